This design comes from an exercise in tuning for small area, a short achievable clock period and few clock cycles per item on the open sky130 flow, not from production work. In this exercise RTL edits were held to simulation tests only and were not proved equivalent to the original. Order is by start time. A run may have started before the one above it ended, and the first run may already hold edits. The series may have gaps, and a smaller design here may also do less where the tests do not look.

$ cat flow/run.sh
#!/bin/bash
# synth_recipe.tcl (not shown) runs the flow's synth.tcl, then flattens the netlist and writes it again
# the make line also repeats each setting of config.mk as NAME=value (left out here)
make -C /OpenROAD-flow-scripts/flow DESIGN_CONFIG=/design/flow/config.mk WORK_HOME=/design/flow/orfs CLKGATE_MAP_FILE= SYNTH_SCRIPT=/design/flow/synth_recipe.tcl finish
$ cat flow/config.mk
export PLATFORM = sky130hd
export DESIGN_NAME = ime_ks
export DESIGN_NICKNAME = ime_ks
export VERILOG_FILES = /design/flow/design.v
export SDC_FILE = /design/flow/constraint.sdc
export NUM_CORES = 8
export LEC_CHECK = 0
export CAP_MARGIN = 20
export CORE_MARGIN = 2
export CORE_UTILIZATION = 40
export SLEW_MARGIN = 20
$ cat flow/constraint.sdc
create_clock -name core_clock -period 8.0 [get_ports {clk}]
set_input_delay 1.6000 -clock core_clock [delete_from_list [all_inputs] [get_ports {clk}]]
set_output_delay 1.6000 -clock core_clock [all_outputs]
set_load 0.01 [all_outputs]
$ cat flow/design.v
module ime_sbox (
  input  wire [7:0] a,
  output reg  [7:0] y
);
  always @(*) begin
    case (a)
      8'h00: y = 8'h63;
      8'h01: y = 8'h7c;
      8'h02: y = 8'h77;
      8'h03: y = 8'h7b;
      8'h04: y = 8'hf2;
      8'h05: y = 8'h6b;
      8'h06: y = 8'h6f;
      8'h07: y = 8'hc5;
      8'h08: y = 8'h30;
      8'h09: y = 8'h01;
      8'h0a: y = 8'h67;
      8'h0b: y = 8'h2b;
      8'h0c: y = 8'hfe;
      8'h0d: y = 8'hd7;
      8'h0e: y = 8'hab;
      8'h0f: y = 8'h76;
      8'h10: y = 8'hca;
      8'h11: y = 8'h82;
      8'h12: y = 8'hc9;
      8'h13: y = 8'h7d;
      8'h14: y = 8'hfa;
      8'h15: y = 8'h59;
      8'h16: y = 8'h47;
      8'h17: y = 8'hf0;
      8'h18: y = 8'had;
      8'h19: y = 8'hd4;
      8'h1a: y = 8'ha2;
      8'h1b: y = 8'haf;
      8'h1c: y = 8'h9c;
      8'h1d: y = 8'ha4;
      8'h1e: y = 8'h72;
      8'h1f: y = 8'hc0;
      8'h20: y = 8'hb7;
      8'h21: y = 8'hfd;
      8'h22: y = 8'h93;
      8'h23: y = 8'h26;
      8'h24: y = 8'h36;
      8'h25: y = 8'h3f;
      8'h26: y = 8'hf7;
      8'h27: y = 8'hcc;
      8'h28: y = 8'h34;
      8'h29: y = 8'ha5;
      8'h2a: y = 8'he5;
      8'h2b: y = 8'hf1;
      8'h2c: y = 8'h71;
      8'h2d: y = 8'hd8;
      8'h2e: y = 8'h31;
      8'h2f: y = 8'h15;
      8'h30: y = 8'h04;
      8'h31: y = 8'hc7;
      8'h32: y = 8'h23;
      8'h33: y = 8'hc3;
      8'h34: y = 8'h18;
      8'h35: y = 8'h96;
      8'h36: y = 8'h05;
      8'h37: y = 8'h9a;
      8'h38: y = 8'h07;
      8'h39: y = 8'h12;
      8'h3a: y = 8'h80;
      8'h3b: y = 8'he2;
      8'h3c: y = 8'heb;
      8'h3d: y = 8'h27;
      8'h3e: y = 8'hb2;
      8'h3f: y = 8'h75;
      8'h40: y = 8'h09;
      8'h41: y = 8'h83;
      8'h42: y = 8'h2c;
      8'h43: y = 8'h1a;
      8'h44: y = 8'h1b;
      8'h45: y = 8'h6e;
      8'h46: y = 8'h5a;
      8'h47: y = 8'ha0;
      8'h48: y = 8'h52;
      8'h49: y = 8'h3b;
      8'h4a: y = 8'hd6;
      8'h4b: y = 8'hb3;
      8'h4c: y = 8'h29;
      8'h4d: y = 8'he3;
      8'h4e: y = 8'h2f;
      8'h4f: y = 8'h84;
      8'h50: y = 8'h53;
      8'h51: y = 8'hd1;
      8'h52: y = 8'h00;
      8'h53: y = 8'hed;
      8'h54: y = 8'h20;
      8'h55: y = 8'hfc;
      8'h56: y = 8'hb1;
      8'h57: y = 8'h5b;
      8'h58: y = 8'h6a;
      8'h59: y = 8'hcb;
      8'h5a: y = 8'hbe;
      8'h5b: y = 8'h39;
      8'h5c: y = 8'h4a;
      8'h5d: y = 8'h4c;
      8'h5e: y = 8'h58;
      8'h5f: y = 8'hcf;
      8'h60: y = 8'hd0;
      8'h61: y = 8'hef;
      8'h62: y = 8'haa;
      8'h63: y = 8'hfb;
      8'h64: y = 8'h43;
      8'h65: y = 8'h4d;
      8'h66: y = 8'h33;
      8'h67: y = 8'h85;
      8'h68: y = 8'h45;
      8'h69: y = 8'hf9;
      8'h6a: y = 8'h02;
      8'h6b: y = 8'h7f;
      8'h6c: y = 8'h50;
      8'h6d: y = 8'h3c;
      8'h6e: y = 8'h9f;
      8'h6f: y = 8'ha8;
      8'h70: y = 8'h51;
      8'h71: y = 8'ha3;
      8'h72: y = 8'h40;
      8'h73: y = 8'h8f;
      8'h74: y = 8'h92;
      8'h75: y = 8'h9d;
      8'h76: y = 8'h38;
      8'h77: y = 8'hf5;
      8'h78: y = 8'hbc;
      8'h79: y = 8'hb6;
      8'h7a: y = 8'hda;
      8'h7b: y = 8'h21;
      8'h7c: y = 8'h10;
      8'h7d: y = 8'hff;
      8'h7e: y = 8'hf3;
      8'h7f: y = 8'hd2;
      8'h80: y = 8'hcd;
      8'h81: y = 8'h0c;
      8'h82: y = 8'h13;
      8'h83: y = 8'hec;
      8'h84: y = 8'h5f;
      8'h85: y = 8'h97;
      8'h86: y = 8'h44;
      8'h87: y = 8'h17;
      8'h88: y = 8'hc4;
      8'h89: y = 8'ha7;
      8'h8a: y = 8'h7e;
      8'h8b: y = 8'h3d;
      8'h8c: y = 8'h64;
      8'h8d: y = 8'h5d;
      8'h8e: y = 8'h19;
      8'h8f: y = 8'h73;
      8'h90: y = 8'h60;
      8'h91: y = 8'h81;
      8'h92: y = 8'h4f;
      8'h93: y = 8'hdc;
      8'h94: y = 8'h22;
      8'h95: y = 8'h2a;
      8'h96: y = 8'h90;
      8'h97: y = 8'h88;
      8'h98: y = 8'h46;
      8'h99: y = 8'hee;
      8'h9a: y = 8'hb8;
      8'h9b: y = 8'h14;
      8'h9c: y = 8'hde;
      8'h9d: y = 8'h5e;
      8'h9e: y = 8'h0b;
      8'h9f: y = 8'hdb;
      8'ha0: y = 8'he0;
      8'ha1: y = 8'h32;
      8'ha2: y = 8'h3a;
      8'ha3: y = 8'h0a;
      8'ha4: y = 8'h49;
      8'ha5: y = 8'h06;
      8'ha6: y = 8'h24;
      8'ha7: y = 8'h5c;
      8'ha8: y = 8'hc2;
      8'ha9: y = 8'hd3;
      8'haa: y = 8'hac;
      8'hab: y = 8'h62;
      8'hac: y = 8'h91;
      8'had: y = 8'h95;
      8'hae: y = 8'he4;
      8'haf: y = 8'h79;
      8'hb0: y = 8'he7;
      8'hb1: y = 8'hc8;
      8'hb2: y = 8'h37;
      8'hb3: y = 8'h6d;
      8'hb4: y = 8'h8d;
      8'hb5: y = 8'hd5;
      8'hb6: y = 8'h4e;
      8'hb7: y = 8'ha9;
      8'hb8: y = 8'h6c;
      8'hb9: y = 8'h56;
      8'hba: y = 8'hf4;
      8'hbb: y = 8'hea;
      8'hbc: y = 8'h65;
      8'hbd: y = 8'h7a;
      8'hbe: y = 8'hae;
      8'hbf: y = 8'h08;
      8'hc0: y = 8'hba;
      8'hc1: y = 8'h78;
      8'hc2: y = 8'h25;
      8'hc3: y = 8'h2e;
      8'hc4: y = 8'h1c;
      8'hc5: y = 8'ha6;
      8'hc6: y = 8'hb4;
      8'hc7: y = 8'hc6;
      8'hc8: y = 8'he8;
      8'hc9: y = 8'hdd;
      8'hca: y = 8'h74;
      8'hcb: y = 8'h1f;
      8'hcc: y = 8'h4b;
      8'hcd: y = 8'hbd;
      8'hce: y = 8'h8b;
      8'hcf: y = 8'h8a;
      8'hd0: y = 8'h70;
      8'hd1: y = 8'h3e;
      8'hd2: y = 8'hb5;
      8'hd3: y = 8'h66;
      8'hd4: y = 8'h48;
      8'hd5: y = 8'h03;
      8'hd6: y = 8'hf6;
      8'hd7: y = 8'h0e;
      8'hd8: y = 8'h61;
      8'hd9: y = 8'h35;
      8'hda: y = 8'h57;
      8'hdb: y = 8'hb9;
      8'hdc: y = 8'h86;
      8'hdd: y = 8'hc1;
      8'hde: y = 8'h1d;
      8'hdf: y = 8'h9e;
      8'he0: y = 8'he1;
      8'he1: y = 8'hf8;
      8'he2: y = 8'h98;
      8'he3: y = 8'h11;
      8'he4: y = 8'h69;
      8'he5: y = 8'hd9;
      8'he6: y = 8'h8e;
      8'he7: y = 8'h94;
      8'he8: y = 8'h9b;
      8'he9: y = 8'h1e;
      8'hea: y = 8'h87;
      8'heb: y = 8'he9;
      8'hec: y = 8'hce;
      8'hed: y = 8'h55;
      8'hee: y = 8'h28;
      8'hef: y = 8'hdf;
      8'hf0: y = 8'h8c;
      8'hf1: y = 8'ha1;
      8'hf2: y = 8'h89;
      8'hf3: y = 8'h0d;
      8'hf4: y = 8'hbf;
      8'hf5: y = 8'he6;
      8'hf6: y = 8'h42;
      8'hf7: y = 8'h68;
      8'hf8: y = 8'h41;
      8'hf9: y = 8'h99;
      8'hfa: y = 8'h2d;
      8'hfb: y = 8'h0f;
      8'hfc: y = 8'hb0;
      8'hfd: y = 8'h54;
      8'hfe: y = 8'hbb;
      8'hff: y = 8'h16;
      default: y = 8'h00;
    endcase
  end
endmodule
module ime_ks (
  input  wire         clk,
  input  wire         rst,          
  input  wire         key_we,
  input  wire [2:0]   key_idx,
  input  wire [31:0]  key_wdata,
  input  wire         req_valid,
  output wire         req_ready,
  input  wire [15:0]  req_epoch,
  input  wire [2:0]   req_port,
  input  wire [28:0]  req_line,
  output wire         ks_valid,
  input  wire         ks_ready,
  output wire [1:0]   ks_blk,
  output wire [127:0] ks_data
);
  localparam S_IDLE = 2'd0, S_RUN = 2'd1, S_OUT = 2'd2;
  reg [255:0] key;
  reg [1:0]   fsm;
  reg [47:0]  ctr_hi;       
  reg [1:0]   blk;
  reg [3:0]   rnd;          
  reg [127:0] st;           
  reg [127:0] kprev;        
  reg [127:0] kcur;         
  always @(posedge clk) begin
    if (key_we)
      key[255 - 32*key_idx -: 32] <= key_wdata;
  end
  function [7:0] xtime(input [7:0] b);
    xtime = {b[6:0], 1'b0} ^ (b[7] ? 8'h1b : 8'h00);
  endfunction
  function [31:0] mixcol(input [31:0] c);
    reg [7:0] a0, a1, a2, a3;
    begin
      a0 = c[31:24]; a1 = c[23:16]; a2 = c[15:8]; a3 = c[7:0];
      mixcol[31:24] = xtime(a0) ^ (xtime(a1) ^ a1) ^ a2 ^ a3;
      mixcol[23:16] = a0 ^ xtime(a1) ^ (xtime(a2) ^ a2) ^ a3;
      mixcol[15:8]  = a0 ^ a1 ^ xtime(a2) ^ (xtime(a3) ^ a3);
      mixcol[7:0]   = (xtime(a0) ^ a0) ^ a1 ^ a2 ^ xtime(a3);
    end
  endfunction
  wire [127:0] sb;
  genvar g;
  generate
    for (g = 0; g < 16; g = g + 1) begin : g_sbox
      ime_sbox u_sbox (.a(st[127 - 8*g -: 8]), .y(sb[127 - 8*g -: 8]));
    end
  endgenerate
  wire [127:0] sr;
  generate
    for (g = 0; g < 16; g = g + 1) begin : g_shift
      assign sr[127 - 8*g -: 8] = sb[127 - 8*(((g/4 + g%4) % 4)*4 + g%4) -: 8];
    end
  endgenerate
  wire [127:0] mc = {mixcol(sr[127:96]), mixcol(sr[95:64]),
                     mixcol(sr[63:32]),  mixcol(sr[31:0])};
  wire [127:0] st_next = ((rnd == 4'd14) ? sr : mc) ^ kcur;
  wire [3:0]  jn = rnd + 4'd1;                   
  wire [31:0] klast = kcur[31:0];
  wire [31:0] kw_in = jn[0] ? klast : {klast[23:0], klast[31:24]};
  wire [31:0] kw_sb;
  generate
    for (g = 0; g < 4; g = g + 1) begin : g_ksbox
      ime_sbox u_sbox (.a(kw_in[31 - 8*g -: 8]), .y(kw_sb[31 - 8*g -: 8]));
    end
  endgenerate
  reg [7:0] rcon;
  always @(*) begin
    case (jn[3:1])
      3'd1:    rcon = 8'h01;
      3'd2:    rcon = 8'h02;
      3'd3:    rcon = 8'h04;
      3'd4:    rcon = 8'h08;
      3'd5:    rcon = 8'h10;
      3'd6:    rcon = 8'h20;
      3'd7:    rcon = 8'h40;
      default: rcon = 8'h00;
    endcase
  end
  wire [31:0] ktemp = jn[0] ? kw_sb : (kw_sb ^ {rcon, 24'h0});
  wire [31:0] kn0 = kprev[127:96] ^ ktemp;
  wire [31:0] kn1 = kprev[95:64]  ^ kn0;
  wire [31:0] kn2 = kprev[63:32]  ^ kn1;
  wire [31:0] kn3 = kprev[31:0]   ^ kn2;
  wire [127:0] knext = {kn0, kn1, kn2, kn3};
  always @(posedge clk) begin
    if (rst) begin
      fsm <= S_IDLE;
      blk <= 2'd0;
      rnd <= 4'd1;
    end else begin
      case (fsm)
        S_IDLE: begin
          if (req_valid) begin
            ctr_hi <= {req_epoch, req_port, req_line};
            st     <= {req_epoch, req_port, req_line, 80'd0} ^ key[255:128];
            kprev  <= key[255:128];
            kcur   <= key[127:0];
            blk    <= 2'd0;
            rnd    <= 4'd1;
            fsm    <= S_RUN;
          end
        end
        S_RUN: begin
          st    <= st_next;
          kprev <= kcur;
          kcur  <= knext;
          rnd   <= rnd + 4'd1;
          if (rnd == 4'd14)
            fsm <= S_OUT;
        end
        S_OUT: begin
          if (ks_ready) begin
            if (blk == 2'd3) begin
              fsm <= S_IDLE;
            end else begin
              st    <= {ctr_hi, 78'd0, blk + 2'd1} ^ key[255:128];
              kprev <= key[255:128];
              kcur  <= key[127:0];
              blk   <= blk + 2'd1;
              rnd   <= 4'd1;
              fsm   <= S_RUN;
            end
          end
        end
        default: fsm <= S_IDLE;
      endcase
    end
  end
  assign req_ready = (fsm == S_IDLE);
  assign ks_valid  = (fsm == S_OUT);
  assign ks_blk    = blk;
  assign ks_data   = st;
endmodule
==> results of run 1 <==
[layout make-up]
type,instances,share of cell area [%]
Antenna cell,15,0.0320
Multi-Input combinational cell,12019,66.5
Sequential cell,824,20.0
Inverter,149,0.486
Clock inverter,63,0.615
Tap cell,3570,3.81
Clock buffer,133,2.40
Timing Repair Buffer,846,6.14
[synthesized netlist by cell type (all sizes together) (48+ instances only)]
cell	count
xnor2	443
a2111oi	69
nor2	1390
nand2	1649
o2111ai	101
mux2i	167
ha	256
nor3	466
a21oi	1311
dfxtp	136
edfxtp	688
inv	144
a311oi	204
a32oi	72
a22oi	67
xor2	240
mux2	250
xnor3	75
a221oi	196
and2	72
o211ai	385
o21a	50
and3	62
clkbuf	697
nand3	502
o311ai	190
nand4	82
a311o	48
o32ai	61
nand2b	72
o221ai	173
a211o	50
a31oi	397
o22ai	146
a211oi	307
a21o	68
buf	912
or3	75
o31ai	97
nor4	56
a22o	268
o21ai	1326
[cells in the final DEF, fill, tap and decap left out, drive strengths merged, types with 307 or more instances in the layout]
master | Yosys | routed
xnor2 | 443 | 443
a211oi | 307 | 307
nand3 | 502 | 502
nand2 | 1649 | 1649
nor3 | 466 | 466
a21oi | 1311 | 1311
edfxtp | 688 | 688
a31oi | 397 | 397
o211ai | 385 | 385
nor2 | 1390 | 1390
buf | 912 | 628
o21ai | 1326 | 1326
[worst max-delay path: stages (launching register included)]
cell	delay, ns
dfxtp_4	0.50
inv_1	0.16
ha_1	0.29
and3_4	0.71
nor2_1	0.09
a221oi_1	0.92
xnor2_1	0.31
o31ai_4	0.59
buf_4	0.34
ha_1	0.57
nand2_1	0.23
o211a_1	0.20
a21oi_1	0.11
o21ai_0	0.11
o22ai_1	0.22
o32ai_1	0.19
a31oi_1	0.70
buf_4	0.29
[per-stage QoR]
| stage | hold slack (ns) | area, sq um | std cells | utilization (%) |
|---|---|---|---|---|
| after floorplan | 0.465 | 109000 | 14601 | - |
| after global placement | 0.500 | 113000 | 17404 | 41.9 |
| after detailed placement | 0.512 | 114000 | 17407 | 42.0 |
| after CTS | 0.520 | 117000 | 17603 | 43.3 |
| after global routing | 0.534 | 117000 | 17610 | 43.3 |
| final | 0.531 | 117000 | 17619 | 43.3 |
[routing by layer]
layer  track usage [%]  wire (um)  up-vias  part of all wire [%]
met4              26.7      51300       40                   7.9
met3              13.8      99400     2831                    15
met1              58.2     238000    63209                    37
met5             0.121        332        -                 0.051
li1                  -          -    54743                     -
met2              62.9     259000    13320                    40
[power groups by stage]
| stage | combinational, W | clock [W] | sequential, W |
|---|---|---|---|
| 2_1_floorplan | 0.0218 | 0 | 0.00622 |
| 3_3_place_gp | 0.0338 | 0 | 0.00784 |
| 3_5_place_dp | 0.0331 | 0 | 0.00782 |
| 4_1_cts | 0.0332 | 0.00510 | 0.00775 |
| 5_1_grt | 0.0361 | 0.00525 | 0.00785 |
| 6_report | 0.0353 | 0.00512 | 0.00793 |
[final timing paths]
path	from	to	slack [ns]
hold / removal	rnd[1]$_SDFFE_PP0P_	rnd[1]$_SDFFE_PP0P_	0.53
setup reg to reg	rnd[0]$_SDFFE_PP1P_	g_sbox[15].u_sbox.y[1]$_DFF_P_	1.33
hold reg to reg	rnd[1]$_SDFFE_PP0P_	rnd[1]$_SDFFE_PP0P_	0.53
setup / recovery	rnd[0]$_SDFFE_PP1P_	g_sbox[15].u_sbox.y[1]$_DFF_P_	1.33
[state kept, by name, indices dropped and copies added, names as in the netlist, 4 cells and up]
register	flops
g_sbox.u_sbox.y	128
kprev	128
kcur	128
key	256
rnd	4
st	128
ctr_hi	48
[kinds of logic (layout without fill, tap and decap cells)]
kind of cell	Yosys count	count (layout)	synth area share, %
simple gates	4614	4614	18.8
xor+xnor	793	793	7.99
fa+ha+maj	256	256	2.95
flops	824	824	21.5
buf+inv	1758	1191	7.35
compound gates	5919	5919	36.7
mux	437	437	4.68
other cells	0	15	0
==> impl_metrics.toml, run 1 <==
[status]
status = "no timing/DRC/antenna violations"

[timing]
max_freq_ghz = 0.150
hold_viol = 0
timing.final.max_slew_violations = 0
fin_crit_sh_pct = 83.3
worst_pin_slew_ns = 1.34
layout_setup_ws_ns = 1.33
slew-limit-headroom_pct = 10.2
finClkSkew_ns = 0.0830
setup_violations = 0
tns_ns = 0
period_minus_slack_ns = 6.67
rsz0062_at_grt = "false"

[critical_path]
worst_setup_path_end_kind = "register"
path_max_fanout = 48
startpoint_type = "register"
crit_type = "register to register"
cp.arrival_ns = 7.38
r2r_cells = 17
crit_required_ns = 8.71

[synthesis]
yosysWarnings = 2
synth-edff-count = 688
syn_inst = 14601
synth.avg_cell_area_sq_um = 7.44
syn_area_sq_um = 109000
synth_fp_nets = 14945
ys_seq_area_share_pct = 21.5
synth_top_area_share_pct = 19.0
synth_seq_cells = 824
synthTopCellsByArea = "edfxtp_1 (19%), a21oi_1 (6.0%), o21ai_0 (5.8%)"
synthArstFlopShare_pct = 0
synth.distinct_cells = 126
ys.flop_type = "edfxtp_1"
yosysTopAreaCell = "edfxtp_1"

[power_and_ir_drop]
intPower_w = 0.0199
p_leak_nw = 40.9
switching_power_w = 0.0284
clkPwrFrac_pct = 10.6
combPwrFrac_pct = 73.0
p_sw_share_pct = 58.8
p_seq_share_pct = 16.4
finalPower_w = 0.0483
ir_drop_mv = 0.297
p_per_area_nw_per_um2 = 412

[finish]
nFillCells = 27832
nets = 14287
synthToLayoutAreaGrowth_pct = 7.83
regArea_sq_um = 23400
drive_gt1_share_pct = 9.92
multiInputGateArea_sq_um = 77900

[detailed_routing]
dr.first_iter.drc_count = 29199
ant_nets = 0
wirelength_um = 649000
drt-pass1-iter-count = 10
wl_per_cell_um = 36.8
num_vias = 134143
drc_errors = 0
via_per_inst = 7.61

[clock_tree]
clk_pin_slew_worst_paths_ns = 0.07
clock_sinks = 824
h-tree-depth = 3
cts.path.max_buffers = 3
postCtsHoldBufs = 0
cts_tree = "done"
numCtsBuffers = 103
cts-root-buf = "clkbuf_16"
post_cts_resized = 0
worstSkewPairLatency_ns = 0.82
cts_setup_buffers = 0

[die]
die_area_sq_um = 276000
io_pins = 220
die_h_um = 525
core_sq_um = 271000
initial_core_util_pct = 40.1
fp-row-count = 191
die_w_um = 525

[global_route]
grt_usage_pct = 44.3
antenna_found_initial = 46
grt_overflow = 0
grt_pass1_vias = 120136
grt_pass1_wl_um = 916000
grt_max_degree = 111

[placed_design]
place_ws_ns = 1.04
hpwl_um = 463000
place_congestion = 1.06
port_buffers = 219

[min_path]
hold_class = "register to register"
worstHoldPathCells = 2

[job]
max_cap_violations = 0
Testbench counts, summed over its fixed seeds: cycles 23,424, items 384.
==> run 2, diff against run 1 <==
==> flow/design.v (replaced) <==
module ime_sbox_top (
  input  wire [7:0]  a,
  output wire [21:0] m
);
  wire U0 = a[7], U1 = a[6], U2 = a[5], U3 = a[4], U4 = a[3], U5 = a[2], U6 = a[1], U7 = a[0];
  wire T1, T2, T3, T4, T5, T6, T7, T8, T9, T10, T11, T12;
  wire T13, T14, T15, T16, T17, T18, T19, T20, T21, T22, T23, T24;
  wire T25, T26, T27, M1, M2, M3, M4, M5, M6, M7, M8, M9;
  wire M10, M11, M12, M13, M14, M15, M16, M17, M18, M19, M20, M21;
  wire M22, M23, M24, M25, M26, M27, M28, M29, M30, M31, M32, M33;
  wire M34, M35, M36, M37, M38, M39, M40;
  assign T1 = U0 ^ U3;
  assign T2 = U0 ^ U5;
  assign T3 = U0 ^ U6;
  assign T4 = U3 ^ U5;
  assign T5 = U4 ^ U6;
  assign T6 = T1 ^ T5;
  assign T7 = U1 ^ U2;
  assign T8 = U7 ^ T6;
  assign T9 = U7 ^ T7;
  assign T10 = T6 ^ T7;
  assign T11 = U1 ^ U5;
  assign T12 = U2 ^ U5;
  assign T13 = T3 ^ T4;
  assign T14 = T6 ^ T11;
  assign T15 = T5 ^ T11;
  assign T16 = T5 ^ T12;
  assign T17 = T9 ^ T16;
  assign T18 = U3 ^ U7;
  assign T19 = T7 ^ T18;
  assign T20 = T1 ^ T19;
  assign T21 = U6 ^ U7;
  assign T22 = T7 ^ T21;
  assign T23 = T2 ^ T22;
  assign T24 = T2 ^ T10;
  assign T25 = T20 ^ T17;
  assign T26 = T3 ^ T16;
  assign T27 = T1 ^ T12;
  assign M1 = T13 & T6;
  assign M2 = T23 & T8;
  assign M3 = T14 ^ M1;
  assign M4 = T19 & U7;
  assign M5 = M4 ^ M1;
  assign M6 = T3 & T16;
  assign M7 = T22 & T9;
  assign M8 = T26 ^ M6;
  assign M9 = T20 & T17;
  assign M10 = M9 ^ M6;
  assign M11 = T1 & T15;
  assign M12 = T4 & T27;
  assign M13 = M12 ^ M11;
  assign M14 = T2 & T10;
  assign M15 = M14 ^ M11;
  assign M16 = M3 ^ M2;
  assign M17 = M5 ^ T24;
  assign M18 = M8 ^ M7;
  assign M19 = M10 ^ M15;
  assign M20 = M16 ^ M13;
  assign M21 = M17 ^ M15;
  assign M22 = M18 ^ M13;
  assign M23 = M19 ^ T25;
  assign M24 = M22 ^ M23;
  assign M25 = M22 & M20;
  assign M26 = M21 ^ M25;
  assign M27 = M20 ^ M21;
  assign M28 = M23 ^ M25;
  assign M29 = M28 & M27;
  assign M30 = M26 & M24;
  assign M31 = M20 & M23;
  assign M32 = M27 & M31;
  assign M33 = M27 ^ M25;
  assign M34 = M21 & M22;
  assign M35 = M24 & M34;
  assign M36 = M24 ^ M25;
  assign M37 = M21 ^ M29;
  assign M38 = M32 ^ M33;
  assign M39 = M23 ^ M30;
  assign M40 = M35 ^ M36;
  assign m = {M37, M38, M39, M40, T1, T2, T3, T4, T6, T8, T9, T10, T13, T15, T16, T17, T19, T20, T22, T23, T27, U7};
endmodule
module ime_sbox_bot (
  input  wire [21:0] m,
  output wire [7:0]  y
);
  wire M37, M38, M39, M40, T1, T2, T3, T4, T6, T8, T9, T10, T13, T15, T16, T17, T19, T20, T22, T23, T27, U7;
  assign {M37, M38, M39, M40, T1, T2, T3, T4, T6, T8, T9, T10, T13, T15, T16, T17, T19, T20, T22, T23, T27, U7} = m;
  wire M41, M42, M43, M44, M45, M46, M47, M48, M49, M50, M51, M52;
  wire M53, M54, M55, M56, M57, M58, M59, M60, M61, M62, M63, L0;
  wire L1, L2, L3, L4, L5, L6, L7, L8, L9, L10, L11, L12;
  wire L13, L14, L15, L16, L17, L18, L19, L20, L21, L22, L23, L24;
  wire L25, L26, L27, L28, L29, S0, S1, S2, S3, S4, S5, S6;
  wire S7;
  assign M41 = M38 ^ M40;
  assign M42 = M37 ^ M39;
  assign M43 = M37 ^ M38;
  assign M44 = M39 ^ M40;
  assign M45 = M42 ^ M41;
  assign M46 = M44 & T6;
  assign M47 = M40 & T8;
  assign M48 = M39 & U7;
  assign M49 = M43 & T16;
  assign M50 = M38 & T9;
  assign M51 = M37 & T17;
  assign M52 = M42 & T15;
  assign M53 = M45 & T27;
  assign M54 = M41 & T10;
  assign M55 = M44 & T13;
  assign M56 = M40 & T23;
  assign M57 = M39 & T19;
  assign M58 = M43 & T3;
  assign M59 = M38 & T22;
  assign M60 = M37 & T20;
  assign M61 = M42 & T1;
  assign M62 = M45 & T4;
  assign M63 = M41 & T2;
  assign L0 = M61 ^ M62;
  assign L1 = M50 ^ M56;
  assign L2 = M46 ^ M48;
  assign L3 = M47 ^ M55;
  assign L4 = M54 ^ M58;
  assign L5 = M49 ^ M61;
  assign L6 = M62 ^ L5;
  assign L7 = M46 ^ L3;
  assign L8 = M51 ^ M59;
  assign L9 = M52 ^ M53;
  assign L10 = M53 ^ L4;
  assign L11 = M60 ^ L2;
  assign L12 = M48 ^ M51;
  assign L13 = M50 ^ L0;
  assign L14 = M52 ^ M61;
  assign L15 = M55 ^ L1;
  assign L16 = M56 ^ L0;
  assign L17 = M57 ^ L1;
  assign L18 = M58 ^ L8;
  assign L19 = M63 ^ L4;
  assign L20 = L0 ^ L1;
  assign L21 = L1 ^ L7;
  assign L22 = L3 ^ L12;
  assign L23 = L18 ^ L2;
  assign L24 = L15 ^ L9;
  assign L25 = L6 ^ L10;
  assign L26 = L7 ^ L9;
  assign L27 = L8 ^ L10;
  assign L28 = L11 ^ L14;
  assign L29 = L11 ^ L17;
  assign S0 = L6 ^ L24;
  assign S1 = ~(L16 ^ L26);
  assign S2 = ~(L19 ^ L28);
  assign S3 = L6 ^ L21;
  assign S4 = L20 ^ L22;
  assign S5 = L25 ^ L29;
  assign S6 = ~(L13 ^ L27);
  assign S7 = ~(L6 ^ L23);
  assign y = {S0, S1, S2, S3, S4, S5, S6, S7};
endmodule
module ime_ks (
  input  wire         clk,
  input  wire         rst,          
  input  wire         key_we,
  input  wire [2:0]   key_idx,
  input  wire [31:0]  key_wdata,
  input  wire         req_valid,
  output wire         req_ready,
  input  wire [15:0]  req_epoch,
  input  wire [2:0]   req_port,
  input  wire [28:0]  req_line,
  output wire         ks_valid,
  input  wire         ks_ready,
  output wire [1:0]   ks_blk,
  output wire [127:0] ks_data
);
  genvar g;
  reg [255:0] key;
  always @(posedge clk) begin
    if (key_we)
      key[255 - 32*key_idx -: 32] <= key_wdata;
  end
  function [7:0] xtime(input [7:0] b);
    xtime = {b[6:0], 1'b0} ^ (b[7] ? 8'h1b : 8'h00);
  endfunction
  function [31:0] mixcol(input [31:0] c);
    reg [7:0] a0, a1, a2, a3;
    begin
      a0 = c[31:24]; a1 = c[23:16]; a2 = c[15:8]; a3 = c[7:0];
      mixcol[31:24] = xtime(a0) ^ (xtime(a1) ^ a1) ^ a2 ^ a3;
      mixcol[23:16] = a0 ^ xtime(a1) ^ (xtime(a2) ^ a2) ^ a3;
      mixcol[15:8]  = a0 ^ a1 ^ xtime(a2) ^ (xtime(a3) ^ a3);
      mixcol[7:0]   = (xtime(a0) ^ a0) ^ a1 ^ a2 ^ xtime(a3);
    end
  endfunction
  function [127:0] mixcolumns(input [127:0] s);
    mixcolumns = {mixcol(s[127:96]), mixcol(s[95:64]), mixcol(s[63:32]), mixcol(s[31:0])};
  endfunction
  function [127:0] shiftrows(input [127:0] s);
    integer i;
    begin
      for (i = 0; i < 16; i = i + 1)
        shiftrows[127 - 8*i -: 8] = s[127 - 8*(((i/4 + i%4) % 4)*4 + i%4) -: 8];
    end
  endfunction
  function [127:0] kstep(input [127:0] old, input [31:0] t);
    reg [31:0] w0, w1, w2, w3;
    begin
      w0 = old[127:96] ^ t;
      w1 = old[95:64]  ^ w0;
      w2 = old[63:32]  ^ w1;
      w3 = old[31:0]   ^ w2;
      kstep = {w0, w1, w2, w3};
    end
  endfunction
  reg         wv;           
  reg  [4:0]  ph;           
  reg  [1:0]  wseq;         
  reg  [1:0]  hd, tl, nr;   
  reg  [1:0]  nb;           
  reg         fo_v;         
  reg  [1:0]  fo_b;         
  reg  [1:0]  fo_seq;       
  reg         ov;           
  reg  [1:0]  ob;
  reg         rdy;
  reg  [47:0] q0, q1;       
  reg  [127:0] e_odd, e_even;    
  reg  [87:0]  kmid;             
  reg  [127:0] r0a, r0b;
  reg  [351:0] r1a, r1b;
  reg  [127:0] outr;
  wire [351:0] m1a, m1b;
  wire [127:0] sb1, sb2;
  generate
    for (g = 0; g < 16; g = g + 1) begin : g_sbox
      ime_sbox_top u_t1 (.a(r0a[127 - 8*g -: 8]), .m(m1a[351 - 22*g -: 22]));
      ime_sbox_bot u_b1 (.m(r1a[351 - 22*g -: 22]), .y(sb1[127 - 8*g -: 8]));
      ime_sbox_top u_t2 (.a(r0b[127 - 8*g -: 8]), .m(m1b[351 - 22*g -: 22]));
      ime_sbox_bot u_b2 (.m(r1b[351 - 22*g -: 22]), .y(sb2[127 - 8*g -: 8]));
    end
  endgenerate
  wire [127:0] sr1 = shiftrows(sb1);
  wire [127:0] sr2 = shiftrows(sb2);
  wire [127:0] nxt_b = mixcolumns(sr1) ^ e_odd;     
  wire [127:0] nxt_a = mixcolumns(sr2) ^ e_even;    
  wire [127:0] fin   = sr2 ^ e_even;                
  wire [47:0]  qctr   = wseq[0] ? q1 : q0;
  wire         entry  = wv && (ph[4:2] == 3'd0);
  wire [127:0] newblk = {qctr ^ key[255:208], key[207:130], key[129:128] ^ ph[1:0]};
  always @(posedge clk) begin
    r0a <= entry ? newblk : nxt_a;
    r1a <= m1a;
    r0b <= nxt_b;
    r1b <= m1b;
  end
  wire [31:0] ksin = ph[1] ? {e_odd[23:0], e_odd[31:24]} : e_even[31:0];
  wire [87:0] kmid_n;
  wire [31:0] ksub;
  generate
    for (g = 0; g < 4; g = g + 1) begin : g_ksbox
      ime_sbox_top u_kt (.a(ksin[31 - 8*g -: 8]), .m(kmid_n[87 - 22*g -: 22]));
      ime_sbox_bot u_kb (.m(kmid[87 - 22*g -: 22]), .y(ksub[31 - 8*g -: 8]));
    end
  endgenerate
  wire [7:0]  rcon = 8'h01 << ph[4:2];
  wire [31:0] kt   = ph[1] ? (ksub ^ {rcon, 24'h0}) : ksub;
  wire        first = (ph[4:2] == 3'd0);
  always @(posedge clk) begin
    kmid <= kmid_n;
    if (wv && ph[1:0] == 2'd1)
      e_odd <= first ? key[127:0] : kstep(e_odd, kt);
    if (wv && ph[1:0] == 2'd3)
      e_even <= kstep(first ? key[255:128] : e_even, kt);
  end
  wire wdone  = wv && (ph == 5'd27);
  wire start  = (!wv || wdone) && (nr != tl);
  wire ofree  = !ov || ks_ready;
  wire match  = fo_v && (fo_seq == hd) && (fo_b == nb);
  wire take   = match && ofree;
  wire fail   = match && !ofree;
  wire retire = take && (fo_b == 2'd3);
  wire acc    = req_valid && rdy;
  wire [1:0] hd_n = retire ? hd + 2'd1 : hd;
  wire [1:0] tl_n = acc ? tl + 2'd1 : tl;
  reg  [1:0] nr_n;
  always @(*) begin
    nr_n = nr;
    if (start)
      nr_n = nr + 2'd1;
    if (fail)
      nr_n = (start && nr == hd) ? hd + 2'd1 : hd;
    if (retire && nr_n == hd)
      nr_n = hd + 2'd1;
  end
  always @(posedge clk) begin
    if (acc) begin
      if (tl[0]) q1 <= {req_epoch, req_port, req_line};
      else       q0 <= {req_epoch, req_port, req_line};
    end
    if (take)
      outr <= fin;
    if (start)
      wseq <= nr;
    if (take)
      ob <= fo_b;
  end
  always @(posedge clk) begin
    if (rst) begin
      wv   <= 1'b0;
      ph   <= 5'd0;
      hd   <= 2'd0;
      tl   <= 2'd0;
      nr   <= 2'd0;
      nb   <= 2'd0;
      fo_v <= 1'b0;
      ov   <= 1'b0;
      rdy  <= 1'b1;
    end else begin
      if (start) begin
        wv <= 1'b1;
        ph <= 5'd0;
      end else if (wdone) begin
        wv <= 1'b0;
      end else if (wv) begin
        ph <= ph + 5'd1;
      end
      if (wdone) begin
        fo_v   <= 1'b1;
        fo_b   <= 2'd0;
        fo_seq <= wseq;
      end else if (fo_v) begin
        fo_b <= fo_b + 2'd1;
        if (fo_b == 2'd3)
          fo_v <= 1'b0;
      end
      if (take) begin
        ov <= 1'b1;
        nb <= nb + 2'd1;
      end else if (ks_ready) begin
        ov <= 1'b0;
      end
      hd  <= hd_n;
      tl  <= tl_n;
      nr  <= nr_n;
      rdy <= (tl_n - hd_n) != 2'd2;
    end
  end
  assign req_ready = rdy;
  assign ks_valid  = ov;
  assign ks_blk    = ob;
  assign ks_data   = outr;
endmodule
==> impl_metrics.toml, run 2 <==
[status]
status = "no timing/DRC/antenna violations"

[timing]
rsz0062_at_grt = "false"
slew-limit-headroom_pct = 18.6
setup_violations = 0
max_freq_ghz = 0.231
fin_crit_sh_pct = 54.0
tns_ns = 0
period_minus_slack_ns = 4.32
worst_pin_slew_ns = 1.21
timing.final.max_slew_violations = 0
hold_viol = 0
finClkSkew_ns = 0.122

[detailed_routing]
drt-pass1-iter-count = 5
dr.first_iter.drc_count = 9330
drc_errors = 0
num_vias = 84019
wl_per_cell_um = 26.8
ant_nets = 0
wirelength_um = 414000
via_per_inst = 5.44

[synthesis]
synthTopCellsByArea = "xnor2_1 (20%), edfxtp_1 (19%), dfxtp_1 (19%)"
synthArstFlopShare_pct = 0
synth_top_area_share_pct = 19.9
syn_inst = 11442
ys_seq_area_share_pct = 38.0
ys.flop_type = "dfxtp_1"
synth_commonest_cells = "xnor2_1 (2610), xor2_1 (1316), dfxtp_1 (1065), nand2_1 (928), edfxtp_1 (744)"
synth-edff-count = 744
synth_fp_nets = 11614
synth.avg_cell_area_sq_um = 10.0
synth.distinct_cells = 97
yosysTopAreaCell = "xnor2_1"
syn_area_sq_um = 115000
synth_seq_cells = 1809
synth_most_common_cell = "xnor2_1"
yosysWarnings = 1

[critical_path]
rrSetupSlack_ns = 3.68
startpoint_type = "register"
cp.arrival_ns = 5.14
crit_start = "ph[1]$_SDFFE_PP0P_"
regToRegEndpoint = "kmid[63]$_DFF_P_"
crit_required_ns = 8.82
worst_setup_path_end_kind = "register"
path_max_fanout = 33
r2r_start = "ph[1]$_SDFFE_PP0P_"
crit_type = "register to register"
crit_path_end = "kmid[63]$_DFF_P_"
r2r_cells = 9

[die]
initial_core_util_pct = 40.3
io_pins = 220
die_area_sq_um = 292000
core_sq_um = 285000
die_w_um = 540
die_h_um = 540
fp-row-count = 196

[global_route]
grt_pass1_wl_um = 580000
grt_overflow = 0
grt_usage_pct = 27.4
grt_max_degree = 150
antenna_found_initial = 59
grt_pass1_vias = 80008

[placed_design]
hpwl_um = 332000
port_buffers = 219
dpl_cell_area_sq_um = 121000
place_congestion = 1.00

[job]
max_cap_violations = 0

[finish]
regArea_sq_um = 43700
nFillCells = 26645
multiInputGateArea_sq_um = 68000
synthToLayoutAreaGrowth_pct = 11.6
final_common_cell = "xnor2_1"
drive_gt1_share_pct = 6.18
postLayoutCellArea_sq_um = 128000
top_regs = "r1a (352), r1b (352), key (256)"
nets = 11654
most-common-layout-cells = "xnor2_1 (2593), xor2_1 (1316), dfxtp_1 (1065), nand2_1 (922), edfxtp_1 (744)"

[clock_tree]
h-tree-depth = 4
post_cts_resized = 0
worstSkewPairLatency_ns = 0.96
numCtsBuffers = 208
cts-root-buf = "clkbuf_16"
cts_setup_buffers = 0
clock_sinks = 1809
cts_tree = "done"
postCtsHoldBufs = 0
clk_pin_slew_worst_paths_ns = 0.06
cts.path.max_buffers = 4

[min_path]
hold_class = "register to register"
run 2: cell count changes after synthesis, sizes merged, moves of 351 or more:
cell	delta
a31oi	-352
o211ai	-351
a21oi	-774
o21ai	-815
xor2	+1094
nor2	-978
nor3	-356
dfxtp	+929
nand2	-721
clkbuf	-356
buf	-748
xnor2	+2239
nand3	-417
run 2: cell families (layout without fill, tap and decap cells):
kind of cell    after synthesis  after routing  share of synthesized area (%)
mux                         434            434                           3.85
fa+ha+maj                   116            116                           1.19
simple gates               2175           2175                           8.91
flops                      1809           1809                           38.0
other cells                   0             39                              0
compound gates             1826           1826                           9.98
buf+inv                     884           1097                           3.08
xor+xnor                   4198           4198                           35.0
run 2: worst max-delay path, cell delays in order (launching register included):
cell and delay (ns):
dfxtp_1 0.31, inv_2 0.79, mux2i_1 0.70, xor2_1 0.56, xor2_1 0.25, ha_1 0.27
xnor3_1 0.37, xor2_1 0.45, nor2_1 0.15, a211o_1 0.33
run 2: area by class of cell:
cell class | count | share of cell area, %
Clock inverter | 120 | 1.24
Timing Repair Buffer | 335 | 2.41
Antenna cell | 39 | 0.0761
Sequential cell | 1809 | 34.0
Multi-Input combinational cell | 8749 | 53.0
Tap cell | 3762 | 3.67
Clock buffer | 263 | 4.49
Inverter | 379 | 1.11
run 2: per-layer routing:
metal / GRT usage (%) / vias to the layer above / routed length (um)
met3: 6.62 / 754 / 40700
met5: 0 / - / 272
met1: 36.1 / 41065 / 171000
met4: 14.3 / 38 / 24400
li1: - / 38449 / -
met2: 41.5 / 3713 / 178000
run 2: how the worst min path moves through the flow:
stage	start	to	slack [ns]	cells past startpoint
after floorplan	r0b[120]$_DFF_P_	r1b[330]$_DFF_P_	0.33	0
after global routing	r0b[40]$_DFF_P_	r1b[110]$_DFF_P_	0.40	0
final	r0b[40]$_DFF_P_	r1b[110]$_DFF_P_	0.41	0
after CTS	r0b[40]$_DFF_P_	r1b[110]$_DFF_P_	0.40	0
after global placement	r0a[120]$_DFF_P_	r1a[330]$_DFF_P_	0.41	0
after detailed placement	r0a[120]$_DFF_P_	r1a[330]$_DFF_P_	0.41	0
run 2: metrics by stage:
stage,cells,utilization (%),setup slack (ns),hold slack (ns)
finish,15456,44.9,3.68,0.406
global route,15441,44.9,3.42,0.400
CTS,15416,44.9,3.70,0.400
detailed placement,15033,42.3,3.05,0.410
global placement,15033,42.3,3.12,0.413
floorplan,11442,-,1.85,0.329
Testbench counts for the RTL of run 2, summed over its fixed seeds: cycles 10,808, items 384.
Power of run 2 is left out: the tool's default activity adds up to more than one toggle a clock period on the data nets, which glitch-free logic cannot reach.
==> run 3, diff against run 2 <==
--- a/flow/config.mk
+++ b/flow/config.mk
@@ -5,7 +5,9 @@
 export SDC_FILE = /design/flow/constraint.sdc
 export NUM_CORES = 8
 export LEC_CHECK = 0
+export ABC_CLOCK_PERIOD_IN_PS = 3500
 export CAP_MARGIN = 20
 export CORE_MARGIN = 2
 export CORE_UTILIZATION = 40
+export SETUP_SLACK_MARGIN = 4.5
 export SLEW_MARGIN = 20
==> impl_metrics.toml, run 3 <==
[placed_design]
dpl_cell_area_sq_um = 121000
port_buffers = 219
place_ws_ns = 2.98
hpwl_um = 335000
place_congestion = 0.990

[synthesis]
synth.avg_cell_area_sq_um = 10.0
synth_commonest_cells = "xnor2_1 (2610), xor2_1 (1316), dfxtp_1 (1065), nand2_1 (928), edfxtp_1 (744)"
ys_seq_area_share_pct = 38.0
synth_top_area_share_pct = 19.9
synth_seq_cells = 1809
synth.distinct_cells = 97
syn_area_sq_um = 115000
synthTopCellsByArea = "xnor2_1 (20%), edfxtp_1 (19%), dfxtp_1 (19%)"
syn_inst = 11442
synth_most_common_cell = "xnor2_1"
synth_fp_nets = 11614
yosysWarnings = 1
synth-edff-count = 744
ys.flop_type = "dfxtp_1"
synthArstFlopShare_pct = 0
yosysTopAreaCell = "xnor2_1"

[critical_path]
cp.arrival_ns = 4.20
cp_slowest_stage_delay_ns = 0.67
crit_slowest_cell = "clkdlybuf4s50_1"
startpoint_type = "primary input"
worst_setup_path_end_kind = "register"
crit_buf_inv = 1
crit_type = "primary input to register"
path_max_fanout = 32
crit_required_ns = 8.62
cp_top_family = "simple AND/OR/NAND/NOR gates"
crit_start = "key_idx[2]"
path_cells = "clkdlybuf4s50_1 > ha_2 > and2_1 > nand2_2 > a22o_1"
r2r_start = "r1b[219]$_DFF_P_"

[die]
fp-row-count = 196
die_area_sq_um = 292000
initial_core_util_pct = 40.3
core_sq_um = 285000
io_pins = 220
die_w_um = 540
die_h_um = 540

[clock_tree]
cts.path.max_buffers = 4
postCtsHoldBufs = 0
h-tree-depth = 4
clock_sinks = 1809
cts-root-buf = "clkbuf_16"
worstSkewPairLatency_ns = 0.93
numCtsBuffers = 208
clk_pin_slew_worst_paths_ns = 0.06
cts_tree = "done"

[global_route]
grt_pass1_vias = 80770
antenna_found_initial = 45
grt_max_degree = 139
grt_pass1_wl_um = 590000
grt_usage_pct = 27.9
grt_overflow = 0

[finish]
nFillCells = 26383
drive_gt1_share_pct = 11.5
postLayoutCellArea_sq_um = 133000
synthToLayoutAreaGrowth_pct = 15.9
top_regs = "r1a (352), r1b (352), key (256)"
nets = 11725
most-common-layout-cells = "xnor2_1 (2374), xor2_1 (1212), dfxtp_1 (932), nand2_1 (920), edfxtp_1 (744)"
final_common_cell = "xnor2_1"

[timing]
period_minus_slack_ns = 3.58
slew-limit-headroom_pct = 11.7
tns_ns = 0
timing.final.max_slew_violations = 0
setup_violations = 0
layout_setup_ws_ns = 4.42
hold_viol = 0
fin_crit_sh_pct = 44.7
max_freq_ghz = 0.279
finClkSkew_ns = 0.0842
worst_pin_slew_ns = 1.32
rsz0062_at_grt = "true"

[status]
status = "no timing/DRC/antenna violations"

[detailed_routing]
ant_nets = 0
wirelength_um = 423000
dr.first_iter.drc_count = 9789
drc_errors = 0
via_per_inst = 5.46
num_vias = 84836
drt-pass1-iter-count = 5
wl_per_cell_um = 27.2

[job]
max_cap_violations = 0

[min_path]
hold_start = "r0a[80]$_DFF_P_"
hold_class = "register to register"
-- run 3: final timing paths --
check	end	slack, ns	depth (start not counted)
worst max register to register	r0a[16]$_DFF_P_	4.47	10
worst max-delay path	key[101]$_DFFE_PP_	4.42	5
worst min register to register	r1a[220]$_DFF_P_	0.42	0
worst min-delay path	r1a[220]$_DFF_P_	0.42	0
-- run 3: cells by family after synthesis --
group | count (synthesis) | synth area share (%)
XOR/XNOR | 4198 | 35.0
AND/OR/NAND/NOR | 2175 | 8.91
AO/OA/AOI/OAI | 1826 | 9.98
flip-flops | 1809 | 38.0
buffers and inverters | 884 | 3.08
multiplexers | 434 | 3.85
adder cells (fa/ha/maj) | 116 | 1.19
-- run 3: per-layer routing --
metal / up-vias / track usage [%] / wire, um
li1: 38557 / - / -
met1: 41738 / 37.5 / 176000
met2: 3712 / 42.2 / 181000
met3: 809 / 6.25 / 39700
met4: 20 / 13.8 / 25000
met5: - / 0 / 176
-- run 3: metrics by stage --
step	instances	hold slack, ns	util, %
CTS	15457	0.416	45.9
global placement	15043	0.410	42.4
detailed placement	15044	0.409	42.4
floorplan	11442	0.329	-
global route	15504	0.436	46.6
finish	15529	0.420	46.7
-- run 3: cell type report --
| class | instances | area (sq um) | area share, % |
|---|---|---|---|
| antenna | 37 | 92.6 | 0.0695 |
| clock buffer | 277 | 6020 | 4.52 |
| clock inverter | 110 | 1320 | 0.992 |
| inverter | 379 | 1430 | 1.08 |
| multi-input combinational | 8750 | 71900 | 53.9 |
| sequential | 1809 | 43900 | 32.9 |
| tap | 3762 | 4710 | 3.53 |
| timing repair buffer | 405 | 3900 | 2.93 |
-- run 3: what timing repair did --
action                     in CTS  in global routing
gates cloned                    2                  2
setup endpoints to repair     657                502
setup buffers                  24                 32
pin swaps                      29                 27
resized for setup             442                293
Power of run 3 is left out for the same reason.
==> run 4, diff against run 3 <==
==> flow/config.mk (replaced) <==
export PLATFORM = sky130hd
export DESIGN_NAME = ime_ks
export DESIGN_NICKNAME = ime_ks
export VERILOG_FILES = /design/flow/design.v
export SDC_FILE = /design/flow/constraint.sdc
export NUM_CORES = 8
export LEC_CHECK = 0
export ABC_AREA = 1
export ABC_CLOCK_PERIOD_IN_PS = 3000
export CAP_MARGIN = 20
export CORE_MARGIN = 2
export CORE_UTILIZATION = 40
export SETUP_SLACK_MARGIN = 5
export SLEW_MARGIN = 20
==> impl_metrics.toml, run 4 <==
[placed_design]
hpwl_um = 411000
port_buffers = 219
placed_cells = 20984
place_congestion = 1.07

[finish]
drive_gt1_share_pct = 16.0
synthToLayoutAreaGrowth_pct = 25.0
top_regs = "r1a (352), r1b (352), key (256)"
final_common_cell = "nand2_1"
nets = 17809
nFillCells = 28884
multiInputGateArea_sq_um = 80500
stdcell_count = 21890
regArea_sq_um = 43900
most-common-layout-cells = "nand2_1 (6536), inv_1 (1890), xor2_1 (1218), nand3_1 (1194), dfxtp_1 (932)"

[detailed_routing]
drc_errors = 0
wirelength_um = 519000
ant_nets = 0
num_vias = 114136
dr.first_iter.drc_count = 14084
via_per_inst = 5.21
drt-pass1-iter-count = 8
wl_per_cell_um = 23.7

[timing]
period_minus_slack_ns = 3.29
holdWs_ns = 0.381
timing.final.max_slew_violations = 0
tns_ns = 0
fin_crit_sh_pct = 41.1
setup_violations = 0
hold_viol = 0
slew-limit-headroom_pct = 12.9
max_freq_ghz = 0.304
finClkSkew_ns = 0.104
worst_pin_slew_ns = 1.30
rsz0062_at_grt = "true"

[die]
die_area_sq_um = 306000
core_sq_um = 300000
initial_core_util_pct = 40.2
die_w_um = 553
die_h_um = 553
io_pins = 220
fp-row-count = 201

[synthesis]
synthArstFlopShare_pct = 0
syn_inst = 16933
synth.distinct_cells = 49
synth_commonest_cells = "nand2_1 (7042), inv_1 (1950), xor2_1 (1585), nand3_1 (1352), xnor2_1 (1181)"
synth-edff-count = 744
ys_seq_area_share_pct = 36.2
synth_fp_nets = 17105
syn_area_sq_um = 120000
synth_most_common_cell = "nand2_1"
synth_top_area_share_pct = 21.9
synth.avg_cell_area_sq_um = 7.12
ys.flop_type = "dfxtp_1"
synthTopCellsByArea = "nand2_1 (22%), edfxtp_1 (19%), dfxtp_1 (18%)"
yosysWarnings = 1
synth_seq_cells = 1809
yosysTopAreaCell = "nand2_1"

[clock_tree]
postCtsHoldBufs = 0
worstSkewPairLatency_ns = 0.99
cts-root-buf = "clkbuf_16"
numCtsBuffers = 208
clock_sinks = 1809
h-tree-depth = 4
clk_pin_slew_worst_paths_ns = 0.06
cts.path.max_buffers = 4
cts_tree = "done"

[critical_path]
path_cells = "inv_1 > o21ai_4 > xnor2_4 > xor2_2 > xor2_2 > xor2_1 > ha_1 > xnor2_2 > xor2_1 > xnor2_2 > buf_4 > nand3_2 > nand2_2 > inv_1"
cp_slowest_stage_delay_ns = 0.48
path_max_fanout = 6
r2r_cells = 14
rrSetupSlack_ns = 4.71
regToRegEndpoint = "kmid[63]$_DFF_P_"
cp.arrival_ns = 4.10
crit_type = "register to register"
worst_setup_path_end_kind = "register"
cp_top_family = "XOR/XNOR gates"
crit_required_ns = 8.81
crit_buf_inv = 3
startpoint_type = "register"
r2r_start = "e_even[22]$_DFFE_PP_"
crit_slowest_cell = "edfxtp_1"

[global_route]
grt_usage_pct = 32.1
grt_pass1_wl_um = 709000
grt_overflow = 0
grt_max_degree = 163
grt_pass1_vias = 100786
antenna_found_initial = 70

[status]
status = "no timing/DRC/antenna violations"

[min_path]
hold_class = "register to register"
whs_endpoint = "r1b[66]$_DFF_P_"
hold_start = "r0b[24]$_DFF_P_"
worstHoldPathCells = 0

[job]
max_cap_violations = 0
run 4: cell count changes after synthesis, sizes merged, moves of 140 or more:
| cell | delta |
|---|---|
| mux2i | -331 |
| nand2 | +6136 |
| nor2b | -265 |
| nand2b | -143 |
| xor2 | +282 |
| xnor2 | -1456 |
| clkbuf | -201 |
| a22o | -166 |
| xnor3 | -140 |
| nand3 | +1269 |
| a21oi | -486 |
| inv | +1583 |
run 4: what timing repair did:
item                                    in CTS  in global routing
setup buffers                              175                205
endpoints found under the setup margin     828                787
gates resized for setup                   1387               1328
gates cloned                                10                 10
pin swaps                                  129                238
run 4: worst max path at each step:
stage	from	endpoint	slack [ns]	depth (start not counted)
detailed placement	key_idx[1]	key[213]$_DFFE_PP_	2.02	10
global placement	key_idx[2]	key[200]$_DFFE_PP_	2.04	9
finish	e_even[22]$_DFFE_PP_	kmid[63]$_DFF_P_	4.71	14
floorplan	ks_ready	rdy$_SDFF_PP1_	3.45	10
global route	e_even[21]$_DFFE_PP_	kmid[64]$_DFF_P_	4.65	15
CTS	r1a[240]$_DFF_P_	r0b[105]$_DFF_P_	4.74	16
run 4: cell families after synthesis:
logic type | Yosys count | synth area share (%)
multiplexers | 46 | 0.382
AND/OR/NAND/NOR | 9211 | 30.8
AO/OA/AOI/OAI | 794 | 3.56
XOR/XNOR | 2849 | 21.4
adder cells (fa/ha/maj) | 84 | 0.872
buffers and inverters | 2140 | 6.73
flip-flops | 1809 | 36.2
run 4: area by class of cell:
class | count | share of cell area, %
timing repair inverter | 2 | 0.0116
inverter | 1962 | 4.99
tap | 3958 | 3.29
sequential | 1809 | 29.1
clock buffer | 278 | 3.89
timing repair buffer | 669 | 4.20
multi-input combinational | 12985 | 53.5
clock inverter | 110 | 0.827
antenna | 117 | 0.194
run 4: layer usage:
metal  wire (um)  GRT usage, %
met1      206000          42.5
met2      209000          45.2
met3       62600          8.93
met4       41400          21.6
met5         132             0
run 4: through the flow:
stage               worst slack, ns  util [%]  cell area, sq um
global route                   4.65      50.2            150000
finish                         4.71      50.2            151000
global placement               2.04      42.8            128000
detailed placement             2.02      42.8            128000
CTS                            4.74      47.2            141000
floorplan                      3.45         -            122000
run 4: worst register-to-register path, stage by stage (launching register included):
cell      delay [ns]
edfxtp_1        0.48
inv_1           0.24
o21ai_4         0.33
xnor2_4         0.18
xor2_2          0.23
xor2_2          0.19
xor2_1          0.23
ha_1            0.29
xnor2_2         0.14
xor2_1          0.19
xnor2_2         0.29
buf_4           0.18
nand3_2         0.08
nand2_2         0.07
inv_1           0.04
Power of run 4 is left out for the same reason.
==> run 5, diff against run 4 <==
--- a/flow/config.mk
+++ b/flow/config.mk
@@ -5,10 +5,9 @@
 export SDC_FILE = /design/flow/constraint.sdc
 export NUM_CORES = 8
 export LEC_CHECK = 0
-export ABC_AREA = 1
 export ABC_CLOCK_PERIOD_IN_PS = 3000
 export CAP_MARGIN = 20
 export CORE_MARGIN = 2
-export CORE_UTILIZATION = 40
+export CORE_UTILIZATION = 60
 export SETUP_SLACK_MARGIN = 5
 export SLEW_MARGIN = 20
==> impl_metrics.toml, run 5 <==
[status]
status = "no timing/DRC/antenna violations"

[clock_tree]
h-tree-depth = 4
worstSkewPairLatency_ns = 0.87
cts_tree = "done"
numCtsBuffers = 193
cts.path.max_buffers = 3
cts-root-buf = "clkbuf_16"
clock_sinks = 1809
clk_pin_slew_worst_paths_ns = 0.06

[timing]
rsz0062_at_grt = "true"
timing.final.max_slew_violations = 0
tns_ns = 0
worst_pin_slew_ns = 1.22
max_freq_ghz = 0.307
hold_viol = 0
period_minus_slack_ns = 3.26
setup_violations = 0
finClkSkew_ns = 0.0391
slew-limit-headroom_pct = 18.1
fin_crit_sh_pct = 40.7

[finish]
nets = 12518
synthToLayoutAreaGrowth_pct = 29.1
most-common-layout-cells = "xnor2_1 (1822), xor2_1 (968), nand2_1 (916), buf_4 (843), dfxtp_1 (813)"
final_common_cell = "xnor2_1"
top_regs = "r1a (352), r1b (352), key (256)"
drive_gt1_share_pct = 27.6
nFillCells = 11983

[detailed_routing]
wirelength_um = 431000
dr.first_iter.drc_count = 10406
via_per_inst = 6.05
num_vias = 91091
wl_per_cell_um = 28.6
drc_errors = 0
drt-pass1-iter-count = 9
ant_nets = 0

[critical_path]
path_cells = "xor2_4 > or3_4 > a31oi_4 > xnor3_2 > buf_4 > xor2_1 > xnor2_1 > xnor2_1 > buf_4"
startpoint_type = "register"
crit_start = "r1a[216]$_DFF_P_"
r2r_cells = 9
cp.arrival_ns = 4.03
cp_slowest_stage_delay_ns = 0.63
path_max_fanout = 7
worst_setup_path_end_kind = "register"
r2r_start = "r1a[216]$_DFF_P_"
rrSetupSlack_ns = 4.74
crit_buf_inv = 2
crit_slowest_cell = "xor2_1"
crit_path_end = "r0b[20]$_DFF_P_"
crit_required_ns = 8.77
regToRegEndpoint = "r0b[20]$_DFF_P_"
crit_type = "register to register"
cp_num_cells = 9
cp_top_family = "XOR/XNOR gates"

[synthesis]
synth.distinct_cells = 97
ys.flop_type = "dfxtp_1"
synth_seq_cells = 1809
syn_inst = 11442
synth_commonest_cells = "xnor2_1 (2610), xor2_1 (1316), dfxtp_1 (1065), nand2_1 (928), edfxtp_1 (744)"
synth_fp_nets = 11614
synth_most_common_cell = "xnor2_1"
yosysWarnings = 1
synthTopCellsByArea = "xnor2_1 (20%), edfxtp_1 (19%), dfxtp_1 (19%)"
syn_area_sq_um = 115000
ys_seq_area_share_pct = 38.0
synthArstFlopShare_pct = 0
yosysTopAreaCell = "xnor2_1"
synth_top_area_share_pct = 19.9
synth.avg_cell_area_sq_um = 10.0
synth-edff-count = 744

[die]
die_area_sq_um = 195000
die_h_um = 442
core_sq_um = 190000
fp-row-count = 160
die_w_um = 442
io_pins = 220
initial_core_util_pct = 60.4

[placed_design]
place_congestion = 1.04
hpwl_um = 313000
port_buffers = 219

[global_route]
grt_usage_pct = 41.1
grt_pass1_vias = 83297
grt_pass1_wl_um = 582000
grt_max_degree = 145
antenna_found_initial = 51
grt_overflow = 0

[job]
max_cap_violations = 0

[min_path]
hold_class = "register to register"
run 5: per-layer routing:
layer / part of all wire [%] / global-route usage [%] / vias to the layer above / wire length (um)
met5: 0.099 / 0.122 / - / 425
met4: 8.4 / 25.7 / 44 / 36300
met3: 13 / 13.5 / 1319 / 54200
met2: 43 / 60.7 / 5200 / 184000
met1: 36 / 52.0 / 44516 / 156000
li1: - / - / 40012 / -
run 5: kinds of logic after synthesis:
| logic type | after synthesis | synth area share [%] |
|---|---|---|
| mux | 434 | 3.85 |
| fa+ha+maj | 116 | 1.19 |
| flops | 1809 | 38.0 |
| xor+xnor | 4198 | 35.0 |
| simple gates | 2175 | 8.91 |
| compound gates | 1826 | 9.98 |
| buf+inv | 884 | 3.08 |
run 5: cell type report:
class,count,area [sq um],area share [%]
Tap cell,2511,3140,2.12
Multi-Input combinational cell,8754,82400,55.5
Clock inverter,96,1060,0.718
Antenna cell,31,77.6,0.0523
Timing Repair Buffer,1209,10300,6.93
Inverter,379,1440,0.973
Clock buffer,266,5620,3.79
Sequential cell,1809,44300,29.9
run 5: stage by stage:
step | cells | instance area, sq um | util (%) | hold slack (ns) | worst slack [ns]
after floorplan | 11442 | 116000 | - | 0.329 | 3.47
after global placement | 13764 | 120000 | 62.9 | 0.403 | 2.91
after detailed placement | 13764 | 120000 | 62.9 | 0.403 | 2.87
after CTS | 14521 | 138000 | 72.5 | 0.432 | 4.86
after global routing | 15028 | 148000 | 78.0 | 0.436 | 4.66
final | 15055 | 148000 | 78.0 | 0.427 | 4.74
run 5: worst min path at each step:
| stage | start | to | slack, ns | cells after the start |
|---|---|---|---|---|
| floorplan | r0b[120]$_DFF_P_ | r1b[330]$_DFF_P_ | 0.33 | 0 |
| global placement | r0a[24]$_DFF_P_ | r1a[66]$_DFF_P_ | 0.40 | 0 |
| detailed placement | r0a[24]$_DFF_P_ | r1a[66]$_DFF_P_ | 0.40 | 0 |
| CTS | r0a[0]$_DFF_P_ | r1a[0]$_DFF_P_ | 0.43 | 0 |
| global route | r0a[24]$_DFF_P_ | r1a[66]$_DFF_P_ | 0.44 | 0 |
| finish | r0a[0]$_DFF_P_ | r1a[0]$_DFF_P_ | 0.43 | 0 |
run 5: what timing repair did:
item | in CTS | in global routing
pin swaps | 348 | 491
cloned | 5 | 5
setup buffers | 390 | 498
hold buffers | 0 | 0
gates resized for setup | 1987 | 971
setup endpoints to repair | 1022 | 779
Power of run 5 is left out for the same reason.
==> run 6, diff against run 5 <==
--- a/flow/config.mk
+++ b/flow/config.mk
@@ -8,6 +8,6 @@
 export ABC_CLOCK_PERIOD_IN_PS = 3000
 export CAP_MARGIN = 20
 export CORE_MARGIN = 2
-export CORE_UTILIZATION = 60
+export CORE_UTILIZATION = 40
 export SETUP_SLACK_MARGIN = 5
 export SLEW_MARGIN = 20
==> impl_metrics.toml, run 6 <==
[status]
status = "no timing/DRC/antenna violations"

[global_route]
grt_overflow = 0
grt_usage_pct = 28.7
grt_max_degree = 198
grt_pass1_wl_um = 607000
antenna_found_initial = 75
grt_pass1_vias = 83589

[critical_path]
cp.arrival_ns = 1.57
cp_top_family = "flip-flops"
crit_start = "outr[12]$_DFFE_PP_"
crit_buf_inv = 1
path_max_fanout = 1
cp_slowest_stage_delay_ns = 0.46
worst_setup_path_end_kind = "output port"
rrSetupSlack_ns = 4.90
crit_slowest_cell = "edfxtp_1"
r2r_start = "r1b[108]$_DFF_P_"
cp_num_cells = 1
path_cells = "buf_2"
regToRegEndpoint = "r0a[15]$_DFF_P_"
crit_path_end = "ks_data[12]"
r2r_cells = 11
startpoint_type = "register"
crit_required_ns = 6.40
crit_type = "register to output port"

[detailed_routing]
dr.first_iter.drc_count = 10211
drc_errors = 0
via_per_inst = 5.50
wirelength_um = 443000
ant_nets = 0
num_vias = 89498
wl_per_cell_um = 27.2
drt-pass1-iter-count = 7

[clock_tree]
clock_sinks = 1809
cts.path.max_buffers = 4
cts_tree = "done"
postCtsHoldBufs = 0
worstSkewPairLatency_ns = 0.93
numCtsBuffers = 205
clk_pin_slew_worst_paths_ns = 0.06
cts-root-buf = "clkbuf_16"
h-tree-depth = 4

[synthesis]
yosysTopAreaCell = "xnor2_1"
synth.avg_cell_area_sq_um = 10.0
synth_commonest_cells = "xnor2_1 (2610), xor2_1 (1316), dfxtp_1 (1065), nand2_1 (928), edfxtp_1 (744)"
synth.distinct_cells = 97
yosysWarnings = 1
synth_seq_cells = 1809
ys.flop_type = "dfxtp_1"
synthTopCellsByArea = "xnor2_1 (20%), edfxtp_1 (19%), dfxtp_1 (19%)"
synth_most_common_cell = "xnor2_1"
synth_fp_nets = 11614
synth-edff-count = 744
syn_inst = 11442
ys_seq_area_share_pct = 38.0
synth_top_area_share_pct = 19.9
syn_area_sq_um = 115000
synthArstFlopShare_pct = 0

[finish]
final_common_cell = "xnor2_1"
nets = 12463
most-common-layout-cells = "xnor2_1 (1843), xor2_1 (991), nand2_1 (917), buf_4 (798), dfxtp_1 (796)"
drive_gt1_share_pct = 26.8
synthToLayoutAreaGrowth_pct = 30.0
top_regs = "r1a (352), r1b (352), key (256)"

[die]
die_h_um = 540
die_w_um = 540
io_pins = 220
initial_core_util_pct = 40.3
fp-row-count = 196
die_area_sq_um = 292000
core_sq_um = 285000

[min_path]
hold_class = "register to register"

[placed_design]
hpwl_um = 331000
port_buffers = 219
place_congestion = 1.00

[timing]
slew-limit-headroom_pct = 24.6
worst_pin_slew_ns = 1.13
fin_crit_sh_pct = 39.6
max_freq_ghz = 0.315
finClkSkew_ns = 0.0700
hold_viol = 0
timing.final.max_slew_violations = 0
period_minus_slack_ns = 3.17
tns_ns = 0
rsz0062_at_grt = "true"
setup_violations = 0

[job]
max_cap_violations = 0
[run 6: repair_timing]
item,4_1_cts,5_1_grt
gates resized for setup,1964,937
endpoints found under the setup margin,1153,783
setup buffers,377,421
gates cloned,7,3
pin swaps,301,410
[run 6: metal layers]
layer	up-vias	routed length [um]	global-route usage, %
li1	39944	-	-
met1	44120	172000	37.0
met2	4359	189000	42.9
met3	1017	49500	8.26
met4	58	31000	16.3
met5	-	394	0
[run 6: logic make-up (layout without fill, tap and decap cells)]
family / count (synthesis) / after routing / share of synthesized area (%)
other cells: 0 / 39 / 0
flops: 1809 / 1809 / 38.0
mux: 434 / 434 / 3.85
buf+inv: 884 / 1903 / 3.08
compound gates: 1826 / 1826 / 9.98
fa+ha+maj: 116 / 116 / 1.19
simple gates: 2175 / 2179 / 8.91
xor+xnor: 4198 / 4200 / 35.0
[run 6: how the worst min path moves through the flow]
stage | slack [ns] | end | from | cells after the start
6_report | 0.43 | r1b[66]$_DFF_P_ | r0b[24]$_DFF_P_ | 0
5_1_grt | 0.44 | fo_seq[1]$_DFFE_PP_ | wseq[1]$_DFFE_PP_ | 0
2_1_floorplan | 0.33 | r1b[330]$_DFF_P_ | r0b[120]$_DFF_P_ | 0
3_5_place_dp | 0.40 | r1a[264]$_DFF_P_ | r0a[96]$_DFF_P_ | 0
4_1_cts | 0.44 | r1b[110]$_DFF_P_ | r0b[40]$_DFF_P_ | 0
3_3_place_gp | 0.41 | fo_seq[1]$_DFFE_PP_ | wseq[1]$_DFFE_PP_ | 0
[run 6: layout make-up]
cell class | count | area (sq um)
Fill cell | 24484 | 136000
Multi-Input combinational cell | 8755 | 82000
Sequential cell | 1809 | 44400
Timing Repair Buffer | 1141 | 9740
Clock buffer | 289 | 5910
Tap cell | 3762 | 4710
Inverter | 379 | 1430
Clock inverter | 94 | 1170
Antenna cell | 39 | 97.6
[run 6: stage by stage]
stage / utilization (%) / hold WS (ns) / std cells / area [sq um] / setup WS, ns
after detailed placement: 42.5 / 0.402 / 15037 / 121000 / 2.77
after global routing: 52.3 / 0.444 / 16239 / 149000 / 4.79
final: 52.3 / 0.434 / 16268 / 149000 / 4.83
after global placement: 42.5 / 0.405 / 15037 / 121000 / 2.79
after floorplan: - / 0.329 / 11442 / 116000 / 3.47
after CTS: 49.0 / 0.438 / 15804 / 140000 / 4.78
Power of run 6 is left out for the same reason.
==> run 7, diff against run 6 <==
--- a/flow/design.v
+++ b/flow/design.v
@@ -1,6 +1,6 @@
 module ime_sbox_top (
   input  wire [7:0]  a,
-  output wire [21:0] m
+  output wire [11:0] m
 );
   wire U0 = a[7], U1 = a[6], U2 = a[5], U3 = a[4], U4 = a[3], U5 = a[2], U6 = a[1], U7 = a[0];
   wire T1, T2, T3, T4, T5, T6, T7, T8, T9, T10, T11, T12;
@@ -76,14 +76,25 @@
   assign M38 = M32 ^ M33;
   assign M39 = M23 ^ M30;
   assign M40 = M35 ^ M36;
-  assign m = {M37, M38, M39, M40, T1, T2, T3, T4, T6, T8, T9, T10, T13, T15, T16, T17, T19, T20, T22, T23, T27, U7};
+  assign m = {M37, M38, M39, M40, T1, T2, T3, T6, T8, T9, T16, T20};
 endmodule
 module ime_sbox_bot (
-  input  wire [21:0] m,
+  input  wire [11:0] m,
   output wire [7:0]  y
 );
-  wire M37, M38, M39, M40, T1, T2, T3, T4, T6, T8, T9, T10, T13, T15, T16, T17, T19, T20, T22, T23, T27, U7;
-  assign {M37, M38, M39, M40, T1, T2, T3, T4, T6, T8, T9, T10, T13, T15, T16, T17, T19, T20, T22, T23, T27, U7} = m;
+  wire M37, M38, M39, M40, T1, T2, T3, T6, T8, T9, T16, T20;
+  assign {M37, M38, M39, M40, T1, T2, T3, T6, T8, T9, T16, T20} = m;
+  wire T4, T10, T13, T27, T15, T17, T19, T22, T23, U7;
+  assign T4 = T1 ^ T2;
+  assign T10 = T8 ^ T9;
+  assign T13 = T4 ^ T3;
+  assign T27 = T6 ^ T16;
+  assign T15 = T10 ^ T27;
+  assign T17 = T9 ^ T16;
+  assign T19 = T1 ^ T20;
+  assign T22 = T3 ^ T20;
+  assign T23 = T22 ^ T2;
+  assign U7 = T6 ^ T8;
   wire M41, M42, M43, M44, M45, M46, M47, M48, M49, M50, M51, M52;
   wire M53, M54, M55, M56, M57, M58, M59, M60, M61, M62, M63, L0;
   wire L1, L2, L3, L4, L5, L6, L7, L8, L9, L10, L11, L12;
@@ -169,7 +180,12 @@
   output wire [1:0]   ks_blk,
   output wire [127:0] ks_data
 );
-  genvar g;
+  localparam U  = 7;            
+  localparam QN = 5;            
+  localparam QA = 3;            
+  localparam TW = QA + 4;       
+  genvar g, u;
+  integer i;
   reg [255:0] key;
   always @(posedge clk) begin
     if (key_we)
@@ -192,10 +208,10 @@
     mixcolumns = {mixcol(s[127:96]), mixcol(s[95:64]), mixcol(s[63:32]), mixcol(s[31:0])};
   endfunction
   function [127:0] shiftrows(input [127:0] s);
-    integer i;
+    integer k;
     begin
-      for (i = 0; i < 16; i = i + 1)
-        shiftrows[127 - 8*i -: 8] = s[127 - 8*(((i/4 + i%4) % 4)*4 + i%4) -: 8];
+      for (k = 0; k < 16; k = k + 1)
+        shiftrows[127 - 8*k -: 8] = s[127 - 8*(((k/4 + k%4) % 4)*4 + k%4) -: 8];
     end
   endfunction
   function [127:0] kstep(input [127:0] old, input [31:0] t);
@@ -208,126 +224,167 @@
       kstep = {w0, w1, w2, w3};
     end
   endfunction
-  reg         wv;           
-  reg  [4:0]  ph;           
-  reg  [1:0]  wseq;         
-  reg  [1:0]  hd, tl, nr;   
-  reg  [1:0]  nb;           
-  reg         fo_v;         
-  reg  [1:0]  fo_b;         
-  reg  [1:0]  fo_seq;       
-  reg         ov;           
-  reg  [1:0]  ob;
-  reg         rdy;
-  reg  [47:0] q0, q1;       
-  reg  [127:0] e_odd, e_even;    
-  reg  [87:0]  kmid;             
-  reg  [127:0] r0a, r0b;
-  reg  [351:0] r1a, r1b;
-  reg  [127:0] outr;
-  wire [351:0] m1a, m1b;
-  wire [127:0] sb1, sb2;
-  generate
-    for (g = 0; g < 16; g = g + 1) begin : g_sbox
-      ime_sbox_top u_t1 (.a(r0a[127 - 8*g -: 8]), .m(m1a[351 - 22*g -: 22]));
-      ime_sbox_bot u_b1 (.m(r1a[351 - 22*g -: 22]), .y(sb1[127 - 8*g -: 8]));
-      ime_sbox_top u_t2 (.a(r0b[127 - 8*g -: 8]), .m(m1b[351 - 22*g -: 22]));
-      ime_sbox_bot u_b2 (.m(r1b[351 - 22*g -: 22]), .y(sb2[127 - 8*g -: 8]));
-    end
-  endgenerate
-  wire [127:0] sr1 = shiftrows(sb1);
-  wire [127:0] sr2 = shiftrows(sb2);
-  wire [127:0] nxt_b = mixcolumns(sr1) ^ e_odd;     
-  wire [127:0] nxt_a = mixcolumns(sr2) ^ e_even;    
-  wire [127:0] fin   = sr2 ^ e_even;                
-  wire [47:0]  qctr   = wseq[0] ? q1 : q0;
-  wire         entry  = wv && (ph[4:2] == 3'd0);
-  wire [127:0] newblk = {qctr ^ key[255:208], key[207:130], key[129:128] ^ ph[1:0]};
-  always @(posedge clk) begin
-    r0a <= entry ? newblk : nxt_a;
-    r1a <= m1a;
-    r0b <= nxt_b;
-    r1b <= m1b;
-  end
+  function [QA:0] pinc(input [QA:0] p);
+    pinc = (p == 2*QN - 1) ? {(QA+1){1'b0}} : p + 1'b1;
+  endfunction
+  function [QA-1:0] pidx(input [QA:0] p);
+    pidx = (p >= QN) ? p - QN : p;
+  endfunction
+  reg  [4:0]    ph;                  
+  reg  [QA:0]   hd, tl;              
+  reg  [QA:0]   el;                  
+  reg  [1:0]    eb;                  
+  reg  [1:0]    nb;                  
+  reg           ov;                  
+  reg  [1:0]    ob;
+  reg           rdy;
+  reg  [47:0]   q [0:QN-1];          
+  reg  [127:0]  e_odd, e_even;       
+  reg  [47:0]   kmid;                
+  reg  [127:0]  r0 [0:U-1];
+  reg  [191:0]  r1 [0:U-1];
+  reg  [TW-1:0] t0 [0:U-1];          
+  reg  [TW-1:0] t1 [0:U-1];
+  reg  [127:0]  outr;
+  wire [127:0]  rk [0:U-1];          
   wire [31:0] ksin = ph[1] ? {e_odd[23:0], e_odd[31:24]} : e_even[31:0];
-  wire [87:0] kmid_n;
+  wire [47:0] kmid_n;
   wire [31:0] ksub;
   generate
     for (g = 0; g < 4; g = g + 1) begin : g_ksbox
-      ime_sbox_top u_kt (.a(ksin[31 - 8*g -: 8]), .m(kmid_n[87 - 22*g -: 22]));
-      ime_sbox_bot u_kb (.m(kmid[87 - 22*g -: 22]), .y(ksub[31 - 8*g -: 8]));
+      ime_sbox_top u_kt (.a(ksin[31 - 8*g -: 8]), .m(kmid_n[47 - 12*g -: 12]));
+      ime_sbox_bot u_kb (.m(kmid[47 - 12*g -: 12]), .y(ksub[31 - 8*g -: 8]));
     end
   endgenerate
-  wire [7:0]  rcon = 8'h01 << ph[4:2];
-  wire [31:0] kt   = ph[1] ? (ksub ^ {rcon, 24'h0}) : ksub;
-  wire        first = (ph[4:2] == 3'd0);
+  wire [7:0]   rcon   = 8'h01 << ph[4:2];
+  wire [31:0]  kt     = ph[1] ? (ksub ^ {rcon, 24'h0}) : ksub;
+  wire         first  = (ph[4:2] == 3'd0);
+  wire [127:0] k_odd  = first ? key[127:0] : kstep(e_odd, kt);
+  wire [127:0] k_even = kstep(first ? key[255:128] : e_even, kt);
   always @(posedge clk) begin
     kmid <= kmid_n;
-    if (wv && ph[1:0] == 2'd1)
-      e_odd <= first ? key[127:0] : kstep(e_odd, kt);
-    if (wv && ph[1:0] == 2'd3)
-      e_even <= kstep(first ? key[255:128] : e_even, kt);
+    if (ph[1:0] == 2'd1)
+      e_odd <= k_odd;
+    if (ph[1:0] == 2'd3)
+      e_even <= k_even;
   end
-  wire wdone  = wv && (ph == 5'd27);
-  wire start  = (!wv || wdone) && (nr != tl);
-  wire ofree  = !ov || ks_ready;
-  wire match  = fo_v && (fo_seq == hd) && (fo_b == nb);
-  wire take   = match && ofree;
-  wire fail   = match && !ofree;
-  wire retire = take && (fo_b == 2'd3);
-  wire acc    = req_valid && rdy;
-  wire [1:0] hd_n = retire ? hd + 2'd1 : hd;
-  wire [1:0] tl_n = acc ? tl + 2'd1 : tl;
-  reg  [1:0] nr_n;
+  generate
+    if (U == 2) begin : g_k2
+      assign rk[0] = e_odd;
+      assign rk[1] = e_even;
+    end else begin : g_kn
+      for (u = 0; u < U; u = u + 1) begin : g_ku
+        reg [127:0] kr;
+        reg         ld;
+        integer j;
+        always @(*) begin
+          ld = 1'b0;
+          for (j = u + 1; j <= 14; j = j + U)
+            if (ph == 2*j - 1) ld = 1'b1;
+        end
+        always @(posedge clk) begin
+          if (ld)
+            kr <= ph[1] ? k_even : k_odd;
+        end
+        assign rk[u] = kr;
+      end
+    end
+  endgenerate
+  wire [127:0] nxt [0:U-1];
+  wire [127:0] srl;
+  generate
+    for (u = 0; u < U; u = u + 1) begin : g_unit
+      wire [191:0] m;
+      wire [127:0] sb;
+      for (g = 0; g < 16; g = g + 1) begin : g_sbox
+        ime_sbox_top u_t (.a(r0[u][127 - 8*g -: 8]), .m(m[191 - 12*g -: 12]));
+        ime_sbox_bot u_b (.m(r1[u][191 - 12*g -: 12]), .y(sb[127 - 8*g -: 8]));
+      end
+      wire [127:0] sr = shiftrows(sb);
+      if (u == U - 1) begin : g_last
+        assign srl = sr;
+      end
+      if (U == 14 && u == U - 1) begin : g_nomc
+        assign nxt[u] = 128'd0;
+      end else begin : g_mc
+        assign nxt[u] = mixcolumns(sr) ^ rk[u];
+      end
+      always @(posedge clk) begin
+        r1[u] <= m;
+      end
+    end
+  endgenerate
+  wire [127:0] fin = srl ^ rk[U-1];    
+  wire          win    = (ph < 2*U);                  
+  reg           busy;                                 
   always @(*) begin
-    nr_n = nr;
-    if (start)
-      nr_n = nr + 2'd1;
-    if (fail)
-      nr_n = (start && nr == hd) ? hd + 2'd1 : hd;
-    if (retire && nr_n == hd)
-      nr_n = hd + 2'd1;
+    busy = 1'b0;
+    for (i = 0; i < U; i = i + 1)
+      busy = busy | t0[i][TW-1] | t1[i][TW-1];
   end
+  wire          entry  = win && (ph == 5'd0 || busy) && (el != tl);
+  wire [47:0]   qctr   = q[pidx(el)];
+  wire [127:0]  newblk = {qctr ^ key[255:208], key[207:130], key[129:128] ^ eb};
+  wire          kill   = rst || key_we;
+  wire [TW-1:0] xt     = t1[U-1];                    
+  wire          exit_v = win && xt[TW-1];
+  wire          ofree  = !ov || ks_ready;
+  wire          match  = exit_v && (xt[TW-2:2] == hd) && (xt[1:0] == nb);
+  wire          take   = match && ofree;
+  wire          fail   = match && !ofree;
+  wire          retire = take && (xt[1:0] == 2'd3);
+  wire          acc    = req_valid && rdy;
+  wire [QA:0]   hd_n   = retire ? pinc(hd) : hd;
+  wire [QA:0]   tl_n   = acc ? pinc(tl) : tl;
+  wire [QA:0]   cnt_n  = (tl_n >= hd_n) ? tl_n - hd_n : tl_n + 2*QN - hd_n;    
   always @(posedge clk) begin
-    if (acc) begin
-      if (tl[0]) q1 <= {req_epoch, req_port, req_line};
-      else       q0 <= {req_epoch, req_port, req_line};
+    r0[0] <= entry ? newblk : nxt[U-1];
+    for (i = 1; i < U; i = i + 1)
+      r0[i] <= nxt[i-1];
+    if (kill) begin
+      for (i = 0; i < U; i = i + 1) begin
+        t0[i] <= {TW{1'b0}};
+        t1[i] <= {TW{1'b0}};
+      end
+    end else begin
+      t0[0] <= entry ? {1'b1, el, eb} : (win ? {TW{1'b0}} : t1[U-1]);
+      for (i = 1; i < U; i = i + 1)
+        t0[i] <= t1[i-1];
+      for (i = 0; i < U; i = i + 1)
+        t1[i] <= t0[i];
     end
+  end
+  always @(posedge clk) begin
+    if (acc)
+      q[pidx(tl)] <= {req_epoch, req_port, req_line};
     if (take)
-      outr <= fin;
-    if (start)
-      wseq <= nr;
-    if (take)
-      ob <= fo_b;
+      ob <= xt[1:0];
+  end
+  always @(posedge clk) begin
+    outr <= outr ^ ({128{take}} & (fin ^ outr));
   end
   always @(posedge clk) begin
     if (rst) begin
-      wv   <= 1'b0;
-      ph   <= 5'd0;
-      hd   <= 2'd0;
-      tl   <= 2'd0;
-      nr   <= 2'd0;
-      nb   <= 2'd0;
-      fo_v <= 1'b0;
-      ov   <= 1'b0;
-      rdy  <= 1'b1;
+      ph  <= 5'd0;
+      hd  <= {(QA+1){1'b0}};
+      tl  <= {(QA+1){1'b0}};
+      el  <= {(QA+1){1'b0}};
+      eb  <= 2'd0;
+      nb  <= 2'd0;
+      ov  <= 1'b0;
+      rdy <= 1'b1;
     end else begin
-      if (start) begin
-        wv <= 1'b1;
+      if (!busy && !entry)
         ph <= 5'd0;
-      end else if (wdone) begin
-        wv <= 1'b0;
-      end else if (wv) begin
-        ph <= ph + 5'd1;
-      end
-      if (wdone) begin
-        fo_v   <= 1'b1;
-        fo_b   <= 2'd0;
-        fo_seq <= wseq;
-      end else if (fo_v) begin
-        fo_b <= fo_b + 2'd1;
-        if (fo_b == 2'd3)
-          fo_v <= 1'b0;
+      else
+        ph <= (ph == 5'd27) ? 5'd0 : ph + 5'd1;
+      if (fail) begin
+        el <= hd;
+        eb <= nb;
+      end else if (entry) begin
+        eb <= eb + 2'd1;
+        if (eb == 2'd3)
+          el <= pinc(el);
       end
       if (take) begin
         ov <= 1'b1;
@@ -337,8 +394,7 @@
       end
       hd  <= hd_n;
       tl  <= tl_n;
-      nr  <= nr_n;
-      rdy <= (tl_n - hd_n) != 2'd2;
+      rdy <= (cnt_n != QN);
     end
   end
   assign req_ready = rdy;
--- a/flow/config.mk
+++ b/flow/config.mk
@@ -5,6 +5,7 @@
 export SDC_FILE = /design/flow/constraint.sdc
 export NUM_CORES = 8
 export LEC_CHECK = 0
+export ABC_AREA = 1
 export ABC_CLOCK_PERIOD_IN_PS = 3000
 export CAP_MARGIN = 20
 export CORE_MARGIN = 2
==> impl_metrics.toml, run 7 <==
[finish]
synthToLayoutAreaGrowth_pct = 32.6
drive_gt1_share_pct = 23.3
top_regs = "r1 (1344), g_kn.g_ku.kr (896), r0 (896)"
nets = 46168
largest_register = "r1"
most-common-layout-cells = "nand2_1 (12525), inv_1 (5147), xor2_1 (4938), xnor2_1 (2819), nand3_1 (2069)"
final_common_cell = "nand2_1"
largest_reg_flops = 1344

[critical_path]
cp_slowest_stage_delay_ns = 1.08
crit_required_ns = 6.40
path_cells = "buf_2"
crit_buf_inv = 1
cp_top_family = "flip-flops"
cp.arrival_ns = 2.57
crit_slowest_cell = "edfxtp_1"
crit_type = "register to output port"
startpoint_type = "register"
path_max_fanout = 16
worst_setup_path_end_kind = "output port"

[synthesis]
synth_commonest_cells = "nand2_1 (14213), xor2_1 (6899), inv_1 (5337), xnor2_1 (3790), nand3_1 (2563)"
ys_seq_area_share_pct = 31.9
synth-edff-count = 1778
synth_seq_cells = 4187
yosysWarnings = 9
synth_top_area_share_pct = 19.0
synth_most_common_cell = "nand2_1"
synth_fp_nets = 43495
synthTopCellsByArea = "xor2_1 (19%), edfxtp_1 (17%), nand2_1 (17%)"
ys.flop_type = "dfxtp_1"
syn_inst = 43148
synthArstFlopShare_pct = 0
syn_area_sq_um = 318000
synth.avg_cell_area_sq_um = 7.37
synth.distinct_cells = 63
yosysTopAreaCell = "xor2_1"

[global_route]
grt_pass1_wl_um = 1800000
grt_usage_pct = 30.6
antenna_found_initial = 244
grt_pass1_vias = 264670
grt_overflow = 0
grt_max_degree = 128

[placed_design]
port_buffers = 219
place_congestion = 1.00
hpwl_um = 982000

[timing]
slew-limit-headroom_pct = 22.2
setup_violations = 0
tns_ns = 0
timing.final.max_slew_violations = 0
finClkSkew_ns = 0.126
fin_crit_sh_pct = 52.1
worst_pin_slew_ns = 1.17
rsz0062_at_grt = "true"
max_freq_ghz = 0.240
period_minus_slack_ns = 4.17
hold_viol = 0

[die]
fp-row-count = 327
core_sq_um = 793000
die_area_sq_um = 802000
initial_core_util_pct = 40.1
io_pins = 220
die_w_um = 896
die_h_um = 896

[clock_tree]
cts-root-buf = "clkbuf_16"
worstSkewPairLatency_ns = 1.20
numCtsBuffers = 524
clock_sinks = 4187
cts_tree = "done"
cts.path.max_buffers = 4
clk_pin_slew_worst_paths_ns = 0.06
h-tree-depth = 6

[min_path]
hold_class = "register to register"

[detailed_routing]
wirelength_um = 1330000
drt-pass1-iter-count = 9
drc_errors = 0
dr.first_iter.drc_count = 30843
num_vias = 294948
wl_per_cell_um = 23.1
ant_nets = 0
via_per_inst = 5.11

[job]
max_cap_violations = 0

[status]
status = "no timing/DRC/antenna violations"
==> run 7: changes by cell type after synthesis, moves of 1034 or more <==
cell,previous run,this run
xor2_1,1316,6899
xnor2_1,2610,3790
nor2_1,412,1996
dfxtp_1,1065,2409
nand2_1,928,14213
edfxtp_1,744,1778
nand3_1,83,2563
inv_1,377,5337
==> run 7: final timing paths <==
| path | start | to | slack, ns | cells after the start |
|---|---|---|---|---|
| min reg2reg | t0[4][4]$_SDFF_PP0_ | t1[4][4]$_SDFF_PP0_ | 0.40 | 2 |
| max | register | ks_data[24] | 3.83 | 1 |
| max reg2reg | ph[3]$_SDFF_PP0_ | rdy$_SDFF_PP1_ | 4.37 | 23 |
| min | t0[4][4]$_SDFF_PP0_ | t1[4][4]$_SDFF_PP0_ | 0.40 | 2 |
==> run 7: layout make-up <==
type,instances,area (sq um)
Clock buffer,706,15000
Clock inverter,259,3010
Fill cell,71748,371000
Sequential cell,4187,103000
Multi-Input combinational cell,33203,240000
Inverter,5368,20400
Timing Repair inverter,5,58.8
Tap cell,10528,13200
Timing Repair Buffer,2532,24700
Antenna cell,893,2230
==> run 7: timing repair <==
item                                    in CTS  in global routing
setup buffers                              729               1320
resized for setup                         4293               5703
pin swaps                                  627               1776
endpoints found under the setup margin    3430               2942
gates cloned                                31                 14
hold buffers                                 0                  0
==> run 7: per-stage QoR <==
step           util (%)  cell area [sq um]  hold WS (ns)  std cells  setup slack, ns
2_1_floorplan         -             318000         0.394      43148             1.98
3_3_place_gp       42.2             335000         0.394      53728             2.29
3_5_place_dp       42.2             335000         0.398      53729             2.46
4_1_cts            47.8             379000         0.404      55454             3.90
5_1_grt            53.1             421000         0.415      57373             3.92
6_report           53.2             422000         0.405      57681             3.83
==> run 7: logic make-up (layout without fill, tap and decap cells) <==
kind of cell	Yosys count	in the layout	share of synthesized area, %
AOI/OAI and AO/OA	2019	2020	3.57
xor gates and xnor gates	10970	10970	31.0
adders and majority gates	259	259	1.03
buffers and inverters	5769	8870	6.88
DFF	4187	4187	31.9
other	0	893	0
and+or+nand+nor	19944	19954	25.6
==> run 7: per-layer routing <==
metal	global-route usage [%]	part of all wire (%)	vias up	wire length (um)
li1	-	-	137627	-
met1	38.9	38	140140	509000
met2	46.2	43	13878	577000
met3	5.75	9.6	3265	128000
met4	23.3	8.7	38	116000
met5	0	0.019	-	253
Testbench counts for the RTL of run 7, summed over its fixed seeds: cycles 3,232, items 384.
Power of run 7 is left out for the same reason.
==> run 8, diff against run 7 <==
--- a/flow/design.v
+++ b/flow/design.v
@@ -180,12 +180,7 @@
   output wire [1:0]   ks_blk,
   output wire [127:0] ks_data
 );
-  localparam U  = 7;            
-  localparam QN = 5;            
-  localparam QA = 3;            
-  localparam TW = QA + 4;       
-  genvar g, u;
-  integer i;
+  genvar g;
   reg [255:0] key;
   always @(posedge clk) begin
     if (key_we)
@@ -208,10 +203,10 @@
     mixcolumns = {mixcol(s[127:96]), mixcol(s[95:64]), mixcol(s[63:32]), mixcol(s[31:0])};
   endfunction
   function [127:0] shiftrows(input [127:0] s);
-    integer k;
+    integer i;
     begin
-      for (k = 0; k < 16; k = k + 1)
-        shiftrows[127 - 8*k -: 8] = s[127 - 8*(((k/4 + k%4) % 4)*4 + k%4) -: 8];
+      for (i = 0; i < 16; i = i + 1)
+        shiftrows[127 - 8*i -: 8] = s[127 - 8*(((i/4 + i%4) % 4)*4 + i%4) -: 8];
     end
   endfunction
   function [127:0] kstep(input [127:0] old, input [31:0] t);
@@ -224,29 +219,47 @@
       kstep = {w0, w1, w2, w3};
     end
   endfunction
-  function [QA:0] pinc(input [QA:0] p);
-    pinc = (p == 2*QN - 1) ? {(QA+1){1'b0}} : p + 1'b1;
-  endfunction
-  function [QA-1:0] pidx(input [QA:0] p);
-    pidx = (p >= QN) ? p - QN : p;
-  endfunction
-  reg  [4:0]    ph;                  
-  reg  [QA:0]   hd, tl;              
-  reg  [QA:0]   el;                  
-  reg  [1:0]    eb;                  
-  reg  [1:0]    nb;                  
-  reg           ov;                  
-  reg  [1:0]    ob;
-  reg           rdy;
-  reg  [47:0]   q [0:QN-1];          
-  reg  [127:0]  e_odd, e_even;       
-  reg  [47:0]   kmid;                
-  reg  [127:0]  r0 [0:U-1];
-  reg  [191:0]  r1 [0:U-1];
-  reg  [TW-1:0] t0 [0:U-1];          
-  reg  [TW-1:0] t1 [0:U-1];
-  reg  [127:0]  outr;
-  wire [127:0]  rk [0:U-1];          
+  reg         wv;           
+  reg  [4:0]  ph;           
+  reg  [1:0]  wseq;         
+  reg  [1:0]  hd, tl, nr;   
+  reg  [1:0]  nb;           
+  reg         fo_v;         
+  reg  [1:0]  fo_b;         
+  reg  [1:0]  fo_seq;       
+  reg         ov;           
+  reg  [1:0]  ob;
+  reg         rdy;
+  reg  [47:0] q0, q1;       
+  reg  [127:0] e_odd, e_even;    
+  reg  [47:0]  kmid;             
+  reg  [127:0] r0a, r0b;
+  reg  [191:0] r1a, r1b;
+  reg  [127:0] outr;
+  wire [191:0] m1a, m1b;
+  wire [127:0] sb1, sb2;
+  generate
+    for (g = 0; g < 16; g = g + 1) begin : g_sbox
+      ime_sbox_top u_t1 (.a(r0a[127 - 8*g -: 8]), .m(m1a[191 - 12*g -: 12]));
+      ime_sbox_bot u_b1 (.m(r1a[191 - 12*g -: 12]), .y(sb1[127 - 8*g -: 8]));
+      ime_sbox_top u_t2 (.a(r0b[127 - 8*g -: 8]), .m(m1b[191 - 12*g -: 12]));
+      ime_sbox_bot u_b2 (.m(r1b[191 - 12*g -: 12]), .y(sb2[127 - 8*g -: 8]));
+    end
+  endgenerate
+  wire [127:0] sr1 = shiftrows(sb1);
+  wire [127:0] sr2 = shiftrows(sb2);
+  wire [127:0] nxt_b = mixcolumns(sr1) ^ e_odd;     
+  wire [127:0] nxt_a = mixcolumns(sr2) ^ e_even;    
+  wire [127:0] fin   = sr2 ^ e_even;                
+  wire [47:0]  qctr   = wseq[0] ? q1 : q0;
+  wire         entry  = wv && (ph[4:2] == 3'd0);
+  wire [127:0] newblk = {qctr ^ key[255:208], key[207:130], key[129:128] ^ ph[1:0]};
+  always @(posedge clk) begin
+    r0a <= entry ? newblk : nxt_a;
+    r1a <= m1a;
+    r0b <= nxt_b;
+    r1b <= m1b;
+  end
   wire [31:0] ksin = ph[1] ? {e_odd[23:0], e_odd[31:24]} : e_even[31:0];
   wire [47:0] kmid_n;
   wire [31:0] ksub;
@@ -256,135 +269,74 @@
       ime_sbox_bot u_kb (.m(kmid[47 - 12*g -: 12]), .y(ksub[31 - 8*g -: 8]));
     end
   endgenerate
-  wire [7:0]   rcon   = 8'h01 << ph[4:2];
-  wire [31:0]  kt     = ph[1] ? (ksub ^ {rcon, 24'h0}) : ksub;
-  wire         first  = (ph[4:2] == 3'd0);
-  wire [127:0] k_odd  = first ? key[127:0] : kstep(e_odd, kt);
-  wire [127:0] k_even = kstep(first ? key[255:128] : e_even, kt);
+  wire [7:0]  rcon = 8'h01 << ph[4:2];
+  wire [31:0] kt   = ph[1] ? (ksub ^ {rcon, 24'h0}) : ksub;
+  wire        first = (ph[4:2] == 3'd0);
   always @(posedge clk) begin
     kmid <= kmid_n;
-    if (ph[1:0] == 2'd1)
-      e_odd <= k_odd;
-    if (ph[1:0] == 2'd3)
-      e_even <= k_even;
-  end
-  generate
-    if (U == 2) begin : g_k2
-      assign rk[0] = e_odd;
-      assign rk[1] = e_even;
-    end else begin : g_kn
-      for (u = 0; u < U; u = u + 1) begin : g_ku
-        reg [127:0] kr;
-        reg         ld;
-        integer j;
-        always @(*) begin
-          ld = 1'b0;
-          for (j = u + 1; j <= 14; j = j + U)
-            if (ph == 2*j - 1) ld = 1'b1;
-        end
-        always @(posedge clk) begin
-          if (ld)
-            kr <= ph[1] ? k_even : k_odd;
-        end
-        assign rk[u] = kr;
-      end
-    end
-  endgenerate
-  wire [127:0] nxt [0:U-1];
-  wire [127:0] srl;
-  generate
-    for (u = 0; u < U; u = u + 1) begin : g_unit
-      wire [191:0] m;
-      wire [127:0] sb;
-      for (g = 0; g < 16; g = g + 1) begin : g_sbox
-        ime_sbox_top u_t (.a(r0[u][127 - 8*g -: 8]), .m(m[191 - 12*g -: 12]));
-        ime_sbox_bot u_b (.m(r1[u][191 - 12*g -: 12]), .y(sb[127 - 8*g -: 8]));
-      end
-      wire [127:0] sr = shiftrows(sb);
-      if (u == U - 1) begin : g_last
-        assign srl = sr;
-      end
-      if (U == 14 && u == U - 1) begin : g_nomc
-        assign nxt[u] = 128'd0;
-      end else begin : g_mc
-        assign nxt[u] = mixcolumns(sr) ^ rk[u];
-      end
-      always @(posedge clk) begin
-        r1[u] <= m;
-      end
-    end
-  endgenerate
-  wire [127:0] fin = srl ^ rk[U-1];    
-  wire          win    = (ph < 2*U);                  
-  reg           busy;                                 
+    if (wv && ph[1:0] == 2'd1)
+      e_odd <= first ? key[127:0] : kstep(e_odd, kt);
+    if (wv && ph[1:0] == 2'd3)
+      e_even <= kstep(first ? key[255:128] : e_even, kt);
+  end
+  wire wdone  = wv && (ph == 5'd27);
+  wire start  = (!wv || wdone) && (nr != tl);
+  wire ofree  = !ov || ks_ready;
+  wire match  = fo_v && (fo_seq == hd) && (fo_b == nb);
+  wire take   = match && ofree;
+  wire fail   = match && !ofree;
+  wire retire = take && (fo_b == 2'd3);
+  wire acc    = req_valid && rdy;
+  wire [1:0] hd_n = retire ? hd + 2'd1 : hd;
+  wire [1:0] tl_n = acc ? tl + 2'd1 : tl;
+  reg  [1:0] nr_n;
   always @(*) begin
-    busy = 1'b0;
-    for (i = 0; i < U; i = i + 1)
-      busy = busy | t0[i][TW-1] | t1[i][TW-1];
-  end
-  wire          entry  = win && (ph == 5'd0 || busy) && (el != tl);
-  wire [47:0]   qctr   = q[pidx(el)];
-  wire [127:0]  newblk = {qctr ^ key[255:208], key[207:130], key[129:128] ^ eb};
-  wire          kill   = rst || key_we;
-  wire [TW-1:0] xt     = t1[U-1];                    
-  wire          exit_v = win && xt[TW-1];
-  wire          ofree  = !ov || ks_ready;
-  wire          match  = exit_v && (xt[TW-2:2] == hd) && (xt[1:0] == nb);
-  wire          take   = match && ofree;
-  wire          fail   = match && !ofree;
-  wire          retire = take && (xt[1:0] == 2'd3);
-  wire          acc    = req_valid && rdy;
-  wire [QA:0]   hd_n   = retire ? pinc(hd) : hd;
-  wire [QA:0]   tl_n   = acc ? pinc(tl) : tl;
-  wire [QA:0]   cnt_n  = (tl_n >= hd_n) ? tl_n - hd_n : tl_n + 2*QN - hd_n;    
-  always @(posedge clk) begin
-    r0[0] <= entry ? newblk : nxt[U-1];
-    for (i = 1; i < U; i = i + 1)
-      r0[i] <= nxt[i-1];
-    if (kill) begin
-      for (i = 0; i < U; i = i + 1) begin
-        t0[i] <= {TW{1'b0}};
-        t1[i] <= {TW{1'b0}};
-      end
-    end else begin
-      t0[0] <= entry ? {1'b1, el, eb} : (win ? {TW{1'b0}} : t1[U-1]);
-      for (i = 1; i < U; i = i + 1)
-        t0[i] <= t1[i-1];
-      for (i = 0; i < U; i = i + 1)
-        t1[i] <= t0[i];
-    end
+    nr_n = nr;
+    if (start)
+      nr_n = nr + 2'd1;
+    if (fail)
+      nr_n = (start && nr == hd) ? hd + 2'd1 : hd;
+    if (retire && nr_n == hd)
+      nr_n = hd + 2'd1;
   end
   always @(posedge clk) begin
-    if (acc)
-      q[pidx(tl)] <= {req_epoch, req_port, req_line};
+    if (acc) begin
+      if (tl[0]) q1 <= {req_epoch, req_port, req_line};
+      else       q0 <= {req_epoch, req_port, req_line};
+    end
+    if (start)
+      wseq <= nr;
     if (take)
-      ob <= xt[1:0];
-  end
-  always @(posedge clk) begin
-    outr <= outr ^ ({128{take}} & (fin ^ outr));
+      ob <= fo_b;
   end
   always @(posedge clk) begin
     if (rst) begin
-      ph  <= 5'd0;
-      hd  <= {(QA+1){1'b0}};
-      tl  <= {(QA+1){1'b0}};
-      el  <= {(QA+1){1'b0}};
-      eb  <= 2'd0;
-      nb  <= 2'd0;
-      ov  <= 1'b0;
-      rdy <= 1'b1;
+      wv   <= 1'b0;
+      ph   <= 5'd0;
+      hd   <= 2'd0;
+      tl   <= 2'd0;
+      nr   <= 2'd0;
+      nb   <= 2'd0;
+      fo_v <= 1'b0;
+      ov   <= 1'b0;
+      rdy  <= 1'b1;
     end else begin
-      if (!busy && !entry)
+      if (start) begin
+        wv <= 1'b1;
         ph <= 5'd0;
-      else
-        ph <= (ph == 5'd27) ? 5'd0 : ph + 5'd1;
-      if (fail) begin
-        el <= hd;
-        eb <= nb;
-      end else if (entry) begin
-        eb <= eb + 2'd1;
-        if (eb == 2'd3)
-          el <= pinc(el);
+      end else if (wdone) begin
+        wv <= 1'b0;
+      end else if (wv) begin
+        ph <= ph + 5'd1;
+      end
+      if (wdone) begin
+        fo_v   <= 1'b1;
+        fo_b   <= 2'd0;
+        fo_seq <= wseq;
+      end else if (fo_v) begin
+        fo_b <= fo_b + 2'd1;
+        if (fo_b == 2'd3)
+          fo_v <= 1'b0;
       end
       if (take) begin
         ov <= 1'b1;
@@ -394,9 +346,13 @@
       end
       hd  <= hd_n;
       tl  <= tl_n;
-      rdy <= (cnt_n != QN);
+      nr  <= nr_n;
+      rdy <= (tl_n - hd_n) != 2'd2;
     end
   end
+  always @(posedge clk) begin
+    outr <= outr ^ ({128{take}} & (fin ^ outr));
+  end
   assign req_ready = rdy;
   assign ks_valid  = ov;
   assign ks_blk    = ob;
--- a/flow/config.mk
+++ b/flow/config.mk
@@ -5,7 +5,6 @@
 export SDC_FILE = /design/flow/constraint.sdc
 export NUM_CORES = 8
 export LEC_CHECK = 0
-export ABC_AREA = 1
 export ABC_CLOCK_PERIOD_IN_PS = 3000
 export CAP_MARGIN = 20
 export CORE_MARGIN = 2
==> impl_metrics.toml, run 8 <==
[die]
die_h_um = 525
initial_core_util_pct = 40.2
die_area_sq_um = 276000
fp-row-count = 191
core_sq_um = 271000
io_pins = 220
die_w_um = 525

[synthesis]
synthArstFlopShare_pct = 0
syn_inst = 10969
ys.flop_type = "edfxtp_1"
synth_commonest_cells = "xnor2_1 (2837), xor2_1 (1242), nand2_1 (976), edfxtp_1 (744), dfxtp_1 (705)"
syn_area_sq_um = 109000
yosysWarnings = 1
synthTopCellsByArea = "xnor2_1 (23%), edfxtp_1 (21%), dfxtp_1 (13%)"
synth_most_common_cell = "xnor2_1"
ys_seq_area_share_pct = 33.5
synth.distinct_cells = 90
synth_top_area_share_pct = 22.9
synth_fp_nets = 11138
yosysTopAreaCell = "xnor2_1"
synth-edff-count = 744
synth.avg_cell_area_sq_um = 9.91
synth_seq_cells = 1449

[finish]
nets = 12116
largest_register = "key"
largest_reg_flops = 256
most-common-layout-cells = "xnor2_1 (1937), nand2_1 (958), buf_4 (925), xor2_1 (909), edfxtp_1 (744)"
stdcell_count = 15688
final_common_cell = "xnor2_1"
synthToLayoutAreaGrowth_pct = 34.6
top_regs = "key (256), r1a (192), r1b (192)"
nFillCells = 22502
drive_gt1_share_pct = 32.2

[detailed_routing]
m1WireLength_um = 163000
wl_met3_um = 48800
dr.first_iter.drc_count = 9598
routed.top_layer = "met5"
wirelength_um = 421000
ant_nets = 0
drc_errors = 0
wl_per_cell_um = 26.9
drt-pass1-iter-count = 6
met2_length_um = 182000
via_per_inst = 5.47
num_vias = 85754

[timing]
setup_violations = 0
fin_crit_sh_pct = 41.0
slew-limit-headroom_pct = 26.3
period_minus_slack_ns = 3.28
max_freq_ghz = 0.305
timing.final.max_slew_violations = 0
layout_setup_ws_ns = 4.72
hold_viol = 0
tns_ns = 0
worst_pin_slew_ns = 1.11
finClkSkew_ns = 0.129
rsz0062_at_grt = "true"

[critical_path]
path_max_fanout = 7
crit_required_ns = 8.74
crit_type = "register to register"
crit_start = "r1b[82]$_DFF_P_"
worst_setup_path_end_kind = "register"
r2r_cells = 10
regToRegEndpoint = "r0a[76]$_DFF_P_"
rrSetupSlack_ns = 4.72
startpoint_type = "register"
r2r_start = "r1b[82]$_DFF_P_"
cp.arrival_ns = 4.02

[min_path]
worstHoldPathCells = 0
hold_class = "register to register"
hold_start = "wseq[1]$_DFFE_PP_"
whs_endpoint = "fo_seq[1]$_DFFE_PP_"

[clock_tree]
clk_pin_slew_worst_paths_ns = 0.07
postCtsHoldBufs = 0
cts.path.max_buffers = 4
numCtsBuffers = 182
worstSkewPairLatency_ns = 0.93
cts_tree = "done"
clock_sinks = 1449
cts-root-buf = "clkbuf_16"
h-tree-depth = 4

[placed_design]
placed_cells = 14276
place_ws_ns = 3.01
place_congestion = 1.02
hpwl_um = 310000
port_buffers = 219

[global_route]
grt_pass1_wl_um = 575000
grt_overflow = 0
grt_max_degree = 137
grt_usage_pct = 28.6
grt_pass1_vias = 80489
antenna_found_initial = 47

[status]
status = "no timing/DRC/antenna violations"

[job]
max_cap_violations = 0
==> run 8: worst max-delay path: stages, from the launching register on <==
cell	delay (ns)
dfxtp_4	0.36
xnor2_4	0.18
or3_4	0.38
a31oi_4	0.22
xnor3_2	0.37
buf_12	0.17
xor2_4	0.19
xnor2_2	0.23
xnor3_2	0.35
xnor2_4	0.35
mux2_4	0.31
==> run 8: what timing repair did <==
| item | in CTS | in global routing |
|---|---|---|
| resized for setup | 2439 | 1042 |
| pin swaps | 538 | 528 |
| gates cloned | 12 | 5 |
| hold endpoints to repair | 0 | 0 |
| setup buffers | 565 | 475 |
| setup endpoints to repair | 1154 | 658 |
==> run 8: metrics by stage <==
step,area (sq um),hold WS [ns],utilization [%]
floorplan,110000,0.400,-
global placement,115000,0.407,42.3
detailed placement,115000,0.466,42.4
CTS,136000,0.466,50.2
global route,146000,0.476,54.1
finish,146000,0.464,54.1
==> run 8: routing by layer <==
metal | GRT usage, % | vias up
met5 | 0 | -
li1 | - | 38186
met3 | 8.95 | 943
met2 | 42.5 | 4209
met4 | 15.5 | 14
met1 | 37.0 | 42402
==> run 8: area by class of cell <==
class / count / area (sq um) / share of cell area (%)
antenna: 26 / 65.1 / 0.0445
tap: 3570 / 4470 / 3.05
clock inverter: 86 / 843 / 0.576
multi-input combinational: 8654 / 85300 / 58.3
inverter: 307 / 1190 / 0.813
sequential: 1449 / 37500 / 25.6
clock buffer: 243 / 5140 / 3.51
timing repair buffer: 1353 / 11800 / 8.08
==> run 8: kinds of logic (layout without fill, tap and decap cells) <==
family,after synthesis,after routing,synth area share [%]
buffers and inverters,874,1989,3.18
flip-flops,1449,1449,33.5
AND/OR/NAND/NOR,2182,2189,8.82
AO/OA/AOI/OAI,1492,1492,8.72
adder cells (fa/ha/maj),104,104,1.14
other,0,26,0
multiplexers,386,386,3.65
XOR/XNOR,4482,4483,41.0
==> run 8: how the worst max path moves through the flow <==
stage | to | slack [ns] | cells after the start
2_1_floorplan | rdy$_SDFF_PP1_ | 3.14 | 7
3_3_place_gp | key[61]$_DFFE_PP_ | 3.06 | 8
3_5_place_dp | key[189]$_DFFE_PP_ | 3.01 | 8
4_1_cts | e_odd[9]$_DFFE_PP_ | 4.77 | 8
5_1_grt | e_odd[14]$_DFFE_PP_ | 4.71 | 9
6_report | r0a[76]$_DFF_P_ | 4.72 | 10
Testbench counts for the RTL of run 8, summed over its fixed seeds: cycles 10,808, items 384.
Power of run 8 is left out for the same reason.
==> run 9, diff against run 8 <==
--- a/flow/design.v
+++ b/flow/design.v
@@ -180,7 +180,12 @@
   output wire [1:0]   ks_blk,
   output wire [127:0] ks_data
 );
-  genvar g;
+  localparam U  = 7;            
+  localparam QN = 5;            
+  localparam QA = 3;            
+  localparam TW = QA + 4;       
+  genvar g, u;
+  integer i;
   reg [255:0] key;
   always @(posedge clk) begin
     if (key_we)
@@ -203,10 +208,10 @@
     mixcolumns = {mixcol(s[127:96]), mixcol(s[95:64]), mixcol(s[63:32]), mixcol(s[31:0])};
   endfunction
   function [127:0] shiftrows(input [127:0] s);
-    integer i;
+    integer k;
     begin
-      for (i = 0; i < 16; i = i + 1)
-        shiftrows[127 - 8*i -: 8] = s[127 - 8*(((i/4 + i%4) % 4)*4 + i%4) -: 8];
+      for (k = 0; k < 16; k = k + 1)
+        shiftrows[127 - 8*k -: 8] = s[127 - 8*(((k/4 + k%4) % 4)*4 + k%4) -: 8];
     end
   endfunction
   function [127:0] kstep(input [127:0] old, input [31:0] t);
@@ -219,48 +224,30 @@
       kstep = {w0, w1, w2, w3};
     end
   endfunction
-  reg         wv;           
-  reg  [4:0]  ph;           
-  reg  [1:0]  wseq;         
-  reg  [1:0]  hd, tl, nr;   
-  reg  [1:0]  nb;           
-  reg         fo_v;         
-  reg  [1:0]  fo_b;         
-  reg  [1:0]  fo_seq;       
-  reg         ov;           
-  reg  [1:0]  ob;
-  reg         rdy;
-  reg  [47:0] q0, q1;       
-  reg  [127:0] e_odd, e_even;    
-  reg  [47:0]  kmid;             
-  reg  [127:0] r0a, r0b;
-  reg  [191:0] r1a, r1b;
-  reg  [127:0] outr;
-  wire [191:0] m1a, m1b;
-  wire [127:0] sb1, sb2;
-  generate
-    for (g = 0; g < 16; g = g + 1) begin : g_sbox
-      ime_sbox_top u_t1 (.a(r0a[127 - 8*g -: 8]), .m(m1a[191 - 12*g -: 12]));
-      ime_sbox_bot u_b1 (.m(r1a[191 - 12*g -: 12]), .y(sb1[127 - 8*g -: 8]));
-      ime_sbox_top u_t2 (.a(r0b[127 - 8*g -: 8]), .m(m1b[191 - 12*g -: 12]));
-      ime_sbox_bot u_b2 (.m(r1b[191 - 12*g -: 12]), .y(sb2[127 - 8*g -: 8]));
-    end
-  endgenerate
-  wire [127:0] sr1 = shiftrows(sb1);
-  wire [127:0] sr2 = shiftrows(sb2);
-  wire [127:0] nxt_b = mixcolumns(sr1) ^ e_odd;     
-  wire [127:0] nxt_a = mixcolumns(sr2) ^ e_even;    
-  wire [127:0] fin   = sr2 ^ e_even;                
-  wire [47:0]  qctr   = wseq[0] ? q1 : q0;
-  wire         entry  = wv && (ph[4:2] == 3'd0);
-  wire [127:0] newblk = {qctr ^ key[255:208], key[207:130], key[129:128] ^ ph[1:0]};
-  always @(posedge clk) begin
-    r0a <= entry ? newblk : nxt_a;
-    r1a <= m1a;
-    r0b <= nxt_b;
-    r1b <= m1b;
-  end
-  wire [31:0] ksin = ph[1] ? {e_odd[23:0], e_odd[31:24]} : e_even[31:0];
+  function [QA:0] pinc(input [QA:0] p);
+    pinc = (p == 2*QN - 1) ? {(QA+1){1'b0}} : p + 1'b1;
+  endfunction
+  function [QA-1:0] pidx(input [QA:0] p);
+    pidx = (p >= QN) ? p - QN : p;
+  endfunction
+  reg  [4:0]    ph;                  
+  reg  [QA:0]   hd, tl;              
+  reg  [QA:0]   el;                  
+  reg  [1:0]    eb;                  
+  reg  [1:0]    nb;                  
+  reg           ov;                  
+  reg  [1:0]    ob;
+  reg           rdy;
+  reg  [47:0]   q [0:QN-1];          
+  reg  [127:0]  e_odd, e_even;       
+  reg  [47:0]   kmid;                
+  reg  [127:0]  r0 [0:U-1];
+  reg  [191:0]  r1 [0:U-1];
+  reg  [TW-1:0] t0 [0:U-1];          
+  reg  [TW-1:0] t1 [0:U-1];
+  reg  [127:0]  outr;
+  wire [127:0]  rk [0:U-1];          
+  wire [31:0] ksin = ph[1] ? e_even[31:0] : {e_odd[23:0], e_odd[31:24]};
   wire [47:0] kmid_n;
   wire [31:0] ksub;
   generate
@@ -269,74 +256,128 @@
       ime_sbox_bot u_kb (.m(kmid[47 - 12*g -: 12]), .y(ksub[31 - 8*g -: 8]));
     end
   endgenerate
-  wire [7:0]  rcon = 8'h01 << ph[4:2];
-  wire [31:0] kt   = ph[1] ? (ksub ^ {rcon, 24'h0}) : ksub;
-  wire        first = (ph[4:2] == 3'd0);
+  wire [7:0]   rcon   = 8'h01 << ph[4:2];
+  wire [31:0]  kt     = ph[1] ? (ksub ^ {rcon, 24'h0}) : ksub;
+  wire         first  = (ph[4:2] == 3'd0);
   always @(posedge clk) begin
     kmid <= kmid_n;
-    if (wv && ph[1:0] == 2'd1)
+    if (ph[1:0] == 2'd0)
       e_odd <= first ? key[127:0] : kstep(e_odd, kt);
-    if (wv && ph[1:0] == 2'd3)
+    if (ph[1:0] == 2'd2)
       e_even <= kstep(first ? key[255:128] : e_even, kt);
   end
-  wire wdone  = wv && (ph == 5'd27);
-  wire start  = (!wv || wdone) && (nr != tl);
-  wire ofree  = !ov || ks_ready;
-  wire match  = fo_v && (fo_seq == hd) && (fo_b == nb);
-  wire take   = match && ofree;
-  wire fail   = match && !ofree;
-  wire retire = take && (fo_b == 2'd3);
-  wire acc    = req_valid && rdy;
-  wire [1:0] hd_n = retire ? hd + 2'd1 : hd;
-  wire [1:0] tl_n = acc ? tl + 2'd1 : tl;
-  reg  [1:0] nr_n;
+  generate
+    for (u = 0; u < U; u = u + 1) begin : g_ku
+      reg [127:0] kr;
+      reg         ld;
+      integer j;
+      always @(*) begin
+        ld = 1'b0;
+        for (j = u + 1; j <= 14; j = j + U)
+          if (ph == 2*j - 1) ld = 1'b1;
+      end
+      always @(posedge clk) begin
+        if (ld)
+          kr <= ph[1] ? e_even : e_odd;
+      end
+      assign rk[u] = kr;
+    end
+  endgenerate
+  wire [127:0] nxt [0:U-1];
+  wire [127:0] srl;
+  generate
+    for (u = 0; u < U; u = u + 1) begin : g_unit
+      wire [191:0] m;
+      wire [127:0] sb;
+      for (g = 0; g < 16; g = g + 1) begin : g_sbox
+        ime_sbox_top u_t (.a(r0[u][127 - 8*g -: 8]), .m(m[191 - 12*g -: 12]));
+        ime_sbox_bot u_b (.m(r1[u][191 - 12*g -: 12]), .y(sb[127 - 8*g -: 8]));
+      end
+      wire [127:0] sr = shiftrows(sb);
+      if (u == U - 1) begin : g_last
+        assign srl = sr;
+      end
+      if (U == 14 && u == U - 1) begin : g_nomc
+        assign nxt[u] = 128'd0;
+      end else begin : g_mc
+        assign nxt[u] = mixcolumns(sr) ^ rk[u];
+      end
+      always @(posedge clk) begin
+        r1[u] <= m;
+      end
+    end
+  endgenerate
+  wire [127:0] fin = srl ^ rk[U-1];    
+  wire          win    = (ph < 2*U);                  
+  reg           busy;                                 
   always @(*) begin
-    nr_n = nr;
-    if (start)
-      nr_n = nr + 2'd1;
-    if (fail)
-      nr_n = (start && nr == hd) ? hd + 2'd1 : hd;
-    if (retire && nr_n == hd)
-      nr_n = hd + 2'd1;
+    busy = 1'b0;
+    for (i = 0; i < U; i = i + 1)
+      busy = busy | t0[i][TW-1] | t1[i][TW-1];
+  end
+  wire          entry  = win && (ph == 5'd0 || busy) && (el != tl);
+  wire [47:0]   qctr   = q[pidx(el)];
+  wire [127:0]  newblk = {qctr ^ key[255:208], key[207:130], key[129:128] ^ eb};
+  wire          kill   = rst || key_we;
+  wire [TW-1:0] xt     = t1[U-1];                    
+  wire          exit_v = win && xt[TW-1];
+  wire          ofree  = !ov || ks_ready;
+  wire          match  = exit_v && (xt[TW-2:2] == hd) && (xt[1:0] == nb);
+  wire          take   = match && ofree;
+  wire          fail   = match && !ofree;
+  wire          retire = take && (xt[1:0] == 2'd3);
+  wire          acc    = req_valid && rdy;
+  wire [QA:0]   hd_n   = retire ? pinc(hd) : hd;
+  wire [QA:0]   tl_n   = acc ? pinc(tl) : tl;
+  wire [QA:0]   cnt_n  = (tl_n >= hd) ? tl_n - hd : tl_n + 2*QN - hd;
+  always @(posedge clk) begin
+    r0[0] <= entry ? newblk : nxt[U-1];
+    for (i = 1; i < U; i = i + 1)
+      r0[i] <= nxt[i-1];
+    if (kill) begin
+      for (i = 0; i < U; i = i + 1) begin
+        t0[i] <= {TW{1'b0}};
+        t1[i] <= {TW{1'b0}};
+      end
+    end else begin
+      t0[0] <= entry ? {1'b1, el, eb} : (win ? {TW{1'b0}} : t1[U-1]);
+      for (i = 1; i < U; i = i + 1)
+        t0[i] <= t1[i-1];
+      for (i = 0; i < U; i = i + 1)
+        t1[i] <= t0[i];
+    end
   end
   always @(posedge clk) begin
-    if (acc) begin
-      if (tl[0]) q1 <= {req_epoch, req_port, req_line};
-      else       q0 <= {req_epoch, req_port, req_line};
-    end
-    if (start)
-      wseq <= nr;
+    if (acc)
+      q[pidx(tl)] <= {req_epoch, req_port, req_line};
     if (take)
-      ob <= fo_b;
+      ob <= xt[1:0];
+  end
+  always @(posedge clk) begin
+    outr <= outr ^ ({128{take}} & (fin ^ outr));
   end
   always @(posedge clk) begin
     if (rst) begin
-      wv   <= 1'b0;
-      ph   <= 5'd0;
-      hd   <= 2'd0;
-      tl   <= 2'd0;
-      nr   <= 2'd0;
-      nb   <= 2'd0;
-      fo_v <= 1'b0;
-      ov   <= 1'b0;
-      rdy  <= 1'b1;
+      ph  <= 5'd0;
+      hd  <= {(QA+1){1'b0}};
+      tl  <= {(QA+1){1'b0}};
+      el  <= {(QA+1){1'b0}};
+      eb  <= 2'd0;
+      nb  <= 2'd0;
+      ov  <= 1'b0;
+      rdy <= 1'b1;
     end else begin
-      if (start) begin
-        wv <= 1'b1;
+      if (!busy && !entry)
         ph <= 5'd0;
-      end else if (wdone) begin
-        wv <= 1'b0;
-      end else if (wv) begin
-        ph <= ph + 5'd1;
-      end
-      if (wdone) begin
-        fo_v   <= 1'b1;
-        fo_b   <= 2'd0;
-        fo_seq <= wseq;
-      end else if (fo_v) begin
-        fo_b <= fo_b + 2'd1;
-        if (fo_b == 2'd3)
-          fo_v <= 1'b0;
+      else
+        ph <= (ph == 5'd27) ? 5'd0 : ph + 5'd1;
+      if (fail) begin
+        el <= hd;
+        eb <= nb;
+      end else if (entry) begin
+        eb <= eb + 2'd1;
+        if (eb == 2'd3)
+          el <= pinc(el);
       end
       if (take) begin
         ov <= 1'b1;
@@ -346,13 +387,9 @@
       end
       hd  <= hd_n;
       tl  <= tl_n;
-      nr  <= nr_n;
-      rdy <= (tl_n - hd_n) != 2'd2;
+      rdy <= (cnt_n != QN);
     end
   end
-  always @(posedge clk) begin
-    outr <= outr ^ ({128{take}} & (fin ^ outr));
-  end
   assign req_ready = rdy;
   assign ks_valid  = ov;
   assign ks_blk    = ob;
==> flow/config.mk (replaced) <==
export PLATFORM = sky130hd
export DESIGN_NAME = ime_ks
export DESIGN_NICKNAME = ime_ks
export VERILOG_FILES = /design/flow/design.v
export SDC_FILE = /design/flow/constraint.sdc
export NUM_CORES = 8
export LEC_CHECK = 0
export ABC_CLOCK_PERIOD_IN_PS = 3400
export CAP_MARGIN = 20
export CORE_MARGIN = 2
export CORE_UTILIZATION = 40
export SETUP_SLACK_MARGIN = 4.6
export SLEW_MARGIN = 20
==> impl_metrics.toml, run 9 <==
[critical_path]
path_max_fanout = 7
cp_slowest_stage_delay_ns = 1.02
crit_type = "register to register"
rrSetupSlack_ns = 4.44
crit_required_ns = 8.73
crit_slowest_cell = "xnor2_1"
cp_top_family = "XOR/XNOR gates"
crit_buf_inv = 0
cp.arrival_ns = 4.29
worst_setup_path_end_kind = "register"
startpoint_type = "register"
path_cells = "xnor3_2 > nor2_1 > xor2_1 > xor3_2 > xnor2_4 > xnor2_1"

[detailed_routing]
via_per_inst = 5.31
num_vias = 219299
dr.first_iter.drc_count = 24702
drc_errors = 0
drt-pass1-iter-count = 6
wirelength_um = 1050000
wl_per_cell_um = 25.5
ant_nets = 1

[clock_tree]
clk_pin_slew_worst_paths_ns = 0.06
clock_sinks = 4187
h-tree-depth = 5
cts.path.max_buffers = 4
cts-root-buf = "clkbuf_16"
cts_tree = "done"
worstSkewPairLatency_ns = 1.17
numCtsBuffers = 475

[timing]
tns_ns = 0
setup_violations = 0
fin_crit_sh_pct = 44.6
period_minus_slack_ns = 3.56
slew-limit-headroom_pct = 13.6
timing.final.max_slew_violations = 0
rsz0062_at_grt = "true"
finClkSkew_ns = 0.132
worst_pin_slew_ns = 1.29
max_freq_ghz = 0.281
hold_viol = 0

[synthesis]
synth_commonest_cells = "xnor2_1 (9036), xor2_1 (3724), nand2_1 (2410), dfxtp_1 (2409), edfxtp_1 (1778)"
synth-edff-count = 1778
synth_seq_cells = 4187
synth.distinct_cells = 107
ys_seq_area_share_pct = 33.6
synth_most_common_cell = "xnor2_1"
syn_inst = 30566
synth.avg_cell_area_sq_um = 9.89
syn_area_sq_um = 302000
yosysWarnings = 9
yosysTopAreaCell = "xnor2_1"
synth_top_area_share_pct = 26.2
ys.flop_type = "dfxtp_1"
synthTopCellsByArea = "xnor2_1 (26%), edfxtp_1 (18%), dfxtp_1 (16%)"
synth_fp_nets = 30916
synthArstFlopShare_pct = 0

[placed_design]
place_congestion = 1.00
port_buffers = 219
hpwl_um = 783000

[job]
max_cap_violations = 0

[die]
die_w_um = 873
initial_core_util_pct = 40.1
die_h_um = 873
fp-row-count = 319
die_area_sq_um = 762000
io_pins = 220
core_sq_um = 754000

[status]
so_faults = "antenna rules"
status = "finished with violations"

[finish]
largest_register = "r1"
drive_gt1_share_pct = 13.5
most-common-layout-cells = "xnor2_1 (8131), xor2_1 (3389), nand2_1 (2392), dfxtp_1 (1991), edfxtp_1 (1778)"
nets = 30664
largest_reg_flops = 1344
top_regs = "r1 (1344), g_ku.kr (896), r0 (896)"
final_common_cell = "xnor2_1"
post-route-util_pct = 46.1
synthToLayoutAreaGrowth_pct = 14.9

[global_route]
grt_max_degree = 147
grt_pass1_vias = 201159
grt_pass1_wl_um = 1450000
antenna_found_initial = 221
grt_usage_pct = 26.2
grt_overflow = 0

[min_path]
hold_class = "register to register"
run 9: cell count changes in the layout (fill, tap and decap cells not counted), sizes merged, moves of 648 or more:
cell / change
dfxtp: +1704
buf: -648
xnor2: +6216
nor2: +827
nand2: +1432
edfxtp: +1034
xor2: +2500
run 9: what timing repair did:
item / 4_1_cts / 5_1_grt
gates resized for setup: 1571 / 1087
cloned: 6 / 3
setup buffers: 110 / 180
pin swaps: 147 / 201
endpoints found under the setup margin: 1268 / 1130
hold buffers: 0 / 0
run 9: cells by family after synthesis:
kind of cell             count (synthesis)  synth area share, %
flip-flops                            4187                 33.6
AO/OA/AOI/OAI                         3375                 7.06
XOR/XNOR                             13519                 42.5
adder cells (fa/ha/maj)                374                 1.46
multiplexers                           931                 3.43
buffers and inverters                 2306                 3.02
AND/OR/NAND/NOR                       5874                 8.88
run 9: path summary, 6_finish.rpt:
| path | start | to | depth (start not counted) |
|---|---|---|---|
| worst max register to register | r1[6][17]$_DFF_P_ | register | 6 |
| worst min-delay path | t0[0][4]$_SDFF_PP0_ | t1[0][4]$_SDFF_PP0_ | 1 |
| worst min register to register | t0[0][4]$_SDFF_PP0_ | t1[0][4]$_SDFF_PP0_ | 1 |
| worst max-delay path | r1[6][17]$_DFF_P_ | register | 6 |
run 9: routing by layer:
layer / up-vias / track usage, % / routed length [um]
met5: - / 0 / 180
met4: 20 / 17.0 / 70300
met3: 2195 / 6.25 / 108000
met2: 10712 / 38.7 / 457000
met1: 106367 / 34.1 / 418000
li1: 100005 / - / -
run 9: per-stage QoR:
step	hold WS, ns	worst slack [ns]	area, sq um	std cells
finish	0.395	4.44	347000	41266
global placement	0.410	3.11	313000	39489
detailed placement	0.410	3.10	313000	39489
CTS	0.406	4.38	338000	40509
floorplan	0.406	3.33	302000	30566
global route	0.415	4.47	346000	40899
run 9: area by class of cell:
type | count | area, sq um
Clock inverter | 290 | 3410
Timing Repair Buffer | 748 | 6390
Antenna cell | 574 | 1440
Tap cell | 9951 | 12500
Clock buffer | 614 | 13400
Fill cell | 69833 | 406000
Multi-Input combinational cell | 24077 | 205000
Inverter | 825 | 3120
Sequential cell | 4187 | 102000
Testbench counts for the RTL of run 9, summed over its fixed seeds: cycles 3,232, items 384.
Power of run 9 is left out for the same reason.
==> run 10, diff against run 9 <==
--- a/flow/config.mk
+++ b/flow/config.mk
@@ -8,6 +8,6 @@
 export ABC_CLOCK_PERIOD_IN_PS = 3400
 export CAP_MARGIN = 20
 export CORE_MARGIN = 2
-export CORE_UTILIZATION = 40
+export CORE_UTILIZATION = 55
 export SETUP_SLACK_MARGIN = 4.6
 export SLEW_MARGIN = 20
==> impl_metrics.toml, run 10 <==
[critical_path]
cp.arrival_ns = 4.37
worst_setup_path_end_kind = "register"
path_common_cell = "ha_1"
path_cells = "clkdlybuf4s50_1 > ha_1 > ha_1 > inv_1 > nor3_4 > nand3_2 > a22o_1"
crit_type = "primary input to register"
cp_top_family = "simple AND/OR/NAND/NOR gates"
path_max_fanout = 16
regToRegEndpoint = "r0[6][95]$_DFF_P_"
crit_required_ns = 8.85
rrSetupSlack_ns = 4.53
startpoint_type = "primary input"
r2r_start = "r1[5][77]$_DFF_P_"
r2r_cells = 8
crit_slowest_cell = "nand3_2"
cp_num_cells = 7
crit_buf_inv = 2
cp_slowest_stage_delay_ns = 0.64

[global_route]
grt_pass1_wl_um = 1460000
grt_usage_pct = 36.5
grt_pass1_vias = 200321
grt_overflow = 0
grt_max_degree = 128
antenna_found_initial = 240

[synthesis]
synth_fp_nets = 30916
ys_seq_area_share_pct = 33.6
ys.flop_type = "dfxtp_1"
synth_most_common_cell = "xnor2_1"
synth_seq_cells = 4187
syn_area_sq_um = 302000
yosysWarnings = 9
synth.distinct_cells = 107
synth.avg_cell_area_sq_um = 9.89
yosysTopAreaCell = "xnor2_1"
syn_inst = 30566
synth-edff-count = 1778
synthTopCellsByArea = "xnor2_1 (26%), edfxtp_1 (18%), dfxtp_1 (16%)"
synth_commonest_cells = "xnor2_1 (9036), xor2_1 (3724), nand2_1 (2410), dfxtp_1 (2409), edfxtp_1 (1778)"
synthArstFlopShare_pct = 0
synth_top_area_share_pct = 26.2

[die]
core_sq_um = 548000
die_w_um = 745
die_h_um = 745
fp-row-count = 272
die_area_sq_um = 555000
initial_core_util_pct = 55.2
io_pins = 220

[timing]
worst_pin_slew_ns = 1.32
period_minus_slack_ns = 3.52
finClkSkew_ns = 0.0799
rsz0062_at_grt = "true"
max_freq_ghz = 0.284
setup_violations = 0
hold_viol = 0
tns_ns = 0
timing.final.max_slew_violations = 0
fin_crit_sh_pct = 43.9
slew-limit-headroom_pct = 12.3

[finish]
largest_reg_flops = 1344
top_regs = "r1 (1344), g_ku.kr (896), r0 (896)"
largest_register = "r1"
nets = 30738
post-route-util_pct = 62.9
regArea_sq_um = 102000
multiInputGateArea_sq_um = 205000
nFillCells = 45374
drive_gt1_share_pct = 13.5
synthToLayoutAreaGrowth_pct = 14.0
final_common_cell = "xnor2_1"
most-common-layout-cells = "xnor2_1 (8113), xor2_1 (3379), nand2_1 (2394), dfxtp_1 (2016), edfxtp_1 (1778)"

[detailed_routing]
wl_per_cell_um = 27.3
dr.first_iter.drc_count = 23367
ant_nets = 1
num_vias = 217489
wirelength_um = 1060000
drc_errors = 0
drt-pass1-iter-count = 8
via_per_inst = 5.62

[status]
status = "finished with violations"
so_faults = "antenna rules"

[min_path]
whs_endpoint = "t1[5][5]$_SDFF_PP0_"
worstHoldPathCells = 1
hold_class = "register to register"
hold_start = "t0[5][5]$_SDFF_PP0_"

[placed_design]
port_buffers = 219
hpwl_um = 805000
place_congestion = 0.970

[clock_tree]
cts-root-buf = "clkbuf_16"
cts_tree = "done"
postCtsHoldBufs = 0
numCtsBuffers = 473
worstSkewPairLatency_ns = 1.10
h-tree-depth = 5
clock_sinks = 4187
cts.path.max_buffers = 4
clk_pin_slew_worst_paths_ns = 0.06

[job]
max_cap_violations = 0
## run 10: worst max-delay path by stage
| stage | from | slack, ns | to |
|---|---|---|---|
| CTS | r1[0][182]$_DFF_P_ | 4.32 | r0[1][102]$_DFF_P_ |
| floorplan | ks_ready | 3.33 | hd[3]$_SDFFE_PP0P_ |
| global route | r1[4][57]$_DFF_P_ | 4.44 | r0[5][25]$_DFF_P_ |
| finish | key_idx[1] | 4.48 | key[159]$_DFFE_PP_ |
| global placement | key_idx[0] | 2.98 | key[148]$_DFFE_PP_ |
| detailed placement | key_idx[0] | 2.98 | key[154]$_DFFE_PP_ |
## run 10: cells by family (layout without fill, tap and decap cells)
kind of cell / after synthesis / count (layout) / share of synthesized area (%)
AOI/OAI and AO/OA: 3375 / 3375 / 7.06
xor gates and xnor gates: 13519 / 13519 / 42.5
adders and majority gates: 374 / 374 / 1.46
buffers and inverters: 2306 / 2547 / 3.02
DFF: 4187 / 4187 / 33.6
muxes: 931 / 931 / 3.43
other: 0 / 645 / 0
and+or+nand+nor: 5874 / 5880 / 8.88
## run 10: repair_timing
| action | 4_1_cts | 5_1_grt |
|---|---|---|
| endpoints found under the setup margin | 1654 | 1202 |
| cloned | 4 | 3 |
| pin swaps | 118 | 196 |
| resized for setup | 1470 | 1074 |
| setup buffers | 123 | 202 |
## run 10: cell type report
class	count	area share, %
multi-input combinational	24079	59.5
inverter	825	0.907
clock inverter	277	0.857
antenna	645	0.469
sequential	4187	29.7
timing repair buffer	822	2.08
clock buffer	623	3.94
tap	7261	2.64
## run 10: routing by layer
layer,GRT usage [%],wire (um)
met1,47.6,419000
met2,54.2,465000
met3,6.82,95900
met4,26.5,78000
met5,0,283
## run 10: metrics by stage
stage	area (sq um)	hold slack, ns	setup slack (ns)	std cells
after floorplan	302000	0.406	3.33	30566
after global placement	310000	0.407	2.98	36841
after detailed placement	310000	0.411	2.98	36842
after CTS	335000	0.425	4.32	37869
after global routing	344000	0.436	4.44	38380
final	344000	0.424	4.48	38719
Power of run 10 is left out for the same reason.
==> run 11, diff against run 10 <==
--- a/flow/config.mk
+++ b/flow/config.mk
@@ -8,6 +8,6 @@
 export ABC_CLOCK_PERIOD_IN_PS = 3400
 export CAP_MARGIN = 20
 export CORE_MARGIN = 2
-export CORE_UTILIZATION = 55
+export CORE_UTILIZATION = 65
 export SETUP_SLACK_MARGIN = 4.6
 export SLEW_MARGIN = 20
==> impl_metrics.toml, run 11 <==
[synthesis]
yosysWarnings = 9
yosysTopAreaCell = "xnor2_1"
ys.flop_type = "dfxtp_1"
synth_commonest_cells = "xnor2_1 (9036), xor2_1 (3724), nand2_1 (2410), dfxtp_1 (2409), edfxtp_1 (1778)"
synth_seq_cells = 4187
synth-edff-count = 1778
synthArstFlopShare_pct = 0
syn_inst = 30566
synth.distinct_cells = 107
ys_seq_area_share_pct = 33.6
synth_most_common_cell = "xnor2_1"
synth_fp_nets = 30916
synth_top_area_share_pct = 26.2
synthTopCellsByArea = "xnor2_1 (26%), edfxtp_1 (18%), dfxtp_1 (16%)"
synth.avg_cell_area_sq_um = 9.89
syn_area_sq_um = 302000

[detailed_routing]
dr.first_iter.drc_count = 26007
drc_errors = 0
wirelength_um = 1020000
ant_nets = 2
num_vias = 221686
drt-pass1-iter-count = 6
wl_per_cell_um = 27.1
via_per_inst = 5.91

[timing]
setup_violations = 0
hold_viol = 0
fin_crit_sh_pct = 44.2
max_freq_ghz = 0.283
finClkSkew_ns = 0.119
worst_pin_slew_ns = 1.52
slew-limit-headroom_pct = -1.54
timing.final.max_slew_violations = 31
tns_ns = 0
period_minus_slack_ns = 3.53
rsz0062_at_grt = "true"

[status]
so_faults = "antenna rules, slew limit"
status = "finished with violations"

[clock_tree]
clk_pin_slew_worst_paths_ns = 0.06
worstSkewPairLatency_ns = 1.15
postCtsHoldBufs = 0
clock_sinks = 4187
cts-root-buf = "clkbuf_16"
cts_tree = "done"
h-tree-depth = 5
cts.path.max_buffers = 4
numCtsBuffers = 456

[finish]
nFillCells = 33565
final_common_cell = "xnor2_1"
multiInputGateArea_sq_um = 203000
top_regs = "r1 (1344), g_ku.kr (896), r0 (896)"
regArea_sq_um = 102000
synthToLayoutAreaGrowth_pct = 12.4
most-common-layout-cells = "xnor2_1 (8241), xor2_1 (3417), nand2_1 (2395), dfxtp_1 (2047), edfxtp_1 (1778)"
largest_reg_flops = 1344
drive_gt1_share_pct = 12.2
largest_register = "r1"
nets = 30569

[global_route]
grt_overflow = 0
grt_usage_pct = 41.3
antenna_found_initial = 192
grt_max_degree = 186
grt_pass1_wl_um = 1410000
grt_pass1_vias = 201099

[job]
max_cap_violations = 0

[min_path]
hold_class = "register to register"

[die]
core_sq_um = 463000
initial_core_util_pct = 65.2
die_area_sq_um = 470000
die_w_um = 686
fp-row-count = 250
io_pins = 220
die_h_um = 686

[placed_design]
port_buffers = 219
hpwl_um = 752000
place_congestion = 1.01

[critical_path]
cp.arrival_ns = 4.46
crit_slowest_cell = "nor2_1"
path_max_fanout = 129
startpoint_type = "register"
path_cells = "nor3_2 > buf_12 > a21oi_1 > or3_4 > buf_12 > nor2_1 > a21oi_1"
crit_required_ns = 8.93
crit_type = "register to register"
worst_setup_path_end_kind = "register"
cp_slowest_stage_delay_ns = 0.76
run 11: critical path, delay by kind of cell (launching register included):
kind	cells	cell delay, ns
and+or+nand+nor	3	1.63
AOI/OAI and AO/OA	2	0.32
buffers and inverters	2	0.67
DFF	1	0.52
run 11: repair_timing:
item / CTS / global route
gates resized for setup: 1171 / 968
setup buffers: 75 / 166
gates cloned: 3 / 3
setup endpoints to repair: 1110 / 1079
endpoints found under the hold margin: 0 / 0
pin swaps: 99 / 153
run 11: path summary, 6_finish.rpt:
kind	from	endpoint	slack, ns	cells after the start
min reg2reg	t1[1][4]$_SDFF_PP0_	t0[2][4]$_SDFF_PP0_	0.42	1
max reg2reg	ph[4]$_SDFF_PP0_	r0[0][73]$_DFF_P_	4.47	7
max	ph[4]$_SDFF_PP0_	r0[0][73]$_DFF_P_	4.47	7
min	t1[1][4]$_SDFF_PP0_	t0[2][4]$_SDFF_PP0_	0.42	1
run 11: area by class of cell:
cell class	count	share of cell area (%)
Multi-Input combinational cell	24074	59.7
Sequential cell	4187	30.1
Clock buffer	587	3.79
Tap cell	6174	2.27
Timing Repair Buffer	675	1.83
Clock inverter	284	0.923
Inverter	825	0.915
Antenna cell	693	0.510
run 11: metal layers:
layer / part of all wire [%] / global-route usage [%]
met3: 12 / 10.5
met5: 0.039 / 0
met2: 43 / 59.6
met4: 9.1 / 34.7
met1: 37 / 52.0
run 11: logic make-up after synthesis:
logic type      Yosys count  share of synthesized area [%]
fa+ha+maj               374                           1.46
mux                     931                           3.43
flops                  4187                           33.6
buf+inv                2306                           3.02
xor+xnor              13519                           42.5
compound gates         3375                           7.06
simple gates           5874                           8.88
run 11: per-stage QoR:
step / instances / hold slack (ns) / worst slack (ns) / instance area [sq um] / utilization, %
detailed placement: 35688 / 0.410 / 3.08 / 309000 / 66.6
global route: 37079 / 0.434 / 4.42 / 339000 / 73.1
CTS: 36637 / 0.422 / 4.40 / 331000 / 71.4
global placement: 35688 / 0.407 / 3.04 / 309000 / 66.6
floorplan: 30566 / 0.406 / 3.33 / 302000 / -
finish: 37499 / 0.417 / 4.47 / 340000 / 73.4
Power of run 11 is left out for the same reason.
==> run 12, diff against run 11 <==
--- a/flow/design.v
+++ b/flow/design.v
@@ -187,9 +187,15 @@
   genvar g, u;
   integer i;
   reg [255:0] key;
-  always @(posedge clk) begin
-    if (key_we)
-      key[255 - 32*key_idx -: 32] <= key_wdata;
+  reg         kw_we;
+  reg  [2:0]  kw_idx;
+  reg  [31:0] kw_data;
+  always @(posedge clk) begin
+    kw_we   <= key_we;
+    kw_idx  <= key_idx;
+    kw_data <= key_wdata;
+    if (kw_we)
+      key[255 - 32*kw_idx -: 32] <= kw_data;
   end
   function [7:0] xtime(input [7:0] b);
     xtime = {b[6:0], 1'b0} ^ (b[7] ? 8'h1b : 8'h00);
@@ -300,7 +306,7 @@
       if (U == 14 && u == U - 1) begin : g_nomc
         assign nxt[u] = 128'd0;
       end else begin : g_mc
-        assign nxt[u] = mixcolumns(sr) ^ rk[u];
+        assign nxt[u] = (u == U - 1) ? mixcolumns(sr) : mixcolumns(sr) ^ rk[u];
       end
       always @(posedge clk) begin
         r1[u] <= m;
@@ -318,7 +324,7 @@
   wire          entry  = win && (ph == 5'd0 || busy) && (el != tl);
   wire [47:0]   qctr   = q[pidx(el)];
   wire [127:0]  newblk = {qctr ^ key[255:208], key[207:130], key[129:128] ^ eb};
-  wire          kill   = rst || key_we;
+  wire          kill   = rst || key_we || kw_we;
   wire [TW-1:0] xt     = t1[U-1];                    
   wire          exit_v = win && xt[TW-1];
   wire          ofree  = !ov || ks_ready;
@@ -331,7 +337,7 @@
   wire [QA:0]   tl_n   = acc ? pinc(tl) : tl;
   wire [QA:0]   cnt_n  = (tl_n >= hd) ? tl_n - hd : tl_n + 2*QN - hd;
   always @(posedge clk) begin
-    r0[0] <= entry ? newblk : nxt[U-1];
+    r0[0] <= (nxt[U-1] & {128{~entry}}) ^ (entry ? newblk : rk[U-1]);
     for (i = 1; i < U; i = i + 1)
       r0[i] <= nxt[i-1];
     if (kill) begin
@@ -350,11 +356,10 @@
   always @(posedge clk) begin
     if (acc)
       q[pidx(tl)] <= {req_epoch, req_port, req_line};
-    if (take)
-      ob <= xt[1:0];
-  end
-  always @(posedge clk) begin
-    outr <= outr ^ ({128{take}} & (fin ^ outr));
+    if (take) begin
+      outr <= fin;
+      ob   <= xt[1:0];
+    end
   end
   always @(posedge clk) begin
     if (rst) begin
==> flow/flow/run.sh (new file) <==
#!/bin/bash
# Own flow: the standard layout (standard.sh) with two changes:
#  - synthesis runs flow/my_synth.tcl: the standard synthesis script with
#    Yosys's default ABC mapping script in place of ORFS's speed script
#    (same flip-flops and register names);
#  - the detailed router gets more antenna repair iterations.
set -euo pipefail
W=$(pwd)
sed -e "s#SYNTH_SCRIPT=[^ ]*#SYNTH_SCRIPT=$W/flow/my_synth.tcl MAX_REPAIR_ANTENNAS_ITER_DRT=15#" standard.sh > own.sh
grep -q "SYNTH_SCRIPT=$W/flow/my_synth.tcl" own.sh
bash own.sh > layout.log 2>&1
==> flow/flow/my_synth.tcl (new file) <==
# The standard synthesis (synth_recipe.tcl, which runs ORFS's synth.tcl), with
# one change: the technology mapping uses Yosys's default ABC script (area
# oriented, with the clock period as delay target) instead of ORFS's speed
# script. Everything else, flip-flop mapping and register names included, is
# the standard synthesis.
proc abc {args} {
  set out {}
  set skip 0
  foreach a $args {
    if {$skip} { set skip 0; continue }
    if {$a eq "-script"} { set skip 1; continue }
    lappend out $a
  }
  yosys abc {*}$out
}
source [file join [file dirname [file normalize [info script]]] .. synth_recipe.tcl]
==> flow/standard.sh (new file) <==
#!/bin/bash
# synth_recipe.tcl (not shown) runs the flow's synth.tcl, then flattens the netlist and writes it again
# the make line also repeats each setting of config.mk as NAME=value (left out here)
make -C /OpenROAD-flow-scripts/flow DESIGN_CONFIG=/design/flow/config.mk WORK_HOME=/design/flow/orfs CLKGATE_MAP_FILE= SYNTH_SCRIPT=/design/flow/synth_recipe.tcl "${@:-finish}"
--- a/flow/config.mk
+++ b/flow/config.mk
@@ -8,6 +8,6 @@
 export ABC_CLOCK_PERIOD_IN_PS = 3400
 export CAP_MARGIN = 20
 export CORE_MARGIN = 2
-export CORE_UTILIZATION = 65
+export CORE_UTILIZATION = 55
 export SETUP_SLACK_MARGIN = 4.6
 export SLEW_MARGIN = 20
removed: flow/run.sh
==> impl_metrics.toml, run 12 <==
[detailed_routing]
wirelength_um = 963000
drc_errors = 0
num_vias = 191407
ant_nets = 0
drt-pass1-iter-count = 6
wl_per_cell_um = 27.6
via_per_inst = 5.48
dr.first_iter.drc_count = 21241

[global_route]
grt_overflow = 0
grt_usage_pct = 37.2
grt_max_degree = 129
antenna_found_initial = 180
grt_pass1_vias = 179294
grt_pass1_wl_um = 1320000

[timing]
hold_viol = 0
worst_pin_slew_ns = 1.34
setup_violations = 0
tns_ns = 0
max_freq_ghz = 0.252
layout_setup_ws_ns = 4.03
finClkSkew_ns = 0.126
period_minus_slack_ns = 3.97
timing.final.max_slew_violations = 0
rsz0062_at_grt = "true"
fin_crit_sh_pct = 49.6
slew-limit-headroom_pct = 10.8

[placed_design]
dpl_cell_area_sq_um = 282000
port_buffers = 219
place_congestion = 0.991
hpwl_um = 716000
placed_cells = 33192
place_ws_ns = 3.59

[critical_path]
crit_required_ns = 6.40
cp_top_family = "flip-flops"
crit_buf_inv = 1
cp_slowest_stage_delay_ns = 1.01
worst_setup_path_end_kind = "output port"
path_max_fanout = 12
cp.arrival_ns = 2.37
crit_type = "register to output port"
crit_slowest_cell = "edfxtp_1"
startpoint_type = "register"
path_cells = "buf_2"

[finish]
most-common-layout-cells = "xnor2_1 (8053), xor2_1 (5103), nand2_1 (2969), dfxtp_1 (2369), edfxtp_1 (1778)"
largest_reg_flops = 1344
final_common_cell = "xnor2_1"
nets = 27882
top_regs = "r1 (1344), g_ku.kr (896), r0 (896)"
stdcell_count = 34918
largest_register = "r1"
synthToLayoutAreaGrowth_pct = 15.9
postLayoutCellArea_sq_um = 313000
drive_gt1_share_pct = 10.8

[clock_tree]
clock_sinks = 4223
cts.path.max_buffers = 4
worstSkewPairLatency_ns = 1.12
cts-root-buf = "clkbuf_16"
numCtsBuffers = 463
clk_pin_slew_worst_paths_ns = 0.06
cts_tree = "done"
h-tree-depth = 5

[synthesis]
synth_commonest_cells = "xnor2_1 (8837), xor2_1 (5449), nand2_1 (2980), dfxtp_1 (2445), edfxtp_1 (1778)"
synthArstFlopShare_pct = 0
synth.avg_cell_area_sq_um = 10.2
syn_inst = 26569
synthTopCellsByArea = "xnor2_1 (29%), edfxtp_1 (20%), dfxtp_1 (18%)"
yosysTopAreaCell = "xnor2_1"
synth.distinct_cells = 60
ys_seq_area_share_pct = 37.9
synth_top_area_share_pct = 28.6
synth-edff-count = 1778
synth_seq_cells = 4223
ys.flop_type = "dfxtp_1"
synth_fp_nets = 26916
synth_most_common_cell = "xnor2_1"
yosysWarnings = 9
syn_area_sq_um = 270000

[die]
die_area_sq_um = 497000
core_sq_um = 490000
die_h_um = 705
fp-row-count = 257
initial_core_util_pct = 55.2
io_pins = 220
die_w_um = 705

[status]
status = "no timing/DRC/antenna violations"

[min_path]
hold_class = "register to register"

[job]
max_cap_violations = 0
==> run 12: cell types whose count changed in the layout (fill, tap and decap cells not counted), sizes merged, moves of 208 or more <==
cell    previous run  this run
mux2             360       133
nand2           2410      2980
a21oi            921       650
nor3             249        41
nor2            1441       980
mux2i            523       195
a22oi            216         7
nand2b           388        76
xor2            3759      5451
nor2b            621       127
o21ai           1076       554
xnor3            528        99
inv              879       570
xnor2           9098      8841
==> run 12: path summary, 6_finish.rpt <==
check / to / startpoint / depth (start not counted) / slack, ns
max: ks_data[18] / outr[18]$_DFFE_PP_ / 1 / 4.03
min: t1[4][3]$_SDFF_PP0_ / t0[4][3]$_SDFF_PP0_ / 1 / 0.42
max reg2reg: e_odd[2]$_DFFE_PN_ / kmid[11]$_DFF_P_ / 14 / 4.53
min reg2reg: t1[4][3]$_SDFF_PP0_ / t0[4][3]$_SDFF_PP0_ / 1 / 0.42
==> run 12: layout make-up <==
cell class / instances / area (sq um)
Fill cell: 40384 / 177000
Multi-Input combinational cell: 21455 / 176000
Sequential cell: 4223 / 102000
Clock buffer: 625 / 13300
Tap cell: 6475 / 8100
Timing Repair Buffer: 843 / 7450
Clock inverter: 250 / 2940
Inverter: 549 / 2060
Antenna cell: 498 / 1250
==> run 12: layer usage <==
layer  vias up  wire length, um  GRT usage (%)
met3      2023           103000           9.39
met1     92523           382000           48.9
li1      87113                -              -
met2      9714           415000           54.3
met4        34            62500           24.2
met5         -              555              0
==> run 12: cell families (layout without fill, tap and decap cells) <==
logic type	count (synthesis)	in the layout	synth area share, %
XOR/XNOR	14420	14420	47.4
other	0	498	0
adder cells (fa/ha/maj)	259	259	1.21
multiplexers	328	328	1.28
AO/OA/AOI/OAI	1650	1650	3.54
buffers and inverters	894	2267	1.24
flip-flops	4223	4223	37.9
AND/OR/NAND/NOR	4795	4798	7.42
==> run 12: worst reg2reg max path: stages (launching register included) <==
cell	delay [ns]
dfxtp_2	0.40
xor2_4	0.23
xnor2_1	0.15
nor2_2	0.15
xor3_2	0.52
xor2_4	0.35
buf_4	0.21
xnor2_4	0.07
buf_12	0.15
xnor2_2	0.15
xnor2_2	0.23
xor2_2	0.16
buf_4	0.18
xor2_1	0.16
a21oi_1	0.08
==> run 12: what timing repair did <==
| action | CTS | global route |
|---|---|---|
| setup buffers | 116 | 227 |
| resized for setup | 1062 | 854 |
| endpoints found under the hold margin | 0 | 0 |
| hold buffers | 0 | 0 |
| cloned | 7 | 2 |
| endpoints found under the setup margin | 1543 | 960 |
| pin swaps | 80 | 160 |
==> run 12: stage by stage <==
| step | utilization (%) | hold WS [ns] |
|---|---|---|
| 4_1_cts | 62.1 | 0.423 |
| 2_1_floorplan | - | 0.406 |
| 6_report | 63.9 | 0.422 |
| 3_5_place_dp | 57.6 | 0.411 |
| 3_3_place_gp | 57.6 | 0.410 |
| 5_1_grt | 63.8 | 0.435 |
Testbench counts for the RTL of run 12, summed over its fixed seeds: cycles 3,232, items 384.
Power of run 12 is left out for the same reason.
==> run 13, diff against run 12 <==
==> flow/flow/run.sh (replaced) <==
#!/bin/bash
# Own flow: the standard layout (standard.sh), with more antenna repair
# iterations for the detailed router.
set -euo pipefail
sed -e "s#SYNTH_SCRIPT=\([^ ]*\)#SYNTH_SCRIPT=\1 MAX_REPAIR_ANTENNAS_ITER_DRT=15#" standard.sh > own.sh
grep -q "MAX_REPAIR_ANTENNAS_ITER_DRT=15" own.sh
bash own.sh > layout.log 2>&1
removed: flow/flow/my_synth.tcl
==> impl_metrics.toml, run 13 <==
[status]
status = "no timing/DRC/antenna violations"

[die]
initial_core_util_pct = 55.1
die_area_sq_um = 555000
die_w_um = 745
die_h_um = 745
io_pins = 220
fp-row-count = 272
core_sq_um = 548000

[synthesis]
synth_fp_nets = 30535
ys_seq_area_share_pct = 33.9
yosysTopAreaCell = "xnor2_1"
synth_compound_area_share_pct = 6.70
synth.distinct_cells = 96
synthAdderAreaFrac_pct = 1.45
syn_area_sq_um = 302000
yosysWarnings = 9
synthArstFlopShare_pct = 0
synthSimpleGateAreaFrac_pct = 8.71
synth.area.mux_share_pct = 3.37
synth_xor_xnor_area_share_pct = 42.9
synth-edff-count = 1778
syn_inst = 30188
synth_comb_area_leader = "XOR/XNOR gates"
ys.flop_type = "dfxtp_1"
synth_top_area_share_pct = 25.9
synth_most_common_cell = "xnor2_1"
synthTopCellsByArea = "xnor2_1 (26%), edfxtp_1 (18%), dfxtp_1 (16%)"
synth.avg_cell_area_sq_um = 9.99
synth_seq_cells = 4223
synth_commonest_cells = "xnor2_1 (8917), xor2_1 (3742), dfxtp_1 (2445), nand2_1 (2307), edfxtp_1 (1778)"

[finish]
drive_gt1_share_pct = 14.1
post-route-util_pct = 63.2
multiInputGateArea_sq_um = 205000
nFillCells = 45273
synthToLayoutAreaGrowth_pct = 14.6
nets = 30484
regArea_sq_um = 103000
top_regs = "r1 (1344), g_ku.kr (896), r0 (896)"
final_common_cell = "xnor2_1"
largest_reg_flops = 1344
largest_register = "r1"
stdcell_count = 38700
most-common-layout-cells = "xnor2_1 (7973), xor2_1 (3387), nand2_1 (2292), dfxtp_1 (2044), edfxtp_1 (1778)"

[timing]
max_freq_ghz = 0.256
setup_violations = 0
holdWs_ns = 0.410
slew-limit-headroom_pct = 9.54
hold_viol = 0
tns_ns = 0
period_minus_slack_ns = 3.91
timing.final.max_slew_violations = 0
rsz0062_at_grt = "true"
finClkSkew_ns = 0.133
fin_crit_sh_pct = 48.9
worst_pin_slew_ns = 1.36

[clock_tree]
cts_tree = "done"
h-tree-depth = 5
numCtsBuffers = 474
cts.path.max_buffers = 4
worstSkewPairLatency_ns = 1.18
clock_sinks = 4223
cts-root-buf = "clkbuf_16"
clk_pin_slew_worst_paths_ns = 0.07

[critical_path]
crit_type = "register to output port"
worst_setup_path_end_kind = "output port"
crit_required_ns = 6.40
r2r_cells = 7
crit_buf_inv = 1
crit_slowest_cell = "edfxtp_1"
regToRegEndpoint = "outr[78]$_DFFE_PP_"
r2r_start = "r1[6][18]$_DFF_P_"
cp_slowest_stage_delay_ns = 0.89
rrSetupSlack_ns = 4.46
path_cells = "buf_2"
startpoint_type = "register"
cp_top_family = "flip-flops"
cp.arrival_ns = 2.31
path_max_fanout = 1

[placed_design]
port_buffers = 219
placed_cells = 36602
hpwl_um = 818000
place_congestion = 1.01

[global_route]
grt_pass1_vias = 196105
grt_max_degree = 149
antenna_found_initial = 246
grt_usage_pct = 37.3
grt_overflow = 0
grt_pass1_wl_um = 1470000

[detailed_routing]
wl_per_cell_um = 27.8
drc_errors = 0
via_per_inst = 5.62
wirelength_um = 1080000
drt-pass1-iter-count = 7
ant_nets = 0
num_vias = 217561
dr.first_iter.drc_count = 24493

[min_path]
hold_class = "register to register"
hold_start = "t0[5][1]$_SDFF_PP0_"
worstHoldPathCells = 1
whs_endpoint = "t1[5][1]$_SDFF_PP0_"

[job]
max_cap_violations = 0
==> run 13: cell types whose count changed after synthesis, sizes merged, moves of 425 or more <==
cell,previous run,this run
nand2,2980,2307
buf,22,447
nor2b,126,599
clkbuf,323,928
xor2,5451,3770
nor2,980,1511
o21ai,554,1020
xnor3,99,605
==> run 13: worst max-delay path by stage <==
stage / start / endpoint / slack, ns / cells past startpoint
4_1_cts: outr[88]$_DFFE_PP_ / ks_data[88] / 4.15 / 1
3_3_place_gp: req_valid / rdy$_SDFF_PP1_ / 3.50 / 12
5_1_grt: outr[88]$_DFFE_PP_ / ks_data[88] / 4.14 / 1
2_1_floorplan: ks_ready / hd[3]$_SDFFE_PP0P_ / 3.35 / 7
3_5_place_dp: req_valid / rdy$_SDFF_PP1_ / 3.51 / 11
6_report: outr[73]$_DFFE_PP_ / ks_data[73] / 4.09 / 1
==> run 13: timing repair <==
action | 4_1_cts | 5_1_grt
hold endpoints to repair | 0 | 0
resized for setup | 1663 | 1082
pin swaps | 160 | 180
cloned | 3 | 2
hold buffers | 0 | 0
setup buffers | 132 | 182
endpoints found under the setup margin | 1326 | 935
==> run 13: final cells by class <==
cell class,instances,share of cell area [%]
repair buffers,845,2.07
well taps,7261,2.63
inverters,838,0.917
multi-input cells,23753,59.1
diodes,877,0.634
repair inverters,2,0.00579
clock buffers,640,4.00
clock inverters,261,0.870
flip-flops and latches,4223,29.7
==> run 13: layer usage <==
layer / up-vias / track usage [%] / routed length (um) / share of wire, %
li1: 99447 / - / - / -
met1: 105156 / 49.0 / 423000 / 39
met2: 10728 / 54.5 / 466000 / 43
met3: 2202 / 7.70 / 106000 / 9.8
met4: 28 / 27.1 / 80800 / 7.5
met5: - / 0 / 195 / 0.018
==> run 13: cell families after synthesis <==
logic type,after synthesis
xor+xnor,13502
fa+ha+maj,371
buf+inv,2213
compound gates,3196
flops,4223
simple gates,5771
mux,912
==> run 13: worst register-to-register path, cell delays in order (launching register included) <==
cell	delay [ns]
dfxtp_2	0.41
xnor3_1	0.50
nor2b_1	0.17
a311o_1	0.34
a21oi_2	0.36
xor2_2	0.35
buf_4	0.20
xor2_1	0.85
==> run 13: metrics by stage <==
step                      worst slack, ns  area, sq um
after detailed placement             3.51       311000
after global routing                 4.14       345000
final                                4.09       346000
after floorplan                      3.35       302000
after global placement               3.50       310000
after CTS                            4.15       336000
Power of run 13 is left out for the same reason.
==> run 14, diff against run 13 <==
==> flow/flow/run.sh (replaced) <==
#!/bin/bash
# Own flow: the standard layout (standard.sh) with two changes:
#  - synthesis runs flow/my_synth.tcl: the standard synthesis script with
#    Yosys's default ABC mapping script in place of ORFS's speed script
#    (same flip-flops and register names);
#  - the detailed router gets more antenna repair iterations.
set -euo pipefail
W=$(pwd)
sed -e "s#SYNTH_SCRIPT=[^ ]*#SYNTH_SCRIPT=$W/flow/my_synth.tcl MAX_REPAIR_ANTENNAS_ITER_DRT=15#" standard.sh > own.sh
grep -q "SYNTH_SCRIPT=$W/flow/my_synth.tcl" own.sh
bash own.sh > layout.log 2>&1
==> flow/flow/my_synth.tcl (new file) <==
# The standard synthesis (synth_recipe.tcl, which runs ORFS's synth.tcl), with
# one change: the technology mapping uses Yosys's default ABC script (area
# oriented, with the clock period as delay target) instead of ORFS's speed
# script. Everything else, flip-flop mapping and register names included, is
# the standard synthesis.
proc abc {args} {
  set out {}
  set skip 0
  foreach a $args {
    if {$skip} { set skip 0; continue }
    if {$a eq "-script"} { set skip 1; continue }
    lappend out $a
  }
  yosys abc {*}$out
}
source [file join [file dirname [file normalize [info script]]] .. synth_recipe.tcl]
--- a/flow/config.mk
+++ b/flow/config.mk
@@ -10,4 +10,4 @@
 export CORE_MARGIN = 2
 export CORE_UTILIZATION = 55
 export SETUP_SLACK_MARGIN = 4.6
-export SLEW_MARGIN = 20
+export SLEW_MARGIN = 60
==> impl_metrics.toml, run 14 <==
[status]
status = "no timing/DRC/antenna violations"

[die]
io_pins = 220
die_h_um = 705
core_sq_um = 490000
fp-row-count = 257
die_area_sq_um = 497000
initial_core_util_pct = 55.2
die_w_um = 705

[timing]
hold_viol = 0
tns_ns = 0
max_freq_ghz = 0.274
setup_violations = 0
period_minus_slack_ns = 3.65
finClkSkew_ns = 0.120
holdWs_ns = 0.422
slew-limit-headroom_pct = 50.3
fin_crit_sh_pct = 45.6
worst_pin_slew_ns = 0.741
rsz0062_at_grt = "true"
timing.final.max_slew_violations = 0

[finish]
drive_gt1_share_pct = 12.9
nFillCells = 39413
post-route-util_pct = 65.2
nets = 27976
largest_reg_flops = 1344
synthToLayoutAreaGrowth_pct = 18.1
regArea_sq_um = 102000
top_regs = "r1 (1344), g_ku.kr (896), r0 (896)"
multiInputGateArea_sq_um = 180000
most-common-layout-cells = "xnor2_1 (7685), xor2_1 (5054), nand2_1 (2971), dfxtp_1 (2351), edfxtp_1 (1778)"
stdcell_count = 35060
largest_register = "r1"
final_common_cell = "xnor2_1"

[critical_path]
cp_top_family = "flip-flops"
crit_slowest_cell = "edfxtp_1"
cp.arrival_ns = 2.05
crit_buf_inv = 1
path_max_fanout = 1
cp_slowest_stage_delay_ns = 0.76
worst_setup_path_end_kind = "output port"
crit_type = "register to output port"
startpoint_type = "register"
crit_required_ns = 6.40
path_cells = "buf_6"

[placed_design]
placed_cells = 33312
place_congestion = 0.991
port_buffers = 219
hpwl_um = 724000

[synthesis]
yosysWarnings = 9
synth_most_common_cell = "xnor2_1"
synth_commonest_cells = "xnor2_1 (8837), xor2_1 (5449), nand2_1 (2980), dfxtp_1 (2445), edfxtp_1 (1778)"
synthArstFlopShare_pct = 0
syn_inst = 26569
synth.avg_cell_area_sq_um = 10.2
ys_seq_area_share_pct = 37.9
synth-edff-count = 1778
synth_seq_cells = 4223
yosysTopAreaCell = "xnor2_1"
syn_area_sq_um = 270000
synth.distinct_cells = 60
synth_fp_nets = 26916
ys.flop_type = "dfxtp_1"
synthTopCellsByArea = "xnor2_1 (29%), edfxtp_1 (20%), dfxtp_1 (18%)"
synth_top_area_share_pct = 28.6

[detailed_routing]
drt-pass1-iter-count = 8
dr.first_iter.drc_count = 20953
wirelength_um = 963000
wl_per_cell_um = 27.5
num_vias = 192996
ant_nets = 0
via_per_inst = 5.50
drc_errors = 0

[global_route]
grt_overflow = 0
grt_usage_pct = 37.2
grt_pass1_wl_um = 1320000
antenna_found_initial = 174
grt_max_degree = 88
grt_pass1_vias = 180259

[min_path]
hold_class = "register to register"

[clock_tree]
numCtsBuffers = 464
cts.path.max_buffers = 4
cts_tree = "done"
cts-root-buf = "clkbuf_16"
h-tree-depth = 5
clock_sinks = 4223
worstSkewPairLatency_ns = 1.11
clk_pin_slew_worst_paths_ns = 0.06

[job]
max_cap_violations = 0
==> run 14: cell types whose count changed after synthesis, moves of 260 or more <==
cell	before	now
nor2b_1	598	126
nand2_1	2307	2980
inv_1	837	548
o21ai_0	998	553
nand2b_1	378	76
xor2_1	3742	5449
nor2_1	1509	980
clkbuf_1	914	323
mux2i_1	508	195
xnor3_1	593	99
buf_2	325	1
a21oi_1	910	650
==> run 14: worst register-to-register path, cell delays in order, from the launching register on <==
cell and delay, ns:
dfxtp_4 0.37, xor2_4 0.20, xnor2_2 0.16, nor2b_2 0.16
xor3_2 0.54, xor2_4 0.37, buf_12 0.16, xnor2_4 0.11
buf_12 0.16, xnor2_4 0.09, xnor2_2 0.24, xor2_2 0.18
buf_6 0.16, xor2_1 0.17, a21oi_1 0.08
==> run 14: path summary, 6_finish.rpt <==
kind	slack (ns)	depth (start not counted)	end	from
max	4.35	1	ks_data[36]	outr[36]$_DFFE_PP_
min	0.42	1	t0[4][1]$_SDFF_PP0_	t1[3][1]$_SDFF_PP0_
max reg2reg	4.58	14	e_odd[18]$_DFFE_PN_	kmid[32]$_DFF_P_
min reg2reg	0.42	1	t0[4][1]$_SDFF_PP0_	t1[3][1]$_SDFF_PP0_
==> run 14: area by class of cell <==
| type | count | share of cell area (%) |
|---|---|---|
| inverters | 549 | 0.646 |
| repair buffers | 939 | 2.90 |
| clock buffers | 626 | 4.23 |
| clock inverters | 254 | 0.876 |
| multi-input cells | 21452 | 56.3 |
| well taps | 6475 | 2.54 |
| flip-flops and latches | 4223 | 32.1 |
| diodes | 542 | 0.425 |
==> run 14: cell families after synthesis <==
family	synth area share [%]
XOR/XNOR	47.4
AND/OR/NAND/NOR	7.42
flip-flops	37.9
AO/OA/AOI/OAI	3.54
buffers and inverters	1.24
multiplexers	1.28
adder cells (fa/ha/maj)	1.21
==> run 14: routing by layer <==
metal  vias up  wire length (um)  track usage, %
li1      87344                 -               -
met1     93215            384000            49.0
met2     10267            414000            53.8
met3      2146            102000            9.25
met4        24             62100            25.3
met5         -               182           0.529
==> run 14: timing repair <==
action	in CTS	in global routing
setup endpoints to repair	495	582
hold buffers	0	0
resized for setup	684	566
pin swaps	66	152
cloned	4	5
setup buffers	88	223
==> run 14: metrics by stage <==
step	instance area, sq um	setup WS (ns)
6_report	319000	4.35
3_3_place_gp	282000	3.63
4_1_cts	311000	4.35
3_5_place_dp	291000	3.65
2_1_floorplan	270000	3.12
5_1_grt	318000	4.43
Power of run 14 is left out for the same reason.
==> run 15, diff against run 14 <==
--- a/flow/config.mk
+++ b/flow/config.mk
@@ -10,4 +10,4 @@
 export CORE_MARGIN = 2
 export CORE_UTILIZATION = 55
 export SETUP_SLACK_MARGIN = 4.6
-export SLEW_MARGIN = 60
+export SLEW_MARGIN = 80
==> impl_metrics.toml, run 15 <==
[synthesis]
yosysTopAreaCell = "xnor2_1"
synthSimpleGateAreaFrac_pct = 7.42
synth_xor_xnor_area_share_pct = 47.4
yosysWarnings = 9
synth_compound_area_share_pct = 3.54
ys_seq_area_share_pct = 37.9
syn_area_sq_um = 270000
synth_comb_area_leader = "XOR/XNOR gates"
synth_top_area_share_pct = 28.6
synthTopCellsByArea = "xnor2_1 (29%), edfxtp_1 (20%), dfxtp_1 (18%)"
synth.area.mux_share_pct = 1.28
synth-edff-count = 1778
synth_commonest_cells = "xnor2_1 (8837), xor2_1 (5449), nand2_1 (2980), dfxtp_1 (2445), edfxtp_1 (1778)"
synth_fp_nets = 26916
synth_seq_cells = 4223
synth.avg_cell_area_sq_um = 10.2
syn_inst = 26569
synthArstFlopShare_pct = 0
ys.flop_type = "dfxtp_1"
synthAdderAreaFrac_pct = 1.21
synth.distinct_cells = 60
synth_most_common_cell = "xnor2_1"

[placed_design]
place_congestion = 0.991
hpwl_um = 818000
port_buffers = 219
place_ws_ns = 3.46

[finish]
synthToLayoutAreaGrowth_pct = 47.7
largest_reg_flops = 1344
largest_register = "r1"
nets = 31220
final_common_cell = "xnor2_1"
most-common-layout-cells = "xnor2_1 (4723), xnor2_2 (3494), xor2_1 (2964), nand2_1 (2868), edfxtp_1 (1778)"
top_regs = "r1 (1344), g_ku.kr (896), r0 (896)"
drive_gt1_share_pct = 39.4
post-route-util_pct = 81.5

[job]
max_cap_violations = 0

[die]
initial_core_util_pct = 55.2
die_w_um = 705
io_pins = 220
die_area_sq_um = 497000
fp-row-count = 257
core_sq_um = 490000
die_h_um = 705

[global_route]
grt_max_degree = 67
antenna_found_initial = 232
grt_pass1_wl_um = 1420000
grt_usage_pct = 39.6
grt_overflow = 0
met3_usage_pct = 10.3
grt_util_met2_pct = 58.1
grt_util_met1_pct = 51.3
grt_pass1_vias = 202235
grt_busiest_layer = "met2"

[detailed_routing]
num_vias = 210903
drt-pass1-iter-count = 8
dr.first_iter.drc_count = 22287
via_per_inst = 5.53
wirelength_um = 1060000
ant_nets = 0
drc_errors = 0
wl_per_cell_um = 27.9

[timing]
finClkSkew_ns = 0.121
worst_pin_slew_ns = 0.819
timing.final.max_slew_violations = 0
period_minus_slack_ns = 3.88
fin_crit_sh_pct = 48.5
setup_violations = 0
rsz0062_at_grt = "true"
slew-limit-headroom_pct = 45.0
layout_setup_ws_ns = 4.12
tns_ns = 0
max_freq_ghz = 0.258
hold_viol = 0

[critical_path]
cp.arrival_ns = 4.88
path_max_fanout = 8
crit_required_ns = 9.00
worst_setup_path_end_kind = "register"
startpoint_type = "register"
crit_type = "register to register"

[clock_tree]
numCtsBuffers = 462
h-tree-depth = 5
cts.path.max_buffers = 4
worstSkewPairLatency_ns = 1.13
cts_tree = "done"
clk_pin_slew_worst_paths_ns = 0.07
cts-root-buf = "clkbuf_16"
clock_sinks = 4223

[min_path]
hold_class = "register to register"

[status]
status = "no timing/DRC/antenna violations"
## run 15: cell counts after synthesis
Identical to the previous run, type by type.
## run 15: repair_timing
item	in CTS	in global routing
pin swaps	201	442
setup endpoints to repair	428	590
setup buffers	169	280
resized for setup	972	1166
hold buffers	0	0
gates cloned	3	2
## run 15: path summary, 6_finish.rpt
kind,startpoint,endpoint,slack (ns),cells past startpoint
max reg2reg,ph[1]$_SDFF_PP0_,kmid[23]$_DFF_P_,4.12,20
max,ph[1]$_SDFF_PP0_,kmid[23]$_DFF_P_,4.12,20
min,t1[3][1]$_SDFF_PP0_,t0[4][1]$_SDFF_PP0_,0.42,1
min reg2reg,t1[3][1]$_SDFF_PP0_,t0[4][1]$_SDFF_PP0_,0.42,1
## run 15: layout make-up
| class | instances | area [sq um] |
|---|---|---|
| Clock inverter | 265 | 2840 |
| Antenna cell | 351 | 878 |
| Multi-Input combinational cell | 21452 | 235000 |
| Fill cell | 27532 | 90800 |
| Sequential cell | 4223 | 104000 |
| Clock buffer | 611 | 13100 |
| Timing Repair Buffer | 4185 | 32600 |
| Tap cell | 6475 | 8100 |
| Inverter | 549 | 2070 |
## run 15: per-layer routing
layer,routed length [um],up-vias
met5,553,-
met1,389000,103885
met3,119000,3212
met4,91500,28
met2,464000,11685
li1,-,92093
## run 15: stage by stage
step	cell area [sq um]	hold WS [ns]	instances
floorplan	270000	0.406	26569
detailed placement	347000	0.411	36269
global placement	282000	0.410	33188
global route	398000	0.437	37846
finish	399000	0.425	38111
CTS	367000	0.425	37317
## run 15: logic make-up after synthesis
family,count (synthesis)
XOR/XNOR,14420
AND/OR/NAND/NOR,4795
AO/OA/AOI/OAI,1650
multiplexers,328
adder cells (fa/ha/maj),259
buffers and inverters,894
flip-flops,4223
## run 15: critical path, stage by stage (launching register included)
cell	delay (ns)
dfxtp_4	0.37
buf_12	0.13
buf_12	0.12
buf_12	0.11
buf_12	0.12
buf_12	0.12
buf_12	0.12
buf_16	0.14
buf_16	0.15
mux2i_4	0.20
xnor2_2	0.20
buf_4	0.18
xor2_4	0.23
xnor2_1	0.12
ha_1	0.35
xnor2_2	0.18
xnor2_2	0.15
buf_4	0.16
xnor2_4	0.28
a211oi_2	0.10
a211oi_1	0.22
Power of run 15 is left out for the same reason.
==> run 16, diff against run 15 <==
--- a/flow/design.v
+++ b/flow/design.v
@@ -187,15 +187,16 @@
   genvar g, u;
   integer i;
   reg [255:0] key;
-  reg         kw_we;
-  reg  [2:0]  kw_idx;
+  reg  [7:0]  kw_en;               
   reg  [31:0] kw_data;
+  wire        kw_we = |kw_en;
+  integer     kwi;
   always @(posedge clk) begin
-    kw_we   <= key_we;
-    kw_idx  <= key_idx;
+    kw_en   <= key_we ? (8'h80 >> key_idx) : 8'h00;
     kw_data <= key_wdata;
-    if (kw_we)
-      key[255 - 32*kw_idx -: 32] <= kw_data;
+    for (kwi = 0; kwi < 8; kwi = kwi + 1)
+      if (kw_en[7-kwi])
+        key[255 - 32*kwi -: 32] <= kw_data;
   end
   function [7:0] xtime(input [7:0] b);
     xtime = {b[6:0], 1'b0} ^ (b[7] ? 8'h1b : 8'h00);
@@ -221,13 +222,13 @@
     end
   endfunction
   function [127:0] kstep(input [127:0] old, input [31:0] t);
-    reg [31:0] w0, w1, w2, w3;
+    reg [31:0] p0, p1, p2, p3;
     begin
-      w0 = old[127:96] ^ t;
-      w1 = old[95:64]  ^ w0;
-      w2 = old[63:32]  ^ w1;
-      w3 = old[31:0]   ^ w2;
-      kstep = {w0, w1, w2, w3};
+      p0 = old[127:96];
+      p1 = p0 ^ old[95:64];
+      p2 = p1 ^ old[63:32];
+      p3 = p2 ^ old[31:0];
+      kstep = {p0 ^ t, p1 ^ t, p2 ^ t, p3 ^ t};
     end
   endfunction
   function [QA:0] pinc(input [QA:0] p);
--- a/flow/config.mk
+++ b/flow/config.mk
@@ -10,4 +10,4 @@
 export CORE_MARGIN = 2
 export CORE_UTILIZATION = 55
 export SETUP_SLACK_MARGIN = 4.6
-export SLEW_MARGIN = 80
+export SLEW_MARGIN = 60
==> impl_metrics.toml, run 16 <==
[die]
core_sq_um = 485000
io_pins = 220
fp-row-count = 256
initial_core_util_pct = 55.1
die_area_sq_um = 491000
die_w_um = 701
die_h_um = 701

[global_route]
grt_overflow = 0
antenna_found_initial = 176
grt_usage_pct = 36.2
grt_pass1_wl_um = 1270000
grt_max_degree = 70
grt_pass1_vias = 174759

[critical_path]
cp.arrival_ns = 2.09
startpoint_type = "register"
crit_buf_inv = 1
crit_type = "register to output port"
worst_setup_path_end_kind = "output port"
path_max_fanout = 1
crit_slowest_cell = "edfxtp_1"
path_cells = "buf_2"
crit_required_ns = 6.40
cp_slowest_stage_delay_ns = 0.78
cp_top_family = "flip-flops"

[synthesis]
yosysTopAreaCell = "xnor2_1"
synthAdderAreaFrac_pct = 1.20
ys.flop_type = "dfxtp_1"
synthSimpleGateAreaFrac_pct = 7.08
synth_commonest_cells = "xnor2_1 (8872), xor2_1 (5441), nand2_1 (2746), dfxtp_1 (2449), edfxtp_1 (1778)"
synthArstFlopShare_pct = 0
synth_seq_cells = 4227
synth.area.mux_share_pct = 1.36
synth.distinct_cells = 58
syn_area_sq_um = 267000
synthTopCellsByArea = "xnor2_1 (29%), edfxtp_1 (20%), dfxtp_1 (18%)"
synth_xor_xnor_area_share_pct = 48.0
synth-edff-count = 1778
synth_compound_area_share_pct = 2.95
syn_inst = 26006
synth_fp_nets = 26349
synth_most_common_cell = "xnor2_1"
yosysWarnings = 9
synth_top_area_share_pct = 29.1
ys_seq_area_share_pct = 38.3
synth.avg_cell_area_sq_um = 10.3
synth_comb_area_leader = "XOR/XNOR gates"

[job]
max_cap_violations = 0

[clock_tree]
cts.path.max_buffers = 4
clk_pin_slew_worst_paths_ns = 0.06
h-tree-depth = 5
cts-root-buf = "clkbuf_16"
clock_sinks = 4227
worstSkewPairLatency_ns = 1.12
cts_tree = "done"
numCtsBuffers = 464

[finish]
synthToLayoutAreaGrowth_pct = 17.5
most-common-layout-cells = "xnor2_1 (7805), xor2_1 (5112), nand2_1 (2738), dfxtp_1 (2328), edfxtp_1 (1778)"
nFillCells = 39191
top_regs = "r1 (1344), g_ku.kr (896), r0 (896)"
final_common_cell = "xnor2_1"
largest_reg_flops = 1344
largest_register = "r1"
drive_gt1_share_pct = 12.3
nets = 27445

[timing]
fin_crit_sh_pct = 46.1
worst_pin_slew_ns = 0.710
rsz0062_at_grt = "true"
finClkSkew_ns = 0.128
setup_violations = 0
max_freq_ghz = 0.271
hold_viol = 0
slew-limit-headroom_pct = 52.4
timing.final.max_slew_violations = 0
tns_ns = 0
period_minus_slack_ns = 3.69

[status]
status = "no timing/DRC/antenna violations"

[placed_design]
hpwl_um = 701000
port_buffers = 219
place_congestion = 0.999

[detailed_routing]
ant_nets = 0
drc_errors = 0
wirelength_um = 924000
via_per_inst = 5.39
drt-pass1-iter-count = 5
wl_per_cell_um = 26.8
num_vias = 185910
dr.first_iter.drc_count = 18897

[min_path]
hold_class = "register to register"
run 16: cell count changes after synthesis, sizes merged, moves of 44 or more:
cell,previous run,this run
nor2,980,1024
o21ai,554,420
a22o,96,0
clkbuf,323,243
nand2,2980,2746
nand3,79,21
run 16: per-layer routing:
layer / wire length, um / vias to the layer above / GRT usage, % / share of wire [%]
li1: - / 85330 / - / -
met1: 370000 / 89558 / 48.4 / 40
met2: 402000 / 9057 / 53.7 / 43
met3: 94700 / 1953 / 7.80 / 10
met4: 57500 / 12 / 22.1 / 6.2
met5: 171 / - / 0 / 0.019
run 16: what timing repair did:
item,4_1_cts,5_1_grt
setup buffers,92,187
setup endpoints to repair,487,449
pin swaps,71,133
hold buffers,0,0
gates resized for setup,690,467
cloned,5,9
run 16: worst paths after layout:
| path | slack (ns) | startpoint | end | depth (start not counted) |
|---|---|---|---|---|
| max | 4.31 | outr[57]$_DFFE_PP_ | ks_data[57] | 1 |
| min | 0.42 | g_ku[5].kr[83]$_DFFE_PP_ | r0[6][83]$_DFF_P_ | 1 |
| max reg2reg | 4.54 | r1[6][189]$_DFF_P_ | r0[0][118]$_DFF_P_ | 10 |
| min reg2reg | 0.42 | g_ku[5].kr[83]$_DFFE_PP_ | r0[6][83]$_DFF_P_ | 1 |
run 16: logic make-up (layout without fill, tap and decap cells):
logic type,Yosys count,in the layout
AO/OA/AOI/OAI,1419,1419
XOR/XNOR,14439,14439
adder cells (fa/ha/maj),255,255
buffers and inverters,793,2303
flip-flops,4227,4227
multiplexers,346,346
other,0,511
AND/OR/NAND/NOR,4527,4527
run 16: worst register-to-register path: stages (launching register included):
cell and delay (ns):
dfxtp_1 0.43, xor2_1 0.23, o21ai_0 0.13, a21oi_1 0.27, xor2_1 0.34, xor2_2 0.26
xnor3_2 0.44, xnor2_2 0.32, xnor2_1 0.17, xnor2_2 0.47, o21ai_0 0.21
run 16: cell type report:
cell class / instances / area (sq um) / area share [%]
Timing Repair Buffer: 894 / 8520 / 2.71
Clock inverter: 267 / 2820 / 0.898
Multi-Input combinational cell: 20986 / 175000 / 55.9
Clock buffer: 613 / 13200 / 4.21
Sequential cell: 4227 / 103000 / 32.7
Inverter: 529 / 2000 / 0.636
Antenna cell: 511 / 1280 / 0.407
Tap cell: 6450 / 8070 / 2.57
run 16: through the flow:
stage / std cells / setup WS [ns] / utilization [%] / hold WS, ns / cell area [sq um]
2_1_floorplan: 26006 / 1.56 / - / 0.406 / 268000
3_3_place_gp: 32683 / 2.43 / 57.6 / 0.407 / 279000
3_5_place_dp: 32792 / 3.73 / 59.3 / 0.411 / 288000
4_1_cts: 33769 / 4.33 / 63.2 / 0.423 / 307000
5_1_grt: 34098 / 4.37 / 64.5 / 0.432 / 313000
6_report: 34477 / 4.31 / 64.7 / 0.418 / 314000
Testbench counts for the RTL of run 16, summed over its fixed seeds: cycles 3,232, items 384.
Power of run 16 is left out for the same reason.
==> run 17, diff against run 16 <==
--- a/flow/config.mk
+++ b/flow/config.mk
@@ -10,4 +10,4 @@
 export CORE_MARGIN = 2
 export CORE_UTILIZATION = 55
 export SETUP_SLACK_MARGIN = 4.6
-export SLEW_MARGIN = 60
+export SLEW_MARGIN = 45
==> impl_metrics.toml, run 17 <==
[global_route]
grt_max_degree = 129
antenna_found_initial = 170
grt_pass1_wl_um = 1270000
grt_overflow = 0
grt_usage_pct = 36.1
grt_pass1_vias = 173891

[synthesis]
synth_commonest_cells = "xnor2_1 (8872), xor2_1 (5441), nand2_1 (2746), dfxtp_1 (2449), edfxtp_1 (1778)"
syn_inst = 26006
ys.flop_type = "dfxtp_1"
synth.avg_cell_area_sq_um = 10.3
synthTopCellsByArea = "xnor2_1 (29%), edfxtp_1 (20%), dfxtp_1 (18%)"
synth-edff-count = 1778
yosysWarnings = 9
synth_seq_cells = 4227
synth_top_area_share_pct = 29.1
yosysTopAreaCell = "xnor2_1"
synth.area.mux_share_pct = 1.36
synth_fp_nets = 26349
syn_area_sq_um = 267000
synth_compound_area_share_pct = 2.95
synth_comb_area_leader = "XOR/XNOR gates"
synthAdderAreaFrac_pct = 1.20
synth.distinct_cells = 58
synthSimpleGateAreaFrac_pct = 7.08
synthArstFlopShare_pct = 0
synth_xor_xnor_area_share_pct = 48.0
synth_most_common_cell = "xnor2_1"
ys_seq_area_share_pct = 38.3

[timing]
tns_ns = 0
setup_violations = 0
rsz0062_at_grt = "true"
fin_crit_sh_pct = 45.5
holdWs_ns = 0.405
slew-limit-headroom_pct = 38.0
layout_setup_ws_ns = 4.36
worst_pin_slew_ns = 0.931
max_freq_ghz = 0.275
hold_viol = 0
period_minus_slack_ns = 3.64
finClkSkew_ns = 0.124
timing.final.max_slew_violations = 0

[clock_tree]
h-tree-depth = 5
clk_pin_slew_worst_paths_ns = 0.06
cts.path.max_buffers = 4
numCtsBuffers = 461
clock_sinks = 4227
worstSkewPairLatency_ns = 1.12
cts_tree = "done"
cts-root-buf = "clkbuf_16"

[min_path]
hold_start = "key[36]$_DFFE_PP_"
worstHoldPathCells = 2
hold_class = "register to register"
whs_endpoint = "e_odd[36]$_DFFE_PN_"

[critical_path]
regToRegEndpoint = "r0[0][80]$_DFF_P_"
path_max_fanout = 1
crit_slowest_cell = "edfxtp_1"
startpoint_type = "register"
rrSetupSlack_ns = 4.51
worst_setup_path_end_kind = "output port"
cp_slowest_stage_delay_ns = 0.73
r2r_start = "r1[6][72]$_DFF_P_"
cp_num_cells = 1
crit_required_ns = 6.40
path_cells = "buf_2"
r2r_cells = 9
cp_top_family = "flip-flops"
crit_buf_inv = 1
cp.arrival_ns = 2.04
crit_type = "register to output port"

[die]
initial_core_util_pct = 55.1
fp-row-count = 256
die_area_sq_um = 491000
io_pins = 220
die_h_um = 701
die_w_um = 701
core_sq_um = 485000

[detailed_routing]
ant_nets = 0
wl_per_cell_um = 26.8
num_vias = 185160
drc_errors = 0
via_per_inst = 5.39
drt-pass1-iter-count = 6
dr.first_iter.drc_count = 20011
wirelength_um = 920000

[finish]
nets = 27344
top_regs = "r1 (1344), g_ku.kr (896), r0 (896)"
most-common-layout-cells = "xnor2_1 (8124), xor2_1 (5149), nand2_1 (2740), dfxtp_1 (2380), edfxtp_1 (1778)"
largest_register = "r1"
final_common_cell = "xnor2_1"
largest_reg_flops = 1344
drive_gt1_share_pct = 10.5
nFillCells = 39755
synthToLayoutAreaGrowth_pct = 15.8

[placed_design]
hpwl_um = 696000
place_ws_ns = 3.60
port_buffers = 219
place_congestion = 0.999

[status]
status = "no timing/DRC/antenna violations"

[job]
max_cap_violations = 0
run 17: cell counts after synthesis:
No cell type changed its count.
run 17: kinds of logic after synthesis:
kind of cell / after synthesis
adder cells (fa/ha/maj): 255
AO/OA/AOI/OAI: 1419
buffers and inverters: 793
multiplexers: 346
AND/OR/NAND/NOR: 4527
flip-flops: 4227
XOR/XNOR: 14439
run 17: per-layer routing:
metal,vias to the layer above,GRT usage [%],part of all wire [%]
met5,-,0,0.026
met4,20,21.7,5.7
met3,1831,7.94,10
met2,8801,53.6,44
met1,89379,48.0,40
li1,85129,-,-
run 17: worst max path at each step:
stage	end	slack, ns	startpoint
after global placement	r0[0][17]$_DFF_P_	2.43	r1[6][117]$_DFF_P_
after floorplan	nb[1]$_SDFFE_PP0P_	1.56	ks_ready
after CTS	ks_data[57]	4.34	outr[57]$_DFFE_PP_
final	ks_data[35]	4.36	outr[35]$_DFFE_PP_
after detailed placement	rdy$_SDFF_PP1_	3.60	req_valid
after global routing	ks_data[57]	4.36	outr[57]$_DFFE_PP_
run 17: timing repair:
item | in CTS | in global routing
pin swaps | 63 | 151
hold buffers | 0 | 0
gates cloned | 4 | 5
setup buffers | 77 | 203
resized for setup | 836 | 622
setup endpoints to repair | 587 | 664
run 17: per-stage QoR:
stage	area, sq um	std cells	utilization, %
2_1_floorplan	268000	26006	-
3_3_place_gp	279000	32683	57.6
3_5_place_dp	282000	32697	58.1
4_1_cts	302000	33654	62.2
5_1_grt	309000	34010	63.6
6_report	309000	34340	63.8
run 17: final cells by class:
class | instances | area (sq um) | area share (%)
antenna | 476 | 1190 | 0.385
tap | 6450 | 8070 | 2.61
timing repair buffer | 796 | 7330 | 2.37
sequential | 4227 | 103000 | 33.1
clock buffer | 596 | 13200 | 4.26
multi-input combinational | 20986 | 172000 | 55.7
inverter | 529 | 1990 | 0.644
clock inverter | 280 | 2860 | 0.923
Power of run 17 is left out for the same reason.
==> run 18, diff against run 17 <==
==> flow/flow/run.sh (replaced) <==
#!/bin/bash
# Own flow: the standard layout (standard.sh) with three changes:
#  - synthesis runs flow/my_synth.tcl: the standard synthesis script with
#    Yosys's default ABC mapping script in place of ORFS's speed script
#    (same flip-flops and register names);
#  - after global placement, flow/near_pins.tcl moves the registers that
#    drive output ports next to those ports (ORFS's PRE_RESIZE hook);
#  - the detailed router gets more antenna repair iterations.
set -euo pipefail
W=$(pwd)
export PRE_RESIZE_TCL=$W/flow/near_pins.tcl
sed -e "s#SYNTH_SCRIPT=[^ ]*#SYNTH_SCRIPT=$W/flow/my_synth.tcl MAX_REPAIR_ANTENNAS_ITER_DRT=15#" standard.sh > own.sh
grep -q "SYNTH_SCRIPT=$W/flow/my_synth.tcl" own.sh
bash own.sh > layout.log 2>&1
==> flow/flow/near_pins.tcl (new file) <==
# PRE_RESIZE hook (after global placement, before the first repair_design):
# put each flip-flop whose output drives only an output port's buffer on the
# spot of that buffer, next to the pin; detailed placement later legalizes it.
# These registers' paths to the outputs have the least slack, and the global
# placer leaves them near the logic that feeds them instead.
set block [ord::get_db_block]
set moved 0
foreach inst [$block getInsts] {
  if {![[$inst getMaster] isSequential]} continue
  set q [$inst findITerm Q]
  if {$q eq "NULL" || $q eq ""} continue
  set net [$q getNet]
  if {$net eq "NULL" || $net eq ""} continue
  set iterms [$net getITerms]
  if {[llength $iterms] != 2} continue
  foreach it $iterms {
    set other [$it getInst]
    if {[$other getName] eq [$inst getName]} continue
    if {![string match output* [$other getName]]} continue
    lassign [$other getLocation] x y
    $inst setLocation $x $y
    incr moved
  }
}
puts "near_pins: moved $moved flip-flops next to their output buffers"
==> impl_metrics.toml, run 18 <==
[timing]
max_freq_ghz = 0.289
setup_violations = 0
hold_viol = 0
slew-limit-headroom_pct = 37.9
timing.final.max_slew_violations = 0
rsz0062_at_grt = "true"
finClkSkew_ns = 0.124
tns_ns = 0
worst_pin_slew_ns = 0.932
period_minus_slack_ns = 3.46
fin_crit_sh_pct = 43.2
holdWs_ns = 0.421

[synthesis]
synth_most_common_cell = "xnor2_1"
synth_comb_area_leader = "XOR/XNOR gates"
synth_xor_xnor_area_share_pct = 48.0
synthArstFlopShare_pct = 0
ys_seq_area_share_pct = 38.3
synthTopCellsByArea = "xnor2_1 (29%), edfxtp_1 (20%), dfxtp_1 (18%)"
syn_inst = 26006
synth_top_area_share_pct = 29.1
synth.area.mux_share_pct = 1.36
syn_area_sq_um = 267000
synth.avg_cell_area_sq_um = 10.3
synth.distinct_cells = 58
yosysTopAreaCell = "xnor2_1"
synth-edff-count = 1778
synth_commonest_cells = "xnor2_1 (8872), xor2_1 (5441), nand2_1 (2746), dfxtp_1 (2449), edfxtp_1 (1778)"
synthSimpleGateAreaFrac_pct = 7.08
yosysWarnings = 9
synth_fp_nets = 26349
synthAdderAreaFrac_pct = 1.20
synth_compound_area_share_pct = 2.95
synth_seq_cells = 4227
ys.flop_type = "dfxtp_1"

[die]
core_sq_um = 485000
die_w_um = 701
die_h_um = 701
die_area_sq_um = 491000
initial_core_util_pct = 55.1
fp-row-count = 256
io_pins = 220

[clock_tree]
postCtsHoldBufs = 0
clk_pin_slew_worst_paths_ns = 0.07
h-tree-depth = 5
numCtsBuffers = 465
worstSkewPairLatency_ns = 1.12
clock_sinks = 4227
cts-root-buf = "clkbuf_16"
cts.path.max_buffers = 4
cts_tree = "done"

[critical_path]
cp.arrival_ns = 4.34
crit_type = "register to register"
startpoint_type = "register"
crit_required_ns = 8.88
worst_setup_path_end_kind = "register"
cp_slowest_stage_delay_ns = 0.45
crit_slowest_cell = "xnor2_2"
path_cells = "xor2_2 > xor2_2 > nand2_2 > xor2_4 > buf_4 > xor2_1 > xor3_2 > xor2_4 > xor2_1 > xnor2_2 > o21ai_0 > buf_4"
path_max_fanout = 4

[placed_design]
hpwl_um = 698000
placed_cells = 32699
port_buffers = 219
place_congestion = 0.999

[finish]
most-common-layout-cells = "xnor2_1 (8111), xor2_1 (5148), nand2_1 (2739), dfxtp_1 (2378), edfxtp_1 (1778)"
nets = 27357
post-route-util_pct = 64.0
synthToLayoutAreaGrowth_pct = 16.1
largest_register = "r1"
final_common_cell = "xnor2_1"
stdcell_count = 34390
nFillCells = 39675
top_regs = "r1 (1344), g_ku.kr (896), r0 (896)"
drive_gt1_share_pct = 10.6
largest_reg_flops = 1344

[detailed_routing]
wirelength_um = 922000
via_per_inst = 5.38
wl_per_cell_um = 26.8
dr.first_iter.drc_count = 19362
ant_nets = 0
drt-pass1-iter-count = 8
num_vias = 185146
drc_errors = 0

[job]
max_cap_violations = 0

[global_route]
grt_usage_pct = 36.1
grt_pass1_vias = 173824
antenna_found_initial = 168
grt_pass1_wl_um = 1270000
grt_overflow = 0
grt_max_degree = 129

[min_path]
hold_class = "register to register"

[status]
status = "no timing/DRC/antenna violations"
run 18: final timing paths:
path                                           from                  end  slack [ns]  cells after the start
worst max register to register   r1[6][141]$_DFF_P_    r0[0][73]$_DFF_P_        4.54                     12
worst min register to register  t1[4][3]$_SDFF_PP0_  t0[5][3]$_SDFF_PP0_        0.42                      1
worst min-delay path            t1[4][3]$_SDFF_PP0_  t0[5][3]$_SDFF_PP0_        0.42                      1
worst max-delay path             r1[6][141]$_DFF_P_    r0[0][73]$_DFF_P_        4.54                     12
run 18: stage by stage:
stage          instance area, sq um  worst slack [ns]
2_1_floorplan                268000              1.56
3_3_place_gp                 279000              2.43
3_5_place_dp                 282000              3.58
4_1_cts                      302000              4.50
5_1_grt                      309000              4.47
6_report                     310000              4.54
run 18: cells by family after synthesis:
| logic type | after synthesis |
|---|---|
| fa+ha+maj | 255 |
| buf+inv | 793 |
| compound gates | 1419 |
| flops | 4227 |
| xor+xnor | 14439 |
| mux | 346 |
| simple gates | 4527 |
run 18: worst max-delay path, delay by kind of cell, from the launching register on:
family | cells | cell delay (ns)
simple gates | 1 | 0.12
xor+xnor | 8 | 2.16
flops | 1 | 0.38
compound gates | 1 | 0.15
buf+inv | 2 | 0.40
run 18: layout make-up:
class,count,area (sq um),share of cell area (%)
multi-input combinational,20986,172000,55.6
clock inverter,252,2860,0.921
sequential,4227,103000,33.0
inverter,529,1990,0.642
timing repair buffer,805,7490,2.41
clock buffer,630,13700,4.40
tap,6450,8070,2.60
antenna,511,1280,0.412
run 18: layer usage:
layer	part of all wire [%]	GRT usage, %	up-vias
met4	6.1	21.1	14
li1	-	-	85196
met3	9.9	8.07	1775
met5	0.026	0.373	-
met2	44	54.0	8575
met1	40	47.9	89586
run 18: repair_timing:
item / CTS / global route
gates cloned: 4 / 4
resized for setup: 786 / 634
setup endpoints to repair: 592 / 653
setup buffers: 76 / 211
endpoints found under the hold margin: 0 / 0
pin swaps: 66 / 156
Power of run 18 is left out for the same reason.
==> run 19, diff against run 18 <==
==> flow/config.mk (replaced) <==
export PLATFORM = sky130hd
export DESIGN_NAME = ime_ks
export DESIGN_NICKNAME = ime_ks
export VERILOG_FILES = /design/flow/design.v
export SDC_FILE = /design/flow/constraint.sdc
export NUM_CORES = 8
export LEC_CHECK = 0
export ABC_CLOCK_PERIOD_IN_PS = 3200
export CAP_MARGIN = 20
export CORE_MARGIN = 2
export CORE_UTILIZATION = 55
export SETUP_SLACK_MARGIN = 4.8
export SLEW_MARGIN = 45
==> impl_metrics.toml, run 19 <==
[critical_path]
crit_path_end = "ks_data[10]"
cp_num_cells = 1
path_cells = "buf_2"
startpoint_type = "register"
crit_type = "register to output port"
cp_slowest_stage_delay_ns = 0.41
rrSetupSlack_ns = 4.69
r2r_cells = 13
crit_start = "outr[10]$_DFFE_PP_"
crit_slowest_cell = "edfxtp_1"
worst_setup_path_end_kind = "output port"
crit_required_ns = 6.40
r2r_start = "r1[6][178]$_DFF_P_"
regToRegEndpoint = "r0[0][24]$_DFF_P_"
crit_buf_inv = 1
cp_top_family = "flip-flops"
cp.arrival_ns = 1.71
path_max_fanout = 1

[placed_design]
place_congestion = 0.971
placed_cells = 32717
port_buffers = 219
hpwl_um = 702000
place_ws_ns = 3.58

[die]
initial_core_util_pct = 55.1
die_w_um = 701
fp-row-count = 256
die_h_um = 701
io_pins = 220
die_area_sq_um = 492000
core_sq_um = 485000

[detailed_routing]
drt-pass1-iter-count = 8
ant_nets = 0
dr.first_iter.drc_count = 20142
via_per_inst = 5.42
wirelength_um = 939000
drc_errors = 0
num_vias = 188837
wl_per_cell_um = 26.9

[finish]
final_common_cell = "xnor2_1"
drive_gt1_share_pct = 15.7
top_regs = "r1 (1344), g_ku.kr (896), r0 (896)"
most-common-layout-cells = "xnor2_1 (7662), xor2_1 (4835), nand2_1 (2729), dfxtp_1 (2271), edfxtp_1 (1778)"
post-route-util_pct = 66.2
nets = 27845
stdcell_count = 34853
largest_reg_flops = 1344
largest_register = "r1"
multiInputGateArea_sq_um = 180000
synthToLayoutAreaGrowth_pct = 20.2
nFillCells = 38664
regArea_sq_um = 103000

[synthesis]
synth_top_area_share_pct = 29.0
ys.flop_type = "dfxtp_1"
synth.avg_cell_area_sq_um = 10.3
yosysWarnings = 9
synth_most_common_cell = "xnor2_1"
synthTopCellsByArea = "xnor2_1 (29%), edfxtp_1 (20%), dfxtp_1 (18%)"
synth-edff-count = 1778
synth_commonest_cells = "xnor2_1 (8860), xor2_1 (5439), nand2_1 (2746), dfxtp_1 (2449), edfxtp_1 (1778)"
syn_inst = 26006
synthArstFlopShare_pct = 0
yosysTopAreaCell = "xnor2_1"
synth_fp_nets = 26349
synth.distinct_cells = 60
synth_seq_cells = 4227
syn_area_sq_um = 267000
ys_seq_area_share_pct = 38.3

[global_route]
grt_pass1_vias = 176123
grt_usage_pct = 36.4
grt_max_degree = 128
grt_pass1_wl_um = 1280000
grt_overflow = 0
antenna_found_initial = 186

[timing]
rsz0062_at_grt = "true"
layout_setup_ws_ns = 4.69
worst_pin_slew_ns = 0.937
slew-limit-headroom_pct = 37.5
fin_crit_sh_pct = 41.4
timing.final.max_slew_violations = 0
tns_ns = 0
hold_viol = 0
setup_violations = 0
period_minus_slack_ns = 3.31
finClkSkew_ns = 0.148
max_freq_ghz = 0.302

[min_path]
hold_class = "register to register"

[job]
max_cap_violations = 0

[clock_tree]
cts.path.max_buffers = 4
cts-root-buf = "clkbuf_16"
h-tree-depth = 5
cts_tree = "done"
postCtsHoldBufs = 0
worstSkewPairLatency_ns = 1.14
clk_pin_slew_worst_paths_ns = 0.07
clock_sinks = 4227
numCtsBuffers = 461

[status]
status = "no timing/DRC/antenna violations"
run 19: changes by cell type in the layout (fill, tap and decap cells not counted), sizes merged, moves of 7 or more:
cell	previous run	this run
bufinv	44	26
clkdlybuf4s15	78	0
buf	610	1193
clkinv	134	149
inv	573	561
diode	511	490
clkinvlp	30	23
dlygate4sd2	22	0
clkbuf	634	655
run 19: through the flow:
stage	instance area, sq um	hold slack [ns]
after floorplan	268000	0.406
after global placement	280000	0.408
after detailed placement	282000	0.411
after CTS	307000	0.426
after global routing	320000	0.440
final	321000	0.423
run 19: cell type report:
cell class / count / share of cell area [%]
inverters: 529 / 0.621
clock buffers: 644 / 4.14
clock inverters: 230 / 0.763
diodes: 490 / 0.382
multi-input cells: 20988 / 56.1
well taps: 6450 / 2.51
repair buffers: 1295 / 3.55
flip-flops and latches: 4227 / 32.0
run 19: layer usage:
| metal | vias to the layer above | wire, um | share of wire [%] | track usage [%] |
|---|---|---|---|---|
| met5 | - | 216 | 0.023 | 0 |
| met4 | 16 | 57000 | 6.1 | 21.9 |
| li1 | 85932 | - | - | - |
| met1 | 91687 | 375000 | 40 | 48.7 |
| met3 | 1961 | 95400 | 10 | 7.65 |
| met2 | 9241 | 411000 | 44 | 54.1 |
run 19: timing repair:
action / 4_1_cts / 5_1_grt
gates cloned: 6 / 12
resized for setup: 1621 / 1239
setup buffers: 257 / 492
endpoints found under the setup margin: 1384 / 1076
pin swaps: 207 / 421
run 19: worst min path at each step:
stage	cells past startpoint	end	slack [ns]	from
3_5_place_dp	1	t1[2][2]$_SDFF_PP0_	0.41	t0[2][2]$_SDFF_PP0_
6_report	1	t0[4][5]$_SDFF_PP0_	0.42	t1[3][5]$_SDFF_PP0_
3_3_place_gp	1	t1[4][1]$_SDFF_PP0_	0.41	t0[4][1]$_SDFF_PP0_
4_1_cts	1	t0[3][1]$_SDFF_PP0_	0.43	t1[2][1]$_SDFF_PP0_
2_1_floorplan	1	t0[1][0]$_SDFF_PP0_	0.41	t1[0][0]$_SDFF_PP0_
5_1_grt	1	t0[2][1]$_SDFF_PP0_	0.44	t1[1][1]$_SDFF_PP0_
run 19: kinds of logic after synthesis:
family / Yosys count / share of synthesized area (%)
fa+ha+maj: 255 / 1.20
flops: 4227 / 38.3
simple gates: 4527 / 7.08
xor+xnor: 14439 / 48.0
compound gates: 1419 / 2.95
buf+inv: 793 / 1.12
mux: 346 / 1.36
Power of run 19 is left out for the same reason.
==> run 20, diff against run 19 <==
--- a/flow/config.mk
+++ b/flow/config.mk
@@ -8,6 +8,6 @@
 export ABC_CLOCK_PERIOD_IN_PS = 3200
 export CAP_MARGIN = 20
 export CORE_MARGIN = 2
-export CORE_UTILIZATION = 55
+export CORE_UTILIZATION = 62
 export SETUP_SLACK_MARGIN = 4.8
 export SLEW_MARGIN = 45
==> impl_metrics.toml, run 20 <==
[synthesis]
yosysTopAreaCell = "xnor2_1"
syn_inst = 26006
synth_seq_cells = 4227
synth.distinct_cells = 60
synth.avg_cell_area_sq_um = 10.3
synthArstFlopShare_pct = 0
synth-edff-count = 1778
synth_xor_xnor_area_share_pct = 48.0
synth_most_common_cell = "xnor2_1"
synthAdderAreaFrac_pct = 1.20
synthSimpleGateAreaFrac_pct = 7.08
synth.area.mux_share_pct = 1.36
ys.flop_type = "dfxtp_1"
synth_compound_area_share_pct = 2.95
yosysWarnings = 9
syn_area_sq_um = 267000
synth_top_area_share_pct = 29.0
synth_comb_area_leader = "XOR/XNOR gates"
synth_commonest_cells = "xnor2_1 (8860), xor2_1 (5439), nand2_1 (2746), dfxtp_1 (2449), edfxtp_1 (1778)"
ys_seq_area_share_pct = 38.3
synthTopCellsByArea = "xnor2_1 (29%), edfxtp_1 (20%), dfxtp_1 (18%)"
synth_fp_nets = 26349

[detailed_routing]
wirelength_um = 920000
wl_per_cell_um = 27.0
via_per_inst = 5.61
dr.first_iter.drc_count = 20736
drt-pass1-iter-count = 8
drc_errors = 0
ant_nets = 0
num_vias = 191471

[finish]
multiInputGateArea_sq_um = 179000
largest_register = "r1"
nFillCells = 30430
top_regs = "r1 (1344), g_ku.kr (896), r0 (896)"
most-common-layout-cells = "xnor2_1 (7647), xor2_1 (4921), nand2_1 (2729), dfxtp_1 (2282), edfxtp_1 (1778)"
nets = 27754
final_common_cell = "xnor2_1"
drive_gt1_share_pct = 15.1
regArea_sq_um = 103000
largest_reg_flops = 1344
synthToLayoutAreaGrowth_pct = 19.2

[global_route]
grt_pass1_vias = 178431
grt_overflow = 0
grt_usage_pct = 40.3
grt_pass1_wl_um = 1260000
antenna_found_initial = 176
grt_max_degree = 116

[die]
die_w_um = 661
io_pins = 220
core_sq_um = 430000
die_h_um = 661
initial_core_util_pct = 62.2
fp-row-count = 241
die_area_sq_um = 437000

[clock_tree]
cts-root-buf = "clkbuf_16"
h-tree-depth = 5
clock_sinks = 4227
cts_tree = "done"
postCtsHoldBufs = 0
numCtsBuffers = 452
worstSkewPairLatency_ns = 1.09
cts.path.max_buffers = 4
clk_pin_slew_worst_paths_ns = 0.07

[timing]
rsz0062_at_grt = "true"
max_freq_ghz = 0.302
finClkSkew_ns = 0.114
hold_viol = 0
worst_pin_slew_ns = 1.08
timing.final.max_slew_violations = 0
slew-limit-headroom_pct = 27.9
fin_crit_sh_pct = 41.4
setup_violations = 0
period_minus_slack_ns = 3.31
tns_ns = 0

[min_path]
hold_class = "register to register"

[placed_design]
place_congestion = 1.01
hpwl_um = 678000
port_buffers = 219

[status]
status = "no timing/DRC/antenna violations"

[critical_path]
crit_required_ns = 8.94
startpoint_type = "register"
worst_setup_path_end_kind = "register"
crit_type = "register to register"
path_max_fanout = 4
cp.arrival_ns = 4.25

[job]
max_cap_violations = 0
run 20: repair_timing:
action	in CTS	in global routing
setup buffers	246	451
endpoints found under the setup margin	1722	1023
cloned	15	8
gates resized for setup	1559	1160
pin swaps	199	394
run 20: metal layers:
layer	up-vias	track usage, %	wire length [um]	share of wire (%)
li1	86050	-	-	-
met1	91842	49.7	337000	37
met2	11019	59.6	402000	44
met3	2542	12.1	109000	12
met4	18	30.3	71400	7.8
met5	-	0	391	0.043
run 20: worst max-delay path: stages, from the launching register on:
cell,delay (ns)
dfxtp_2,0.40
xor2_2,0.21
xor2_1,0.25
and2b_2,0.23
xor3_2,0.45
xor2_4,0.20
buf_4,0.17
xnor2_4,0.33
xor2_4,0.26
xor2_1,0.15
xnor2_2,0.45
o21ai_1,0.14
run 20: cell families after synthesis:
group | after synthesis
xor gates and xnor gates | 14439
AOI/OAI and AO/OA | 1419
muxes | 346
and+or+nand+nor | 4527
DFF | 4227
adders and majority gates | 255
buffers and inverters | 793
run 20: worst paths after layout:
check	depth (start not counted)	slack, ns	start	endpoint
max	11	4.69	r1[6][128]$_DFF_P_	r0[0][125]$_DFF_P_
min	1	0.41	t1[2][2]$_SDFF_PP0_	t0[3][2]$_SDFF_PP0_
max reg2reg	11	4.69	r1[6][128]$_DFF_P_	r0[0][125]$_DFF_P_
min reg2reg	1	0.41	t1[2][2]$_SDFF_PP0_	t0[3][2]$_SDFF_PP0_
run 20: layout make-up:
class | count | area share [%]
tap | 5710 | 2.24
multi-input combinational | 20989 | 56.2
timing repair buffer | 1212 | 3.30
antenna | 577 | 0.453
clock inverter | 237 | 0.826
clock buffer | 619 | 4.17
sequential | 4227 | 32.2
inverter | 529 | 0.626
run 20: stage by stage:
stage / util, % / cells / area [sq um] / hold WS (ns) / worst slack (ns)
after CTS: 71.1 / 33062 / 306000 / 0.428 / 4.68
final: 74.1 / 34100 / 319000 / 0.414 / 4.69
after floorplan: - / 26006 / 268000 / 0.406 / 1.56
after detailed placement: 65.2 / 31945 / 281000 / 0.412 / 3.62
after global routing: 73.9 / 33722 / 318000 / 0.434 / 4.57
after global placement: 64.7 / 31930 / 278000 / 0.409 / 3.43
Power of run 20 is left out for the same reason.
==> run 21, diff against run 20 <==
--- a/flow/config.mk
+++ b/flow/config.mk
@@ -8,6 +8,8 @@
 export ABC_CLOCK_PERIOD_IN_PS = 3200
 export CAP_MARGIN = 20
 export CORE_MARGIN = 2
-export CORE_UTILIZATION = 62
+export CORE_UTILIZATION = 55
+export CTS_CLUSTER_DIAMETER = 60
+export CTS_CLUSTER_SIZE = 30
 export SETUP_SLACK_MARGIN = 4.8
 export SLEW_MARGIN = 45
==> impl_metrics.toml, run 21 <==
[synthesis]
syn_inst = 26006
ys_seq_area_share_pct = 38.3
synth.avg_cell_area_sq_um = 10.3
synth_commonest_cells = "xnor2_1 (8860), xor2_1 (5439), nand2_1 (2746), dfxtp_1 (2449), edfxtp_1 (1778)"
yosysTopAreaCell = "xnor2_1"
synth_top_area_share_pct = 29.0
yosysWarnings = 9
synthTopCellsByArea = "xnor2_1 (29%), edfxtp_1 (20%), dfxtp_1 (18%)"
synth_fp_nets = 26349
syn_area_sq_um = 267000
synth-edff-count = 1778
ys.flop_type = "dfxtp_1"
synth_most_common_cell = "xnor2_1"
synth_seq_cells = 4227
synthArstFlopShare_pct = 0
synth.distinct_cells = 60

[die]
die_h_um = 701
io_pins = 220
initial_core_util_pct = 55.1
die_w_um = 701
die_area_sq_um = 492000
core_sq_um = 485000
fp-row-count = 256

[critical_path]
path_max_fanout = 5
worst_setup_path_end_kind = "register"
crit_type = "register to register"
crit_required_ns = 8.96
regToRegEndpoint = "r0[0][95]$_DFF_P_"
r2r_cells = 14
rrSetupSlack_ns = 4.66
r2r_start = "r1[6][152]$_DFF_P_"
startpoint_type = "register"
cp.arrival_ns = 4.30

[status]
status = "no timing/DRC/antenna violations"

[timing]
setup_violations = 0
fin_crit_sh_pct = 41.8
hold_viol = 0
slew-limit-headroom_pct = 38.9
max_freq_ghz = 0.299
layout_setup_ws_ns = 4.66
worst_pin_slew_ns = 0.910
timing.final.max_slew_violations = 0
period_minus_slack_ns = 3.34
finClkSkew_ns = 0.123
tns_ns = 0
rsz0062_at_grt = "true"

[global_route]
antenna_found_initial = 184
grt_pass1_wl_um = 1270000
grt_overflow = 0
grt_max_degree = 128
grt_usage_pct = 36.4
grt_pass1_vias = 175216

[clock_tree]
clk_pin_slew_worst_paths_ns = 0.08
cts-root-buf = "clkbuf_16"
cts.path.max_buffers = 4
h-tree-depth = 5
postCtsHoldBufs = 0
clock_sinks = 4227
numCtsBuffers = 425
cts_tree = "done"
worstSkewPairLatency_ns = 1.12

[detailed_routing]
wirelength_um = 936000
wl_per_cell_um = 26.9
drt-pass1-iter-count = 6
drc_errors = 0
num_vias = 188974
dr.first_iter.drc_count = 20144
ant_nets = 0
via_per_inst = 5.44

[placed_design]
place_congestion = 0.971
port_buffers = 219
place_ws_ns = 3.58
hpwl_um = 702000

[job]
max_cap_violations = 0

[finish]
most-common-layout-cells = "xnor2_1 (7659), xor2_1 (4850), nand2_1 (2731), dfxtp_1 (2270), edfxtp_1 (1778)"
nets = 27768
synthToLayoutAreaGrowth_pct = 19.8
largest_reg_flops = 1344
final_common_cell = "xnor2_1"
drive_gt1_share_pct = 15.7
largest_register = "r1"
top_regs = "r1 (1344), g_ku.kr (896), r0 (896)"

[min_path]
whs_endpoint = "t0[3][1]$_SDFF_PP0_"
worstHoldPathCells = 1
hold_start = "t1[2][1]$_SDFF_PP0_"
hold_class = "register to register"
==> run 21: worst max-delay path, cell delays in order (launching register included) <==
cell and delay, ns:
dfxtp_4 0.40, xor2_4 0.19, xor2_1 0.24, buf_4 0.15, and2_4 0.17, xor3_2 0.32, xor2_4 0.23, xnor2_2 0.15
buf_6 0.22, buf_12 0.16, buf_4 0.12, xnor2_1 0.13, xnor2_1 0.13, xnor2_2 0.49, a21oi_1 0.13
==> run 21: final cells by class <==
type / count / area [sq um]
Sequential cell: 4227 / 103000
Clock buffer: 461 / 11000
Inverter: 529 / 1990
Tap cell: 6450 / 8070
Antenna cell: 485 / 1210
Fill cell: 38703 / 165000
Clock inverter: 345 / 4690
Timing Repair Buffer: 1254 / 10900
Multi-Input combinational cell: 20988 / 180000
==> run 21: worst max path at each step <==
stage / from / end / slack (ns) / cells past startpoint
floorplan: ks_ready / nb[1]$_SDFFE_PP0P_ / 1.56 / 5
global placement: req_valid / rdy$_SDFF_PP1_ / 3.41 / 11
detailed placement: req_valid / rdy$_SDFF_PP1_ / 3.58 / 11
CTS: r1[6][139]$_DFF_P_ / r0[0][68]$_DFF_P_ / 4.62 / 11
global route: r1[6][139]$_DFF_P_ / r0[0][68]$_DFF_P_ / 4.52 / 11
finish: r1[6][152]$_DFF_P_ / r0[0][95]$_DFF_P_ / 4.66 / 14
==> run 21: stage by stage <==
stage	cell area [sq um]	hold WS (ns)	utilization [%]	std cells
after floorplan	268000	0.406	-	26006
after global placement	280000	0.408	57.6	32707
after detailed placement	282000	0.411	58.1	32717
after CTS	307000	0.430	63.2	33771
after global routing	319000	0.444	65.8	34369
final	320000	0.427	66.0	34739
==> run 21: repair_timing <==
item / CTS / global route
setup endpoints to repair: 1266 / 1105
pin swaps: 199 / 417
gates resized for setup: 1573 / 1214
cloned: 9 / 4
hold endpoints to repair: 0 / 0
setup buffers: 239 / 475
==> run 21: cell families after synthesis <==
logic type | count (synthesis) | share of synthesized area (%)
XOR/XNOR | 14439 | 48.0
AND/OR/NAND/NOR | 4527 | 7.08
flip-flops | 4227 | 38.3
AO/OA/AOI/OAI | 1419 | 2.95
buffers and inverters | 793 | 1.12
multiplexers | 346 | 1.36
adder cells (fa/ha/maj) | 255 | 1.20
==> run 21: metal layers <==
metal,vias up,global-route usage (%),part of all wire (%)
li1,85868,-,-
met1,91856,49.0,40
met2,9335,54.1,44
met3,1891,7.58,10
met4,24,21.2,5.9
met5,-,0,0.027
Power of run 21 is left out for the same reason.
==> run 22, diff against run 21 <==
==> flow/config.mk (replaced) <==
export PLATFORM = sky130hd
export DESIGN_NAME = ime_ks
export DESIGN_NICKNAME = ime_ks
export VERILOG_FILES = /design/flow/design.v
export SDC_FILE = /design/flow/constraint.sdc
export NUM_CORES = 8
export LEC_CHECK = 0
export ABC_CLOCK_PERIOD_IN_PS = 3000
export CAP_MARGIN = 20
export CORE_MARGIN = 2
export CORE_UTILIZATION = 55
export CTS_CLUSTER_DIAMETER = 80
export CTS_CLUSTER_SIZE = 20
export SETUP_SLACK_MARGIN = 5
export SLEW_MARGIN = 45
==> impl_metrics.toml, run 22 <==
[critical_path]
cp_top_family = "flip-flops"
r2r_cells = 13
startpoint_type = "register"
path_cells = "buf_2"
cp.arrival_ns = 1.66
crit_start = "outr[10]$_DFFE_PP_"
rrSetupSlack_ns = 4.75
crit_path_end = "ks_data[10]"
crit_type = "register to output port"
crit_buf_inv = 1
crit_required_ns = 6.40
r2r_start = "r1[6][128]$_DFF_P_"
worst_setup_path_end_kind = "output port"
cp_slowest_stage_delay_ns = 0.42
crit_slowest_cell = "edfxtp_1"
cp_num_cells = 1
path_max_fanout = 1
regToRegEndpoint = "r0[0][103]$_DFF_P_"

[timing]
fin_crit_sh_pct = 40.7
setup_violations = 0
max_freq_ghz = 0.307
period_minus_slack_ns = 3.26
tns_ns = 0
timing.final.max_slew_violations = 0
finClkSkew_ns = 0.105
worst_pin_slew_ns = 1.10
layout_setup_ws_ns = 4.74
rsz0062_at_grt = "true"
slew-limit-headroom_pct = 26.0
hold_viol = 0

[die]
fp-row-count = 256
initial_core_util_pct = 55.2
die_h_um = 702
die_w_um = 702
die_area_sq_um = 493000
io_pins = 220
core_sq_um = 486000

[synthesis]
synth.avg_cell_area_sq_um = 10.3
synth_most_common_cell = "xnor2_1"
synth_fp_nets = 26349
syn_area_sq_um = 268000
yosysTopAreaCell = "xnor2_1"
ys.flop_type = "dfxtp_1"
ys_seq_area_share_pct = 38.2
syn_inst = 26006
synth-edff-count = 1778
synthTopCellsByArea = "xnor2_1 (29%), edfxtp_1 (20%), dfxtp_1 (18%)"
synth.distinct_cells = 65
synth_commonest_cells = "xnor2_1 (8806), xor2_1 (5423), nand2_1 (2746), dfxtp_1 (2449), edfxtp_1 (1778)"
synth_top_area_share_pct = 28.8
synthArstFlopShare_pct = 0
synth_seq_cells = 4227
yosysWarnings = 9

[finish]
synthToLayoutAreaGrowth_pct = 26.7
top_regs = "r1 (1344), g_ku.kr (896), r0 (896)"
largest_reg_flops = 1344
post-route-util_pct = 69.9
nets = 28494
largest_register = "r1"
final_common_cell = "xnor2_1"
most-common-layout-cells = "xnor2_1 (6759), xor2_1 (4288), nand2_1 (2702), dfxtp_1 (1924), edfxtp_1 (1778)"
drive_gt1_share_pct = 24.1

[clock_tree]
cts_tree = "done"
clock_sinks = 4227
clk_pin_slew_worst_paths_ns = 0.09
cts.path.max_buffers = 4
cts-root-buf = "clkbuf_16"
h-tree-depth = 5
worstSkewPairLatency_ns = 1.06
numCtsBuffers = 287

[status]
status = "no timing/DRC/antenna violations"

[detailed_routing]
drt-pass1-iter-count = 9
via_per_inst = 5.47
ant_nets = 0
wl_per_cell_um = 27.5
wirelength_um = 973000
dr.first_iter.drc_count = 20597
drc_errors = 0
num_vias = 193150

[global_route]
grt_usage_pct = 37.4
grt_pass1_vias = 178881
antenna_found_initial = 182
grt_overflow = 0
grt_pass1_wl_um = 1310000
grt_max_degree = 117

[job]
max_cap_violations = 0

[min_path]
hold_class = "register to register"

[placed_design]
place_congestion = 0.994
place_ws_ns = 3.68
port_buffers = 219
hpwl_um = 698000
run 22: cell types whose count changed in the layout (fill, tap and decap cells not counted), sizes merged, moves of 2 or more:
cell    delta
nor2b      -2
clkbuf    -60
diode      -4
buf      +858
and2b      +2
bufinv     -3
clkinv    -92
bufbuf     +7
inv      -131
run 22: kinds of logic (layout without fill, tap and decap cells):
group / count (synthesis) / in the layout / share of synthesized area [%]
simple gates: 4527 / 4528 / 7.06
other cells: 0 / 481 / 0
mux: 346 / 346 / 1.36
compound gates: 1419 / 1419 / 2.95
buf+inv: 793 / 3167 / 1.11
flops: 4227 / 4227 / 38.2
xor+xnor: 14439 / 14439 / 48.1
fa+ha+maj: 255 / 255 / 1.20
run 22: layer usage:
layer	wire length [um]	vias up	GRT usage [%]
met5	503	-	0
met4	69200	38	24.6
met3	101000	2291	8.17
met1	374000	94226	49.2
li1	-	86590	-
met2	427000	10005	55.4
run 22: worst min path at each step:
| stage | from | end | slack [ns] | cells after the start |
|---|---|---|---|---|
| after floorplan | t1[0][0]$_SDFF_PP0_ | t0[1][0]$_SDFF_PP0_ | 0.41 | 1 |
| after global placement | t0[3][3]$_SDFF_PP0_ | t1[3][3]$_SDFF_PP0_ | 0.41 | 1 |
| after detailed placement | t0[3][0]$_SDFF_PP0_ | t1[3][0]$_SDFF_PP0_ | 0.41 | 1 |
| after CTS | t1[1][0]$_SDFF_PP0_ | t0[2][0]$_SDFF_PP0_ | 0.43 | 1 |
| after global routing | t1[1][0]$_SDFF_PP0_ | t0[2][0]$_SDFF_PP0_ | 0.43 | 1 |
| final | t0[5][0]$_SDFF_PP0_ | t1[5][0]$_SDFF_PP0_ | 0.42 | 1 |
run 22: final cells by class:
class / instances / area, sq um
multi-input cells: 20987 / 196000
fillers: 35841 / 146000
flip-flops and latches: 4227 / 103000
repair buffers: 2119 / 19100
well taps: 6450 / 8070
clock buffers: 401 / 8010
inverters: 529 / 2000
clock inverters: 118 / 1440
diodes: 481 / 1200
run 22: stage by stage:
stage	hold WS [ns]	cell area [sq um]	cells
floorplan	0.406	268000	26006
CTS	0.428	315000	33983
global placement	0.408	280000	32635
global route	0.434	339000	34981
detailed placement	0.411	282000	32644
finish	0.420	340000	35312
run 22: what timing repair did:
action                     4_1_cts  5_1_grt
resized for setup             2880     2552
cloned                          18        5
setup buffers                  802      843
hold buffers                     0        0
pin swaps                      713     1093
setup endpoints to repair     2038     2036
Power of run 22 is left out for the same reason.
==> run 23, diff against run 22 <==
==> flow/config.mk (replaced) <==
export PLATFORM = sky130hd
export DESIGN_NAME = ime_ks
export DESIGN_NICKNAME = ime_ks
export VERILOG_FILES = /design/flow/design.v
export SDC_FILE = /design/flow/constraint.sdc
export NUM_CORES = 8
export LEC_CHECK = 0
export ABC_CLOCK_PERIOD_IN_PS = 3200
export CAP_MARGIN = 20
export CORE_MARGIN = 2
export CORE_UTILIZATION = 55
export CTS_CLUSTER_DIAMETER = 80
export CTS_CLUSTER_SIZE = 20
export SETUP_SLACK_MARGIN = 4.8
export SLEW_MARGIN = 45
==> impl_metrics.toml, run 23 <==
[status]
status = "no timing/DRC/antenna violations"

[synthesis]
synth_most_common_cell = "xnor2_1"
synthTopCellsByArea = "xnor2_1 (29%), edfxtp_1 (20%), dfxtp_1 (18%)"
syn_inst = 26006
syn_area_sq_um = 267000
synth.distinct_cells = 60
ys.flop_type = "dfxtp_1"
synth_seq_cells = 4227
synth_top_area_share_pct = 29.0
synth_commonest_cells = "xnor2_1 (8860), xor2_1 (5439), nand2_1 (2746), dfxtp_1 (2449), edfxtp_1 (1778)"
ys_seq_area_share_pct = 38.3
synth.avg_cell_area_sq_um = 10.3
synth_fp_nets = 26349
yosysWarnings = 9
synthArstFlopShare_pct = 0
synth-edff-count = 1778
yosysTopAreaCell = "xnor2_1"

[clock_tree]
clk_pin_slew_worst_paths_ns = 0.09
cts.path.max_buffers = 4
numCtsBuffers = 292
worstSkewPairLatency_ns = 1.05
cts-root-buf = "clkbuf_16"
postCtsHoldBufs = 0
cts_tree = "done"
h-tree-depth = 5
clock_sinks = 4227

[critical_path]
crit_required_ns = 8.90
path_max_fanout = 3
crit_type = "register to register"
cp.arrival_ns = 4.22
startpoint_type = "register"
worst_setup_path_end_kind = "register"

[timing]
max_freq_ghz = 0.301
period_minus_slack_ns = 3.32
timing.final.max_slew_violations = 0
setup_violations = 0
hold_viol = 0
worst_pin_slew_ns = 0.926
fin_crit_sh_pct = 41.5
rsz0062_at_grt = "true"
tns_ns = 0
finClkSkew_ns = 0.0946
slew-limit-headroom_pct = 38.2

[detailed_routing]
ant_nets = 0
wirelength_um = 933000
num_vias = 187066
via_per_inst = 5.42
drc_errors = 0
wl_per_cell_um = 27.0
drt-pass1-iter-count = 6
dr.first_iter.drc_count = 19873

[finish]
post-route-util_pct = 65.0
largest_reg_flops = 1344
drive_gt1_share_pct = 14.9
most-common-layout-cells = "xnor2_1 (7632), xor2_1 (4834), nand2_1 (2731), dfxtp_1 (2276), edfxtp_1 (1778)"
final_common_cell = "xnor2_1"
top_regs = "r1 (1344), g_ku.kr (896), r0 (896)"
nets = 27682
synthToLayoutAreaGrowth_pct = 18.0
nFillCells = 39081
largest_register = "r1"

[global_route]
grt_usage_pct = 36.2
grt_max_degree = 128
grt_pass1_wl_um = 1270000
antenna_found_initial = 183
grt_pass1_vias = 173993
grt_overflow = 0

[placed_design]
port_buffers = 219
place_congestion = 0.971
hpwl_um = 702000

[die]
die_w_um = 701
die_h_um = 701
core_sq_um = 485000
fp-row-count = 256
io_pins = 220
die_area_sq_um = 492000
initial_core_util_pct = 55.1

[min_path]
hold_class = "register to register"

[job]
max_cap_violations = 0
[run 23: cell types whose count changed in the layout (fill, tap and decap cells not counted), moves of 63 or more]
cell | before | now
xnor2_1 | 6759 | 7632
xor2_2 | 845 | 470
xnor2_2 | 1750 | 1081
dfxtp_2 | 403 | 127
xor2_4 | 308 | 137
buf_6 | 139 | 47
o21ai_0 | 280 | 343
buf_4 | 1573 | 936
buf_12 | 156 | 77
dfxtp_4 | 122 | 46
xnor2_4 | 368 | 164
xor2_1 | 4288 | 4834
dfxtp_1 | 1924 | 2276
[run 23: per-stage QoR]
| step | setup WS, ns | cells | hold WS [ns] | area [sq um] |
|---|---|---|---|---|
| 5_1_grt | 4.62 | 34141 | 0.437 | 315000 |
| 2_1_floorplan | 1.56 | 26006 | 0.406 | 268000 |
| 3_3_place_gp | 3.41 | 32707 | 0.408 | 280000 |
| 6_report | 4.68 | 34498 | 0.420 | 316000 |
| 3_5_place_dp | 3.58 | 32717 | 0.411 | 282000 |
| 4_1_cts | 4.70 | 33508 | 0.422 | 301000 |
[run 23: layout make-up]
| cell class | count | area [sq um] | share of cell area (%) |
|---|---|---|---|
| clock inverters | 132 | 1610 | 0.509 |
| inverters | 529 | 2000 | 0.632 |
| well taps | 6450 | 8070 | 2.56 |
| clock buffers | 401 | 8050 | 2.55 |
| repair buffers | 1301 | 11400 | 3.63 |
| flip-flops and latches | 4227 | 103000 | 32.6 |
| multi-input cells | 20988 | 180000 | 57.2 |
| diodes | 470 | 1180 | 0.373 |
[run 23: kinds of logic (layout without fill, tap and decap cells)]
family                   Yosys count  in the layout  synth area share (%)
AND/OR/NAND/NOR                 4527           4528                  7.08
AO/OA/AOI/OAI                   1419           1420                  2.95
other                              0            470                     0
adder cells (fa/ha/maj)          255            255                  1.20
XOR/XNOR                       14439          14439                  48.0
flip-flops                      4227           4227                  38.3
buffers and inverters            793           2363                  1.12
multiplexers                     346            346                  1.36
[run 23: worst max-delay path: stages (launching register included)]
cell and delay, ns:
dfxtp_1 0.46, xor2_1 0.27, nand2_1 0.14, xor2_2 0.18, xnor2_1 0.31, xor2_1 0.27, xnor3_2 0.34, buf_4 0.18
xor2_4 0.20, buf_4 0.17, xor2_4 0.20, xnor2_4 0.31, o21ai_0 0.13
[run 23: repair_timing]
| action | in CTS | in global routing |
|---|---|---|
| pin swaps | 215 | 438 |
| gates cloned | 6 | 13 |
| endpoints found under the setup margin | 1270 | 1027 |
| setup buffers | 252 | 503 |
| gates resized for setup | 1653 | 1248 |
[run 23: worst paths after layout]
kind / end / slack (ns) / start / depth (start not counted)
worst max register to register: r0[0][73]$_DFF_P_ / 4.68 / r1[6][75]$_DFF_P_ / 12
worst max-delay path: r0[0][73]$_DFF_P_ / 4.68 / r1[6][75]$_DFF_P_ / 12
worst min register to register: t1[6][0]$_SDFF_PP0_ / 0.42 / t0[6][0]$_SDFF_PP0_ / 1
worst min-delay path: t1[6][0]$_SDFF_PP0_ / 0.42 / t0[6][0]$_SDFF_PP0_ / 1
[run 23: layer usage]
layer | global-route usage [%] | share of wire [%] | up-vias
li1 | - | - | 85428
met1 | 48.9 | 40 | 90935
met2 | 54.3 | 44 | 8883
met3 | 7.07 | 9.9 | 1804
met4 | 20.9 | 5.9 | 16
met5 | 0 | 0.012 | -
Power of run 23 is left out for the same reason.
==> run 24, diff against run 23 <==
==> flow/config.mk (replaced) <==
export PLATFORM = sky130hd
export DESIGN_NAME = ime_ks
export DESIGN_NICKNAME = ime_ks
export VERILOG_FILES = /design/flow/design.v
export SDC_FILE = /design/flow/constraint.sdc
export NUM_CORES = 8
export LEC_CHECK = 0
export ABC_CLOCK_PERIOD_IN_PS = 3300
export CAP_MARGIN = 20
export CORE_MARGIN = 2
export CORE_UTILIZATION = 55
export CTS_CLUSTER_DIAMETER = 80
export CTS_CLUSTER_SIZE = 20
export SETUP_SLACK_MARGIN = 4.7
export SLEW_MARGIN = 45
==> impl_metrics.toml, run 24 <==
[critical_path]
cp_slowest_stage_delay_ns = 0.64
crit_required_ns = 9.02
crit_slowest_cell = "xnor2_1"
cp.arrival_ns = 4.40
worst_setup_path_end_kind = "register"
path_max_fanout = 4
crit_type = "register to register"
startpoint_type = "register"
path_cells = "xnor2_1 > or2_2 > xor2_1 > xnor2_1 > xnor2_1 > xnor2_4 > xnor2_1 > xnor2_1 > xnor2_1 > o21ai_0"
path_common_cell = "xnor2_1"

[synthesis]
synth_compound_area_share_pct = 2.95
synthSimpleGateAreaFrac_pct = 7.08
synthAdderAreaFrac_pct = 1.20
synth.area.mux_share_pct = 1.36
synth.avg_cell_area_sq_um = 10.3
synth_most_common_cell = "xnor2_1"
synth_commonest_cells = "xnor2_1 (8868), xor2_1 (5439), nand2_1 (2746), dfxtp_1 (2449), edfxtp_1 (1778)"
synth_seq_cells = 4227
synth-edff-count = 1778
ys_seq_area_share_pct = 38.3
yosysWarnings = 9
synthArstFlopShare_pct = 0
yosysTopAreaCell = "xnor2_1"
synth_fp_nets = 26349
synthTopCellsByArea = "xnor2_1 (29%), edfxtp_1 (20%), dfxtp_1 (18%)"
synth_xor_xnor_area_share_pct = 48.0
syn_area_sq_um = 267000
ys.flop_type = "dfxtp_1"
syn_inst = 26006
synth_top_area_share_pct = 29.1
synth_comb_area_leader = "XOR/XNOR gates"
synth.distinct_cells = 61

[detailed_routing]
wirelength_um = 931000
via_per_inst = 5.45
dr.first_iter.drc_count = 20948
wl_per_cell_um = 27.3
drt-pass1-iter-count = 6
drc_errors = 0
num_vias = 185905
ant_nets = 0

[timing]
rsz0062_at_grt = "true"
tns_ns = 0
hold_viol = 0
setup_violations = 0
period_minus_slack_ns = 3.38
finClkSkew_ns = 0.154
slew-limit-headroom_pct = 34.5
holdWs_ns = 0.427
timing.final.max_slew_violations = 0
fin_crit_sh_pct = 42.2
worst_pin_slew_ns = 0.973
max_freq_ghz = 0.296

[placed_design]
port_buffers = 219
dpl_cell_area_sq_um = 282000
place_congestion = 0.989
hpwl_um = 703000

[global_route]
grt_pass1_vias = 173163
grt_pass1_wl_um = 1280000
antenna_found_initial = 180
grt_usage_pct = 36.4
grt_max_degree = 129
grt_overflow = 0

[die]
io_pins = 220
die_h_um = 701
die_w_um = 701
die_area_sq_um = 492000
core_sq_um = 485000
fp-row-count = 256
initial_core_util_pct = 55.1

[min_path]
hold_class = "register to register"

[finish]
top_regs = "r1 (1344), g_ku.kr (896), r0 (896)"
synthToLayoutAreaGrowth_pct = 15.0
nFillCells = 39869
drive_gt1_share_pct = 11.7
largest_register = "r1"
largest_reg_flops = 1344
nets = 27356
most-common-layout-cells = "xnor2_1 (7863), xor2_1 (5024), nand2_1 (2735), dfxtp_1 (2337), edfxtp_1 (1778)"
final_common_cell = "xnor2_1"
postLayoutCellArea_sq_um = 307000

[clock_tree]
clk_pin_slew_worst_paths_ns = 0.09
h-tree-depth = 5
clock_sinks = 4227
worstSkewPairLatency_ns = 1.09
cts-root-buf = "clkbuf_16"
cts_tree = "done"
postCtsHoldBufs = 0
cts.path.max_buffers = 4
numCtsBuffers = 285

[job]
max_cap_violations = 0

[status]
status = "no timing/DRC/antenna violations"
[run 24: area by class of cell]
| cell class | count | area (sq um) | share of cell area [%] |
|---|---|---|---|
| clock inverter | 107 | 1320 | 0.429 |
| sequential | 4227 | 103000 | 33.4 |
| inverter | 529 | 1990 | 0.648 |
| antenna | 447 | 1120 | 0.364 |
| multi-input combinational | 20986 | 176000 | 57.1 |
| timing repair buffer | 984 | 8660 | 2.82 |
| clock buffer | 411 | 8060 | 2.62 |
| tap | 6450 | 8070 | 2.62 |
[run 24: routing by layer]
metal  global-route usage (%)  routed length (um)  up-vias
met4                     22.0               57200       12
met5                        0                 463        -
met2                     54.1              407000     9106
li1                         -                   -    84850
met1                     48.5              374000    90171
met3                     7.99               93100     1766
[run 24: final timing paths]
check,start,to,slack (ns),cells after the start
worst max-delay path,r1[6][105]$_DFF_P_,r0[0][56]$_DFF_P_,4.62,10
worst min-delay path,t0[4][2]$_SDFF_PP0_,t1[4][2]$_SDFF_PP0_,0.43,1
worst max register to register,r1[6][105]$_DFF_P_,r0[0][56]$_DFF_P_,4.62,10
worst min register to register,t0[4][2]$_SDFF_PP0_,t1[4][2]$_SDFF_PP0_,0.43,1
[run 24: critical path: cells and delay by family (launching register included)]
kind             cells  cell delay [ns]
AO/OA/AOI/OAI        1             0.25
XOR/XNOR             8             2.31
flip-flops           1             0.44
AND/OR/NAND/NOR      1             0.32
[run 24: kinds of logic (layout without fill, tap and decap cells)]
group,count (synthesis),count (layout)
AO/OA/AOI/OAI,1419,1419
XOR/XNOR,14439,14439
adder cells (fa/ha/maj),255,255
buffers and inverters,793,2031
flip-flops,4227,4227
multiplexers,346,346
other,0,447
AND/OR/NAND/NOR,4527,4527
[run 24: what timing repair did]
| action | CTS | global route |
|---|---|---|
| setup buffers | 139 | 318 |
| gates resized for setup | 1146 | 911 |
| setup endpoints to repair | 949 | 775 |
| pin swaps | 108 | 245 |
| endpoints found under the hold margin | 0 | 0 |
| cloned | 4 | 5 |
[run 24: metrics by stage]
| stage | std cells | setup slack, ns | util (%) |
|---|---|---|---|
| finish | 34141 | 4.62 | 63.4 |
| global route | 33857 | 4.56 | 63.3 |
| CTS | 33366 | 4.52 | 61.3 |
| detailed placement | 32705 | 3.52 | 58.1 |
| global placement | 32691 | 3.19 | 57.6 |
| floorplan | 26006 | 1.56 | - |
Power of run 24 is left out for the same reason.
==> run 25, diff against run 24 <==
--- a/flow/flow/run.sh
+++ b/flow/flow/run.sh
@@ -1,7 +1,7 @@
 #!/bin/bash
 # Own flow: the standard layout (standard.sh) with three changes:
 #  - synthesis runs flow/my_synth.tcl: the standard synthesis script with
-#    Yosys's default ABC mapping script in place of ORFS's speed script
+#    an area-recovering ABC script (flow/area.abc) in place of ORFS's speed script
 #    (same flip-flops and register names);
 #  - after global placement, flow/near_pins.tcl moves the registers that
 #    drive output ports next to those ports (ORFS's PRE_RESIZE hook);
==> flow/flow/area.abc (new file) <==
strash
dc2
dc2
&get -n
&dch -f
&nf -R 1000
&put
==> flow/flow/my_synth.tcl (replaced) <==
# The standard synthesis (synth_recipe.tcl, which runs ORFS's synth.tcl), with
# one change: the technology mapping uses flow/area.abc, an area-recovering
# ABC script (dc2 rewriting, then choice-based mapping with &nf area
# recovery), instead of ORFS's speed script. Everything else, flip-flop
# mapping and register names included, is the standard synthesis.
set ::own_abc_script [file join [file dirname [file normalize [info script]]] area.abc]
proc abc {args} {
  set out {}
  set skip 0
  foreach a $args {
    if {$skip} { set skip 0; continue }
    if {$a eq "-script"} { set skip 1; continue }
    lappend out $a
  }
  yosys abc -script $::own_abc_script {*}$out
}
source [file join [file dirname [file normalize [info script]]] .. synth_recipe.tcl]
--- a/flow/config.mk
+++ b/flow/config.mk
@@ -8,7 +8,7 @@
 export ABC_CLOCK_PERIOD_IN_PS = 3300
 export CAP_MARGIN = 20
 export CORE_MARGIN = 2
-export CORE_UTILIZATION = 55
+export CORE_UTILIZATION = 50
 export CTS_CLUSTER_DIAMETER = 80
 export CTS_CLUSTER_SIZE = 20
 export SETUP_SLACK_MARGIN = 4.7
==> impl_metrics.toml, run 25 <==
[status]
status = "no timing/DRC/antenna violations"

[clock_tree]
cts-root-buf = "clkbuf_16"
h-tree-depth = 5
clk_pin_slew_worst_paths_ns = 0.10
worstSkewPairLatency_ns = 1.05
numCtsBuffers = 308
cts_tree = "done"
clock_sinks = 4227
postCtsHoldBufs = 0
cts.path.max_buffers = 4

[finish]
final_common_cell = "xnor2_1"
top_regs = "r1 (1344), g_ku.kr (896), r0 (896)"
postLayoutCellArea_sq_um = 309000
nFillCells = 45187
most-common-layout-cells = "xnor2_1 (8258), xor2_1 (4308), dfxtp_1 (2252), nand2_1 (2247), edfxtp_1 (1778)"
post-route-util_pct = 58.5
largest_reg_flops = 1344
synthToLayoutAreaGrowth_pct = 16.9
nets = 27656
drive_gt1_share_pct = 12.3
largest_register = "r1"

[critical_path]
worst_setup_path_end_kind = "register"
startpoint_type = "register"
r2r_start = "ph[1]$_SDFF_PP0_"
cp.arrival_ns = 4.08
path_cells = "buf_12 > clkinv_1 > ha_1 > nand2_1 > o21ai_4 > buf_12 > buf_16"
path_max_fanout = 84
cp_slowest_stage_delay_ns = 0.70
cp_top_family = "buffers and inverters"
crit_type = "register to register"
crit_slowest_cell = "ha_1"
path_common_cell = "buf_12"
crit_buf_inv = 4
crit_start = "ph[1]$_SDFF_PP0_"
crit_required_ns = 8.62

[placed_design]
place_congestion = 1.01
port_buffers = 219
hpwl_um = 741000
dpl_cell_area_sq_um = 282000

[detailed_routing]
wl_per_cell_um = 27.2
drc_errors = 0
ant_nets = 0
wirelength_um = 948000
dr.first_iter.drc_count = 16980
drt-pass1-iter-count = 6
via_per_inst = 5.30
num_vias = 185241

[global_route]
met3_usage_pct = 5.11
grt_busiest_layer = "met2"
grt_util_met1_pct = 42.4
grt_pass1_wl_um = 1300000
grt_util_met2_pct = 54.2
grt_usage_pct = 34.1
grt_pass1_vias = 176105
grt_overflow = 0
antenna_found_initial = 175
grt_max_degree = 119

[synthesis]
synth_top_area_share_pct = 30.7
synth-edff-count = 1778
syn_inst = 25924
synth_seq_cells = 4227
yosysTopAreaCell = "xnor2_1"
synth_fp_nets = 26267
yosysWarnings = 9
synthTopCellsByArea = "xnor2_1 (31%), edfxtp_1 (20%), dfxtp_1 (19%)"
synth_commonest_cells = "xnor2_1 (9278), xor2_1 (4786), dfxtp_1 (2449), nand2_1 (2261), edfxtp_1 (1778)"
synth.avg_cell_area_sq_um = 10.2
ys.flop_type = "dfxtp_1"
synth.distinct_cells = 46
syn_area_sq_um = 264000
ys_seq_area_share_pct = 38.7
synthArstFlopShare_pct = 0
synth_most_common_cell = "xnor2_1"

[die]
die_h_um = 731
fp-row-count = 267
core_sq_um = 528000
die_w_um = 731
die_area_sq_um = 535000
initial_core_util_pct = 50.1
io_pins = 220

[timing]
setup_violations = 0
holdWs_ns = 0.425
slew-limit-headroom_pct = 36.3
finClkSkew_ns = 0.0829
max_freq_ghz = 0.289
period_minus_slack_ns = 3.46
timing.final.max_slew_violations = 0
rsz0062_at_grt = "true"
hold_viol = 0
worst_pin_slew_ns = 0.954
fin_crit_sh_pct = 43.2

[min_path]
hold_class = "register to register"
hold_start = "t1[2][1]$_SDFF_PP0_"

[job]
max_cap_violations = 0
## run 25: layout make-up
| class | count | area [sq um] | area share, % |
|---|---|---|---|
| multi-input cells | 21138 | 174000 | 56.4 |
| flip-flops and latches | 4227 | 103000 | 33.2 |
| repair buffers | 1077 | 9760 | 3.16 |
| well taps | 6994 | 8750 | 2.83 |
| clock buffers | 409 | 8440 | 2.73 |
| inverters | 561 | 2110 | 0.683 |
| clock inverters | 158 | 2020 | 0.653 |
| diodes | 358 | 896 | 0.290 |
## run 25: timing repair
action,CTS,global route
gates resized for setup,1154,1028
endpoints found under the setup margin,1908,1067
gates cloned,1,8
pin swaps,122,269
setup buffers,155,372
## run 25: metal layers
layer,up-vias,wire length (um)
li1,86313,-
met1,89877,369000
met2,7249,429000
met3,1776,69400
met4,26,80600
met5,-,221
## run 25: worst paths after layout
check / cells after the start / endpoint / slack, ns
max reg2reg: 7 / g_ku[2].kr[120]$_DFFE_PP_ / 4.54
min reg2reg: 1 / t0[3][1]$_SDFF_PP0_ / 0.42
min: 1 / t0[3][1]$_SDFF_PP0_ / 0.42
max: 7 / g_ku[2].kr[120]$_DFFE_PP_ / 4.54
## run 25: logic make-up after synthesis
family | share of synthesized area, %
xor+xnor | 46.6
simple gates | 7.04
flops | 38.7
compound gates | 4.41
buf+inv | 0.797
mux | 1.17
fa+ha+maj | 1.22
## run 25: through the flow
step | worst slack [ns] | setup TNS, ns | cells
after global routing | 4.47 | 0 | 34703
after global placement | 3.22 | 0 | 33446
after CTS | 4.59 | 0 | 34181
after floorplan | -2.46 | -330.82 | 25924
after detailed placement | 3.32 | 0 | 33458
final | 4.54 | 0 | 34922
Power of run 25 is left out for the same reason.
==> run 26, diff against run 25 <==
--- a/flow/flow/run.sh
+++ b/flow/flow/run.sh
@@ -1,7 +1,7 @@
 #!/bin/bash
 # Own flow: the standard layout (standard.sh) with three changes:
 #  - synthesis runs flow/my_synth.tcl: the standard synthesis script with
-#    an area-recovering ABC script (flow/area.abc) in place of ORFS's speed script
+#    Yosys's default ABC mapping script in place of ORFS's speed script
 #    (same flip-flops and register names);
 #  - after global placement, flow/near_pins.tcl moves the registers that
 #    drive output ports next to those ports (ORFS's PRE_RESIZE hook);
==> flow/flow/my_synth.tcl (replaced) <==
# The standard synthesis (synth_recipe.tcl, which runs ORFS's synth.tcl), with
# one change: the technology mapping uses Yosys's default ABC script (area
# oriented, with the clock period as delay target) instead of ORFS's speed
# script. Everything else, flip-flop mapping and register names included, is
# the standard synthesis.
proc abc {args} {
  set out {}
  set skip 0
  foreach a $args {
    if {$skip} { set skip 0; continue }
    if {$a eq "-script"} { set skip 1; continue }
    lappend out $a
  }
  yosys abc {*}$out
}
source [file join [file dirname [file normalize [info script]]] .. synth_recipe.tcl]
removed: flow/flow/area.abc
==> impl_metrics.toml, run 26 <==
[global_route]
grt_max_degree = 118
grt_pass1_wl_um = 1290000
grt_usage_pct = 33.5
antenna_found_initial = 183
grt_pass1_vias = 173505
grt_overflow = 0

[detailed_routing]
drc_errors = 0
drt-pass1-iter-count = 6
num_vias = 184994
via_per_inst = 5.31
routed.top_layer = "met5"
wl_met3_um = 83300
wl_per_cell_um = 27.0
dr.first_iter.drc_count = 19100
wirelength_um = 942000
ant_nets = 0
m1WireLength_um = 387000
met2_length_um = 420000

[synthesis]
synthAdderAreaFrac_pct = 1.20
synthArstFlopShare_pct = 0
yosysWarnings = 9
syn_area_sq_um = 267000
synth_top_area_share_pct = 29.1
ys.flop_type = "dfxtp_1"
synth-edff-count = 1778
syn_inst = 26006
synth.avg_cell_area_sq_um = 10.3
synth_compound_area_share_pct = 2.95
synth_seq_cells = 4227
synthSimpleGateAreaFrac_pct = 7.08
yosysTopAreaCell = "xnor2_1"
synth_most_common_cell = "xnor2_1"
synth_commonest_cells = "xnor2_1 (8868), xor2_1 (5439), nand2_1 (2746), dfxtp_1 (2449), edfxtp_1 (1778)"
synthTopCellsByArea = "xnor2_1 (29%), edfxtp_1 (20%), dfxtp_1 (18%)"
ys_seq_area_share_pct = 38.3
synth_fp_nets = 26349
synth.distinct_cells = 61
synth_comb_area_leader = "XOR/XNOR gates"
synth_xor_xnor_area_share_pct = 48.0
synth.area.mux_share_pct = 1.36

[timing]
hold_viol = 0
finClkSkew_ns = 0.107
slew-limit-headroom_pct = 37.8
setup_violations = 0
layout_setup_ws_ns = 4.67
worst_pin_slew_ns = 0.934
holdWs_ns = 0.425
fin_crit_sh_pct = 41.6
tns_ns = 0
period_minus_slack_ns = 3.33
timing.final.max_slew_violations = 0
max_freq_ghz = 0.300
rsz0062_at_grt = "true"

[die]
core_sq_um = 532000
fp-row-count = 268
die_h_um = 735
die_area_sq_um = 540000
io_pins = 220
die_w_um = 735
initial_core_util_pct = 50.2

[critical_path]
crit_required_ns = 8.75
cp_slowest_stage_delay_ns = 0.53
path_max_fanout = 3
r2r_start = "kmid[18]$_DFF_P_"
worst_setup_path_end_kind = "register"
r2r_cells = 11
path_cells = "xor2_2 > nor2b_2 > xor3_2 > xnor2_4 > buf_4 > xor2_4 > xnor2_2 > xor2_1 > xor2_1 > xor2_1 > a21oi_1"
crit_type = "register to register"
startpoint_type = "register"
cp.arrival_ns = 4.08
regToRegEndpoint = "e_odd[10]$_DFFE_PN_"
path_common_cell = "xor2_1"
rrSetupSlack_ns = 4.67
crit_slowest_cell = "xor3_2"

[finish]
most-common-layout-cells = "xnor2_1 (7802), xor2_1 (5009), nand2_1 (2735), dfxtp_1 (2320), edfxtp_1 (1778)"
final_common_cell = "xnor2_1"
post-route-util_pct = 58.3
synthToLayoutAreaGrowth_pct = 16.1
drive_gt1_share_pct = 12.5
nets = 27414
top_regs = "r1 (1344), g_ku.kr (896), r0 (896)"
largest_reg_flops = 1344
largest_register = "r1"

[clock_tree]
worstSkewPairLatency_ns = 1.07
h-tree-depth = 5
cts_tree = "done"
clk_pin_slew_worst_paths_ns = 0.09
numCtsBuffers = 302
postCtsHoldBufs = 0
cts-root-buf = "clkbuf_16"
cts.path.max_buffers = 4
clock_sinks = 4227

[status]
status = "no timing/DRC/antenna violations"

[min_path]
whs_endpoint = "t1[6][2]$_SDFF_PP0_"
hold_start = "t0[6][2]$_SDFF_PP0_"
worstHoldPathCells = 1
hold_class = "register to register"

[job]
max_cap_violations = 0

[placed_design]
place_ws_ns = 3.55
hpwl_um = 711000
place_congestion = 0.973
port_buffers = 219
==> run 26: routing by layer <==
| layer | up-vias | global-route usage, % |
|---|---|---|
| li1 | 85096 | - |
| met2 | 8426 | 51.1 |
| met1 | 89836 | 45.4 |
| met4 | 26 | 18.7 |
| met3 | 1610 | 5.59 |
| met5 | - | 0 |
==> run 26: timing repair <==
item / CTS / global route
setup buffers: 154 / 340
cloned: 2 / 4
gates resized for setup: 1243 / 936
pin swaps: 121 / 240
endpoints found under the hold margin: 0 / 0
endpoints found under the setup margin: 1116 / 822
==> run 26: logic make-up after synthesis <==
group,after synthesis
AND/OR/NAND/NOR,4527
adder cells (fa/ha/maj),255
XOR/XNOR,14439
flip-flops,4227
multiplexers,346
buffers and inverters,793
AO/OA/AOI/OAI,1419
==> run 26: cell type report <==
cell class              count  area (sq um)
clock inverters           139          1760
clock buffers             418          8520
diodes                    496          1240
flip-flops and latches   4227        103000
inverters                 529          1990
well taps                7020          8780
fillers                 45651        222000
repair buffers           1024          8850
multi-input cells       20987        177000
==> run 26: metrics by stage <==
step,cells,cell area (sq um)
finish,34840,310000
CTS,33998,299000
global route,34464,309000
floorplan,26006,268000
detailed placement,33285,283000
global placement,33266,280000
==> run 26: worst max-delay path by stage <==
| stage | cells after the start | slack, ns | to | start |
|---|---|---|---|---|
| floorplan | 5 | 1.56 | nb[1]$_SDFFE_PP0P_ | ks_ready |
| finish | 11 | 4.67 | e_odd[10]$_DFFE_PN_ | kmid[18]$_DFF_P_ |
| detailed placement | 11 | 3.55 | rdy$_SDFF_PP1_ | req_valid |
| global route | 10 | 4.59 | r0[4][52]$_DFF_P_ | r1[3][104]$_DFF_P_ |
| CTS | 9 | 4.54 | r0[5][89]$_DFF_P_ | r1[4][81]$_DFF_P_ |
| global placement | 11 | 3.43 | rdy$_SDFF_PP1_ | req_valid |
==> run 26: worst max-delay path, delay by kind of cell (launching register included) <==
| family | cells | cell delay, ns |
|---|---|---|
| simple gates | 1 | 0.22 |
| compound gates | 1 | 0.08 |
| xor+xnor | 8 | 2.12 |
| buf+inv | 1 | 0.19 |
| flops | 1 | 0.43 |
Power of run 26 is left out for the same reason.
==> run 27, diff against run 26 <==
==> flow/config.mk (replaced) <==
export PLATFORM = sky130hd
export DESIGN_NAME = ime_ks
export DESIGN_NICKNAME = ime_ks
export VERILOG_FILES = /design/flow/design.v
export SDC_FILE = /design/flow/constraint.sdc
export NUM_CORES = 8
export LEC_CHECK = 0
export ABC_CLOCK_PERIOD_IN_PS = 3400
export CAP_MARGIN = 20
export CORE_MARGIN = 2
export CORE_UTILIZATION = 50
export CTS_CLUSTER_DIAMETER = 80
export CTS_CLUSTER_SIZE = 20
export SETUP_SLACK_MARGIN = 4.6
export SLEW_MARGIN = 45
==> impl_metrics.toml, run 27 <==
[status]
status = "no timing/DRC/antenna violations"

[job]
max_cap_violations = 0

[detailed_routing]
ant_nets = 0
drc_errors = 0
num_vias = 181489
via_per_inst = 5.25
dr.first_iter.drc_count = 18949
wirelength_um = 921000
wl_per_cell_um = 26.7
drt-pass1-iter-count = 5

[critical_path]
rrSetupSlack_ns = 4.55
worst_setup_path_end_kind = "register"
cp.arrival_ns = 4.37
crit_required_ns = 8.92
startpoint_type = "register"
crit_type = "register to register"
path_max_fanout = 5

[global_route]
antenna_found_initial = 177
grt_pass1_wl_um = 1270000
grt_usage_pct = 32.9
grt_max_degree = 128
grt_pass1_vias = 172560
grt_overflow = 0

[timing]
holdWs_ns = 0.426
rsz0062_at_grt = "true"
worst_pin_slew_ns = 0.947
max_freq_ghz = 0.290
setup_violations = 0
fin_crit_sh_pct = 43.1
timing.final.max_slew_violations = 0
layout_setup_ws_ns = 4.55
tns_ns = 0
slew-limit-headroom_pct = 36.6
finClkSkew_ns = 0.112
hold_viol = 0
period_minus_slack_ns = 3.45

[clock_tree]
cts-root-buf = "clkbuf_16"
h-tree-depth = 5
clk_pin_slew_worst_paths_ns = 0.08
cts_tree = "done"
worstSkewPairLatency_ns = 1.07
postCtsHoldBufs = 0
clock_sinks = 4227
cts.path.max_buffers = 4
numCtsBuffers = 303

[placed_design]
hpwl_um = 704000
place_ws_ns = 3.57
port_buffers = 219
place_congestion = 0.975

[synthesis]
synth-edff-count = 1778
synth_fp_nets = 26349
ys.flop_type = "dfxtp_1"
synth_top_area_share_pct = 29.1
synth.avg_cell_area_sq_um = 10.3
syn_inst = 26006
synthTopCellsByArea = "xnor2_1 (29%), edfxtp_1 (20%), dfxtp_1 (18%)"
synth_seq_cells = 4227
synth_commonest_cells = "xnor2_1 (8872), xor2_1 (5441), nand2_1 (2746), dfxtp_1 (2449), edfxtp_1 (1778)"
synth_most_common_cell = "xnor2_1"
synthArstFlopShare_pct = 0
ys_seq_area_share_pct = 38.3
yosysWarnings = 9
syn_area_sq_um = 267000
synth.distinct_cells = 58
yosysTopAreaCell = "xnor2_1"

[die]
die_w_um = 735
io_pins = 220
die_h_um = 735
die_area_sq_um = 540000
fp-row-count = 268
initial_core_util_pct = 50.2
core_sq_um = 532000

[finish]
drive_gt1_share_pct = 9.64
top_regs = "r1 (1344), g_ku.kr (896), r0 (896)"
nets = 27186
largest_reg_flops = 1344
final_common_cell = "xnor2_1"
most-common-layout-cells = "xnor2_1 (8029), xor2_1 (5148), nand2_1 (2740), dfxtp_1 (2367), edfxtp_1 (1778)"
synthToLayoutAreaGrowth_pct = 14.0
largest_register = "r1"

[min_path]
hold_class = "register to register"
==> run 27: path summary, 6_finish.rpt <==
path                                           from             endpoint  cells past startpoint
worst max-delay path               r1[6][9]$_DFF_P_   r0[0][118]$_DFF_P_                     12
worst min-delay path            t0[5][1]$_SDFF_PP0_  t1[5][1]$_SDFF_PP0_                      1
worst max register to register     r1[6][9]$_DFF_P_   r0[0][118]$_DFF_P_                     12
worst min register to register  t0[5][1]$_SDFF_PP0_  t1[5][1]$_SDFF_PP0_                      1
==> run 27: timing repair <==
action                                  4_1_cts  5_1_grt
gates resized for setup                     626      654
setup buffers                                79      211
pin swaps                                    51      148
gates cloned                                  1        2
endpoints found under the setup margin      810      767
==> run 27: cell families (layout without fill, tap and decap cells) <==
family | Yosys count | in the layout | synth area share, %
adder cells (fa/ha/maj) | 255 | 255 | 1.20
XOR/XNOR | 14439 | 14439 | 48.0
flip-flops | 4227 | 4227 | 38.3
buffers and inverters | 793 | 1887 | 1.12
other | 0 | 429 | 0
AND/OR/NAND/NOR | 4527 | 4527 | 7.08
multiplexers | 346 | 346 | 1.36
AO/OA/AOI/OAI | 1419 | 1419 | 2.95
==> run 27: metrics by stage <==
| step | cell area (sq um) | utilization, % | instances |
|---|---|---|---|
| 4_1_cts | 297000 | 55.7 | 33903 |
| 2_1_floorplan | 268000 | - | 26006 |
| 6_report | 305000 | 57.2 | 34549 |
| 3_5_place_dp | 283000 | 53.1 | 33261 |
| 3_3_place_gp | 280000 | 52.6 | 33254 |
| 5_1_grt | 304000 | 57.1 | 34233 |
==> run 27: layout make-up <==
class                      count  area (sq um)
clock buffer                 406          8320
timing repair buffer         796          7130
fill                       46157        228000
inverter                     529          1990
sequential                  4227        103000
clock inverter               156          2010
antenna                      429          1070
multi-input combinational  20986        173000
tap                         7020          8780
==> run 27: critical path: stages (launching register included) <==
cell	delay, ns
dfxtp_1	0.45
xor2_2	0.25
xor2_1	0.26
nor2b_1	0.12
o21ai_0	0.47
xor2_1	0.24
xnor2_1	0.18
xnor2_1	0.11
buf_4	0.20
xnor2_2	0.29
xnor2_1	0.16
xnor2_2	0.44
o21ai_0	0.17
==> run 27: routing by layer <==
metal | GRT usage, % | vias to the layer above | share of wire (%)
met5 | 0 | - | 0.013
met4 | 19.1 | 18 | 5.6
met3 | 5.74 | 1416 | 9.1
met2 | 49.4 | 7634 | 44
met1 | 44.6 | 87828 | 41
li1 | - | 84593 | -
Power of run 27 is left out for the same reason.
==> run 28, diff against run 27 <==
==> flow/config.mk (replaced) <==
export PLATFORM = sky130hd
export DESIGN_NAME = ime_ks
export DESIGN_NICKNAME = ime_ks
export VERILOG_FILES = /design/flow/design.v
export SDC_FILE = /design/flow/constraint.sdc
export NUM_CORES = 8
export LEC_CHECK = 0
export ABC_CLOCK_PERIOD_IN_PS = 3300
export CAP_MARGIN = 20
export CORE_MARGIN = 2
export CORE_UTILIZATION = 45
export CTS_CLUSTER_DIAMETER = 80
export CTS_CLUSTER_SIZE = 20
export SETUP_SLACK_MARGIN = 4.7
export SLEW_MARGIN = 45
==> impl_metrics.toml, run 28 <==
[synthesis]
synthArstFlopShare_pct = 0
syn_inst = 26006
synth_fp_nets = 26349
synth_seq_cells = 4227
synth_most_common_cell = "xnor2_1"
syn_area_sq_um = 267000
yosysWarnings = 9
synth.distinct_cells = 61
synth-edff-count = 1778
synth.avg_cell_area_sq_um = 10.3
synth_commonest_cells = "xnor2_1 (8868), xor2_1 (5439), nand2_1 (2746), dfxtp_1 (2449), edfxtp_1 (1778)"
synthTopCellsByArea = "xnor2_1 (29%), edfxtp_1 (20%), dfxtp_1 (18%)"
ys_seq_area_share_pct = 38.3
ys.flop_type = "dfxtp_1"
yosysTopAreaCell = "xnor2_1"
synth_top_area_share_pct = 29.1

[clock_tree]
cts-root-buf = "clkbuf_16"
cts.path.max_buffers = 4
h-tree-depth = 5
postCtsHoldBufs = 0
numCtsBuffers = 305
clock_sinks = 4227
clk_pin_slew_worst_paths_ns = 0.08
worstSkewPairLatency_ns = 1.09
cts_tree = "done"

[critical_path]
crit_start = "r1[4][104]$_DFF_P_"
crit_type = "register to register"
crit_required_ns = 8.82
worst_setup_path_end_kind = "register"
path_cells = "xor2_1 > xnor2_1 > nor2b_1 > o21ai_1 > xnor2_1 > xnor2_2 > xnor2_1 > buf_4 > xnor2_1 > xnor2_1 > xnor2_2"
crit_buf_inv = 1
cp.arrival_ns = 4.20
cp_top_family = "XOR/XNOR gates"
path_common_cell = "xnor2_1"
r2r_start = "r1[4][104]$_DFF_P_"
crit_slowest_cell = "xnor2_2"
path_max_fanout = 5
cp_slowest_stage_delay_ns = 0.52
startpoint_type = "register"

[detailed_routing]
ant_nets = 0
via_per_inst = 5.18
dr.first_iter.drc_count = 17858
drt-pass1-iter-count = 6
wirelength_um = 932000
num_vias = 184810
wl_per_cell_um = 26.1
drc_errors = 0

[finish]
largest_reg_flops = 1344
largest_register = "r1"
synthToLayoutAreaGrowth_pct = 16.2
final_common_cell = "xnor2_1"
drive_gt1_share_pct = 12.3
most-common-layout-cells = "xnor2_1 (7860), xor2_1 (5034), nand2_1 (2735), dfxtp_1 (2315), edfxtp_1 (1778)"
top_regs = "r1 (1344), g_ku.kr (896), r0 (896)"
nets = 27409
post-route-util_pct = 52.4

[global_route]
grt_max_degree = 119
grt_pass1_wl_um = 1280000
grt_pass1_vias = 175494
antenna_found_initial = 176
grt_usage_pct = 29.7
grt_overflow = 0

[timing]
max_freq_ghz = 0.296
hold_viol = 0
layout_setup_ws_ns = 4.62
rsz0062_at_grt = "true"
tns_ns = 0
fin_crit_sh_pct = 42.3
holdWs_ns = 0.421
timing.final.max_slew_violations = 0
period_minus_slack_ns = 3.38
slew-limit-headroom_pct = 40.3
worst_pin_slew_ns = 0.889
finClkSkew_ns = 0.118
setup_violations = 0

[die]
die_w_um = 775
core_sq_um = 593000
initial_core_util_pct = 45.1
fp-row-count = 283
die_h_um = 775
die_area_sq_um = 600000
io_pins = 220

[status]
status = "no timing/DRC/antenna violations"

[min_path]
hold_start = "t0[4][4]$_SDFF_PP0_"
hold_class = "register to register"

[placed_design]
place_congestion = 0.967
place_ws_ns = 3.55
hpwl_um = 708000
port_buffers = 219

[job]
max_cap_violations = 0
[run 28: cell types whose count changed after synthesis]
| cell | change |
|---|---|
| xor2_1 | -2 |
| buf_1 | -1 |
| xnor2_2 | +3 |
| xor2_2 | +2 |
| xnor2_1 | -4 |
| xnor3_1 | -1 |
| xnor3_2 | +1 |
| buf_2 | +1 |
| xnor2_4 | +1 |
[run 28: final timing paths]
path | endpoint | slack [ns] | depth (start not counted)
max | r0[5][55]$_DFF_P_ | 4.62 | 11
min | t1[4][4]$_SDFF_PP0_ | 0.42 | 1
max reg2reg | r0[5][55]$_DFF_P_ | 4.62 | 11
min reg2reg | t1[4][4]$_SDFF_PP0_ | 0.42 | 1
[run 28: layer usage]
layer	wire [um]	track usage, %	share of wire, %
met5	129	0	0.014
met3	80200	5.32	8.6
met2	414000	45.8	44
met4	64600	19.1	6.9
met1	373000	38.4	40
[run 28: area by class of cell]
cell class / count / area [sq um]
Antenna cell: 542 / 1360
Clock buffer: 410 / 8520
Clock inverter: 153 / 1880
Fill cell: 52673 / 282000
Inverter: 529 / 2000
Multi-Input combinational cell: 20990 / 176000
Sequential cell: 4227 / 103000
Tap cell: 7837 / 9810
Timing Repair Buffer: 1013 / 8640
[run 28: cells by family (layout without fill, tap and decap cells)]
family          after synthesis  count (layout)  synth area share, %
mux                         346             346                 1.36
compound gates             1419            1422                 2.95
fa+ha+maj                   255             255                 1.20
other cells                   0             542                    0
simple gates               4527            4527                 7.08
buf+inv                     793            2105                 1.12
xor+xnor                  14439           14440                 48.0
flops                      4227            4227                 38.3
[run 28: through the flow]
| step | cells | instance area (sq um) |
|---|---|---|
| 2_1_floorplan | 26006 | 268000 |
| 3_3_place_gp | 34101 | 281000 |
| 3_5_place_dp | 34108 | 284000 |
| 4_1_cts | 34819 | 300000 |
| 5_1_grt | 35314 | 310000 |
| 6_report | 35701 | 311000 |
[run 28: repair_timing]
| action | CTS | global route |
|---|---|---|
| gates cloned | 9 | 3 |
| setup endpoints to repair | 1005 | 911 |
| setup buffers | 139 | 332 |
| gates resized for setup | 1249 | 864 |
| pin swaps | 115 | 226 |
Power of run 28 is left out for the same reason.
==> run 29, diff against run 28 <==
--- a/flow/design.v
+++ b/flow/design.v
@@ -181,8 +181,8 @@
   output wire [127:0] ks_data
 );
   localparam U  = 7;            
-  localparam QN = 5;            
-  localparam QA = 3;            
+  localparam QN = 4;            
+  localparam QA = 2;            
   localparam TW = QA + 4;       
   genvar g, u;
   integer i;
@@ -245,8 +245,8 @@
   reg           ov;                  
   reg  [1:0]    ob;
   reg           rdy;
-  reg  [47:0]   q [0:QN-1];          
-  reg  [127:0]  e_odd, e_even;       
+  reg  [48*QN-1:0] q;                
+  reg  [127:0]  e_cur, e_prev;       
   reg  [47:0]   kmid;                
   reg  [127:0]  r0 [0:U-1];
   reg  [191:0]  r1 [0:U-1];
@@ -254,7 +254,7 @@
   reg  [TW-1:0] t1 [0:U-1];
   reg  [127:0]  outr;
   wire [127:0]  rk [0:U-1];          
-  wire [31:0] ksin = ph[1] ? e_even[31:0] : {e_odd[23:0], e_odd[31:24]};
+  wire [31:0] ksin = ph[1] ? e_cur[31:0] : {e_cur[23:0], e_cur[31:24]};
   wire [47:0] kmid_n;
   wire [31:0] ksub;
   generate
@@ -265,13 +265,13 @@
   endgenerate
   wire [7:0]   rcon   = 8'h01 << ph[4:2];
   wire [31:0]  kt     = ph[1] ? (ksub ^ {rcon, 24'h0}) : ksub;
-  wire         first  = (ph[4:2] == 3'd0);
+  wire         first  = (ph == 5'd0);
   always @(posedge clk) begin
     kmid <= kmid_n;
-    if (ph[1:0] == 2'd0)
-      e_odd <= first ? key[127:0] : kstep(e_odd, kt);
-    if (ph[1:0] == 2'd2)
-      e_even <= kstep(first ? key[255:128] : e_even, kt);
+    if (!ph[0]) begin
+      e_cur  <= first ? key[127:0] : kstep(e_prev, kt);
+      e_prev <= first ? key[255:128] : e_cur;
+    end
   end
   generate
     for (u = 0; u < U; u = u + 1) begin : g_ku
@@ -285,7 +285,7 @@
       end
       always @(posedge clk) begin
         if (ld)
-          kr <= ph[1] ? e_even : e_odd;
+          kr <= e_cur;
       end
       assign rk[u] = kr;
     end
@@ -322,14 +322,23 @@
     for (i = 0; i < U; i = i + 1)
       busy = busy | t0[i][TW-1] | t1[i][TW-1];
   end
-  wire          entry  = win && (ph == 5'd0 || busy) && (el != tl);
-  wire [47:0]   qctr   = q[pidx(el)];
+  wire [QA:0]   cnt    = (tl >= hd) ? tl - hd : tl + 2*QN - hd;
+  wire [QA:0]   edist  = (el >= hd) ? el - hd : el + 2*QN - hd;
+  wire          eavail = (edist < cnt) || (edist == cnt && req_valid);
+  wire          entry  = win && (ph == 5'd0 || busy) && eavail;
+  reg  [47:0]   qsel;
+  always @(*) begin
+    qsel = q[47:0];
+    for (i = 1; i < QN; i = i + 1)
+      if (pidx(el) == i) qsel = q[48*i +: 48];
+  end
+  wire [47:0]   qctr   = (el == tl) ? {req_epoch, req_port, req_line} : qsel;
   wire [127:0]  newblk = {qctr ^ key[255:208], key[207:130], key[129:128] ^ eb};
   wire          kill   = rst || key_we || kw_we;
   wire [TW-1:0] xt     = t1[U-1];                    
   wire          exit_v = win && xt[TW-1];
   wire          ofree  = !ov || ks_ready;
-  wire          match  = exit_v && (xt[TW-2:2] == hd) && (xt[1:0] == nb);
+  wire          match  = exit_v && (xt[TW-2:2] == hd) && (xt[1:0] == nb) && (hd != tl);
   wire          take   = match && ofree;
   wire          fail   = match && !ofree;
   wire          retire = take && (xt[1:0] == 2'd3);
@@ -356,7 +365,7 @@
   end
   always @(posedge clk) begin
     if (acc)
-      q[pidx(tl)] <= {req_epoch, req_port, req_line};
+      q[48*pidx(tl) +: 48] <= {req_epoch, req_port, req_line};
     if (take) begin
       outr <= fin;
       ob   <= xt[1:0];
--- a/flow/config.mk
+++ b/flow/config.mk
@@ -8,7 +8,7 @@
 export ABC_CLOCK_PERIOD_IN_PS = 3300
 export CAP_MARGIN = 20
 export CORE_MARGIN = 2
-export CORE_UTILIZATION = 45
+export CORE_UTILIZATION = 50
 export CTS_CLUSTER_DIAMETER = 80
 export CTS_CLUSTER_SIZE = 20
 export SETUP_SLACK_MARGIN = 4.7
==> impl_metrics.toml, run 29 <==
[critical_path]
crit_required_ns = 8.82
rrSetupSlack_ns = 4.62
regToRegEndpoint = "r0[2][0]$_DFF_P_"
crit_type = "register to register"
r2r_cells = 9
path_max_fanout = 11
worst_setup_path_end_kind = "register"
r2r_start = "r1[1][117]$_DFF_P_"
cp.arrival_ns = 4.20
startpoint_type = "register"

[detailed_routing]
via_per_inst = 5.24
dr.first_iter.drc_count = 17390
drc_errors = 0
wirelength_um = 931000
wl_per_cell_um = 26.8
num_vias = 182322
ant_nets = 0
drt-pass1-iter-count = 6

[timing]
period_minus_slack_ns = 3.38
rsz0062_at_grt = "true"
timing.final.max_slew_violations = 0
layout_setup_ws_ns = 4.62
hold_viol = 0
max_freq_ghz = 0.296
slew-limit-headroom_pct = 35.8
fin_crit_sh_pct = 42.2
tns_ns = 0
setup_violations = 0
finClkSkew_ns = 0.0599
worst_pin_slew_ns = 0.956

[clock_tree]
worstSkewPairLatency_ns = 1.03
clk_pin_slew_worst_paths_ns = 0.09
postCtsHoldBufs = 0
cts-root-buf = "clkbuf_16"
cts_tree = "done"
clock_sinks = 4162
cts.path.max_buffers = 4
numCtsBuffers = 297
h-tree-depth = 5

[die]
die_h_um = 733
die_area_sq_um = 537000
initial_core_util_pct = 50.2
die_w_um = 733
fp-row-count = 267
io_pins = 220
core_sq_um = 529000

[min_path]
whs_endpoint = "t1[6][0]$_SDFF_PP0_"
hold_class = "register to register"
worstHoldPathCells = 1
hold_start = "t0[6][0]$_SDFF_PP0_"

[finish]
final_common_cell = "xnor2_1"
synthToLayoutAreaGrowth_pct = 16.4
top_regs = "r1 (1344), g_ku.kr (896), r0 (896)"
drive_gt1_share_pct = 13.0
largest_register = "r1"
largest_reg_flops = 1344
nets = 27669
most-common-layout-cells = "xnor2_1 (7640), xor2_1 (4993), nand2_1 (2640), dfxtp_1 (2265), edfxtp_1 (1730)"

[synthesis]
synth_commonest_cells = "xnor2_1 (8735), xor2_1 (5484), nand2_1 (2645), dfxtp_1 (2432), edfxtp_1 (1730)"
syn_area_sq_um = 266000
synth_top_area_share_pct = 28.8
ys.flop_type = "dfxtp_1"
yosysTopAreaCell = "xnor2_1"
synthArstFlopShare_pct = 0
synth_fp_nets = 26541
synth-edff-count = 1730
syn_inst = 26195
synth.avg_cell_area_sq_um = 10.1
ys_seq_area_share_pct = 37.9
synthTopCellsByArea = "xnor2_1 (29%), edfxtp_1 (20%), dfxtp_1 (18%)"
synth_most_common_cell = "xnor2_1"
yosysWarnings = 9
synth.distinct_cells = 54
synth_seq_cells = 4162

[global_route]
grt_pass1_vias = 177777
grt_max_degree = 111
antenna_found_initial = 162
grt_pass1_wl_um = 1300000
grt_usage_pct = 33.4
grt_overflow = 0

[status]
status = "no timing/DRC/antenna violations"

[placed_design]
hpwl_um = 745000
place_congestion = 0.992
place_ws_ns = 3.50
port_buffers = 219

[job]
max_cap_violations = 0
run 29: cell count changes in the layout (fill, tap and decap cells not counted), moves of 66 or more:
| cell | previous run | this run |
|---|---|---|
| o22ai_1 | 59 | 191 |
| diode_2 | 542 | 211 |
| nand2_1 | 2735 | 2640 |
| buf_4 | 698 | 764 |
| inv_1 | 526 | 682 |
| xnor2_1 | 7860 | 7640 |
| mux2i_1 | 180 | 91 |
| o21ai_0 | 356 | 439 |
| xor2_2 | 314 | 390 |
run 29: final cells by class:
cell class,count,area (sq um)
Inverter,687,2590
Fill cell,45271,220000
Clock buffer,399,8070
Timing Repair inverter,1,5.00
Antenna cell,211,528
Timing Repair Buffer,1143,10200
Sequential cell,4162,101000
Multi-Input combinational cell,21031,177000
Clock inverter,145,1750
Tap cell,6994,8750
run 29: kinds of logic after synthesis:
| logic type | Yosys count | share of synthesized area (%) |
|---|---|---|
| simple gates | 4467 | 7.05 |
| buf+inv | 1006 | 1.42 |
| compound gates | 1725 | 3.67 |
| fa+ha+maj | 258 | 1.22 |
| xor+xnor | 14325 | 47.7 |
| flops | 4162 | 37.9 |
| mux | 252 | 1.01 |
run 29: worst max-delay path by stage:
stage | to | cells after the start | startpoint
5_1_grt | r0[0][68]$_DFF_P_ | 12 | r1[6][137]$_DFF_P_
6_report | r0[2][0]$_DFF_P_ | 9 | r1[1][117]$_DFF_P_
3_3_place_gp | kmid[32]$_DFF_P_ | 9 | e_cur[15]$_DFFE_PN_
4_1_cts | r0[6][100]$_DFF_P_ | 11 | r1[5][5]$_DFF_P_
2_1_floorplan | e_cur[103]$_DFFE_PN_ | 6 | ph[0]$_SDFF_PP0_
3_5_place_dp | kmid[35]$_DFF_P_ | 13 | ph[1]$_SDFF_PP0_
run 29: repair_timing:
| item | in CTS | in global routing |
|---|---|---|
| gates cloned | 16 | 5 |
| setup endpoints to repair | 1336 | 1023 |
| gates resized for setup | 1277 | 898 |
| setup buffers | 173 | 325 |
| pin swaps | 127 | 256 |
run 29: worst max-delay path, cell delays in order, from the launching register on:
cell and delay, ns:
dfxtp_1 0.44, xor2_2 0.25, xnor2_1 0.18, nor2_1 0.10, xnor2_2 0.30, xnor2_1 0.19, xnor2_1 0.58, xor2_1 0.32
xor2_1 0.21, xnor2_4 0.60
run 29: metrics by stage:
stage / std cells / hold WS (ns) / util [%] / area [sq um]
5_1_grt: 34638 / 0.444 / 58.4 / 309000
6_report: 34773 / 0.412 / 58.5 / 309000
2_1_floorplan: 26195 / 0.406 / - / 266000
3_5_place_dp: 33496 / 0.412 / 53.3 / 282000
4_1_cts: 34229 / 0.421 / 56.6 / 300000
3_3_place_gp: 33426 / 0.410 / 52.6 / 279000
run 29: layer usage:
metal | GRT usage (%) | share of wire [%] | wire (um)
met1 | 42.1 | 39 | 366000
met2 | 54.7 | 46 | 430000
met3 | 3.80 | 6.7 | 62000
met4 | 21.3 | 7.8 | 73000
met5 | 0 | 0.013 | 121
Testbench counts for the RTL of run 29, summed over its fixed seeds: cycles 3,224, items 384.
Power of run 29 is left out for the same reason.
==> run 30, diff against run 29 <==
--- a/flow/config.mk
+++ b/flow/config.mk
@@ -8,7 +8,7 @@
 export ABC_CLOCK_PERIOD_IN_PS = 3300
 export CAP_MARGIN = 20
 export CORE_MARGIN = 2
-export CORE_UTILIZATION = 50
+export CORE_UTILIZATION = 55
 export CTS_CLUSTER_DIAMETER = 80
 export CTS_CLUSTER_SIZE = 20
 export SETUP_SLACK_MARGIN = 4.7
==> impl_metrics.toml, run 30 <==
[status]
status = "no timing/DRC/antenna violations"

[critical_path]
worst_setup_path_end_kind = "register"
crit_required_ns = 8.89
crit_type = "register to register"
cp.arrival_ns = 4.22
path_max_fanout = 7
startpoint_type = "register"

[synthesis]
ys_seq_area_share_pct = 37.9
synth_commonest_cells = "xnor2_1 (8735), xor2_1 (5484), nand2_1 (2645), dfxtp_1 (2432), edfxtp_1 (1730)"
yosysWarnings = 9
ys.flop_type = "dfxtp_1"
synthTopCellsByArea = "xnor2_1 (29%), edfxtp_1 (20%), dfxtp_1 (18%)"
synthArstFlopShare_pct = 0
syn_area_sq_um = 266000
synth_top_area_share_pct = 28.8
synth.avg_cell_area_sq_um = 10.1
synth_seq_cells = 4162
synth_fp_nets = 26541
yosysTopAreaCell = "xnor2_1"
syn_inst = 26195
synth-edff-count = 1730
synth.distinct_cells = 54
synth_most_common_cell = "xnor2_1"

[global_route]
grt_usage_pct = 36.4
grt_overflow = 0
grt_pass1_wl_um = 1280000
grt_pass1_vias = 177388
grt_max_degree = 93
antenna_found_initial = 161

[die]
die_w_um = 699
fp-row-count = 255
initial_core_util_pct = 55.2
die_h_um = 699
core_sq_um = 482000
io_pins = 220
die_area_sq_um = 489000

[timing]
slew-limit-headroom_pct = 41.3
hold_viol = 0
rsz0062_at_grt = "true"
timing.final.max_slew_violations = 0
max_freq_ghz = 0.300
period_minus_slack_ns = 3.33
setup_violations = 0
tns_ns = 0
worst_pin_slew_ns = 0.879
finClkSkew_ns = 0.0777
fin_crit_sh_pct = 41.6

[finish]
top_regs = "r1 (1344), g_ku.kr (896), r0 (896)"
drive_gt1_share_pct = 12.7
synthToLayoutAreaGrowth_pct = 16.0
multiInputGateArea_sq_um = 177000
largest_reg_flops = 1344
largest_register = "r1"
regArea_sq_um = 101000
most-common-layout-cells = "xnor2_1 (7667), xor2_1 (4990), nand2_1 (2638), dfxtp_1 (2273), edfxtp_1 (1730)"
final_common_cell = "xnor2_1"
nFillCells = 39406
nets = 27655

[clock_tree]
numCtsBuffers = 284
worstSkewPairLatency_ns = 1.04
clock_sinks = 4162
cts_tree = "done"
postCtsHoldBufs = 0
h-tree-depth = 5
clk_pin_slew_worst_paths_ns = 0.09
cts.path.max_buffers = 4
cts-root-buf = "clkbuf_16"

[detailed_routing]
wirelength_um = 922000
routed.top_layer = "met5"
met2_length_um = 421000
drt-pass1-iter-count = 6
wl_met3_um = 64300
num_vias = 183081
via_per_inst = 5.36
ant_nets = 0
dr.first_iter.drc_count = 18154
m1WireLength_um = 357000
wl_per_cell_um = 27.0
drc_errors = 0

[min_path]
hold_class = "register to register"

[placed_design]
place_congestion = 0.996
port_buffers = 219
hpwl_um = 737000

[job]
max_cap_violations = 0
run 30: cell count changes in the layout (fill, tap and decap cells not counted), sizes merged, moves of 5 or more:
cell	delta
buf	-38
clkdlybuf4s15	+35
inv	-22
clkbuf	+19
diode	-16
clkinv	-14
bufinv	-5
run 30: kinds of logic (layout without fill, tap and decap cells):
family                     after synthesis  after routing  share of synthesized area (%)
other                                    0            195                              0
buffers and inverters                 1006           2353                           1.42
DFF                                   4162           4162                           37.9
xor gates and xnor gates             14325          14325                           47.7
and+or+nand+nor                       4467           4467                           7.05
AOI/OAI and AO/OA                     1725           1726                           3.67
muxes                                  252            252                           1.01
adders and majority gates              258            258                           1.22
run 30: final timing paths:
path / start / to / cells past startpoint / slack (ns)
max reg2reg: ph[1]$_SDFF_PP0_ / kmid[11]$_DFF_P_ / 13 / 4.67
min: t0[4][4]$_SDFF_PP0_ / t1[4][4]$_SDFF_PP0_ / 1 / 0.42
max: ph[1]$_SDFF_PP0_ / kmid[11]$_DFF_P_ / 13 / 4.67
min reg2reg: t0[4][4]$_SDFF_PP0_ / t1[4][4]$_SDFF_PP0_ / 1 / 0.42
run 30: critical path: stages (launching register included):
cell and delay, ns:
dfxtp_4 0.49, buf_16 0.19, buf_12 0.14, buf_4 0.12
mux2i_4 0.33, xor2_4 0.28, xnor2_4 0.19, xnor2_1 0.15
ha_1 0.23, xor2_2 0.27, xnor2_2 0.13, xnor2_2 0.31
o21ai_0 0.12, a21oi_1 0.26
run 30: metrics by stage:
stage | hold WS, ns | cells | worst slack [ns] | util [%] | cell area, sq um
2_1_floorplan | 0.406 | 26195 | 2.41 | - | 266000
5_1_grt | 0.438 | 34056 | 4.54 | 63.9 | 308000
4_1_cts | 0.426 | 33640 | 4.56 | 61.9 | 298000
3_5_place_dp | 0.411 | 32949 | 3.50 | 58.4 | 282000
6_report | 0.424 | 34163 | 4.67 | 64.0 | 308000
3_3_place_gp | 0.410 | 32863 | 3.20 | 57.7 | 278000
run 30: area by class of cell:
type	count	area share, %
tap	6425	2.61
clock buffer	412	2.60
sequential	4162	32.7
inverter	687	0.840
multi-input combinational	21028	57.3
clock inverter	108	0.394
antenna	195	0.158
timing repair buffer	1146	3.39
run 30: metal layers:
layer  track usage, %  vias to the layer above
met4             25.1                       14
met1             45.4                    89096
li1                 -                    85368
met2             58.8                     6868
met3             4.58                     1735
met5                0                        -
run 30: timing repair:
item                       4_1_cts  5_1_grt
setup endpoints to repair     1183      916
setup buffers                  164      321
cloned                           7        6
pin swaps                      126      262
gates resized for setup       1197      937
Power of run 30 is left out for the same reason.
==> run 31, diff against run 30 <==
--- a/flow/config.mk
+++ b/flow/config.mk
@@ -8,7 +8,7 @@
 export ABC_CLOCK_PERIOD_IN_PS = 3300
 export CAP_MARGIN = 20
 export CORE_MARGIN = 2
-export CORE_UTILIZATION = 55
+export CORE_UTILIZATION = 58
 export CTS_CLUSTER_DIAMETER = 80
 export CTS_CLUSTER_SIZE = 20
 export SETUP_SLACK_MARGIN = 4.7
==> impl_metrics.toml, run 31 <==
[finish]
largest_reg_flops = 1344
largest_register = "r1"
drive_gt1_share_pct = 11.8
top_regs = "r1 (1344), g_ku.kr (896), r0 (896)"
final_common_cell = "xnor2_1"
postLayoutCellArea_sq_um = 306000
nets = 27581
synthToLayoutAreaGrowth_pct = 15.0
most-common-layout-cells = "xnor2_1 (7689), xor2_1 (5039), nand2_1 (2639), dfxtp_1 (2310), edfxtp_1 (1730)"

[critical_path]
crit_type = "register to register"
path_cells = "xor2_1 > xnor2_1 > nor2_1 > xnor2_1 > xnor3_1 > xnor2_1 > buf_4 > xor2_2 > xnor3_1 > a21oi_1 > o21ai_0 > xnor2_1"
worst_setup_path_end_kind = "register"
crit_buf_inv = 1
r2r_start = "r1[6][142]$_DFF_P_"
startpoint_type = "register"
path_max_fanout = 7
cp_slowest_stage_delay_ns = 0.47
crit_slowest_cell = "xnor3_1"
cp_top_family = "XOR/XNOR gates"
path_common_cell = "xnor2_1"
crit_start = "r1[6][142]$_DFF_P_"
crit_required_ns = 8.89
cp.arrival_ns = 4.31

[min_path]
hold_start = "t0[6][2]$_SDFF_PP0_"
hold_class = "register to register"

[clock_tree]
cts.path.max_buffers = 4
h-tree-depth = 5
clock_sinks = 4162
worstSkewPairLatency_ns = 1.01
numCtsBuffers = 278
cts_tree = "done"
postCtsHoldBufs = 0
clk_pin_slew_worst_paths_ns = 0.09
cts-root-buf = "clkbuf_16"

[synthesis]
synth_top_area_share_pct = 28.8
synth.avg_cell_area_sq_um = 10.1
ys_seq_area_share_pct = 37.9
synth.area.mux_share_pct = 1.01
synthAdderAreaFrac_pct = 1.22
synth.distinct_cells = 54
syn_inst = 26195
synth_commonest_cells = "xnor2_1 (8735), xor2_1 (5484), nand2_1 (2645), dfxtp_1 (2432), edfxtp_1 (1730)"
synth_seq_cells = 4162
ys.flop_type = "dfxtp_1"
yosysTopAreaCell = "xnor2_1"
synth_most_common_cell = "xnor2_1"
synth-edff-count = 1730
syn_area_sq_um = 266000
yosysWarnings = 9
synthArstFlopShare_pct = 0
synth_comb_area_leader = "XOR/XNOR gates"
synth_xor_xnor_area_share_pct = 47.7
synth_fp_nets = 26541
synthTopCellsByArea = "xnor2_1 (29%), edfxtp_1 (20%), dfxtp_1 (18%)"
synth_compound_area_share_pct = 3.67
synthSimpleGateAreaFrac_pct = 7.05

[detailed_routing]
via_per_inst = 5.46
ant_nets = 0
wl_per_cell_um = 27.1
dr.first_iter.drc_count = 17886
num_vias = 183570
wirelength_um = 911000
drt-pass1-iter-count = 6
drc_errors = 0

[die]
fp-row-count = 248
die_h_um = 681
core_sq_um = 456000
die_w_um = 681
io_pins = 220
initial_core_util_pct = 58.3
die_area_sq_um = 464000

[timing]
layout_setup_ws_ns = 4.59
rsz0062_at_grt = "true"
hold_viol = 0
fin_crit_sh_pct = 42.6
max_freq_ghz = 0.293
timing.final.max_slew_violations = 0
tns_ns = 0
worst_pin_slew_ns = 0.910
setup_violations = 0
finClkSkew_ns = 0.0661
slew-limit-headroom_pct = 38.7
period_minus_slack_ns = 3.41

[global_route]
antenna_found_initial = 139
grt_pass1_wl_um = 1270000
grt_max_degree = 157
grt_pass1_vias = 177058
grt_usage_pct = 37.9
grt_overflow = 0

[status]
status = "no timing/DRC/antenna violations"

[placed_design]
place_ws_ns = 3.66
place_congestion = 1.04
dpl_cell_area_sq_um = 281000
port_buffers = 219
hpwl_um = 730000

[job]
max_cap_violations = 0
-- run 31: cell count changes in the layout (fill, tap and decap cells not counted), moves of 15 or more --
cell,before,now
buf_4,752,690
diode_2,195,133
xor2_1,4990,5039
dfxtp_1,2273,2310
xor2_2,399,362
xnor2_4,143,117
dfxtp_2,141,119
xnor2_1,7667,7689
buf_2,39,19
clkdlybuf4s15_1,63,83
dfxtp_4,18,3
-- run 31: cells by family (layout without fill, tap and decap cells) --
logic type / count (synthesis) / in the layout
other cells: 0 / 133
fa+ha+maj: 258 / 258
simple gates: 4467 / 4468
compound gates: 1725 / 1727
flops: 4162 / 4162
buf+inv: 1006 / 2266
xor+xnor: 14325 / 14325
mux: 252 / 252
-- run 31: path summary, 6_finish.rpt --
| kind | cells past startpoint | to | slack (ns) |
|---|---|---|---|
| setup / recovery | 12 | r0[0][91]$_DFF_P_ | 4.59 |
| setup reg to reg | 12 | r0[0][91]$_DFF_P_ | 4.59 |
| hold reg to reg | 1 | t1[6][2]$_SDFF_PP0_ | 0.41 |
| hold / removal | 1 | t1[6][2]$_SDFF_PP0_ | 0.41 |
-- run 31: metrics by stage --
stage | hold slack [ns] | cells | utilization (%)
final | 0.410 | 33591 | 67.0
after global placement | 0.408 | 32418 | 60.8
after detailed placement | 0.411 | 32501 | 61.6
after CTS | 0.408 | 33149 | 64.9
after global routing | 0.438 | 33508 | 67.0
after floorplan | 0.406 | 26195 | -
-- run 31: what timing repair did --
item / in CTS / in global routing
setup endpoints to repair: 1213 / 938
cloned: 4 / 5
pin swaps: 91 / 182
setup buffers: 141 / 301
resized for setup: 1007 / 858
-- run 31: final cells by class --
| cell class | count | area [sq um] |
|---|---|---|
| Multi-Input combinational cell | 21030 | 175000 |
| Fill cell | 35867 | 151000 |
| Sequential cell | 4162 | 101000 |
| Timing Repair Buffer | 1075 | 9960 |
| Clock buffer | 402 | 7880 |
| Tap cell | 6000 | 7510 |
| Inverter | 687 | 2590 |
| Clock inverter | 101 | 1130 |
| Antenna cell | 133 | 333 |
| Timing Repair inverter | 1 | 7.51 |
-- run 31: metal layers --
metal / up-vias / wire length (um) / part of all wire [%] / global-route usage, %
met5: - / 135 / 0.015 / 0
met4: 18 / 88000 / 9.7 / 29.0
met3: 1945 / 70800 / 7.8 / 5.42
met2: 7639 / 409000 / 45 / 60.5
met1: 88737 / 343000 / 38 / 46.5
li1: 85231 / - / - / -
Power of run 31 is left out for the same reason.
==> run 32, diff against run 31 <==
==> flow/config.mk (replaced) <==
export PLATFORM = sky130hd
export DESIGN_NAME = ime_ks
export DESIGN_NICKNAME = ime_ks
export VERILOG_FILES = /design/flow/design.v
export SDC_FILE = /design/flow/constraint.sdc
export NUM_CORES = 8
export LEC_CHECK = 0
export ABC_CLOCK_PERIOD_IN_PS = 3250
export CAP_MARGIN = 20
export CORE_MARGIN = 2
export CORE_UTILIZATION = 55
export CTS_CLUSTER_DIAMETER = 80
export CTS_CLUSTER_SIZE = 20
export SETUP_SLACK_MARGIN = 4.75
export SLEW_MARGIN = 50
==> impl_metrics.toml, run 32 <==
[critical_path]
worst_setup_path_end_kind = "register"
crit_required_ns = 8.81
regToRegEndpoint = "r0[2][79]$_DFF_P_"
startpoint_type = "register"
cp.arrival_ns = 4.12
path_max_fanout = 7
rrSetupSlack_ns = 4.69
crit_type = "register to register"
r2r_start = "r1[1][142]$_DFF_P_"
r2r_cells = 11

[detailed_routing]
via_per_inst = 5.33
wl_per_cell_um = 26.8
drt-pass1-iter-count = 6
wirelength_um = 918000
ant_nets = 0
num_vias = 182449
dr.first_iter.drc_count = 18404
drc_errors = 0

[clock_tree]
cts-root-buf = "clkbuf_16"
clk_pin_slew_worst_paths_ns = 0.09
h-tree-depth = 5
cts.path.max_buffers = 4
numCtsBuffers = 282
worstSkewPairLatency_ns = 1.02
cts_tree = "done"
clock_sinks = 4162

[status]
status = "no timing/DRC/antenna violations"

[synthesis]
synth_seq_cells = 4162
yosysWarnings = 9
yosysTopAreaCell = "xnor2_1"
syn_area_sq_um = 266000
synth_commonest_cells = "xnor2_1 (8731), xor2_1 (5484), nand2_1 (2645), dfxtp_1 (2432), edfxtp_1 (1730)"
synth-edff-count = 1730
synth.distinct_cells = 53
synth_fp_nets = 26541
synth_most_common_cell = "xnor2_1"
ys_seq_area_share_pct = 37.9
syn_inst = 26195
ys.flop_type = "dfxtp_1"
synthArstFlopShare_pct = 0
synth.avg_cell_area_sq_um = 10.1
synthTopCellsByArea = "xnor2_1 (29%), edfxtp_1 (20%), dfxtp_1 (18%)"
synth_top_area_share_pct = 28.8

[min_path]
worstHoldPathCells = 1
hold_class = "register to register"
hold_start = "t1[0][3]$_SDFF_PP0_"
whs_endpoint = "t0[1][3]$_SDFF_PP0_"

[placed_design]
hpwl_um = 735000
place_congestion = 1.01
port_buffers = 219

[timing]
finClkSkew_ns = 0.0686
worst_pin_slew_ns = 0.843
timing.final.max_slew_violations = 0
max_freq_ghz = 0.302
period_minus_slack_ns = 3.31
slew-limit-headroom_pct = 43.4
fin_crit_sh_pct = 41.4
rsz0062_at_grt = "true"
setup_violations = 0
tns_ns = 0
hold_viol = 0

[finish]
largest_reg_flops = 1344
final_common_cell = "xnor2_1"
synthToLayoutAreaGrowth_pct = 16.9
drive_gt1_share_pct = 14.2
top_regs = "r1 (1344), g_ku.kr (896), r0 (896)"
most-common-layout-cells = "xnor2_1 (7476), xor2_1 (4938), nand2_1 (2639), dfxtp_1 (2235), edfxtp_1 (1730)"
nFillCells = 38930
multiInputGateArea_sq_um = 179000
nets = 27737
largest_register = "r1"
regArea_sq_um = 101000

[die]
die_area_sq_um = 489000
fp-row-count = 255
io_pins = 220
initial_core_util_pct = 55.2
core_sq_um = 482000
die_h_um = 699
die_w_um = 699

[global_route]
grt_pass1_wl_um = 1270000
grt_max_degree = 84
antenna_found_initial = 156
grt_usage_pct = 36.2
grt_pass1_vias = 176038
grt_overflow = 0

[job]
max_cap_violations = 0
-- run 32: cell count changes in the layout (fill, tap and decap cells not counted), sizes merged, moves of 2 or more --
cell           previous run  this run
bufinv                    8        12
dlygate4sd2               8         0
diode                   133       184
clkdlybuf4s15           105         0
inv                     733       735
buf                     869      1129
clkinv                   39        49
-- run 32: worst max-delay path, cell delays in order (launching register included) --
cell and delay [ns]:
dfxtp_1 0.46, xor2_2 0.23, xor2_1 0.21, nand2_1 0.15, xor2_4 0.20, xor2_4 0.21, xnor2_1 0.33, xnor2_1 0.18
buf_4 0.26, xor2_2 0.22, xnor2_1 0.13, xnor2_2 0.53
-- run 32: per-layer routing --
layer  track usage [%]  vias to the layer above  wire (um)
met2              57.8                     6878     416000
met1              44.9                    88404     352000
met3              4.75                     1626      65700
li1                  -                    85533          -
met5                 0                        -         55
met4              26.8                        8      83800
-- run 32: through the flow --
step	instances	cell area (sq um)	setup slack [ns]	utilization, %	hold WS, ns
2_1_floorplan	26195	266000	2.41	-	0.406
3_3_place_gp	32861	278000	2.93	57.7	0.409
3_5_place_dp	32949	283000	3.61	58.7	0.412
4_1_cts	33669	300000	4.54	62.2	0.425
5_1_grt	34117	310000	4.61	64.4	0.439
6_report	34228	311000	4.69	64.5	0.426
-- run 32: logic make-up after synthesis --
family          synth area share [%]
xor+xnor                        47.8
simple gates                    7.05
flops                           37.9
compound gates                  3.67
buf+inv                         1.42
fa+ha+maj                       1.22
mux                             1.01
-- run 32: worst max path at each step --
stage          depth (start not counted)                    to  slack, ns          startpoint
2_1_floorplan                          6  e_cur[103]$_DFFE_PN_       2.41    ph[0]$_SDFF_PP0_
6_report                              11     r0[2][79]$_DFF_P_       4.69  r1[1][142]$_DFF_P_
4_1_cts                               10     r0[1][33]$_DFF_P_       4.54  r1[0][105]$_DFF_P_
3_5_place_dp                           7       q[27]$_DFFE_PP_       3.61           req_valid
5_1_grt                               11     r0[2][79]$_DFF_P_       4.61  r1[1][142]$_DFF_P_
3_3_place_gp                          10      r0[5][1]$_DFF_P_       2.93   r1[4][44]$_DFF_P_
-- run 32: layout make-up --
class | instances | share of cell area, %
tap | 6425 | 2.59
sequential | 4162 | 32.5
timing repair buffer | 1226 | 3.43
antenna | 184 | 0.148
clock buffer | 396 | 2.55
inverter | 687 | 0.833
timing repair inverter | 1 | 0.00161
clock inverter | 116 | 0.491
multi-input combinational | 21031 | 57.5
-- run 32: what timing repair did --
item	CTS	global route
pin swaps	168	268
setup buffers	201	365
hold buffers	0	0
cloned	7	8
gates resized for setup	1384	980
endpoints found under the setup margin	1474	1192
Power of run 32 is left out for the same reason.
==> run 33, diff against run 32 <==
==> flow/config.mk (replaced) <==
export PLATFORM = sky130hd
export DESIGN_NAME = ime_ks
export DESIGN_NICKNAME = ime_ks
export VERILOG_FILES = /design/flow/design.v
export SDC_FILE = /design/flow/constraint.sdc
export NUM_CORES = 8
export LEC_CHECK = 0
export ABC_CLOCK_PERIOD_IN_PS = 3200
export CAP_MARGIN = 20
export CORE_MARGIN = 2
export CORE_UTILIZATION = 55
export CTS_CLUSTER_DIAMETER = 80
export CTS_CLUSTER_SIZE = 20
export SETUP_SLACK_MARGIN = 4.8
export SLEW_MARGIN = 50
==> impl_metrics.toml, run 33 <==
[critical_path]
crit_required_ns = 8.82
path_cells = "xor2_2 > xor2_1 > nand2_1 > xnor2_4 > xnor2_4 > xnor2_2 > xnor2_1 > xnor2_1 > xnor2_4"
crit_type = "register to register"
startpoint_type = "register"
crit_slowest_cell = "xnor2_4"
cp_top_family = "XOR/XNOR gates"
r2r_cells = 9
path_max_fanout = 13
r2r_start = "r1[4][46]$_DFF_P_"
worst_setup_path_end_kind = "register"
cp_slowest_stage_delay_ns = 0.62
cp.arrival_ns = 4.07
rrSetupSlack_ns = 4.74
path_common_cell = "xnor2_4"
crit_buf_inv = 0
regToRegEndpoint = "r0[5][0]$_DFF_P_"

[die]
io_pins = 220
die_area_sq_um = 489000
die_w_um = 699
core_sq_um = 482000
fp-row-count = 255
die_h_um = 699
initial_core_util_pct = 55.2

[synthesis]
synth_fp_nets = 26541
yosysTopAreaCell = "xnor2_1"
yosysWarnings = 9
synth_commonest_cells = "xnor2_1 (8730), xor2_1 (5484), nand2_1 (2645), dfxtp_1 (2432), edfxtp_1 (1730)"
ys.flop_type = "dfxtp_1"
ys_seq_area_share_pct = 37.9
syn_area_sq_um = 266000
synth_top_area_share_pct = 28.8
synth.avg_cell_area_sq_um = 10.1
synth_most_common_cell = "xnor2_1"
synthTopCellsByArea = "xnor2_1 (29%), edfxtp_1 (20%), dfxtp_1 (18%)"
synth.distinct_cells = 53
syn_inst = 26195
synth_seq_cells = 4162
synth-edff-count = 1730
synthArstFlopShare_pct = 0

[finish]
most-common-layout-cells = "xnor2_1 (7439), xor2_1 (4824), nand2_1 (2636), dfxtp_1 (2176), edfxtp_1 (1730)"
final_common_cell = "xnor2_1"
largest_register = "r1"
largest_reg_flops = 1344
nets = 27879
drive_gt1_share_pct = 15.5
regArea_sq_um = 101000
multiInputGateArea_sq_um = 180000
synthToLayoutAreaGrowth_pct = 18.0
post-route-util_pct = 65.1
top_regs = "r1 (1344), g_ku.kr (896), r0 (896)"
nFillCells = 38671

[timing]
rsz0062_at_grt = "true"
slew-limit-headroom_pct = 44.3
holdWs_ns = 0.425
timing.final.max_slew_violations = 0
fin_crit_sh_pct = 40.7
setup_violations = 0
tns_ns = 0
max_freq_ghz = 0.307
period_minus_slack_ns = 3.26
hold_viol = 0
worst_pin_slew_ns = 0.830
finClkSkew_ns = 0.0696

[detailed_routing]
dr.first_iter.drc_count = 17443
via_per_inst = 5.32
ant_nets = 0
wirelength_um = 921000
wl_per_cell_um = 26.8
drc_errors = 0
num_vias = 183006
drt-pass1-iter-count = 8

[global_route]
grt_usage_pct = 36.3
antenna_found_initial = 135
grt_pass1_vias = 176756
grt_pass1_wl_um = 1280000
grt_overflow = 0
grt_max_degree = 97

[min_path]
hold_class = "register to register"
hold_start = "t1[0][4]$_SDFF_PP0_"
worstHoldPathCells = 1
whs_endpoint = "t0[1][4]$_SDFF_PP0_"

[placed_design]
hpwl_um = 736000
port_buffers = 219
place_congestion = 1.00

[clock_tree]
clock_sinks = 4162
cts-root-buf = "clkbuf_16"
cts_tree = "done"
worstSkewPairLatency_ns = 1.03
clk_pin_slew_worst_paths_ns = 0.09
h-tree-depth = 5
cts.path.max_buffers = 4
numCtsBuffers = 282

[status]
status = "no timing/DRC/antenna violations"

[job]
max_cap_violations = 0
run 33: cell types whose count changed after synthesis:
cell,change
xnor2_2,+1
buf_1,+4
xnor2_1,-1
clkbuf_1,-4
run 33: kinds of logic after synthesis:
| group | share of synthesized area [%] |
|---|---|
| simple gates | 7.05 |
| flops | 37.9 |
| xor+xnor | 47.8 |
| buf+inv | 1.42 |
| mux | 1.01 |
| fa+ha+maj | 1.22 |
| compound gates | 3.67 |
run 33: through the flow:
stage	worst slack, ns	std cells	area [sq um]
after floorplan	2.41	26195	266000
final	4.74	34402	314000
after global placement	3.28	32853	278000
after detailed placement	3.82	32957	283000
after global routing	4.61	34279	313000
after CTS	4.62	33780	302000
run 33: worst max-delay path by stage:
stage | startpoint | to | slack (ns) | cells past startpoint
5_1_grt | r1[6][175]$_DFF_P_ | r0[0][12]$_DFF_P_ | 4.61 | 12
2_1_floorplan | ph[0]$_SDFF_PP0_ | e_cur[103]$_DFFE_PN_ | 2.41 | 6
4_1_cts | ph[1]$_SDFF_PP0_ | kmid[33]$_DFF_P_ | 4.62 | 13
6_report | r1[4][46]$_DFF_P_ | r0[5][0]$_DFF_P_ | 4.74 | 9
3_3_place_gp | req_valid | r0[0][11]$_DFF_P_ | 3.28 | 7
3_5_place_dp | req_valid | r0[0][11]$_DFF_P_ | 3.82 | 8
run 33: worst register-to-register path: stages, from the launching register on:
cell and delay (ns):
dfxtp_1 0.44, xor2_2 0.23, xor2_1 0.22, nand2_1 0.18
xnor2_4 0.33, xnor2_4 0.16, xnor2_2 0.43, xnor2_1 0.24
xnor2_1 0.22, xnor2_4 0.62
run 33: cell type report:
cell class                 instances  area share (%)
tap                             6425            2.56
clock inverter                   119           0.478
inverter                         687           0.825
clock buffer                     395            2.48
sequential                      4162            32.2
timing repair buffer            1372            3.75
antenna                          214           0.171
multi-input combinational      21028            57.5
run 33: routing by layer:
metal	vias up	global-route usage, %	share of wire, %
met4	10	24.8	8.6
met5	-	0	0.0091
met1	88910	45.8	39
met2	6712	58.1	45
li1	85755	-	-
met3	1619	4.62	7.0
run 33: what timing repair did:
| action | in CTS | in global routing |
|---|---|---|
| setup buffers | 305 | 402 |
| hold buffers | 0 | 0 |
| resized for setup | 1560 | 1126 |
| gates cloned | 4 | 5 |
| endpoints found under the setup margin | 1486 | 1078 |
| pin swaps | 221 | 351 |
Power of run 33 is left out for the same reason.
==> run 34, diff against run 33 <==
--- a/flow/design.v
+++ b/flow/design.v
@@ -183,7 +183,6 @@
   localparam U  = 7;            
   localparam QN = 4;            
   localparam QA = 2;            
-  localparam TW = QA + 4;       
   genvar g, u;
   integer i;
   reg [255:0] key;
@@ -250,8 +249,7 @@
   reg  [47:0]   kmid;                
   reg  [127:0]  r0 [0:U-1];
   reg  [191:0]  r1 [0:U-1];
-  reg  [TW-1:0] t0 [0:U-1];          
-  reg  [TW-1:0] t1 [0:U-1];
+  reg  [U-1:0]  v0, v1;              
   reg  [127:0]  outr;
   wire [127:0]  rk [0:U-1];          
   wire [31:0] ksin = ph[1] ? e_cur[31:0] : {e_cur[23:0], e_cur[31:24]};
@@ -316,12 +314,7 @@
   endgenerate
   wire [127:0] fin = srl ^ rk[U-1];    
   wire          win    = (ph < 2*U);                  
-  reg           busy;                                 
-  always @(*) begin
-    busy = 1'b0;
-    for (i = 0; i < U; i = i + 1)
-      busy = busy | t0[i][TW-1] | t1[i][TW-1];
-  end
+  wire          busy   = |{v0, v1};                   
   wire [QA:0]   cnt    = (tl >= hd) ? tl - hd : tl + 2*QN - hd;
   wire [QA:0]   edist  = (el >= hd) ? el - hd : el + 2*QN - hd;
   wire          eavail = (edist < cnt) || (edist == cnt && req_valid);
@@ -335,13 +328,11 @@
   wire [47:0]   qctr   = (el == tl) ? {req_epoch, req_port, req_line} : qsel;
   wire [127:0]  newblk = {qctr ^ key[255:208], key[207:130], key[129:128] ^ eb};
   wire          kill   = rst || key_we || kw_we;
-  wire [TW-1:0] xt     = t1[U-1];                    
-  wire          exit_v = win && xt[TW-1];
+  wire          exit_v = win && v1[U-1];
   wire          ofree  = !ov || ks_ready;
-  wire          match  = exit_v && (xt[TW-2:2] == hd) && (xt[1:0] == nb) && (hd != tl);
-  wire          take   = match && ofree;
-  wire          fail   = match && !ofree;
-  wire          retire = take && (xt[1:0] == 2'd3);
+  wire          take   = exit_v && ofree && (hd != tl);
+  wire          fail   = exit_v && !take;
+  wire          retire = take && (nb == 2'd3);
   wire          acc    = req_valid && rdy;
   wire [QA:0]   hd_n   = retire ? pinc(hd) : hd;
   wire [QA:0]   tl_n   = acc ? pinc(tl) : tl;
@@ -350,17 +341,12 @@
     r0[0] <= (nxt[U-1] & {128{~entry}}) ^ (entry ? newblk : rk[U-1]);
     for (i = 1; i < U; i = i + 1)
       r0[i] <= nxt[i-1];
-    if (kill) begin
-      for (i = 0; i < U; i = i + 1) begin
-        t0[i] <= {TW{1'b0}};
-        t1[i] <= {TW{1'b0}};
-      end
+    if (kill || fail) begin
+      v0 <= {U{1'b0}};
+      v1 <= {U{1'b0}};
     end else begin
-      t0[0] <= entry ? {1'b1, el, eb} : (win ? {TW{1'b0}} : t1[U-1]);
-      for (i = 1; i < U; i = i + 1)
-        t0[i] <= t1[i-1];
-      for (i = 0; i < U; i = i + 1)
-        t1[i] <= t0[i];
+      v0 <= {v1[U-2:0], entry || (!win && v1[U-1])};
+      v1 <= v0;
     end
   end
   always @(posedge clk) begin
@@ -368,7 +354,7 @@
       q[48*pidx(tl) +: 48] <= {req_epoch, req_port, req_line};
     if (take) begin
       outr <= fin;
-      ob   <= xt[1:0];
+      ob   <= nb;
     end
   end
   always @(posedge clk) begin
==> impl_metrics.toml, run 34 <==
[status]
status = "no timing/DRC/antenna violations"

[critical_path]
cp.arrival_ns = 3.94
crit_required_ns = 8.63
crit_slowest_cell = "nor2_1"
worst_setup_path_end_kind = "register"
startpoint_type = "register"
path_max_fanout = 74
cp_slowest_stage_delay_ns = 0.73
crit_type = "register to register"
r2r_start = "ph[2]$_SDFF_PP0_"
regToRegEndpoint = "g_ku[2].kr[68]$_DFFE_PP_"
r2r_cells = 6
rrSetupSlack_ns = 4.69
path_cells = "nor2_1 > a21oi_1 > a21oi_4 > buf_16 > buf_12 > buf_16"
path_common_cell = "buf_16"

[min_path]
hold_class = "register to register"
worstHoldPathCells = 1
whs_endpoint = "r0[1][28]$_DFF_P_"
hold_start = "g_ku[0].kr[28]$_DFFE_PP_"

[synthesis]
yosysTopAreaCell = "xnor2_1"
synth_most_common_cell = "xnor2_1"
ys.flop_type = "dfxtp_1"
syn_inst = 26263
yosysWarnings = 5
synth_seq_cells = 4092
ys_seq_area_share_pct = 37.6
syn_area_sq_um = 264000
synth_fp_nets = 26610
synth_top_area_share_pct = 29.0
synthArstFlopShare_pct = 0
synth.avg_cell_area_sq_um = 10.0
synth-edff-count = 1730
synthTopCellsByArea = "xnor2_1 (29%), edfxtp_1 (20%), xor2_1 (18%)"
synth_commonest_cells = "xnor2_1 (8719), xor2_1 (5483), nand2_1 (2993), dfxtp_1 (2362), edfxtp_1 (1730)"
synth.distinct_cells = 50

[detailed_routing]
wirelength_um = 963000
drt-pass1-iter-count = 6
via_per_inst = 5.45
drc_errors = 0
ant_nets = 0
dr.first_iter.drc_count = 21910
num_vias = 188132
wl_per_cell_um = 27.9

[die]
initial_core_util_pct = 55.1
die_h_um = 696
fp-row-count = 254
die_area_sq_um = 485000
die_w_um = 696
core_sq_um = 478000
io_pins = 220

[clock_tree]
clk_pin_slew_worst_paths_ns = 0.09
postCtsHoldBufs = 0
numCtsBuffers = 279
cts.path.max_buffers = 4
h-tree-depth = 5
worstSkewPairLatency_ns = 1.04
cts-root-buf = "clkbuf_16"
clock_sinks = 4092
cts_tree = "done"

[placed_design]
dpl_cell_area_sq_um = 281000
port_buffers = 219
hpwl_um = 748000
place_congestion = 1.02

[finish]
synthToLayoutAreaGrowth_pct = 17.4
most-common-layout-cells = "xnor2_1 (7487), xor2_1 (4904), nand2_1 (2978), dfxtp_1 (2122), edfxtp_1 (1730)"
final_common_cell = "xnor2_1"
top_regs = "r1 (1344), g_ku.kr (896), r0 (896)"
largest_reg_flops = 1344
largest_register = "r1"
drive_gt1_share_pct = 14.1
nFillCells = 38873
nets = 27871
postLayoutCellArea_sq_um = 310000

[global_route]
grt_usage_pct = 38.2
grt_max_degree = 109
grt_overflow = 0
grt_pass1_wl_um = 1320000
grt_pass1_vias = 176349
antenna_found_initial = 184

[timing]
rsz0062_at_grt = "true"
period_minus_slack_ns = 3.31
finClkSkew_ns = 0.0735
hold_viol = 0
max_freq_ghz = 0.302
timing.final.max_slew_violations = 0
fin_crit_sh_pct = 41.4
tns_ns = 0
slew-limit-headroom_pct = 41.2
holdWs_ns = 0.450
setup_violations = 0
worst_pin_slew_ns = 0.879

[job]
max_cap_violations = 0
==> run 34: changes by cell type after synthesis, sizes merged, moves of 17 or more <==
| cell | delta |
|---|---|
| nand2 | +348 |
| mux2 | -132 |
| and2 | -106 |
| o21ai | +79 |
| dfxtp | -70 |
| o22ai | -41 |
| nand4 | -31 |
| inv | -27 |
| nand2b | +25 |
| nor2 | -18 |
| mux2i | +17 |
==> run 34: through the flow <==
| step | instances | setup WS (ns) | util, % |
|---|---|---|---|
| final | 34506 | 4.69 | 64.8 |
| after global routing | 34261 | 4.60 | 64.6 |
| after detailed placement | 33013 | 3.41 | 58.7 |
| after global placement | 32945 | 3.38 | 57.8 |
| after CTS | 33728 | 4.66 | 62.1 |
| after floorplan | 26263 | 2.37 | - |
==> run 34: metal layers <==
metal / up-vias / global-route usage [%] / share of wire (%)
li1: 85904 / - / -
met1: 91084 / 49.5 / 39
met5: - / 0 / 0.024
met4: 26 / 26.8 / 8.2
met3: 2127 / 6.81 / 9.4
met2: 8991 / 58.1 / 43
==> run 34: cell families after synthesis <==
family                   synth area share, %
multiplexers                           0.521
adder cells (fa/ha/maj)                 1.24
XOR/XNOR                                48.1
AO/OA/AOI/OAI                           3.79
buffers and inverters                   1.41
AND/OR/NAND/NOR                         7.33
flip-flops                              37.6
==> run 34: how the worst max path moves through the flow <==
stage                                           to  cells after the start              from
after floorplan                 r0[0][119]$_DFF_P_                     10  ph[0]$_SDFF_PP0_
after global placement           r0[0][84]$_DFF_P_                      8         req_valid
after detailed placement         r0[0][84]$_DFF_P_                      8         req_valid
after CTS                       outr[37]$_DFFE_PP_                      6  ph[1]$_SDFF_PP0_
after global routing           e_cur[15]$_DFFE_PN_                     14  kmid[20]$_DFF_P_
final                     g_ku[2].kr[68]$_DFFE_PP_                      6  ph[2]$_SDFF_PP0_
==> run 34: critical path, delay by kind of cell (launching register included) <==
family,cells,cell delay [ns]
buffers and inverters,3,0.80
AND/OR/NAND/NOR,1,0.73
AO/OA/AOI/OAI,2,0.62
flip-flops,1,0.44
==> run 34: repair_timing <==
item | in CTS | in global routing
resized for setup | 1337 | 1144
setup endpoints to repair | 1417 | 1111
hold endpoints to repair | 0 | 0
setup buffers | 197 | 420
cloned | 5 | 6
pin swaps | 160 | 333
==> run 34: final cells by class <==
class                           instances  area (sq um)  area share, %
Sequential cell                      4092         99600           32.2
Antenna cell                          350           876          0.283
Timing Repair Buffer                 1306         11400           3.70
Multi-Input combinational cell      21186        178000           57.5
Tap cell                             6400          8010           2.59
Clock inverter                        116          1200          0.389
Inverter                              659          2480          0.801
Clock buffer                          397          7890           2.55
Testbench counts for the RTL of run 34, summed over its fixed seeds: cycles 3,224, items 384.
Power of run 34 is left out for the same reason.
==> run 35, diff against run 34 <==
==> flow/config.mk (replaced) <==
export PLATFORM = sky130hd
export DESIGN_NAME = ime_ks
export DESIGN_NICKNAME = ime_ks
export VERILOG_FILES = /design/flow/design.v
export SDC_FILE = /design/flow/constraint.sdc
export NUM_CORES = 8
export LEC_CHECK = 0
export ABC_CLOCK_PERIOD_IN_PS = 3100
export CAP_MARGIN = 20
export CORE_MARGIN = 2
export CORE_UTILIZATION = 55
export CTS_CLUSTER_DIAMETER = 80
export CTS_CLUSTER_SIZE = 20
export SETUP_SLACK_MARGIN = 4.9
export SLEW_MARGIN = 50
==> impl_metrics.toml, run 35 <==
[timing]
hold_viol = 0
finClkSkew_ns = 0.0821
period_minus_slack_ns = 3.31
slew-limit-headroom_pct = 39.6
max_freq_ghz = 0.302
rsz0062_at_grt = "true"
timing.final.max_slew_violations = 0
worst_pin_slew_ns = 0.900
setup_violations = 0
tns_ns = 0
fin_crit_sh_pct = 41.4

[finish]
most-common-layout-cells = "xnor2_1 (7026), xor2_1 (4563), nand2_1 (2966), dfxtp_1 (1933), edfxtp_1 (1730)"
top_regs = "r1 (1344), g_ku.kr (896), r0 (896)"
nFillCells = 37162
largest_register = "r1"
regArea_sq_um = 100000
synthToLayoutAreaGrowth_pct = 22.4
stdcell_count = 34911
nets = 28265
drive_gt1_share_pct = 19.2
largest_reg_flops = 1344
final_common_cell = "xnor2_1"
multiInputGateArea_sq_um = 187000

[critical_path]
crit_required_ns = 8.75
path_max_fanout = 5
cp.arrival_ns = 4.06
r2r_cells = 14
rrSetupSlack_ns = 4.69
startpoint_type = "register"
regToRegEndpoint = "e_cur[7]$_DFFE_PN_"
r2r_start = "kmid[10]$_DFF_P_"
crit_type = "register to register"
worst_setup_path_end_kind = "register"

[global_route]
antenna_found_initial = 183
grt_pass1_vias = 178387
grt_pass1_wl_um = 1320000
grt_overflow = 0
met3_usage_pct = 7.39
grt_util_met1_pct = 48.4
grt_usage_pct = 38.5
grt_util_met2_pct = 58.1
grt_max_degree = 114
grt_busiest_layer = "met2"

[placed_design]
placed_cells = 32993
hpwl_um = 751000
port_buffers = 219
place_congestion = 0.988

[synthesis]
synth-edff-count = 1730
synth_most_common_cell = "xnor2_1"
synth_commonest_cells = "xnor2_1 (8701), xor2_1 (5483), nand2_1 (2993), dfxtp_1 (2362), edfxtp_1 (1730)"
yosysTopAreaCell = "xnor2_1"
synth_seq_cells = 4092
yosysWarnings = 5
syn_inst = 26263
synth.avg_cell_area_sq_um = 10.0
synth.distinct_cells = 51
synthArstFlopShare_pct = 0
synth_fp_nets = 26610
syn_area_sq_um = 264000
ys_seq_area_share_pct = 37.6
ys.flop_type = "dfxtp_1"
synthTopCellsByArea = "xnor2_1 (29%), edfxtp_1 (20%), xor2_1 (18%)"
synth_top_area_share_pct = 28.9

[clock_tree]
cts-root-buf = "clkbuf_16"
clock_sinks = 4092
cts.path.max_buffers = 4
cts_tree = "done"
clk_pin_slew_worst_paths_ns = 0.10
worstSkewPairLatency_ns = 1.04
numCtsBuffers = 276
h-tree-depth = 5

[detailed_routing]
num_vias = 190643
wirelength_um = 978000
wl_per_cell_um = 28.0
via_per_inst = 5.46
ant_nets = 0
dr.first_iter.drc_count = 21165
drc_errors = 0
drt-pass1-iter-count = 6

[die]
core_sq_um = 478000
die_w_um = 697
initial_core_util_pct = 55.2
die_area_sq_um = 485000
io_pins = 220
fp-row-count = 254
die_h_um = 697

[min_path]
worstHoldPathCells = 1
hold_class = "register to register"
whs_endpoint = "r0[5][84]$_DFF_P_"
hold_start = "g_ku[4].kr[84]$_DFFE_PP_"

[status]
status = "no timing/DRC/antenna violations"

[job]
max_cap_violations = 0
## run 35: changes by cell type after synthesis
cell,delta
buf_1,-1
xnor2_4,+3
xnor2_2,+15
xnor2_1,-18
buf_2,+1
## run 35: routing by layer
| metal | vias to the layer above | wire length, um | part of all wire [%] |
|---|---|---|---|
| met1 | 92452 | 366000 | 37 |
| met2 | 9455 | 428000 | 44 |
| met5 | - | 113 | 0.012 |
| met4 | 18 | 89600 | 9.2 |
| li1 | 86457 | - | - |
| met3 | 2261 | 94400 | 9.7 |
## run 35: cells by family after synthesis
kind of cell / synth area share (%)
and+or+nand+nor: 7.33
adders and majority gates: 1.24
AOI/OAI and AO/OA: 3.79
buffers and inverters: 1.41
DFF: 37.6
xor gates and xnor gates: 48.1
muxes: 0.521
## run 35: final cells by class
type                    count  area share (%)
multi-input cells       21180            57.8
flip-flops and latches   4092            31.0
repair buffers           1709            4.85
well taps                6400            2.48
clock buffers             399            2.45
inverters                 659           0.770
clock inverters           101           0.364
diodes                    371           0.288
## run 35: worst max-delay path by stage
stage	from	endpoint	slack, ns	cells after the start
6_report	kmid[10]$_DFF_P_	e_cur[7]$_DFFE_PN_	4.69	14
3_5_place_dp	tl[0]$_SDFF_PP0_	r0[0][86]$_DFF_P_	3.45	16
2_1_floorplan	ph[0]$_SDFF_PP0_	r0[0][83]$_DFF_P_	2.38	10
5_1_grt	ph[1]$_SDFF_PP0_	kmid[9]$_DFF_P_	4.67	13
4_1_cts	ph[1]$_SDFF_PP0_	kmid[21]$_DFF_P_	4.68	11
3_3_place_gp	ph[0]$_SDFF_PP0_	r0[0][88]$_DFF_P_	2.88	10
## run 35: stage by stage
stage               hold WS [ns]  instance area, sq um  setup slack [ns]  utilization, %
finish                     0.451                323000              4.69            67.5
global route               0.473                322000              4.67            67.4
CTS                        0.451                304000              4.68            63.5
detailed placement         0.440                281000              3.45            58.8
global placement           0.434                276000              2.88            57.8
floorplan                  0.420                264000              2.38               -
## run 35: worst max-delay path, stage by stage (launching register included)
cell and delay [ns]:
dfxtp_4 0.40, xor2_4 0.20, xnor2_2 0.24, nor2_2 0.08, xnor2_2 0.17, buf_6 0.15
xnor2_2 0.12, buf_6 0.19, xnor2_2 0.15, xnor2_2 0.16, buf_12 0.17, xor2_4 0.31
xor2_4 0.36, xor2_1 0.19, a21oi_1 0.11
## run 35: what timing repair did
item / 4_1_cts / 5_1_grt
gates cloned: 10 / 12
hold buffers: 0 / 0
setup buffers: 433 / 590
resized for setup: 1883 / 1959
setup endpoints to repair: 1663 / 1487
pin swaps: 361 / 638
Power of run 35 is left out for the same reason.
==> run 36, diff against run 35 <==
==> flow/config.mk (replaced) <==
export PLATFORM = sky130hd
export DESIGN_NAME = ime_ks
export DESIGN_NICKNAME = ime_ks
export VERILOG_FILES = /design/flow/design.v
export SDC_FILE = /design/flow/constraint.sdc
export NUM_CORES = 8
export LEC_CHECK = 0
export ABC_CLOCK_PERIOD_IN_PS = 3200
export CAP_MARGIN = 20
export CORE_MARGIN = 2
export CORE_UTILIZATION = 55
export CTS_CLUSTER_DIAMETER = 80
export CTS_CLUSTER_SIZE = 20
export SETUP_SLACK_MARGIN = 4.8
export SLEW_MARGIN = 55
==> impl_metrics.toml, run 36 <==
[status]
status = "no timing/DRC/antenna violations"

[critical_path]
r2r_start = "kmid[7]$_DFF_P_"
crit_path_end = "e_cur[3]$_DFFE_PN_"
worst_setup_path_end_kind = "register"
rrSetupSlack_ns = 4.72
crit_required_ns = 8.81
path_max_fanout = 4
crit_start = "kmid[7]$_DFF_P_"
regToRegEndpoint = "e_cur[3]$_DFFE_PN_"
crit_type = "register to register"
r2r_cells = 12
startpoint_type = "register"
cp.arrival_ns = 4.09

[synthesis]
syn_area_sq_um = 264000
ys.flop_type = "dfxtp_1"
synth_top_area_share_pct = 29.0
synthArstFlopShare_pct = 0
synth.distinct_cells = 50
synth.avg_cell_area_sq_um = 10.0
ys_seq_area_share_pct = 37.6
synthTopCellsByArea = "xnor2_1 (29%), edfxtp_1 (20%), xor2_1 (18%)"
synth_most_common_cell = "xnor2_1"
synth_commonest_cells = "xnor2_1 (8719), xor2_1 (5483), nand2_1 (2993), dfxtp_1 (2362), edfxtp_1 (1730)"
synth_seq_cells = 4092
yosysTopAreaCell = "xnor2_1"
synth_fp_nets = 26610
syn_inst = 26263
yosysWarnings = 5
synth-edff-count = 1730

[placed_design]
hpwl_um = 750000
place_congestion = 1.02
port_buffers = 219

[detailed_routing]
via_per_inst = 5.45
wirelength_um = 962000
ant_nets = 0
routed.top_layer = "met5"
drt-pass1-iter-count = 6
drc_errors = 0
num_vias = 187912
wl_met3_um = 92000
dr.first_iter.drc_count = 20633
met2_length_um = 418000
wl_per_cell_um = 27.9
m1WireLength_um = 372000

[timing]
slew-limit-headroom_pct = 43.8
setup_violations = 0
max_freq_ghz = 0.305
finClkSkew_ns = 0.0820
rsz0062_at_grt = "true"
hold_viol = 0
timing.final.max_slew_violations = 0
tns_ns = 0
fin_crit_sh_pct = 41.0
worst_pin_slew_ns = 0.837
period_minus_slack_ns = 3.28

[global_route]
grt_max_degree = 92
grt_pass1_vias = 176231
grt_overflow = 0
grt_pass1_wl_um = 1310000
antenna_found_initial = 175
grt_usage_pct = 38.1

[die]
die_w_um = 696
die_h_um = 696
initial_core_util_pct = 55.1
fp-row-count = 254
die_area_sq_um = 485000
core_sq_um = 478000
io_pins = 220

[finish]
nFillCells = 38893
largest_register = "r1"
final_common_cell = "xnor2_1"
multiInputGateArea_sq_um = 178000
synthToLayoutAreaGrowth_pct = 17.6
regArea_sq_um = 99600
post-route-util_pct = 64.8
top_regs = "r1 (1344), g_ku.kr (896), r0 (896)"
nets = 27865
largest_reg_flops = 1344
most-common-layout-cells = "xnor2_1 (7451), xor2_1 (4906), nand2_1 (2982), dfxtp_1 (2108), edfxtp_1 (1730)"
drive_gt1_share_pct = 14.3

[clock_tree]
h-tree-depth = 5
cts_tree = "done"
postCtsHoldBufs = 0
clock_sinks = 4092
worstSkewPairLatency_ns = 1.07
cts.path.max_buffers = 4
cts-root-buf = "clkbuf_16"
clk_pin_slew_worst_paths_ns = 0.09
numCtsBuffers = 282

[min_path]
hold_class = "register to register"
worstHoldPathCells = 1

[job]
max_cap_violations = 0
## run 36: cell types whose count changed after synthesis
cell / before / now
xnor2_2: 25 / 10
buf_1: 5 / 6
xnor2_1: 8701 / 8719
xnor2_4: 3 / 0
buf_2: 3 / 2
## run 36: worst min-delay path by stage
stage	slack [ns]	from	endpoint
after CTS	0.45	g_ku[0].kr[28]$_DFFE_PP_	r0[1][28]$_DFF_P_
final	0.45	g_ku[1].kr[60]$_DFFE_PP_	r0[2][60]$_DFF_P_
after floorplan	0.42	v0[4]$_SDFF_PP0_	v1[4]$_SDFF_PP0_
after detailed placement	0.44	g_ku[0].kr[28]$_DFFE_PP_	r0[1][28]$_DFF_P_
after global routing	0.47	v0[0]$_SDFF_PP0_	v1[0]$_SDFF_PP0_
after global placement	0.44	g_ku[4].kr[44]$_DFFE_PP_	r0[5][44]$_DFF_P_
## run 36: per-layer routing
layer | global-route usage, % | vias up
met2 | 57.8 | 8849
met4 | 27.4 | 32
met3 | 6.85 | 2088
met1 | 49.1 | 91041
li1 | - | 85902
met5 | 0 | -
## run 36: kinds of logic (layout without fill, tap and decap cells)
group	after synthesis	count (layout)	synth area share, %
multiplexers	137	137	0.521
flip-flops	4092	4092	37.6
other	0	340	0
AO/OA/AOI/OAI	1781	1781	3.79
XOR/XNOR	14305	14305	48.1
adder cells (fa/ha/maj)	259	259	1.24
AND/OR/NAND/NOR	4697	4702	7.33
buffers and inverters	992	2471	1.41
## run 36: layout make-up
type                            count  share of cell area [%]
Clock buffer                      393                    2.55
Multi-Input combinational cell  21184                    57.5
Sequential cell                  4092                    32.2
Antenna cell                      340                   0.275
Timing Repair Buffer             1299                    3.72
Inverter                          659                   0.802
Tap cell                         6400                    2.58
Clock inverter                    120                   0.419
## run 36: through the flow
step / cell area (sq um) / setup WS [ns] / hold slack (ns) / std cells
global placement: 276000 / 3.38 / 0.436 / 32945
detailed placement: 282000 / 3.42 / 0.439 / 33049
global route: 309000 / 4.64 / 0.469 / 34232
finish: 310000 / 4.72 / 0.451 / 34487
CTS: 298000 / 4.68 / 0.450 / 33766
floorplan: 264000 / 2.37 / 0.420 / 26263
## run 36: critical path, cell delays in order, from the launching register on
cell     delay, ns
dfxtp_1       0.46
xnor2_1       0.22
xor2_1        0.12
nor2_1        0.21
xor2_1        0.31
xnor2_1       0.15
xnor2_1       0.24
xnor2_2       0.14
buf_4         0.19
xor2_2        0.29
xor2_2        0.42
xor2_1        0.18
a21oi_1       0.09
## run 36: repair_timing
action / in CTS / in global routing
pin swaps: 164 / 291
resized for setup: 1234 / 1043
endpoints found under the setup margin: 1221 / 1092
cloned: 6 / 5
setup buffers: 198 / 373
Power of run 36 is left out for the same reason.
==> run 37, diff against run 36 <==
==> flow/config.mk (replaced) <==
export PLATFORM = sky130hd
export DESIGN_NAME = ime_ks
export DESIGN_NICKNAME = ime_ks
export VERILOG_FILES = /design/flow/design.v
export SDC_FILE = /design/flow/constraint.sdc
export NUM_CORES = 8
export LEC_CHECK = 0
export ABC_CLOCK_PERIOD_IN_PS = 3250
export CAP_MARGIN = 20
export CORE_MARGIN = 2
export CORE_UTILIZATION = 52
export CTS_CLUSTER_DIAMETER = 80
export CTS_CLUSTER_SIZE = 20
export SETUP_SLACK_MARGIN = 4.75
export SLEW_MARGIN = 50
==> impl_metrics.toml, run 37 <==
[timing]
fin_crit_sh_pct = 41.6
setup_violations = 0
max_freq_ghz = 0.301
worst_pin_slew_ns = 0.968
period_minus_slack_ns = 3.33
hold_viol = 0
timing.final.max_slew_violations = 0
tns_ns = 0
holdWs_ns = 0.427
slew-limit-headroom_pct = 35.0
layout_setup_ws_ns = 4.67
finClkSkew_ns = 0.104
rsz0062_at_grt = "true"

[synthesis]
synthTopCellsByArea = "xnor2_1 (29%), edfxtp_1 (20%), xor2_1 (18%)"
synth.avg_cell_area_sq_um = 10.0
synthArstFlopShare_pct = 0
synth_fp_nets = 26610
syn_area_sq_um = 264000
synth_commonest_cells = "xnor2_1 (8722), xor2_1 (5483), nand2_1 (2993), dfxtp_1 (2362), edfxtp_1 (1730)"
yosysWarnings = 5
ys.flop_type = "dfxtp_1"
synth_top_area_share_pct = 29.0
synth_most_common_cell = "xnor2_1"
ys_seq_area_share_pct = 37.7
synth-edff-count = 1730
synth_seq_cells = 4092
yosysTopAreaCell = "xnor2_1"
synth.distinct_cells = 50
syn_inst = 26263

[finish]
top_regs = "r1 (1344), g_ku.kr (896), r0 (896)"
largest_reg_flops = 1344
synthToLayoutAreaGrowth_pct = 17.1
most-common-layout-cells = "xnor2_1 (7528), xor2_1 (4966), nand2_1 (2984), dfxtp_1 (2150), edfxtp_1 (1730)"
nets = 27812
final_common_cell = "xnor2_1"
largest_register = "r1"
drive_gt1_share_pct = 13.4

[critical_path]
crit_type = "register to register"
rrSetupSlack_ns = 4.67
worst_setup_path_end_kind = "register"
cp.arrival_ns = 4.23
startpoint_type = "register"
path_max_fanout = 52
crit_required_ns = 8.90

[global_route]
grt_usage_pct = 36.5
grt_pass1_wl_um = 1320000
grt_max_degree = 111
grt_pass1_vias = 176037
antenna_found_initial = 174
grt_overflow = 0

[detailed_routing]
wirelength_um = 968000
drc_errors = 0
dr.first_iter.drc_count = 20519
wl_per_cell_um = 27.8
num_vias = 186446
ant_nets = 0
drt-pass1-iter-count = 6
via_per_inst = 5.36

[die]
fp-row-count = 261
die_h_um = 716
die_area_sq_um = 513000
core_sq_um = 505000
initial_core_util_pct = 52.2
io_pins = 220
die_w_um = 716

[clock_tree]
clock_sinks = 4092
worstSkewPairLatency_ns = 1.04
cts-root-buf = "clkbuf_16"
numCtsBuffers = 283
cts.path.max_buffers = 4
clk_pin_slew_worst_paths_ns = 0.09
h-tree-depth = 5
cts_tree = "done"

[min_path]
hold_class = "register to register"

[status]
status = "no timing/DRC/antenna violations"

[placed_design]
port_buffers = 219
place_congestion = 0.996
hpwl_um = 757000
place_ws_ns = 3.49

[job]
max_cap_violations = 0
==> run 37: cell types whose count changed after synthesis <==
cell | before | now
buf_1 | 6 | 7
clkbuf_1 | 325 | 324
xnor2_1 | 8719 | 8722
xnor2_2 | 10 | 7
==> run 37: repair_timing <==
item	in CTS	in global routing
endpoints found under the setup margin	1208	942
gates cloned	4	2
hold buffers	0	0
pin swaps	174	267
setup buffers	223	353
gates resized for setup	1259	970
==> run 37: cell families after synthesis <==
family	share of synthesized area (%)
multiplexers	0.521
adder cells (fa/ha/maj)	1.24
XOR/XNOR	48.0
AND/OR/NAND/NOR	7.33
flip-flops	37.7
buffers and inverters	1.41
AO/OA/AOI/OAI	3.79
==> run 37: worst paths after layout <==
check,from,endpoint,cells past startpoint
worst max register to register,el[1]$_SDFFE_PP0P_,r0[0][87]$_DFF_P_,8
worst min-delay path,g_ku[1].kr[115]$_DFFE_PP_,r0[2][115]$_DFF_P_,1
worst min register to register,g_ku[1].kr[115]$_DFFE_PP_,r0[2][115]$_DFF_P_,1
worst max-delay path,el[1]$_SDFFE_PP0P_,r0[0][87]$_DFF_P_,8
==> run 37: cell type report <==
cell class,count,area (sq um)
repair buffers,1248,10900
clock buffers,391,7870
flip-flops and latches,4092,99500
clock inverters,131,1520
diodes,400,1000
well taps,6706,8390
inverters,659,2480
fillers,42472,197000
multi-input cells,21181,177000
==> run 37: worst max-delay path, cell delays in order (launching register included) <==
cell	delay (ns)
dfxtp_1	0.52
ha_2	0.25
clkbuf_8	0.44
inv_1	0.08
buf_4	0.34
o21ai_1	0.75
o21ai_0	0.21
xnor2_1	0.42
a21oi_1	0.13
==> run 37: stage by stage <==
| step | cell area [sq um] | instances | utilization, % |
|---|---|---|---|
| global route | 308000 | 34544 | 61.0 |
| detailed placement | 281000 | 33299 | 55.6 |
| floorplan | 264000 | 26263 | - |
| global placement | 277000 | 33248 | 54.8 |
| CTS | 297000 | 34048 | 58.8 |
| finish | 309000 | 34808 | 61.1 |
==> run 37: routing by layer <==
layer | vias to the layer above | track usage [%] | wire length [um]
met5 | - | 0 | 195
met4 | 24 | 25.1 | 76900
met3 | 1745 | 5.74 | 85300
met2 | 8367 | 56.1 | 427000
met1 | 90379 | 47.2 | 378000
li1 | 85931 | - | -
Power of run 37 is left out for the same reason.

-- re-timing with driven ports --
The flow's constraints put no driver on any port. The routed layouts listed below were extracted and timed again, unchanged, in two steps. Step 1, drivers: a clkbuf_16 drives clk and a buf_2 each remaining input, both assumed. Step 2 adds t to the input delays and takes it off the output delays; t is the mean of the earliest and latest rising clock arrival at the registers after step 1. Input paths then give back, and output paths get back, about the clock's delay inside the block. Slacks: ideal ports / drivers / drivers and shift; pairs: ideal ports / drivers.
run	shift t [ns]	setup slack, ns	worst register clock-pin slew, ns
run 1	0.876	1.333 / 1.333 / 0.611	0.08 / 0.08
run 2	1.000	3.678 / 3.678 / 2.793	0.07 / 0.07
run 3	0.987	4.421 / 4.442 / 3.467	0.08 / 0.08
run 4	1.044	4.708 / 4.708 / 3.877	0.07 / 0.07
run 5	0.943	4.743 / 4.743 / 4.091	0.07 / 0.07
run 6	0.998	4.830 / 4.724 / 3.994	0.07 / 0.07
run 7	1.278	3.832 / 3.686 / 3.186	0.07 / 0.07
run 8	0.962	4.721 / 4.721 / 4.054	0.07 / 0.07
run 9	1.243	4.436 / 4.346 / 3.444	0.07 / 0.07
run 10	1.203	4.485 / 4.359 / 3.396	0.08 / 0.08
run 11	1.236	4.465 / 4.465 / 3.522	0.07 / 0.07
run 12	1.185	4.029 / 3.896 / 3.784	0.07 / 0.07
run 13	1.245	4.090 / 3.955 / 3.677	0.07 / 0.07
run 14	1.175	4.352 / 4.225 / 3.768	0.07 / 0.07
run 15	1.208	4.120 / 4.120 / 3.806	0.08 / 0.08
run 16	1.190	4.315 / 4.177 / 3.760	0.07 / 0.07
run 17	1.177	4.363 / 4.242 / 3.753	0.07 / 0.07
run 18	1.179	4.540 / 4.526 / 3.721	0.07 / 0.07
run 19	1.186	4.685 / 4.561 / 3.937	0.07 / 0.07
run 20	1.153	4.688 / 4.602 / 3.918	0.07 / 0.07
run 21	1.190	4.657 / 4.580 / 3.917	0.10 / 0.10
run 22	1.134	4.745 / 4.622 / 4.056	0.10 / 0.10
run 23	1.139	4.678 / 4.622 / 3.956	0.10 / 0.10
run 24	1.140	4.622 / 4.600 / 3.891	0.10 / 0.10
run 25	1.139	4.542 / 4.542 / 3.847	0.10 / 0.10
run 26	1.155	4.668 / 4.606 / 3.790	0.10 / 0.10
run 27	1.130	4.553 / 4.519 / 3.781	0.10 / 0.10
run 28	1.171	4.618 / 4.575 / 3.857	0.10 / 0.10
run 29	1.126	4.620 / 4.620 / 4.052	0.10 / 0.10
run 30	1.132	4.671 / 4.627 / 3.929	0.10 / 0.10
run 31	1.103	4.588 / 4.588 / 4.119	0.09 / 0.09
run 32	1.123	4.690 / 4.683 / 3.896	0.10 / 0.10
run 33	1.133	4.745 / 4.656 / 4.190	0.10 / 0.10
run 34	1.135	4.685 / 4.665 / 3.930	0.10 / 0.10
run 35	1.120	4.686 / 4.655 / 4.018	0.10 / 0.10
run 36	1.154	4.723 / 4.650 / 3.924	0.10 / 0.10
run 37	1.130	4.674 / 4.660 / 3.921	0.10 / 0.10
For run 10, which loses most, drivers alone change the setup slack by -0.126 ns; drivers and shift together by -1.089 ns.
